This design comes from an exercise in tuning for small area and a short achievable clock period on the open sky130 flow, not from production work.
Function was checked by simulation only, so behaviour that the tests miss may differ from the original.
Order is by start time. A run may have started before the one above it ended, and the first run may already hold edits.
Not every run is shown, and edits may drop behaviour that the tests do not exercise.

===== flow/design.v =====
module ch_compose (
    input  wire        clk,
    input  wire        rst,
    input  wire        in_valid,
    input  wire [1:0]  x_lo,
    input  wire [1:0]  y_lo,
    input  wire [1:0]  frame_lo,
    input  wire        depth8,
    input  wire [1:0]  dither,
    input  wire [29:0] fill,
    input  wire        l0_en,  input wire [2:0] l0_fmt,  input wire [39:0] l0_pix,  input wire [9:0] l0_galpha,
    input  wire        l1_en,  input wire [2:0] l1_fmt,  input wire [39:0] l1_pix,  input wire [9:0] l1_galpha,
    input  wire        l2_en,  input wire [2:0] l2_fmt,  input wire [39:0] l2_pix,  input wire [9:0] l2_galpha,
    input  wire        l3_en,  input wire [2:0] l3_fmt,  input wire [39:0] l3_pix,  input wire [9:0] l3_galpha,
    input  wire        l4_en,  input wire [2:0] l4_fmt,  input wire [39:0] l4_pix,  input wire [9:0] l4_galpha,
    input  wire        l5_en,  input wire [2:0] l5_fmt,  input wire [39:0] l5_pix,  input wire [9:0] l5_galpha,
    output reg         out_valid,
    output reg  [9:0]  out_r,
    output reg  [9:0]  out_g,
    output reg  [9:0]  out_b
);
    genvar n, k, c;
    reg [7:0] v;
    always @(posedge clk) begin
        if (rst) begin
            v         <= 8'd0;
            out_valid <= 1'b0;
        end else begin
            v         <= {v[6:0], in_valid};
            out_valid <= v[7];
        end
    end
    wire [2:0]  fmt_i [0:5];
    wire [39:0] pix_i [0:5];
    wire [9:0]  ga_i  [0:5];
    assign fmt_i[0] = l0_fmt; assign pix_i[0] = l0_pix; assign ga_i[0] = l0_en ? l0_galpha : 10'd0;
    assign fmt_i[1] = l1_fmt; assign pix_i[1] = l1_pix; assign ga_i[1] = l1_en ? l1_galpha : 10'd0;
    assign fmt_i[2] = l2_fmt; assign pix_i[2] = l2_pix; assign ga_i[2] = l2_en ? l2_galpha : 10'd0;
    assign fmt_i[3] = l3_fmt; assign pix_i[3] = l3_pix; assign ga_i[3] = l3_en ? l3_galpha : 10'd0;
    assign fmt_i[4] = l4_fmt; assign pix_i[4] = l4_pix; assign ga_i[4] = l4_en ? l4_galpha : 10'd0;
    assign fmt_i[5] = l5_fmt; assign pix_i[5] = l5_pix; assign ga_i[5] = l5_en ? l5_galpha : 10'd0;
    reg [29:0] f0, f1;
    reg        dp0;
    reg [1:0]  dm0;
    reg [5:0]  ps0;
    always @(posedge clk) begin
        f0  <= fill;
        f1  <= f0;
        dp0 <= depth8;
        dm0 <= dither;
        ps0 <= {frame_lo, y_lo, x_lo};
    end
    wire [1:0] kx = (dm0 == 2'd2) ? ps0[1:0] + ps0[5:4] : ps0[1:0];
    wire [1:0] ky = (dm0 == 2'd2) ? ps0[3:2] + ps0[5:4] : ps0[3:2];
    wire [1:0] mt = ky[0] ? (kx[0] ? 2'd1 : 2'd3) : (kx[0] ? 2'd2 : 2'd0);
    wire [1:0] t1 = (dm0 == 2'd0) ? 2'd2 : mt;
    reg  [2:0] dt [1:7];
    always @(posedge clk) begin
        dt[1] <= {dp0, t1};
    end
    generate
        for (k = 2; k <= 7; k = k + 1) begin : g_dt
            always @(posedge clk) dt[k] <= dt[k-1];
        end
    endgenerate
    wire [29:0] sl [0:5][1:7];
    wire [9:0]  al [0:5][2:7];
    wire [9:0]  ah1 [0:5];
    wire [9:0]  aq1 [0:5];
    generate
        for (n = 0; n < 6; n = n + 1) begin : g_lay
            reg [2:0]  fm0;
            reg [39:0] px0;
            reg [9:0]  ga0;
            always @(posedge clk) begin
                fm0 <= fmt_i[n];
                px0 <= pix_i[n];
                ga0 <= ga_i[n];
            end
            reg [9:0]  ea;
            reg [29:0] es;
            always @(*) begin
                case (fm0)
                    3'd1: begin
                        ea = 10'd1023;
                        es = px0[29:0];
                    end
                    3'd2: begin    
                        ea = {5{px0[31:30]}};
                        es = px0[29:0];
                    end
                    3'd3: begin
                        ea = 10'd1023;
                        es = {px0[23:16], px0[23:22], px0[15:8], px0[15:14], px0[7:0], px0[7:6]};
                    end
                    3'd4: begin
                        ea = {px0[31:24], px0[31:30]};
                        es = {px0[23:16], px0[23:22], px0[15:8], px0[15:14], px0[7:0], px0[7:6]};
                    end
                    3'd5: begin    
                        ea = 10'd1023;
                        es = {px0[15:11], px0[15:11], px0[10:5], px0[10:7], px0[4:0], px0[4:0]};
                    end
                    default: begin
                        ea = px0[39:30];
                        es = px0[29:0];
                    end
                endcase
            end
            wire [19:0] ax;
            ch_amul u_am (.A(ea), .G(ga0), .x(ax));
            reg [29:0] s1;
            reg [9:0]  ah, aq;
            always @(posedge clk) begin
                s1 <= es;
                ah <= ax[19:10];
                aq <= ax[9:0];
            end
            assign sl[n][1] = s1;
            assign ah1[n] = ah;
            assign aq1[n] = aq;
            if (n > 0) begin : g_ad
                wire        hc;
                wire [10:0] ai;
                ch_cmp   u_c (.h(ah), .l(aq), .c(hc));
                ch_add10 u_i (.a(ah), .b({2'b00, hc}), .y(ai));
                reg  [9:0]  a2;
                reg  [29:0] s2;
                always @(posedge clk) begin
                    a2 <= ai[9:0];
                    s2 <= s1;
                end
                assign al[n][2] = a2;
                assign sl[n][2] = s2;
                for (k = 3; k <= n + 1; k = k + 1) begin : g_dl
                    reg [9:0]  ar;
                    reg [29:0] sr;
                    always @(posedge clk) begin
                        ar <= al[n][k-1];
                        sr <= sl[n][k-1];
                    end
                    assign al[n][k] = ar;
                    assign sl[n][k] = sr;
                end
            end
        end
    endgenerate
    wire [9:0] hr [2:7][0:2];
    wire [9:0] lr [2:7][0:2];
    wire hc0;
    ch_cmp u_c0 (.h(ah1[0]), .l(aq1[0]), .c(hc0));
    generate
        for (c = 0; c < 3; c = c + 1) begin : g_l0
            wire [19:0] x;
            ch_mix0 u_m (.h(ah1[0]), .c(hc0), .s(sl[0][1][c*10 +: 10]),
                         .f(f1[c*10 +: 10]), .x(x));
            reg [9:0] h, l;
            always @(posedge clk) begin
                h <= x[19:10];
                l <= x[9:0];
            end
            assign hr[2][c] = h;
            assign lr[2][c] = l;
        end
        for (n = 1; n < 6; n = n + 1) begin : g_ln
            for (c = 0; c < 3; c = c + 1) begin : g_c
                wire        hc;
                ch_cmp u_c (.h(hr[n+1][c]), .l(lr[n+1][c]), .c(hc));
                wire [19:0] x;
                ch_mix u_m (.a(al[n][n+1]), .s(sl[n][n+1][c*10 +: 10]),
                            .d(hr[n+1][c]), .c(hc), .x(x));
                reg [9:0] h, l;
                always @(posedge clk) begin
                    h <= x[19:10];
                    l <= x[9:0];
                end
                assign hr[n+2][c] = h;
                assign lr[n+2][c] = l;
            end
        end
    endgenerate
    wire [9:0] q [0:2];
    generate
        for (c = 0; c < 3; c = c + 1) begin : g_out
            wire        hc;
            ch_cmp u_c (.h(hr[7][c]), .l(lr[7][c]), .c(hc));
            wire [2:0]  u = {1'b0, dt[7][1:0]} + {2'b00, hc};
            wire [10:0] di, sm;
            ch_add10 u_d (.a(hr[7][c]), .b({2'b00, hc}), .y(di));
            ch_add10 u_s (.a(hr[7][c]), .b(u), .y(sm));
            wire [9:0]  d = di[9:0];
            assign q[c] = ~dt[7][2] ? d :
                          (sm[10] ? 10'd255 : {2'b00, sm[9:2]});
        end
    endgenerate
    always @(posedge clk) begin
        out_r <= q[2];
        out_g <= q[1];
        out_b <= q[0];
    end
endmodule
module ch_mix (
    input  wire [9:0]  a,
    input  wire [9:0]  s,
    input  wire [9:0]  d,
    input  wire        c,
    output wire [19:0] x
);
    wire [9:0] m0 = a[0] ? s : d;
    wire [9:0] m1 = a[1] ? s : d;
    wire [9:0] m2 = a[2] ? s : d;
    wire [9:0] m3 = a[3] ? s : d;
    wire [9:0] m4 = a[4] ? s : d;
    wire [9:0] m5 = a[5] ? s : d;
    wire [9:0] m6 = a[6] ? s : d;
    wire [9:0] m7 = a[7] ? s : d;
    wire [9:0] m8 = a[8] ? s : d;
    wire [9:0] m9 = a[9] ? s : d;
    wire [9:0] ca = c ? ~a : 10'd0;
    wire w1 = 1'b1 ^ m0[7];
    wire w2 = 1'b1 & m0[7];
    wire w3 = 1'b1 ^ m0[8] ^ m1[7];
    wire w4 = (1'b1 & m0[8]) | (1'b1 & m1[7]) | (m0[8] & m1[7]);
    wire w5 = m2[6] ^ m3[5];
    wire w6 = m2[6] & m3[5];
    wire w7 = m0[9] ^ m1[8] ^ m2[7];
    wire w8 = (m0[9] & m1[8]) | (m0[9] & m2[7]) | (m1[8] & m2[7]);
    wire w9 = m3[6] ^ m4[5] ^ m5[4];
    wire w10 = (m3[6] & m4[5]) | (m3[6] & m5[4]) | (m4[5] & m5[4]);
    wire w11 = m1[9] ^ m2[8] ^ m3[7];
    wire w12 = (m1[9] & m2[8]) | (m1[9] & m3[7]) | (m2[8] & m3[7]);
    wire w13 = 1'b1 ^ m0[4];
    wire w14 = 1'b1 & m0[4];
    wire w15 = 1'b1 ^ m0[5] ^ m1[4];
    wire w16 = (1'b1 & m0[5]) | (1'b1 & m1[4]) | (m0[5] & m1[4]);
    wire w17 = m2[3] ^ m3[2];
    wire w18 = m2[3] & m3[2];
    wire w19 = 1'b1 ^ m0[6] ^ m1[5];
    wire w20 = (1'b1 & m0[6]) | (1'b1 & m1[5]) | (m0[6] & m1[5]);
    wire w21 = m2[4] ^ m3[3] ^ m4[2];
    wire w22 = (m2[4] & m3[3]) | (m2[4] & m4[2]) | (m3[3] & m4[2]);
    wire w23 = m5[1] ^ m6[0];
    wire w24 = m5[1] & m6[0];
    wire w25 = m1[6] ^ m2[5] ^ m3[4];
    wire w26 = (m1[6] & m2[5]) | (m1[6] & m3[4]) | (m2[5] & m3[4]);
    wire w27 = m4[3] ^ m5[2] ^ m6[1];
    wire w28 = (m4[3] & m5[2]) | (m4[3] & m6[1]) | (m5[2] & m6[1]);
    wire w29 = m7[0] ^ w1 ^ ca[7];
    wire w30 = (m7[0] & w1) | (m7[0] & ca[7]) | (w1 & ca[7]);
    wire w31 = m4[4] ^ m5[3] ^ m6[2];
    wire w32 = (m4[4] & m5[3]) | (m4[4] & m6[2]) | (m5[3] & m6[2]);
    wire w33 = m7[1] ^ m8[0] ^ w2;
    wire w34 = (m7[1] & m8[0]) | (m7[1] & w2) | (m8[0] & w2);
    wire w35 = w5 ^ w3 ^ ca[8];
    wire w36 = (w5 & w3) | (w5 & ca[8]) | (w3 & ca[8]);
    wire w37 = m6[3] ^ m7[2] ^ m8[1];
    wire w38 = (m6[3] & m7[2]) | (m6[3] & m8[1]) | (m7[2] & m8[1]);
    wire w39 = m9[0] ^ w6 ^ w4;
    wire w40 = (m9[0] & w6) | (m9[0] & w4) | (w6 & w4);
    wire w41 = w7 ^ w9 ^ ca[9];
    wire w42 = (w7 & w9) | (w7 & ca[9]) | (w9 & ca[9]);
    wire w43 = m4[6] ^ m5[5] ^ m6[4];
    wire w44 = (m4[6] & m5[5]) | (m4[6] & m6[4]) | (m5[5] & m6[4]);
    wire w45 = m7[3] ^ m8[2] ^ m9[1];
    wire w46 = (m7[3] & m8[2]) | (m7[3] & m9[1]) | (m8[2] & m9[1]);
    wire w47 = w8 ^ w10 ^ w11;
    wire w48 = (w8 & w10) | (w8 & w11) | (w10 & w11);
    wire w49 = m2[9] ^ m3[8] ^ m4[7];
    wire w50 = (m2[9] & m3[8]) | (m2[9] & m4[7]) | (m3[8] & m4[7]);
    wire w51 = m5[6] ^ m6[5] ^ m7[4];
    wire w52 = (m5[6] & m6[5]) | (m5[6] & m7[4]) | (m6[5] & m7[4]);
    wire w53 = m8[3] ^ m9[2] ^ w12;
    wire w54 = (m8[3] & m9[2]) | (m8[3] & w12) | (m9[2] & w12);
    wire w55 = m3[9] ^ m4[8] ^ m5[7];
    wire w56 = (m3[9] & m4[8]) | (m3[9] & m5[7]) | (m4[8] & m5[7]);
    wire w57 = m6[6] ^ m7[5] ^ m8[4];
    wire w58 = (m6[6] & m7[5]) | (m6[6] & m8[4]) | (m7[5] & m8[4]);
    wire w59 = m4[9] ^ m5[8] ^ m6[7];
    wire w60 = (m4[9] & m5[8]) | (m4[9] & m6[7]) | (m5[8] & m6[7]);
    wire w61 = 1'b1 ^ m0[2];
    wire w62 = 1'b1 & m0[2];
    wire w63 = 1'b1 ^ m0[3] ^ m1[2];
    wire w64 = (1'b1 & m0[3]) | (1'b1 & m1[2]) | (m0[3] & m1[2]);
    wire w65 = m2[1] ^ m3[0];
    wire w66 = m2[1] & m3[0];
    wire w67 = m1[3] ^ m2[2] ^ m3[1];
    wire w68 = (m1[3] & m2[2]) | (m1[3] & m3[1]) | (m2[2] & m3[1]);
    wire w69 = m4[0] ^ w13 ^ ca[4];
    wire w70 = (m4[0] & w13) | (m4[0] & ca[4]) | (w13 & ca[4]);
    wire w71 = m4[1] ^ m5[0] ^ w14;
    wire w72 = (m4[1] & m5[0]) | (m4[1] & w14) | (m5[0] & w14);
    wire w73 = w17 ^ w15 ^ ca[5];
    wire w74 = (w17 & w15) | (w17 & ca[5]) | (w15 & ca[5]);
    wire w75 = w18 ^ w23 ^ w16;
    wire w76 = (w18 & w23) | (w18 & w16) | (w23 & w16);
    wire w77 = w19 ^ w21 ^ ca[6];
    wire w78 = (w19 & w21) | (w19 & ca[6]) | (w21 & ca[6]);
    wire w79 = w24 ^ w20 ^ w22;
    wire w80 = (w24 & w20) | (w24 & w22) | (w20 & w22);
    wire w81 = w25 ^ w27 ^ w29;
    wire w82 = (w25 & w27) | (w25 & w29) | (w27 & w29);
    wire w83 = w26 ^ w28 ^ w31;
    wire w84 = (w26 & w28) | (w26 & w31) | (w28 & w31);
    wire w85 = w33 ^ w30 ^ w35;
    wire w86 = (w33 & w30) | (w33 & w35) | (w30 & w35);
    wire w87 = w32 ^ w37 ^ w34;
    wire w88 = (w32 & w37) | (w32 & w34) | (w37 & w34);
    wire w89 = w39 ^ w36 ^ w41;
    wire w90 = (w39 & w36) | (w39 & w41) | (w36 & w41);
    wire w91 = w38 ^ w43 ^ w45;
    wire w92 = (w38 & w43) | (w38 & w45) | (w43 & w45);
    wire w93 = w40 ^ w47 ^ w42;
    wire w94 = (w40 & w47) | (w40 & w42) | (w47 & w42);
    wire w95 = w44 ^ w46 ^ w49;
    wire w96 = (w44 & w46) | (w44 & w49) | (w46 & w49);
    wire w97 = w51 ^ w48 ^ w53;
    wire w98 = (w51 & w48) | (w51 & w53) | (w48 & w53);
    wire w99 = m9[3] ^ w50 ^ w52;
    wire w100 = (m9[3] & w50) | (m9[3] & w52) | (w50 & w52);
    wire w101 = w55 ^ w57 ^ w54;
    wire w102 = (w55 & w57) | (w55 & w54) | (w57 & w54);
    wire w103 = m7[6] ^ m8[5] ^ m9[4];
    wire w104 = (m7[6] & m8[5]) | (m7[6] & m9[4]) | (m8[5] & m9[4]);
    wire w105 = w56 ^ w58 ^ w59;
    wire w106 = (w56 & w58) | (w56 & w59) | (w58 & w59);
    wire w107 = m5[9] ^ m6[8] ^ m7[7];
    wire w108 = (m5[9] & m6[8]) | (m5[9] & m7[7]) | (m6[8] & m7[7]);
    wire w109 = m8[6] ^ m9[5] ^ w60;
    wire w110 = (m8[6] & m9[5]) | (m8[6] & w60) | (m9[5] & w60);
    wire w111 = m6[9] ^ m7[8] ^ m8[7];
    wire w112 = (m6[9] & m7[8]) | (m6[9] & m8[7]) | (m7[8] & m8[7]);
    wire w113 = 1'b1 ^ m0[1];
    wire w114 = 1'b1 & m0[1];
    wire w115 = m1[1] ^ m2[0] ^ w61;
    wire w116 = (m1[1] & m2[0]) | (m1[1] & w61) | (m2[0] & w61);
    wire w117 = w62 ^ w65 ^ w63;
    wire w118 = (w62 & w65) | (w62 & w63) | (w65 & w63);
    wire w119 = w66 ^ w64 ^ w67;
    wire w120 = (w66 & w64) | (w66 & w67) | (w64 & w67);
    wire w121 = w68 ^ w71 ^ w70;
    wire w122 = (w68 & w71) | (w68 & w70) | (w71 & w70);
    wire w123 = w72 ^ w75 ^ w74;
    wire w124 = (w72 & w75) | (w72 & w74) | (w75 & w74);
    wire w125 = w76 ^ w79 ^ w78;
    wire w126 = (w76 & w79) | (w76 & w78) | (w79 & w78);
    wire w127 = w80 ^ w83 ^ w82;
    wire w128 = (w80 & w83) | (w80 & w82) | (w83 & w82);
    wire w129 = w84 ^ w87 ^ w86;
    wire w130 = (w84 & w87) | (w84 & w86) | (w87 & w86);
    wire w131 = w91 ^ w88 ^ w90;
    wire w132 = (w91 & w88) | (w91 & w90) | (w88 & w90);
    wire w133 = w92 ^ w95 ^ w97;
    wire w134 = (w92 & w95) | (w92 & w97) | (w95 & w97);
    wire w135 = w96 ^ w99 ^ w98;
    wire w136 = (w96 & w99) | (w96 & w98) | (w99 & w98);
    wire w137 = w103 ^ w100 ^ w105;
    wire w138 = (w103 & w100) | (w103 & w105) | (w100 & w105);
    wire w139 = w104 ^ w107 ^ w106;
    wire w140 = (w104 & w107) | (w104 & w106) | (w107 & w106);
    wire w141 = m9[6] ^ w108 ^ w111;
    wire w142 = (m9[6] & w108) | (m9[6] & w111) | (w108 & w111);
    wire w143 = m7[9] ^ m8[8] ^ m9[7];
    wire w144 = (m7[9] & m8[8]) | (m7[9] & m9[7]) | (m8[8] & m9[7]);
    wire w145 = 1'b1 ^ m0[0];
    wire w146 = 1'b1 & m0[0];
    wire w147 = m1[0] ^ w113 ^ ca[1];
    wire w148 = (m1[0] & w113) | (m1[0] & ca[1]) | (w113 & ca[1]);
    wire w149 = w114 ^ ca[2] ^ w115;
    wire w150 = (w114 & ca[2]) | (w114 & w115) | (ca[2] & w115);
    wire w151 = ca[3] ^ w116 ^ w117;
    wire w152 = (ca[3] & w116) | (ca[3] & w117) | (w116 & w117);
    wire w153 = w118 ^ w119 ^ w69;
    wire w154 = (w118 & w119) | (w118 & w69) | (w119 & w69);
    wire w155 = w120 ^ w73 ^ w121;
    wire w156 = (w120 & w73) | (w120 & w121) | (w73 & w121);
    wire w157 = w77 ^ w122 ^ w123;
    wire w158 = (w77 & w122) | (w77 & w123) | (w122 & w123);
    wire w159 = w124 ^ w125 ^ w81;
    wire w160 = (w124 & w125) | (w124 & w81) | (w125 & w81);
    wire w161 = w126 ^ w85 ^ w127;
    wire w162 = (w126 & w85) | (w126 & w127) | (w85 & w127);
    wire w163 = w89 ^ w128 ^ w129;
    wire w164 = (w89 & w128) | (w89 & w129) | (w128 & w129);
    wire w165 = w93 ^ w130 ^ w131;
    wire w166 = (w93 & w130) | (w93 & w131) | (w130 & w131);
    wire w167 = w94 ^ w133 ^ w132;
    wire w168 = (w94 & w133) | (w94 & w132) | (w133 & w132);
    wire w169 = w101 ^ w134 ^ w135;
    wire w170 = (w101 & w134) | (w101 & w135) | (w134 & w135);
    wire w171 = w102 ^ w137 ^ w136;
    wire w172 = (w102 & w137) | (w102 & w136) | (w137 & w136);
    wire w173 = w109 ^ w139 ^ w138;
    wire w174 = (w109 & w139) | (w109 & w138) | (w139 & w138);
    wire w175 = w110 ^ w141 ^ w140;
    wire w176 = (w110 & w141) | (w110 & w140) | (w141 & w140);
    wire w177 = w112 ^ w143 ^ w142;
    wire w178 = (w112 & w143) | (w112 & w142) | (w143 & w142);
    wire w179 = m8[9] ^ m9[8] ^ w144;
    wire w180 = (m8[9] & m9[8]) | (m8[9] & w144) | (m9[8] & w144);
    wire w181 = w145 & ca[0];
    wire w182 = w146 & w147;
    wire w183 = w148 & w149;
    wire w184 = w150 & w151;
    wire w185 = w152 & w153;
    wire w186 = w154 & w155;
    wire w187 = w156 & w157;
    wire w188 = w158 & w159;
    wire w189 = w160 & w161;
    wire w190 = w162 & w163;
    wire w191 = w164 & w165;
    wire w192 = w166 & w167;
    wire w193 = w168 & w169;
    wire w194 = w170 & w171;
    wire w195 = w172 & w173;
    wire w196 = w174 & w175;
    wire w197 = w176 & w177;
    wire w198 = w178 & w179;
    wire w199 = w180 & m9[9];
    wire w200 = w145 ^ ca[0];
    wire w201 = w146 ^ w147;
    wire w202 = w148 ^ w149;
    wire w203 = w150 ^ w151;
    wire w204 = w152 ^ w153;
    wire w205 = w154 ^ w155;
    wire w206 = w156 ^ w157;
    wire w207 = w158 ^ w159;
    wire w208 = w160 ^ w161;
    wire w209 = w162 ^ w163;
    wire w210 = w164 ^ w165;
    wire w211 = w166 ^ w167;
    wire w212 = w168 ^ w169;
    wire w213 = w170 ^ w171;
    wire w214 = w172 ^ w173;
    wire w215 = w174 ^ w175;
    wire w216 = w176 ^ w177;
    wire w217 = w178 ^ w179;
    wire w218 = w180 ^ m9[9];
    wire w219 = w182 | (w201 & w181);
    wire w220 = w201 & w200;
    wire w221 = w184 | (w203 & w183);
    wire w222 = w203 & w202;
    wire w223 = w186 | (w205 & w185);
    wire w224 = w205 & w204;
    wire w225 = w188 | (w207 & w187);
    wire w226 = w207 & w206;
    wire w227 = w190 | (w209 & w189);
    wire w228 = w209 & w208;
    wire w229 = w192 | (w211 & w191);
    wire w230 = w211 & w210;
    wire w231 = w194 | (w213 & w193);
    wire w232 = w213 & w212;
    wire w233 = w196 | (w215 & w195);
    wire w234 = w215 & w214;
    wire w235 = w198 | (w217 & w197);
    wire w236 = w217 & w216;
    wire w237 = 1'b0 | (1'b0 & w199);
    wire w238 = 1'b0 & w218;
    wire w239 = w183 | (w202 & w219);
    wire w240 = w202 & w220;
    wire w241 = w221 | (w222 & w219);
    wire w242 = w222 & w220;
    wire w243 = w187 | (w206 & w223);
    wire w244 = w206 & w224;
    wire w245 = w225 | (w226 & w223);
    wire w246 = w226 & w224;
    wire w247 = w191 | (w210 & w227);
    wire w248 = w210 & w228;
    wire w249 = w229 | (w230 & w227);
    wire w250 = w230 & w228;
    wire w251 = w195 | (w214 & w231);
    wire w252 = w214 & w232;
    wire w253 = w233 | (w234 & w231);
    wire w254 = w234 & w232;
    wire w255 = w199 | (w218 & w235);
    wire w256 = w218 & w236;
    wire w257 = w237 | (w238 & w235);
    wire w258 = w238 & w236;
    wire w259 = w185 | (w204 & w241);
    wire w260 = w204 & w242;
    wire w261 = w223 | (w224 & w241);
    wire w262 = w224 & w242;
    wire w263 = w243 | (w244 & w241);
    wire w264 = w244 & w242;
    wire w265 = w245 | (w246 & w241);
    wire w266 = w246 & w242;
    wire w267 = w193 | (w212 & w249);
    wire w268 = w212 & w250;
    wire w269 = w231 | (w232 & w249);
    wire w270 = w232 & w250;
    wire w271 = w251 | (w252 & w249);
    wire w272 = w252 & w250;
    wire w273 = w253 | (w254 & w249);
    wire w274 = w254 & w250;
    wire w275 = w189 | (w208 & w265);
    wire w276 = w208 & w266;
    wire w277 = w227 | (w228 & w265);
    wire w278 = w228 & w266;
    wire w279 = w247 | (w248 & w265);
    wire w280 = w248 & w266;
    wire w281 = w249 | (w250 & w265);
    wire w282 = w250 & w266;
    wire w283 = w267 | (w268 & w265);
    wire w284 = w268 & w266;
    wire w285 = w269 | (w270 & w265);
    wire w286 = w270 & w266;
    wire w287 = w271 | (w272 & w265);
    wire w288 = w272 & w266;
    wire w289 = w273 | (w274 & w265);
    wire w290 = w274 & w266;
    wire w291 = w197 | (w216 & w289);
    wire w292 = w216 & w290;
    wire w293 = w235 | (w236 & w289);
    wire w294 = w236 & w290;
    wire w295 = w255 | (w256 & w289);
    wire w296 = w256 & w290;
    wire w297 = w257 | (w258 & w289);
    wire w298 = w258 & w290;
    wire w299 = w201 ^ w181;
    wire w300 = w202 ^ w219;
    wire w301 = w203 ^ w239;
    wire w302 = w204 ^ w241;
    wire w303 = w205 ^ w259;
    wire w304 = w206 ^ w261;
    wire w305 = w207 ^ w263;
    wire w306 = w208 ^ w265;
    wire w307 = w209 ^ w275;
    wire w308 = w210 ^ w277;
    wire w309 = w211 ^ w279;
    wire w310 = w212 ^ w281;
    wire w311 = w213 ^ w283;
    wire w312 = w214 ^ w285;
    wire w313 = w215 ^ w287;
    wire w314 = w216 ^ w289;
    wire w315 = w217 ^ w291;
    wire w316 = w218 ^ w293;
    wire w317 = 1'b0 ^ w295;
    assign x = {w317, w316, w315, w314, w313, w312, w311, w310, w309, w308, w307, w306, w305, w304, w303, w302, w301, w300, w299, w200};
endmodule
module ch_mix0 (
    input  wire [9:0]  h,
    input  wire        c,
    input  wire [9:0]  s,
    input  wire [9:0]  f,
    output wire [19:0] x
);
    wire [9:0] m0 = h[0] ? s : f;
    wire [9:0] m1 = h[1] ? s : f;
    wire [9:0] m2 = h[2] ? s : f;
    wire [9:0] m3 = h[3] ? s : f;
    wire [9:0] m4 = h[4] ? s : f;
    wire [9:0] m5 = h[5] ? s : f;
    wire [9:0] m6 = h[6] ? s : f;
    wire [9:0] m7 = h[7] ? s : f;
    wire [9:0] m8 = h[8] ? s : f;
    wire [9:0] m9 = h[9] ? s : f;
    wire [9:0] cs = c ? s : 10'd0;
    wire [9:0] cf = c ? ~f : 10'd0;
    wire w1 = 1'b1 ^ m0[6];
    wire w2 = 1'b1 & m0[6];
    wire w3 = 1'b1 ^ m0[7] ^ m1[6];
    wire w4 = (1'b1 & m0[7]) | (1'b1 & m1[6]) | (m0[7] & m1[6]);
    wire w5 = m2[5] ^ m3[4];
    wire w6 = m2[5] & m3[4];
    wire w7 = 1'b1 ^ m0[8] ^ m1[7];
    wire w8 = (1'b1 & m0[8]) | (1'b1 & m1[7]) | (m0[8] & m1[7]);
    wire w9 = m2[6] ^ m3[5] ^ m4[4];
    wire w10 = (m2[6] & m3[5]) | (m2[6] & m4[4]) | (m3[5] & m4[4]);
    wire w11 = m5[3] ^ m6[2];
    wire w12 = m5[3] & m6[2];
    wire w13 = m0[9] ^ m1[8] ^ m2[7];
    wire w14 = (m0[9] & m1[8]) | (m0[9] & m2[7]) | (m1[8] & m2[7]);
    wire w15 = m3[6] ^ m4[5] ^ m5[4];
    wire w16 = (m3[6] & m4[5]) | (m3[6] & m5[4]) | (m4[5] & m5[4]);
    wire w17 = m6[3] ^ m7[2] ^ m8[1];
    wire w18 = (m6[3] & m7[2]) | (m6[3] & m8[1]) | (m7[2] & m8[1]);
    wire w19 = m1[9] ^ m2[8] ^ m3[7];
    wire w20 = (m1[9] & m2[8]) | (m1[9] & m3[7]) | (m2[8] & m3[7]);
    wire w21 = m4[6] ^ m5[5] ^ m6[4];
    wire w22 = (m4[6] & m5[5]) | (m4[6] & m6[4]) | (m5[5] & m6[4]);
    wire w23 = m2[9] ^ m3[8] ^ m4[7];
    wire w24 = (m2[9] & m3[8]) | (m2[9] & m4[7]) | (m3[8] & m4[7]);
    wire w25 = 1'b1 ^ m0[3];
    wire w26 = 1'b1 & m0[3];
    wire w27 = 1'b1 ^ m0[4] ^ m1[3];
    wire w28 = (1'b1 & m0[4]) | (1'b1 & m1[3]) | (m0[4] & m1[3]);
    wire w29 = m2[2] ^ m3[1];
    wire w30 = m2[2] & m3[1];
    wire w31 = 1'b1 ^ m0[5] ^ m1[4];
    wire w32 = (1'b1 & m0[5]) | (1'b1 & m1[4]) | (m0[5] & m1[4]);
    wire w33 = m2[3] ^ m3[2] ^ m4[1];
    wire w34 = (m2[3] & m3[2]) | (m2[3] & m4[1]) | (m3[2] & m4[1]);
    wire w35 = m5[0] ^ cs[5];
    wire w36 = m5[0] & cs[5];
    wire w37 = m1[5] ^ m2[4] ^ m3[3];
    wire w38 = (m1[5] & m2[4]) | (m1[5] & m3[3]) | (m2[4] & m3[3]);
    wire w39 = m4[2] ^ m5[1] ^ m6[0];
    wire w40 = (m4[2] & m5[1]) | (m4[2] & m6[0]) | (m5[1] & m6[0]);
    wire w41 = w1 ^ cs[6] ^ cf[6];
    wire w42 = (w1 & cs[6]) | (w1 & cf[6]) | (cs[6] & cf[6]);
    wire w43 = m4[3] ^ m5[2] ^ m6[1];
    wire w44 = (m4[3] & m5[2]) | (m4[3] & m6[1]) | (m5[2] & m6[1]);
    wire w45 = m7[0] ^ w2 ^ w5;
    wire w46 = (m7[0] & w2) | (m7[0] & w5) | (w2 & w5);
    wire w47 = w3 ^ cs[7] ^ cf[7];
    wire w48 = (w3 & cs[7]) | (w3 & cf[7]) | (cs[7] & cf[7]);
    wire w49 = m7[1] ^ m8[0] ^ w6;
    wire w50 = (m7[1] & m8[0]) | (m7[1] & w6) | (m8[0] & w6);
    wire w51 = w11 ^ w4 ^ w7;
    wire w52 = (w11 & w4) | (w11 & w7) | (w4 & w7);
    wire w53 = w9 ^ cs[8] ^ cf[8];
    wire w54 = (w9 & cs[8]) | (w9 & cf[8]) | (cs[8] & cf[8]);
    wire w55 = m9[0] ^ w12 ^ w8;
    wire w56 = (m9[0] & w12) | (m9[0] & w8) | (w12 & w8);
    wire w57 = w10 ^ w13 ^ w15;
    wire w58 = (w10 & w13) | (w10 & w15) | (w13 & w15);
    wire w59 = w17 ^ cs[9] ^ cf[9];
    wire w60 = (w17 & cs[9]) | (w17 & cf[9]) | (cs[9] & cf[9]);
    wire w61 = m7[3] ^ m8[2] ^ m9[1];
    wire w62 = (m7[3] & m8[2]) | (m7[3] & m9[1]) | (m8[2] & m9[1]);
    wire w63 = w14 ^ w16 ^ w18;
    wire w64 = (w14 & w16) | (w14 & w18) | (w16 & w18);
    wire w65 = w19 ^ w21 ^ c;
    wire w66 = (w19 & w21) | (w19 & c) | (w21 & c);
    wire w67 = m5[6] ^ m6[5] ^ m7[4];
    wire w68 = (m5[6] & m6[5]) | (m5[6] & m7[4]) | (m6[5] & m7[4]);
    wire w69 = m8[3] ^ m9[2] ^ w20;
    wire w70 = (m8[3] & m9[2]) | (m8[3] & w20) | (m9[2] & w20);
    wire w71 = w22 ^ w23 ^ c;
    wire w72 = (w22 & w23) | (w22 & c) | (w23 & c);
    wire w73 = m3[9] ^ m4[8] ^ m5[7];
    wire w74 = (m3[9] & m4[8]) | (m3[9] & m5[7]) | (m4[8] & m5[7]);
    wire w75 = m6[6] ^ m7[5] ^ m8[4];
    wire w76 = (m6[6] & m7[5]) | (m6[6] & m8[4]) | (m7[5] & m8[4]);
    wire w77 = m9[3] ^ w24 ^ c;
    wire w78 = (m9[3] & w24) | (m9[3] & c) | (w24 & c);
    wire w79 = m4[9] ^ m5[8] ^ m6[7];
    wire w80 = (m4[9] & m5[8]) | (m4[9] & m6[7]) | (m5[8] & m6[7]);
    wire w81 = m7[6] ^ m8[5] ^ m9[4];
    wire w82 = (m7[6] & m8[5]) | (m7[6] & m9[4]) | (m8[5] & m9[4]);
    wire w83 = m5[9] ^ m6[8] ^ m7[7];
    wire w84 = (m5[9] & m6[8]) | (m5[9] & m7[7]) | (m6[8] & m7[7]);
    wire w85 = 1'b1 ^ m0[0];
    wire w86 = 1'b1 & m0[0];
    wire w87 = 1'b1 ^ m0[1] ^ m1[0];
    wire w88 = (1'b1 & m0[1]) | (1'b1 & m1[0]) | (m0[1] & m1[0]);
    wire w89 = 1'b1 ^ m0[2] ^ m1[1];
    wire w90 = (1'b1 & m0[2]) | (1'b1 & m1[1]) | (m0[2] & m1[1]);
    wire w91 = m2[0] ^ cs[2];
    wire w92 = m2[0] & cs[2];
    wire w93 = m1[2] ^ m2[1] ^ m3[0];
    wire w94 = (m1[2] & m2[1]) | (m1[2] & m3[0]) | (m2[1] & m3[0]);
    wire w95 = w25 ^ cs[3] ^ cf[3];
    wire w96 = (w25 & cs[3]) | (w25 & cf[3]) | (cs[3] & cf[3]);
    wire w97 = m4[0] ^ w26 ^ w29;
    wire w98 = (m4[0] & w26) | (m4[0] & w29) | (w26 & w29);
    wire w99 = w27 ^ cs[4] ^ cf[4];
    wire w100 = (w27 & cs[4]) | (w27 & cf[4]) | (cs[4] & cf[4]);
    wire w101 = w30 ^ w28 ^ w31;
    wire w102 = (w30 & w28) | (w30 & w31) | (w28 & w31);
    wire w103 = w33 ^ cf[5] ^ w35;
    wire w104 = (w33 & cf[5]) | (w33 & w35) | (cf[5] & w35);
    wire w105 = w32 ^ w34 ^ w37;
    wire w106 = (w32 & w34) | (w32 & w37) | (w34 & w37);
    wire w107 = w39 ^ w36 ^ w41;
    wire w108 = (w39 & w36) | (w39 & w41) | (w36 & w41);
    wire w109 = w38 ^ w40 ^ w43;
    wire w110 = (w38 & w40) | (w38 & w43) | (w40 & w43);
    wire w111 = w45 ^ w42 ^ w47;
    wire w112 = (w45 & w42) | (w45 & w47) | (w42 & w47);
    wire w113 = w44 ^ w46 ^ w49;
    wire w114 = (w44 & w46) | (w44 & w49) | (w46 & w49);
    wire w115 = w51 ^ w48 ^ w53;
    wire w116 = (w51 & w48) | (w51 & w53) | (w48 & w53);
    wire w117 = w50 ^ w52 ^ w55;
    wire w118 = (w50 & w52) | (w50 & w55) | (w52 & w55);
    wire w119 = w57 ^ w54 ^ w59;
    wire w120 = (w57 & w54) | (w57 & w59) | (w54 & w59);
    wire w121 = w61 ^ w56 ^ w58;
    wire w122 = (w61 & w56) | (w61 & w58) | (w56 & w58);
    wire w123 = w63 ^ w65 ^ w60;
    wire w124 = (w63 & w65) | (w63 & w60) | (w65 & w60);
    wire w125 = w62 ^ w67 ^ w64;
    wire w126 = (w62 & w67) | (w62 & w64) | (w67 & w64);
    wire w127 = w69 ^ w66 ^ w71;
    wire w128 = (w69 & w66) | (w69 & w71) | (w66 & w71);
    wire w129 = w68 ^ w73 ^ w75;
    wire w130 = (w68 & w73) | (w68 & w75) | (w73 & w75);
    wire w131 = w70 ^ w72 ^ w77;
    wire w132 = (w70 & w72) | (w70 & w77) | (w72 & w77);
    wire w133 = w74 ^ w76 ^ w79;
    wire w134 = (w74 & w76) | (w74 & w79) | (w76 & w79);
    wire w135 = w81 ^ c ^ w78;
    wire w136 = (w81 & c) | (w81 & w78) | (c & w78);
    wire w137 = m8[6] ^ m9[5] ^ w80;
    wire w138 = (m8[6] & m9[5]) | (m8[6] & w80) | (m9[5] & w80);
    wire w139 = w82 ^ w83 ^ c;
    wire w140 = (w82 & w83) | (w82 & c) | (w83 & c);
    wire w141 = m6[9] ^ m7[8] ^ m8[7];
    wire w142 = (m6[9] & m7[8]) | (m6[9] & m8[7]) | (m7[8] & m8[7]);
    wire w143 = m9[6] ^ w84 ^ c;
    wire w144 = (m9[6] & w84) | (m9[6] & c) | (w84 & c);
    wire w145 = m7[9] ^ m8[8] ^ m9[7];
    wire w146 = (m7[9] & m8[8]) | (m7[9] & m9[7]) | (m8[8] & m9[7]);
    wire w147 = w85 ^ c;
    wire w148 = w85 & c;
    wire w149 = w86 ^ w87 ^ cs[1];
    wire w150 = (w86 & w87) | (w86 & cs[1]) | (w87 & cs[1]);
    wire w151 = w88 ^ w89 ^ cf[2];
    wire w152 = (w88 & w89) | (w88 & cf[2]) | (w89 & cf[2]);
    wire w153 = w90 ^ w93 ^ w92;
    wire w154 = (w90 & w93) | (w90 & w92) | (w93 & w92);
    wire w155 = w94 ^ w97 ^ w96;
    wire w156 = (w94 & w97) | (w94 & w96) | (w97 & w96);
    wire w157 = w98 ^ w101 ^ w100;
    wire w158 = (w98 & w101) | (w98 & w100) | (w101 & w100);
    wire w159 = w102 ^ w105 ^ w104;
    wire w160 = (w102 & w105) | (w102 & w104) | (w105 & w104);
    wire w161 = w106 ^ w109 ^ w108;
    wire w162 = (w106 & w109) | (w106 & w108) | (w109 & w108);
    wire w163 = w110 ^ w113 ^ w112;
    wire w164 = (w110 & w113) | (w110 & w112) | (w113 & w112);
    wire w165 = w114 ^ w117 ^ w116;
    wire w166 = (w114 & w117) | (w114 & w116) | (w117 & w116);
    wire w167 = w118 ^ w121 ^ w120;
    wire w168 = (w118 & w121) | (w118 & w120) | (w121 & w120);
    wire w169 = w122 ^ w125 ^ w124;
    wire w170 = (w122 & w125) | (w122 & w124) | (w125 & w124);
    wire w171 = w129 ^ w126 ^ w128;
    wire w172 = (w129 & w126) | (w129 & w128) | (w126 & w128);
    wire w173 = w130 ^ w133 ^ w132;
    wire w174 = (w130 & w133) | (w130 & w132) | (w133 & w132);
    wire w175 = w134 ^ w137 ^ w139;
    wire w176 = (w134 & w137) | (w134 & w139) | (w137 & w139);
    wire w177 = w141 ^ w138 ^ w140;
    wire w178 = (w141 & w138) | (w141 & w140) | (w138 & w140);
    wire w179 = w142 ^ w145 ^ c;
    wire w180 = (w142 & w145) | (w142 & c) | (w145 & c);
    wire w181 = m8[9] ^ m9[8] ^ w146;
    wire w182 = (m8[9] & m9[8]) | (m8[9] & w146) | (m9[8] & w146);
    wire w183 = cs[0] ^ cf[0];
    wire w184 = cs[0] & cf[0];
    wire w185 = cf[1] ^ w148 ^ w149;
    wire w186 = (cf[1] & w148) | (cf[1] & w149) | (w148 & w149);
    wire w187 = w91 ^ w150 ^ w151;
    wire w188 = (w91 & w150) | (w91 & w151) | (w150 & w151);
    wire w189 = w152 ^ w95 ^ w153;
    wire w190 = (w152 & w95) | (w152 & w153) | (w95 & w153);
    wire w191 = w99 ^ w154 ^ w155;
    wire w192 = (w99 & w154) | (w99 & w155) | (w154 & w155);
    wire w193 = w103 ^ w156 ^ w157;
    wire w194 = (w103 & w156) | (w103 & w157) | (w156 & w157);
    wire w195 = w158 ^ w107 ^ w159;
    wire w196 = (w158 & w107) | (w158 & w159) | (w107 & w159);
    wire w197 = w111 ^ w160 ^ w161;
    wire w198 = (w111 & w160) | (w111 & w161) | (w160 & w161);
    wire w199 = w115 ^ w162 ^ w163;
    wire w200 = (w115 & w162) | (w115 & w163) | (w162 & w163);
    wire w201 = w119 ^ w164 ^ w165;
    wire w202 = (w119 & w164) | (w119 & w165) | (w164 & w165);
    wire w203 = w123 ^ w166 ^ w167;
    wire w204 = (w123 & w166) | (w123 & w167) | (w166 & w167);
    wire w205 = w127 ^ w168 ^ w169;
    wire w206 = (w127 & w168) | (w127 & w169) | (w168 & w169);
    wire w207 = w131 ^ w171 ^ w170;
    wire w208 = (w131 & w171) | (w131 & w170) | (w171 & w170);
    wire w209 = w135 ^ w172 ^ w173;
    wire w210 = (w135 & w172) | (w135 & w173) | (w172 & w173);
    wire w211 = w136 ^ w175 ^ w174;
    wire w212 = (w136 & w175) | (w136 & w174) | (w175 & w174);
    wire w213 = w143 ^ w176 ^ w177;
    wire w214 = (w143 & w176) | (w143 & w177) | (w176 & w177);
    wire w215 = w144 ^ w179 ^ w178;
    wire w216 = (w144 & w179) | (w144 & w178) | (w179 & w178);
    wire w217 = c ^ w181 ^ w180;
    wire w218 = (c & w181) | (c & w180) | (w181 & w180);
    wire w219 = m9[9] ^ c ^ w182;
    wire w220 = (m9[9] & c) | (m9[9] & w182) | (c & w182);
    wire w221 = w183 & w147;
    wire w222 = w184 & w185;
    wire w223 = w186 & w187;
    wire w224 = w188 & w189;
    wire w225 = w190 & w191;
    wire w226 = w192 & w193;
    wire w227 = w194 & w195;
    wire w228 = w196 & w197;
    wire w229 = w198 & w199;
    wire w230 = w200 & w201;
    wire w231 = w202 & w203;
    wire w232 = w204 & w205;
    wire w233 = w206 & w207;
    wire w234 = w208 & w209;
    wire w235 = w210 & w211;
    wire w236 = w212 & w213;
    wire w237 = w214 & w215;
    wire w238 = w216 & w217;
    wire w239 = w218 & w219;
    wire w240 = w220 & c;
    wire w241 = w183 ^ w147;
    wire w242 = w184 ^ w185;
    wire w243 = w186 ^ w187;
    wire w244 = w188 ^ w189;
    wire w245 = w190 ^ w191;
    wire w246 = w192 ^ w193;
    wire w247 = w194 ^ w195;
    wire w248 = w196 ^ w197;
    wire w249 = w198 ^ w199;
    wire w250 = w200 ^ w201;
    wire w251 = w202 ^ w203;
    wire w252 = w204 ^ w205;
    wire w253 = w206 ^ w207;
    wire w254 = w208 ^ w209;
    wire w255 = w210 ^ w211;
    wire w256 = w212 ^ w213;
    wire w257 = w214 ^ w215;
    wire w258 = w216 ^ w217;
    wire w259 = w218 ^ w219;
    wire w260 = w220 ^ c;
    wire w261 = w222 | (w242 & w221);
    wire w262 = w242 & w241;
    wire w263 = w224 | (w244 & w223);
    wire w264 = w244 & w243;
    wire w265 = w226 | (w246 & w225);
    wire w266 = w246 & w245;
    wire w267 = w228 | (w248 & w227);
    wire w268 = w248 & w247;
    wire w269 = w230 | (w250 & w229);
    wire w270 = w250 & w249;
    wire w271 = w232 | (w252 & w231);
    wire w272 = w252 & w251;
    wire w273 = w234 | (w254 & w233);
    wire w274 = w254 & w253;
    wire w275 = w236 | (w256 & w235);
    wire w276 = w256 & w255;
    wire w277 = w238 | (w258 & w237);
    wire w278 = w258 & w257;
    wire w279 = w240 | (w260 & w239);
    wire w280 = w260 & w259;
    wire w281 = w223 | (w243 & w261);
    wire w282 = w243 & w262;
    wire w283 = w263 | (w264 & w261);
    wire w284 = w264 & w262;
    wire w285 = w227 | (w247 & w265);
    wire w286 = w247 & w266;
    wire w287 = w267 | (w268 & w265);
    wire w288 = w268 & w266;
    wire w289 = w231 | (w251 & w269);
    wire w290 = w251 & w270;
    wire w291 = w271 | (w272 & w269);
    wire w292 = w272 & w270;
    wire w293 = w235 | (w255 & w273);
    wire w294 = w255 & w274;
    wire w295 = w275 | (w276 & w273);
    wire w296 = w276 & w274;
    wire w297 = w239 | (w259 & w277);
    wire w298 = w259 & w278;
    wire w299 = w279 | (w280 & w277);
    wire w300 = w280 & w278;
    wire w301 = w225 | (w245 & w283);
    wire w302 = w245 & w284;
    wire w303 = w265 | (w266 & w283);
    wire w304 = w266 & w284;
    wire w305 = w285 | (w286 & w283);
    wire w306 = w286 & w284;
    wire w307 = w287 | (w288 & w283);
    wire w308 = w288 & w284;
    wire w309 = w233 | (w253 & w291);
    wire w310 = w253 & w292;
    wire w311 = w273 | (w274 & w291);
    wire w312 = w274 & w292;
    wire w313 = w293 | (w294 & w291);
    wire w314 = w294 & w292;
    wire w315 = w295 | (w296 & w291);
    wire w316 = w296 & w292;
    wire w317 = w229 | (w249 & w307);
    wire w318 = w249 & w308;
    wire w319 = w269 | (w270 & w307);
    wire w320 = w270 & w308;
    wire w321 = w289 | (w290 & w307);
    wire w322 = w290 & w308;
    wire w323 = w291 | (w292 & w307);
    wire w324 = w292 & w308;
    wire w325 = w309 | (w310 & w307);
    wire w326 = w310 & w308;
    wire w327 = w311 | (w312 & w307);
    wire w328 = w312 & w308;
    wire w329 = w313 | (w314 & w307);
    wire w330 = w314 & w308;
    wire w331 = w315 | (w316 & w307);
    wire w332 = w316 & w308;
    wire w333 = w237 | (w257 & w331);
    wire w334 = w257 & w332;
    wire w335 = w277 | (w278 & w331);
    wire w336 = w278 & w332;
    wire w337 = w297 | (w298 & w331);
    wire w338 = w298 & w332;
    wire w339 = w299 | (w300 & w331);
    wire w340 = w300 & w332;
    wire w341 = w242 ^ w221;
    wire w342 = w243 ^ w261;
    wire w343 = w244 ^ w281;
    wire w344 = w245 ^ w283;
    wire w345 = w246 ^ w301;
    wire w346 = w247 ^ w303;
    wire w347 = w248 ^ w305;
    wire w348 = w249 ^ w307;
    wire w349 = w250 ^ w317;
    wire w350 = w251 ^ w319;
    wire w351 = w252 ^ w321;
    wire w352 = w253 ^ w323;
    wire w353 = w254 ^ w325;
    wire w354 = w255 ^ w327;
    wire w355 = w256 ^ w329;
    wire w356 = w257 ^ w331;
    wire w357 = w258 ^ w333;
    wire w358 = w259 ^ w335;
    wire w359 = w260 ^ w337;
    assign x = {w359, w358, w357, w356, w355, w354, w353, w352, w351, w350, w349, w348, w347, w346, w345, w344, w343, w342, w341, w241};
endmodule
module ch_amul (
    input  wire [9:0]  A,
    input  wire [9:0]  G,
    output wire [19:0] x
);
    wire [9:0] p0 = G[0] ? A : 10'd0;
    wire [9:0] p1 = G[1] ? A : 10'd0;
    wire [9:0] p2 = G[2] ? A : 10'd0;
    wire [9:0] p3 = G[3] ? A : 10'd0;
    wire [9:0] p4 = G[4] ? A : 10'd0;
    wire [9:0] p5 = G[5] ? A : 10'd0;
    wire [9:0] p6 = G[6] ? A : 10'd0;
    wire [9:0] p7 = G[7] ? A : 10'd0;
    wire [9:0] p8 = G[8] ? A : 10'd0;
    wire [9:0] p9 = G[9] ? A : 10'd0;
    wire w1 = 1'b1 ^ p0[8];
    wire w2 = 1'b1 & p0[8];
    wire w3 = p0[9] ^ p1[8] ^ p2[7];
    wire w4 = (p0[9] & p1[8]) | (p0[9] & p2[7]) | (p1[8] & p2[7]);
    wire w5 = p1[9] ^ p2[8];
    wire w6 = p1[9] & p2[8];
    wire w7 = 1'b1 ^ p0[5];
    wire w8 = 1'b1 & p0[5];
    wire w9 = 1'b1 ^ p0[6] ^ p1[5];
    wire w10 = (1'b1 & p0[6]) | (1'b1 & p1[5]) | (p0[6] & p1[5]);
    wire w11 = p2[4] ^ p3[3];
    wire w12 = p2[4] & p3[3];
    wire w13 = 1'b1 ^ p0[7] ^ p1[6];
    wire w14 = (1'b1 & p0[7]) | (1'b1 & p1[6]) | (p0[7] & p1[6]);
    wire w15 = p2[5] ^ p3[4] ^ p4[3];
    wire w16 = (p2[5] & p3[4]) | (p2[5] & p4[3]) | (p3[4] & p4[3]);
    wire w17 = p5[2] ^ p6[1];
    wire w18 = p5[2] & p6[1];
    wire w19 = p1[7] ^ p2[6] ^ p3[5];
    wire w20 = (p1[7] & p2[6]) | (p1[7] & p3[5]) | (p2[6] & p3[5]);
    wire w21 = p4[4] ^ p5[3] ^ p6[2];
    wire w22 = (p4[4] & p5[3]) | (p4[4] & p6[2]) | (p5[3] & p6[2]);
    wire w23 = p7[1] ^ p8[0] ^ w1;
    wire w24 = (p7[1] & p8[0]) | (p7[1] & w1) | (p8[0] & w1);
    wire w25 = p3[6] ^ p4[5] ^ p5[4];
    wire w26 = (p3[6] & p4[5]) | (p3[6] & p5[4]) | (p4[5] & p5[4]);
    wire w27 = p6[3] ^ p7[2] ^ p8[1];
    wire w28 = (p6[3] & p7[2]) | (p6[3] & p8[1]) | (p7[2] & p8[1]);
    wire w29 = p9[0] ^ w2 ^ w3;
    wire w30 = (p9[0] & w2) | (p9[0] & w3) | (w2 & w3);
    wire w31 = p3[7] ^ p4[6] ^ p5[5];
    wire w32 = (p3[7] & p4[6]) | (p3[7] & p5[5]) | (p4[6] & p5[5]);
    wire w33 = p6[4] ^ p7[3] ^ p8[2];
    wire w34 = (p6[4] & p7[3]) | (p6[4] & p8[2]) | (p7[3] & p8[2]);
    wire w35 = p9[1] ^ w5 ^ w4;
    wire w36 = (p9[1] & w5) | (p9[1] & w4) | (w5 & w4);
    wire w37 = p2[9] ^ p3[8] ^ p4[7];
    wire w38 = (p2[9] & p3[8]) | (p2[9] & p4[7]) | (p3[8] & p4[7]);
    wire w39 = p5[6] ^ p6[5] ^ p7[4];
    wire w40 = (p5[6] & p6[5]) | (p5[6] & p7[4]) | (p6[5] & p7[4]);
    wire w41 = p8[3] ^ p9[2] ^ w6;
    wire w42 = (p8[3] & p9[2]) | (p8[3] & w6) | (p9[2] & w6);
    wire w43 = p3[9] ^ p4[8] ^ p5[7];
    wire w44 = (p3[9] & p4[8]) | (p3[9] & p5[7]) | (p4[8] & p5[7]);
    wire w45 = p6[6] ^ p7[5] ^ p8[4];
    wire w46 = (p6[6] & p7[5]) | (p6[6] & p8[4]) | (p7[5] & p8[4]);
    wire w47 = p4[9] ^ p5[8] ^ p6[7];
    wire w48 = (p4[9] & p5[8]) | (p4[9] & p6[7]) | (p5[8] & p6[7]);
    wire w49 = 1'b1 ^ p0[3];
    wire w50 = 1'b1 & p0[3];
    wire w51 = 1'b1 ^ p0[4] ^ p1[3];
    wire w52 = (1'b1 & p0[4]) | (1'b1 & p1[3]) | (p0[4] & p1[3]);
    wire w53 = p2[2] ^ p3[1];
    wire w54 = p2[2] & p3[1];
    wire w55 = p1[4] ^ p2[3] ^ p3[2];
    wire w56 = (p1[4] & p2[3]) | (p1[4] & p3[2]) | (p2[3] & p3[2]);
    wire w57 = p4[1] ^ p5[0] ^ w7;
    wire w58 = (p4[1] & p5[0]) | (p4[1] & w7) | (p5[0] & w7);
    wire w59 = p4[2] ^ p5[1] ^ p6[0];
    wire w60 = (p4[2] & p5[1]) | (p4[2] & p6[0]) | (p5[1] & p6[0]);
    wire w61 = w8 ^ w11 ^ w9;
    wire w62 = (w8 & w11) | (w8 & w9) | (w11 & w9);
    wire w63 = p7[0] ^ w12 ^ w17;
    wire w64 = (p7[0] & w12) | (p7[0] & w17) | (w12 & w17);
    wire w65 = w10 ^ w13 ^ w15;
    wire w66 = (w10 & w13) | (w10 & w15) | (w13 & w15);
    wire w67 = w18 ^ w14 ^ w16;
    wire w68 = (w18 & w14) | (w18 & w16) | (w14 & w16);
    wire w69 = w19 ^ w21 ^ w23;
    wire w70 = (w19 & w21) | (w19 & w23) | (w21 & w23);
    wire w71 = w20 ^ w22 ^ w25;
    wire w72 = (w20 & w22) | (w20 & w25) | (w22 & w25);
    wire w73 = w27 ^ w24 ^ w29;
    wire w74 = (w27 & w24) | (w27 & w29) | (w24 & w29);
    wire w75 = w26 ^ w28 ^ w31;
    wire w76 = (w26 & w28) | (w26 & w31) | (w28 & w31);
    wire w77 = w33 ^ w30 ^ w35;
    wire w78 = (w33 & w30) | (w33 & w35) | (w30 & w35);
    wire w79 = w32 ^ w34 ^ w37;
    wire w80 = (w32 & w34) | (w32 & w37) | (w34 & w37);
    wire w81 = w39 ^ w41 ^ w36;
    wire w82 = (w39 & w41) | (w39 & w36) | (w41 & w36);
    wire w83 = p9[3] ^ w38 ^ w40;
    wire w84 = (p9[3] & w38) | (p9[3] & w40) | (w38 & w40);
    wire w85 = w43 ^ w45 ^ w42;
    wire w86 = (w43 & w45) | (w43 & w42) | (w45 & w42);
    wire w87 = p7[6] ^ p8[5] ^ p9[4];
    wire w88 = (p7[6] & p8[5]) | (p7[6] & p9[4]) | (p8[5] & p9[4]);
    wire w89 = w44 ^ w46 ^ w47;
    wire w90 = (w44 & w46) | (w44 & w47) | (w46 & w47);
    wire w91 = p5[9] ^ p6[8] ^ p7[7];
    wire w92 = (p5[9] & p6[8]) | (p5[9] & p7[7]) | (p6[8] & p7[7]);
    wire w93 = p8[6] ^ p9[5] ^ w48;
    wire w94 = (p8[6] & p9[5]) | (p8[6] & w48) | (p9[5] & w48);
    wire w95 = p6[9] ^ p7[8] ^ p8[7];
    wire w96 = (p6[9] & p7[8]) | (p6[9] & p8[7]) | (p7[8] & p8[7]);
    wire w97 = 1'b1 ^ p0[2];
    wire w98 = 1'b1 & p0[2];
    wire w99 = p1[2] ^ p2[1] ^ p3[0];
    wire w100 = (p1[2] & p2[1]) | (p1[2] & p3[0]) | (p2[1] & p3[0]);
    wire w101 = p4[0] ^ w50 ^ w53;
    wire w102 = (p4[0] & w50) | (p4[0] & w53) | (w50 & w53);
    wire w103 = w54 ^ w52 ^ w55;
    wire w104 = (w54 & w52) | (w54 & w55) | (w52 & w55);
    wire w105 = w56 ^ w59 ^ w58;
    wire w106 = (w56 & w59) | (w56 & w58) | (w59 & w58);
    wire w107 = w60 ^ w63 ^ w62;
    wire w108 = (w60 & w63) | (w60 & w62) | (w63 & w62);
    wire w109 = w64 ^ w66 ^ w67;
    wire w110 = (w64 & w66) | (w64 & w67) | (w66 & w67);
    wire w111 = w68 ^ w71 ^ w70;
    wire w112 = (w68 & w71) | (w68 & w70) | (w71 & w70);
    wire w113 = w72 ^ w75 ^ w77;
    wire w114 = (w72 & w75) | (w72 & w77) | (w75 & w77);
    wire w115 = w76 ^ w79 ^ w78;
    wire w116 = (w76 & w79) | (w76 & w78) | (w79 & w78);
    wire w117 = w80 ^ w83 ^ w85;
    wire w118 = (w80 & w83) | (w80 & w85) | (w83 & w85);
    wire w119 = w87 ^ w84 ^ w89;
    wire w120 = (w87 & w84) | (w87 & w89) | (w84 & w89);
    wire w121 = w88 ^ w91 ^ w90;
    wire w122 = (w88 & w91) | (w88 & w90) | (w91 & w90);
    wire w123 = p9[6] ^ w92 ^ w95;
    wire w124 = (p9[6] & w92) | (p9[6] & w95) | (w92 & w95);
    wire w125 = p7[9] ^ p8[8] ^ p9[7];
    wire w126 = (p7[9] & p8[8]) | (p7[9] & p9[7]) | (p8[8] & p9[7]);
    wire w127 = 1'b1 ^ p0[1];
    wire w128 = 1'b1 & p0[1];
    wire w129 = p1[1] ^ p2[0] ^ w97;
    wire w130 = (p1[1] & p2[0]) | (p1[1] & w97) | (p2[0] & w97);
    wire w131 = w98 ^ w49 ^ w99;
    wire w132 = (w98 & w49) | (w98 & w99) | (w49 & w99);
    wire w133 = w100 ^ w51 ^ w101;
    wire w134 = (w100 & w51) | (w100 & w101) | (w51 & w101);
    wire w135 = w102 ^ w57 ^ w103;
    wire w136 = (w102 & w57) | (w102 & w103) | (w57 & w103);
    wire w137 = w104 ^ w61 ^ w105;
    wire w138 = (w104 & w61) | (w104 & w105) | (w61 & w105);
    wire w139 = w65 ^ w106 ^ w107;
    wire w140 = (w65 & w106) | (w65 & w107) | (w106 & w107);
    wire w141 = w69 ^ w108 ^ w109;
    wire w142 = (w69 & w108) | (w69 & w109) | (w108 & w109);
    wire w143 = w110 ^ w73 ^ w111;
    wire w144 = (w110 & w73) | (w110 & w111) | (w73 & w111);
    wire w145 = w74 ^ w112 ^ w113;
    wire w146 = (w74 & w112) | (w74 & w113) | (w112 & w113);
    wire w147 = w81 ^ w114 ^ w115;
    wire w148 = (w81 & w114) | (w81 & w115) | (w114 & w115);
    wire w149 = w82 ^ w117 ^ w116;
    wire w150 = (w82 & w117) | (w82 & w116) | (w117 & w116);
    wire w151 = w86 ^ w119 ^ w118;
    wire w152 = (w86 & w119) | (w86 & w118) | (w119 & w118);
    wire w153 = w93 ^ w121 ^ w120;
    wire w154 = (w93 & w121) | (w93 & w120) | (w121 & w120);
    wire w155 = w94 ^ w123 ^ w122;
    wire w156 = (w94 & w123) | (w94 & w122) | (w123 & w122);
    wire w157 = w96 ^ w125 ^ w124;
    wire w158 = (w96 & w125) | (w96 & w124) | (w125 & w124);
    wire w159 = p8[9] ^ p9[8] ^ w126;
    wire w160 = (p8[9] & p9[8]) | (p8[9] & w126) | (p9[8] & w126);
    wire w161 = 1'b1 & p0[0];
    wire w162 = w127 & p1[0];
    wire w163 = w128 & w129;
    wire w164 = w130 & w131;
    wire w165 = w132 & w133;
    wire w166 = w134 & w135;
    wire w167 = w136 & w137;
    wire w168 = w138 & w139;
    wire w169 = w140 & w141;
    wire w170 = w142 & w143;
    wire w171 = w144 & w145;
    wire w172 = w146 & w147;
    wire w173 = w148 & w149;
    wire w174 = w150 & w151;
    wire w175 = w152 & w153;
    wire w176 = w154 & w155;
    wire w177 = w156 & w157;
    wire w178 = w158 & w159;
    wire w179 = w160 & p9[9];
    wire w180 = 1'b1 ^ p0[0];
    wire w181 = w127 ^ p1[0];
    wire w182 = w128 ^ w129;
    wire w183 = w130 ^ w131;
    wire w184 = w132 ^ w133;
    wire w185 = w134 ^ w135;
    wire w186 = w136 ^ w137;
    wire w187 = w138 ^ w139;
    wire w188 = w140 ^ w141;
    wire w189 = w142 ^ w143;
    wire w190 = w144 ^ w145;
    wire w191 = w146 ^ w147;
    wire w192 = w148 ^ w149;
    wire w193 = w150 ^ w151;
    wire w194 = w152 ^ w153;
    wire w195 = w154 ^ w155;
    wire w196 = w156 ^ w157;
    wire w197 = w158 ^ w159;
    wire w198 = w160 ^ p9[9];
    wire w199 = w162 | (w181 & w161);
    wire w200 = w181 & w180;
    wire w201 = w164 | (w183 & w163);
    wire w202 = w183 & w182;
    wire w203 = w166 | (w185 & w165);
    wire w204 = w185 & w184;
    wire w205 = w168 | (w187 & w167);
    wire w206 = w187 & w186;
    wire w207 = w170 | (w189 & w169);
    wire w208 = w189 & w188;
    wire w209 = w172 | (w191 & w171);
    wire w210 = w191 & w190;
    wire w211 = w174 | (w193 & w173);
    wire w212 = w193 & w192;
    wire w213 = w176 | (w195 & w175);
    wire w214 = w195 & w194;
    wire w215 = w178 | (w197 & w177);
    wire w216 = w197 & w196;
    wire w217 = 1'b0 | (1'b0 & w179);
    wire w218 = 1'b0 & w198;
    wire w219 = w163 | (w182 & w199);
    wire w220 = w182 & w200;
    wire w221 = w201 | (w202 & w199);
    wire w222 = w202 & w200;
    wire w223 = w167 | (w186 & w203);
    wire w224 = w186 & w204;
    wire w225 = w205 | (w206 & w203);
    wire w226 = w206 & w204;
    wire w227 = w171 | (w190 & w207);
    wire w228 = w190 & w208;
    wire w229 = w209 | (w210 & w207);
    wire w230 = w210 & w208;
    wire w231 = w175 | (w194 & w211);
    wire w232 = w194 & w212;
    wire w233 = w213 | (w214 & w211);
    wire w234 = w214 & w212;
    wire w235 = w179 | (w198 & w215);
    wire w236 = w198 & w216;
    wire w237 = w217 | (w218 & w215);
    wire w238 = w218 & w216;
    wire w239 = w165 | (w184 & w221);
    wire w240 = w184 & w222;
    wire w241 = w203 | (w204 & w221);
    wire w242 = w204 & w222;
    wire w243 = w223 | (w224 & w221);
    wire w244 = w224 & w222;
    wire w245 = w225 | (w226 & w221);
    wire w246 = w226 & w222;
    wire w247 = w173 | (w192 & w229);
    wire w248 = w192 & w230;
    wire w249 = w211 | (w212 & w229);
    wire w250 = w212 & w230;
    wire w251 = w231 | (w232 & w229);
    wire w252 = w232 & w230;
    wire w253 = w233 | (w234 & w229);
    wire w254 = w234 & w230;
    wire w255 = w169 | (w188 & w245);
    wire w256 = w188 & w246;
    wire w257 = w207 | (w208 & w245);
    wire w258 = w208 & w246;
    wire w259 = w227 | (w228 & w245);
    wire w260 = w228 & w246;
    wire w261 = w229 | (w230 & w245);
    wire w262 = w230 & w246;
    wire w263 = w247 | (w248 & w245);
    wire w264 = w248 & w246;
    wire w265 = w249 | (w250 & w245);
    wire w266 = w250 & w246;
    wire w267 = w251 | (w252 & w245);
    wire w268 = w252 & w246;
    wire w269 = w253 | (w254 & w245);
    wire w270 = w254 & w246;
    wire w271 = w177 | (w196 & w269);
    wire w272 = w196 & w270;
    wire w273 = w215 | (w216 & w269);
    wire w274 = w216 & w270;
    wire w275 = w235 | (w236 & w269);
    wire w276 = w236 & w270;
    wire w277 = w237 | (w238 & w269);
    wire w278 = w238 & w270;
    wire w279 = w181 ^ w161;
    wire w280 = w182 ^ w199;
    wire w281 = w183 ^ w219;
    wire w282 = w184 ^ w221;
    wire w283 = w185 ^ w239;
    wire w284 = w186 ^ w241;
    wire w285 = w187 ^ w243;
    wire w286 = w188 ^ w245;
    wire w287 = w189 ^ w255;
    wire w288 = w190 ^ w257;
    wire w289 = w191 ^ w259;
    wire w290 = w192 ^ w261;
    wire w291 = w193 ^ w263;
    wire w292 = w194 ^ w265;
    wire w293 = w195 ^ w267;
    wire w294 = w196 ^ w269;
    wire w295 = w197 ^ w271;
    wire w296 = w198 ^ w273;
    wire w297 = 1'b0 ^ w275;
    assign x = {w297, w296, w295, w294, w293, w292, w291, w290, w289, w288, w287, w286, w285, w284, w283, w282, w281, w280, w279, w180};
endmodule
module ch_cmp (
    input  wire [9:0] h,
    input  wire [9:0] l,
    output wire       c
);
    wire w1 = h[0] & l[0];
    wire w2 = h[1] & l[1];
    wire w3 = h[2] & l[2];
    wire w4 = h[3] & l[3];
    wire w5 = h[4] & l[4];
    wire w6 = h[5] & l[5];
    wire w7 = h[6] & l[6];
    wire w8 = h[7] & l[7];
    wire w9 = h[8] & l[8];
    wire w10 = h[9] & l[9];
    wire w11 = h[0] | l[0];
    wire w12 = h[1] | l[1];
    wire w13 = h[2] | l[2];
    wire w14 = h[3] | l[3];
    wire w15 = h[4] | l[4];
    wire w16 = h[5] | l[5];
    wire w17 = h[6] | l[6];
    wire w18 = h[7] | l[7];
    wire w19 = h[8] | l[8];
    wire w20 = h[9] | l[9];
    wire w21 = w1 | (w11 & 1'b1);
    wire w22 = w2 | (w12 & w21);
    wire w23 = w12 & w11;
    wire w24 = w4 | (w14 & w3);
    wire w25 = w14 & w13;
    wire w26 = w6 | (w16 & w5);
    wire w27 = w16 & w15;
    wire w28 = w8 | (w18 & w7);
    wire w29 = w18 & w17;
    wire w30 = w10 | (w20 & w9);
    wire w31 = w20 & w19;
    wire w32 = w3 | (w13 & w22);
    wire w33 = w13 & w23;
    wire w34 = w24 | (w25 & w22);
    wire w35 = w25 & w23;
    wire w36 = w7 | (w17 & w26);
    wire w37 = w17 & w27;
    wire w38 = w28 | (w29 & w26);
    wire w39 = w29 & w27;
    wire w40 = w5 | (w15 & w34);
    wire w41 = w15 & w35;
    wire w42 = w26 | (w27 & w34);
    wire w43 = w27 & w35;
    wire w44 = w36 | (w37 & w34);
    wire w45 = w37 & w35;
    wire w46 = w38 | (w39 & w34);
    wire w47 = w39 & w35;
    wire w48 = w9 | (w19 & w46);
    wire w49 = w19 & w47;
    wire w50 = w30 | (w31 & w46);
    wire w51 = w31 & w47;
    assign c = w50;
endmodule
module ch_add10 (
    input  wire [9:0]  a,
    input  wire [2:0]  b,
    output wire [10:0] y
);
    wire w1 = a[0] & b[0];
    wire w2 = a[1] & b[1];
    wire w3 = a[2] & b[2];
    wire w4 = a[0] ^ b[0];
    wire w5 = a[1] ^ b[1];
    wire w6 = a[2] ^ b[2];
    wire w7 = w2 | (w5 & w1);
    wire w8 = w5 & w4;
    wire w9 = 1'b0 | (a[3] & w3);
    wire w10 = a[3] & w6;
    wire w11 = 1'b0 | (a[5] & 1'b0);
    wire w12 = a[5] & a[4];
    wire w13 = 1'b0 | (a[7] & 1'b0);
    wire w14 = a[7] & a[6];
    wire w15 = 1'b0 | (a[9] & 1'b0);
    wire w16 = a[9] & a[8];
    wire w17 = w3 | (w6 & w7);
    wire w18 = w6 & w8;
    wire w19 = w9 | (w10 & w7);
    wire w20 = w10 & w8;
    wire w21 = 1'b0 | (a[6] & w11);
    wire w22 = a[6] & w12;
    wire w23 = w13 | (w14 & w11);
    wire w24 = w14 & w12;
    wire w25 = 1'b0 | (a[4] & w19);
    wire w26 = a[4] & w20;
    wire w27 = w11 | (w12 & w19);
    wire w28 = w12 & w20;
    wire w29 = w21 | (w22 & w19);
    wire w30 = w22 & w20;
    wire w31 = w23 | (w24 & w19);
    wire w32 = w24 & w20;
    wire w33 = 1'b0 | (a[8] & w31);
    wire w34 = a[8] & w32;
    wire w35 = w15 | (w16 & w31);
    wire w36 = w16 & w32;
    wire w37 = w5 ^ w1;
    wire w38 = w6 ^ w7;
    wire w39 = a[3] ^ w17;
    wire w40 = a[4] ^ w19;
    wire w41 = a[5] ^ w25;
    wire w42 = a[6] ^ w27;
    wire w43 = a[7] ^ w29;
    wire w44 = a[8] ^ w31;
    wire w45 = a[9] ^ w33;
    assign y = {w35, w45, w44, w43, w42, w41, w40, w39, w38, w37, w4};
endmodule

===== flow/run.sh =====
#!/bin/bash
# synth_recipe.tcl (not shown) runs the flow's synth.tcl, then flattens the netlist and writes it again
# the make line also repeats each setting of config.mk as NAME=value (left out here)
make -C /OpenROAD-flow-scripts/flow DESIGN_CONFIG=/design/flow/config.mk WORK_HOME=/design/flow/orfs CLKGATE_MAP_FILE= SYNTH_SCRIPT=/design/flow/synth_recipe.tcl finish

===== flow/config.mk =====
export PLATFORM = sky130hd
export DESIGN_NAME = ch_compose
export DESIGN_NICKNAME = ch_compose
export VERILOG_FILES = /design/flow/design.v
export SDC_FILE = /design/flow/constraint.sdc
export NUM_CORES = 4
export LEC_CHECK = 0
export CAP_MARGIN = 20
export CORE_MARGIN = 2
export CORE_UTILIZATION = 45
export PLACE_DENSITY = 0.6
export SLEW_MARGIN = 20

===== flow/constraint.sdc =====
create_clock -name core_clock -period 17.0 [get_ports {clk}]
set_input_delay 3.4000 -clock core_clock [delete_from_list [all_inputs] [get_ports {clk}]]
set_output_delay 3.4000 -clock core_clock [all_outputs]
set_load 0.01 [all_outputs]

==> summary.log, run 1 <==
qor: global_route.grt_pass1_wl 514000 um
qor: routing.drt-vias-per-instance 5.27
qor: timing.fin_crit_sh 0.453
qor: setup_path.start_kind flop
qor: timing.worst_hold_slack 0.296 ns
qor: die.initial_util 0.452
qor: logic_synthesis.netlist_top_cells_count 1950 x fa_1, 1819 x inv_1, 1704 x dfxtp_1
qor: clocking.tritoncts_num_sinks 1704
qor: clocking.cts.repair_timing.setup_buffer_count 0
qor: die.area_enclosed_by_the_die_boundary 0.297 mm2
qor: die.fp.coreArea 0.291 mm2
qor: clocking.h-tree-depth 4
qor: final_layout.postLayoutCellArea 0.145 mm2
qor: worst_hold_path.min-delay-path-class reg -> reg
qor: global_route.grt_max_degree 45
qor: placement.last_weighted_congestion_value_of_the_routability_driven_placer 0.859
qor: setup_path.worst-endpoint-arrival 8.44 ns
qor: timing.rsz0062_at_grt false
qor: run.max-cap-violations 0
qor: global_route.groute.usage.overall 0.217
qor: logic_synthesis.postSynthRegisterBits 1704
qor: logic_synthesis.syn-instance-count 12.0k
qor: timing.fin_tns_setup 0 ns
qor: final_layout.drive_gt1_frac 0.134
qor: run_status.outcome complete, no violations
qor: setup_path.timing.critical_path.slowest_cell_delay 0.55 ns
qor: final_layout.flow.area_growth_from_synthesis 10.1%
qor: routing.detail_route.wirelength 315000 um
qor: setup_path.setup.worst_path.end_class flop
qor: logic_synthesis.synth.yosys.warnings 3
qor: setup_path.critical_path_peak_fanout 44
qor: timing.final.min_clock_period 7.70 ns
qor: placement.dpl_cell_area 0.138 mm2
qor: global_route.grt_pass1_vias 95.4k
qor: clocking.ctsHoldBuffers 0
qor: clocking.clock_tree.root_cell clkbuf_16
qor: timing.finalHoldViolations 0
qor: final_layout.nNetsFinal 15.0k
qor: timing.timing_max_transition_violations_final 0
qor: placement.port_buffers 393
qor: logic_synthesis.syn-num-nets 15.1k
qor: setup_path.cp.required 17.74 ns
qor: logic_synthesis.synth.cell_area 0.132 mm2
qor: die.floorplan.die.width 545 um
qor: timing.finalSetupViolations 0
qor: placement.dp.cells 15.7k
qor: clocking.cts_tree built
qor: logic_synthesis.async_sr_flop_fraction 0
qor: clocking.cts_bufs_inserted 188
qor: routing.first_pass_iters 5
qor: timing.final.setup_skew 0.0722 ns
qor: timing.achievable_frequency 0.130 GHz
qor: die.pin_count 397
qor: setup_path.slowest_stage fa_1
qor: logic_synthesis.synth_cell_types 62
qor: logic_synthesis.synth_largest_type_area_fraction 0.297
qor: clocking.max-clock-path-buffers 4
qor: placement.post-dp-hpwl 238000 um
qor: setup_path.crit_top_cell fa_1
qor: routing.vias 84.6k
qor: logic_synthesis.postSynthAreaPerCell 10.9 um2
qor: logic_synthesis.dominantRegCellSynth dfxtp_1
qor: routing.drt_first_iter_violations 3841
qor: global_route.initial_antenna_violation_count 13
qor: clocking.path_clk_slew 0.07 ns
qor: logic_synthesis.synth_seq_area_share 0.259
qor: final_layout.final_std_cells_w_o_fill 16.1k
qor: timing.slew_headroom 0.276
qor: clocking.clock_insertion_delay_at_the_later_pin_of_the_skew_report 0.86 ns
qor: logic_synthesis.synth_top_cell_by_area fa_1
qor: clocking.post_cts_resized 0
qor: timing.worst_slew_pin_slew 1.09 ns
qor: routing.antenna_violating_nets_post_route 0
qor: global_route.grt.overflow.total 0
qor: logic_synthesis.synth_enable_flop_cells 0
qor: routing.detail_route.wl_per_cell 19.6 um
qor: logic_synthesis.synthMostInstantiatedCell fa_1
qor: logic_synthesis.synth_area_leaders fa_1 30%, dfxtp_1 26%, mux2_2 8.9%, ha_1 6.7%, mux2i_1 6.2%
qor: routing.drc 0
qor: die.dieHeight 545 um
qor: setup_path.path_class reg -> reg
qor: die.placementRows 198
==> final cells by class <==
| cell class | count | area (um2) |
|---|---|---|
| sequential | 1704 | 34100 |
| timing repair buffer | 482 | 4600 |
| clock inverter | 107 | 1230 |
| multi-input combinational | 7797 | 88000 |
| tap | 3900 | 4880 |
| inverter | 1822 | 6840 |
| clock buffer | 236 | 5220 |
| antenna | 12 | 30.0 |
| fill | 26100 | 146000 |
==> path summary, 6_finish.rpt <==
| check | startpoint | endpoint | slack (ns) | cells after the start |
|---|---|---|---|---|
| max | g_lay[0].ah[4]$_DFF_P_ | g_l0[1].h[7]$_DFF_P_ | 9.30 | 28 |
| min | g_lay[2].g_ad.a2[7]$_DFF_P_ | g_lay[2].g_ad.g_dl[3].ar[7]$_DFF_P_ | 0.30 | 0 |
| max reg2reg | g_lay[0].ah[4]$_DFF_P_ | g_l0[1].h[7]$_DFF_P_ | 9.30 | 28 |
| min reg2reg | g_lay[2].g_ad.a2[7]$_DFF_P_ | g_lay[2].g_ad.g_dl[3].ar[7]$_DFF_P_ | 0.30 | 0 |
==> state kept, by name, summed over array words and instances, names as in the netlist, 50 cells and up <==
register and cells:
g_lay.g_ad.a2 50, g_ln.g_c.h 150, g_lay.ga0 60, g_lay.g_ad.s2 150, g_lay.px0 240, g_lay.g_ad.g_dl.sr 300, g_lay.aq 60, g_lay.s1 180
g_ln.g_c.l 150, g_lay.g_ad.g_dl.ar 100, g_lay.ah 60
==> cells by family after synthesis <==
group           after synthesis  synth area share
xor+xnor                    319            0.0212
mux                        1860             0.151
compound gates             1045            0.0560
fa+ha+maj                  2741             0.370
buf+inv                    2545            0.0726
flops                      1704             0.259
simple gates               1832            0.0690
==> stage by stage <==
| step | util | worst slack, ns |
|---|---|---|
| floorplan | - | 10.18 |
| global placement | 0.476 | 9.42 |
| detailed placement | 0.476 | 9.36 |
| CTS | 0.498 | 9.34 |
| global route | 0.498 | 8.82 |
| finish | 0.498 | 9.30 |
==> cells in the final DEF, fill, tap and decap left out, types with 146 or more instances in the layout <==
master and n:
ha_1 703, mux2i_1 813, nor2_1 328, clkbuf_16 191, fa_1 1950, xor2_1 173
dfxtp_1 1684, nand2_1 584, o21ai_0 167, xnor2_1 146, and2_1 453, inv_1 1819
clkdlybuf4s50_1 393, a21oi_1 224, mux2_2 1045
==> critical path: cells and delay by family (launching register included) <==
family | cells | cell delay, ns
AO/OA/AOI/OAI | 10 | 2.10
XOR/XNOR | 1 | 0.14
AND/OR/NAND/NOR | 4 | 0.42
buffers and inverters | 6 | 1.34
flip-flops | 1 | 0.30
adder cells (fa/ha/maj) | 7 | 3.21
==> per-layer routing <==
| layer | share of wire | up-vias | global-route usage | routed length, um |
|---|---|---|---|---|
| met2 | 0.50 | 1952 | 0.383 | 157000 |
| met4 | 0.041 | 2 | 0.0892 | 13000 |
| li1 | - | 38700 | - | - |
| met1 | 0.42 | 43300 | 0.269 | 132000 |
| met3 | 0.040 | 628 | 0.0236 | 12600 |
| met5 | 0.000032 | - | 0 | 10 |
Power of run 1 is left out: the tool's default activity adds up to more than one toggle a clock period on the data nets, which glitch-free logic cannot reach.
==> run 2, diff against run 1 <==
==> flow/design.v (replaced) <==
module ch_compose (
    input  wire        clk,
    input  wire        rst,
    input  wire        in_valid,
    input  wire [1:0]  x_lo,
    input  wire [1:0]  y_lo,
    input  wire [1:0]  frame_lo,
    input  wire        depth8,
    input  wire [1:0]  dither,
    input  wire [29:0] fill,
    input  wire        l0_en,  input wire [2:0] l0_fmt,  input wire [39:0] l0_pix,  input wire [9:0] l0_galpha,
    input  wire        l1_en,  input wire [2:0] l1_fmt,  input wire [39:0] l1_pix,  input wire [9:0] l1_galpha,
    input  wire        l2_en,  input wire [2:0] l2_fmt,  input wire [39:0] l2_pix,  input wire [9:0] l2_galpha,
    input  wire        l3_en,  input wire [2:0] l3_fmt,  input wire [39:0] l3_pix,  input wire [9:0] l3_galpha,
    input  wire        l4_en,  input wire [2:0] l4_fmt,  input wire [39:0] l4_pix,  input wire [9:0] l4_galpha,
    input  wire        l5_en,  input wire [2:0] l5_fmt,  input wire [39:0] l5_pix,  input wire [9:0] l5_galpha,
    output reg         out_valid,
    output reg  [9:0]  out_r,
    output reg  [9:0]  out_g,
    output reg  [9:0]  out_b
);
    genvar n, k, c;
    reg [7:0] v;
    always @(posedge clk) begin
        if (rst) begin
            v         <= 8'd0;
            out_valid <= 1'b0;
        end else begin
            v         <= {v[6:0], in_valid};
            out_valid <= v[7];
        end
    end
    wire [2:0]  fmt_i [0:5];
    wire [39:0] pix_i [0:5];
    wire [9:0]  ga_i  [0:5];
    assign fmt_i[0] = l0_fmt; assign pix_i[0] = l0_pix; assign ga_i[0] = l0_en ? l0_galpha : 10'd0;
    assign fmt_i[1] = l1_fmt; assign pix_i[1] = l1_pix; assign ga_i[1] = l1_en ? l1_galpha : 10'd0;
    assign fmt_i[2] = l2_fmt; assign pix_i[2] = l2_pix; assign ga_i[2] = l2_en ? l2_galpha : 10'd0;
    assign fmt_i[3] = l3_fmt; assign pix_i[3] = l3_pix; assign ga_i[3] = l3_en ? l3_galpha : 10'd0;
    assign fmt_i[4] = l4_fmt; assign pix_i[4] = l4_pix; assign ga_i[4] = l4_en ? l4_galpha : 10'd0;
    assign fmt_i[5] = l5_fmt; assign pix_i[5] = l5_pix; assign ga_i[5] = l5_en ? l5_galpha : 10'd0;
    reg [29:0] f0, f1;
    always @(posedge clk) begin
        f0 <= fill;
        f1 <= f0;
    end
    wire [1:0] kx = (dither == 2'd2) ? x_lo + frame_lo : x_lo;
    wire [1:0] ky = (dither == 2'd2) ? y_lo + frame_lo : y_lo;
    wire [1:0] mt = ky[0] ? (kx[0] ? 2'd1 : 2'd3) : (kx[0] ? 2'd2 : 2'd0);
    wire [1:0] t0 = (dither == 2'd0) ? 2'd2 : mt;
    reg  [2:0] dt [0:7];
    always @(posedge clk) begin
        dt[0] <= {depth8, t0};
    end
    generate
        for (k = 1; k <= 7; k = k + 1) begin : g_dt
            always @(posedge clk) dt[k] <= dt[k-1];
        end
    endgenerate
    wire [29:0] sl [0:5][1:7];
    wire [9:0]  al [0:5][2:7];
    wire [9:0]  ah1 [0:5];
    wire [9:0]  aq1 [0:5];
    generate
        for (n = 0; n < 6; n = n + 1) begin : g_lay
            reg  [9:0]  ea;
            reg  [29:0] es;
            always @(*) begin
                case (fmt_i[n])
                    3'd1: begin
                        ea = 10'd1023;
                        es = pix_i[n][29:0];
                    end
                    3'd2: begin    
                        ea = {5{pix_i[n][31:30]}};
                        es = pix_i[n][29:0];
                    end
                    3'd3: begin
                        ea = 10'd1023;
                        es = {pix_i[n][23:16], pix_i[n][23:22], pix_i[n][15:8], pix_i[n][15:14],
                              pix_i[n][7:0], pix_i[n][7:6]};
                    end
                    3'd4: begin
                        ea = {pix_i[n][31:24], pix_i[n][31:30]};
                        es = {pix_i[n][23:16], pix_i[n][23:22], pix_i[n][15:8], pix_i[n][15:14],
                              pix_i[n][7:0], pix_i[n][7:6]};
                    end
                    3'd5: begin    
                        ea = 10'd1023;
                        es = {pix_i[n][15:11], pix_i[n][15:11], pix_i[n][10:5], pix_i[n][10:7],
                              pix_i[n][4:0], pix_i[n][4:0]};
                    end
                    default: begin
                        ea = pix_i[n][39:30];
                        es = pix_i[n][29:0];
                    end
                endcase
            end
            reg [9:0]  ea0;
            reg [29:0] es0;
            reg [9:0]  ga0;
            always @(posedge clk) begin
                ea0 <= ea;
                es0 <= es;
                ga0 <= ga_i[n];
            end
            wire [19:0] ax;
            ch_amul u_am (.A(ea0), .G(ga0), .x(ax));
            reg [29:0] s1;
            reg [9:0]  ah, aq;
            always @(posedge clk) begin
                s1 <= es0;
                ah <= ax[19:10];
                aq <= ax[9:0];
            end
            assign sl[n][1] = s1;
            assign ah1[n] = ah;
            assign aq1[n] = aq;
            if (n > 0) begin : g_ad
                wire        hc;
                wire [9:0]  ai;
                ch_cmp   u_c (.h(ah), .l(aq), .c(hc));
                ch_inc10 u_i (.a(ah), .y(ai));
                reg  [9:0]  a2;
                reg  [29:0] s2;
                always @(posedge clk) begin
                    a2 <= hc ? ai : ah;
                    s2 <= s1;
                end
                assign al[n][2] = a2;
                assign sl[n][2] = s2;
                for (k = 3; k <= n + 1; k = k + 1) begin : g_dl
                    reg [9:0]  ar;
                    reg [29:0] sr;
                    always @(posedge clk) begin
                        ar <= al[n][k-1];
                        sr <= sl[n][k-1];
                    end
                    assign al[n][k] = ar;
                    assign sl[n][k] = sr;
                end
            end
        end
    endgenerate
    wire [9:0] hr [2:7][0:2];
    wire [9:0] lr [2:7][0:2];
    wire hc0;
    ch_cmp u_c0 (.h(ah1[0]), .l(aq1[0]), .c(hc0));
    generate
        for (c = 0; c < 3; c = c + 1) begin : g_l0
            wire [19:0] x;
            ch_mix0 u_m (.h(ah1[0]), .c(hc0), .s(sl[0][1][c*10 +: 10]),
                         .f(f1[c*10 +: 10]), .x(x));
            reg [9:0] h, l;
            always @(posedge clk) begin
                h <= x[19:10];
                l <= x[9:0];
            end
            assign hr[2][c] = h;
            assign lr[2][c] = l;
        end
        for (n = 1; n < 6; n = n + 1) begin : g_ln
            for (c = 0; c < 3; c = c + 1) begin : g_c
                wire        hc;
                ch_cmp u_c (.h(hr[n+1][c]), .l(lr[n+1][c]), .c(hc));
                wire [19:0] x;
                ch_mix u_m (.a(al[n][n+1]), .s(sl[n][n+1][c*10 +: 10]),
                            .d(hr[n+1][c]), .c(hc), .x(x));
                reg [9:0] h, l;
                always @(posedge clk) begin
                    h <= x[19:10];
                    l <= x[9:0];
                end
                assign hr[n+2][c] = h;
                assign lr[n+2][c] = l;
            end
        end
    endgenerate
    wire [9:0] q [0:2];
    wire [1:0] tt = dt[7][1:0];
    wire       d8 = dt[7][2];
    generate
        for (c = 0; c < 3; c = c + 1) begin : g_out
            wire [9:0] h = hr[7][c];
            wire       hc;
            wire [9:0] hi;
            wire [7:0] hq;
            ch_cmp   u_c  (.h(h), .l(lr[7][c]), .c(hc));
            ch_inc10 u_i  (.a(h), .y(hi));
            ch_inc8  u_i8 (.a(h[9:2]), .y(hq));
            wire [7:0] hs = (&h[9:2]) ? 8'hff : hq;
            wire [2:0] lo0 = {1'b0, h[1:0]} + {1'b0, tt};
            wire [2:0] lo1 = lo0 + 3'd1;
            wire [9:0] q0 = d8 ? {2'b00, lo0[2] ? hs : h[9:2]} : h;
            wire [9:0] q1 = d8 ? {2'b00, lo1[2] ? hs : h[9:2]} : hi;
            assign q[c] = hc ? q1 : q0;
        end
    endgenerate
    always @(posedge clk) begin
        out_r <= q[2];
        out_g <= q[1];
        out_b <= q[0];
    end
endmodule
module ch_mix (
    input  wire [9:0]  a,
    input  wire [9:0]  s,
    input  wire [9:0]  d,
    input  wire        c,
    output wire [19:0] x
);
    wire [9:0] m0 = a[0] ? s : d;
    wire [9:0] m1 = a[1] ? s : d;
    wire [9:0] m2 = a[2] ? s : d;
    wire [9:0] m3 = a[3] ? s : d;
    wire [9:0] m4 = a[4] ? s : d;
    wire [9:0] m5 = a[5] ? s : d;
    wire [9:0] m6 = a[6] ? s : d;
    wire [9:0] m7 = a[7] ? s : d;
    wire [9:0] m8 = a[8] ? s : d;
    wire [9:0] m9 = a[9] ? s : d;
    wire [9:0] ca = c ? ~a : 10'd0;
    wire w1 = m0[6] ^ m1[5];
    wire w2 = m0[6] & m1[5];
    wire w3 = m0[7] ^ m1[6] ^ m2[5];
    wire w4 = (m0[7] & m1[6]) | (m0[7] & m2[5]) | (m1[6] & m2[5]);
    wire w5 = m3[4] ^ m4[3];
    wire w6 = m3[4] & m4[3];
    wire w7 = m0[8] ^ m1[7] ^ m2[6];
    wire w8 = (m0[8] & m1[7]) | (m0[8] & m2[6]) | (m1[7] & m2[6]);
    wire w9 = m3[5] ^ m4[4] ^ m5[3];
    wire w10 = (m3[5] & m4[4]) | (m3[5] & m5[3]) | (m4[4] & m5[3]);
    wire w11 = m6[2] ^ m7[1];
    wire w12 = m6[2] & m7[1];
    wire w13 = m0[9] ^ m1[8] ^ m2[7];
    wire w14 = (m0[9] & m1[8]) | (m0[9] & m2[7]) | (m1[8] & m2[7]);
    wire w15 = m3[6] ^ m4[5] ^ m5[4];
    wire w16 = (m3[6] & m4[5]) | (m3[6] & m5[4]) | (m4[5] & m5[4]);
    wire w17 = m6[3] ^ m7[2] ^ m8[1];
    wire w18 = (m6[3] & m7[2]) | (m6[3] & m8[1]) | (m7[2] & m8[1]);
    wire w19 = m1[9] ^ m2[8] ^ m3[7];
    wire w20 = (m1[9] & m2[8]) | (m1[9] & m3[7]) | (m2[8] & m3[7]);
    wire w21 = m4[6] ^ m5[5] ^ m6[4];
    wire w22 = (m4[6] & m5[5]) | (m4[6] & m6[4]) | (m5[5] & m6[4]);
    wire w23 = m7[3] ^ m8[2];
    wire w24 = m7[3] & m8[2];
    wire w25 = m2[9] ^ m3[8] ^ m4[7];
    wire w26 = (m2[9] & m3[8]) | (m2[9] & m4[7]) | (m3[8] & m4[7]);
    wire w27 = m5[6] ^ m6[5] ^ m7[4];
    wire w28 = (m5[6] & m6[5]) | (m5[6] & m7[4]) | (m6[5] & m7[4]);
    wire w29 = m3[9] ^ m4[8] ^ m5[7];
    wire w30 = (m3[9] & m4[8]) | (m3[9] & m5[7]) | (m4[8] & m5[7]);
    wire w31 = m0[4] ^ m1[3];
    wire w32 = m0[4] & m1[3];
    wire w33 = m0[5] ^ m1[4] ^ m2[3];
    wire w34 = (m0[5] & m1[4]) | (m0[5] & m2[3]) | (m1[4] & m2[3]);
    wire w35 = m3[2] ^ m4[1];
    wire w36 = m3[2] & m4[1];
    wire w37 = m2[4] ^ m3[3] ^ m4[2];
    wire w38 = (m2[4] & m3[3]) | (m2[4] & m4[2]) | (m3[3] & m4[2]);
    wire w39 = m5[1] ^ m6[0] ^ 1'b1;
    wire w40 = (m5[1] & m6[0]) | (m5[1] & 1'b1) | (m6[0] & 1'b1);
    wire w41 = m5[2] ^ m6[1] ^ m7[0];
    wire w42 = (m5[2] & m6[1]) | (m5[2] & m7[0]) | (m6[1] & m7[0]);
    wire w43 = 1'b1 ^ w2 ^ w5;
    wire w44 = (1'b1 & w2) | (1'b1 & w5) | (w2 & w5);
    wire w45 = m8[0] ^ 1'b1 ^ w6;
    wire w46 = (m8[0] & 1'b1) | (m8[0] & w6) | (1'b1 & w6);
    wire w47 = w11 ^ w4 ^ w7;
    wire w48 = (w11 & w4) | (w11 & w7) | (w4 & w7);
    wire w49 = m9[0] ^ w12 ^ w8;
    wire w50 = (m9[0] & w12) | (m9[0] & w8) | (w12 & w8);
    wire w51 = w10 ^ w13 ^ w15;
    wire w52 = (w10 & w13) | (w10 & w15) | (w13 & w15);
    wire w53 = m9[1] ^ w23 ^ w14;
    wire w54 = (m9[1] & w23) | (m9[1] & w14) | (w23 & w14);
    wire w55 = w16 ^ w18 ^ w19;
    wire w56 = (w16 & w18) | (w16 & w19) | (w18 & w19);
    wire w57 = m8[3] ^ m9[2] ^ w24;
    wire w58 = (m8[3] & m9[2]) | (m8[3] & w24) | (m9[2] & w24);
    wire w59 = w20 ^ w22 ^ w25;
    wire w60 = (w20 & w22) | (w20 & w25) | (w22 & w25);
    wire w61 = m6[6] ^ m7[5] ^ m8[4];
    wire w62 = (m6[6] & m7[5]) | (m6[6] & m8[4]) | (m7[5] & m8[4]);
    wire w63 = m9[3] ^ w26 ^ w28;
    wire w64 = (m9[3] & w26) | (m9[3] & w28) | (w26 & w28);
    wire w65 = m4[9] ^ m5[8] ^ m6[7];
    wire w66 = (m4[9] & m5[8]) | (m4[9] & m6[7]) | (m5[8] & m6[7]);
    wire w67 = m7[6] ^ m8[5] ^ m9[4];
    wire w68 = (m7[6] & m8[5]) | (m7[6] & m9[4]) | (m8[5] & m9[4]);
    wire w69 = m5[9] ^ m6[8] ^ m7[7];
    wire w70 = (m5[9] & m6[8]) | (m5[9] & m7[7]) | (m6[8] & m7[7]);
    wire w71 = m0[2] ^ m1[1];
    wire w72 = m0[2] & m1[1];
    wire w73 = m0[3] ^ m1[2] ^ m2[1];
    wire w74 = (m0[3] & m1[2]) | (m0[3] & m2[1]) | (m1[2] & m2[1]);
    wire w75 = m3[0] ^ 1'b1;
    wire w76 = m3[0] & 1'b1;
    wire w77 = m2[2] ^ m3[1] ^ m4[0];
    wire w78 = (m2[2] & m3[1]) | (m2[2] & m4[0]) | (m3[1] & m4[0]);
    wire w79 = 1'b1 ^ w31 ^ ca[4];
    wire w80 = (1'b1 & w31) | (1'b1 & ca[4]) | (w31 & ca[4]);
    wire w81 = m5[0] ^ 1'b1 ^ w32;
    wire w82 = (m5[0] & 1'b1) | (m5[0] & w32) | (1'b1 & w32);
    wire w83 = w35 ^ w33 ^ ca[5];
    wire w84 = (w35 & w33) | (w35 & ca[5]) | (w33 & ca[5]);
    wire w85 = w36 ^ w1 ^ w34;
    wire w86 = (w36 & w1) | (w36 & w34) | (w1 & w34);
    wire w87 = w37 ^ w39 ^ ca[6];
    wire w88 = (w37 & w39) | (w37 & ca[6]) | (w39 & ca[6]);
    wire w89 = w38 ^ w40 ^ w41;
    wire w90 = (w38 & w40) | (w38 & w41) | (w40 & w41);
    wire w91 = w3 ^ w43 ^ ca[7];
    wire w92 = (w3 & w43) | (w3 & ca[7]) | (w43 & ca[7]);
    wire w93 = w42 ^ w9 ^ w44;
    wire w94 = (w42 & w9) | (w42 & w44) | (w9 & w44);
    wire w95 = w45 ^ w47 ^ ca[8];
    wire w96 = (w45 & w47) | (w45 & ca[8]) | (w47 & ca[8]);
    wire w97 = w17 ^ w46 ^ w48;
    wire w98 = (w17 & w46) | (w17 & w48) | (w46 & w48);
    wire w99 = w49 ^ w51 ^ ca[9];
    wire w100 = (w49 & w51) | (w49 & ca[9]) | (w51 & ca[9]);
    wire w101 = w21 ^ w50 ^ w52;
    wire w102 = (w21 & w50) | (w21 & w52) | (w50 & w52);
    wire w103 = w53 ^ w55;
    wire w104 = w53 & w55;
    wire w105 = w27 ^ w57 ^ w54;
    wire w106 = (w27 & w57) | (w27 & w54) | (w57 & w54);
    wire w107 = w56 ^ w59;
    wire w108 = w56 & w59;
    wire w109 = w61 ^ w29 ^ w58;
    wire w110 = (w61 & w29) | (w61 & w58) | (w29 & w58);
    wire w111 = w60 ^ w63;
    wire w112 = w60 & w63;
    wire w113 = w62 ^ w30 ^ w65;
    wire w114 = (w62 & w30) | (w62 & w65) | (w30 & w65);
    wire w115 = w67 ^ w64;
    wire w116 = w67 & w64;
    wire w117 = m8[6] ^ m9[5] ^ w66;
    wire w118 = (m8[6] & m9[5]) | (m8[6] & w66) | (m9[5] & w66);
    wire w119 = w68 ^ w69;
    wire w120 = w68 & w69;
    wire w121 = m6[9] ^ m7[8] ^ m8[7];
    wire w122 = (m6[9] & m7[8]) | (m6[9] & m8[7]) | (m7[8] & m8[7]);
    wire w123 = m9[6] ^ w70;
    wire w124 = m9[6] & w70;
    wire w125 = m7[9] ^ m8[8];
    wire w126 = m7[9] & m8[8];
    wire w127 = m0[1] ^ m1[0];
    wire w128 = m0[1] & m1[0];
    wire w129 = m2[0] ^ 1'b1 ^ w71;
    wire w130 = (m2[0] & 1'b1) | (m2[0] & w71) | (1'b1 & w71);
    wire w131 = w72 ^ w75 ^ w73;
    wire w132 = (w72 & w75) | (w72 & w73) | (w75 & w73);
    wire w133 = w76 ^ w74 ^ w77;
    wire w134 = (w76 & w74) | (w76 & w77) | (w74 & w77);
    wire w135 = w78 ^ w81 ^ w80;
    wire w136 = (w78 & w81) | (w78 & w80) | (w81 & w80);
    wire w137 = w82 ^ w85 ^ w84;
    wire w138 = (w82 & w85) | (w82 & w84) | (w85 & w84);
    wire w139 = w86 ^ w89 ^ w88;
    wire w140 = (w86 & w89) | (w86 & w88) | (w89 & w88);
    wire w141 = w90 ^ w93 ^ w92;
    wire w142 = (w90 & w93) | (w90 & w92) | (w93 & w92);
    wire w143 = w94 ^ w96 ^ w97;
    wire w144 = (w94 & w96) | (w94 & w97) | (w96 & w97);
    wire w145 = w103 ^ w98 ^ w100;
    wire w146 = (w103 & w98) | (w103 & w100) | (w98 & w100);
    wire w147 = w104 ^ w107 ^ w105;
    wire w148 = (w104 & w107) | (w104 & w105) | (w107 & w105);
    wire w149 = w109 ^ w108 ^ w111;
    wire w150 = (w109 & w108) | (w109 & w111) | (w108 & w111);
    wire w151 = w113 ^ w110 ^ w112;
    wire w152 = (w113 & w110) | (w113 & w112) | (w110 & w112);
    wire w153 = w119 ^ w114 ^ w117;
    wire w154 = (w119 & w114) | (w119 & w117) | (w114 & w117);
    wire w155 = w121 ^ w120 ^ w123;
    wire w156 = (w121 & w120) | (w121 & w123) | (w120 & w123);
    wire w157 = m9[7] ^ w125 ^ w122;
    wire w158 = (m9[7] & w125) | (m9[7] & w122) | (w125 & w122);
    wire w159 = m8[9] ^ m9[8];
    wire w160 = m8[9] & m9[8];
    wire w161 = m0[0] ^ 1'b1;
    wire w162 = m0[0] & 1'b1;
    wire w163 = 1'b1 ^ w127 ^ ca[1];
    wire w164 = (1'b1 & w127) | (1'b1 & ca[1]) | (w127 & ca[1]);
    wire w165 = w128 ^ w129 ^ ca[2];
    wire w166 = (w128 & w129) | (w128 & ca[2]) | (w129 & ca[2]);
    wire w167 = w130 ^ w131 ^ ca[3];
    wire w168 = (w130 & w131) | (w130 & ca[3]) | (w131 & ca[3]);
    wire w169 = w132 ^ w133 ^ w79;
    wire w170 = (w132 & w133) | (w132 & w79) | (w133 & w79);
    wire w171 = w134 ^ w83 ^ w135;
    wire w172 = (w134 & w83) | (w134 & w135) | (w83 & w135);
    wire w173 = w87 ^ w136 ^ w137;
    wire w174 = (w87 & w136) | (w87 & w137) | (w136 & w137);
    wire w175 = w91 ^ w138 ^ w139;
    wire w176 = (w91 & w138) | (w91 & w139) | (w138 & w139);
    wire w177 = w95 ^ w140 ^ w141;
    wire w178 = (w95 & w140) | (w95 & w141) | (w140 & w141);
    wire w179 = w99 ^ w142 ^ w143;
    wire w180 = (w99 & w142) | (w99 & w143) | (w142 & w143);
    wire w181 = w101 ^ w144 ^ w145;
    wire w182 = (w101 & w144) | (w101 & w145) | (w144 & w145);
    wire w183 = w102 ^ w147 ^ w146;
    wire w184 = (w102 & w147) | (w102 & w146) | (w147 & w146);
    wire w185 = w106 ^ w149 ^ w148;
    wire w186 = (w106 & w149) | (w106 & w148) | (w149 & w148);
    wire w187 = w115 ^ w150 ^ w151;
    wire w188 = (w115 & w150) | (w115 & w151) | (w150 & w151);
    wire w189 = w116 ^ w153 ^ w152;
    wire w190 = (w116 & w153) | (w116 & w152) | (w153 & w152);
    wire w191 = w118 ^ w155 ^ w154;
    wire w192 = (w118 & w155) | (w118 & w154) | (w155 & w154);
    wire w193 = w124 ^ w157 ^ w156;
    wire w194 = (w124 & w157) | (w124 & w156) | (w157 & w156);
    wire w195 = w126 ^ w159 ^ w158;
    wire w196 = (w126 & w159) | (w126 & w158) | (w159 & w158);
    wire w197 = m9[9] ^ w160;
    wire w198 = m9[9] & w160;
    wire w199 = w161 & ca[0];
    wire w200 = w162 & w163;
    wire w201 = w164 & w165;
    wire w202 = w166 & w167;
    wire w203 = w168 & w169;
    wire w204 = w170 & w171;
    wire w205 = w172 & w173;
    wire w206 = w174 & w175;
    wire w207 = w176 & w177;
    wire w208 = w178 & w179;
    wire w209 = w180 & w181;
    wire w210 = w182 & w183;
    wire w211 = w184 & w185;
    wire w212 = w186 & w187;
    wire w213 = w188 & w189;
    wire w214 = w190 & w191;
    wire w215 = w192 & w193;
    wire w216 = w194 & w195;
    wire w217 = w196 & w197;
    wire w218 = w161 ^ ca[0];
    wire w219 = w162 ^ w163;
    wire w220 = w164 ^ w165;
    wire w221 = w166 ^ w167;
    wire w222 = w168 ^ w169;
    wire w223 = w170 ^ w171;
    wire w224 = w172 ^ w173;
    wire w225 = w174 ^ w175;
    wire w226 = w176 ^ w177;
    wire w227 = w178 ^ w179;
    wire w228 = w180 ^ w181;
    wire w229 = w182 ^ w183;
    wire w230 = w184 ^ w185;
    wire w231 = w186 ^ w187;
    wire w232 = w188 ^ w189;
    wire w233 = w190 ^ w191;
    wire w234 = w192 ^ w193;
    wire w235 = w194 ^ w195;
    wire w236 = w196 ^ w197;
    wire w237 = w200 | (w219 & w199);
    wire w238 = w219 & w218;
    wire w239 = w201 | (w220 & w200);
    wire w240 = w220 & w219;
    wire w241 = w202 | (w221 & w201);
    wire w242 = w221 & w220;
    wire w243 = w203 | (w222 & w202);
    wire w244 = w222 & w221;
    wire w245 = w204 | (w223 & w203);
    wire w246 = w223 & w222;
    wire w247 = w205 | (w224 & w204);
    wire w248 = w224 & w223;
    wire w249 = w206 | (w225 & w205);
    wire w250 = w225 & w224;
    wire w251 = w207 | (w226 & w206);
    wire w252 = w226 & w225;
    wire w253 = w208 | (w227 & w207);
    wire w254 = w227 & w226;
    wire w255 = w209 | (w228 & w208);
    wire w256 = w228 & w227;
    wire w257 = w210 | (w229 & w209);
    wire w258 = w229 & w228;
    wire w259 = w211 | (w230 & w210);
    wire w260 = w230 & w229;
    wire w261 = w212 | (w231 & w211);
    wire w262 = w231 & w230;
    wire w263 = w213 | (w232 & w212);
    wire w264 = w232 & w231;
    wire w265 = w214 | (w233 & w213);
    wire w266 = w233 & w232;
    wire w267 = w215 | (w234 & w214);
    wire w268 = w234 & w233;
    wire w269 = w216 | (w235 & w215);
    wire w270 = w235 & w234;
    wire w271 = w217 | (w236 & w216);
    wire w272 = w236 & w235;
    wire w273 = 1'b0 | (w198 & w217);
    wire w274 = w198 & w236;
    wire w275 = w239 | (w240 & w199);
    wire w276 = w240 & w218;
    wire w277 = w241 | (w242 & w237);
    wire w278 = w242 & w238;
    wire w279 = w243 | (w244 & w239);
    wire w280 = w244 & w240;
    wire w281 = w245 | (w246 & w241);
    wire w282 = w246 & w242;
    wire w283 = w247 | (w248 & w243);
    wire w284 = w248 & w244;
    wire w285 = w249 | (w250 & w245);
    wire w286 = w250 & w246;
    wire w287 = w251 | (w252 & w247);
    wire w288 = w252 & w248;
    wire w289 = w253 | (w254 & w249);
    wire w290 = w254 & w250;
    wire w291 = w255 | (w256 & w251);
    wire w292 = w256 & w252;
    wire w293 = w257 | (w258 & w253);
    wire w294 = w258 & w254;
    wire w295 = w259 | (w260 & w255);
    wire w296 = w260 & w256;
    wire w297 = w261 | (w262 & w257);
    wire w298 = w262 & w258;
    wire w299 = w263 | (w264 & w259);
    wire w300 = w264 & w260;
    wire w301 = w265 | (w266 & w261);
    wire w302 = w266 & w262;
    wire w303 = w267 | (w268 & w263);
    wire w304 = w268 & w264;
    wire w305 = w269 | (w270 & w265);
    wire w306 = w270 & w266;
    wire w307 = w271 | (w272 & w267);
    wire w308 = w272 & w268;
    wire w309 = w273 | (w274 & w269);
    wire w310 = w274 & w270;
    wire w311 = w279 | (w280 & w199);
    wire w312 = w280 & w218;
    wire w313 = w281 | (w282 & w237);
    wire w314 = w282 & w238;
    wire w315 = w283 | (w284 & w275);
    wire w316 = w284 & w276;
    wire w317 = w285 | (w286 & w277);
    wire w318 = w286 & w278;
    wire w319 = w287 | (w288 & w279);
    wire w320 = w288 & w280;
    wire w321 = w289 | (w290 & w281);
    wire w322 = w290 & w282;
    wire w323 = w291 | (w292 & w283);
    wire w324 = w292 & w284;
    wire w325 = w293 | (w294 & w285);
    wire w326 = w294 & w286;
    wire w327 = w295 | (w296 & w287);
    wire w328 = w296 & w288;
    wire w329 = w297 | (w298 & w289);
    wire w330 = w298 & w290;
    wire w331 = w299 | (w300 & w291);
    wire w332 = w300 & w292;
    wire w333 = w301 | (w302 & w293);
    wire w334 = w302 & w294;
    wire w335 = w303 | (w304 & w295);
    wire w336 = w304 & w296;
    wire w337 = w305 | (w306 & w297);
    wire w338 = w306 & w298;
    wire w339 = w307 | (w308 & w299);
    wire w340 = w308 & w300;
    wire w341 = w309 | (w310 & w301);
    wire w342 = w310 & w302;
    wire w343 = w319 | (w320 & w199);
    wire w344 = w320 & w218;
    wire w345 = w321 | (w322 & w237);
    wire w346 = w322 & w238;
    wire w347 = w323 | (w324 & w275);
    wire w348 = w324 & w276;
    wire w349 = w325 | (w326 & w277);
    wire w350 = w326 & w278;
    wire w351 = w327 | (w328 & w311);
    wire w352 = w328 & w312;
    wire w353 = w329 | (w330 & w313);
    wire w354 = w330 & w314;
    wire w355 = w331 | (w332 & w315);
    wire w356 = w332 & w316;
    wire w357 = w333 | (w334 & w317);
    wire w358 = w334 & w318;
    wire w359 = w335 | (w336 & w319);
    wire w360 = w336 & w320;
    wire w361 = w337 | (w338 & w321);
    wire w362 = w338 & w322;
    wire w363 = w339 | (w340 & w323);
    wire w364 = w340 & w324;
    wire w365 = w341 | (w342 & w325);
    wire w366 = w342 & w326;
    wire w367 = w359 | (w360 & w199);
    wire w368 = w360 & w218;
    wire w369 = w361 | (w362 & w237);
    wire w370 = w362 & w238;
    wire w371 = w363 | (w364 & w275);
    wire w372 = w364 & w276;
    wire w373 = w365 | (w366 & w277);
    wire w374 = w366 & w278;
    wire w375 = w219 ^ w199;
    wire w376 = w220 ^ w237;
    wire w377 = w221 ^ w275;
    wire w378 = w222 ^ w277;
    wire w379 = w223 ^ w311;
    wire w380 = w224 ^ w313;
    wire w381 = w225 ^ w315;
    wire w382 = w226 ^ w317;
    wire w383 = w227 ^ w343;
    wire w384 = w228 ^ w345;
    wire w385 = w229 ^ w347;
    wire w386 = w230 ^ w349;
    wire w387 = w231 ^ w351;
    wire w388 = w232 ^ w353;
    wire w389 = w233 ^ w355;
    wire w390 = w234 ^ w357;
    wire w391 = w235 ^ w367;
    wire w392 = w236 ^ w369;
    wire w393 = w198 ^ w371;
    assign x = {w393, w392, w391, w390, w389, w388, w387, w386, w385, w384, w383, w382, w381, w380, w379, w378, w377, w376, w375, w218};
endmodule
module ch_mix0 (
    input  wire [9:0]  h,
    input  wire        c,
    input  wire [9:0]  s,
    input  wire [9:0]  f,
    output wire [19:0] x
);
    wire [9:0] m0 = h[0] ? s : f;
    wire [9:0] m1 = h[1] ? s : f;
    wire [9:0] m2 = h[2] ? s : f;
    wire [9:0] m3 = h[3] ? s : f;
    wire [9:0] m4 = h[4] ? s : f;
    wire [9:0] m5 = h[5] ? s : f;
    wire [9:0] m6 = h[6] ? s : f;
    wire [9:0] m7 = h[7] ? s : f;
    wire [9:0] m8 = h[8] ? s : f;
    wire [9:0] m9 = h[9] ? s : f;
    wire w1 = s[0] & ~f[0];
    wire w2 = s[1] & ~f[1];
    wire w3 = s[2] & ~f[2];
    wire w4 = s[3] & ~f[3];
    wire w5 = s[4] & ~f[4];
    wire w6 = s[5] & ~f[5];
    wire w7 = s[6] & ~f[6];
    wire w8 = s[7] & ~f[7];
    wire w9 = s[8] & ~f[8];
    wire w10 = s[9] & f[9];
    wire w11 = 1'b0 & f[9];
    wire w12 = 1'b0 & f[9];
    wire w13 = s[0] ^ ~f[0];
    wire w14 = s[1] ^ ~f[1];
    wire w15 = s[2] ^ ~f[2];
    wire w16 = s[3] ^ ~f[3];
    wire w17 = s[4] ^ ~f[4];
    wire w18 = s[5] ^ ~f[5];
    wire w19 = s[6] ^ ~f[6];
    wire w20 = s[7] ^ ~f[7];
    wire w21 = s[8] ^ ~f[8];
    wire w22 = s[9] ^ f[9];
    wire w23 = 1'b0 ^ f[9];
    wire w24 = 1'b0 ^ f[9];
    wire w25 = w2 | (w14 & w1);
    wire w26 = w14 & w13;
    wire w27 = w3 | (w15 & w2);
    wire w28 = w15 & w14;
    wire w29 = w4 | (w16 & w3);
    wire w30 = w16 & w15;
    wire w31 = w5 | (w17 & w4);
    wire w32 = w17 & w16;
    wire w33 = w6 | (w18 & w5);
    wire w34 = w18 & w17;
    wire w35 = w7 | (w19 & w6);
    wire w36 = w19 & w18;
    wire w37 = w8 | (w20 & w7);
    wire w38 = w20 & w19;
    wire w39 = w9 | (w21 & w8);
    wire w40 = w21 & w20;
    wire w41 = w10 | (w22 & w9);
    wire w42 = w22 & w21;
    wire w43 = w11 | (w23 & w10);
    wire w44 = w23 & w22;
    wire w45 = w12 | (w24 & w11);
    wire w46 = w24 & w23;
    wire w47 = w27 | (w28 & w1);
    wire w48 = w28 & w13;
    wire w49 = w29 | (w30 & w25);
    wire w50 = w30 & w26;
    wire w51 = w31 | (w32 & w27);
    wire w52 = w32 & w28;
    wire w53 = w33 | (w34 & w29);
    wire w54 = w34 & w30;
    wire w55 = w35 | (w36 & w31);
    wire w56 = w36 & w32;
    wire w57 = w37 | (w38 & w33);
    wire w58 = w38 & w34;
    wire w59 = w39 | (w40 & w35);
    wire w60 = w40 & w36;
    wire w61 = w41 | (w42 & w37);
    wire w62 = w42 & w38;
    wire w63 = w43 | (w44 & w39);
    wire w64 = w44 & w40;
    wire w65 = w45 | (w46 & w41);
    wire w66 = w46 & w42;
    wire w67 = w51 | (w52 & w1);
    wire w68 = w52 & w13;
    wire w69 = w53 | (w54 & w25);
    wire w70 = w54 & w26;
    wire w71 = w55 | (w56 & w47);
    wire w72 = w56 & w48;
    wire w73 = w57 | (w58 & w49);
    wire w74 = w58 & w50;
    wire w75 = w59 | (w60 & w51);
    wire w76 = w60 & w52;
    wire w77 = w61 | (w62 & w53);
    wire w78 = w62 & w54;
    wire w79 = w63 | (w64 & w55);
    wire w80 = w64 & w56;
    wire w81 = w65 | (w66 & w57);
    wire w82 = w66 & w58;
    wire w83 = w75 | (w76 & w1);
    wire w84 = w76 & w13;
    wire w85 = w77 | (w78 & w25);
    wire w86 = w78 & w26;
    wire w87 = w79 | (w80 & w47);
    wire w88 = w80 & w48;
    wire w89 = w81 | (w82 & w49);
    wire w90 = w82 & w50;
    wire w91 = w14 ^ w1;
    wire w92 = w15 ^ w25;
    wire w93 = w16 ^ w47;
    wire w94 = w17 ^ w49;
    wire w95 = w18 ^ w67;
    wire w96 = w19 ^ w69;
    wire w97 = w20 ^ w71;
    wire w98 = w21 ^ w73;
    wire w99 = w22 ^ w83;
    wire w100 = w23 ^ w85;
    wire w101 = w24 ^ w87;
    wire [11:0] kv = {w101, w100, w99, w98, w97, w96, w95, w94, w93, w92, w91, w13};
    wire [19:0] k1 = {{8{kv[11]}}, kv};
    wire [19:0] k = c ? k1 : 20'd511;
    wire w102 = m0[7] ^ m1[6];
    wire w103 = m0[7] & m1[6];
    wire w104 = m0[8] ^ m1[7] ^ m2[6];
    wire w105 = (m0[8] & m1[7]) | (m0[8] & m2[6]) | (m1[7] & m2[6]);
    wire w106 = m3[5] ^ m4[4];
    wire w107 = m3[5] & m4[4];
    wire w108 = m0[9] ^ m1[8] ^ m2[7];
    wire w109 = (m0[9] & m1[8]) | (m0[9] & m2[7]) | (m1[8] & m2[7]);
    wire w110 = m3[6] ^ m4[5] ^ m5[4];
    wire w111 = (m3[6] & m4[5]) | (m3[6] & m5[4]) | (m4[5] & m5[4]);
    wire w112 = m6[3] ^ m7[2];
    wire w113 = m6[3] & m7[2];
    wire w114 = m1[9] ^ m2[8] ^ m3[7];
    wire w115 = (m1[9] & m2[8]) | (m1[9] & m3[7]) | (m2[8] & m3[7]);
    wire w116 = m4[6] ^ m5[5] ^ m6[4];
    wire w117 = (m4[6] & m5[5]) | (m4[6] & m6[4]) | (m5[5] & m6[4]);
    wire w118 = m7[3] ^ m8[2];
    wire w119 = m7[3] & m8[2];
    wire w120 = m2[9] ^ m3[8] ^ m4[7];
    wire w121 = (m2[9] & m3[8]) | (m2[9] & m4[7]) | (m3[8] & m4[7]);
    wire w122 = m5[6] ^ m6[5] ^ m7[4];
    wire w123 = (m5[6] & m6[5]) | (m5[6] & m7[4]) | (m6[5] & m7[4]);
    wire w124 = m3[9] ^ m4[8] ^ m5[7];
    wire w125 = (m3[9] & m4[8]) | (m3[9] & m5[7]) | (m4[8] & m5[7]);
    wire w126 = m0[5] ^ m1[4];
    wire w127 = m0[5] & m1[4];
    wire w128 = m0[6] ^ m1[5] ^ m2[4];
    wire w129 = (m0[6] & m1[5]) | (m0[6] & m2[4]) | (m1[5] & m2[4]);
    wire w130 = m3[3] ^ m4[2];
    wire w131 = m3[3] & m4[2];
    wire w132 = m2[5] ^ m3[4] ^ m4[3];
    wire w133 = (m2[5] & m3[4]) | (m2[5] & m4[3]) | (m3[4] & m4[3]);
    wire w134 = m5[2] ^ m6[1] ^ m7[0];
    wire w135 = (m5[2] & m6[1]) | (m5[2] & m7[0]) | (m6[1] & m7[0]);
    wire w136 = m5[3] ^ m6[2] ^ m7[1];
    wire w137 = (m5[3] & m6[2]) | (m5[3] & m7[1]) | (m6[2] & m7[1]);
    wire w138 = m8[0] ^ w103 ^ w106;
    wire w139 = (m8[0] & w103) | (m8[0] & w106) | (w103 & w106);
    wire w140 = m8[1] ^ m9[0] ^ w107;
    wire w141 = (m8[1] & m9[0]) | (m8[1] & w107) | (m9[0] & w107);
    wire w142 = w112 ^ w105 ^ w108;
    wire w143 = (w112 & w105) | (w112 & w108) | (w105 & w108);
    wire w144 = m9[1] ^ w113 ^ w118;
    wire w145 = (m9[1] & w113) | (m9[1] & w118) | (w113 & w118);
    wire w146 = w109 ^ w111 ^ w114;
    wire w147 = (w109 & w111) | (w109 & w114) | (w111 & w114);
    wire w148 = m8[3] ^ m9[2] ^ w119;
    wire w149 = (m8[3] & m9[2]) | (m8[3] & w119) | (m9[2] & w119);
    wire w150 = w115 ^ w117 ^ w120;
    wire w151 = (w115 & w117) | (w115 & w120) | (w117 & w120);
    wire w152 = m6[6] ^ m7[5] ^ m8[4];
    wire w153 = (m6[6] & m7[5]) | (m6[6] & m8[4]) | (m7[5] & m8[4]);
    wire w154 = m9[3] ^ w121 ^ w123;
    wire w155 = (m9[3] & w121) | (m9[3] & w123) | (w121 & w123);
    wire w156 = m4[9] ^ m5[8] ^ m6[7];
    wire w157 = (m4[9] & m5[8]) | (m4[9] & m6[7]) | (m5[8] & m6[7]);
    wire w158 = m7[6] ^ m8[5] ^ m9[4];
    wire w159 = (m7[6] & m8[5]) | (m7[6] & m9[4]) | (m8[5] & m9[4]);
    wire w160 = m5[9] ^ m6[8] ^ m7[7];
    wire w161 = (m5[9] & m6[8]) | (m5[9] & m7[7]) | (m6[8] & m7[7]);
    wire w162 = m0[3] ^ m1[2];
    wire w163 = m0[3] & m1[2];
    wire w164 = m0[4] ^ m1[3] ^ m2[2];
    wire w165 = (m0[4] & m1[3]) | (m0[4] & m2[2]) | (m1[3] & m2[2]);
    wire w166 = m3[1] ^ m4[0];
    wire w167 = m3[1] & m4[0];
    wire w168 = m2[3] ^ m3[2] ^ m4[1];
    wire w169 = (m2[3] & m3[2]) | (m2[3] & m4[1]) | (m3[2] & m4[1]);
    wire w170 = m5[0] ^ w126 ^ k[5];
    wire w171 = (m5[0] & w126) | (m5[0] & k[5]) | (w126 & k[5]);
    wire w172 = m5[1] ^ m6[0] ^ w127;
    wire w173 = (m5[1] & m6[0]) | (m5[1] & w127) | (m6[0] & w127);
    wire w174 = w130 ^ w128 ^ k[6];
    wire w175 = (w130 & w128) | (w130 & k[6]) | (w128 & k[6]);
    wire w176 = w131 ^ w102 ^ w129;
    wire w177 = (w131 & w102) | (w131 & w129) | (w102 & w129);
    wire w178 = w132 ^ w134 ^ k[7];
    wire w179 = (w132 & w134) | (w132 & k[7]) | (w134 & k[7]);
    wire w180 = w133 ^ w135 ^ w136;
    wire w181 = (w133 & w135) | (w133 & w136) | (w135 & w136);
    wire w182 = w104 ^ w138 ^ k[8];
    wire w183 = (w104 & w138) | (w104 & k[8]) | (w138 & k[8]);
    wire w184 = w137 ^ w110 ^ w139;
    wire w185 = (w137 & w110) | (w137 & w139) | (w110 & w139);
    wire w186 = w140 ^ w142 ^ k[9];
    wire w187 = (w140 & w142) | (w140 & k[9]) | (w142 & k[9]);
    wire w188 = w116 ^ w141 ^ w144;
    wire w189 = (w116 & w141) | (w116 & w144) | (w141 & w144);
    wire w190 = w143 ^ w146 ^ k[10];
    wire w191 = (w143 & w146) | (w143 & k[10]) | (w146 & k[10]);
    wire w192 = w122 ^ w145 ^ w148;
    wire w193 = (w122 & w145) | (w122 & w148) | (w145 & w148);
    wire w194 = w147 ^ w150 ^ k[11];
    wire w195 = (w147 & w150) | (w147 & k[11]) | (w150 & k[11]);
    wire w196 = w152 ^ w124 ^ w149;
    wire w197 = (w152 & w124) | (w152 & w149) | (w124 & w149);
    wire w198 = w151 ^ w154 ^ k[12];
    wire w199 = (w151 & w154) | (w151 & k[12]) | (w154 & k[12]);
    wire w200 = w153 ^ w125 ^ w156;
    wire w201 = (w153 & w125) | (w153 & w156) | (w125 & w156);
    wire w202 = w158 ^ w155 ^ k[13];
    wire w203 = (w158 & w155) | (w158 & k[13]) | (w155 & k[13]);
    wire w204 = m8[6] ^ m9[5] ^ w157;
    wire w205 = (m8[6] & m9[5]) | (m8[6] & w157) | (m9[5] & w157);
    wire w206 = w159 ^ w160 ^ k[14];
    wire w207 = (w159 & w160) | (w159 & k[14]) | (w160 & k[14]);
    wire w208 = m6[9] ^ m7[8] ^ m8[7];
    wire w209 = (m6[9] & m7[8]) | (m6[9] & m8[7]) | (m7[8] & m8[7]);
    wire w210 = m9[6] ^ w161 ^ k[15];
    wire w211 = (m9[6] & w161) | (m9[6] & k[15]) | (w161 & k[15]);
    wire w212 = m7[9] ^ m8[8] ^ m9[7];
    wire w213 = (m7[9] & m8[8]) | (m7[9] & m9[7]) | (m8[8] & m9[7]);
    wire w214 = m0[2] ^ m1[1];
    wire w215 = m0[2] & m1[1];
    wire w216 = m2[1] ^ m3[0] ^ w162;
    wire w217 = (m2[1] & m3[0]) | (m2[1] & w162) | (m3[0] & w162);
    wire w218 = w163 ^ w166 ^ w164;
    wire w219 = (w163 & w166) | (w163 & w164) | (w166 & w164);
    wire w220 = w167 ^ w165 ^ w168;
    wire w221 = (w167 & w165) | (w167 & w168) | (w165 & w168);
    wire w222 = w169 ^ w172 ^ w171;
    wire w223 = (w169 & w172) | (w169 & w171) | (w172 & w171);
    wire w224 = w173 ^ w176 ^ w175;
    wire w225 = (w173 & w176) | (w173 & w175) | (w176 & w175);
    wire w226 = w177 ^ w180 ^ w179;
    wire w227 = (w177 & w180) | (w177 & w179) | (w180 & w179);
    wire w228 = w181 ^ w184 ^ w183;
    wire w229 = (w181 & w184) | (w181 & w183) | (w184 & w183);
    wire w230 = w185 ^ w188 ^ w187;
    wire w231 = (w185 & w188) | (w185 & w187) | (w188 & w187);
    wire w232 = w189 ^ w192 ^ w191;
    wire w233 = (w189 & w192) | (w189 & w191) | (w192 & w191);
    wire w234 = w193 ^ w196 ^ w195;
    wire w235 = (w193 & w196) | (w193 & w195) | (w196 & w195);
    wire w236 = w200 ^ w197 ^ w199;
    wire w237 = (w200 & w197) | (w200 & w199) | (w197 & w199);
    wire w238 = w201 ^ w204 ^ w203;
    wire w239 = (w201 & w204) | (w201 & w203) | (w204 & w203);
    wire w240 = w208 ^ w205 ^ w207;
    wire w241 = (w208 & w205) | (w208 & w207) | (w205 & w207);
    wire w242 = w209 ^ w212 ^ k[16];
    wire w243 = (w209 & w212) | (w209 & k[16]) | (w212 & k[16]);
    wire w244 = m8[9] ^ m9[8] ^ w213;
    wire w245 = (m8[9] & m9[8]) | (m8[9] & w213) | (m9[8] & w213);
    wire w246 = m0[1] ^ m1[0];
    wire w247 = m0[1] & m1[0];
    wire w248 = m2[0] ^ w214 ^ k[2];
    wire w249 = (m2[0] & w214) | (m2[0] & k[2]) | (w214 & k[2]);
    wire w250 = w215 ^ w216 ^ k[3];
    wire w251 = (w215 & w216) | (w215 & k[3]) | (w216 & k[3]);
    wire w252 = w217 ^ w218 ^ k[4];
    wire w253 = (w217 & w218) | (w217 & k[4]) | (w218 & k[4]);
    wire w254 = w219 ^ w220 ^ w170;
    wire w255 = (w219 & w220) | (w219 & w170) | (w220 & w170);
    wire w256 = w221 ^ w174 ^ w222;
    wire w257 = (w221 & w174) | (w221 & w222) | (w174 & w222);
    wire w258 = w178 ^ w223 ^ w224;
    wire w259 = (w178 & w223) | (w178 & w224) | (w223 & w224);
    wire w260 = w182 ^ w225 ^ w226;
    wire w261 = (w182 & w225) | (w182 & w226) | (w225 & w226);
    wire w262 = w186 ^ w227 ^ w228;
    wire w263 = (w186 & w227) | (w186 & w228) | (w227 & w228);
    wire w264 = w190 ^ w229 ^ w230;
    wire w265 = (w190 & w229) | (w190 & w230) | (w229 & w230);
    wire w266 = w194 ^ w231 ^ w232;
    wire w267 = (w194 & w231) | (w194 & w232) | (w231 & w232);
    wire w268 = w198 ^ w233 ^ w234;
    wire w269 = (w198 & w233) | (w198 & w234) | (w233 & w234);
    wire w270 = w202 ^ w235 ^ w236;
    wire w271 = (w202 & w235) | (w202 & w236) | (w235 & w236);
    wire w272 = w206 ^ w237 ^ w238;
    wire w273 = (w206 & w237) | (w206 & w238) | (w237 & w238);
    wire w274 = w210 ^ w239 ^ w240;
    wire w275 = (w210 & w239) | (w210 & w240) | (w239 & w240);
    wire w276 = w211 ^ w242 ^ w241;
    wire w277 = (w211 & w242) | (w211 & w241) | (w242 & w241);
    wire w278 = w244 ^ k[17] ^ w243;
    wire w279 = (w244 & k[17]) | (w244 & w243) | (k[17] & w243);
    wire w280 = m9[9] ^ w245 ^ k[18];
    wire w281 = (m9[9] & w245) | (m9[9] & k[18]) | (w245 & k[18]);
    wire w282 = m0[0] & k[0];
    wire w283 = w246 & k[1];
    wire w284 = w247 & w248;
    wire w285 = w249 & w250;
    wire w286 = w251 & w252;
    wire w287 = w253 & w254;
    wire w288 = w255 & w256;
    wire w289 = w257 & w258;
    wire w290 = w259 & w260;
    wire w291 = w261 & w262;
    wire w292 = w263 & w264;
    wire w293 = w265 & w266;
    wire w294 = w267 & w268;
    wire w295 = w269 & w270;
    wire w296 = w271 & w272;
    wire w297 = w273 & w274;
    wire w298 = w275 & w276;
    wire w299 = w277 & w278;
    wire w300 = w279 & w280;
    wire w301 = w281 & k[19];
    wire w302 = m0[0] ^ k[0];
    wire w303 = w246 ^ k[1];
    wire w304 = w247 ^ w248;
    wire w305 = w249 ^ w250;
    wire w306 = w251 ^ w252;
    wire w307 = w253 ^ w254;
    wire w308 = w255 ^ w256;
    wire w309 = w257 ^ w258;
    wire w310 = w259 ^ w260;
    wire w311 = w261 ^ w262;
    wire w312 = w263 ^ w264;
    wire w313 = w265 ^ w266;
    wire w314 = w267 ^ w268;
    wire w315 = w269 ^ w270;
    wire w316 = w271 ^ w272;
    wire w317 = w273 ^ w274;
    wire w318 = w275 ^ w276;
    wire w319 = w277 ^ w278;
    wire w320 = w279 ^ w280;
    wire w321 = w281 ^ k[19];
    wire w322 = w283 | (w303 & w282);
    wire w323 = w303 & w302;
    wire w324 = w284 | (w304 & w283);
    wire w325 = w304 & w303;
    wire w326 = w285 | (w305 & w284);
    wire w327 = w305 & w304;
    wire w328 = w286 | (w306 & w285);
    wire w329 = w306 & w305;
    wire w330 = w287 | (w307 & w286);
    wire w331 = w307 & w306;
    wire w332 = w288 | (w308 & w287);
    wire w333 = w308 & w307;
    wire w334 = w289 | (w309 & w288);
    wire w335 = w309 & w308;
    wire w336 = w290 | (w310 & w289);
    wire w337 = w310 & w309;
    wire w338 = w291 | (w311 & w290);
    wire w339 = w311 & w310;
    wire w340 = w292 | (w312 & w291);
    wire w341 = w312 & w311;
    wire w342 = w293 | (w313 & w292);
    wire w343 = w313 & w312;
    wire w344 = w294 | (w314 & w293);
    wire w345 = w314 & w313;
    wire w346 = w295 | (w315 & w294);
    wire w347 = w315 & w314;
    wire w348 = w296 | (w316 & w295);
    wire w349 = w316 & w315;
    wire w350 = w297 | (w317 & w296);
    wire w351 = w317 & w316;
    wire w352 = w298 | (w318 & w297);
    wire w353 = w318 & w317;
    wire w354 = w299 | (w319 & w298);
    wire w355 = w319 & w318;
    wire w356 = w300 | (w320 & w299);
    wire w357 = w320 & w319;
    wire w358 = w301 | (w321 & w300);
    wire w359 = w321 & w320;
    wire w360 = w324 | (w325 & w282);
    wire w361 = w325 & w302;
    wire w362 = w326 | (w327 & w322);
    wire w363 = w327 & w323;
    wire w364 = w328 | (w329 & w324);
    wire w365 = w329 & w325;
    wire w366 = w330 | (w331 & w326);
    wire w367 = w331 & w327;
    wire w368 = w332 | (w333 & w328);
    wire w369 = w333 & w329;
    wire w370 = w334 | (w335 & w330);
    wire w371 = w335 & w331;
    wire w372 = w336 | (w337 & w332);
    wire w373 = w337 & w333;
    wire w374 = w338 | (w339 & w334);
    wire w375 = w339 & w335;
    wire w376 = w340 | (w341 & w336);
    wire w377 = w341 & w337;
    wire w378 = w342 | (w343 & w338);
    wire w379 = w343 & w339;
    wire w380 = w344 | (w345 & w340);
    wire w381 = w345 & w341;
    wire w382 = w346 | (w347 & w342);
    wire w383 = w347 & w343;
    wire w384 = w348 | (w349 & w344);
    wire w385 = w349 & w345;
    wire w386 = w350 | (w351 & w346);
    wire w387 = w351 & w347;
    wire w388 = w352 | (w353 & w348);
    wire w389 = w353 & w349;
    wire w390 = w354 | (w355 & w350);
    wire w391 = w355 & w351;
    wire w392 = w356 | (w357 & w352);
    wire w393 = w357 & w353;
    wire w394 = w358 | (w359 & w354);
    wire w395 = w359 & w355;
    wire w396 = w364 | (w365 & w282);
    wire w397 = w365 & w302;
    wire w398 = w366 | (w367 & w322);
    wire w399 = w367 & w323;
    wire w400 = w368 | (w369 & w360);
    wire w401 = w369 & w361;
    wire w402 = w370 | (w371 & w362);
    wire w403 = w371 & w363;
    wire w404 = w372 | (w373 & w364);
    wire w405 = w373 & w365;
    wire w406 = w374 | (w375 & w366);
    wire w407 = w375 & w367;
    wire w408 = w376 | (w377 & w368);
    wire w409 = w377 & w369;
    wire w410 = w378 | (w379 & w370);
    wire w411 = w379 & w371;
    wire w412 = w380 | (w381 & w372);
    wire w413 = w381 & w373;
    wire w414 = w382 | (w383 & w374);
    wire w415 = w383 & w375;
    wire w416 = w384 | (w385 & w376);
    wire w417 = w385 & w377;
    wire w418 = w386 | (w387 & w378);
    wire w419 = w387 & w379;
    wire w420 = w388 | (w389 & w380);
    wire w421 = w389 & w381;
    wire w422 = w390 | (w391 & w382);
    wire w423 = w391 & w383;
    wire w424 = w392 | (w393 & w384);
    wire w425 = w393 & w385;
    wire w426 = w394 | (w395 & w386);
    wire w427 = w395 & w387;
    wire w428 = w404 | (w405 & w282);
    wire w429 = w405 & w302;
    wire w430 = w406 | (w407 & w322);
    wire w431 = w407 & w323;
    wire w432 = w408 | (w409 & w360);
    wire w433 = w409 & w361;
    wire w434 = w410 | (w411 & w362);
    wire w435 = w411 & w363;
    wire w436 = w412 | (w413 & w396);
    wire w437 = w413 & w397;
    wire w438 = w414 | (w415 & w398);
    wire w439 = w415 & w399;
    wire w440 = w416 | (w417 & w400);
    wire w441 = w417 & w401;
    wire w442 = w418 | (w419 & w402);
    wire w443 = w419 & w403;
    wire w444 = w420 | (w421 & w404);
    wire w445 = w421 & w405;
    wire w446 = w422 | (w423 & w406);
    wire w447 = w423 & w407;
    wire w448 = w424 | (w425 & w408);
    wire w449 = w425 & w409;
    wire w450 = w426 | (w427 & w410);
    wire w451 = w427 & w411;
    wire w452 = w444 | (w445 & w282);
    wire w453 = w445 & w302;
    wire w454 = w446 | (w447 & w322);
    wire w455 = w447 & w323;
    wire w456 = w448 | (w449 & w360);
    wire w457 = w449 & w361;
    wire w458 = w450 | (w451 & w362);
    wire w459 = w451 & w363;
    wire w460 = w303 ^ w282;
    wire w461 = w304 ^ w322;
    wire w462 = w305 ^ w360;
    wire w463 = w306 ^ w362;
    wire w464 = w307 ^ w396;
    wire w465 = w308 ^ w398;
    wire w466 = w309 ^ w400;
    wire w467 = w310 ^ w402;
    wire w468 = w311 ^ w428;
    wire w469 = w312 ^ w430;
    wire w470 = w313 ^ w432;
    wire w471 = w314 ^ w434;
    wire w472 = w315 ^ w436;
    wire w473 = w316 ^ w438;
    wire w474 = w317 ^ w440;
    wire w475 = w318 ^ w442;
    wire w476 = w319 ^ w452;
    wire w477 = w320 ^ w454;
    wire w478 = w321 ^ w456;
    assign x = {w478, w477, w476, w475, w474, w473, w472, w471, w470, w469, w468, w467, w466, w465, w464, w463, w462, w461, w460, w302};
endmodule
module ch_amul (
    input  wire [9:0]  A,
    input  wire [9:0]  G,
    output wire [19:0] x
);
    wire [9:0] p0 = G[0] ? A : 10'd0;
    wire [9:0] p1 = G[1] ? A : 10'd0;
    wire [9:0] p2 = G[2] ? A : 10'd0;
    wire [9:0] p3 = G[3] ? A : 10'd0;
    wire [9:0] p4 = G[4] ? A : 10'd0;
    wire [9:0] p5 = G[5] ? A : 10'd0;
    wire [9:0] p6 = G[6] ? A : 10'd0;
    wire [9:0] p7 = G[7] ? A : 10'd0;
    wire [9:0] p8 = G[8] ? A : 10'd0;
    wire [9:0] p9 = G[9] ? A : 10'd0;
    wire w1 = 1'b1 ^ p0[8];
    wire w2 = 1'b1 & p0[8];
    wire w3 = p0[9] ^ p1[8] ^ p2[7];
    wire w4 = (p0[9] & p1[8]) | (p0[9] & p2[7]) | (p1[8] & p2[7]);
    wire w5 = p1[9] ^ p2[8];
    wire w6 = p1[9] & p2[8];
    wire w7 = 1'b1 ^ p0[5];
    wire w8 = 1'b1 & p0[5];
    wire w9 = 1'b1 ^ p0[6] ^ p1[5];
    wire w10 = (1'b1 & p0[6]) | (1'b1 & p1[5]) | (p0[6] & p1[5]);
    wire w11 = p2[4] ^ p3[3];
    wire w12 = p2[4] & p3[3];
    wire w13 = 1'b1 ^ p0[7] ^ p1[6];
    wire w14 = (1'b1 & p0[7]) | (1'b1 & p1[6]) | (p0[7] & p1[6]);
    wire w15 = p2[5] ^ p3[4] ^ p4[3];
    wire w16 = (p2[5] & p3[4]) | (p2[5] & p4[3]) | (p3[4] & p4[3]);
    wire w17 = p5[2] ^ p6[1];
    wire w18 = p5[2] & p6[1];
    wire w19 = p1[7] ^ p2[6] ^ p3[5];
    wire w20 = (p1[7] & p2[6]) | (p1[7] & p3[5]) | (p2[6] & p3[5]);
    wire w21 = p4[4] ^ p5[3] ^ p6[2];
    wire w22 = (p4[4] & p5[3]) | (p4[4] & p6[2]) | (p5[3] & p6[2]);
    wire w23 = p7[1] ^ p8[0] ^ w1;
    wire w24 = (p7[1] & p8[0]) | (p7[1] & w1) | (p8[0] & w1);
    wire w25 = p3[6] ^ p4[5] ^ p5[4];
    wire w26 = (p3[6] & p4[5]) | (p3[6] & p5[4]) | (p4[5] & p5[4]);
    wire w27 = p6[3] ^ p7[2] ^ p8[1];
    wire w28 = (p6[3] & p7[2]) | (p6[3] & p8[1]) | (p7[2] & p8[1]);
    wire w29 = p9[0] ^ w2 ^ w3;
    wire w30 = (p9[0] & w2) | (p9[0] & w3) | (w2 & w3);
    wire w31 = p3[7] ^ p4[6] ^ p5[5];
    wire w32 = (p3[7] & p4[6]) | (p3[7] & p5[5]) | (p4[6] & p5[5]);
    wire w33 = p6[4] ^ p7[3] ^ p8[2];
    wire w34 = (p6[4] & p7[3]) | (p6[4] & p8[2]) | (p7[3] & p8[2]);
    wire w35 = p9[1] ^ w5 ^ w4;
    wire w36 = (p9[1] & w5) | (p9[1] & w4) | (w5 & w4);
    wire w37 = p2[9] ^ p3[8] ^ p4[7];
    wire w38 = (p2[9] & p3[8]) | (p2[9] & p4[7]) | (p3[8] & p4[7]);
    wire w39 = p5[6] ^ p6[5] ^ p7[4];
    wire w40 = (p5[6] & p6[5]) | (p5[6] & p7[4]) | (p6[5] & p7[4]);
    wire w41 = p8[3] ^ p9[2] ^ w6;
    wire w42 = (p8[3] & p9[2]) | (p8[3] & w6) | (p9[2] & w6);
    wire w43 = p3[9] ^ p4[8] ^ p5[7];
    wire w44 = (p3[9] & p4[8]) | (p3[9] & p5[7]) | (p4[8] & p5[7]);
    wire w45 = p6[6] ^ p7[5] ^ p8[4];
    wire w46 = (p6[6] & p7[5]) | (p6[6] & p8[4]) | (p7[5] & p8[4]);
    wire w47 = p4[9] ^ p5[8] ^ p6[7];
    wire w48 = (p4[9] & p5[8]) | (p4[9] & p6[7]) | (p5[8] & p6[7]);
    wire w49 = 1'b1 ^ p0[3];
    wire w50 = 1'b1 & p0[3];
    wire w51 = 1'b1 ^ p0[4] ^ p1[3];
    wire w52 = (1'b1 & p0[4]) | (1'b1 & p1[3]) | (p0[4] & p1[3]);
    wire w53 = p2[2] ^ p3[1];
    wire w54 = p2[2] & p3[1];
    wire w55 = p1[4] ^ p2[3] ^ p3[2];
    wire w56 = (p1[4] & p2[3]) | (p1[4] & p3[2]) | (p2[3] & p3[2]);
    wire w57 = p4[1] ^ p5[0] ^ w7;
    wire w58 = (p4[1] & p5[0]) | (p4[1] & w7) | (p5[0] & w7);
    wire w59 = p4[2] ^ p5[1] ^ p6[0];
    wire w60 = (p4[2] & p5[1]) | (p4[2] & p6[0]) | (p5[1] & p6[0]);
    wire w61 = w8 ^ w11 ^ w9;
    wire w62 = (w8 & w11) | (w8 & w9) | (w11 & w9);
    wire w63 = p7[0] ^ w12 ^ w17;
    wire w64 = (p7[0] & w12) | (p7[0] & w17) | (w12 & w17);
    wire w65 = w10 ^ w13 ^ w15;
    wire w66 = (w10 & w13) | (w10 & w15) | (w13 & w15);
    wire w67 = w18 ^ w14 ^ w16;
    wire w68 = (w18 & w14) | (w18 & w16) | (w14 & w16);
    wire w69 = w19 ^ w21 ^ w23;
    wire w70 = (w19 & w21) | (w19 & w23) | (w21 & w23);
    wire w71 = w20 ^ w22 ^ w25;
    wire w72 = (w20 & w22) | (w20 & w25) | (w22 & w25);
    wire w73 = w27 ^ w24 ^ w29;
    wire w74 = (w27 & w24) | (w27 & w29) | (w24 & w29);
    wire w75 = w26 ^ w28 ^ w31;
    wire w76 = (w26 & w28) | (w26 & w31) | (w28 & w31);
    wire w77 = w33 ^ w30 ^ w35;
    wire w78 = (w33 & w30) | (w33 & w35) | (w30 & w35);
    wire w79 = w32 ^ w34 ^ w37;
    wire w80 = (w32 & w34) | (w32 & w37) | (w34 & w37);
    wire w81 = w39 ^ w41 ^ w36;
    wire w82 = (w39 & w41) | (w39 & w36) | (w41 & w36);
    wire w83 = p9[3] ^ w38 ^ w40;
    wire w84 = (p9[3] & w38) | (p9[3] & w40) | (w38 & w40);
    wire w85 = w43 ^ w45 ^ w42;
    wire w86 = (w43 & w45) | (w43 & w42) | (w45 & w42);
    wire w87 = p7[6] ^ p8[5] ^ p9[4];
    wire w88 = (p7[6] & p8[5]) | (p7[6] & p9[4]) | (p8[5] & p9[4]);
    wire w89 = w44 ^ w46 ^ w47;
    wire w90 = (w44 & w46) | (w44 & w47) | (w46 & w47);
    wire w91 = p5[9] ^ p6[8] ^ p7[7];
    wire w92 = (p5[9] & p6[8]) | (p5[9] & p7[7]) | (p6[8] & p7[7]);
    wire w93 = p8[6] ^ p9[5] ^ w48;
    wire w94 = (p8[6] & p9[5]) | (p8[6] & w48) | (p9[5] & w48);
    wire w95 = p6[9] ^ p7[8] ^ p8[7];
    wire w96 = (p6[9] & p7[8]) | (p6[9] & p8[7]) | (p7[8] & p8[7]);
    wire w97 = 1'b1 ^ p0[2];
    wire w98 = 1'b1 & p0[2];
    wire w99 = p1[2] ^ p2[1] ^ p3[0];
    wire w100 = (p1[2] & p2[1]) | (p1[2] & p3[0]) | (p2[1] & p3[0]);
    wire w101 = p4[0] ^ w50 ^ w53;
    wire w102 = (p4[0] & w50) | (p4[0] & w53) | (w50 & w53);
    wire w103 = w54 ^ w52 ^ w55;
    wire w104 = (w54 & w52) | (w54 & w55) | (w52 & w55);
    wire w105 = w56 ^ w59 ^ w58;
    wire w106 = (w56 & w59) | (w56 & w58) | (w59 & w58);
    wire w107 = w60 ^ w63 ^ w62;
    wire w108 = (w60 & w63) | (w60 & w62) | (w63 & w62);
    wire w109 = w64 ^ w66 ^ w67;
    wire w110 = (w64 & w66) | (w64 & w67) | (w66 & w67);
    wire w111 = w68 ^ w71 ^ w70;
    wire w112 = (w68 & w71) | (w68 & w70) | (w71 & w70);
    wire w113 = w72 ^ w75 ^ w77;
    wire w114 = (w72 & w75) | (w72 & w77) | (w75 & w77);
    wire w115 = w76 ^ w79 ^ w78;
    wire w116 = (w76 & w79) | (w76 & w78) | (w79 & w78);
    wire w117 = w80 ^ w83 ^ w85;
    wire w118 = (w80 & w83) | (w80 & w85) | (w83 & w85);
    wire w119 = w87 ^ w84 ^ w89;
    wire w120 = (w87 & w84) | (w87 & w89) | (w84 & w89);
    wire w121 = w88 ^ w91 ^ w90;
    wire w122 = (w88 & w91) | (w88 & w90) | (w91 & w90);
    wire w123 = p9[6] ^ w92 ^ w95;
    wire w124 = (p9[6] & w92) | (p9[6] & w95) | (w92 & w95);
    wire w125 = p7[9] ^ p8[8] ^ p9[7];
    wire w126 = (p7[9] & p8[8]) | (p7[9] & p9[7]) | (p8[8] & p9[7]);
    wire w127 = 1'b1 ^ p0[1];
    wire w128 = 1'b1 & p0[1];
    wire w129 = p1[1] ^ p2[0] ^ w97;
    wire w130 = (p1[1] & p2[0]) | (p1[1] & w97) | (p2[0] & w97);
    wire w131 = w98 ^ w49 ^ w99;
    wire w132 = (w98 & w49) | (w98 & w99) | (w49 & w99);
    wire w133 = w100 ^ w51 ^ w101;
    wire w134 = (w100 & w51) | (w100 & w101) | (w51 & w101);
    wire w135 = w102 ^ w57 ^ w103;
    wire w136 = (w102 & w57) | (w102 & w103) | (w57 & w103);
    wire w137 = w104 ^ w61 ^ w105;
    wire w138 = (w104 & w61) | (w104 & w105) | (w61 & w105);
    wire w139 = w65 ^ w106 ^ w107;
    wire w140 = (w65 & w106) | (w65 & w107) | (w106 & w107);
    wire w141 = w69 ^ w108 ^ w109;
    wire w142 = (w69 & w108) | (w69 & w109) | (w108 & w109);
    wire w143 = w110 ^ w73 ^ w111;
    wire w144 = (w110 & w73) | (w110 & w111) | (w73 & w111);
    wire w145 = w74 ^ w112 ^ w113;
    wire w146 = (w74 & w112) | (w74 & w113) | (w112 & w113);
    wire w147 = w81 ^ w114 ^ w115;
    wire w148 = (w81 & w114) | (w81 & w115) | (w114 & w115);
    wire w149 = w82 ^ w117 ^ w116;
    wire w150 = (w82 & w117) | (w82 & w116) | (w117 & w116);
    wire w151 = w86 ^ w119 ^ w118;
    wire w152 = (w86 & w119) | (w86 & w118) | (w119 & w118);
    wire w153 = w93 ^ w121 ^ w120;
    wire w154 = (w93 & w121) | (w93 & w120) | (w121 & w120);
    wire w155 = w94 ^ w123 ^ w122;
    wire w156 = (w94 & w123) | (w94 & w122) | (w123 & w122);
    wire w157 = w96 ^ w125 ^ w124;
    wire w158 = (w96 & w125) | (w96 & w124) | (w125 & w124);
    wire w159 = p8[9] ^ p9[8] ^ w126;
    wire w160 = (p8[9] & p9[8]) | (p8[9] & w126) | (p9[8] & w126);
    wire w161 = 1'b1 & p0[0];
    wire w162 = w127 & p1[0];
    wire w163 = w128 & w129;
    wire w164 = w130 & w131;
    wire w165 = w132 & w133;
    wire w166 = w134 & w135;
    wire w167 = w136 & w137;
    wire w168 = w138 & w139;
    wire w169 = w140 & w141;
    wire w170 = w142 & w143;
    wire w171 = w144 & w145;
    wire w172 = w146 & w147;
    wire w173 = w148 & w149;
    wire w174 = w150 & w151;
    wire w175 = w152 & w153;
    wire w176 = w154 & w155;
    wire w177 = w156 & w157;
    wire w178 = w158 & w159;
    wire w179 = w160 & p9[9];
    wire w180 = 1'b1 ^ p0[0];
    wire w181 = w127 ^ p1[0];
    wire w182 = w128 ^ w129;
    wire w183 = w130 ^ w131;
    wire w184 = w132 ^ w133;
    wire w185 = w134 ^ w135;
    wire w186 = w136 ^ w137;
    wire w187 = w138 ^ w139;
    wire w188 = w140 ^ w141;
    wire w189 = w142 ^ w143;
    wire w190 = w144 ^ w145;
    wire w191 = w146 ^ w147;
    wire w192 = w148 ^ w149;
    wire w193 = w150 ^ w151;
    wire w194 = w152 ^ w153;
    wire w195 = w154 ^ w155;
    wire w196 = w156 ^ w157;
    wire w197 = w158 ^ w159;
    wire w198 = w160 ^ p9[9];
    wire w199 = w162 | (w181 & w161);
    wire w200 = w181 & w180;
    wire w201 = w163 | (w182 & w162);
    wire w202 = w182 & w181;
    wire w203 = w164 | (w183 & w163);
    wire w204 = w183 & w182;
    wire w205 = w165 | (w184 & w164);
    wire w206 = w184 & w183;
    wire w207 = w166 | (w185 & w165);
    wire w208 = w185 & w184;
    wire w209 = w167 | (w186 & w166);
    wire w210 = w186 & w185;
    wire w211 = w168 | (w187 & w167);
    wire w212 = w187 & w186;
    wire w213 = w169 | (w188 & w168);
    wire w214 = w188 & w187;
    wire w215 = w170 | (w189 & w169);
    wire w216 = w189 & w188;
    wire w217 = w171 | (w190 & w170);
    wire w218 = w190 & w189;
    wire w219 = w172 | (w191 & w171);
    wire w220 = w191 & w190;
    wire w221 = w173 | (w192 & w172);
    wire w222 = w192 & w191;
    wire w223 = w174 | (w193 & w173);
    wire w224 = w193 & w192;
    wire w225 = w175 | (w194 & w174);
    wire w226 = w194 & w193;
    wire w227 = w176 | (w195 & w175);
    wire w228 = w195 & w194;
    wire w229 = w177 | (w196 & w176);
    wire w230 = w196 & w195;
    wire w231 = w178 | (w197 & w177);
    wire w232 = w197 & w196;
    wire w233 = w179 | (w198 & w178);
    wire w234 = w198 & w197;
    wire w235 = 1'b0 | (1'b0 & w179);
    wire w236 = 1'b0 & w198;
    wire w237 = w201 | (w202 & w161);
    wire w238 = w202 & w180;
    wire w239 = w203 | (w204 & w199);
    wire w240 = w204 & w200;
    wire w241 = w205 | (w206 & w201);
    wire w242 = w206 & w202;
    wire w243 = w207 | (w208 & w203);
    wire w244 = w208 & w204;
    wire w245 = w209 | (w210 & w205);
    wire w246 = w210 & w206;
    wire w247 = w211 | (w212 & w207);
    wire w248 = w212 & w208;
    wire w249 = w213 | (w214 & w209);
    wire w250 = w214 & w210;
    wire w251 = w215 | (w216 & w211);
    wire w252 = w216 & w212;
    wire w253 = w217 | (w218 & w213);
    wire w254 = w218 & w214;
    wire w255 = w219 | (w220 & w215);
    wire w256 = w220 & w216;
    wire w257 = w221 | (w222 & w217);
    wire w258 = w222 & w218;
    wire w259 = w223 | (w224 & w219);
    wire w260 = w224 & w220;
    wire w261 = w225 | (w226 & w221);
    wire w262 = w226 & w222;
    wire w263 = w227 | (w228 & w223);
    wire w264 = w228 & w224;
    wire w265 = w229 | (w230 & w225);
    wire w266 = w230 & w226;
    wire w267 = w231 | (w232 & w227);
    wire w268 = w232 & w228;
    wire w269 = w233 | (w234 & w229);
    wire w270 = w234 & w230;
    wire w271 = w235 | (w236 & w231);
    wire w272 = w236 & w232;
    wire w273 = w241 | (w242 & w161);
    wire w274 = w242 & w180;
    wire w275 = w243 | (w244 & w199);
    wire w276 = w244 & w200;
    wire w277 = w245 | (w246 & w237);
    wire w278 = w246 & w238;
    wire w279 = w247 | (w248 & w239);
    wire w280 = w248 & w240;
    wire w281 = w249 | (w250 & w241);
    wire w282 = w250 & w242;
    wire w283 = w251 | (w252 & w243);
    wire w284 = w252 & w244;
    wire w285 = w253 | (w254 & w245);
    wire w286 = w254 & w246;
    wire w287 = w255 | (w256 & w247);
    wire w288 = w256 & w248;
    wire w289 = w257 | (w258 & w249);
    wire w290 = w258 & w250;
    wire w291 = w259 | (w260 & w251);
    wire w292 = w260 & w252;
    wire w293 = w261 | (w262 & w253);
    wire w294 = w262 & w254;
    wire w295 = w263 | (w264 & w255);
    wire w296 = w264 & w256;
    wire w297 = w265 | (w266 & w257);
    wire w298 = w266 & w258;
    wire w299 = w267 | (w268 & w259);
    wire w300 = w268 & w260;
    wire w301 = w269 | (w270 & w261);
    wire w302 = w270 & w262;
    wire w303 = w271 | (w272 & w263);
    wire w304 = w272 & w264;
    wire w305 = w281 | (w282 & w161);
    wire w306 = w282 & w180;
    wire w307 = w283 | (w284 & w199);
    wire w308 = w284 & w200;
    wire w309 = w285 | (w286 & w237);
    wire w310 = w286 & w238;
    wire w311 = w287 | (w288 & w239);
    wire w312 = w288 & w240;
    wire w313 = w289 | (w290 & w273);
    wire w314 = w290 & w274;
    wire w315 = w291 | (w292 & w275);
    wire w316 = w292 & w276;
    wire w317 = w293 | (w294 & w277);
    wire w318 = w294 & w278;
    wire w319 = w295 | (w296 & w279);
    wire w320 = w296 & w280;
    wire w321 = w297 | (w298 & w281);
    wire w322 = w298 & w282;
    wire w323 = w299 | (w300 & w283);
    wire w324 = w300 & w284;
    wire w325 = w301 | (w302 & w285);
    wire w326 = w302 & w286;
    wire w327 = w303 | (w304 & w287);
    wire w328 = w304 & w288;
    wire w329 = w321 | (w322 & w161);
    wire w330 = w322 & w180;
    wire w331 = w323 | (w324 & w199);
    wire w332 = w324 & w200;
    wire w333 = w325 | (w326 & w237);
    wire w334 = w326 & w238;
    wire w335 = w327 | (w328 & w239);
    wire w336 = w328 & w240;
    wire w337 = w181 ^ w161;
    wire w338 = w182 ^ w199;
    wire w339 = w183 ^ w237;
    wire w340 = w184 ^ w239;
    wire w341 = w185 ^ w273;
    wire w342 = w186 ^ w275;
    wire w343 = w187 ^ w277;
    wire w344 = w188 ^ w279;
    wire w345 = w189 ^ w305;
    wire w346 = w190 ^ w307;
    wire w347 = w191 ^ w309;
    wire w348 = w192 ^ w311;
    wire w349 = w193 ^ w313;
    wire w350 = w194 ^ w315;
    wire w351 = w195 ^ w317;
    wire w352 = w196 ^ w319;
    wire w353 = w197 ^ w329;
    wire w354 = w198 ^ w331;
    wire w355 = 1'b0 ^ w333;
    assign x = {w355, w354, w353, w352, w351, w350, w349, w348, w347, w346, w345, w344, w343, w342, w341, w340, w339, w338, w337, w180};
endmodule
module ch_cmp (
    input  wire [9:0] h,
    input  wire [9:0] l,
    output wire       c
);
    wire w1 = h[0] & l[0];
    wire w2 = h[1] & l[1];
    wire w3 = h[2] & l[2];
    wire w4 = h[3] & l[3];
    wire w5 = h[4] & l[4];
    wire w6 = h[5] & l[5];
    wire w7 = h[6] & l[6];
    wire w8 = h[7] & l[7];
    wire w9 = h[8] & l[8];
    wire w10 = h[9] & l[9];
    wire w11 = h[0] | l[0];
    wire w12 = h[1] | l[1];
    wire w13 = h[2] | l[2];
    wire w14 = h[3] | l[3];
    wire w15 = h[4] | l[4];
    wire w16 = h[5] | l[5];
    wire w17 = h[6] | l[6];
    wire w18 = h[7] | l[7];
    wire w19 = h[8] | l[8];
    wire w20 = h[9] | l[9];
    wire w21 = w1 | (w11 & 1'b1);
    wire w22 = w2 | (w12 & w21);
    wire w23 = w12 & w11;
    wire w24 = w3 | (w13 & w2);
    wire w25 = w13 & w12;
    wire w26 = w4 | (w14 & w3);
    wire w27 = w14 & w13;
    wire w28 = w5 | (w15 & w4);
    wire w29 = w15 & w14;
    wire w30 = w6 | (w16 & w5);
    wire w31 = w16 & w15;
    wire w32 = w7 | (w17 & w6);
    wire w33 = w17 & w16;
    wire w34 = w8 | (w18 & w7);
    wire w35 = w18 & w17;
    wire w36 = w9 | (w19 & w8);
    wire w37 = w19 & w18;
    wire w38 = w10 | (w20 & w9);
    wire w39 = w20 & w19;
    wire w40 = w24 | (w25 & w21);
    wire w41 = w25 & w11;
    wire w42 = w26 | (w27 & w22);
    wire w43 = w27 & w23;
    wire w44 = w28 | (w29 & w24);
    wire w45 = w29 & w25;
    wire w46 = w30 | (w31 & w26);
    wire w47 = w31 & w27;
    wire w48 = w32 | (w33 & w28);
    wire w49 = w33 & w29;
    wire w50 = w34 | (w35 & w30);
    wire w51 = w35 & w31;
    wire w52 = w36 | (w37 & w32);
    wire w53 = w37 & w33;
    wire w54 = w38 | (w39 & w34);
    wire w55 = w39 & w35;
    wire w56 = w44 | (w45 & w21);
    wire w57 = w45 & w11;
    wire w58 = w46 | (w47 & w22);
    wire w59 = w47 & w23;
    wire w60 = w48 | (w49 & w40);
    wire w61 = w49 & w41;
    wire w62 = w50 | (w51 & w42);
    wire w63 = w51 & w43;
    wire w64 = w52 | (w53 & w44);
    wire w65 = w53 & w45;
    wire w66 = w54 | (w55 & w46);
    wire w67 = w55 & w47;
    wire w68 = w64 | (w65 & w21);
    wire w69 = w65 & w11;
    wire w70 = w66 | (w67 & w22);
    wire w71 = w67 & w23;
    assign c = w70;
endmodule
module ch_inc10 (
    input  wire [9:0] a,
    output wire [9:0] y
);
    wire w1 = 1'b0 | (a[0] & 1'b1);
    wire w2 = 1'b0 | (a[1] & w1);
    wire w3 = a[1] & a[0];
    wire w4 = 1'b0 | (a[2] & 1'b0);
    wire w5 = a[2] & a[1];
    wire w6 = 1'b0 | (a[3] & 1'b0);
    wire w7 = a[3] & a[2];
    wire w8 = 1'b0 | (a[4] & 1'b0);
    wire w9 = a[4] & a[3];
    wire w10 = 1'b0 | (a[5] & 1'b0);
    wire w11 = a[5] & a[4];
    wire w12 = 1'b0 | (a[6] & 1'b0);
    wire w13 = a[6] & a[5];
    wire w14 = 1'b0 | (a[7] & 1'b0);
    wire w15 = a[7] & a[6];
    wire w16 = 1'b0 | (a[8] & 1'b0);
    wire w17 = a[8] & a[7];
    wire w18 = 1'b0 | (a[9] & 1'b0);
    wire w19 = a[9] & a[8];
    wire w20 = w4 | (w5 & w1);
    wire w21 = w5 & a[0];
    wire w22 = w6 | (w7 & w2);
    wire w23 = w7 & w3;
    wire w24 = w8 | (w9 & w4);
    wire w25 = w9 & w5;
    wire w26 = w10 | (w11 & w6);
    wire w27 = w11 & w7;
    wire w28 = w12 | (w13 & w8);
    wire w29 = w13 & w9;
    wire w30 = w14 | (w15 & w10);
    wire w31 = w15 & w11;
    wire w32 = w16 | (w17 & w12);
    wire w33 = w17 & w13;
    wire w34 = w18 | (w19 & w14);
    wire w35 = w19 & w15;
    wire w36 = w24 | (w25 & w1);
    wire w37 = w25 & a[0];
    wire w38 = w26 | (w27 & w2);
    wire w39 = w27 & w3;
    wire w40 = w28 | (w29 & w20);
    wire w41 = w29 & w21;
    wire w42 = w30 | (w31 & w22);
    wire w43 = w31 & w23;
    wire w44 = w32 | (w33 & w24);
    wire w45 = w33 & w25;
    wire w46 = w34 | (w35 & w26);
    wire w47 = w35 & w27;
    wire w48 = w44 | (w45 & w1);
    wire w49 = w45 & a[0];
    wire w50 = w46 | (w47 & w2);
    wire w51 = w47 & w3;
    wire w52 = a[0] ^ 1'b1;
    wire w53 = a[1] ^ w1;
    wire w54 = a[2] ^ w2;
    wire w55 = a[3] ^ w20;
    wire w56 = a[4] ^ w22;
    wire w57 = a[5] ^ w36;
    wire w58 = a[6] ^ w38;
    wire w59 = a[7] ^ w40;
    wire w60 = a[8] ^ w42;
    wire w61 = a[9] ^ w48;
    assign y = {w61, w60, w59, w58, w57, w56, w55, w54, w53, w52};
endmodule
module ch_inc8 (
    input  wire [7:0] a,
    output wire [7:0] y
);
    wire w1 = 1'b0 | (a[0] & 1'b1);
    wire w2 = 1'b0 | (a[1] & w1);
    wire w3 = a[1] & a[0];
    wire w4 = 1'b0 | (a[2] & 1'b0);
    wire w5 = a[2] & a[1];
    wire w6 = 1'b0 | (a[3] & 1'b0);
    wire w7 = a[3] & a[2];
    wire w8 = 1'b0 | (a[4] & 1'b0);
    wire w9 = a[4] & a[3];
    wire w10 = 1'b0 | (a[5] & 1'b0);
    wire w11 = a[5] & a[4];
    wire w12 = 1'b0 | (a[6] & 1'b0);
    wire w13 = a[6] & a[5];
    wire w14 = 1'b0 | (a[7] & 1'b0);
    wire w15 = a[7] & a[6];
    wire w16 = w4 | (w5 & w1);
    wire w17 = w5 & a[0];
    wire w18 = w6 | (w7 & w2);
    wire w19 = w7 & w3;
    wire w20 = w8 | (w9 & w4);
    wire w21 = w9 & w5;
    wire w22 = w10 | (w11 & w6);
    wire w23 = w11 & w7;
    wire w24 = w12 | (w13 & w8);
    wire w25 = w13 & w9;
    wire w26 = w14 | (w15 & w10);
    wire w27 = w15 & w11;
    wire w28 = w20 | (w21 & w1);
    wire w29 = w21 & a[0];
    wire w30 = w22 | (w23 & w2);
    wire w31 = w23 & w3;
    wire w32 = w24 | (w25 & w16);
    wire w33 = w25 & w17;
    wire w34 = w26 | (w27 & w18);
    wire w35 = w27 & w19;
    wire w36 = a[0] ^ 1'b1;
    wire w37 = a[1] ^ w1;
    wire w38 = a[2] ^ w2;
    wire w39 = a[3] ^ w16;
    wire w40 = a[4] ^ w18;
    wire w41 = a[5] ^ w28;
    wire w42 = a[6] ^ w30;
    wire w43 = a[7] ^ w32;
    assign y = {w43, w42, w41, w40, w39, w38, w37, w36};
endmodule
==> summary.log, run 2 <==
qor: timing.finalSetupViolations 0
qor: routing.detail_route.wl_per_cell 18.4 um
qor: clocking.clock_tree.root_cell clkbuf_16
qor: routing.drt_first_iter_violations 4664
qor: logic_synthesis.synth_seq_area_share 0.243
qor: timing.final.setup_skew 0.0570 ns
qor: die.initial_util 0.453
qor: clocking.h-tree-depth 4
qor: setup_path.cp_num_buf_inv 3
qor: logic_synthesis.netlist_top_cells_count 2357 x inv_1, 1773 x fa_1, 1683 x dfxtp_1
qor: final_layout.layout.cells.most_common_list 2357 x inv_1, 1773 x fa_1, 1623 x dfxtp_1
qor: placement.last_weighted_congestion_value_of_the_routability_driven_placer 0.847
qor: logic_synthesis.synth_cell_types 81
qor: timing.timing_max_transition_violations_final 0
qor: final_layout.drive_gt1_frac 0.0863
qor: die.fp.coreArea 0.306 mm2
qor: logic_synthesis.synth_enable_flop_cells 0
qor: placement.dpl_cell_area 0.145 mm2
qor: run.max-cap-violations 0
qor: final_layout.flow.area_growth_from_synthesis 9.85%
qor: setup_path.setup.worst_path.end_class flop
qor: clocking.clock_insertion_delay_at_the_later_pin_of_the_skew_report 0.89 ns
qor: timing.fin_tns_setup 0 ns
qor: logic_synthesis.syn-num-nets 17.0k
qor: placement.post-dp-hpwl 256000 um
qor: clocking.post_cts_resized 0
qor: logic_synthesis.synth_largest_type_area_fraction 0.256
qor: setup_path.critical_path_peak_fanout 42
qor: setup_path.cp.required 17.73 ns
qor: run_status.outcome complete, no violations
qor: logic_synthesis.syn-instance-count 14.0k
qor: clocking.max-clock-path-buffers 4
qor: logic_synthesis.async_sr_flop_fraction 0
qor: final_layout.final_common_cell inv_1
qor: logic_synthesis.postSynthAreaPerCell 9.91 um2
qor: final_layout.postLayoutCellArea 0.152 mm2
qor: routing.detail_route.wirelength 336000 um
qor: global_route.grt.overflow.total 0
qor: die.pin_count 397
qor: setup_path.worst_path_dominant_cell_family adder cells
qor: die.dieHeight 559 um
qor: logic_synthesis.synthMostInstantiatedCell inv_1
qor: worst_hold_path.min-delay-path-class reg -> reg
qor: timing.finalWorstSetupSlack 10.27 ns
qor: global_route.grt_pass1_wl 542000 um
qor: timing.fin_crit_sh 0.396
qor: timing.finalHoldViolations 0
qor: timing.final.min_clock_period 6.73 ns
qor: setup_path.path_cells buf_4 > o221ai_1 > a31oi_1 > or3_1 > maj3_2 > maj3_2 > a2bb2oi_4 > buf_4 > nor2_1 > fa_1 > fa_1 > fa_1 > inv_1 > ha_1 > or4_1 > o21ai_0 > a211oi_1 > o31a_1 > o211ai_1 > nand2b_1 > a221oi_1 > xnor2_1
qor: placement.post-place-ws 10.32 ns
qor: global_route.grt_max_degree 55
qor: logic_synthesis.dominantRegCellSynth dfxtp_1
qor: routing.drt-vias-per-instance 5.15
qor: final_layout.top_regs g_lay.g_ad.g_dl.sr (300), g_lay.es0 (180), g_lay.s1 (180)
qor: final_layout.nNetsFinal 16.9k
qor: die.placementRows 203
qor: logic_synthesis.synth_top_cell_by_area fa_1
qor: die.floorplan.die.width 559 um
qor: setup_path.slowest_stage fa_1
qor: setup_path.worst-endpoint-arrival 7.46 ns
qor: timing.slew_headroom 0.198
qor: setup_path.timing.critical_path.slowest_cell_delay 0.56 ns
qor: routing.vias 93.8k
qor: routing.antenna_violating_nets_post_route 0
qor: clocking.cts.repair_timing.setup_buffer_count 0
qor: global_route.grt_pass1_vias 98.0k
qor: routing.first_pass_iters 8
qor: logic_synthesis.synth.yosys.warnings 3
qor: clocking.ctsHoldBuffers 0
qor: die.area_enclosed_by_the_die_boundary 0.312 mm2
qor: clocking.cts_bufs_inserted 184
qor: timing.achievable_frequency 0.149 GHz
qor: final_layout.largest_reg_flops 300
qor: logic_synthesis.synth_area_leaders fa_1 26%, dfxtp_1 24%, ha_1 8.4%, mux2i_1 7.2%, inv_1 6.4%
qor: clocking.tritoncts_num_sinks 1683
qor: clocking.path_clk_slew 0.06 ns
qor: global_route.groute.usage.overall 0.218
qor: final_layout.max_flop_register g_lay.g_ad.g_dl.sr
qor: setup_path.crit_top_cell fa_1
qor: global_route.initial_antenna_violation_count 23
qor: setup_path.start_kind flop
qor: clocking.cts_tree built
qor: routing.drc 0
qor: timing.worst_slew_pin_slew 1.20 ns
qor: placement.port_buffers 393
qor: setup_path.path_class reg -> reg
qor: logic_synthesis.postSynthRegisterBits 1683
qor: logic_synthesis.synth.cell_area 0.139 mm2
qor: timing.rsz0062_at_grt false
run 2: cell types whose count changed in the layout (fill, tap and decap cells not counted), moves of 84 or more:
cell,before,now
fa_1,1950,1773
nand2b_1,61,189
xnor2_1,146,338
o21ai_0,167,500
mux2i_1,813,997
a21oi_1,224,406
mux2_2,1045,665
nor2_1,328,423
nand2_1,584,866
inv_1,1819,2357
nor2b_1,61,145
ha_1,703,929
run 2: path summary, 6_finish.rpt:
| path | startpoint | endpoint | slack (ns) | depth (start not counted) |
|---|---|---|---|---|
| worst max-delay path | g_lay[0].ah[2]$_DFF_P_ | g_l0[1].h[8]$_DFF_P_ | 10.27 | 22 |
| worst min-delay path | g_lay[3].s1[18]$_DFF_P_ | g_lay[3].g_ad.s2[18]$_DFF_P_ | 0.28 | 0 |
| worst max register to register | g_lay[0].ah[2]$_DFF_P_ | g_l0[1].h[8]$_DFF_P_ | 10.27 | 22 |
| worst min register to register | g_lay[3].s1[18]$_DFF_P_ | g_lay[3].g_ad.s2[18]$_DFF_P_ | 0.28 | 0 |
run 2: cells by family after synthesis:
| family | after synthesis | share of synthesized area |
|---|---|---|
| buffers and inverters | 3118 | 0.0846 |
| adders and majority gates | 2751 | 0.344 |
| and+or+nand+nor | 2516 | 0.0895 |
| AOI/OAI and AO/OA | 1792 | 0.0840 |
| DFF | 1683 | 0.243 |
| muxes | 1663 | 0.126 |
| xor gates and xnor gates | 452 | 0.0286 |
run 2: worst register-to-register path: stages (launching register included):
cell	delay (ns)
dfxtp_2	0.31
buf_4	0.32
o221ai_1	0.30
a31oi_1	0.06
or3_1	0.40
maj3_2	0.32
maj3_2	0.33
a2bb2oi_4	0.40
buf_4	0.40
nor2_1	0.13
fa_1	0.46
fa_1	0.53
fa_1	0.56
inv_1	0.05
ha_1	0.27
or4_1	0.48
o21ai_0	0.13
a211oi_1	0.11
o31a_1	0.29
o211ai_1	0.19
nand2b_1	0.09
a221oi_1	0.31
xnor2_1	0.19
run 2: layout make-up:
type / instances / area (um2)
clock buffers: 224 / 5010
clock inverters: 111 / 1460
diodes: 92 / 230
multi-input cells: 9174 / 93100
well taps: 4100 / 5130
fillers: 28400 / 154000
repair buffers: 477 / 4560
flip-flops and latches: 1683 / 33800
inverters: 2358 / 8850
run 2: routing by layer:
layer / GRT usage / wire, um / vias to the layer above
met5: 0 / 0 / -
met4: 0.0711 / 10700 / 0
met3: 0.0229 / 14000 / 451
met2: 0.361 / 157000 / 1930
met1: 0.297 / 154000 / 46400
li1: - / - / 44900
run 2: through the flow:
stage / hold slack [ns] / instances / util
2_1_floorplan: 0.310 / 14000 / -
3_3_place_gp: 0.310 / 17800 / 0.475
3_5_place_dp: 0.312 / 17800 / 0.475
4_1_cts: 0.277 / 18100 / 0.496
5_1_grt: 0.277 / 18200 / 0.497
6_report: 0.281 / 18200 / 0.497
Power of run 2 is left out for the same reason.
==> run 3, diff against run 2 <==
--- a/flow/config.mk
+++ b/flow/config.mk
@@ -8,5 +8,5 @@
 export CAP_MARGIN = 20
 export CORE_MARGIN = 2
-export CORE_UTILIZATION = 45
-export PLACE_DENSITY = 0.6
+export CORE_UTILIZATION = 62
+export PLACE_DENSITY = 0.72
 export SLEW_MARGIN = 20
==> summary.log, run 3 <==
qor: final_layout.final_core_occ 0.676
qor: timing.fin_tns_setup 0 ns
qor: timing.finalHoldViolations 0
qor: clocking.path_clk_slew 0.06 ns
qor: placement.dp.cells 16.7k
qor: routing.drt_first_iter_violations 5802
qor: logic_synthesis.netlist_top_cells_count 2357 x inv_1, 1773 x fa_1, 1683 x dfxtp_1
qor: placement.last_weighted_congestion_value_of_the_routability_driven_placer 0.919
qor: die.floorplan.die.width 477 um
qor: die.pin_count 397
qor: placement.port_buffers 393
qor: logic_synthesis.synth_top_cell_by_area fa_1
qor: logic_synthesis.synth_largest_type_area_fraction 0.256
qor: placement.post-dp-hpwl 253000 um
qor: global_route.grt_pass1_vias 104k
qor: die.initial_util 0.624
qor: clocking.max-clock-path-buffers 3
qor: setup_path.reg2regPathDepth 21
qor: global_route.grt_max_degree 55
qor: timing.achievable_frequency 0.143 GHz
qor: logic_synthesis.synth_cell_types 81
qor: clocking.ctsHoldBuffers 0
qor: clocking.cts.repair_timing.setup_buffer_count 0
qor: final_layout.drive_gt1_frac 0.0836
qor: global_route.grt.overflow.total 0
qor: final_layout.top_regs g_lay.g_ad.g_dl.sr (300), g_lay.es0 (180), g_lay.s1 (180)
qor: setup_path.critical_path_peak_fanout 14
qor: global_route.initial_antenna_violation_count 4
qor: final_layout.largest_reg_flops 300
qor: clocking.clock_tree.root_cell clkbuf_16
qor: die.area_enclosed_by_the_die_boundary 0.227 mm2
qor: final_layout.register_area 0.0338 mm2
qor: logic_synthesis.synth.yosys.warnings 3
qor: clocking.post_cts_resized 0
qor: clocking.clock_insertion_delay_at_the_later_pin_of_the_skew_report 0.85 ns
qor: routing.antenna_violating_nets_post_route 0
qor: timing.rsz0062_at_grt false
qor: setup_path.worst-endpoint-arrival 7.77 ns
qor: die.dieHeight 477 um
qor: final_layout.nNetsFinal 16.9k
qor: timing.worst_slew_pin_slew 1.15 ns
qor: timing.finalSetupViolations 0
qor: routing.vias 96.9k
qor: die.fp.coreArea 0.222 mm2
qor: logic_synthesis.async_sr_flop_fraction 0
qor: logic_synthesis.synthMostInstantiatedCell inv_1
qor: timing.final.min_clock_period 6.99 ns
qor: final_layout.max_flop_register g_lay.g_ad.g_dl.sr
qor: setup_path.path_class reg -> reg
qor: logic_synthesis.syn-instance-count 14.0k
qor: worst_hold_path.worst_hold_path.num_cells 0
qor: timing.timing_max_transition_violations_final 0
qor: routing.detail_route.wl_per_cell 19.5 um
qor: clocking.tritoncts_num_sinks 1683
qor: logic_synthesis.synth.cell_area 0.139 mm2
qor: final_layout.flow.area_growth_from_synthesis 8.44%
qor: run.max-cap-violations 0
qor: global_route.groute.usage.overall 0.293
qor: clocking.cts_bufs_inserted 173
qor: logic_synthesis.postSynthRegisterBits 1683
qor: routing.detail_route.wirelength 331000 um
qor: logic_synthesis.synth_seq_area_share 0.243
qor: timing.final.setup_skew 0.0588 ns
qor: final_layout.filler_cell_count 17.2k
qor: logic_synthesis.dominantRegCellSynth dfxtp_1
qor: run_status.outcome complete, no violations
qor: logic_synthesis.synth_area_leaders fa_1 26%, dfxtp_1 24%, ha_1 8.4%, mux2i_1 7.2%, inv_1 6.4%
qor: logic_synthesis.synth_enable_flop_cells 0
qor: setup_path.cp.required 17.78 ns
qor: setup_path.start_kind flop
qor: logic_synthesis.syn-num-nets 17.0k
qor: global_route.grt_pass1_wl 541000 um
qor: clocking.h-tree-depth 4
qor: worst_hold_path.min-delay-path-class reg -> reg
qor: clocking.cts_tree built
qor: routing.drt-vias-per-instance 5.70
qor: setup_path.setup.worst_path.end_class flop
qor: final_layout.final_common_cell inv_1
qor: die.placementRows 173
qor: final_layout.layout.cells.most_common_list 2357 x inv_1, 1773 x fa_1, 1631 x dfxtp_1
qor: routing.first_pass_iters 6
qor: routing.drc 0
qor: final_layout.area_taken_by_multi_input_logic_gates 0.0931 mm2
qor: setup_path.reg2reg_slack 10.01 ns
qor: timing.fin_crit_sh 0.411
qor: logic_synthesis.postSynthAreaPerCell 9.91 um2
qor: final_layout.final_std_cells_w_o_fill 17.0k
qor: timing.slew_headroom 0.234
[run 3: cell count changes in the layout (fill, tap and decap cells not counted), sizes merged]
cell	delta
buf	-8
bufinv	+2
clkbuf	-7
clkinv	-3
clkinvlp	-7
diode	-87
inv	-2
[run 3: area by class of cell]
type,instances,share of cell area
multi-input cells,9174,0.620
flip-flops and latches,1683,0.225
inverters,2358,0.0589
clock buffers,217,0.0315
repair buffers,469,0.0300
well taps,2975,0.0248
clock inverters,101,0.00987
diodes,5,0.0000833
[run 3: per-layer routing]
layer  track usage  routed length [um]
met1         0.360              134000
met2         0.514              165000
met3        0.0399               17000
met4         0.127               15000
met5             0                   0
[run 3: final timing paths]
kind / from / to
worst max-delay path: g_ln[2].g_c[2].h[4]$_DFF_P_ / g_ln[3].g_c[2].h[6]$_DFF_P_
worst min register to register: g_lay[5].g_ad.s2[17]$_DFF_P_ / g_lay[5].g_ad.g_dl[3].sr[17]$_DFF_P_
worst max register to register: g_ln[2].g_c[2].h[4]$_DFF_P_ / g_ln[3].g_c[2].h[6]$_DFF_P_
worst min-delay path: g_lay[5].g_ad.s2[17]$_DFF_P_ / g_lay[5].g_ad.g_dl[3].sr[17]$_DFF_P_
[run 3: logic make-up (layout without fill, tap and decap cells)]
logic type,count (synthesis),count (layout),synth area share
XOR/XNOR,452,452,0.0286
multiplexers,1663,1663,0.126
flip-flops,1683,1683,0.243
buffers and inverters,3118,3145,0.0846
adder cells (fa/ha/maj),2751,2751,0.344
AND/OR/NAND/NOR,2516,2516,0.0895
other,0,5,0
AO/OA/AOI/OAI,1792,1792,0.0840
[run 3: through the flow]
| stage | area (um2) | setup slack, ns | hold slack (ns) |
|---|---|---|---|
| after detailed placement | 144000 | 10.05 | 0.312 |
| after global placement | 144000 | 10.21 | 0.310 |
| after floorplan | 139000 | 11.19 | 0.310 |
| final | 150000 | 10.01 | 0.300 |
| after global routing | 150000 | 9.60 | 0.299 |
| after CTS | 150000 | 10.02 | 0.301 |
[run 3: critical path, stage by stage, from the launching register on]
cell and delay, ns:
dfxtp_1 0.92, o21ai_0 0.22, a311oi_1 0.31, nor3_1 0.09, maj3_1 0.38, a21oi_1 0.16
a21oi_1 0.05, o21ai_0 0.19, maj3_1 0.74, nand2b_1 0.19, fa_1 0.48, fa_1 0.45
fa_1 0.51, inv_1 0.04, ha_1 0.32, a21oi_1 0.25, nor2b_1 0.18, a22oi_1 0.14
a211oi_1 0.35, nor2_1 0.15, or4b_2 0.65, nand3_1 0.12
Power of run 3 is left out for the same reason.
==> run 4, diff against run 3 <==
==> flow/design.v (replaced) <==
module ch_compose (
    input  wire        clk,
    input  wire        rst,
    input  wire        in_valid,
    input  wire [1:0]  x_lo,
    input  wire [1:0]  y_lo,
    input  wire [1:0]  frame_lo,
    input  wire        depth8,
    input  wire [1:0]  dither,
    input  wire [29:0] fill,
    input  wire        l0_en,  input wire [2:0] l0_fmt,  input wire [39:0] l0_pix,  input wire [9:0] l0_galpha,
    input  wire        l1_en,  input wire [2:0] l1_fmt,  input wire [39:0] l1_pix,  input wire [9:0] l1_galpha,
    input  wire        l2_en,  input wire [2:0] l2_fmt,  input wire [39:0] l2_pix,  input wire [9:0] l2_galpha,
    input  wire        l3_en,  input wire [2:0] l3_fmt,  input wire [39:0] l3_pix,  input wire [9:0] l3_galpha,
    input  wire        l4_en,  input wire [2:0] l4_fmt,  input wire [39:0] l4_pix,  input wire [9:0] l4_galpha,
    input  wire        l5_en,  input wire [2:0] l5_fmt,  input wire [39:0] l5_pix,  input wire [9:0] l5_galpha,
    output reg         out_valid,
    output reg  [9:0]  out_r,
    output reg  [9:0]  out_g,
    output reg  [9:0]  out_b
);
    genvar n, k, c;
    localparam NR = 15;            
    reg [NR-1:0] v;
    always @(posedge clk) begin
        if (rst) begin
            v         <= {NR{1'b0}};
            out_valid <= 1'b0;
        end else begin
            v         <= {v[NR-2:0], in_valid};
            out_valid <= v[NR-1];
        end
    end
    wire [2:0]  fmt_i [0:5];
    wire [39:0] pix_i [0:5];
    wire [9:0]  ga_i  [0:5];
    assign fmt_i[0] = l0_fmt; assign pix_i[0] = l0_pix; assign ga_i[0] = l0_en ? l0_galpha : 10'd0;
    assign fmt_i[1] = l1_fmt; assign pix_i[1] = l1_pix; assign ga_i[1] = l1_en ? l1_galpha : 10'd0;
    assign fmt_i[2] = l2_fmt; assign pix_i[2] = l2_pix; assign ga_i[2] = l2_en ? l2_galpha : 10'd0;
    assign fmt_i[3] = l3_fmt; assign pix_i[3] = l3_pix; assign ga_i[3] = l3_en ? l3_galpha : 10'd0;
    assign fmt_i[4] = l4_fmt; assign pix_i[4] = l4_pix; assign ga_i[4] = l4_en ? l4_galpha : 10'd0;
    assign fmt_i[5] = l5_fmt; assign pix_i[5] = l5_pix; assign ga_i[5] = l5_en ? l5_galpha : 10'd0;
    reg [29:0] f0, f1, f2;
    always @(posedge clk) begin
        f0 <= fill;
        f1 <= f0;
        f2 <= f1;
    end
    wire [1:0] kx = (dither == 2'd2) ? x_lo + frame_lo : x_lo;
    wire [1:0] ky = (dither == 2'd2) ? y_lo + frame_lo : y_lo;
    wire [1:0] mt = ky[0] ? (kx[0] ? 2'd1 : 2'd3) : (kx[0] ? 2'd2 : 2'd0);
    wire [1:0] t0 = (dither == 2'd0) ? 2'd2 : mt;
    reg  [2:0] dt [0:NR-1];
    always @(posedge clk) begin
        dt[0] <= {depth8, t0};
    end
    generate
        for (k = 1; k < NR; k = k + 1) begin : g_dt
            always @(posedge clk) dt[k] <= dt[k-1];
        end
    endgenerate
    wire [9:0]  al  [0:5];
    wire [9:0]  aln [0:5];
    wire [29:0] sl  [0:5];
    generate
        for (n = 0; n < 6; n = n + 1) begin : g_lay
            reg  [9:0]  ea;
            reg  [29:0] es;
            always @(*) begin
                case (fmt_i[n])
                    3'd1: begin
                        ea = 10'd1023;
                        es = pix_i[n][29:0];
                    end
                    3'd2: begin    
                        ea = {5{pix_i[n][31:30]}};
                        es = pix_i[n][29:0];
                    end
                    3'd3: begin
                        ea = 10'd1023;
                        es = {pix_i[n][23:16], pix_i[n][23:22], pix_i[n][15:8], pix_i[n][15:14],
                              pix_i[n][7:0], pix_i[n][7:6]};
                    end
                    3'd4: begin
                        ea = {pix_i[n][31:24], pix_i[n][31:30]};
                        es = {pix_i[n][23:16], pix_i[n][23:22], pix_i[n][15:8], pix_i[n][15:14],
                              pix_i[n][7:0], pix_i[n][7:6]};
                    end
                    3'd5: begin    
                        ea = 10'd1023;
                        es = {pix_i[n][15:11], pix_i[n][15:11], pix_i[n][10:5], pix_i[n][10:7],
                              pix_i[n][4:0], pix_i[n][4:0]};
                    end
                    default: begin
                        ea = pix_i[n][39:30];
                        es = pix_i[n][29:0];
                    end
                endcase
            end
            reg [9:0]  ea0;
            reg [29:0] es0;
            reg [9:0]  ga0;
            always @(posedge clk) begin
                ea0 <= ea;
                es0 <= es;
                ga0 <= ga_i[n];
            end
            wire [19:0] p0, p1;
            ch_atree u_at (.A(ea0), .G(ga0), .r0(p0), .r1(p1));
            reg [19:0] p0r, p1r;
            reg [29:0] s1;
            always @(posedge clk) begin
                p0r <= p0;
                p1r <= p1;
                s1  <= es0;
            end
            wire [19:0] ax;
            ch_add20 u_ad (.a(p0r), .b(p1r), .x(ax));
            wire        ac;
            wire [9:0]  ai;
            ch_cmp   u_c (.h(ax[19:10]), .l(ax[9:0]), .c(ac));
            ch_inc10 u_i (.a(ax[19:10]), .y(ai));
            wire [9:0]  a1 = ac ? ai : ax[19:10];
            wire [9:0]  ad [1:12];
            wire [29:0] sd [1:12];
            assign ad[1] = a1;
            assign sd[1] = s1;
            for (k = 2; k <= 2 + 2 * n; k = k + 1) begin : g_dl
                reg [9:0]  ar;
                reg [29:0] sr;
                always @(posedge clk) begin
                    ar <= ad[k-1];
                    sr <= sd[k-1];
                end
                assign ad[k] = ar;
                assign sd[k] = sr;
            end
            reg [9:0] an;
            always @(posedge clk) an <= ~ad[1 + 2 * n];
            assign aln[n] = an;
            assign al[n]  = ad[2 + 2 * n];
            assign sl[n]  = sd[2 + 2 * n];
        end
    endgenerate
    wire [9:0] dr [0:6][0:2];
    generate
        for (c = 0; c < 3; c = c + 1) begin : g_f2
            assign dr[0][c] = f2[c*10 +: 10];
        end
        for (n = 0; n < 6; n = n + 1) begin : g_ln
            for (c = 0; c < 3; c = c + 1) begin : g_c
                wire [19:0] r0, r1;
                if (c == 2) begin : g_n
                    ch_treen u_t (.na(aln[n]), .s(sl[n][c*10 +: 10]), .d(dr[n][c]),
                                  .r0(r0), .r1(r1));
                end else begin : g_p
                    ch_tree u_t (.a(al[n]), .s(sl[n][c*10 +: 10]), .d(dr[n][c]),
                                 .r0(r0), .r1(r1));
                end
                reg [19:0] q0, q1;
                always @(posedge clk) begin
                    q0 <= r0;
                    q1 <= r1;
                end
                wire [19:0] x;
                ch_add20 u_ad (.a(q0), .b(q1), .x(x));
                wire        hc;
                wire [9:0]  hi;
                ch_cmp   u_c (.h(x[19:10]), .l(x[9:0]), .c(hc));
                ch_inc10 u_i (.a(x[19:10]), .y(hi));
                reg [9:0] d;
                always @(posedge clk) d <= hc ? hi : x[19:10];
                assign dr[n+1][c] = d;
            end
        end
    endgenerate
    wire [9:0] q [0:2];
    wire [1:0] tt = dt[NR-1][1:0];
    wire       d8 = dt[NR-1][2];
    generate
        for (c = 0; c < 3; c = c + 1) begin : g_out
            wire [9:0] h = dr[6][c];
            wire [7:0] hq;
            ch_inc8 u_i8 (.a(h[9:2]), .y(hq));
            wire [7:0] hs = (&h[9:2]) ? 8'hff : hq;
            wire [2:0] lo = {1'b0, h[1:0]} + {1'b0, tt};
            assign q[c] = d8 ? {2'b00, lo[2] ? hs : h[9:2]} : h;
        end
    endgenerate
    always @(posedge clk) begin
        out_r <= q[2];
        out_g <= q[1];
        out_b <= q[0];
    end
endmodule
module ch_tree (
    input  wire [9:0]  a,
    input  wire [9:0]  s,
    input  wire [9:0]  d,
    output wire [19:0] r0,
    output wire [19:0] r1
);
    wire [9:0] m0 = a[0] ? s : d;
    wire [9:0] m1 = a[1] ? s : d;
    wire [9:0] m2 = a[2] ? s : d;
    wire [9:0] m3 = a[3] ? s : d;
    wire [9:0] m4 = a[4] ? s : d;
    wire [9:0] m5 = a[5] ? s : d;
    wire [9:0] m6 = a[6] ? s : d;
    wire [9:0] m7 = a[7] ? s : d;
    wire [9:0] m8 = a[8] ? s : d;
    wire [9:0] m9 = a[9] ? s : d;
    wire w1 = m0[8] ^ m1[7];
    wire w2 = m0[8] & m1[7];
    wire w3 = m0[9] ^ m1[8] ^ m2[7];
    wire w4 = (m0[9] & m1[8]) | (m0[9] & m2[7]) | (m1[8] & m2[7]);
    wire w5 = m1[9] ^ m2[8];
    wire w6 = m1[9] & m2[8];
    wire w7 = m0[5] ^ m1[4];
    wire w8 = m0[5] & m1[4];
    wire w9 = m0[6] ^ m1[5] ^ m2[4];
    wire w10 = (m0[6] & m1[5]) | (m0[6] & m2[4]) | (m1[5] & m2[4]);
    wire w11 = m3[3] ^ m4[2];
    wire w12 = m3[3] & m4[2];
    wire w13 = m0[7] ^ m1[6] ^ m2[5];
    wire w14 = (m0[7] & m1[6]) | (m0[7] & m2[5]) | (m1[6] & m2[5]);
    wire w15 = m3[4] ^ m4[3] ^ m5[2];
    wire w16 = (m3[4] & m4[3]) | (m3[4] & m5[2]) | (m4[3] & m5[2]);
    wire w17 = m6[1] ^ m7[0];
    wire w18 = m6[1] & m7[0];
    wire w19 = m2[6] ^ m3[5] ^ m4[4];
    wire w20 = (m2[6] & m3[5]) | (m2[6] & m4[4]) | (m3[5] & m4[4]);
    wire w21 = m5[3] ^ m6[2] ^ m7[1];
    wire w22 = (m5[3] & m6[2]) | (m5[3] & m7[1]) | (m6[2] & m7[1]);
    wire w23 = m8[0] ^ 1'b1 ^ w1;
    wire w24 = (m8[0] & 1'b1) | (m8[0] & w1) | (1'b1 & w1);
    wire w25 = m3[6] ^ m4[5] ^ m5[4];
    wire w26 = (m3[6] & m4[5]) | (m3[6] & m5[4]) | (m4[5] & m5[4]);
    wire w27 = m6[3] ^ m7[2] ^ m8[1];
    wire w28 = (m6[3] & m7[2]) | (m6[3] & m8[1]) | (m7[2] & m8[1]);
    wire w29 = m9[0] ^ w2 ^ w3;
    wire w30 = (m9[0] & w2) | (m9[0] & w3) | (w2 & w3);
    wire w31 = m3[7] ^ m4[6] ^ m5[5];
    wire w32 = (m3[7] & m4[6]) | (m3[7] & m5[5]) | (m4[6] & m5[5]);
    wire w33 = m6[4] ^ m7[3] ^ m8[2];
    wire w34 = (m6[4] & m7[3]) | (m6[4] & m8[2]) | (m7[3] & m8[2]);
    wire w35 = m9[1] ^ w5 ^ w4;
    wire w36 = (m9[1] & w5) | (m9[1] & w4) | (w5 & w4);
    wire w37 = m2[9] ^ m3[8] ^ m4[7];
    wire w38 = (m2[9] & m3[8]) | (m2[9] & m4[7]) | (m3[8] & m4[7]);
    wire w39 = m5[6] ^ m6[5] ^ m7[4];
    wire w40 = (m5[6] & m6[5]) | (m5[6] & m7[4]) | (m6[5] & m7[4]);
    wire w41 = m8[3] ^ m9[2] ^ w6;
    wire w42 = (m8[3] & m9[2]) | (m8[3] & w6) | (m9[2] & w6);
    wire w43 = m3[9] ^ m4[8] ^ m5[7];
    wire w44 = (m3[9] & m4[8]) | (m3[9] & m5[7]) | (m4[8] & m5[7]);
    wire w45 = m6[6] ^ m7[5] ^ m8[4];
    wire w46 = (m6[6] & m7[5]) | (m6[6] & m8[4]) | (m7[5] & m8[4]);
    wire w47 = m4[9] ^ m5[8] ^ m6[7];
    wire w48 = (m4[9] & m5[8]) | (m4[9] & m6[7]) | (m5[8] & m6[7]);
    wire w49 = m0[3] ^ m1[2];
    wire w50 = m0[3] & m1[2];
    wire w51 = m0[4] ^ m1[3] ^ m2[2];
    wire w52 = (m0[4] & m1[3]) | (m0[4] & m2[2]) | (m1[3] & m2[2]);
    wire w53 = m3[1] ^ m4[0];
    wire w54 = m3[1] & m4[0];
    wire w55 = m2[3] ^ m3[2] ^ m4[1];
    wire w56 = (m2[3] & m3[2]) | (m2[3] & m4[1]) | (m3[2] & m4[1]);
    wire w57 = m5[0] ^ 1'b1 ^ w7;
    wire w58 = (m5[0] & 1'b1) | (m5[0] & w7) | (1'b1 & w7);
    wire w59 = m5[1] ^ m6[0] ^ 1'b1;
    wire w60 = (m5[1] & m6[0]) | (m5[1] & 1'b1) | (m6[0] & 1'b1);
    wire w61 = w8 ^ w11 ^ w9;
    wire w62 = (w8 & w11) | (w8 & w9) | (w11 & w9);
    wire w63 = 1'b1 ^ w12 ^ w17;
    wire w64 = (1'b1 & w12) | (1'b1 & w17) | (w12 & w17);
    wire w65 = w10 ^ w13 ^ w15;
    wire w66 = (w10 & w13) | (w10 & w15) | (w13 & w15);
    wire w67 = w18 ^ w14 ^ w16;
    wire w68 = (w18 & w14) | (w18 & w16) | (w14 & w16);
    wire w69 = w19 ^ w21 ^ w23;
    wire w70 = (w19 & w21) | (w19 & w23) | (w21 & w23);
    wire w71 = w20 ^ w22 ^ w25;
    wire w72 = (w20 & w22) | (w20 & w25) | (w22 & w25);
    wire w73 = w27 ^ w24 ^ w29;
    wire w74 = (w27 & w24) | (w27 & w29) | (w24 & w29);
    wire w75 = w26 ^ w28 ^ w31;
    wire w76 = (w26 & w28) | (w26 & w31) | (w28 & w31);
    wire w77 = w33 ^ w30 ^ w35;
    wire w78 = (w33 & w30) | (w33 & w35) | (w30 & w35);
    wire w79 = w32 ^ w34 ^ w37;
    wire w80 = (w32 & w34) | (w32 & w37) | (w34 & w37);
    wire w81 = w39 ^ w41 ^ w36;
    wire w82 = (w39 & w41) | (w39 & w36) | (w41 & w36);
    wire w83 = m9[3] ^ w38 ^ w40;
    wire w84 = (m9[3] & w38) | (m9[3] & w40) | (w38 & w40);
    wire w85 = w43 ^ w45 ^ w42;
    wire w86 = (w43 & w45) | (w43 & w42) | (w45 & w42);
    wire w87 = m7[6] ^ m8[5] ^ m9[4];
    wire w88 = (m7[6] & m8[5]) | (m7[6] & m9[4]) | (m8[5] & m9[4]);
    wire w89 = w44 ^ w46 ^ w47;
    wire w90 = (w44 & w46) | (w44 & w47) | (w46 & w47);
    wire w91 = m5[9] ^ m6[8] ^ m7[7];
    wire w92 = (m5[9] & m6[8]) | (m5[9] & m7[7]) | (m6[8] & m7[7]);
    wire w93 = m8[6] ^ m9[5] ^ w48;
    wire w94 = (m8[6] & m9[5]) | (m8[6] & w48) | (m9[5] & w48);
    wire w95 = m6[9] ^ m7[8] ^ m8[7];
    wire w96 = (m6[9] & m7[8]) | (m6[9] & m8[7]) | (m7[8] & m8[7]);
    wire w97 = m0[2] ^ m1[1];
    wire w98 = m0[2] & m1[1];
    wire w99 = m2[1] ^ m3[0] ^ 1'b1;
    wire w100 = (m2[1] & m3[0]) | (m2[1] & 1'b1) | (m3[0] & 1'b1);
    wire w101 = 1'b1 ^ w50 ^ w53;
    wire w102 = (1'b1 & w50) | (1'b1 & w53) | (w50 & w53);
    wire w103 = w54 ^ w52 ^ w55;
    wire w104 = (w54 & w52) | (w54 & w55) | (w52 & w55);
    wire w105 = w56 ^ w59 ^ w58;
    wire w106 = (w56 & w59) | (w56 & w58) | (w59 & w58);
    wire w107 = w60 ^ w63 ^ w62;
    wire w108 = (w60 & w63) | (w60 & w62) | (w63 & w62);
    wire w109 = w64 ^ w66 ^ w67;
    wire w110 = (w64 & w66) | (w64 & w67) | (w66 & w67);
    wire w111 = w68 ^ w71 ^ w70;
    wire w112 = (w68 & w71) | (w68 & w70) | (w71 & w70);
    wire w113 = w72 ^ w75 ^ w74;
    wire w114 = (w72 & w75) | (w72 & w74) | (w75 & w74);
    wire w115 = w76 ^ w79 ^ w81;
    wire w116 = (w76 & w79) | (w76 & w81) | (w79 & w81);
    wire w117 = w80 ^ w83 ^ w85;
    wire w118 = (w80 & w83) | (w80 & w85) | (w83 & w85);
    wire w119 = w87 ^ w84 ^ w89;
    wire w120 = (w87 & w84) | (w87 & w89) | (w84 & w89);
    wire w121 = w88 ^ w91 ^ w90;
    wire w122 = (w88 & w91) | (w88 & w90) | (w91 & w90);
    wire w123 = m9[6] ^ w92 ^ w95;
    wire w124 = (m9[6] & w92) | (m9[6] & w95) | (w92 & w95);
    wire w125 = m7[9] ^ m8[8] ^ m9[7];
    wire w126 = (m7[9] & m8[8]) | (m7[9] & m9[7]) | (m8[8] & m9[7]);
    wire w127 = m0[1] ^ m1[0];
    wire w128 = m0[1] & m1[0];
    wire w129 = m2[0] ^ 1'b1 ^ w97;
    wire w130 = (m2[0] & 1'b1) | (m2[0] & w97) | (1'b1 & w97);
    wire w131 = w98 ^ w49 ^ w99;
    wire w132 = (w98 & w49) | (w98 & w99) | (w49 & w99);
    wire w133 = w100 ^ w51 ^ w101;
    wire w134 = (w100 & w51) | (w100 & w101) | (w51 & w101);
    wire w135 = w102 ^ w57 ^ w103;
    wire w136 = (w102 & w57) | (w102 & w103) | (w57 & w103);
    wire w137 = w104 ^ w61 ^ w105;
    wire w138 = (w104 & w61) | (w104 & w105) | (w61 & w105);
    wire w139 = w65 ^ w106 ^ w107;
    wire w140 = (w65 & w106) | (w65 & w107) | (w106 & w107);
    wire w141 = w69 ^ w108 ^ w109;
    wire w142 = (w69 & w108) | (w69 & w109) | (w108 & w109);
    wire w143 = w110 ^ w73 ^ w111;
    wire w144 = (w110 & w73) | (w110 & w111) | (w73 & w111);
    wire w145 = w77 ^ w112 ^ w113;
    wire w146 = (w77 & w112) | (w77 & w113) | (w112 & w113);
    wire w147 = w78 ^ w115 ^ w114;
    wire w148 = (w78 & w115) | (w78 & w114) | (w115 & w114);
    wire w149 = w82 ^ w117 ^ w116;
    wire w150 = (w82 & w117) | (w82 & w116) | (w117 & w116);
    wire w151 = w86 ^ w119 ^ w118;
    wire w152 = (w86 & w119) | (w86 & w118) | (w119 & w118);
    wire w153 = w93 ^ w120 ^ w121;
    wire w154 = (w93 & w120) | (w93 & w121) | (w120 & w121);
    wire w155 = w94 ^ w123 ^ w122;
    wire w156 = (w94 & w123) | (w94 & w122) | (w123 & w122);
    wire w157 = w96 ^ w125 ^ w124;
    wire w158 = (w96 & w125) | (w96 & w124) | (w125 & w124);
    wire w159 = m8[9] ^ m9[8] ^ w126;
    wire w160 = (m8[9] & m9[8]) | (m8[9] & w126) | (m9[8] & w126);
    assign r0 = {1'b0, w160, w158, w156, w154, w152, w150, w148, w146, w144, w142, w140, w138, w136, w134, w132, w130, w128, w127, m0[0]};
    assign r1 = {1'b0, m9[9], w159, w157, w155, w153, w151, w149, w147, w145, w143, w141, w139, w137, w135, w133, w131, w129, 1'b1, 1'b1};
endmodule
module ch_treen (
    input  wire [9:0]  na,
    input  wire [9:0]  s,
    input  wire [9:0]  d,
    output wire [19:0] r0,
    output wire [19:0] r1
);
    wire [9:0] m0 = na[0] ? d : s;
    wire [9:0] m1 = na[1] ? d : s;
    wire [9:0] m2 = na[2] ? d : s;
    wire [9:0] m3 = na[3] ? d : s;
    wire [9:0] m4 = na[4] ? d : s;
    wire [9:0] m5 = na[5] ? d : s;
    wire [9:0] m6 = na[6] ? d : s;
    wire [9:0] m7 = na[7] ? d : s;
    wire [9:0] m8 = na[8] ? d : s;
    wire [9:0] m9 = na[9] ? d : s;
    wire w1 = m0[8] ^ m1[7];
    wire w2 = m0[8] & m1[7];
    wire w3 = m0[9] ^ m1[8] ^ m2[7];
    wire w4 = (m0[9] & m1[8]) | (m0[9] & m2[7]) | (m1[8] & m2[7]);
    wire w5 = m1[9] ^ m2[8];
    wire w6 = m1[9] & m2[8];
    wire w7 = m0[5] ^ m1[4];
    wire w8 = m0[5] & m1[4];
    wire w9 = m0[6] ^ m1[5] ^ m2[4];
    wire w10 = (m0[6] & m1[5]) | (m0[6] & m2[4]) | (m1[5] & m2[4]);
    wire w11 = m3[3] ^ m4[2];
    wire w12 = m3[3] & m4[2];
    wire w13 = m0[7] ^ m1[6] ^ m2[5];
    wire w14 = (m0[7] & m1[6]) | (m0[7] & m2[5]) | (m1[6] & m2[5]);
    wire w15 = m3[4] ^ m4[3] ^ m5[2];
    wire w16 = (m3[4] & m4[3]) | (m3[4] & m5[2]) | (m4[3] & m5[2]);
    wire w17 = m6[1] ^ m7[0];
    wire w18 = m6[1] & m7[0];
    wire w19 = m2[6] ^ m3[5] ^ m4[4];
    wire w20 = (m2[6] & m3[5]) | (m2[6] & m4[4]) | (m3[5] & m4[4]);
    wire w21 = m5[3] ^ m6[2] ^ m7[1];
    wire w22 = (m5[3] & m6[2]) | (m5[3] & m7[1]) | (m6[2] & m7[1]);
    wire w23 = m8[0] ^ 1'b1 ^ w1;
    wire w24 = (m8[0] & 1'b1) | (m8[0] & w1) | (1'b1 & w1);
    wire w25 = m3[6] ^ m4[5] ^ m5[4];
    wire w26 = (m3[6] & m4[5]) | (m3[6] & m5[4]) | (m4[5] & m5[4]);
    wire w27 = m6[3] ^ m7[2] ^ m8[1];
    wire w28 = (m6[3] & m7[2]) | (m6[3] & m8[1]) | (m7[2] & m8[1]);
    wire w29 = m9[0] ^ w2 ^ w3;
    wire w30 = (m9[0] & w2) | (m9[0] & w3) | (w2 & w3);
    wire w31 = m3[7] ^ m4[6] ^ m5[5];
    wire w32 = (m3[7] & m4[6]) | (m3[7] & m5[5]) | (m4[6] & m5[5]);
    wire w33 = m6[4] ^ m7[3] ^ m8[2];
    wire w34 = (m6[4] & m7[3]) | (m6[4] & m8[2]) | (m7[3] & m8[2]);
    wire w35 = m9[1] ^ w5 ^ w4;
    wire w36 = (m9[1] & w5) | (m9[1] & w4) | (w5 & w4);
    wire w37 = m2[9] ^ m3[8] ^ m4[7];
    wire w38 = (m2[9] & m3[8]) | (m2[9] & m4[7]) | (m3[8] & m4[7]);
    wire w39 = m5[6] ^ m6[5] ^ m7[4];
    wire w40 = (m5[6] & m6[5]) | (m5[6] & m7[4]) | (m6[5] & m7[4]);
    wire w41 = m8[3] ^ m9[2] ^ w6;
    wire w42 = (m8[3] & m9[2]) | (m8[3] & w6) | (m9[2] & w6);
    wire w43 = m3[9] ^ m4[8] ^ m5[7];
    wire w44 = (m3[9] & m4[8]) | (m3[9] & m5[7]) | (m4[8] & m5[7]);
    wire w45 = m6[6] ^ m7[5] ^ m8[4];
    wire w46 = (m6[6] & m7[5]) | (m6[6] & m8[4]) | (m7[5] & m8[4]);
    wire w47 = m4[9] ^ m5[8] ^ m6[7];
    wire w48 = (m4[9] & m5[8]) | (m4[9] & m6[7]) | (m5[8] & m6[7]);
    wire w49 = m0[3] ^ m1[2];
    wire w50 = m0[3] & m1[2];
    wire w51 = m0[4] ^ m1[3] ^ m2[2];
    wire w52 = (m0[4] & m1[3]) | (m0[4] & m2[2]) | (m1[3] & m2[2]);
    wire w53 = m3[1] ^ m4[0];
    wire w54 = m3[1] & m4[0];
    wire w55 = m2[3] ^ m3[2] ^ m4[1];
    wire w56 = (m2[3] & m3[2]) | (m2[3] & m4[1]) | (m3[2] & m4[1]);
    wire w57 = m5[0] ^ 1'b1 ^ w7;
    wire w58 = (m5[0] & 1'b1) | (m5[0] & w7) | (1'b1 & w7);
    wire w59 = m5[1] ^ m6[0] ^ 1'b1;
    wire w60 = (m5[1] & m6[0]) | (m5[1] & 1'b1) | (m6[0] & 1'b1);
    wire w61 = w8 ^ w11 ^ w9;
    wire w62 = (w8 & w11) | (w8 & w9) | (w11 & w9);
    wire w63 = 1'b1 ^ w12 ^ w17;
    wire w64 = (1'b1 & w12) | (1'b1 & w17) | (w12 & w17);
    wire w65 = w10 ^ w13 ^ w15;
    wire w66 = (w10 & w13) | (w10 & w15) | (w13 & w15);
    wire w67 = w18 ^ w14 ^ w16;
    wire w68 = (w18 & w14) | (w18 & w16) | (w14 & w16);
    wire w69 = w19 ^ w21 ^ w23;
    wire w70 = (w19 & w21) | (w19 & w23) | (w21 & w23);
    wire w71 = w20 ^ w22 ^ w25;
    wire w72 = (w20 & w22) | (w20 & w25) | (w22 & w25);
    wire w73 = w27 ^ w24 ^ w29;
    wire w74 = (w27 & w24) | (w27 & w29) | (w24 & w29);
    wire w75 = w26 ^ w28 ^ w31;
    wire w76 = (w26 & w28) | (w26 & w31) | (w28 & w31);
    wire w77 = w33 ^ w30 ^ w35;
    wire w78 = (w33 & w30) | (w33 & w35) | (w30 & w35);
    wire w79 = w32 ^ w34 ^ w37;
    wire w80 = (w32 & w34) | (w32 & w37) | (w34 & w37);
    wire w81 = w39 ^ w41 ^ w36;
    wire w82 = (w39 & w41) | (w39 & w36) | (w41 & w36);
    wire w83 = m9[3] ^ w38 ^ w40;
    wire w84 = (m9[3] & w38) | (m9[3] & w40) | (w38 & w40);
    wire w85 = w43 ^ w45 ^ w42;
    wire w86 = (w43 & w45) | (w43 & w42) | (w45 & w42);
    wire w87 = m7[6] ^ m8[5] ^ m9[4];
    wire w88 = (m7[6] & m8[5]) | (m7[6] & m9[4]) | (m8[5] & m9[4]);
    wire w89 = w44 ^ w46 ^ w47;
    wire w90 = (w44 & w46) | (w44 & w47) | (w46 & w47);
    wire w91 = m5[9] ^ m6[8] ^ m7[7];
    wire w92 = (m5[9] & m6[8]) | (m5[9] & m7[7]) | (m6[8] & m7[7]);
    wire w93 = m8[6] ^ m9[5] ^ w48;
    wire w94 = (m8[6] & m9[5]) | (m8[6] & w48) | (m9[5] & w48);
    wire w95 = m6[9] ^ m7[8] ^ m8[7];
    wire w96 = (m6[9] & m7[8]) | (m6[9] & m8[7]) | (m7[8] & m8[7]);
    wire w97 = m0[2] ^ m1[1];
    wire w98 = m0[2] & m1[1];
    wire w99 = m2[1] ^ m3[0] ^ 1'b1;
    wire w100 = (m2[1] & m3[0]) | (m2[1] & 1'b1) | (m3[0] & 1'b1);
    wire w101 = 1'b1 ^ w50 ^ w53;
    wire w102 = (1'b1 & w50) | (1'b1 & w53) | (w50 & w53);
    wire w103 = w54 ^ w52 ^ w55;
    wire w104 = (w54 & w52) | (w54 & w55) | (w52 & w55);
    wire w105 = w56 ^ w59 ^ w58;
    wire w106 = (w56 & w59) | (w56 & w58) | (w59 & w58);
    wire w107 = w60 ^ w63 ^ w62;
    wire w108 = (w60 & w63) | (w60 & w62) | (w63 & w62);
    wire w109 = w64 ^ w66 ^ w67;
    wire w110 = (w64 & w66) | (w64 & w67) | (w66 & w67);
    wire w111 = w68 ^ w71 ^ w70;
    wire w112 = (w68 & w71) | (w68 & w70) | (w71 & w70);
    wire w113 = w72 ^ w75 ^ w74;
    wire w114 = (w72 & w75) | (w72 & w74) | (w75 & w74);
    wire w115 = w76 ^ w79 ^ w81;
    wire w116 = (w76 & w79) | (w76 & w81) | (w79 & w81);
    wire w117 = w80 ^ w83 ^ w85;
    wire w118 = (w80 & w83) | (w80 & w85) | (w83 & w85);
    wire w119 = w87 ^ w84 ^ w89;
    wire w120 = (w87 & w84) | (w87 & w89) | (w84 & w89);
    wire w121 = w88 ^ w91 ^ w90;
    wire w122 = (w88 & w91) | (w88 & w90) | (w91 & w90);
    wire w123 = m9[6] ^ w92 ^ w95;
    wire w124 = (m9[6] & w92) | (m9[6] & w95) | (w92 & w95);
    wire w125 = m7[9] ^ m8[8] ^ m9[7];
    wire w126 = (m7[9] & m8[8]) | (m7[9] & m9[7]) | (m8[8] & m9[7]);
    wire w127 = m0[1] ^ m1[0];
    wire w128 = m0[1] & m1[0];
    wire w129 = m2[0] ^ 1'b1 ^ w97;
    wire w130 = (m2[0] & 1'b1) | (m2[0] & w97) | (1'b1 & w97);
    wire w131 = w98 ^ w49 ^ w99;
    wire w132 = (w98 & w49) | (w98 & w99) | (w49 & w99);
    wire w133 = w100 ^ w51 ^ w101;
    wire w134 = (w100 & w51) | (w100 & w101) | (w51 & w101);
    wire w135 = w102 ^ w57 ^ w103;
    wire w136 = (w102 & w57) | (w102 & w103) | (w57 & w103);
    wire w137 = w104 ^ w61 ^ w105;
    wire w138 = (w104 & w61) | (w104 & w105) | (w61 & w105);
    wire w139 = w65 ^ w106 ^ w107;
    wire w140 = (w65 & w106) | (w65 & w107) | (w106 & w107);
    wire w141 = w69 ^ w108 ^ w109;
    wire w142 = (w69 & w108) | (w69 & w109) | (w108 & w109);
    wire w143 = w110 ^ w73 ^ w111;
    wire w144 = (w110 & w73) | (w110 & w111) | (w73 & w111);
    wire w145 = w77 ^ w112 ^ w113;
    wire w146 = (w77 & w112) | (w77 & w113) | (w112 & w113);
    wire w147 = w78 ^ w115 ^ w114;
    wire w148 = (w78 & w115) | (w78 & w114) | (w115 & w114);
    wire w149 = w82 ^ w117 ^ w116;
    wire w150 = (w82 & w117) | (w82 & w116) | (w117 & w116);
    wire w151 = w86 ^ w119 ^ w118;
    wire w152 = (w86 & w119) | (w86 & w118) | (w119 & w118);
    wire w153 = w93 ^ w120 ^ w121;
    wire w154 = (w93 & w120) | (w93 & w121) | (w120 & w121);
    wire w155 = w94 ^ w123 ^ w122;
    wire w156 = (w94 & w123) | (w94 & w122) | (w123 & w122);
    wire w157 = w96 ^ w125 ^ w124;
    wire w158 = (w96 & w125) | (w96 & w124) | (w125 & w124);
    wire w159 = m8[9] ^ m9[8] ^ w126;
    wire w160 = (m8[9] & m9[8]) | (m8[9] & w126) | (m9[8] & w126);
    assign r0 = {1'b0, w160, w158, w156, w154, w152, w150, w148, w146, w144, w142, w140, w138, w136, w134, w132, w130, w128, w127, m0[0]};
    assign r1 = {1'b0, m9[9], w159, w157, w155, w153, w151, w149, w147, w145, w143, w141, w139, w137, w135, w133, w131, w129, 1'b1, 1'b1};
endmodule
module ch_atree (
    input  wire [9:0]  A,
    input  wire [9:0]  G,
    output wire [19:0] r0,
    output wire [19:0] r1
);
    wire [9:0] p0 = G[0] ? A : 10'd0;
    wire [9:0] p1 = G[1] ? A : 10'd0;
    wire [9:0] p2 = G[2] ? A : 10'd0;
    wire [9:0] p3 = G[3] ? A : 10'd0;
    wire [9:0] p4 = G[4] ? A : 10'd0;
    wire [9:0] p5 = G[5] ? A : 10'd0;
    wire [9:0] p6 = G[6] ? A : 10'd0;
    wire [9:0] p7 = G[7] ? A : 10'd0;
    wire [9:0] p8 = G[8] ? A : 10'd0;
    wire [9:0] p9 = G[9] ? A : 10'd0;
    wire w1 = p0[8] ^ p1[7];
    wire w2 = p0[8] & p1[7];
    wire w3 = p0[9] ^ p1[8] ^ p2[7];
    wire w4 = (p0[9] & p1[8]) | (p0[9] & p2[7]) | (p1[8] & p2[7]);
    wire w5 = p1[9] ^ p2[8];
    wire w6 = p1[9] & p2[8];
    wire w7 = p0[5] ^ p1[4];
    wire w8 = p0[5] & p1[4];
    wire w9 = p0[6] ^ p1[5] ^ p2[4];
    wire w10 = (p0[6] & p1[5]) | (p0[6] & p2[4]) | (p1[5] & p2[4]);
    wire w11 = p3[3] ^ p4[2];
    wire w12 = p3[3] & p4[2];
    wire w13 = p0[7] ^ p1[6] ^ p2[5];
    wire w14 = (p0[7] & p1[6]) | (p0[7] & p2[5]) | (p1[6] & p2[5]);
    wire w15 = p3[4] ^ p4[3] ^ p5[2];
    wire w16 = (p3[4] & p4[3]) | (p3[4] & p5[2]) | (p4[3] & p5[2]);
    wire w17 = p6[1] ^ p7[0];
    wire w18 = p6[1] & p7[0];
    wire w19 = p2[6] ^ p3[5] ^ p4[4];
    wire w20 = (p2[6] & p3[5]) | (p2[6] & p4[4]) | (p3[5] & p4[4]);
    wire w21 = p5[3] ^ p6[2] ^ p7[1];
    wire w22 = (p5[3] & p6[2]) | (p5[3] & p7[1]) | (p6[2] & p7[1]);
    wire w23 = p8[0] ^ 1'b1 ^ w1;
    wire w24 = (p8[0] & 1'b1) | (p8[0] & w1) | (1'b1 & w1);
    wire w25 = p3[6] ^ p4[5] ^ p5[4];
    wire w26 = (p3[6] & p4[5]) | (p3[6] & p5[4]) | (p4[5] & p5[4]);
    wire w27 = p6[3] ^ p7[2] ^ p8[1];
    wire w28 = (p6[3] & p7[2]) | (p6[3] & p8[1]) | (p7[2] & p8[1]);
    wire w29 = p9[0] ^ w2 ^ w3;
    wire w30 = (p9[0] & w2) | (p9[0] & w3) | (w2 & w3);
    wire w31 = p3[7] ^ p4[6] ^ p5[5];
    wire w32 = (p3[7] & p4[6]) | (p3[7] & p5[5]) | (p4[6] & p5[5]);
    wire w33 = p6[4] ^ p7[3] ^ p8[2];
    wire w34 = (p6[4] & p7[3]) | (p6[4] & p8[2]) | (p7[3] & p8[2]);
    wire w35 = p9[1] ^ w5 ^ w4;
    wire w36 = (p9[1] & w5) | (p9[1] & w4) | (w5 & w4);
    wire w37 = p2[9] ^ p3[8] ^ p4[7];
    wire w38 = (p2[9] & p3[8]) | (p2[9] & p4[7]) | (p3[8] & p4[7]);
    wire w39 = p5[6] ^ p6[5] ^ p7[4];
    wire w40 = (p5[6] & p6[5]) | (p5[6] & p7[4]) | (p6[5] & p7[4]);
    wire w41 = p8[3] ^ p9[2] ^ w6;
    wire w42 = (p8[3] & p9[2]) | (p8[3] & w6) | (p9[2] & w6);
    wire w43 = p3[9] ^ p4[8] ^ p5[7];
    wire w44 = (p3[9] & p4[8]) | (p3[9] & p5[7]) | (p4[8] & p5[7]);
    wire w45 = p6[6] ^ p7[5] ^ p8[4];
    wire w46 = (p6[6] & p7[5]) | (p6[6] & p8[4]) | (p7[5] & p8[4]);
    wire w47 = p4[9] ^ p5[8] ^ p6[7];
    wire w48 = (p4[9] & p5[8]) | (p4[9] & p6[7]) | (p5[8] & p6[7]);
    wire w49 = p0[3] ^ p1[2];
    wire w50 = p0[3] & p1[2];
    wire w51 = p0[4] ^ p1[3] ^ p2[2];
    wire w52 = (p0[4] & p1[3]) | (p0[4] & p2[2]) | (p1[3] & p2[2]);
    wire w53 = p3[1] ^ p4[0];
    wire w54 = p3[1] & p4[0];
    wire w55 = p2[3] ^ p3[2] ^ p4[1];
    wire w56 = (p2[3] & p3[2]) | (p2[3] & p4[1]) | (p3[2] & p4[1]);
    wire w57 = p5[0] ^ 1'b1 ^ w7;
    wire w58 = (p5[0] & 1'b1) | (p5[0] & w7) | (1'b1 & w7);
    wire w59 = p5[1] ^ p6[0] ^ 1'b1;
    wire w60 = (p5[1] & p6[0]) | (p5[1] & 1'b1) | (p6[0] & 1'b1);
    wire w61 = w8 ^ w11 ^ w9;
    wire w62 = (w8 & w11) | (w8 & w9) | (w11 & w9);
    wire w63 = 1'b1 ^ w12 ^ w17;
    wire w64 = (1'b1 & w12) | (1'b1 & w17) | (w12 & w17);
    wire w65 = w10 ^ w13 ^ w15;
    wire w66 = (w10 & w13) | (w10 & w15) | (w13 & w15);
    wire w67 = w18 ^ w14 ^ w16;
    wire w68 = (w18 & w14) | (w18 & w16) | (w14 & w16);
    wire w69 = w19 ^ w21 ^ w23;
    wire w70 = (w19 & w21) | (w19 & w23) | (w21 & w23);
    wire w71 = w20 ^ w22 ^ w25;
    wire w72 = (w20 & w22) | (w20 & w25) | (w22 & w25);
    wire w73 = w27 ^ w24 ^ w29;
    wire w74 = (w27 & w24) | (w27 & w29) | (w24 & w29);
    wire w75 = w26 ^ w28 ^ w31;
    wire w76 = (w26 & w28) | (w26 & w31) | (w28 & w31);
    wire w77 = w33 ^ w30 ^ w35;
    wire w78 = (w33 & w30) | (w33 & w35) | (w30 & w35);
    wire w79 = w32 ^ w34 ^ w37;
    wire w80 = (w32 & w34) | (w32 & w37) | (w34 & w37);
    wire w81 = w39 ^ w41 ^ w36;
    wire w82 = (w39 & w41) | (w39 & w36) | (w41 & w36);
    wire w83 = p9[3] ^ w38 ^ w40;
    wire w84 = (p9[3] & w38) | (p9[3] & w40) | (w38 & w40);
    wire w85 = w43 ^ w45 ^ w42;
    wire w86 = (w43 & w45) | (w43 & w42) | (w45 & w42);
    wire w87 = p7[6] ^ p8[5] ^ p9[4];
    wire w88 = (p7[6] & p8[5]) | (p7[6] & p9[4]) | (p8[5] & p9[4]);
    wire w89 = w44 ^ w46 ^ w47;
    wire w90 = (w44 & w46) | (w44 & w47) | (w46 & w47);
    wire w91 = p5[9] ^ p6[8] ^ p7[7];
    wire w92 = (p5[9] & p6[8]) | (p5[9] & p7[7]) | (p6[8] & p7[7]);
    wire w93 = p8[6] ^ p9[5] ^ w48;
    wire w94 = (p8[6] & p9[5]) | (p8[6] & w48) | (p9[5] & w48);
    wire w95 = p6[9] ^ p7[8] ^ p8[7];
    wire w96 = (p6[9] & p7[8]) | (p6[9] & p8[7]) | (p7[8] & p8[7]);
    wire w97 = p0[2] ^ p1[1];
    wire w98 = p0[2] & p1[1];
    wire w99 = p2[1] ^ p3[0] ^ 1'b1;
    wire w100 = (p2[1] & p3[0]) | (p2[1] & 1'b1) | (p3[0] & 1'b1);
    wire w101 = 1'b1 ^ w50 ^ w53;
    wire w102 = (1'b1 & w50) | (1'b1 & w53) | (w50 & w53);
    wire w103 = w54 ^ w52 ^ w55;
    wire w104 = (w54 & w52) | (w54 & w55) | (w52 & w55);
    wire w105 = w56 ^ w59 ^ w58;
    wire w106 = (w56 & w59) | (w56 & w58) | (w59 & w58);
    wire w107 = w60 ^ w63 ^ w62;
    wire w108 = (w60 & w63) | (w60 & w62) | (w63 & w62);
    wire w109 = w64 ^ w66 ^ w67;
    wire w110 = (w64 & w66) | (w64 & w67) | (w66 & w67);
    wire w111 = w68 ^ w71 ^ w70;
    wire w112 = (w68 & w71) | (w68 & w70) | (w71 & w70);
    wire w113 = w72 ^ w75 ^ w77;
    wire w114 = (w72 & w75) | (w72 & w77) | (w75 & w77);
    wire w115 = w76 ^ w79 ^ w78;
    wire w116 = (w76 & w79) | (w76 & w78) | (w79 & w78);
    wire w117 = w80 ^ w83 ^ w85;
    wire w118 = (w80 & w83) | (w80 & w85) | (w83 & w85);
    wire w119 = w87 ^ w84 ^ w89;
    wire w120 = (w87 & w84) | (w87 & w89) | (w84 & w89);
    wire w121 = w88 ^ w91 ^ w90;
    wire w122 = (w88 & w91) | (w88 & w90) | (w91 & w90);
    wire w123 = p9[6] ^ w92 ^ w95;
    wire w124 = (p9[6] & w92) | (p9[6] & w95) | (w92 & w95);
    wire w125 = p7[9] ^ p8[8] ^ p9[7];
    wire w126 = (p7[9] & p8[8]) | (p7[9] & p9[7]) | (p8[8] & p9[7]);
    wire w127 = p0[1] ^ p1[0];
    wire w128 = p0[1] & p1[0];
    wire w129 = p2[0] ^ 1'b1 ^ w97;
    wire w130 = (p2[0] & 1'b1) | (p2[0] & w97) | (1'b1 & w97);
    wire w131 = w98 ^ w49 ^ w99;
    wire w132 = (w98 & w49) | (w98 & w99) | (w49 & w99);
    wire w133 = w100 ^ w51 ^ w101;
    wire w134 = (w100 & w51) | (w100 & w101) | (w51 & w101);
    wire w135 = w102 ^ w57 ^ w103;
    wire w136 = (w102 & w57) | (w102 & w103) | (w57 & w103);
    wire w137 = w104 ^ w61 ^ w105;
    wire w138 = (w104 & w61) | (w104 & w105) | (w61 & w105);
    wire w139 = w65 ^ w106 ^ w107;
    wire w140 = (w65 & w106) | (w65 & w107) | (w106 & w107);
    wire w141 = w69 ^ w108 ^ w109;
    wire w142 = (w69 & w108) | (w69 & w109) | (w108 & w109);
    wire w143 = w110 ^ w73 ^ w111;
    wire w144 = (w110 & w73) | (w110 & w111) | (w73 & w111);
    wire w145 = w74 ^ w112 ^ w113;
    wire w146 = (w74 & w112) | (w74 & w113) | (w112 & w113);
    wire w147 = w81 ^ w114 ^ w115;
    wire w148 = (w81 & w114) | (w81 & w115) | (w114 & w115);
    wire w149 = w82 ^ w117 ^ w116;
    wire w150 = (w82 & w117) | (w82 & w116) | (w117 & w116);
    wire w151 = w86 ^ w119 ^ w118;
    wire w152 = (w86 & w119) | (w86 & w118) | (w119 & w118);
    wire w153 = w93 ^ w121 ^ w120;
    wire w154 = (w93 & w121) | (w93 & w120) | (w121 & w120);
    wire w155 = w94 ^ w123 ^ w122;
    wire w156 = (w94 & w123) | (w94 & w122) | (w123 & w122);
    wire w157 = w96 ^ w125 ^ w124;
    wire w158 = (w96 & w125) | (w96 & w124) | (w125 & w124);
    wire w159 = p8[9] ^ p9[8] ^ w126;
    wire w160 = (p8[9] & p9[8]) | (p8[9] & w126) | (p9[8] & w126);
    assign r0 = {1'b0, w160, w158, w156, w154, w152, w150, w148, w146, w144, w142, w140, w138, w136, w134, w132, w130, w128, w127, p0[0]};
    assign r1 = {1'b0, p9[9], w159, w157, w155, w153, w151, w149, w147, w145, w143, w141, w139, w137, w135, w133, w131, w129, 1'b1, 1'b1};
endmodule
module ch_add20 (
    input  wire [19:0] a,
    input  wire [19:0] b,
    output wire [19:0] x
);
    wire w1 = a[0] & b[0];
    wire w2 = a[1] & b[1];
    wire w3 = a[2] & b[2];
    wire w4 = a[3] & b[3];
    wire w5 = a[4] & b[4];
    wire w6 = a[5] & b[5];
    wire w7 = a[6] & b[6];
    wire w8 = a[7] & b[7];
    wire w9 = a[8] & b[8];
    wire w10 = a[9] & b[9];
    wire w11 = a[10] & b[10];
    wire w12 = a[11] & b[11];
    wire w13 = a[12] & b[12];
    wire w14 = a[13] & b[13];
    wire w15 = a[14] & b[14];
    wire w16 = a[15] & b[15];
    wire w17 = a[16] & b[16];
    wire w18 = a[17] & b[17];
    wire w19 = a[18] & b[18];
    wire w20 = a[19] & b[19];
    wire w21 = a[0] ^ b[0];
    wire w22 = a[1] ^ b[1];
    wire w23 = a[2] ^ b[2];
    wire w24 = a[3] ^ b[3];
    wire w25 = a[4] ^ b[4];
    wire w26 = a[5] ^ b[5];
    wire w27 = a[6] ^ b[6];
    wire w28 = a[7] ^ b[7];
    wire w29 = a[8] ^ b[8];
    wire w30 = a[9] ^ b[9];
    wire w31 = a[10] ^ b[10];
    wire w32 = a[11] ^ b[11];
    wire w33 = a[12] ^ b[12];
    wire w34 = a[13] ^ b[13];
    wire w35 = a[14] ^ b[14];
    wire w36 = a[15] ^ b[15];
    wire w37 = a[16] ^ b[16];
    wire w38 = a[17] ^ b[17];
    wire w39 = a[18] ^ b[18];
    wire w40 = a[19] ^ b[19];
    wire w41 = w2 | (w22 & w1);
    wire w42 = w22 & w21;
    wire w43 = w3 | (w23 & w2);
    wire w44 = w23 & w22;
    wire w45 = w4 | (w24 & w3);
    wire w46 = w24 & w23;
    wire w47 = w5 | (w25 & w4);
    wire w48 = w25 & w24;
    wire w49 = w6 | (w26 & w5);
    wire w50 = w26 & w25;
    wire w51 = w7 | (w27 & w6);
    wire w52 = w27 & w26;
    wire w53 = w8 | (w28 & w7);
    wire w54 = w28 & w27;
    wire w55 = w9 | (w29 & w8);
    wire w56 = w29 & w28;
    wire w57 = w10 | (w30 & w9);
    wire w58 = w30 & w29;
    wire w59 = w11 | (w31 & w10);
    wire w60 = w31 & w30;
    wire w61 = w12 | (w32 & w11);
    wire w62 = w32 & w31;
    wire w63 = w13 | (w33 & w12);
    wire w64 = w33 & w32;
    wire w65 = w14 | (w34 & w13);
    wire w66 = w34 & w33;
    wire w67 = w15 | (w35 & w14);
    wire w68 = w35 & w34;
    wire w69 = w16 | (w36 & w15);
    wire w70 = w36 & w35;
    wire w71 = w17 | (w37 & w16);
    wire w72 = w37 & w36;
    wire w73 = w18 | (w38 & w17);
    wire w74 = w38 & w37;
    wire w75 = w19 | (w39 & w18);
    wire w76 = w39 & w38;
    wire w77 = w20 | (w40 & w19);
    wire w78 = w40 & w39;
    wire w79 = w43 | (w44 & w1);
    wire w80 = w44 & w21;
    wire w81 = w45 | (w46 & w41);
    wire w82 = w46 & w42;
    wire w83 = w47 | (w48 & w43);
    wire w84 = w48 & w44;
    wire w85 = w49 | (w50 & w45);
    wire w86 = w50 & w46;
    wire w87 = w51 | (w52 & w47);
    wire w88 = w52 & w48;
    wire w89 = w53 | (w54 & w49);
    wire w90 = w54 & w50;
    wire w91 = w55 | (w56 & w51);
    wire w92 = w56 & w52;
    wire w93 = w57 | (w58 & w53);
    wire w94 = w58 & w54;
    wire w95 = w59 | (w60 & w55);
    wire w96 = w60 & w56;
    wire w97 = w61 | (w62 & w57);
    wire w98 = w62 & w58;
    wire w99 = w63 | (w64 & w59);
    wire w100 = w64 & w60;
    wire w101 = w65 | (w66 & w61);
    wire w102 = w66 & w62;
    wire w103 = w67 | (w68 & w63);
    wire w104 = w68 & w64;
    wire w105 = w69 | (w70 & w65);
    wire w106 = w70 & w66;
    wire w107 = w71 | (w72 & w67);
    wire w108 = w72 & w68;
    wire w109 = w73 | (w74 & w69);
    wire w110 = w74 & w70;
    wire w111 = w75 | (w76 & w71);
    wire w112 = w76 & w72;
    wire w113 = w77 | (w78 & w73);
    wire w114 = w78 & w74;
    wire w115 = w83 | (w84 & w1);
    wire w116 = w84 & w21;
    wire w117 = w85 | (w86 & w41);
    wire w118 = w86 & w42;
    wire w119 = w87 | (w88 & w79);
    wire w120 = w88 & w80;
    wire w121 = w89 | (w90 & w81);
    wire w122 = w90 & w82;
    wire w123 = w91 | (w92 & w83);
    wire w124 = w92 & w84;
    wire w125 = w93 | (w94 & w85);
    wire w126 = w94 & w86;
    wire w127 = w95 | (w96 & w87);
    wire w128 = w96 & w88;
    wire w129 = w97 | (w98 & w89);
    wire w130 = w98 & w90;
    wire w131 = w99 | (w100 & w91);
    wire w132 = w100 & w92;
    wire w133 = w101 | (w102 & w93);
    wire w134 = w102 & w94;
    wire w135 = w103 | (w104 & w95);
    wire w136 = w104 & w96;
    wire w137 = w105 | (w106 & w97);
    wire w138 = w106 & w98;
    wire w139 = w107 | (w108 & w99);
    wire w140 = w108 & w100;
    wire w141 = w109 | (w110 & w101);
    wire w142 = w110 & w102;
    wire w143 = w111 | (w112 & w103);
    wire w144 = w112 & w104;
    wire w145 = w113 | (w114 & w105);
    wire w146 = w114 & w106;
    wire w147 = w123 | (w124 & w1);
    wire w148 = w124 & w21;
    wire w149 = w125 | (w126 & w41);
    wire w150 = w126 & w42;
    wire w151 = w127 | (w128 & w79);
    wire w152 = w128 & w80;
    wire w153 = w129 | (w130 & w81);
    wire w154 = w130 & w82;
    wire w155 = w131 | (w132 & w115);
    wire w156 = w132 & w116;
    wire w157 = w133 | (w134 & w117);
    wire w158 = w134 & w118;
    wire w159 = w135 | (w136 & w119);
    wire w160 = w136 & w120;
    wire w161 = w137 | (w138 & w121);
    wire w162 = w138 & w122;
    wire w163 = w139 | (w140 & w123);
    wire w164 = w140 & w124;
    wire w165 = w141 | (w142 & w125);
    wire w166 = w142 & w126;
    wire w167 = w143 | (w144 & w127);
    wire w168 = w144 & w128;
    wire w169 = w145 | (w146 & w129);
    wire w170 = w146 & w130;
    wire w171 = w163 | (w164 & w1);
    wire w172 = w164 & w21;
    wire w173 = w165 | (w166 & w41);
    wire w174 = w166 & w42;
    wire w175 = w167 | (w168 & w79);
    wire w176 = w168 & w80;
    wire w177 = w169 | (w170 & w81);
    wire w178 = w170 & w82;
    wire w179 = w22 ^ w1;
    wire w180 = w23 ^ w41;
    wire w181 = w24 ^ w79;
    wire w182 = w25 ^ w81;
    wire w183 = w26 ^ w115;
    wire w184 = w27 ^ w117;
    wire w185 = w28 ^ w119;
    wire w186 = w29 ^ w121;
    wire w187 = w30 ^ w147;
    wire w188 = w31 ^ w149;
    wire w189 = w32 ^ w151;
    wire w190 = w33 ^ w153;
    wire w191 = w34 ^ w155;
    wire w192 = w35 ^ w157;
    wire w193 = w36 ^ w159;
    wire w194 = w37 ^ w161;
    wire w195 = w38 ^ w171;
    wire w196 = w39 ^ w173;
    wire w197 = w40 ^ w175;
    assign x = {w197, w196, w195, w194, w193, w192, w191, w190, w189, w188, w187, w186, w185, w184, w183, w182, w181, w180, w179, w21};
endmodule
module ch_cmp (
    input  wire [9:0] h,
    input  wire [9:0] l,
    output wire       c
);
    wire w1 = h[0] & l[0];
    wire w2 = h[1] & l[1];
    wire w3 = h[2] & l[2];
    wire w4 = h[3] & l[3];
    wire w5 = h[4] & l[4];
    wire w6 = h[5] & l[5];
    wire w7 = h[6] & l[6];
    wire w8 = h[7] & l[7];
    wire w9 = h[8] & l[8];
    wire w10 = h[9] & l[9];
    wire w11 = h[0] | l[0];
    wire w12 = h[1] | l[1];
    wire w13 = h[2] | l[2];
    wire w14 = h[3] | l[3];
    wire w15 = h[4] | l[4];
    wire w16 = h[5] | l[5];
    wire w17 = h[6] | l[6];
    wire w18 = h[7] | l[7];
    wire w19 = h[8] | l[8];
    wire w20 = h[9] | l[9];
    wire w21 = w1 | (w11 & 1'b1);
    wire w22 = w2 | (w12 & w21);
    wire w23 = w12 & w11;
    wire w24 = w3 | (w13 & w2);
    wire w25 = w13 & w12;
    wire w26 = w4 | (w14 & w3);
    wire w27 = w14 & w13;
    wire w28 = w5 | (w15 & w4);
    wire w29 = w15 & w14;
    wire w30 = w6 | (w16 & w5);
    wire w31 = w16 & w15;
    wire w32 = w7 | (w17 & w6);
    wire w33 = w17 & w16;
    wire w34 = w8 | (w18 & w7);
    wire w35 = w18 & w17;
    wire w36 = w9 | (w19 & w8);
    wire w37 = w19 & w18;
    wire w38 = w10 | (w20 & w9);
    wire w39 = w20 & w19;
    wire w40 = w24 | (w25 & w21);
    wire w41 = w25 & w11;
    wire w42 = w26 | (w27 & w22);
    wire w43 = w27 & w23;
    wire w44 = w28 | (w29 & w24);
    wire w45 = w29 & w25;
    wire w46 = w30 | (w31 & w26);
    wire w47 = w31 & w27;
    wire w48 = w32 | (w33 & w28);
    wire w49 = w33 & w29;
    wire w50 = w34 | (w35 & w30);
    wire w51 = w35 & w31;
    wire w52 = w36 | (w37 & w32);
    wire w53 = w37 & w33;
    wire w54 = w38 | (w39 & w34);
    wire w55 = w39 & w35;
    wire w56 = w44 | (w45 & w21);
    wire w57 = w45 & w11;
    wire w58 = w46 | (w47 & w22);
    wire w59 = w47 & w23;
    wire w60 = w48 | (w49 & w40);
    wire w61 = w49 & w41;
    wire w62 = w50 | (w51 & w42);
    wire w63 = w51 & w43;
    wire w64 = w52 | (w53 & w44);
    wire w65 = w53 & w45;
    wire w66 = w54 | (w55 & w46);
    wire w67 = w55 & w47;
    wire w68 = w64 | (w65 & w21);
    wire w69 = w65 & w11;
    wire w70 = w66 | (w67 & w22);
    wire w71 = w67 & w23;
    assign c = w70;
endmodule
module ch_inc10 (
    input  wire [9:0] a,
    output wire [9:0] y
);
    wire w1 = 1'b0 | (a[0] & 1'b1);
    wire w2 = 1'b0 | (a[1] & w1);
    wire w3 = a[1] & a[0];
    wire w4 = 1'b0 | (a[2] & 1'b0);
    wire w5 = a[2] & a[1];
    wire w6 = 1'b0 | (a[3] & 1'b0);
    wire w7 = a[3] & a[2];
    wire w8 = 1'b0 | (a[4] & 1'b0);
    wire w9 = a[4] & a[3];
    wire w10 = 1'b0 | (a[5] & 1'b0);
    wire w11 = a[5] & a[4];
    wire w12 = 1'b0 | (a[6] & 1'b0);
    wire w13 = a[6] & a[5];
    wire w14 = 1'b0 | (a[7] & 1'b0);
    wire w15 = a[7] & a[6];
    wire w16 = 1'b0 | (a[8] & 1'b0);
    wire w17 = a[8] & a[7];
    wire w18 = 1'b0 | (a[9] & 1'b0);
    wire w19 = a[9] & a[8];
    wire w20 = w4 | (w5 & w1);
    wire w21 = w5 & a[0];
    wire w22 = w6 | (w7 & w2);
    wire w23 = w7 & w3;
    wire w24 = w8 | (w9 & w4);
    wire w25 = w9 & w5;
    wire w26 = w10 | (w11 & w6);
    wire w27 = w11 & w7;
    wire w28 = w12 | (w13 & w8);
    wire w29 = w13 & w9;
    wire w30 = w14 | (w15 & w10);
    wire w31 = w15 & w11;
    wire w32 = w16 | (w17 & w12);
    wire w33 = w17 & w13;
    wire w34 = w18 | (w19 & w14);
    wire w35 = w19 & w15;
    wire w36 = w24 | (w25 & w1);
    wire w37 = w25 & a[0];
    wire w38 = w26 | (w27 & w2);
    wire w39 = w27 & w3;
    wire w40 = w28 | (w29 & w20);
    wire w41 = w29 & w21;
    wire w42 = w30 | (w31 & w22);
    wire w43 = w31 & w23;
    wire w44 = w32 | (w33 & w24);
    wire w45 = w33 & w25;
    wire w46 = w34 | (w35 & w26);
    wire w47 = w35 & w27;
    wire w48 = w44 | (w45 & w1);
    wire w49 = w45 & a[0];
    wire w50 = w46 | (w47 & w2);
    wire w51 = w47 & w3;
    wire w52 = a[0] ^ 1'b1;
    wire w53 = a[1] ^ w1;
    wire w54 = a[2] ^ w2;
    wire w55 = a[3] ^ w20;
    wire w56 = a[4] ^ w22;
    wire w57 = a[5] ^ w36;
    wire w58 = a[6] ^ w38;
    wire w59 = a[7] ^ w40;
    wire w60 = a[8] ^ w42;
    wire w61 = a[9] ^ w48;
    assign y = {w61, w60, w59, w58, w57, w56, w55, w54, w53, w52};
endmodule
module ch_inc8 (
    input  wire [7:0] a,
    output wire [7:0] y
);
    wire w1 = 1'b0 | (a[0] & 1'b1);
    wire w2 = 1'b0 | (a[1] & w1);
    wire w3 = a[1] & a[0];
    wire w4 = 1'b0 | (a[2] & 1'b0);
    wire w5 = a[2] & a[1];
    wire w6 = 1'b0 | (a[3] & 1'b0);
    wire w7 = a[3] & a[2];
    wire w8 = 1'b0 | (a[4] & 1'b0);
    wire w9 = a[4] & a[3];
    wire w10 = 1'b0 | (a[5] & 1'b0);
    wire w11 = a[5] & a[4];
    wire w12 = 1'b0 | (a[6] & 1'b0);
    wire w13 = a[6] & a[5];
    wire w14 = 1'b0 | (a[7] & 1'b0);
    wire w15 = a[7] & a[6];
    wire w16 = w4 | (w5 & w1);
    wire w17 = w5 & a[0];
    wire w18 = w6 | (w7 & w2);
    wire w19 = w7 & w3;
    wire w20 = w8 | (w9 & w4);
    wire w21 = w9 & w5;
    wire w22 = w10 | (w11 & w6);
    wire w23 = w11 & w7;
    wire w24 = w12 | (w13 & w8);
    wire w25 = w13 & w9;
    wire w26 = w14 | (w15 & w10);
    wire w27 = w15 & w11;
    wire w28 = w20 | (w21 & w1);
    wire w29 = w21 & a[0];
    wire w30 = w22 | (w23 & w2);
    wire w31 = w23 & w3;
    wire w32 = w24 | (w25 & w16);
    wire w33 = w25 & w17;
    wire w34 = w26 | (w27 & w18);
    wire w35 = w27 & w19;
    wire w36 = a[0] ^ 1'b1;
    wire w37 = a[1] ^ w1;
    wire w38 = a[2] ^ w2;
    wire w39 = a[3] ^ w16;
    wire w40 = a[4] ^ w18;
    wire w41 = a[5] ^ w28;
    wire w42 = a[6] ^ w30;
    wire w43 = a[7] ^ w32;
    assign y = {w43, w42, w41, w40, w39, w38, w37, w36};
endmodule
--- a/flow/config.mk
+++ b/flow/config.mk
@@ -8,5 +8,5 @@
 export CAP_MARGIN = 20
 export CORE_MARGIN = 2
-export CORE_UTILIZATION = 62
-export PLACE_DENSITY = 0.72
+export CORE_UTILIZATION = 45
+export PLACE_DENSITY = 0.6
 export SLEW_MARGIN = 20
==> summary.log, run 4 <==
qor: final_layout.nNetsFinal 18.0k
qor: global_route.groute.usage.overall 0.191
qor: final_layout.largest_reg_flops 1080
qor: timing.final.setup_skew 0.0614 ns
qor: run_status.outcome complete, no violations
qor: die.floorplan.die.width 613 um
qor: routing.first_pass_iters 6
qor: logic_synthesis.synth_cell_types 114
qor: logic_synthesis.postSynthRegisterBits 3205
qor: clocking.clock_tree.root_cell clkbuf_16
qor: logic_synthesis.synth_seq_area_share 0.385
qor: setup_path.critical_path_peak_fanout 26
qor: final_layout.top_regs g_lay.g_dl.sr (1080), g_lay.g_dl.ar (360), g_ln.g_c.q0 (342)
qor: worst_hold_path.worstHoldEndpoint g_lay[4].g_dl[4].ar[1]$_DFF_P_
qor: logic_synthesis.synth.cell_area 0.167 mm2
qor: logic_synthesis.synth_enable_flop_cells 0
qor: timing.achievable_frequency 0.184 GHz
qor: clocking.cts_bufs_inserted 332
qor: logic_synthesis.dominantRegCellSynth dfxtp_1
qor: clocking.post_cts_resized 0
qor: logic_synthesis.synthMostInstantiatedCell dfxtp_1
qor: clocking.cts_tree built
qor: setup_path.worst-endpoint-arrival 6.27 ns
qor: final_layout.flow.area_growth_from_synthesis 11.8%
qor: routing.drc 0
qor: setup_path.timing.critical_path.slowest_cell_delay 0.98 ns
qor: logic_synthesis.synth_area_leaders dfxtp_1 38%, fa_1 18%, ha_1 6.3%, mux2_2 6.3%, mux2i_1 5.6%
qor: setup_path.reg2regPathDepth 15
qor: worst_hold_path.worst_hold_path.num_cells 0
qor: final_layout.layout.cells.most_common_list 3203 x dfxtp_1, 2139 x inv_1, 1536 x fa_1
qor: routing.detail_route.wirelength 357000 um
qor: timing.slew_headroom 0.271
qor: logic_synthesis.syn-instance-count 15.2k
qor: logic_synthesis.postSynthAreaPerCell 11.0 um2
qor: setup_path.path_class in -> reg
qor: die.area_enclosed_by_the_die_boundary 0.375 mm2
qor: placement.post-place-ws 10.70 ns
qor: logic_synthesis.synth.yosys.warnings 3
qor: logic_synthesis.netlist_top_cells_count 3205 x dfxtp_1, 2139 x inv_1, 1536 x fa_1
qor: global_route.grt_pass1_wl 579000 um
qor: routing.drt-vias-per-instance 5.01
qor: setup_path.worst_path_dominant_cell_family buffers and inverters
qor: timing.worst_slew_pin_slew 1.09 ns
qor: setup_path.cp_num_buf_inv 3
qor: timing.final.min_clock_period 5.43 ns
qor: timing.rsz0062_at_grt false
qor: clocking.h-tree-depth 5
qor: setup_path.start_kind input pin
qor: timing.finalHoldViolations 0
qor: routing.detail_route.wl_per_cell 17.4 um
qor: clocking.max-clock-path-buffers 4
qor: global_route.top_usage_layer met2
qor: setup_path.setup.worst_path.end_class flop
qor: clocking.path_clk_slew 0.06 ns
qor: die.placementRows 223
qor: routing.antenna_violating_nets_post_route 0
qor: logic_synthesis.synth_largest_type_area_fraction 0.385
qor: timing.fin_crit_sh 0.320
qor: timing.finalWorstSetupSlack 11.57 ns
qor: final_layout.final_common_cell dfxtp_1
qor: die.dieHeight 613 um
qor: final_layout.drive_gt1_frac 0.111
qor: global_route.grt_max_degree 68
qor: global_route.initial_antenna_violation_count 18
qor: global_route.grt_pass1_vias 107k
qor: clocking.cts.repair_timing.setup_buffer_count 0
qor: setup_path.worstReg2RegEnd g_lay[5].g_dl[2].ar[9]$_DFF_P_
qor: global_route.use_met1 0.254
qor: logic_synthesis.syn-num-nets 17.9k
qor: placement.last_weighted_congestion_value_of_the_routability_driven_placer 0.842
qor: routing.vias 103k
qor: clocking.tritoncts_num_sinks 3205
qor: run.max-cap-violations 0
qor: die.fp.coreArea 0.369 mm2
qor: worst_hold_path.min-delay-path-class reg -> reg
qor: logic_synthesis.async_sr_flop_fraction 0
qor: global_route.use_met2 0.324
qor: placement.post-dp-hpwl 267000 um
qor: setup_path.cp.required 17.83 ns
qor: setup_path.slowest_stage nand2_1
qor: placement.port_buffers 393
qor: timing.timing_max_transition_violations_final 0
qor: logic_synthesis.synth_top_cell_by_area dfxtp_1
qor: global_route.grtUsageMet3 0.0217
qor: timing.fin_tns_setup 0 ns
qor: timing.finalSetupViolations 0
qor: clocking.clock_insertion_delay_at_the_later_pin_of_the_skew_report 0.95 ns
qor: final_layout.max_flop_register g_lay.g_dl.sr
qor: setup_path.reg2reg_slack 12.34 ns
qor: setup_path.path_cells clkdlybuf4s50_1 > buf_4 > clkinv_1 > nand2_1 > o22ai_1 > a221oi_1
qor: worst_hold_path.holdCritStartpoint g_lay[4].g_dl[3].ar[1]$_DFF_P_
qor: global_route.grt.overflow.total 0
qor: setup_path.timing.rr.start g_lay[5].p0r[3]$_DFF_P_
qor: clocking.ctsHoldBuffers 0
qor: die.initial_util 0.452
qor: die.pin_count 397
qor: routing.drt_first_iter_violations 4995
qor: final_layout.filler_cell_count 33.5k
==> run 4: cell count changes in the layout (fill, tap and decap cells not counted), moves of 69 or more <==
cell,before,now
nand2b_1,189,120
dfxtp_1,1631,3203
nor3_1,80,168
and2_1,473,554
o21ai_0,500,285
mux2_2,665,940
xor2_1,114,183
nand2_1,866,637
inv_1,2357,2139
clkbuf_16,173,333
fa_1,1773,1536
ha_1,929,846
==> run 4: layout make-up <==
| class | instances | area (um2) | share of cell area |
|---|---|---|---|
| multi-input cells | 9123 | 91900 | 0.493 |
| flip-flops and latches | 3205 | 64200 | 0.344 |
| clock buffers | 436 | 9270 | 0.0497 |
| inverters | 2141 | 8040 | 0.0431 |
| well taps | 4950 | 6190 | 0.0332 |
| repair buffers | 469 | 4500 | 0.0241 |
| clock inverters | 172 | 2340 | 0.0126 |
| diodes | 7 | 17.5 | 0.0000940 |
==> run 4: routing by layer <==
metal  vias to the layer above  part of all wire
li1                      50000                 -
met1                     50300              0.46
met2                      1827              0.48
met3                       602             0.038
met4                         2             0.030
met5                         -          0.000034
==> run 4: kinds of logic after synthesis <==
group                      after synthesis  share of synthesized area
AOI/OAI and AO/OA                     1783                     0.0751
xor gates and xnor gates               506                     0.0266
adders and majority gates             2428                      0.251
buffers and inverters                 2862                     0.0646
DFF                                   3205                      0.385
muxes                                 1879                      0.120
and+or+nand+nor                       2527                     0.0785
==> run 4: worst max-delay path by stage <==
| stage | start | to | slack, ns | depth (start not counted) |
|---|---|---|---|---|
| floorplan | l2_fmt[1] | g_lay[2].es0[0]$_DFF_P_ | 12.10 | 5 |
| global placement | l5_fmt[1] | g_lay[5].es0[20]$_DFF_P_ | 10.66 | 6 |
| detailed placement | l5_fmt[1] | g_lay[5].es0[20]$_DFF_P_ | 10.70 | 6 |
| CTS | out_g[6]$_DFF_P_ | out_g[6] | 11.67 | 1 |
| global route | l5_fmt[1] | g_lay[5].es0[20]$_DFF_P_ | 11.44 | 6 |
| finish | l5_fmt[1] | g_lay[5].es0[20]$_DFF_P_ | 11.57 | 6 |
==> run 4: worst register-to-register path: cells and delay by family, from the launching register on <==
kind                     cells  cell delay, ns
AO/OA/AOI/OAI                8            2.48
XOR/XNOR                     1            0.18
adder cells (fa/ha/maj)      3            1.03
flip-flops                   1            0.30
multiplexers                 1            0.24
AND/OR/NAND/NOR              2            0.30
==> run 4: metrics by stage <==
stage	hold WS (ns)	instances	area [um2]	util
floorplan	0.310	15200	167000	-
global placement	0.310	19900	175000	0.474
detailed placement	0.312	19900	175000	0.474
CTS	0.296	20500	186000	0.505
global route	0.296	20500	186000	0.505
finish	0.294	20500	186000	0.505
Power of run 4 is left out for the same reason.
==> run 5, diff against run 4 <==
==> flow/flow/run.sh (new file) <==
#!/bin/bash
# The standard layout (standard.sh: standard synthesis, floorplan,
# placement, CTS, routing), with one change: the buffers that placement puts
# on every input and output port are sky130_fd_sc_hd__buf_2 cells instead of
# the cell buffer_ports picks by default.
set -euo pipefail
export BUFFER_PORTS_ARGS="-buffer_cell sky130_fd_sc_hd__buf_2"
bash standard.sh > standard_flow.log 2>&1
==> flow/standard.sh (new file) <==
#!/bin/bash
# synth_recipe.tcl (not shown) runs the flow's synth.tcl, then flattens the netlist and writes it again
# the make line also repeats each setting of config.mk as NAME=value (left out here)
make -C /OpenROAD-flow-scripts/flow DESIGN_CONFIG=/design/flow/config.mk WORK_HOME=/design/flow/orfs CLKGATE_MAP_FILE= SYNTH_SCRIPT=/design/flow/synth_recipe.tcl "${@:-finish}"
removed: flow/run.sh
==> summary.log, run 5 <==
qor: logic_synthesis.synth.yosys.warnings 3
qor: routing.drt_first_iter_violations 4806
qor: logic_synthesis.synth_area_leaders dfxtp_1 38%, fa_1 18%, ha_1 6.3%, mux2_2 6.3%, mux2i_1 5.6%
qor: final_layout.flow.area_growth_from_synthesis 10.6%
qor: routing.drt-vias-per-instance 5.01
qor: placement.port_buffers 393
qor: clocking.tritoncts_num_sinks 3205
qor: timing.final.min_clock_period 5.05 ns
qor: routing.drc 0
qor: worst_hold_path.worst_hold_path.num_cells 0
qor: logic_synthesis.syn-instance-count 15.2k
qor: final_layout.largest_reg_flops 1080
qor: worst_hold_path.min-delay-path-class reg -> reg
qor: die.pin_count 397
qor: global_route.grt_pass1_vias 106k
qor: die.initial_util 0.452
qor: die.placementRows 223
qor: final_layout.max_flop_register g_lay.g_dl.sr
qor: logic_synthesis.dominantRegCellSynth dfxtp_1
qor: global_route.grt.overflow.total 0
qor: die.area_enclosed_by_the_die_boundary 0.375 mm2
qor: final_layout.final_common_cell dfxtp_1
qor: setup_path.timing.critical_path.slowest_cell_delay 0.97 ns
qor: final_layout.area_taken_by_multi_input_logic_gates 0.0919 mm2
qor: final_layout.drive_gt1_frac 0.137
qor: logic_synthesis.synth.cell_area 0.167 mm2
qor: final_layout.register_area 0.0642 mm2
qor: worst_hold_path.worstHoldEndpoint g_lay[4].g_dl[10].sr[23]$_DFF_P_
qor: timing.fin_crit_sh 0.297
qor: setup_path.worst_path_dominant_cell_family buffers and inverters
qor: logic_synthesis.synth_enable_flop_cells 0
qor: clocking.clock_tree.root_cell clkbuf_16
qor: clocking.path_clk_slew 0.06 ns
qor: timing.worst_slew_pin_slew 1.06 ns
qor: placement.last_weighted_congestion_value_of_the_routability_driven_placer 0.844
qor: final_layout.top_regs g_lay.g_dl.sr (1080), g_lay.g_dl.ar (360), g_ln.g_c.q0 (342)
qor: logic_synthesis.netlist_top_cells_count 3205 x dfxtp_1, 2139 x inv_1, 1536 x fa_1
qor: setup_path.reg2regPathDepth 15
qor: final_layout.filler_cell_count 33.5k
qor: die.dieHeight 613 um
qor: setup_path.cp.required 17.85 ns
qor: routing.antenna_violating_nets_post_route 0
qor: timing.final.setup_skew 0.0735 ns
qor: logic_synthesis.synthMostInstantiatedCell dfxtp_1
qor: worst_hold_path.holdCritStartpoint g_lay[4].g_dl[9].sr[23]$_DFF_P_
qor: setup_path.worstReg2RegEnd g_ln[2].g_c[1].d[5]$_DFF_P_
qor: timing.fin_tns_setup 0 ns
qor: die.fp.coreArea 0.369 mm2
qor: final_layout.nNetsFinal 18.0k
qor: run_status.outcome complete, no violations
qor: logic_synthesis.synth_seq_area_share 0.385
qor: routing.detail_route.wl_per_cell 17.4 um
qor: setup_path.path_class in -> reg
qor: global_route.initial_antenna_violation_count 21
qor: logic_synthesis.synth_top_cell_by_area dfxtp_1
qor: logic_synthesis.postSynthRegisterBits 3205
qor: setup_path.slowest_stage nand2_1
qor: setup_path.setup.worst_path.end_class flop
qor: logic_synthesis.async_sr_flop_fraction 0
qor: setup_path.path_cells buf_2 > clkinv_1 > nand2_1 > o22ai_1 > a221oi_1
qor: clocking.cts.repair_timing.setup_buffer_count 0
qor: global_route.grt_pass1_wl 577000 um
qor: timing.finalHoldViolations 0
qor: setup_path.critical_path_peak_fanout 26
qor: setup_path.worst-endpoint-arrival 5.90 ns
qor: setup_path.timing.rr.start g_ln[2].g_c[1].q0[5]$_DFF_P_
qor: clocking.cts_bufs_inserted 335
qor: placement.post-dp-hpwl 267000 um
qor: timing.finalSetupViolations 0
qor: routing.first_pass_iters 5
qor: timing.rsz0062_at_grt false
qor: routing.vias 103k
qor: logic_synthesis.postSynthAreaPerCell 11.0 um2
qor: global_route.grt_max_degree 68
qor: global_route.groute.usage.overall 0.190
qor: clocking.post_cts_resized 0
qor: routing.detail_route.wirelength 356000 um
qor: clocking.cts_tree built
qor: timing.timing_max_transition_violations_final 0
qor: logic_synthesis.synth_largest_type_area_fraction 0.385
qor: clocking.max-clock-path-buffers 4
qor: timing.slew_headroom 0.286
qor: clocking.ctsHoldBuffers 0
qor: setup_path.reg2reg_slack 12.35 ns
qor: clocking.h-tree-depth 5
qor: clocking.clock_insertion_delay_at_the_later_pin_of_the_skew_report 0.97 ns
qor: logic_synthesis.synth_cell_types 114
qor: setup_path.cp_num_buf_inv 2
qor: run.max-cap-violations 0
qor: die.floorplan.die.width 613 um
qor: setup_path.start_kind input pin
qor: timing.achievable_frequency 0.198 GHz
qor: logic_synthesis.syn-num-nets 17.9k
qor: final_layout.layout.cells.most_common_list 3204 x dfxtp_1, 2139 x inv_1, 1536 x fa_1
## run 5: cell counts after synthesis
Identical to the previous run, type by type.
## run 5: cell type report
cell class                 instances  area share
antenna                            5   0.0000679
clock buffer                     431      0.0502
clock inverter                   180      0.0126
inverter                        2141      0.0436
multi-input combinational       9123       0.498
sequential                      3205       0.348
tap                             4950      0.0336
timing repair buffer             469      0.0138
## run 5: cells by family after synthesis
family,Yosys count,synth area share
AOI/OAI and AO/OA,1783,0.0751
xor gates and xnor gates,506,0.0266
buffers and inverters,2862,0.0646
DFF,3205,0.385
adders and majority gates,2428,0.251
muxes,1879,0.120
and+or+nand+nor,2527,0.0785
## run 5: per-layer routing
| layer | vias to the layer above | track usage | routed length [um] |
|---|---|---|---|
| li1 | 50000 | - | - |
| met1 | 50500 | 0.252 | 163000 |
| met2 | 1739 | 0.323 | 170000 |
| met3 | 557 | 0.0233 | 12800 |
| met4 | 2 | 0.0592 | 10800 |
| met5 | - | 0 | 13 |
## run 5: worst max-delay path by stage
stage | startpoint | end | slack, ns | cells past startpoint
final | l5_fmt[1] | g_lay[5].es0[20]$_DFF_P_ | 11.95 | 5
after global routing | l5_fmt[1] | g_lay[5].es0[21]$_DFF_P_ | 11.83 | 5
after CTS | out_g[6]$_DFF_P_ | out_g[6] | 12.04 | 1
after detailed placement | l5_fmt[1] | g_lay[5].es0[18]$_DFF_P_ | 11.03 | 5
after global placement | l5_fmt[1] | g_lay[5].es0[18]$_DFF_P_ | 11.00 | 5
after floorplan | l2_fmt[1] | g_lay[2].es0[0]$_DFF_P_ | 12.10 | 5
## run 5: per-stage QoR
stage	hold WS (ns)	cell area, um2	std cells	setup slack [ns]	utilization
5_1_grt	0.263	184000	20500	11.83	0.500
3_3_place_gp	0.310	173000	19900	11.00	0.468
4_1_cts	0.266	184000	20500	12.04	0.500
6_report	0.272	184000	20500	11.95	0.500
2_1_floorplan	0.310	167000	15200	12.10	-
3_5_place_dp	0.312	173000	19900	11.03	0.468
Power of run 5 is left out for the same reason.
==> run 6, diff against run 5 <==
--- a/flow/design.v
+++ b/flow/design.v
@@ -66,46 +66,37 @@
         for (n = 0; n < 6; n = n + 1) begin : g_lay
             reg  [9:0]  ea;
-            reg  [29:0] es;
             always @(*) begin
                 case (fmt_i[n])
-                    3'd1: begin
-                        ea = 10'd1023;
-                        es = pix_i[n][29:0];
-                    end
-                    3'd2: begin    
-                        ea = {5{pix_i[n][31:30]}};
-                        es = pix_i[n][29:0];
-                    end
-                    3'd3: begin
-                        ea = 10'd1023;
-                        es = {pix_i[n][23:16], pix_i[n][23:22], pix_i[n][15:8], pix_i[n][15:14],
-                              pix_i[n][7:0], pix_i[n][7:6]};
-                    end
-                    3'd4: begin
-                        ea = {pix_i[n][31:24], pix_i[n][31:30]};
-                        es = {pix_i[n][23:16], pix_i[n][23:22], pix_i[n][15:8], pix_i[n][15:14],
-                              pix_i[n][7:0], pix_i[n][7:6]};
-                    end
-                    3'd5: begin    
-                        ea = 10'd1023;
-                        es = {pix_i[n][15:11], pix_i[n][15:11], pix_i[n][10:5], pix_i[n][10:7],
-                              pix_i[n][4:0], pix_i[n][4:0]};
-                    end
-                    default: begin
-                        ea = pix_i[n][39:30];
-                        es = pix_i[n][29:0];
-                    end
+                    3'd2:    ea = {5{pix_i[n][31:30]}};         
+                    3'd4:    ea = {pix_i[n][31:24], pix_i[n][31:30]};
+                    3'd6,
+                    3'd7,
+                    3'd0:    ea = pix_i[n][39:30];
+                    default: ea = 10'd1023;
                 endcase
             end
             reg [9:0]  ea0;
-            reg [29:0] es0;
             reg [9:0]  ga0;
+            reg [2:0]  fm0;
+            reg [29:0] px0;
             always @(posedge clk) begin
                 ea0 <= ea;
-                es0 <= es;
                 ga0 <= ga_i[n];
+                fm0 <= fmt_i[n];
+                px0 <= pix_i[n][29:0];
+            end
+            reg  [29:0] es0;
+            always @(*) begin
+                case (fm0)
+                    3'd3,
+                    3'd4:    es0 = {px0[23:16], px0[23:22], px0[15:8], px0[15:14],
+                                    px0[7:0], px0[7:6]};
+                    3'd5:    es0 = {px0[15:11], px0[15:11], px0[10:5], px0[10:7],
+                                    px0[4:0], px0[4:0]};          
+                    default: es0 = px0;
+                endcase
             end
             wire [19:0] p0, p1;
-            ch_atree u_at (.A(ea0), .G(ga0), .r0(p0), .r1(p1));
+            ch_atree u_at (.A(ea0), .G(ga0), .g(p0), .p(p1));
             reg [19:0] p0r, p1r;
             reg [29:0] s1;
@@ -116,5 +107,5 @@
             end
             wire [19:0] ax;
-            ch_add20 u_ad (.a(p0r), .b(p1r), .x(ax));
+            ch_addgp u_ad (.g(p0r), .p(p1r), .x(ax));
             wire        ac;
             wire [9:0]  ai;
@@ -557,6 +548,6 @@
     input  wire [9:0]  A,
     input  wire [9:0]  G,
-    output wire [19:0] r0,
-    output wire [19:0] r1
+    output wire [19:0] g,
+    output wire [19:0] p
 );
     wire [9:0] p0 = G[0] ? A : 10'd0;
@@ -730,6 +721,172 @@
     wire w159 = p8[9] ^ p9[8] ^ w126;
     wire w160 = (p8[9] & p9[8]) | (p8[9] & w126) | (p9[8] & w126);
-    assign r0 = {1'b0, w160, w158, w156, w154, w152, w150, w148, w146, w144, w142, w140, w138, w136, w134, w132, w130, w128, w127, p0[0]};
-    assign r1 = {1'b0, p9[9], w159, w157, w155, w153, w151, w149, w147, w145, w143, w141, w139, w137, w135, w133, w131, w129, 1'b1, 1'b1};
+    wire [19:0] r0 = {1'b0, w160, w158, w156, w154, w152, w150, w148, w146, w144, w142, w140, w138, w136, w134, w132, w130, w128, w127, p0[0]};
+    wire [19:0] r1 = {1'b0, p9[9], w159, w157, w155, w153, w151, w149, w147, w145, w143, w141, w139, w137, w135, w133, w131, w129, 1'b1, 1'b1};
+    assign g = r0 & r1;
+    assign p = r0 ^ r1;
+endmodule
+module ch_addgp (
+    input  wire [19:0] g,
+    input  wire [19:0] p,
+    output wire [19:0] x
+);
+    wire w1 = g[1] | (p[1] & g[0]);
+    wire w2 = p[1] & p[0];
+    wire w3 = g[2] | (p[2] & g[1]);
+    wire w4 = p[2] & p[1];
+    wire w5 = g[3] | (p[3] & g[2]);
+    wire w6 = p[3] & p[2];
+    wire w7 = g[4] | (p[4] & g[3]);
+    wire w8 = p[4] & p[3];
+    wire w9 = g[5] | (p[5] & g[4]);
+    wire w10 = p[5] & p[4];
+    wire w11 = g[6] | (p[6] & g[5]);
+    wire w12 = p[6] & p[5];
+    wire w13 = g[7] | (p[7] & g[6]);
+    wire w14 = p[7] & p[6];
+    wire w15 = g[8] | (p[8] & g[7]);
+    wire w16 = p[8] & p[7];
+    wire w17 = g[9] | (p[9] & g[8]);
+    wire w18 = p[9] & p[8];
+    wire w19 = g[10] | (p[10] & g[9]);
+    wire w20 = p[10] & p[9];
+    wire w21 = g[11] | (p[11] & g[10]);
+    wire w22 = p[11] & p[10];
+    wire w23 = g[12] | (p[12] & g[11]);
+    wire w24 = p[12] & p[11];
+    wire w25 = g[13] | (p[13] & g[12]);
+    wire w26 = p[13] & p[12];
+    wire w27 = g[14] | (p[14] & g[13]);
+    wire w28 = p[14] & p[13];
+    wire w29 = g[15] | (p[15] & g[14]);
+    wire w30 = p[15] & p[14];
+    wire w31 = g[16] | (p[16] & g[15]);
+    wire w32 = p[16] & p[15];
+    wire w33 = g[17] | (p[17] & g[16]);
+    wire w34 = p[17] & p[16];
+    wire w35 = g[18] | (p[18] & g[17]);
+    wire w36 = p[18] & p[17];
+    wire w37 = g[19] | (p[19] & g[18]);
+    wire w38 = p[19] & p[18];
+    wire w39 = w3 | (w4 & g[0]);
+    wire w40 = w4 & p[0];
+    wire w41 = w5 | (w6 & w1);
+    wire w42 = w6 & w2;
+    wire w43 = w7 | (w8 & w3);
+    wire w44 = w8 & w4;
+    wire w45 = w9 | (w10 & w5);
+    wire w46 = w10 & w6;
+    wire w47 = w11 | (w12 & w7);
+    wire w48 = w12 & w8;
+    wire w49 = w13 | (w14 & w9);
+    wire w50 = w14 & w10;
+    wire w51 = w15 | (w16 & w11);
+    wire w52 = w16 & w12;
+    wire w53 = w17 | (w18 & w13);
+    wire w54 = w18 & w14;
+    wire w55 = w19 | (w20 & w15);
+    wire w56 = w20 & w16;
+    wire w57 = w21 | (w22 & w17);
+    wire w58 = w22 & w18;
+    wire w59 = w23 | (w24 & w19);
+    wire w60 = w24 & w20;
+    wire w61 = w25 | (w26 & w21);
+    wire w62 = w26 & w22;
+    wire w63 = w27 | (w28 & w23);
+    wire w64 = w28 & w24;
+    wire w65 = w29 | (w30 & w25);
+    wire w66 = w30 & w26;
+    wire w67 = w31 | (w32 & w27);
+    wire w68 = w32 & w28;
+    wire w69 = w33 | (w34 & w29);
+    wire w70 = w34 & w30;
+    wire w71 = w35 | (w36 & w31);
+    wire w72 = w36 & w32;
+    wire w73 = w37 | (w38 & w33);
+    wire w74 = w38 & w34;
+    wire w75 = w43 | (w44 & g[0]);
+    wire w76 = w44 & p[0];
+    wire w77 = w45 | (w46 & w1);
+    wire w78 = w46 & w2;
+    wire w79 = w47 | (w48 & w39);
+    wire w80 = w48 & w40;
+    wire w81 = w49 | (w50 & w41);
+    wire w82 = w50 & w42;
+    wire w83 = w51 | (w52 & w43);
+    wire w84 = w52 & w44;
+    wire w85 = w53 | (w54 & w45);
+    wire w86 = w54 & w46;
+    wire w87 = w55 | (w56 & w47);
+    wire w88 = w56 & w48;
+    wire w89 = w57 | (w58 & w49);
+    wire w90 = w58 & w50;
+    wire w91 = w59 | (w60 & w51);
+    wire w92 = w60 & w52;
+    wire w93 = w61 | (w62 & w53);
+    wire w94 = w62 & w54;
+    wire w95 = w63 | (w64 & w55);
+    wire w96 = w64 & w56;
+    wire w97 = w65 | (w66 & w57);
+    wire w98 = w66 & w58;
+    wire w99 = w67 | (w68 & w59);
+    wire w100 = w68 & w60;
+    wire w101 = w69 | (w70 & w61);
+    wire w102 = w70 & w62;
+    wire w103 = w71 | (w72 & w63);
+    wire w104 = w72 & w64;
+    wire w105 = w73 | (w74 & w65);
+    wire w106 = w74 & w66;
+    wire w107 = w83 | (w84 & g[0]);
+    wire w108 = w84 & p[0];
+    wire w109 = w85 | (w86 & w1);
+    wire w110 = w86 & w2;
+    wire w111 = w87 | (w88 & w39);
+    wire w112 = w88 & w40;
+    wire w113 = w89 | (w90 & w41);
+    wire w114 = w90 & w42;
+    wire w115 = w91 | (w92 & w75);
+    wire w116 = w92 & w76;
+    wire w117 = w93 | (w94 & w77);
+    wire w118 = w94 & w78;
+    wire w119 = w95 | (w96 & w79);
+    wire w120 = w96 & w80;
+    wire w121 = w97 | (w98 & w81);
+    wire w122 = w98 & w82;
+    wire w123 = w99 | (w100 & w83);
+    wire w124 = w100 & w84;
+    wire w125 = w101 | (w102 & w85);
+    wire w126 = w102 & w86;
+    wire w127 = w103 | (w104 & w87);
+    wire w128 = w104 & w88;
+    wire w129 = w105 | (w106 & w89);
+    wire w130 = w106 & w90;
+    wire w131 = w123 | (w124 & g[0]);
+    wire w132 = w124 & p[0];
+    wire w133 = w125 | (w126 & w1);
+    wire w134 = w126 & w2;
+    wire w135 = w127 | (w128 & w39);
+    wire w136 = w128 & w40;
+    wire w137 = w129 | (w130 & w41);
+    wire w138 = w130 & w42;
+    wire w139 = p[1] ^ g[0];
+    wire w140 = p[2] ^ w1;
+    wire w141 = p[3] ^ w39;
+    wire w142 = p[4] ^ w41;
+    wire w143 = p[5] ^ w75;
+    wire w144 = p[6] ^ w77;
+    wire w145 = p[7] ^ w79;
+    wire w146 = p[8] ^ w81;
+    wire w147 = p[9] ^ w107;
+    wire w148 = p[10] ^ w109;
+    wire w149 = p[11] ^ w111;
+    wire w150 = p[12] ^ w113;
+    wire w151 = p[13] ^ w115;
+    wire w152 = p[14] ^ w117;
+    wire w153 = p[15] ^ w119;
+    wire w154 = p[16] ^ w121;
+    wire w155 = p[17] ^ w131;
+    wire w156 = p[18] ^ w133;
+    wire w157 = p[19] ^ w135;
+    assign x = {w157, w156, w155, w154, w153, w152, w151, w150, w149, w148, w147, w146, w145, w144, w143, w142, w141, w140, w139, p[0]};
 endmodule
 module ch_add20 (
--- a/flow/config.mk
+++ b/flow/config.mk
@@ -9,4 +9,6 @@
 export CORE_MARGIN = 2
 export CORE_UTILIZATION = 45
+export CTS_CLUSTER_DIAMETER = 80
+export CTS_CLUSTER_SIZE = 30
 export PLACE_DENSITY = 0.6
 export SLEW_MARGIN = 20
==> summary.log, run 6 <==
qor: setup_path.path_class reg -> reg
qor: run_status.outcome complete, no violations
qor: worst_hold_path.holdCritStartpoint g_lay[4].g_dl[8].sr[23]$_DFF_P_
qor: setup_path.slowest_stage o21bai_1
qor: final_layout.largest_reg_flops 1080
qor: timing.rsz0062_at_grt false
qor: timing.final.min_clock_period 4.87 ns
qor: clocking.cts.repair_timing.setup_buffer_count 0
qor: die.placementRows 223
qor: die.floorplan.die.width 613 um
qor: routing.first_pass_iters 5
qor: timing.fin_crit_sh 0.287
qor: logic_synthesis.syn-instance-count 15.1k
qor: die.area_enclosed_by_the_die_boundary 0.376 mm2
qor: global_route.initial_antenna_violation_count 18
qor: logic_synthesis.synth_largest_type_area_fraction 0.388
qor: routing.detail_route.wirelength 353000 um
qor: setup_path.setup.worst_path.end_class flop
qor: final_layout.top_regs g_lay.g_dl.sr (1080), g_lay.g_dl.ar (360), g_ln.g_c.q0 (342)
qor: clocking.max-clock-path-buffers 4
qor: die.dieHeight 613 um
qor: timing.worst_slew_pin_slew 1.02 ns
qor: clocking.post_cts_resized 0
qor: clocking.path_clk_slew 0.10 ns
qor: global_route.grt.overflow.total 0
qor: logic_synthesis.postSynthAreaPerCell 11.1 um2
qor: setup_path.timing.critical_path.slowest_cell_delay 0.61 ns
qor: setup_path.worst-endpoint-arrival 5.65 ns
qor: logic_synthesis.synthMostInstantiatedCell dfxtp_1
qor: logic_synthesis.postSynthRegisterBits 3235
qor: logic_synthesis.synth.cell_area 0.167 mm2
qor: clocking.tritoncts_num_sinks 3235
qor: timing.achievable_frequency 0.205 GHz
qor: clocking.clock_tree.root_cell clkbuf_16
qor: logic_synthesis.async_sr_flop_fraction 0
qor: placement.port_buffers 393
qor: clocking.h-tree-depth 4
qor: logic_synthesis.synth_enable_flop_cells 0
qor: placement.last_weighted_congestion_value_of_the_routability_driven_placer 0.828
qor: clocking.cts_bufs_inserted 176
qor: die.fp.coreArea 0.369 mm2
qor: logic_synthesis.dominantRegCellSynth dfxtp_1
qor: clocking.clock_insertion_delay_at_the_later_pin_of_the_skew_report 0.94 ns
qor: global_route.grt_pass1_wl 570000 um
qor: timing.finalHoldViolations 0
qor: setup_path.timing.rr.start g_ln[0].g_c[1].q0[2]$_DFF_P_
qor: die.pin_count 397
qor: final_layout.nNetsFinal 17.8k
qor: final_layout.filler_cell_count 33.8k
qor: clocking.ctsHoldBuffers 0
qor: setup_path.reg2regPathDepth 14
qor: global_route.grt_pass1_vias 104k
qor: logic_synthesis.synth_seq_area_share 0.388
qor: worst_hold_path.worst_hold_path.num_cells 0
qor: setup_path.cp.required 17.78 ns
qor: global_route.groute.usage.overall 0.189
qor: global_route.grt_max_degree 39
qor: routing.vias 101k
qor: placement.post-dp-hpwl 269000 um
qor: worst_hold_path.worstHoldEndpoint g_lay[4].g_dl[9].sr[23]$_DFF_P_
qor: timing.timing_max_transition_violations_final 0
qor: timing.fin_tns_setup 0 ns
qor: setup_path.path_cells ha_1 > nor2b_1 > o31a_1 > o2111ai_1 > a21oi_1 > or2_1 > o311ai_2 > a22oi_1 > o31ai_1 > o211ai_1 > maj3_1 > o21bai_1 > nand4_1 > xor2_1
qor: final_layout.max_flop_register g_lay.g_dl.sr
qor: logic_synthesis.syn-num-nets 17.8k
qor: logic_synthesis.netlist_top_cells_count 3235 x dfxtp_1, 2178 x inv_1, 1536 x fa_1
qor: final_layout.drive_gt1_frac 0.118
qor: die.initial_util 0.452
qor: logic_synthesis.synth_top_cell_by_area dfxtp_1
qor: logic_synthesis.synth.yosys.warnings 3
qor: routing.drt_first_iter_violations 4594
qor: routing.drc 0
qor: logic_synthesis.synth_area_leaders dfxtp_1 39%, fa_1 18%, ha_1 6.3%, mux2_2 6.3%, mux2i_1 5.6%
qor: run.max-cap-violations 0
qor: routing.detail_route.wl_per_cell 17.5 um
qor: final_layout.layout.cells.most_common_list 3235 x dfxtp_1, 2178 x inv_1, 1536 x fa_1
qor: setup_path.worstReg2RegEnd g_ln[0].g_c[1].d[4]$_DFF_P_
qor: timing.final.setup_skew 0.0770 ns
qor: clocking.cts_tree built
qor: routing.drt-vias-per-instance 5.00
qor: final_layout.flow.area_growth_from_synthesis 7.50%
qor: routing.antenna_violating_nets_post_route 0
qor: setup_path.reg2reg_slack 12.13 ns
qor: setup_path.start_kind flop
qor: final_layout.final_common_cell dfxtp_1
qor: setup_path.critical_path_peak_fanout 11
qor: timing.slew_headroom 0.314
qor: logic_synthesis.synth_cell_types 110
qor: timing.finalSetupViolations 0
qor: worst_hold_path.min-delay-path-class reg -> reg
==> run 6: cell count changes after synthesis, moves of 41 or more <==
| cell | delta |
|---|---|
| and2_1 | +73 |
| clkbuf_1 | -42 |
| nand2_1 | -66 |
| nor2_1 | -44 |
| o21ai_0 | -93 |
| o22a_1 | +41 |
| o22ai_1 | -43 |
| xnor2_1 | +41 |
==> run 6: cells by family (layout without fill, tap and decap cells) <==
logic type	count (synthesis)	count (layout)	synth area share
DFF	3235	3235	0.388
buffers and inverters	2857	2939	0.0643
adders and majority gates	2442	2442	0.251
other	0	14	0
xor gates and xnor gates	545	545	0.0287
and+or+nand+nor	2454	2454	0.0768
muxes	1874	1874	0.119
AOI/OAI and AO/OA	1681	1681	0.0715
==> run 6: cell type report <==
class	instances	area (um2)	share of cell area
inverters	2178	8180	0.0456
clock inverters	100	1700	0.00949
flip-flops and latches	3235	64800	0.361
well taps	4950	6190	0.0345
repair buffers	472	2560	0.0143
diodes	14	35.0	0.000195
clock buffers	189	4560	0.0254
multi-input cells	8996	91500	0.510
==> run 6: worst max-delay path by stage <==
stage	from	to	slack [ns]	depth (start not counted)
after floorplan	l0_fmt[1]	g_lay[0].ea0[2]$_DFF_P_	12.53	4
after global placement	g_ln[0].g_c[1].q0[2]$_DFF_P_	g_ln[0].g_c[1].d[6]$_DFF_P_	12.25	14
after detailed placement	g_ln[0].g_c[1].q0[2]$_DFF_P_	g_ln[0].g_c[1].d[6]$_DFF_P_	12.21	14
after CTS	out_r[5]$_DFF_P_	out_r[5]	12.08	1
after global routing	g_ln[0].g_c[1].q0[2]$_DFF_P_	g_ln[0].g_c[1].d[6]$_DFF_P_	11.80	14
final	g_ln[0].g_c[1].q0[2]$_DFF_P_	g_ln[0].g_c[1].d[4]$_DFF_P_	12.13	14
==> run 6: critical path, delay by kind of cell (launching register included) <==
kind,cells,cell delay (ns)
compound gates,8,2.62
fa+ha+maj,2,0.71
simple gates,3,0.69
xor+xnor,1,0.40
flops,1,0.32
==> run 6: metrics by stage <==
| step | instances | util | instance area, um2 | setup WS (ns) | hold WS, ns |
|---|---|---|---|---|---|
| after detailed placement | 19800 | 0.469 | 173000 | 12.21 | 0.312 |
| after CTS | 20100 | 0.486 | 179000 | 12.08 | 0.297 |
| after global routing | 20100 | 0.486 | 179000 | 11.80 | 0.292 |
| final | 20100 | 0.486 | 179000 | 12.13 | 0.290 |
| after floorplan | 15100 | - | 167000 | 12.53 | 0.310 |
| after global placement | 19800 | 0.469 | 173000 | 12.25 | 0.310 |
==> run 6: routing by layer <==
layer / track usage / vias up / part of all wire
met1: 0.241 / 49600 / 0.44
met5: 0 / - / 0.000037
li1: - / 49200 / -
met3: 0.0206 / 486 / 0.032
met4: 0.0600 / 2 / 0.031
met2: 0.333 / 1366 / 0.49
Power of run 6 is left out for the same reason.
==> run 7, diff against run 6 <==
--- a/flow/config.mk
+++ b/flow/config.mk
@@ -12,3 +12,3 @@
 export CTS_CLUSTER_SIZE = 30
 export PLACE_DENSITY = 0.6
-export SLEW_MARGIN = 20
+export SLEW_MARGIN = 65
==> summary.log, run 7 <==
qor: die.fp.coreArea 0.369 mm2
qor: logic_synthesis.yosys.area_share.adder 0.251
qor: clocking.cts.repair_timing.setup_buffer_count 0
qor: setup_path.path_class reg -> out
qor: final_layout.max_flop_register g_lay.g_dl.sr
qor: routing.detail_route.wl_per_cell 17.5 um
qor: timing.final.min_clock_period 4.79 ns
qor: final_layout.nNetsFinal 17.8k
qor: placement.last_weighted_congestion_value_of_the_routability_driven_placer 0.828
qor: timing.achievable_frequency 0.209 GHz
qor: final_layout.final_common_cell dfxtp_1
qor: routing.drt_first_iter_violations 4740
qor: timing.worst_slew_pin_slew 0.576 ns
qor: final_layout.top_regs g_lay.g_dl.sr (1080), g_lay.g_dl.ar (360), g_ln.g_c.q0 (342)
qor: setup_path.critPathLaunch out_r[5]$_DFF_P_
qor: setup_path.worst_path_dominant_cell_family flip-flops
qor: logic_synthesis.netlist_top_cells_count 3235 x dfxtp_1, 2178 x inv_1, 1536 x fa_1
qor: setup_path.setup.worst_path.end_class primary output
qor: logic_synthesis.synth.mux.area_fraction 0.119
qor: global_route.initial_antenna_violation_count 14
qor: run.max-cap-violations 0
qor: logic_synthesis.synth.cell_area 0.167 mm2
qor: setup_path.critical_path_peak_fanout 1
qor: clocking.path_clk_slew 0.10 ns
qor: final_layout.largest_reg_flops 1080
qor: routing.first_pass_iters 6
qor: timing.finalHoldViolations 0
qor: routing.vias 101k
qor: global_route.groute.usage.overall 0.189
qor: logic_synthesis.async_sr_flop_fraction 0
qor: logic_synthesis.synth_top_cell_by_area dfxtp_1
qor: clocking.clock_tree.root_cell clkbuf_16
qor: final_layout.flow.area_growth_from_synthesis 8.41%
qor: die.floorplan.die.width 613 um
qor: logic_synthesis.synthXorXnorAreaFrac 0.0287
qor: placement.post-dp-hpwl 270000 um
qor: die.pin_count 397
qor: logic_synthesis.synth-compound-area-share 0.0715
qor: die.placementRows 223
qor: die.area_enclosed_by_the_die_boundary 0.376 mm2
qor: setup_path.slowest_stage dfxtp_1
qor: placement.port_buffers 393
qor: logic_synthesis.synth_cell_types 110
qor: logic_synthesis.synth_area_leaders dfxtp_1 39%, fa_1 18%, ha_1 6.3%, mux2_2 6.3%, mux2i_1 5.6%
qor: clocking.cts_tree built
qor: global_route.grt_pass1_wl 571000 um
qor: routing.drt-vias-per-instance 5.00
qor: timing.timing_max_transition_violations_final 0
qor: run_status.outcome complete, no violations
qor: final_layout.filler_cell_count 33.6k
qor: timing.finalSetupViolations 0
qor: global_route.grt_pass1_vias 105k
qor: logic_synthesis.synth_comb_area_leader adder cells
qor: setup_path.cp_num_buf_inv 1
qor: setup_path.timing.critical_path.slowest_cell_delay 0.33 ns
qor: worst_hold_path.holdCritStartpoint g_lay[4].g_dl[8].sr[23]$_DFF_P_
qor: clocking.clock_insertion_delay_at_the_later_pin_of_the_skew_report 0.95 ns
qor: routing.detail_route.wirelength 353000 um
qor: logic_synthesis.postSynthRegisterBits 3235
qor: logic_synthesis.postSynthAreaPerCell 11.1 um2
qor: global_route.grt.overflow.total 0
qor: clocking.cts_bufs_inserted 175
qor: timing.fin_tns_setup 0 ns
qor: worst_hold_path.min-delay-path-class reg -> reg
qor: final_layout.final_core_occ 0.490
qor: logic_synthesis.synth-simple-area-share 0.0768
qor: timing.slew_headroom 0.616
qor: logic_synthesis.synth_seq_area_share 0.388
qor: timing.fin_crit_sh 0.282
qor: setup_path.worst-endpoint-arrival 1.39 ns
qor: timing.rsz0062_at_grt false
qor: setup_path.path_cells buf_2
qor: routing.antenna_violating_nets_post_route 0
qor: setup_path.timing.rr.start g_ln[2].g_c[1].q0[2]$_DFF_P_
qor: clocking.ctsHoldBuffers 0
qor: routing.drc 0
qor: logic_synthesis.synthMostInstantiatedCell dfxtp_1
qor: clocking.post_cts_resized 0
qor: logic_synthesis.syn-instance-count 15.1k
qor: setup_path.start_kind flop
qor: logic_synthesis.syn-num-nets 17.8k
qor: final_layout.drive_gt1_frac 0.137
qor: logic_synthesis.synth.yosys.warnings 3
qor: die.initial_util 0.452
qor: clocking.h-tree-depth 4
qor: logic_synthesis.synth_enable_flop_cells 0
qor: final_layout.layout.cells.most_common_list 3106 x dfxtp_1, 2178 x inv_1, 1536 x fa_1
qor: logic_synthesis.synth_largest_type_area_fraction 0.388
qor: timing.final.setup_skew 0.0642 ns
qor: die.dieHeight 613 um
qor: clocking.max-clock-path-buffers 4
qor: logic_synthesis.dominantRegCellSynth dfxtp_1
qor: global_route.grt_max_degree 39
qor: setup_path.cp.required 13.60 ns
qor: clocking.tritoncts_num_sinks 3235
==> run 7: metal layers <==
| layer | GRT usage | vias up | part of all wire |
|---|---|---|---|
| met5 | 0 | - | 0.000025 |
| met4 | 0.0580 | 2 | 0.031 |
| met3 | 0.0189 | 470 | 0.030 |
| met2 | 0.334 | 1318 | 0.49 |
| met1 | 0.241 | 49700 | 0.45 |
| li1 | - | 49300 | - |
==> run 7: logic make-up (layout without fill, tap and decap cells) <==
family | Yosys count | in the layout
DFF | 3235 | 3235
other | 0 | 9
muxes | 1874 | 1874
adders and majority gates | 2442 | 2442
AOI/OAI and AO/OA | 1681 | 1681
and+or+nand+nor | 2454 | 2454
buffers and inverters | 2857 | 2962
xor gates and xnor gates | 545 | 545
==> run 7: final timing paths <==
check	slack [ns]	cells after the start	to
setup / recovery	12.21	1	out_r[5]
hold / removal	0.31	0	g_lay[4].g_dl[9].sr[23]$_DFF_P_
setup reg to reg	12.54	14	g_ln[2].g_c[1].d[8]$_DFF_P_
hold reg to reg	0.31	0	g_lay[4].g_dl[9].sr[23]$_DFF_P_
==> run 7: area by class of cell <==
cell class	instances	area [um2]	area share
tap	4950	6190	0.0342
sequential	3235	64900	0.359
inverter	2178	8180	0.0452
timing repair buffer	494	2690	0.0149
clock inverter	104	1830	0.0101
clock buffer	186	4490	0.0248
multi-input combinational	8996	92600	0.512
antenna	9	22.5	0.000124
==> run 7: stage by stage <==
step / hold WS [ns] / worst slack, ns / std cells / area, um2
after global routing: 0.303 / 12.10 / 20100 / 181000
after CTS: 0.311 / 12.09 / 20100 / 181000
final: 0.310 / 12.21 / 20200 / 181000
after global placement: 0.310 / 12.25 / 19800 / 173000
after detailed placement: 0.312 / 12.37 / 19800 / 174000
after floorplan: 0.310 / 12.53 / 15100 / 167000
Power of run 7 is left out for the same reason.
==> run 8, diff against run 7 <==
==> flow/design.v (replaced) <==
module ch_compose (
    input  wire        clk,
    input  wire        rst,
    input  wire        in_valid,
    input  wire [1:0]  x_lo,
    input  wire [1:0]  y_lo,
    input  wire [1:0]  frame_lo,
    input  wire        depth8,
    input  wire [1:0]  dither,
    input  wire [29:0] fill,
    input  wire        l0_en,  input wire [2:0] l0_fmt,  input wire [39:0] l0_pix,  input wire [9:0] l0_galpha,
    input  wire        l1_en,  input wire [2:0] l1_fmt,  input wire [39:0] l1_pix,  input wire [9:0] l1_galpha,
    input  wire        l2_en,  input wire [2:0] l2_fmt,  input wire [39:0] l2_pix,  input wire [9:0] l2_galpha,
    input  wire        l3_en,  input wire [2:0] l3_fmt,  input wire [39:0] l3_pix,  input wire [9:0] l3_galpha,
    input  wire        l4_en,  input wire [2:0] l4_fmt,  input wire [39:0] l4_pix,  input wire [9:0] l4_galpha,
    input  wire        l5_en,  input wire [2:0] l5_fmt,  input wire [39:0] l5_pix,  input wire [9:0] l5_galpha,
    output reg         out_valid,
    output reg  [9:0]  out_r,
    output reg  [9:0]  out_g,
    output reg  [9:0]  out_b
);
    genvar n, k, c;
    localparam NR = 15;            
    reg [NR-1:0] v;
    always @(posedge clk) begin
        if (rst) begin
            v         <= {NR{1'b0}};
            out_valid <= 1'b0;
        end else begin
            v         <= {v[NR-2:0], in_valid};
            out_valid <= v[NR-1];
        end
    end
    wire [2:0]  fmt_i [0:5];
    wire [39:0] pix_i [0:5];
    wire [9:0]  ga_i  [0:5];
    assign fmt_i[0] = l0_fmt; assign pix_i[0] = l0_pix; assign ga_i[0] = l0_en ? l0_galpha : 10'd0;
    assign fmt_i[1] = l1_fmt; assign pix_i[1] = l1_pix; assign ga_i[1] = l1_en ? l1_galpha : 10'd0;
    assign fmt_i[2] = l2_fmt; assign pix_i[2] = l2_pix; assign ga_i[2] = l2_en ? l2_galpha : 10'd0;
    assign fmt_i[3] = l3_fmt; assign pix_i[3] = l3_pix; assign ga_i[3] = l3_en ? l3_galpha : 10'd0;
    assign fmt_i[4] = l4_fmt; assign pix_i[4] = l4_pix; assign ga_i[4] = l4_en ? l4_galpha : 10'd0;
    assign fmt_i[5] = l5_fmt; assign pix_i[5] = l5_pix; assign ga_i[5] = l5_en ? l5_galpha : 10'd0;
    reg [29:0] f0, f1, f2;
    always @(posedge clk) begin
        f0 <= fill;
        f1 <= f0;
        f2 <= f1;
    end
    wire [1:0] kx = (dither == 2'd2) ? x_lo + frame_lo : x_lo;
    wire [1:0] ky = (dither == 2'd2) ? y_lo + frame_lo : y_lo;
    wire [1:0] mt = ky[0] ? (kx[0] ? 2'd1 : 2'd3) : (kx[0] ? 2'd2 : 2'd0);
    wire [1:0] t0 = (dither == 2'd0) ? 2'd2 : mt;
    reg  [2:0] dt [0:NR-1];
    always @(posedge clk) begin
        dt[0] <= {depth8, t0};
    end
    generate
        for (k = 1; k < NR; k = k + 1) begin : g_dt
            always @(posedge clk) dt[k] <= dt[k-1];
        end
    endgenerate
    wire [9:0]  al  [0:5];
    wire [29:0] sl  [0:5];
    generate
        for (n = 0; n < 6; n = n + 1) begin : g_lay
            reg  [9:0]  ea;
            always @(*) begin
                case (fmt_i[n])
                    3'd2:    ea = {5{pix_i[n][31:30]}};         
                    3'd4:    ea = {pix_i[n][31:24], pix_i[n][31:30]};
                    3'd6,
                    3'd7,
                    3'd0:    ea = pix_i[n][39:30];
                    default: ea = 10'd1023;
                endcase
            end
            reg [9:0]  ea0;
            reg [9:0]  ga0;
            reg [2:0]  fm0;
            reg [29:0] px0;
            always @(posedge clk) begin
                ea0 <= ea;
                ga0 <= ga_i[n];
                fm0 <= fmt_i[n];
                px0 <= pix_i[n][29:0];
            end
            reg  [29:0] es0;
            always @(*) begin
                case (fm0)
                    3'd3,
                    3'd4:    es0 = {px0[23:16], px0[23:22], px0[15:8], px0[15:14],
                                    px0[7:0], px0[7:6]};
                    3'd5:    es0 = {px0[15:11], px0[15:11], px0[10:5], px0[10:7],
                                    px0[4:0], px0[4:0]};          
                    default: es0 = px0;
                endcase
            end
            wire [9:0] pl, pu0, pu1;
            wire       pk;
            ch_atreel u_at (.A(ea0), .G(ga0), .l(pl), .k(pk), .u0(pu0), .u1(pu1));
            reg [9:0]  plr, pu0r, pu1r;
            reg        pkr;
            reg [29:0] s1;
            always @(posedge clk) begin
                plr  <= pl;
                pkr  <= pk;
                pu0r <= pu0;
                pu1r <= pu1;
                s1   <= es0;
            end
            wire [19:0] ax;
            assign ax[9:0] = plr;
            ch_add10c u_ad (.a(pu0r), .b(pu1r), .ci(pkr), .x(ax[19:10]));
            wire        ac;
            wire [9:0]  ai;
            ch_cmp   u_c (.h(ax[19:10]), .l(ax[9:0]), .c(ac));
            ch_inc10 u_i (.a(ax[19:10]), .y(ai));
            wire [9:0]  a1 = ac ? ai : ax[19:10];
            wire [9:0]  ad [1:12];
            wire [29:0] sd [1:12];
            assign ad[1] = a1;
            assign sd[1] = s1;
            for (k = 2; k <= 2 + 2 * n; k = k + 1) begin : g_dl
                reg [9:0]  ar;
                reg [29:0] sr;
                always @(posedge clk) begin
                    ar <= ad[k-1];
                    sr <= sd[k-1];
                end
                assign ad[k] = ar;
                assign sd[k] = sr;
            end
            assign al[n]  = ad[2 + 2 * n];
            assign sl[n]  = sd[2 + 2 * n];
        end
    endgenerate
    wire [9:0] dr [0:6][0:2];
    generate
        for (c = 0; c < 3; c = c + 1) begin : g_f2
            assign dr[0][c] = f2[c*10 +: 10];
        end
        for (n = 0; n < 6; n = n + 1) begin : g_ln
            for (c = 0; c < 3; c = c + 1) begin : g_c
                wire [9:0] l, u0, u1;
                wire       k;
                ch_treel u_t (.a(al[n]), .s(sl[n][c*10 +: 10]), .d(dr[n][c]),
                              .l(l), .k(k), .u0(u0), .u1(u1));
                reg [9:0] lq, u0q, u1q;
                reg       kq;
                always @(posedge clk) begin
                    lq  <= l;
                    kq  <= k;
                    u0q <= u0;
                    u1q <= u1;
                end
                wire [19:0] x;
                wire        hc;
                assign x[9:0] = lq;
                ch_add10c u_ad (.a(u0q), .b(u1q), .ci(kq), .x(x[19:10]));
                ch_cmp    u_c (.h(x[19:10]), .l(lq), .c(hc));
                wire [9:0]  hi;
                ch_inc10 u_i (.a(x[19:10]), .y(hi));
                reg [9:0] d;
                always @(posedge clk) d <= hc ? hi : x[19:10];
                assign dr[n+1][c] = d;
            end
        end
    endgenerate
    wire [9:0] q [0:2];
    wire [1:0] tt = dt[NR-1][1:0];
    wire       d8 = dt[NR-1][2];
    generate
        for (c = 0; c < 3; c = c + 1) begin : g_out
            wire [9:0] h = dr[6][c];
            wire [7:0] hq;
            ch_inc8 u_i8 (.a(h[9:2]), .y(hq));
            wire [7:0] hs = (&h[9:2]) ? 8'hff : hq;
            wire [2:0] lo = {1'b0, h[1:0]} + {1'b0, tt};
            assign q[c] = d8 ? {2'b00, lo[2] ? hs : h[9:2]} : h;
        end
    endgenerate
    always @(posedge clk) begin
        out_r <= q[2];
        out_g <= q[1];
        out_b <= q[0];
    end
endmodule
module ch_treel (
    input  wire [9:0]  a,
    input  wire [9:0]  s,
    input  wire [9:0]  d,
    output wire [9:0]  l,
    output wire        k,
    output wire [9:0]  u0,
    output wire [9:0]  u1
);
    wire [9:0] m0 = a[0] ? s : d;
    wire [9:0] m1 = a[1] ? s : d;
    wire [9:0] m2 = a[2] ? s : d;
    wire [9:0] m3 = a[3] ? s : d;
    wire [9:0] m4 = a[4] ? s : d;
    wire [9:0] m5 = a[5] ? s : d;
    wire [9:0] m6 = a[6] ? s : d;
    wire [9:0] m7 = a[7] ? s : d;
    wire [9:0] m8 = a[8] ? s : d;
    wire [9:0] m9 = a[9] ? s : d;
    wire w1 = m0[8] ^ m1[7];
    wire w2 = m0[8] & m1[7];
    wire w3 = m0[9] ^ m1[8] ^ m2[7];
    wire w4 = (m0[9] & m1[8]) | (m0[9] & m2[7]) | (m1[8] & m2[7]);
    wire w5 = m1[9] ^ m2[8];
    wire w6 = m1[9] & m2[8];
    wire w7 = m0[5] ^ m1[4];
    wire w8 = m0[5] & m1[4];
    wire w9 = m0[6] ^ m1[5] ^ m2[4];
    wire w10 = (m0[6] & m1[5]) | (m0[6] & m2[4]) | (m1[5] & m2[4]);
    wire w11 = m3[3] ^ m4[2];
    wire w12 = m3[3] & m4[2];
    wire w13 = m0[7] ^ m1[6] ^ m2[5];
    wire w14 = (m0[7] & m1[6]) | (m0[7] & m2[5]) | (m1[6] & m2[5]);
    wire w15 = m3[4] ^ m4[3] ^ m5[2];
    wire w16 = (m3[4] & m4[3]) | (m3[4] & m5[2]) | (m4[3] & m5[2]);
    wire w17 = m6[1] ^ m7[0];
    wire w18 = m6[1] & m7[0];
    wire w19 = m2[6] ^ m3[5] ^ m4[4];
    wire w20 = (m2[6] & m3[5]) | (m2[6] & m4[4]) | (m3[5] & m4[4]);
    wire w21 = m5[3] ^ m6[2] ^ m7[1];
    wire w22 = (m5[3] & m6[2]) | (m5[3] & m7[1]) | (m6[2] & m7[1]);
    wire w23 = m8[0] ^ 1'b1 ^ w1;
    wire w24 = (m8[0] & 1'b1) | (m8[0] & w1) | (1'b1 & w1);
    wire w25 = m3[6] ^ m4[5] ^ m5[4];
    wire w26 = (m3[6] & m4[5]) | (m3[6] & m5[4]) | (m4[5] & m5[4]);
    wire w27 = m6[3] ^ m7[2] ^ m8[1];
    wire w28 = (m6[3] & m7[2]) | (m6[3] & m8[1]) | (m7[2] & m8[1]);
    wire w29 = m9[0] ^ w2 ^ w3;
    wire w30 = (m9[0] & w2) | (m9[0] & w3) | (w2 & w3);
    wire w31 = m3[7] ^ m4[6] ^ m5[5];
    wire w32 = (m3[7] & m4[6]) | (m3[7] & m5[5]) | (m4[6] & m5[5]);
    wire w33 = m6[4] ^ m7[3] ^ m8[2];
    wire w34 = (m6[4] & m7[3]) | (m6[4] & m8[2]) | (m7[3] & m8[2]);
    wire w35 = m9[1] ^ w5 ^ w4;
    wire w36 = (m9[1] & w5) | (m9[1] & w4) | (w5 & w4);
    wire w37 = m2[9] ^ m3[8] ^ m4[7];
    wire w38 = (m2[9] & m3[8]) | (m2[9] & m4[7]) | (m3[8] & m4[7]);
    wire w39 = m5[6] ^ m6[5] ^ m7[4];
    wire w40 = (m5[6] & m6[5]) | (m5[6] & m7[4]) | (m6[5] & m7[4]);
    wire w41 = m8[3] ^ m9[2] ^ w6;
    wire w42 = (m8[3] & m9[2]) | (m8[3] & w6) | (m9[2] & w6);
    wire w43 = m3[9] ^ m4[8] ^ m5[7];
    wire w44 = (m3[9] & m4[8]) | (m3[9] & m5[7]) | (m4[8] & m5[7]);
    wire w45 = m6[6] ^ m7[5] ^ m8[4];
    wire w46 = (m6[6] & m7[5]) | (m6[6] & m8[4]) | (m7[5] & m8[4]);
    wire w47 = m4[9] ^ m5[8] ^ m6[7];
    wire w48 = (m4[9] & m5[8]) | (m4[9] & m6[7]) | (m5[8] & m6[7]);
    wire w49 = m0[3] ^ m1[2];
    wire w50 = m0[3] & m1[2];
    wire w51 = m0[4] ^ m1[3] ^ m2[2];
    wire w52 = (m0[4] & m1[3]) | (m0[4] & m2[2]) | (m1[3] & m2[2]);
    wire w53 = m3[1] ^ m4[0];
    wire w54 = m3[1] & m4[0];
    wire w55 = m2[3] ^ m3[2] ^ m4[1];
    wire w56 = (m2[3] & m3[2]) | (m2[3] & m4[1]) | (m3[2] & m4[1]);
    wire w57 = m5[0] ^ 1'b1 ^ w7;
    wire w58 = (m5[0] & 1'b1) | (m5[0] & w7) | (1'b1 & w7);
    wire w59 = m5[1] ^ m6[0] ^ 1'b1;
    wire w60 = (m5[1] & m6[0]) | (m5[1] & 1'b1) | (m6[0] & 1'b1);
    wire w61 = w8 ^ w11 ^ w9;
    wire w62 = (w8 & w11) | (w8 & w9) | (w11 & w9);
    wire w63 = 1'b1 ^ w12 ^ w17;
    wire w64 = (1'b1 & w12) | (1'b1 & w17) | (w12 & w17);
    wire w65 = w10 ^ w13 ^ w15;
    wire w66 = (w10 & w13) | (w10 & w15) | (w13 & w15);
    wire w67 = w18 ^ w14 ^ w16;
    wire w68 = (w18 & w14) | (w18 & w16) | (w14 & w16);
    wire w69 = w19 ^ w21 ^ w23;
    wire w70 = (w19 & w21) | (w19 & w23) | (w21 & w23);
    wire w71 = w20 ^ w22 ^ w25;
    wire w72 = (w20 & w22) | (w20 & w25) | (w22 & w25);
    wire w73 = w27 ^ w24 ^ w29;
    wire w74 = (w27 & w24) | (w27 & w29) | (w24 & w29);
    wire w75 = w26 ^ w28 ^ w31;
    wire w76 = (w26 & w28) | (w26 & w31) | (w28 & w31);
    wire w77 = w33 ^ w30 ^ w35;
    wire w78 = (w33 & w30) | (w33 & w35) | (w30 & w35);
    wire w79 = w32 ^ w34 ^ w37;
    wire w80 = (w32 & w34) | (w32 & w37) | (w34 & w37);
    wire w81 = w39 ^ w41 ^ w36;
    wire w82 = (w39 & w41) | (w39 & w36) | (w41 & w36);
    wire w83 = m9[3] ^ w38 ^ w40;
    wire w84 = (m9[3] & w38) | (m9[3] & w40) | (w38 & w40);
    wire w85 = w43 ^ w45 ^ w42;
    wire w86 = (w43 & w45) | (w43 & w42) | (w45 & w42);
    wire w87 = m7[6] ^ m8[5] ^ m9[4];
    wire w88 = (m7[6] & m8[5]) | (m7[6] & m9[4]) | (m8[5] & m9[4]);
    wire w89 = w44 ^ w46 ^ w47;
    wire w90 = (w44 & w46) | (w44 & w47) | (w46 & w47);
    wire w91 = m5[9] ^ m6[8] ^ m7[7];
    wire w92 = (m5[9] & m6[8]) | (m5[9] & m7[7]) | (m6[8] & m7[7]);
    wire w93 = m8[6] ^ m9[5] ^ w48;
    wire w94 = (m8[6] & m9[5]) | (m8[6] & w48) | (m9[5] & w48);
    wire w95 = m6[9] ^ m7[8] ^ m8[7];
    wire w96 = (m6[9] & m7[8]) | (m6[9] & m8[7]) | (m7[8] & m8[7]);
    wire w97 = m0[2] ^ m1[1];
    wire w98 = m0[2] & m1[1];
    wire w99 = m2[1] ^ m3[0] ^ 1'b1;
    wire w100 = (m2[1] & m3[0]) | (m2[1] & 1'b1) | (m3[0] & 1'b1);
    wire w101 = 1'b1 ^ w50 ^ w53;
    wire w102 = (1'b1 & w50) | (1'b1 & w53) | (w50 & w53);
    wire w103 = w54 ^ w52 ^ w55;
    wire w104 = (w54 & w52) | (w54 & w55) | (w52 & w55);
    wire w105 = w56 ^ w59 ^ w58;
    wire w106 = (w56 & w59) | (w56 & w58) | (w59 & w58);
    wire w107 = w60 ^ w63 ^ w62;
    wire w108 = (w60 & w63) | (w60 & w62) | (w63 & w62);
    wire w109 = w64 ^ w66 ^ w67;
    wire w110 = (w64 & w66) | (w64 & w67) | (w66 & w67);
    wire w111 = w68 ^ w71 ^ w70;
    wire w112 = (w68 & w71) | (w68 & w70) | (w71 & w70);
    wire w113 = w72 ^ w75 ^ w74;
    wire w114 = (w72 & w75) | (w72 & w74) | (w75 & w74);
    wire w115 = w76 ^ w79 ^ w81;
    wire w116 = (w76 & w79) | (w76 & w81) | (w79 & w81);
    wire w117 = w80 ^ w83 ^ w85;
    wire w118 = (w80 & w83) | (w80 & w85) | (w83 & w85);
    wire w119 = w87 ^ w84 ^ w89;
    wire w120 = (w87 & w84) | (w87 & w89) | (w84 & w89);
    wire w121 = w88 ^ w91 ^ w90;
    wire w122 = (w88 & w91) | (w88 & w90) | (w91 & w90);
    wire w123 = m9[6] ^ w92 ^ w95;
    wire w124 = (m9[6] & w92) | (m9[6] & w95) | (w92 & w95);
    wire w125 = m7[9] ^ m8[8] ^ m9[7];
    wire w126 = (m7[9] & m8[8]) | (m7[9] & m9[7]) | (m8[8] & m9[7]);
    wire w127 = m0[1] ^ m1[0];
    wire w128 = m0[1] & m1[0];
    wire w129 = m2[0] ^ 1'b1 ^ w97;
    wire w130 = (m2[0] & 1'b1) | (m2[0] & w97) | (1'b1 & w97);
    wire w131 = w98 ^ w49 ^ w99;
    wire w132 = (w98 & w49) | (w98 & w99) | (w49 & w99);
    wire w133 = w100 ^ w51 ^ w101;
    wire w134 = (w100 & w51) | (w100 & w101) | (w51 & w101);
    wire w135 = w102 ^ w57 ^ w103;
    wire w136 = (w102 & w57) | (w102 & w103) | (w57 & w103);
    wire w137 = w104 ^ w61 ^ w105;
    wire w138 = (w104 & w61) | (w104 & w105) | (w61 & w105);
    wire w139 = w65 ^ w106 ^ w107;
    wire w140 = (w65 & w106) | (w65 & w107) | (w106 & w107);
    wire w141 = w69 ^ w108 ^ w109;
    wire w142 = (w69 & w108) | (w69 & w109) | (w108 & w109);
    wire w143 = w110 ^ w73 ^ w111;
    wire w144 = (w110 & w73) | (w110 & w111) | (w73 & w111);
    wire w145 = w77 ^ w112 ^ w113;
    wire w146 = (w77 & w112) | (w77 & w113) | (w112 & w113);
    wire w147 = w78 ^ w115 ^ w114;
    wire w148 = (w78 & w115) | (w78 & w114) | (w115 & w114);
    wire w149 = w82 ^ w117 ^ w116;
    wire w150 = (w82 & w117) | (w82 & w116) | (w117 & w116);
    wire w151 = w86 ^ w119 ^ w118;
    wire w152 = (w86 & w119) | (w86 & w118) | (w119 & w118);
    wire w153 = w93 ^ w120 ^ w121;
    wire w154 = (w93 & w120) | (w93 & w121) | (w120 & w121);
    wire w155 = w94 ^ w123 ^ w122;
    wire w156 = (w94 & w123) | (w94 & w122) | (w123 & w122);
    wire w157 = w96 ^ w125 ^ w124;
    wire w158 = (w96 & w125) | (w96 & w124) | (w125 & w124);
    wire w159 = m8[9] ^ m9[8] ^ w126;
    wire w160 = (m8[9] & m9[8]) | (m8[9] & w126) | (m9[8] & w126);
    wire w161 = m0[0] & 1'b1;
    wire w162 = w127 & 1'b1;
    wire w163 = w128 & w129;
    wire w164 = w130 & w131;
    wire w165 = w132 & w133;
    wire w166 = w134 & w135;
    wire w167 = w136 & w137;
    wire w168 = w138 & w139;
    wire w169 = w140 & w141;
    wire w170 = w142 & w143;
    wire w171 = m0[0] ^ 1'b1;
    wire w172 = w127 ^ 1'b1;
    wire w173 = w128 ^ w129;
    wire w174 = w130 ^ w131;
    wire w175 = w132 ^ w133;
    wire w176 = w134 ^ w135;
    wire w177 = w136 ^ w137;
    wire w178 = w138 ^ w139;
    wire w179 = w140 ^ w141;
    wire w180 = w142 ^ w143;
    wire w181 = w162 | (w172 & w161);
    wire w182 = w172 & w171;
    wire w183 = w164 | (w174 & w163);
    wire w184 = w174 & w173;
    wire w185 = w166 | (w176 & w165);
    wire w186 = w176 & w175;
    wire w187 = w168 | (w178 & w167);
    wire w188 = w178 & w177;
    wire w189 = w170 | (w180 & w169);
    wire w190 = w180 & w179;
    wire w191 = w163 | (w173 & w181);
    wire w192 = w173 & w182;
    wire w193 = w183 | (w184 & w181);
    wire w194 = w184 & w182;
    wire w195 = w167 | (w177 & w185);
    wire w196 = w177 & w186;
    wire w197 = w187 | (w188 & w185);
    wire w198 = w188 & w186;
    wire w199 = w165 | (w175 & w193);
    wire w200 = w175 & w194;
    wire w201 = w185 | (w186 & w193);
    wire w202 = w186 & w194;
    wire w203 = w195 | (w196 & w193);
    wire w204 = w196 & w194;
    wire w205 = w197 | (w198 & w193);
    wire w206 = w198 & w194;
    wire w207 = w169 | (w179 & w205);
    wire w208 = w179 & w206;
    wire w209 = w189 | (w190 & w205);
    wire w210 = w190 & w206;
    wire w211 = w172 ^ w161;
    wire w212 = w173 ^ w181;
    wire w213 = w174 ^ w191;
    wire w214 = w175 ^ w193;
    wire w215 = w176 ^ w199;
    wire w216 = w177 ^ w201;
    wire w217 = w178 ^ w203;
    wire w218 = w179 ^ w205;
    wire w219 = w180 ^ w207;
    assign l = {w219, w218, w217, w216, w215, w214, w213, w212, w211, w171};
    assign k = w209;
    assign u0 = {1'b0, w160, w158, w156, w154, w152, w150, w148, w146, w144};
    assign u1 = {1'b0, m9[9], w159, w157, w155, w153, w151, w149, w147, w145};
endmodule
module ch_add10c (
    input  wire [9:0] a,
    input  wire [9:0] b,
    input  wire ci,
    output wire [9:0] x
);
    wire w1 = a[0] & b[0];
    wire w2 = a[1] & b[1];
    wire w3 = a[2] & b[2];
    wire w4 = a[3] & b[3];
    wire w5 = a[4] & b[4];
    wire w6 = a[5] & b[5];
    wire w7 = a[6] & b[6];
    wire w8 = a[7] & b[7];
    wire w9 = a[8] & b[8];
    wire w10 = a[9] & b[9];
    wire w11 = a[0] ^ b[0];
    wire w12 = a[1] ^ b[1];
    wire w13 = a[2] ^ b[2];
    wire w14 = a[3] ^ b[3];
    wire w15 = a[4] ^ b[4];
    wire w16 = a[5] ^ b[5];
    wire w17 = a[6] ^ b[6];
    wire w18 = a[7] ^ b[7];
    wire w19 = a[8] ^ b[8];
    wire w20 = a[9] ^ b[9];
    wire w21 = w1 | (w11 & ci);
    wire w22 = w2 | (w12 & w21);
    wire w23 = w12 & w11;
    wire w24 = w4 | (w14 & w3);
    wire w25 = w14 & w13;
    wire w26 = w6 | (w16 & w5);
    wire w27 = w16 & w15;
    wire w28 = w8 | (w18 & w7);
    wire w29 = w18 & w17;
    wire w30 = w10 | (w20 & w9);
    wire w31 = w20 & w19;
    wire w32 = w3 | (w13 & w22);
    wire w33 = w13 & w23;
    wire w34 = w24 | (w25 & w22);
    wire w35 = w25 & w23;
    wire w36 = w7 | (w17 & w26);
    wire w37 = w17 & w27;
    wire w38 = w28 | (w29 & w26);
    wire w39 = w29 & w27;
    wire w40 = w5 | (w15 & w34);
    wire w41 = w15 & w35;
    wire w42 = w26 | (w27 & w34);
    wire w43 = w27 & w35;
    wire w44 = w36 | (w37 & w34);
    wire w45 = w37 & w35;
    wire w46 = w38 | (w39 & w34);
    wire w47 = w39 & w35;
    wire w48 = w9 | (w19 & w46);
    wire w49 = w19 & w47;
    wire w50 = w30 | (w31 & w46);
    wire w51 = w31 & w47;
    wire w52 = w11 ^ ci;
    wire w53 = w12 ^ w21;
    wire w54 = w13 ^ w22;
    wire w55 = w14 ^ w32;
    wire w56 = w15 ^ w34;
    wire w57 = w16 ^ w40;
    wire w58 = w17 ^ w42;
    wire w59 = w18 ^ w44;
    wire w60 = w19 ^ w46;
    wire w61 = w20 ^ w48;
    assign x = {w61, w60, w59, w58, w57, w56, w55, w54, w53, w52};
endmodule
module ch_atreel (
    input  wire [9:0]  A,
    input  wire [9:0]  G,
    output wire [9:0]  l,
    output wire        k,
    output wire [9:0]  u0,
    output wire [9:0]  u1
);
    wire [9:0] p0 = G[0] ? A : 10'd0;
    wire [9:0] p1 = G[1] ? A : 10'd0;
    wire [9:0] p2 = G[2] ? A : 10'd0;
    wire [9:0] p3 = G[3] ? A : 10'd0;
    wire [9:0] p4 = G[4] ? A : 10'd0;
    wire [9:0] p5 = G[5] ? A : 10'd0;
    wire [9:0] p6 = G[6] ? A : 10'd0;
    wire [9:0] p7 = G[7] ? A : 10'd0;
    wire [9:0] p8 = G[8] ? A : 10'd0;
    wire [9:0] p9 = G[9] ? A : 10'd0;
    wire w1 = p0[8] ^ p1[7];
    wire w2 = p0[8] & p1[7];
    wire w3 = p0[9] ^ p1[8] ^ p2[7];
    wire w4 = (p0[9] & p1[8]) | (p0[9] & p2[7]) | (p1[8] & p2[7]);
    wire w5 = p1[9] ^ p2[8];
    wire w6 = p1[9] & p2[8];
    wire w7 = p0[5] ^ p1[4];
    wire w8 = p0[5] & p1[4];
    wire w9 = p0[6] ^ p1[5] ^ p2[4];
    wire w10 = (p0[6] & p1[5]) | (p0[6] & p2[4]) | (p1[5] & p2[4]);
    wire w11 = p3[3] ^ p4[2];
    wire w12 = p3[3] & p4[2];
    wire w13 = p0[7] ^ p1[6] ^ p2[5];
    wire w14 = (p0[7] & p1[6]) | (p0[7] & p2[5]) | (p1[6] & p2[5]);
    wire w15 = p3[4] ^ p4[3] ^ p5[2];
    wire w16 = (p3[4] & p4[3]) | (p3[4] & p5[2]) | (p4[3] & p5[2]);
    wire w17 = p6[1] ^ p7[0];
    wire w18 = p6[1] & p7[0];
    wire w19 = p2[6] ^ p3[5] ^ p4[4];
    wire w20 = (p2[6] & p3[5]) | (p2[6] & p4[4]) | (p3[5] & p4[4]);
    wire w21 = p5[3] ^ p6[2] ^ p7[1];
    wire w22 = (p5[3] & p6[2]) | (p5[3] & p7[1]) | (p6[2] & p7[1]);
    wire w23 = p8[0] ^ 1'b1 ^ w1;
    wire w24 = (p8[0] & 1'b1) | (p8[0] & w1) | (1'b1 & w1);
    wire w25 = p3[6] ^ p4[5] ^ p5[4];
    wire w26 = (p3[6] & p4[5]) | (p3[6] & p5[4]) | (p4[5] & p5[4]);
    wire w27 = p6[3] ^ p7[2] ^ p8[1];
    wire w28 = (p6[3] & p7[2]) | (p6[3] & p8[1]) | (p7[2] & p8[1]);
    wire w29 = p9[0] ^ w2 ^ w3;
    wire w30 = (p9[0] & w2) | (p9[0] & w3) | (w2 & w3);
    wire w31 = p3[7] ^ p4[6] ^ p5[5];
    wire w32 = (p3[7] & p4[6]) | (p3[7] & p5[5]) | (p4[6] & p5[5]);
    wire w33 = p6[4] ^ p7[3] ^ p8[2];
    wire w34 = (p6[4] & p7[3]) | (p6[4] & p8[2]) | (p7[3] & p8[2]);
    wire w35 = p9[1] ^ w5 ^ w4;
    wire w36 = (p9[1] & w5) | (p9[1] & w4) | (w5 & w4);
    wire w37 = p2[9] ^ p3[8] ^ p4[7];
    wire w38 = (p2[9] & p3[8]) | (p2[9] & p4[7]) | (p3[8] & p4[7]);
    wire w39 = p5[6] ^ p6[5] ^ p7[4];
    wire w40 = (p5[6] & p6[5]) | (p5[6] & p7[4]) | (p6[5] & p7[4]);
    wire w41 = p8[3] ^ p9[2] ^ w6;
    wire w42 = (p8[3] & p9[2]) | (p8[3] & w6) | (p9[2] & w6);
    wire w43 = p3[9] ^ p4[8] ^ p5[7];
    wire w44 = (p3[9] & p4[8]) | (p3[9] & p5[7]) | (p4[8] & p5[7]);
    wire w45 = p6[6] ^ p7[5] ^ p8[4];
    wire w46 = (p6[6] & p7[5]) | (p6[6] & p8[4]) | (p7[5] & p8[4]);
    wire w47 = p4[9] ^ p5[8] ^ p6[7];
    wire w48 = (p4[9] & p5[8]) | (p4[9] & p6[7]) | (p5[8] & p6[7]);
    wire w49 = p0[3] ^ p1[2];
    wire w50 = p0[3] & p1[2];
    wire w51 = p0[4] ^ p1[3] ^ p2[2];
    wire w52 = (p0[4] & p1[3]) | (p0[4] & p2[2]) | (p1[3] & p2[2]);
    wire w53 = p3[1] ^ p4[0];
    wire w54 = p3[1] & p4[0];
    wire w55 = p2[3] ^ p3[2] ^ p4[1];
    wire w56 = (p2[3] & p3[2]) | (p2[3] & p4[1]) | (p3[2] & p4[1]);
    wire w57 = p5[0] ^ 1'b1 ^ w7;
    wire w58 = (p5[0] & 1'b1) | (p5[0] & w7) | (1'b1 & w7);
    wire w59 = p5[1] ^ p6[0] ^ 1'b1;
    wire w60 = (p5[1] & p6[0]) | (p5[1] & 1'b1) | (p6[0] & 1'b1);
    wire w61 = w8 ^ w11 ^ w9;
    wire w62 = (w8 & w11) | (w8 & w9) | (w11 & w9);
    wire w63 = 1'b1 ^ w12 ^ w17;
    wire w64 = (1'b1 & w12) | (1'b1 & w17) | (w12 & w17);
    wire w65 = w10 ^ w13 ^ w15;
    wire w66 = (w10 & w13) | (w10 & w15) | (w13 & w15);
    wire w67 = w18 ^ w14 ^ w16;
    wire w68 = (w18 & w14) | (w18 & w16) | (w14 & w16);
    wire w69 = w19 ^ w21 ^ w23;
    wire w70 = (w19 & w21) | (w19 & w23) | (w21 & w23);
    wire w71 = w20 ^ w22 ^ w25;
    wire w72 = (w20 & w22) | (w20 & w25) | (w22 & w25);
    wire w73 = w27 ^ w24 ^ w29;
    wire w74 = (w27 & w24) | (w27 & w29) | (w24 & w29);
    wire w75 = w26 ^ w28 ^ w31;
    wire w76 = (w26 & w28) | (w26 & w31) | (w28 & w31);
    wire w77 = w33 ^ w30 ^ w35;
    wire w78 = (w33 & w30) | (w33 & w35) | (w30 & w35);
    wire w79 = w32 ^ w34 ^ w37;
    wire w80 = (w32 & w34) | (w32 & w37) | (w34 & w37);
    wire w81 = w39 ^ w41 ^ w36;
    wire w82 = (w39 & w41) | (w39 & w36) | (w41 & w36);
    wire w83 = p9[3] ^ w38 ^ w40;
    wire w84 = (p9[3] & w38) | (p9[3] & w40) | (w38 & w40);
    wire w85 = w43 ^ w45 ^ w42;
    wire w86 = (w43 & w45) | (w43 & w42) | (w45 & w42);
    wire w87 = p7[6] ^ p8[5] ^ p9[4];
    wire w88 = (p7[6] & p8[5]) | (p7[6] & p9[4]) | (p8[5] & p9[4]);
    wire w89 = w44 ^ w46 ^ w47;
    wire w90 = (w44 & w46) | (w44 & w47) | (w46 & w47);
    wire w91 = p5[9] ^ p6[8] ^ p7[7];
    wire w92 = (p5[9] & p6[8]) | (p5[9] & p7[7]) | (p6[8] & p7[7]);
    wire w93 = p8[6] ^ p9[5] ^ w48;
    wire w94 = (p8[6] & p9[5]) | (p8[6] & w48) | (p9[5] & w48);
    wire w95 = p6[9] ^ p7[8] ^ p8[7];
    wire w96 = (p6[9] & p7[8]) | (p6[9] & p8[7]) | (p7[8] & p8[7]);
    wire w97 = p0[2] ^ p1[1];
    wire w98 = p0[2] & p1[1];
    wire w99 = p2[1] ^ p3[0] ^ 1'b1;
    wire w100 = (p2[1] & p3[0]) | (p2[1] & 1'b1) | (p3[0] & 1'b1);
    wire w101 = 1'b1 ^ w50 ^ w53;
    wire w102 = (1'b1 & w50) | (1'b1 & w53) | (w50 & w53);
    wire w103 = w54 ^ w52 ^ w55;
    wire w104 = (w54 & w52) | (w54 & w55) | (w52 & w55);
    wire w105 = w56 ^ w59 ^ w58;
    wire w106 = (w56 & w59) | (w56 & w58) | (w59 & w58);
    wire w107 = w60 ^ w63 ^ w62;
    wire w108 = (w60 & w63) | (w60 & w62) | (w63 & w62);
    wire w109 = w64 ^ w66 ^ w67;
    wire w110 = (w64 & w66) | (w64 & w67) | (w66 & w67);
    wire w111 = w68 ^ w71 ^ w70;
    wire w112 = (w68 & w71) | (w68 & w70) | (w71 & w70);
    wire w113 = w72 ^ w75 ^ w77;
    wire w114 = (w72 & w75) | (w72 & w77) | (w75 & w77);
    wire w115 = w76 ^ w79 ^ w78;
    wire w116 = (w76 & w79) | (w76 & w78) | (w79 & w78);
    wire w117 = w80 ^ w83 ^ w85;
    wire w118 = (w80 & w83) | (w80 & w85) | (w83 & w85);
    wire w119 = w87 ^ w84 ^ w89;
    wire w120 = (w87 & w84) | (w87 & w89) | (w84 & w89);
    wire w121 = w88 ^ w91 ^ w90;
    wire w122 = (w88 & w91) | (w88 & w90) | (w91 & w90);
    wire w123 = p9[6] ^ w92 ^ w95;
    wire w124 = (p9[6] & w92) | (p9[6] & w95) | (w92 & w95);
    wire w125 = p7[9] ^ p8[8] ^ p9[7];
    wire w126 = (p7[9] & p8[8]) | (p7[9] & p9[7]) | (p8[8] & p9[7]);
    wire w127 = p0[1] ^ p1[0];
    wire w128 = p0[1] & p1[0];
    wire w129 = p2[0] ^ 1'b1 ^ w97;
    wire w130 = (p2[0] & 1'b1) | (p2[0] & w97) | (1'b1 & w97);
    wire w131 = w98 ^ w49 ^ w99;
    wire w132 = (w98 & w49) | (w98 & w99) | (w49 & w99);
    wire w133 = w100 ^ w51 ^ w101;
    wire w134 = (w100 & w51) | (w100 & w101) | (w51 & w101);
    wire w135 = w102 ^ w57 ^ w103;
    wire w136 = (w102 & w57) | (w102 & w103) | (w57 & w103);
    wire w137 = w104 ^ w61 ^ w105;
    wire w138 = (w104 & w61) | (w104 & w105) | (w61 & w105);
    wire w139 = w65 ^ w106 ^ w107;
    wire w140 = (w65 & w106) | (w65 & w107) | (w106 & w107);
    wire w141 = w69 ^ w108 ^ w109;
    wire w142 = (w69 & w108) | (w69 & w109) | (w108 & w109);
    wire w143 = w110 ^ w73 ^ w111;
    wire w144 = (w110 & w73) | (w110 & w111) | (w73 & w111);
    wire w145 = w74 ^ w112 ^ w113;
    wire w146 = (w74 & w112) | (w74 & w113) | (w112 & w113);
    wire w147 = w81 ^ w114 ^ w115;
    wire w148 = (w81 & w114) | (w81 & w115) | (w114 & w115);
    wire w149 = w82 ^ w117 ^ w116;
    wire w150 = (w82 & w117) | (w82 & w116) | (w117 & w116);
    wire w151 = w86 ^ w119 ^ w118;
    wire w152 = (w86 & w119) | (w86 & w118) | (w119 & w118);
    wire w153 = w93 ^ w121 ^ w120;
    wire w154 = (w93 & w121) | (w93 & w120) | (w121 & w120);
    wire w155 = w94 ^ w123 ^ w122;
    wire w156 = (w94 & w123) | (w94 & w122) | (w123 & w122);
    wire w157 = w96 ^ w125 ^ w124;
    wire w158 = (w96 & w125) | (w96 & w124) | (w125 & w124);
    wire w159 = p8[9] ^ p9[8] ^ w126;
    wire w160 = (p8[9] & p9[8]) | (p8[9] & w126) | (p9[8] & w126);
    wire w161 = p0[0] & 1'b1;
    wire w162 = w127 & 1'b1;
    wire w163 = w128 & w129;
    wire w164 = w130 & w131;
    wire w165 = w132 & w133;
    wire w166 = w134 & w135;
    wire w167 = w136 & w137;
    wire w168 = w138 & w139;
    wire w169 = w140 & w141;
    wire w170 = w142 & w143;
    wire w171 = p0[0] ^ 1'b1;
    wire w172 = w127 ^ 1'b1;
    wire w173 = w128 ^ w129;
    wire w174 = w130 ^ w131;
    wire w175 = w132 ^ w133;
    wire w176 = w134 ^ w135;
    wire w177 = w136 ^ w137;
    wire w178 = w138 ^ w139;
    wire w179 = w140 ^ w141;
    wire w180 = w142 ^ w143;
    wire w181 = w162 | (w172 & w161);
    wire w182 = w172 & w171;
    wire w183 = w164 | (w174 & w163);
    wire w184 = w174 & w173;
    wire w185 = w166 | (w176 & w165);
    wire w186 = w176 & w175;
    wire w187 = w168 | (w178 & w167);
    wire w188 = w178 & w177;
    wire w189 = w170 | (w180 & w169);
    wire w190 = w180 & w179;
    wire w191 = w163 | (w173 & w181);
    wire w192 = w173 & w182;
    wire w193 = w183 | (w184 & w181);
    wire w194 = w184 & w182;
    wire w195 = w167 | (w177 & w185);
    wire w196 = w177 & w186;
    wire w197 = w187 | (w188 & w185);
    wire w198 = w188 & w186;
    wire w199 = w165 | (w175 & w193);
    wire w200 = w175 & w194;
    wire w201 = w185 | (w186 & w193);
    wire w202 = w186 & w194;
    wire w203 = w195 | (w196 & w193);
    wire w204 = w196 & w194;
    wire w205 = w197 | (w198 & w193);
    wire w206 = w198 & w194;
    wire w207 = w169 | (w179 & w205);
    wire w208 = w179 & w206;
    wire w209 = w189 | (w190 & w205);
    wire w210 = w190 & w206;
    wire w211 = w172 ^ w161;
    wire w212 = w173 ^ w181;
    wire w213 = w174 ^ w191;
    wire w214 = w175 ^ w193;
    wire w215 = w176 ^ w199;
    wire w216 = w177 ^ w201;
    wire w217 = w178 ^ w203;
    wire w218 = w179 ^ w205;
    wire w219 = w180 ^ w207;
    assign l = {w219, w218, w217, w216, w215, w214, w213, w212, w211, w171};
    assign k = w209;
    assign u0 = {1'b0, w160, w158, w156, w154, w152, w150, w148, w146, w144};
    assign u1 = {1'b0, p9[9], w159, w157, w155, w153, w151, w149, w147, w145};
endmodule
module ch_cmp (
    input  wire [9:0] h,
    input  wire [9:0] l,
    output wire       c
);
    wire w1 = h[0] & l[0];
    wire w2 = h[1] & l[1];
    wire w3 = h[2] & l[2];
    wire w4 = h[3] & l[3];
    wire w5 = h[4] & l[4];
    wire w6 = h[5] & l[5];
    wire w7 = h[6] & l[6];
    wire w8 = h[7] & l[7];
    wire w9 = h[8] & l[8];
    wire w10 = h[9] & l[9];
    wire w11 = h[0] | l[0];
    wire w12 = h[1] | l[1];
    wire w13 = h[2] | l[2];
    wire w14 = h[3] | l[3];
    wire w15 = h[4] | l[4];
    wire w16 = h[5] | l[5];
    wire w17 = h[6] | l[6];
    wire w18 = h[7] | l[7];
    wire w19 = h[8] | l[8];
    wire w20 = h[9] | l[9];
    wire w21 = w1 | (w11 & 1'b1);
    wire w22 = w2 | (w12 & w21);
    wire w23 = w12 & w11;
    wire w24 = w4 | (w14 & w3);
    wire w25 = w14 & w13;
    wire w26 = w6 | (w16 & w5);
    wire w27 = w16 & w15;
    wire w28 = w8 | (w18 & w7);
    wire w29 = w18 & w17;
    wire w30 = w10 | (w20 & w9);
    wire w31 = w20 & w19;
    wire w32 = w3 | (w13 & w22);
    wire w33 = w13 & w23;
    wire w34 = w24 | (w25 & w22);
    wire w35 = w25 & w23;
    wire w36 = w7 | (w17 & w26);
    wire w37 = w17 & w27;
    wire w38 = w28 | (w29 & w26);
    wire w39 = w29 & w27;
    wire w40 = w5 | (w15 & w34);
    wire w41 = w15 & w35;
    wire w42 = w26 | (w27 & w34);
    wire w43 = w27 & w35;
    wire w44 = w36 | (w37 & w34);
    wire w45 = w37 & w35;
    wire w46 = w38 | (w39 & w34);
    wire w47 = w39 & w35;
    wire w48 = w9 | (w19 & w46);
    wire w49 = w19 & w47;
    wire w50 = w30 | (w31 & w46);
    wire w51 = w31 & w47;
    assign c = w50;
endmodule
module ch_inc10 (
    input  wire [9:0] a,
    output wire [9:0] y
);
    wire w1 = 1'b0 | (a[0] & 1'b1);
    wire w2 = 1'b0 | (a[1] & w1);
    wire w3 = a[1] & a[0];
    wire w4 = 1'b0 | (a[3] & 1'b0);
    wire w5 = a[3] & a[2];
    wire w6 = 1'b0 | (a[5] & 1'b0);
    wire w7 = a[5] & a[4];
    wire w8 = 1'b0 | (a[7] & 1'b0);
    wire w9 = a[7] & a[6];
    wire w10 = 1'b0 | (a[9] & 1'b0);
    wire w11 = a[9] & a[8];
    wire w12 = 1'b0 | (a[2] & w2);
    wire w13 = a[2] & w3;
    wire w14 = w4 | (w5 & w2);
    wire w15 = w5 & w3;
    wire w16 = 1'b0 | (a[6] & w6);
    wire w17 = a[6] & w7;
    wire w18 = w8 | (w9 & w6);
    wire w19 = w9 & w7;
    wire w20 = 1'b0 | (a[4] & w14);
    wire w21 = a[4] & w15;
    wire w22 = w6 | (w7 & w14);
    wire w23 = w7 & w15;
    wire w24 = w16 | (w17 & w14);
    wire w25 = w17 & w15;
    wire w26 = w18 | (w19 & w14);
    wire w27 = w19 & w15;
    wire w28 = 1'b0 | (a[8] & w26);
    wire w29 = a[8] & w27;
    wire w30 = w10 | (w11 & w26);
    wire w31 = w11 & w27;
    wire w32 = a[0] ^ 1'b1;
    wire w33 = a[1] ^ w1;
    wire w34 = a[2] ^ w2;
    wire w35 = a[3] ^ w12;
    wire w36 = a[4] ^ w14;
    wire w37 = a[5] ^ w20;
    wire w38 = a[6] ^ w22;
    wire w39 = a[7] ^ w24;
    wire w40 = a[8] ^ w26;
    wire w41 = a[9] ^ w28;
    assign y = {w41, w40, w39, w38, w37, w36, w35, w34, w33, w32};
endmodule
module ch_inc8 (
    input  wire [7:0] a,
    output wire [7:0] y
);
    wire w1 = 1'b0 | (a[0] & 1'b1);
    wire w2 = 1'b0 | (a[1] & w1);
    wire w3 = a[1] & a[0];
    wire w4 = 1'b0 | (a[3] & 1'b0);
    wire w5 = a[3] & a[2];
    wire w6 = 1'b0 | (a[5] & 1'b0);
    wire w7 = a[5] & a[4];
    wire w8 = 1'b0 | (a[7] & 1'b0);
    wire w9 = a[7] & a[6];
    wire w10 = 1'b0 | (a[2] & w2);
    wire w11 = a[2] & w3;
    wire w12 = w4 | (w5 & w2);
    wire w13 = w5 & w3;
    wire w14 = 1'b0 | (a[6] & w6);
    wire w15 = a[6] & w7;
    wire w16 = w8 | (w9 & w6);
    wire w17 = w9 & w7;
    wire w18 = 1'b0 | (a[4] & w12);
    wire w19 = a[4] & w13;
    wire w20 = w6 | (w7 & w12);
    wire w21 = w7 & w13;
    wire w22 = w14 | (w15 & w12);
    wire w23 = w15 & w13;
    wire w24 = w16 | (w17 & w12);
    wire w25 = w17 & w13;
    wire w26 = a[0] ^ 1'b1;
    wire w27 = a[1] ^ w1;
    wire w28 = a[2] ^ w2;
    wire w29 = a[3] ^ w10;
    wire w30 = a[4] ^ w12;
    wire w31 = a[5] ^ w18;
    wire w32 = a[6] ^ w20;
    wire w33 = a[7] ^ w22;
    assign y = {w33, w32, w31, w30, w29, w28, w27, w26};
endmodule
==> summary.log, run 8 <==
qor: global_route.initial_antenna_violation_count 14
qor: clocking.cts_bufs_inserted 166
qor: routing.drt_first_iter_violations 3562
qor: setup_path.cp_num_buf_inv 1
qor: final_layout.layout.cells.most_common_list 2900 x dfxtp_1, 2639 x inv_1, 1728 x fa_1
qor: logic_synthesis.synth-simple-area-share 0.0620
qor: logic_synthesis.syn-num-nets 16.9k
qor: placement.port_buffers 393
qor: logic_synthesis.synth_top_cell_by_area dfxtp_1
qor: logic_synthesis.synth_largest_type_area_fraction 0.380
qor: timing.final.min_clock_period 4.78 ns
qor: timing.timing_max_transition_violations_final 0
qor: clocking.h-tree-depth 4
qor: setup_path.worst-endpoint-arrival 1.38 ns
qor: timing.fin_crit_sh 0.281
qor: logic_synthesis.synth-compound-area-share 0.0478
qor: clocking.post_cts_resized 0
qor: clocking.cts_tree built
qor: timing.rsz0062_at_grt false
qor: timing.final.setup_skew 0.0668 ns
qor: timing.finalSetupViolations 0
qor: routing.detail_route.wirelength 322000 um
qor: timing.slew_headroom 0.650
qor: clocking.ctsHoldBuffers 0
qor: setup_path.worstReg2RegEnd g_ln[1].g_c[1].lq[9]$_DFF_P_
qor: logic_synthesis.yosys.area_share.adder 0.289
qor: setup_path.path_class reg -> out
qor: timing.finalHoldViolations 0
qor: logic_synthesis.synthMostInstantiatedCell dfxtp_1
qor: logic_synthesis.synth_enable_flop_cells 0
qor: die.floorplan.die.width 596 um
qor: placement.post-dp-hpwl 241000 um
qor: placement.last_weighted_congestion_value_of_the_routability_driven_placer 0.850
qor: setup_path.cp.required 13.60 ns
qor: logic_synthesis.synthXorXnorAreaFrac 0.0167
qor: timing.achievable_frequency 0.209 GHz
qor: setup_path.reg2regPathDepth 14
qor: routing.first_pass_iters 7
qor: logic_synthesis.synth_area_leaders dfxtp_1 38%, fa_1 22%, mux2_2 7.2%, ha_1 6.8%, inv_1 6.3%
qor: final_layout.final_common_cell dfxtp_1
qor: setup_path.path_cells buf_2
qor: setup_path.worst_path_dominant_cell_family flip-flops
qor: logic_synthesis.postSynthRegisterBits 2995
qor: setup_path.timing.rr.start g_lay[1].g_dl[4].ar[4]$_DFF_P_
qor: logic_synthesis.dominantRegCellSynth dfxtp_1
qor: final_layout.flow.area_growth_from_synthesis 8.00%
qor: final_layout.area_taken_by_multi_input_logic_gates 0.0859 mm2
qor: routing.detail_route.wl_per_cell 17.3 um
qor: timing.worst_slew_pin_slew 0.524 ns
qor: setup_path.critical_path_peak_fanout 1
qor: worst_hold_path.min-delay-path-class reg -> reg
qor: clocking.path_clk_slew 0.10 ns
qor: final_layout.register_area 0.0601 mm2
qor: routing.antenna_violating_nets_post_route 0
qor: logic_synthesis.synth_seq_area_share 0.380
qor: setup_path.setup.worst_path.end_class primary output
qor: clocking.max-clock-path-buffers 4
qor: setup_path.slowest_stage dfxtp_1
qor: worst_hold_path.worstHoldEndpoint g_lay[3].g_dl[2].sr[29]$_DFF_P_
qor: final_layout.top_regs g_lay.g_dl.sr (1080), g_lay.g_dl.ar (360)
qor: setup_path.reg2reg_slack 12.31 ns
qor: final_layout.filler_cell_count 31.7k
qor: setup_path.start_kind flop
qor: logic_synthesis.synth_comb_area_leader adder cells
qor: run_status.outcome complete, no violations
qor: die.pin_count 397
qor: die.placementRows 217
qor: die.initial_util 0.452
qor: global_route.groute.usage.overall 0.183
qor: final_layout.nNetsFinal 16.9k
qor: worst_hold_path.holdCritStartpoint g_lay[3].s1[29]$_DFF_P_
qor: die.area_enclosed_by_the_die_boundary 0.356 mm2
qor: logic_synthesis.synth_cell_types 74
qor: global_route.grt_pass1_vias 94.3k
qor: routing.drc 0
qor: die.fp.coreArea 0.349 mm2
qor: die.dieHeight 596 um
qor: routing.drt-vias-per-instance 4.81
qor: final_layout.max_flop_register g_lay.g_dl.sr
qor: final_layout.largest_reg_flops 1080
qor: logic_synthesis.netlist_top_cells_count 2995 x dfxtp_1, 2639 x inv_1, 1728 x fa_1
qor: logic_synthesis.synth.cell_area 0.158 mm2
qor: clocking.cts.repair_timing.setup_buffer_count 0
qor: logic_synthesis.syn-instance-count 14.0k
qor: global_route.grt_max_degree 49
qor: logic_synthesis.synth.mux.area_fraction 0.125
qor: worst_hold_path.worst_hold_path.num_cells 0
qor: routing.vias 89.9k
qor: clocking.clock_insertion_delay_at_the_later_pin_of_the_skew_report 0.90 ns
qor: timing.fin_tns_setup 0 ns
qor: setup_path.timing.critical_path.slowest_cell_delay 0.34 ns
qor: final_layout.drive_gt1_frac 0.143
qor: global_route.grt_pass1_wl 520000 um
qor: logic_synthesis.async_sr_flop_fraction 0
qor: clocking.clock_tree.root_cell clkbuf_16
qor: logic_synthesis.postSynthAreaPerCell 11.3 um2
qor: run.max-cap-violations 0
qor: logic_synthesis.synth.yosys.warnings 3
qor: setup_path.worstSetupPathDepth 1
qor: global_route.grt.overflow.total 0
qor: clocking.tritoncts_num_sinks 2995
-- run 8: changes by cell type after synthesis, sizes merged, moves of 106 or more --
cell / delta
a21o: -110
a21oi: -188
buf: +177
clkbuf: -160
dfxtp: -240
fa: +192
inv: +461
mux2i: -106
nor2: -128
nor3: -118
xnor2: -128
xor2: -115
-- run 8: logic make-up after synthesis --
kind of cell	Yosys count
flops	2995
xor+xnor	302
mux	1850
compound gates	1037
buf+inv	3335
fa+ha+maj	2610
simple gates	1870
-- run 8: final cells by class --
| class | count | share of cell area |
|---|---|---|
| Clock inverter | 100 | 0.0100 |
| Timing Repair Buffer | 486 | 0.0168 |
| Clock buffer | 177 | 0.0253 |
| Tap cell | 4599 | 0.0337 |
| Antenna cell | 6 | 0.0000880 |
| Multi-Input combinational cell | 7669 | 0.504 |
| Inverter | 2639 | 0.0581 |
| Sequential cell | 2995 | 0.352 |
-- run 8: per-layer routing --
layer  GRT usage  share of wire  vias up
met5           0              0        -
met4      0.0652          0.038        0
met3      0.0195          0.033      497
met2       0.316           0.48     1373
met1       0.238           0.45    44300
li1            -              -    43700
-- run 8: per-stage QoR --
| step | util | setup WS, ns | area (um2) | hold slack, ns | cells |
|---|---|---|---|---|---|
| floorplan | - | 12.53 | 158000 | 0.310 | 14000 |
| detailed placement | 0.470 | 12.38 | 164000 | 0.312 | 18400 |
| CTS | 0.488 | 12.10 | 170000 | 0.275 | 18700 |
| global route | 0.488 | 12.11 | 171000 | 0.277 | 18700 |
| finish | 0.488 | 12.22 | 171000 | 0.278 | 18700 |
| global placement | 0.468 | 12.26 | 164000 | 0.310 | 18400 |
-- run 8: how the worst max path moves through the flow --
stage | from | endpoint | slack (ns)
2_1_floorplan | l0_fmt[1] | g_lay[0].ea0[2]$_DFF_P_ | 12.53
5_1_grt | out_r[2]$_DFF_P_ | out_r[2] | 12.11
3_3_place_gp | g_lay[1].g_dl[4].ar[4]$_DFF_P_ | g_ln[1].g_c[1].lq[9]$_DFF_P_ | 12.26
6_report | out_r[2]$_DFF_P_ | out_r[2] | 12.22
4_1_cts | out_r[2]$_DFF_P_ | out_r[2] | 12.10
3_5_place_dp | g_lay[1].g_dl[4].ar[4]$_DFF_P_ | g_ln[1].g_c[1].lq[9]$_DFF_P_ | 12.38
Power of run 8 is left out for the same reason.
==> run 9, diff against run 8 <==
--- a/flow/design.v
+++ b/flow/design.v
@@ -61,4 +61,5 @@
     endgenerate
     wire [9:0]  al  [0:5];
+    wire [9:0]  aln [0:5];
     wire [29:0] sl  [0:5];
     generate
@@ -132,4 +133,7 @@
             end
             assign al[n]  = ad[2 + 2 * n];
+            reg [9:0] an;
+            always @(posedge clk) an <= ~ad[1 + 2 * n];
+            assign aln[n] = an;
             assign sl[n]  = sd[2 + 2 * n];
         end
@@ -144,5 +148,5 @@
                 wire [9:0] l, u0, u1;
                 wire       k;
-                ch_treel u_t (.a(al[n]), .s(sl[n][c*10 +: 10]), .d(dr[n][c]),
+                ch_treel u_t (.a(al[n]), .na(aln[n]), .s(sl[n][c*10 +: 10]), .d(dr[n][c]),
                               .l(l), .k(k), .u0(u0), .u1(u1));
                 reg [9:0] lq, u0q, u1q;
@@ -188,4 +192,5 @@
 module ch_treel (
     input  wire [9:0]  a,
+    input  wire [9:0]  na,
     input  wire [9:0]  s,
     input  wire [9:0]  d,
@@ -195,14 +200,14 @@
     output wire [9:0]  u1
 );
-    wire [9:0] m0 = a[0] ? s : d;
-    wire [9:0] m1 = a[1] ? s : d;
-    wire [9:0] m2 = a[2] ? s : d;
-    wire [9:0] m3 = a[3] ? s : d;
-    wire [9:0] m4 = a[4] ? s : d;
-    wire [9:0] m5 = a[5] ? s : d;
-    wire [9:0] m6 = a[6] ? s : d;
-    wire [9:0] m7 = a[7] ? s : d;
-    wire [9:0] m8 = a[8] ? s : d;
-    wire [9:0] m9 = a[9] ? s : d;
+    wire [9:0] m0 = ({10{a[0]}} & s) | ({10{na[0]}} & d);
+    wire [9:0] m1 = ({10{a[1]}} & s) | ({10{na[1]}} & d);
+    wire [9:0] m2 = ({10{a[2]}} & s) | ({10{na[2]}} & d);
+    wire [9:0] m3 = ({10{a[3]}} & s) | ({10{na[3]}} & d);
+    wire [9:0] m4 = ({10{a[4]}} & s) | ({10{na[4]}} & d);
+    wire [9:0] m5 = ({10{a[5]}} & s) | ({10{na[5]}} & d);
+    wire [9:0] m6 = ({10{a[6]}} & s) | ({10{na[6]}} & d);
+    wire [9:0] m7 = ({10{a[7]}} & s) | ({10{na[7]}} & d);
+    wire [9:0] m8 = ({10{a[8]}} & s) | ({10{na[8]}} & d);
+    wire [9:0] m9 = ({10{a[9]}} & s) | ({10{na[9]}} & d);
     wire w1 = m0[8] ^ m1[7];
     wire w2 = m0[8] & m1[7];
==> summary.log, run 9 <==
qor: global_route.grt_pass1_vias 101k
qor: timing.slew_headroom 0.617
qor: setup_path.path_cells buf_2
qor: worst_hold_path.min-delay-path-class reg -> reg
qor: global_route.grt.overflow.total 0
qor: logic_synthesis.synth_top_cell_by_area dfxtp_1
qor: clocking.cts.repair_timing.setup_buffer_count 0
qor: routing.detail_route.wirelength 358000 um
qor: clocking.cts_tree built
qor: global_route.grtUsageMet3 0.0268
qor: global_route.initial_antenna_violation_count 12
qor: timing.worst_slew_pin_slew 0.574 ns
qor: clocking.tritoncts_num_sinks 3055
qor: setup_path.cp_num_buf_inv 1
qor: setup_path.setup.worst_path.end_class primary output
qor: clocking.clock_tree.root_cell clkbuf_16
qor: global_route.grt_pass1_wl 567000 um
qor: logic_synthesis.async_sr_flop_fraction 0
qor: routing.drt-vias-per-instance 5.23
qor: final_layout.drive_gt1_frac 0.0832
qor: logic_synthesis.syn-instance-count 14.1k
qor: final_layout.top_regs g_lay.g_dl.sr (1080), g_lay.g_dl.ar (360)
qor: final_layout.final_core_occ 0.488
qor: final_layout.largest_reg_flops 1080
qor: setup_path.slowest_stage dfxtp_1
qor: final_layout.filler_cell_count 31.2k
qor: final_layout.final_common_cell dfxtp_1
qor: setup_path.worst_path_dominant_cell_family flip-flops
qor: die.pin_count 397
qor: routing.drt_first_iter_violations 6458
qor: die.initial_util 0.451
qor: timing.achievable_frequency 0.210 GHz
qor: setup_path.timing.critical_path.slowest_cell_delay 0.32 ns
qor: final_layout.flow.area_growth_from_synthesis 8.09%
qor: clocking.clock_insertion_delay_at_the_later_pin_of_the_skew_report 0.93 ns
qor: setup_path.path_class reg -> out
qor: logic_synthesis.postSynthRegisterBits 3055
qor: global_route.grt_max_degree 49
qor: die.area_enclosed_by_the_die_boundary 0.348 mm2
qor: logic_synthesis.synth_seq_area_share 0.396
qor: run_status.outcome complete, no violations
qor: timing.worst_hold_slack 0.274 ns
qor: run.max-cap-violations 0
qor: routing.antenna_violating_nets_post_route 0
qor: timing.timing_max_transition_violations_final 0
qor: global_route.groute.usage.overall 0.205
qor: logic_synthesis.dominantRegCellSynth dfxtp_1
qor: clocking.path_clk_slew 0.10 ns
qor: logic_synthesis.synth_area_leaders dfxtp_1 40%, fa_1 22%, ha_1 6.9%, inv_1 6.4%, a22o_1 5.8%
qor: timing.fin_crit_sh 0.280
qor: logic_synthesis.synth_largest_type_area_fraction 0.396
qor: setup_path.critical_path_peak_fanout 1
qor: setup_path.cp.required 13.60 ns
qor: global_route.use_met2 0.359
qor: clocking.post_cts_resized 0
qor: logic_synthesis.synth.cell_area 0.154 mm2
qor: die.dieHeight 590 um
qor: routing.vias 97.3k
qor: setup_path.worst-endpoint-arrival 1.37 ns
qor: final_layout.layout.cells.most_common_list 2881 x dfxtp_1, 2617 x inv_1, 1728 x fa_1
qor: timing.rsz0062_at_grt false
qor: final_layout.nNetsFinal 16.9k
qor: die.floorplan.die.width 590 um
qor: logic_synthesis.netlist_top_cells_count 3055 x dfxtp_1, 2617 x inv_1, 1728 x fa_1
qor: timing.final.min_clock_period 4.77 ns
qor: routing.first_pass_iters 8
qor: die.fp.coreArea 0.342 mm2
qor: clocking.cts_bufs_inserted 168
qor: logic_synthesis.synthMostInstantiatedCell dfxtp_1
qor: clocking.max-clock-path-buffers 4
qor: logic_synthesis.synth.yosys.warnings 3
qor: clocking.ctsHoldBuffers 0
qor: logic_synthesis.synth_enable_flop_cells 0
qor: logic_synthesis.postSynthAreaPerCell 11.0 um2
qor: clocking.h-tree-depth 4
qor: routing.detail_route.wl_per_cell 19.2 um
qor: placement.post-dp-hpwl 259000 um
qor: timing.finalHoldViolations 0
qor: timing.finalSetupViolations 0
qor: setup_path.start_kind flop
qor: logic_synthesis.syn-num-nets 17.1k
qor: timing.fin_tns_setup 0 ns
qor: global_route.top_usage_layer met2
qor: die.placementRows 215
qor: timing.final.setup_skew 0.0772 ns
qor: global_route.use_met1 0.258
qor: logic_synthesis.synth_cell_types 67
qor: final_layout.max_flop_register g_lay.g_dl.sr
qor: routing.drc 0
qor: placement.last_weighted_congestion_value_of_the_routability_driven_placer 0.858
qor: placement.port_buffers 393
==> run 9: cell types whose count changed after synthesis, sizes merged, moves of 60 or more <==
cell,previous run,this run
nor2,248,131
mux2,1019,46
o21a,122,56
clkbuf,257,768
a22oi,44,816
nand2b,161,86
mux2i,831,18
a22o,1,1029
a21o,54,118
dfxtp,2995,3055
buf,439,101
o21ai,183,253
==> run 9: area by class of cell <==
cell class              count  area, um2  area share
diodes                      2       5.00   0.0000300
clock buffers             178       4350      0.0260
clock inverters            97       1760      0.0105
inverters                2619       9830      0.0589
multi-input cells        7562      81000       0.485
flip-flops and latches   3055      61400       0.368
well taps                4557       5700      0.0341
repair buffers            526       2980      0.0178
==> run 9: path summary, 6_finish.rpt <==
kind,start,end,slack [ns],cells after the start
setup / recovery,out_r[1]$_DFF_P_,out_r[1],12.23,1
hold / removal,g_lay[3].g_dl[6].sr[5]$_DFF_P_,g_lay[3].g_dl[7].sr[5]$_DFF_P_,0.27,0
setup reg to reg,g_lay[4].g_dl[10].ar[1]$_DFF_P_,g_ln[4].g_c[1].lq[9]$_DFF_P_,12.46,12
hold reg to reg,g_lay[3].g_dl[6].sr[5]$_DFF_P_,g_lay[3].g_dl[7].sr[5]$_DFF_P_,0.27,0
==> run 9: through the flow <==
stage / cell area (um2) / setup slack (ns) / cells
2_1_floorplan: 154000 / 12.53 / 14100
3_3_place_gp: 160000 / 12.19 / 18300
3_5_place_dp: 161000 / 12.36 / 18300
4_1_cts: 167000 / 12.13 / 18600
5_1_grt: 167000 / 12.12 / 18600
6_report: 167000 / 12.23 / 18600
==> run 9: per-layer routing <==
layer  up-vias  part of all wire  wire [um]
li1      45200                 -          -
met1     48000              0.41     148000
met5         -                 0          0
met3       769             0.058      20700
met4         0             0.040      14300
met2      3274              0.49     175000
==> run 9: cell families (layout without fill, tap and decap cells) <==
logic type,Yosys count,count (layout),share of synthesized area
mux,64,64,0.00452
fa+ha+maj,2640,2640,0.297
simple gates,1648,1648,0.0554
buf+inv,3488,3420,0.0848
other cells,0,2,0
flops,3055,3055,0.396
xor+xnor,329,329,0.0187
compound gates,2881,2881,0.144
Power of run 9 is left out for the same reason.
==> run 10, diff against run 9 <==
--- a/flow/config.mk
+++ b/flow/config.mk
@@ -11,4 +11,4 @@
 export CTS_CLUSTER_DIAMETER = 80
 export CTS_CLUSTER_SIZE = 30
-export PLACE_DENSITY = 0.6
+export PLACE_DENSITY = 0.78
 export SLEW_MARGIN = 65
==> summary.log, run 10 <==
qor: timing.final.setup_skew 0.0712 ns
qor: final_layout.nNetsFinal 16.9k
qor: logic_synthesis.synth_area_leaders dfxtp_1 40%, fa_1 22%, ha_1 6.9%, inv_1 6.4%, a22o_1 5.8%
qor: global_route.grt.overflow.total 0
qor: global_route.grt_max_degree 49
qor: clocking.post_cts_resized 0
qor: logic_synthesis.synth_seq_area_share 0.396
qor: setup_path.worst_path_dominant_cell_family flip-flops
qor: clocking.path_clk_slew 0.10 ns
qor: final_layout.top_regs g_lay.g_dl.sr (1080), g_lay.g_dl.ar (360)
qor: setup_path.start_kind flop
qor: clocking.clock_tree.root_cell clkbuf_16
qor: logic_synthesis.synth.cell_area 0.154 mm2
qor: run_status.outcome complete, no violations
qor: routing.drc 0
qor: setup_path.cp.required 13.60 ns
qor: die.fp.coreArea 0.342 mm2
qor: clocking.cts_bufs_inserted 163
qor: placement.last_weighted_congestion_value_of_the_routability_driven_placer 0.870
qor: setup_path.setup.worst_path.end_class primary output
qor: timing.achievable_frequency 0.210 GHz
qor: logic_synthesis.syn-instance-count 14.1k
qor: placement.port_buffers 393
qor: timing.finalSetupViolations 0
qor: global_route.initial_antenna_violation_count 32
qor: logic_synthesis.synthMostInstantiatedCell dfxtp_1
qor: logic_synthesis.postSynthRegisterBits 3055
qor: final_layout.area_taken_by_multi_input_logic_gates 0.0808 mm2
qor: timing.worst_slew_pin_slew 0.573 ns
qor: logic_synthesis.dominantRegCellSynth dfxtp_1
qor: run.max-cap-violations 0
qor: clocking.h-tree-depth 4
qor: routing.antenna_violating_nets_post_route 0
qor: logic_synthesis.synth.mux.area_fraction 0.00452
qor: logic_synthesis.postSynthAreaPerCell 11.0 um2
qor: die.placementRows 215
qor: logic_synthesis.async_sr_flop_fraction 0
qor: final_layout.largest_reg_flops 1080
qor: timing.timing_max_transition_violations_final 0
qor: setup_path.worst-endpoint-arrival 1.37 ns
qor: die.area_enclosed_by_the_die_boundary 0.348 mm2
qor: setup_path.path_class reg -> out
qor: timing.final.min_clock_period 4.77 ns
qor: timing.finalHoldViolations 0
qor: final_layout.register_area 0.0613 mm2
qor: worst_hold_path.min-delay-path-class reg -> reg
qor: routing.drt-vias-per-instance 5.38
qor: logic_synthesis.synth_comb_area_leader adder cells
qor: final_layout.final_common_cell dfxtp_1
qor: logic_synthesis.synth_cell_types 67
qor: logic_synthesis.synth_largest_type_area_fraction 0.396
qor: global_route.grt_pass1_wl 552000 um
qor: global_route.grt_pass1_vias 105k
qor: logic_synthesis.synth-compound-area-share 0.144
qor: final_layout.filler_cell_count 29.9k
qor: setup_path.cp_num_buf_inv 1
qor: global_route.groute.usage.overall 0.196
qor: routing.detail_route.wirelength 344000 um
qor: clocking.ctsHoldBuffers 0
qor: setup_path.path_cells buf_2
qor: setup_path.reg2reg_slack 12.40 ns
qor: final_layout.flow.area_growth_from_synthesis 7.84%
qor: logic_synthesis.synthXorXnorAreaFrac 0.0187
qor: logic_synthesis.synth.yosys.warnings 3
qor: timing.finalWorstSetupSlack 12.23 ns
qor: setup_path.critical_path_peak_fanout 1
qor: die.dieHeight 590 um
qor: die.pin_count 397
qor: timing.fin_crit_sh 0.280
qor: final_layout.drive_gt1_frac 0.0768
qor: timing.rsz0062_at_grt false
qor: clocking.cts_tree built
qor: logic_synthesis.synth_top_cell_by_area dfxtp_1
qor: routing.detail_route.wl_per_cell 18.5 um
qor: logic_synthesis.yosys.area_share.adder 0.297
qor: clocking.clock_insertion_delay_at_the_later_pin_of_the_skew_report 0.91 ns
qor: clocking.max-clock-path-buffers 4
qor: die.floorplan.die.width 590 um
qor: logic_synthesis.netlist_top_cells_count 3055 x dfxtp_1, 2617 x inv_1, 1728 x fa_1
qor: die.initial_util 0.451
qor: logic_synthesis.syn-num-nets 17.1k
qor: clocking.cts.repair_timing.setup_buffer_count 0
qor: placement.post-dp-hpwl 248000 um
qor: routing.first_pass_iters 7
qor: setup_path.timing.critical_path.slowest_cell_delay 0.32 ns
qor: placement.post-place-ws 12.49 ns
qor: timing.worst_hold_slack 0.292 ns
qor: setup_path.slowest_stage dfxtp_1
qor: logic_synthesis.synth-simple-area-share 0.0554
qor: timing.fin_tns_setup 0 ns
qor: routing.vias 100k
qor: final_layout.layout.cells.most_common_list 2952 x dfxtp_1, 2617 x inv_1, 1728 x fa_1
qor: routing.drt_first_iter_violations 8574
qor: clocking.tritoncts_num_sinks 3055
qor: final_layout.max_flop_register g_lay.g_dl.sr
qor: timing.slew_headroom 0.617
qor: logic_synthesis.synth_enable_flop_cells 0
## run 10: routing by layer
metal  routed length [um]  up-vias  track usage  part of all wire
met4                17400       32       0.0942             0.050
met5                  204        -            0           0.00059
met2               163000     5006        0.330              0.47
met3                30100     1199       0.0374             0.088
met1               134000    48700        0.243              0.39
li1                     -    45300            -                 -
## run 10: path summary, 6_finish.rpt
path / cells after the start / start / endpoint
setup / recovery: 1 / out_r[1]$_DFF_P_ / out_r[1]
hold reg to reg: 0 / g_lay[5].g_dl[7].sr[3]$_DFF_P_ / g_lay[5].g_dl[8].sr[3]$_DFF_P_
hold / removal: 0 / g_lay[5].g_dl[7].sr[3]$_DFF_P_ / g_lay[5].g_dl[8].sr[3]$_DFF_P_
setup reg to reg: 16 / g_ln[3].g_c[1].u1q[0]$_DFF_P_ / g_ln[3].g_c[1].d[4]$_DFF_P_
## run 10: cell type report
class / instances / share of cell area
Clock buffer: 172 / 0.0251
Multi-Input combinational cell: 7562 / 0.485
Timing Repair Buffer: 532 / 0.0181
Clock inverter: 89 / 0.00986
Tap cell: 4557 / 0.0342
Inverter: 2619 / 0.0590
Sequential cell: 3055 / 0.368
Antenna cell: 48 / 0.000721
## run 10: per-stage QoR
stage	util	instance area [um2]	cells
global route	0.486	167000	18600
floorplan	-	154000	14100
finish	0.486	167000	18600
CTS	0.485	166000	18600
detailed placement	0.468	160000	18300
global placement	0.467	160000	18300
## run 10: cell families after synthesis
family,Yosys count
AO/OA/AOI/OAI,2881
XOR/XNOR,329
adder cells (fa/ha/maj),2640
buffers and inverters,3488
flip-flops,3055
multiplexers,64
AND/OR/NAND/NOR,1648
Power of run 10 is left out for the same reason.
==> run 11, diff against run 10 <==
--- a/flow/config.mk
+++ b/flow/config.mk
@@ -11,4 +11,4 @@
 export CTS_CLUSTER_DIAMETER = 80
 export CTS_CLUSTER_SIZE = 30
-export PLACE_DENSITY = 0.78
-export SLEW_MARGIN = 65
+export PLACE_DENSITY = 0.6
+export SLEW_MARGIN = 40
==> summary.log, run 11 <==
qor: setup_path.reg2reg_slack 12.25 ns
qor: placement.port_buffers 393
qor: setup_path.slowest_stage dfxtp_1
qor: final_layout.final_core_occ 0.485
qor: timing.worst_slew_pin_slew 0.875 ns
qor: setup_path.worstSetupPathDepth 1
qor: die.initial_util 0.451
qor: clocking.path_clk_slew 0.10 ns
qor: timing.final.setup_skew 0.0774 ns
qor: clocking.max-clock-path-buffers 4
qor: final_layout.drive_gt1_frac 0.0647
qor: final_layout.flow.area_growth_from_synthesis 7.49%
qor: final_layout.filler_cell_count 31.3k
qor: setup_path.path_class reg -> out
qor: global_route.grt_max_degree 49
qor: clocking.cts.repair_timing.setup_buffer_count 0
qor: clocking.cts_bufs_inserted 167
qor: die.area_enclosed_by_the_die_boundary 0.348 mm2
qor: routing.drc 0
qor: global_route.initial_antenna_violation_count 12
qor: timing.final.min_clock_period 4.79 ns
qor: run.max-cap-violations 0
qor: setup_path.reg2regPathDepth 12
qor: final_layout.max_flop_register g_lay.g_dl.sr
qor: placement.post-dp-hpwl 258000 um
qor: clocking.ctsHoldBuffers 0
qor: routing.vias 97.4k
qor: final_layout.nNetsFinal 16.9k
qor: setup_path.critical_path_peak_fanout 1
qor: routing.first_pass_iters 8
qor: timing.finalWorstSetupSlack 12.21 ns
qor: logic_synthesis.synth_cell_types 67
qor: timing.worst_hold_slack 0.279 ns
qor: routing.antenna_violating_nets_post_route 0
qor: die.dieHeight 590 um
qor: timing.slew_headroom 0.411
qor: die.fp.coreArea 0.342 mm2
qor: die.floorplan.die.width 590 um
qor: logic_synthesis.syn-instance-count 14.1k
qor: final_layout.layout.cells.most_common_list 3043 x dfxtp_1, 2617 x inv_1, 1728 x fa_1
qor: global_route.grt_pass1_wl 568000 um
qor: logic_synthesis.synth_seq_area_share 0.396
qor: clocking.clock_insertion_delay_at_the_later_pin_of_the_skew_report 0.93 ns
qor: setup_path.start_kind flop
qor: timing.fin_crit_sh 0.282
qor: logic_synthesis.synthMostInstantiatedCell dfxtp_1
qor: setup_path.worst_path_dominant_cell_family flip-flops
qor: worst_hold_path.min-delay-path-class reg -> reg
qor: logic_synthesis.synth.cell_area 0.154 mm2
qor: clocking.cts_tree built
qor: final_layout.register_area 0.0612 mm2
qor: run_status.outcome complete, no violations
qor: routing.detail_route.wirelength 358000 um
qor: setup_path.worst-endpoint-arrival 1.39 ns
qor: setup_path.setup.worst_path.end_class primary output
qor: worst_hold_path.worst_hold_path.num_cells 0
qor: timing.finalSetupViolations 0
qor: logic_synthesis.synth_largest_type_area_fraction 0.396
qor: logic_synthesis.dominantRegCellSynth dfxtp_1
qor: logic_synthesis.postSynthRegisterBits 3055
qor: setup_path.cp.required 13.60 ns
qor: clocking.h-tree-depth 4
qor: routing.detail_route.wl_per_cell 19.3 um
qor: timing.fin_tns_setup 0 ns
qor: die.placementRows 215
qor: routing.drt-vias-per-instance 5.24
qor: setup_path.timing.critical_path.slowest_cell_delay 0.33 ns
qor: final_layout.largest_reg_flops 1080
qor: logic_synthesis.synth_top_cell_by_area dfxtp_1
qor: setup_path.path_cells buf_2
qor: timing.achievable_frequency 0.209 GHz
qor: global_route.grt_pass1_vias 102k
qor: logic_synthesis.async_sr_flop_fraction 0
qor: logic_synthesis.netlist_top_cells_count 3055 x dfxtp_1, 2617 x inv_1, 1728 x fa_1
qor: logic_synthesis.syn-num-nets 17.1k
qor: clocking.post_cts_resized 0
qor: placement.post-place-ws 12.27 ns
qor: clocking.clock_tree.root_cell clkbuf_16
qor: die.pin_count 397
qor: logic_synthesis.synth_enable_flop_cells 0
qor: logic_synthesis.postSynthAreaPerCell 11.0 um2
qor: global_route.groute.usage.overall 0.205
qor: logic_synthesis.synth.yosys.warnings 3
qor: timing.timing_max_transition_violations_final 0
qor: final_layout.top_regs g_lay.g_dl.sr (1080), g_lay.g_dl.ar (360)
qor: setup_path.cp_num_buf_inv 1
qor: timing.finalHoldViolations 0
qor: final_layout.final_common_cell dfxtp_1
qor: clocking.tritoncts_num_sinks 3055
qor: placement.last_weighted_congestion_value_of_the_routability_driven_placer 0.858
qor: global_route.grt.overflow.total 0
qor: routing.drt_first_iter_violations 6567
qor: timing.rsz0062_at_grt false
qor: logic_synthesis.synth_area_leaders dfxtp_1 40%, fa_1 22%, ha_1 6.9%, inv_1 6.4%, a22o_1 5.8%
qor: final_layout.area_taken_by_multi_input_logic_gates 0.0803 mm2
## run 11: cell counts after synthesis
No cell type changed its count.
## run 11: final cells by class
type | count | share of cell area
multi-input combinational | 7562 | 0.484
antenna | 3 | 0.0000452
inverter | 2619 | 0.0592
clock inverter | 96 | 0.0107
sequential | 3055 | 0.368
timing repair buffer | 521 | 0.0176
clock buffer | 177 | 0.0260
tap | 4557 | 0.0343
## run 11: kinds of logic (layout without fill, tap and decap cells)
kind of cell,after synthesis,in the layout,synth area share
compound gates,2881,2881,0.144
fa+ha+maj,2640,2640,0.297
simple gates,1648,1648,0.0554
flops,3055,3055,0.396
xor+xnor,329,329,0.0187
mux,64,64,0.00452
other cells,0,3,0
buf+inv,3488,3413,0.0848
## run 11: through the flow
step	cell area (um2)	std cells
2_1_floorplan	154000	14100
3_3_place_gp	160000	18300
3_5_place_dp	160000	18300
4_1_cts	166000	18600
5_1_grt	166000	18600
6_report	166000	18600
## run 11: worst paths after layout
path | start | to
max | out_r[2]$_DFF_P_ | out_r[2]
min reg2reg | dt[11][0]$_DFF_P_ | dt[12][0]$_DFF_P_
max reg2reg | g_lay[4].g_dl[10].ar[1]$_DFF_P_ | g_ln[4].g_c[1].lq[9]$_DFF_P_
min | dt[11][0]$_DFF_P_ | dt[12][0]$_DFF_P_
## run 11: routing by layer
| metal | global-route usage | part of all wire |
|---|---|---|
| met1 | 0.257 | 0.41 |
| met2 | 0.358 | 0.49 |
| met3 | 0.0296 | 0.062 |
| met4 | 0.0772 | 0.039 |
| met5 | 0 | 0 |
Power of run 11 is left out for the same reason.

==> re-timing with driven ports <==
The results above use ideal ports. As a check the final layouts listed here were re-extracted and re-timed, cells and wires unchanged.
Step 1 assumes that a clkbuf_16 drives the clock port and a buf_2 every other input.
Step 2 moves the port delays by t, midway between the first and last clock arrival at a register: inputs arrive t later, outputs are due t later. That takes back most of the time a late clock gives input paths.
Slacks: no drivers / after step 1 / after step 2; pairs: no drivers / after step 1.
run | shift t [ns] | setup WS [ns] | worst slew at a driven data input, ns | pins driven straight from the clock port
run 1 | 0.929 | 9.296 / 9.296 / 9.296 | 0.12 | 1
run 2 | 0.960 | 10.271 / 10.271 / 10.271 | 0.12 | 1
run 3 | 0.915 | 10.011 / 10.011 / 10.011 | 0.09 | 1
run 4 | 1.034 | 11.567 / 11.655 / 10.621 | 0.11 | 1
run 5 | 1.030 | 11.952 / 12.035 / 11.005 | 0.13 | 1
run 6 | 1.006 | 12.128 / 12.100 / 12.128 | 0.18 | 1
run 7 | 1.020 | 12.209 / 12.103 / 12.341 | 0.17 | 1
run 8 | 0.976 | 12.219 / 12.117 / 12.314 | 0.11 | 1
run 9 | 1.004 | 12.233 / 12.121 / 12.280 | 0.26 | 1
run 10 | 0.976 | 12.235 / 12.139 / 12.403 | 0.09 | 1
run 11 | 0.998 | 12.214 / 12.103 / 12.064 | 0.24 | 1
After both steps every run listed still meets setup and hold. The setup slack of run 5, which loses most, moves by +0.083 ns with the drivers and by -0.947 ns with both steps.
